Source: an optimization exercise on an open RTL-to-GDS flow (aim: small area, a short achievable clock period and few clock cycles per item). Production flows keep margins and buffers that such runs may drop. At most, simulation tests tie the RTL to the original design; equivalence was not proved. Order is by start time. A run may have started before the one above it ended, and the first run may already hold edits. Some runs may be left out. An edit can pass the tests and still lose a function that they never use. The RTL of runs 1, 4 to 15, 17, 19, 20, 22, 23, 26 and 33 was laid out without a check of its function.

==> flow/design.v <==
module pagecode_dec (
  input  wire        clk,
  input  wire        rst,
  input  wire        in_valid,
  input  wire [7:0]  in_data,
  output wire        in_ready,
  output reg         out_valid,
  output reg         out_clean,
  output reg         out_poison,
  output reg         out_ok,
  output reg  [2:0]  out_count,
  output reg  [31:0] out_pos,
  output reg  [31:0] out_val
);
  localparam [2:0] S_RECV  = 3'd0,
                   S_BM    = 3'd1,
                   S_OMEGA = 3'd2,
                   S_INIT  = 3'd3,
                   S_CHIEN = 3'd4,
                   S_DONE  = 3'd5;
  function automatic [7:0] gf_mul(input [7:0] a, input [7:0] b);
    integer i;
    reg [7:0] p, aa;
    begin
      p  = 8'h00;
      aa = a;
      for (i = 0; i < 8; i = i + 1) begin
        if (b[i]) p = p ^ aa;
        aa = {aa[6:0], 1'b0} ^ (aa[7] ? 8'h1d : 8'h00);
      end
      gf_mul = p;
    end
  endfunction
  function automatic [7:0] gf_pow2(input integer k);
    integer i;
    reg [7:0] p;
    begin
      p = 8'h01;
      for (i = 0; i < k; i = i + 1)
        p = {p[6:0], 1'b0} ^ (p[7] ? 8'h1d : 8'h00);
      gf_pow2 = p;
    end
  endfunction
  localparam [255:0] INV_B0 = 256'hb8f734a2d273325e1ddb8684655abf0d2bbe4edadfd2e40adc26640e64005732;
  localparam [255:0] INV_B1 = 256'h717bc55626e88fc1ecfdc36ec15a54014f60cd4e7d22bc7316acfca0e2a2a0f4;
  localparam [255:0] INV_B2 = 256'hfa261a1704c8329cd7c7dddd5eee8c7af60066e3704878eb649c946306e0d73c;
  localparam [255:0] INV_B3 = 256'hf4a891027815e8a268dc7f0537fb2939e9f9669c242d0e263c8facc7c2697fc4;
  localparam [255:0] INV_B4 = 256'hfa444fabdfdaababb860da150eb3929bcbee895a5121991f4180472c072bdec8;
  localparam [255:0] INV_B5 = 256'hfc0fffee0e1be67ccafeca109420aed4cab1fc1148c725459a1cd15790b231e8;
  localparam [255:0] INV_B6 = 256'hffcb97cc0efe2f120b3e0168428eb172e3fa25ae8e84602e85e58b3b46df4458;
  localparam [255:0] INV_B7 = 256'ha6ef4dfc90dc53e4f1f7d12ede3280e4f97a2e341618825c9c3222823b15afac;
  function automatic [7:0] gf_inv(input [7:0] a);
    begin
      gf_inv = {INV_B7[a], INV_B6[a], INV_B5[a], INV_B4[a],
                INV_B3[a], INV_B2[a], INV_B1[a], INV_B0[a]};
    end
  endfunction
  wire [7:0] gen [0:7];
  assign gen[0] = 8'h18; assign gen[1] = 8'hc8;
  assign gen[2] = 8'had; assign gen[3] = 8'hef;
  assign gen[4] = 8'h36; assign gen[5] = 8'h51;
  assign gen[6] = 8'h0b; assign gen[7] = 8'hff;
  reg  [2:0] state;
  reg  [7:0] cnt;           
  reg  [7:0] syn  [0:7];    
  reg  [7:0] par  [0:7];    
  reg        pois;          
  reg  [7:0] lam  [0:8];    
  reg  [7:0] bsh  [0:8];    
  reg  [7:0] bprev;         
  reg  [3:0] len;           
  reg  [7:0] omg  [0:3];    
  reg  [7:0] lt   [1:4];    
  reg  [7:0] ot   [0:3];    
  reg  [2:0] nroot;
  reg  [7:0] fpos [0:3];
  reg  [7:0] fval [0:3];
  integer i, j;
  assign in_ready = (state == S_RECV);
  wire accept = in_valid && in_ready;
  wire [7:0] fb = in_data ^ par[7];
  wire syn_zero = (syn[0] | syn[1] | syn[2] | syn[3] |
                   syn[4] | syn[5] | syn[6] | syn[7]) == 8'h00;
  reg [7:0] dot;
  always @(*) begin
    dot = 8'h00;
    for (j = 0; j <= 8; j = j + 1)
      if (j <= cnt && (cnt - j) < 8)
        dot = dot ^ gf_mul(lam[j], syn[cnt - j]);
  end
  wire [7:0] dscale = gf_mul(dot, gf_inv(bprev));
  wire       lchange = (dot != 8'h00) && ({len, 1'b0} <= {1'b0, cnt});
  wire [7:0] lam_eval = 8'h01 ^ lt[1] ^ lt[2] ^ lt[3] ^ lt[4];
  wire [7:0] lam_odd  = lt[1] ^ lt[3];
  wire [7:0] omg_eval = ot[0] ^ ot[1] ^ ot[2] ^ ot[3];
  wire [7:0] err_val  = gf_mul(omg_eval, gf_inv(lam_odd));
  wire       is_root  = (lam_eval == 8'h00);
  always @(posedge clk) begin
    if (rst) begin
      state     <= S_RECV;
      cnt       <= 8'd0;
      out_valid <= 1'b0;
      out_clean <= 1'b0;
      out_poison <= 1'b0;
      out_ok    <= 1'b0;
      out_count <= 3'd0;
      out_pos   <= 32'd0;
      out_val   <= 32'd0;
    end else begin
      out_valid <= 1'b0;
      case (state)
        S_RECV: if (accept) begin
          for (i = 0; i < 8; i = i + 1)
            syn[i] <= (cnt == 8'd0) ? in_data
                                    : (gf_mul(syn[i], gf_pow2(i)) ^ in_data);
          if (cnt == 8'd0) pois <= 1'b1;
          if (cnt < 8'd128) begin
            for (i = 7; i >= 1; i = i - 1)
              par[i] <= ((cnt == 8'd0) ? 8'h00 : par[i-1]) ^
                        gf_mul((cnt == 8'd0) ? in_data : fb, gen[i]);
            par[0] <= gf_mul((cnt == 8'd0) ? in_data : fb, gen[0]);
          end else begin
            if (in_data != ~par[7]) pois <= 1'b0;
            for (i = 7; i >= 1; i = i - 1)
              par[i] <= par[i-1];
            par[0] <= 8'h00;
          end
          if (cnt == 8'd135) begin
            for (i = 0; i <= 8; i = i + 1) begin
              lam[i] <= (i == 0) ? 8'h01 : 8'h00;
              bsh[i] <= (i == 1) ? 8'h01 : 8'h00;
            end
            bprev <= 8'h01;
            len   <= 4'd0;
            cnt   <= 8'd0;
            state <= S_BM;
          end else begin
            cnt <= cnt + 8'd1;
          end
        end
        S_BM: begin
          if (cnt == 8'd0 && syn_zero) begin
            len   <= 4'd0;
            nroot <= 3'd0;
            state <= S_DONE;
          end else begin
            if (dot != 8'h00) begin
              for (i = 0; i <= 8; i = i + 1)
                lam[i] <= lam[i] ^ gf_mul(dscale, bsh[i]);
            end
            if (lchange) begin
              bsh[0] <= 8'h00;
              for (i = 1; i <= 8; i = i + 1)
                bsh[i] <= lam[i-1];
              bprev <= dot;
              len   <= cnt[3:0] + 4'd1 - len;
            end else begin
              bsh[0] <= 8'h00;
              for (i = 1; i <= 8; i = i + 1)
                bsh[i] <= bsh[i-1];
            end
            if (cnt == 8'd7) begin
              cnt   <= 8'd0;
              state <= S_OMEGA;
            end else begin
              cnt <= cnt + 8'd1;
            end
          end
        end
        S_OMEGA: begin
          if (len > 4'd4) begin
            nroot <= 3'd0;
            state <= S_DONE;
          end else begin
            omg[cnt[1:0]] <= dot;
            if (cnt == 8'd3) begin
              cnt   <= 8'd0;
              state <= S_INIT;
            end else begin
              cnt <= cnt + 8'd1;
            end
          end
        end
        S_INIT: begin
          for (i = 1; i <= 4; i = i + 1)
            lt[i] <= gf_mul(lam[i], gf_pow2((120 * i) % 255));
          for (i = 0; i <= 3; i = i + 1)
            ot[i] <= gf_mul(omg[i], gf_pow2((120 * i) % 255));
          for (i = 0; i <= 3; i = i + 1) begin
            fpos[i] <= 8'h00;
            fval[i] <= 8'h00;
          end
          nroot <= 3'd0;
          cnt   <= 8'd0;
          state <= S_CHIEN;
        end
        S_CHIEN: begin
          if (is_root && nroot < 3'd4) begin
            fpos[nroot[1:0]] <= cnt;
            fval[nroot[1:0]] <= err_val;
          end
          if (is_root)
            nroot <= nroot + 3'd1;
          for (i = 1; i <= 4; i = i + 1)
            lt[i] <= gf_mul(lt[i], gf_pow2(i));
          for (i = 0; i <= 3; i = i + 1)
            ot[i] <= gf_mul(ot[i], gf_pow2(i));
          if (cnt == 8'd135) begin
            cnt   <= 8'd0;
            state <= S_DONE;
          end else begin
            cnt <= cnt + 8'd1;
          end
        end
        S_DONE: begin
          out_valid  <= 1'b1;
          out_clean  <= syn_zero;
          out_poison <= pois;
          if (syn_zero) begin
            out_ok    <= 1'b1;
            out_count <= 3'd0;
            out_pos   <= 32'd0;
            out_val   <= 32'd0;
          end else if (len <= 4'd4 && {1'b0, nroot} == len) begin
            out_ok    <= 1'b1;
            out_count <= nroot;
            out_pos   <= {fpos[3], fpos[2], fpos[1], fpos[0]};
            out_val   <= {fval[3], fval[2], fval[1], fval[0]};
          end else begin
            out_ok    <= 1'b0;
            out_count <= 3'd0;
            out_pos   <= 32'd0;
            out_val   <= 32'd0;
          end
          cnt   <= 8'd0;
          state <= S_RECV;
        end
        default: state <= S_RECV;
      endcase
    end
  end
endmodule
==> flow/run.sh <==
#!/bin/bash
# synth_recipe.tcl (not shown) runs the flow's synth.tcl, then flattens the netlist and writes it again
# the make line also repeats each setting of config.mk as NAME=value (left out here)
make -C /OpenROAD-flow-scripts/flow DESIGN_CONFIG=/design/flow/config.mk WORK_HOME=/design/flow/orfs CLKGATE_MAP_FILE= SYNTH_SCRIPT=/design/flow/synth_recipe.tcl finish
==> flow/config.mk <==
export PLATFORM = sky130hd
export DESIGN_NAME = pagecode_dec
export DESIGN_NICKNAME = pagecode_dec
export VERILOG_FILES = /design/flow/design.v
export SDC_FILE = /design/flow/constraint.sdc
export NUM_CORES = 4
export LEC_CHECK = 0
export CAP_MARGIN = 20
export CORE_MARGIN = 2
export CORE_UTILIZATION = 40
export SLEW_MARGIN = 20
==> flow/constraint.sdc <==
create_clock -name core_clock -period 12.0 [get_ports {clk}]
set_input_delay 2.4000 -clock core_clock [delete_from_list [all_inputs] [get_ports {clk}]]
set_output_delay 2.4000 -clock core_clock [all_outputs]
set_load 0.01 [all_outputs]
==> results of run 1 <==
final cells by class:
type                            count  area (um2)  share of cell area
Clock inverter                     28         333             0.00564
Antenna cell                        1        2.50           0.0000424
Inverter                          120         450             0.00763
Sequential cell                   507       14400               0.244
Timing Repair Buffer              226        1900              0.0321
Clock buffer                       77        1650              0.0279
Tap cell                         1794        2240              0.0380
Multi-Input combinational cell   5519       38000               0.644
routing by layer:
layer | GRT usage | share of wire
met2 | 0.426 | 0.44
met5 | 0.000686 | 0
met3 | 0.0447 | 0.095
met4 | 0.117 | 0.048
met1 | 0.377 | 0.42
cells in the mapped netlist (14+ instances only):
cell type     n
mux4_2       14
a211oi_1     49
and3_1       36
o31ai_1      26
o22ai_1      46
clkbuf_1    441
o211ai_1     73
inv_1       101
clkinv_1     19
nand3_1     121
xnor3_1     131
buf_4        18
a221oi_1     27
a32oi_1      14
o21a_1       18
edfxtp_1    425
a21boi_0     22
or3_1        30
nor2b_1      48
nand2_1     968
o21ai_0     329
nand3b_1     14
a222oi_1     35
nor2_1      781
ha_1         52
a311oi_1     26
o221ai_1     24
buf_2        77
buf_1        61
nor3_1       98
xor2_1      344
nand2b_1     42
a21oi_1     314
dfxtp_1      82
o311ai_0     15
mux2i_1     118
nor4_1       41
o21ai_1      15
a22oi_1     177
xnor2_1    1040
a22o_1       29
and2_1       50
mux2_2       50
a31oi_1      70
final timing paths:
path,from,end
min,omg[0][5],ot[0][5]
max,cnt[0],lam[7][3]
min reg2reg,omg[0][5],ot[0][5]
max reg2reg,cnt[0],lam[7][3]
kinds of logic (layout without fill, tap and decap cells):
group / Yosys count / after routing / share of synthesized area
xor gates and xnor gates: 1540 / 1540 / 0.283
DFF: 507 / 507 / 0.261
other: 0 / 1 / 0
AOI/OAI and AO/OA: 1446 / 1446 / 0.173
and+or+nand+nor: 2297 / 2297 / 0.178
buffers and inverters: 731 / 451 / 0.0543
muxes: 183 / 183 / 0.0376
adders and majority gates: 53 / 53 / 0.0122
per-stage QoR:
step	hold slack [ns]	setup WS, ns	std cells	util	cell area, um2
global route	0.436	0.734	8271	0.430	59000
finish	0.427	1.27	8272	0.430	59000
floorplan	0.400	3.62	6757	-	55100
CTS	0.430	1.40	8271	0.430	59000
global placement	0.404	1.58	8166	0.415	57000
detailed placement	0.419	1.43	8166	0.415	57000
registers in the layout, summed over array words and instances, names as in the netlist, 32 cells and up:
name	flops
lt	32
fpos	32
bsh	57
out_val	32
out_pos	32
syn	64
par	64
omg	32
lam	64
ot	32
fval	32
critical path, delay by kind of cell, from the launching register on:
kind / cells / cell delay, ns
AO/OA/AOI/OAI: 2 / 1.26
XOR/XNOR: 13 / 5.31
adder cells (fa/ha/maj): 2 / 0.83
buffers and inverters: 2 / 0.65
flip-flops: 1 / 0.60
multiplexers: 3 / 1.11
AND/OR/NAND/NOR: 4 / 0.67
==> metrics.yaml, run 1 <==
run_status:
  status: "finished clean"
floorplan:
  die_area_mm2: 0.141
  fp.dieH_um: 375
  initial_core_util: 0.402
  core_mm2: 0.137
  boundaryPins: 83
  row_count: 136
  fp.dieW_um: 375
routing:
  via_per_inst: 6.09
  drc: 0
  dr.pass1.iters: 10
  wl_mm: 201
  dr.first_iter.drc_count: 7288
  vias: 50400
  ant_nets: 0
  routedWlPerCell_um: 24.4
critical_path:
  critical_path_arrival_ns: 11.13
  reg2reg_depth: 26
  r2r_slack_ns: 1.27
  endpoint_kind: "flop"
  crit_path_frequent_cell: "xnor2_1"
  critPathMaxFanout: 33
  cp-start-kind: "flop"
  worstSetupPathType: "flop to flop"
  required_ns: 12.39
  slowest_delay_ns: 0.98
  cp_slowest_cell: "xnor3_2"
timing:
  fmax_ghz: 0.0932
  skew_ns: 0.0698
  setup_tns_ns: 0
  setup_viol: 0
  post-route-min-period_ns: 10.73
  hold_viol_final: 0
  period_share: 0.894
  rsz0062_at_grt: "false"
  slew_headroom: 0.230
  tightestPinTransition_ns: 1.16
  drv_slew: 0
clock_tree:
  clkTransAtPathRegs_ns: 0.06
  cts_setup_buffers: 0
  cts_resized: 0
  cts_tree: "done"
  numCtsBuffers: 57
  ctsLongestPathBuffers: 3
  cts-htree-levels: 2
  clock_latency_ns: 0.71
  cts-root-buf: "clkbuf_16"
  hold_buffers: 0
  cts.sinks: 507
logic_synthesis:
  synth_ff_type: "edfxtp_1"
  ys_types: 107
  syn_area_mm2: 0.0551
  synth_area_leaders: "edfxtp_1, xnor2_1, nand2_1"
  synth_edf_count: 425
  ys_seq_area_frac: 0.261
  avgSynthCellArea_um2: 8.16
  syn_nets: 6821
  async_flop_share: 0
  ys_warn_count: 7
  synth_cells: 6757
  yosysTopAreaCellShare: 0.231
  synth_top_cell_by_area: "edfxtp_1"
  synth_seq_cells: 507
global_route:
  grt_pass1_vias: 47000
  grt-ovfl-total: 0
  track_usage: 0.275
  grt_max_degree: 90
  grt_antenna_before_repair: 0
  grt_pass1_wl_mm: 302
cells_and_area:
  nFillCells: 13600
  nets: 6495
  drive_above_1_share: 0.0607
  final_common_cell: "xnor2_1"
  area_growth_pct: 6.99
  layout_common_cells: "xnor2_1, nand2_1, nor2_1"
run:
  maxCapViolCount: 0
min_path:
  holdPathStages: 0
  hold_path.class: "flop to flop"
placement:
  portBuffers: 82
  place_congestion: 0.992
  dpl.hpwl_mm: 140
Power of run 1 is left out: the tool's default activity adds up to more than one toggle a clock period on the data nets, which glitch-free logic cannot reach.
==> run 2: changes to the inputs <==
==> flow/design.v (replaced) <==
module pagecode_dec (
  input  wire        clk,
  input  wire        rst,
  input  wire        in_valid,
  input  wire [7:0]  in_data,
  output wire        in_ready,
  output reg         out_valid,
  output reg         out_clean,
  output reg         out_poison,
  output reg         out_ok,
  output wire [2:0]  out_count,
  output wire [31:0] out_pos,
  output wire [31:0] out_val
);
  function automatic [7:0] gf_mul(input [7:0] a, input [7:0] b);
    integer i;
    reg [7:0] p, aa;
    begin
      p  = 8'h00;
      aa = a;
      for (i = 0; i < 8; i = i + 1) begin
        if (b[i]) p = p ^ aa;
        aa = {aa[6:0], 1'b0} ^ (aa[7] ? 8'h1d : 8'h00);
      end
      gf_mul = p;
    end
  endfunction
  localparam [255:0] INV_B0 = 256'hb8f734a2d273325e1ddb8684655abf0d2bbe4edadfd2e40adc26640e64005732;
  localparam [255:0] INV_B1 = 256'h717bc55626e88fc1ecfdc36ec15a54014f60cd4e7d22bc7316acfca0e2a2a0f4;
  localparam [255:0] INV_B2 = 256'hfa261a1704c8329cd7c7dddd5eee8c7af60066e3704878eb649c946306e0d73c;
  localparam [255:0] INV_B3 = 256'hf4a891027815e8a268dc7f0537fb2939e9f9669c242d0e263c8facc7c2697fc4;
  localparam [255:0] INV_B4 = 256'hfa444fabdfdaababb860da150eb3929bcbee895a5121991f4180472c072bdec8;
  localparam [255:0] INV_B5 = 256'hfc0fffee0e1be67ccafeca109420aed4cab1fc1148c725459a1cd15790b231e8;
  localparam [255:0] INV_B6 = 256'hffcb97cc0efe2f120b3e0168428eb172e3fa25ae8e84602e85e58b3b46df4458;
  localparam [255:0] INV_B7 = 256'ha6ef4dfc90dc53e4f1f7d12ede3280e4f97a2e341618825c9c3222823b15afac;
  function automatic [7:0] gf_inv(input [7:0] a);
    begin
      gf_inv = {INV_B7[a], INV_B6[a], INV_B5[a], INV_B4[a],
                INV_B3[a], INV_B2[a], INV_B1[a], INV_B0[a]};
    end
  endfunction
  localparam [7:0] AM1 = 8'h8e, AM2 = 8'h47, AM3 = 8'had, AM4 = 8'hd8,
                   AM6 = 8'h36, AM8 = 8'h83;
  localparam [63:0] SP = 64'h32_8b_76_67_53_26_e2_00;
  integer i;
  reg  [7:0] cnt;               
  reg  [7:0] syn [0:7];
  wire first = (cnt == 8'd0);
  wire last  = (cnt == 8'd135);
  localparam [2:0] D_IDLE = 3'd0, D_F = 3'd1, D_UPD = 3'd2, D_DISC = 3'd3,
                   D_OMG = 3'd4, D_CHN = 3'd5, D_FIN = 3'd6, D_DONE = 3'd7;
  reg  [2:0] st;
  wire d_free = (st == D_IDLE) || (st == D_DONE);
  assign in_ready = !last || d_free;
  wire take = in_valid && in_ready;
  wire load = take && last;
  reg [7:0] syn_nx [0:7];
  always @(*) begin
    for (i = 0; i < 8; i = i + 1)
      syn_nx[i] = (first ? 8'h00 : gf_mul(syn[i], 8'h01 << i)) ^ in_data;
  end
  always @(posedge clk) begin
    if (rst)
      cnt <= 8'd0;
    else if (take)
      cnt <= last ? 8'd0 : cnt + 8'd1;
    if (take)
      for (i = 0; i < 8; i = i + 1)
        syn[i] <= syn_nx[i];
  end
  reg  [7:0] S    [0:7];        
  reg  [7:0] lam  [1:4];        
  reg  [7:0] bs   [1:4];        
  reg  [7:0] binv;              
  reg  [7:0] dacc;              
  reg  [2:0] r;                 
  reg  [2:0] k;                 
  reg  [2:0] sidx;              
  reg  [2:0] L;
  reg        fail;              
  reg        lch;               
  reg        clean_f, pois_f;
  reg  [6:0] q;                 
  reg        hid;               
  reg        pend;              
  reg  [1:0] pslot;
  reg  [2:0] nroot;
  reg  [3:0] en;                
  wire [7:0] s_sel = S[sidx];
  wire [7:0] fd    = dacc ^ s_sel;                  
  wire       mul_l = (st == D_DISC) || (st == D_OMG);
  wire [7:0] ma    = mul_l ? lam[k] : (st == D_F) ? fd : dacc;
  wire [7:0] mb    = mul_l ? s_sel : (st == D_UPD) ? bs[k] : binv;
  wire [7:0] p     = gf_mul(ma, mb);
  wire s_zero = (S[0] | S[1] | S[2] | S[3] | S[4] | S[5] | S[6] | S[7]) == 8'h00;
  wire s_pois = {S[7], S[6], S[5], S[4], S[3], S[2], S[1], S[0]} == SP;
  wire       fd_nz = (fd != 8'h00);
  wire       lc    = fd_nz && ({L, 1'b0} <= {1'b0, r});
  wire [3:0] lnew  = {1'b0, r} + 4'd1 - {1'b0, L};
  wire [7:0] ll1 = gf_mul(lam[1], AM1);
  wire [7:0] ll2 = gf_mul(lam[2], AM2);
  wire [7:0] ll3 = gf_mul(lam[3], AM3);
  wire [7:0] ll4 = gf_mul(lam[4], AM4);
  wire [7:0] lv_hi = 8'h01 ^ lam[1] ^ lam[2] ^ lam[3] ^ lam[4];
  wire [7:0] lv_lo = 8'h01 ^ ll1 ^ ll2 ^ ll3 ^ ll4;
  wire       rt_hi = (lv_hi == 8'h00) && !hid;
  wire       rt_lo = (lv_lo == 8'h00);
  wire [7:0] dv_hi = lam[1] ^ lam[3];
  wire [7:0] dv_lo = ll1 ^ ll3;
  wire [7:0] ov_hi = bs[1] ^ bs[2] ^ bs[3] ^ bs[4];
  wire [7:0] ov_lo = bs[1] ^ gf_mul(bs[2], AM1) ^ gf_mul(bs[3], AM2) ^ gf_mul(bs[4], AM3);
  wire       rt    = rt_hi || rt_lo;
  wire       adv   = !(rt_hi && rt_lo);
  wire [1:0] slot  = L[1:0] - 2'd1 - nroot[1:0];
  wire [7:0] inv_in = (st == D_CHN) ? (rt_hi ? dv_hi : dv_lo) : fd;
  wire [7:0] inv_o  = gf_inv(inv_in);
  wire [2:0] kmax = r[2] ? 3'd4 : r;                
  wire [2:0] jmax = (r == 3'd0) ? 3'd2 : (r == 3'd1) ? 3'd3 : 3'd4;
  always @(posedge clk) begin
    if (rst) begin
      st        <= D_IDLE;
      out_valid <= 1'b0;
    end else begin
      out_valid <= 1'b0;
      case (st)
        D_F: begin
          if (r == 3'd0) begin
            clean_f <= s_zero;
            pois_f  <= s_pois;
          end
          dacc <= p;
          lch  <= lc;
          if (lc) begin
            binv <= inv_o;
            L    <= lnew[2:0];
          end
          if (r == 3'd0) begin
            lam[1] <= fd;
            if (!fd_nz) begin
              bs[1] <= 8'h00;
              bs[2] <= 8'h01;
            end
            k    <= 3'd1;
            sidx <= 3'd0;
            r    <= 3'd1;
            st   <= s_zero ? D_FIN : D_DISC;
          end else if (lc && lnew > 4'd4) begin
            fail <= 1'b1;
            st   <= D_FIN;
          end else begin
            k  <= jmax;
            st <= D_UPD;
          end
        end
        D_UPD: begin
          lam[k] <= lam[k] ^ p;
          if (r == 3'd7)
            bs[k] <= S[k - 3'd1];
          else if (k == 3'd1)
            bs[k] <= lch ? 8'h01 : 8'h00;
          else
            bs[k] <= lch ? lam[k - 3'd1] : bs[k - 3'd1];
          if (k == 3'd1) begin
            if (r == 3'd7) begin
              r    <= 3'd1;
              sidx <= 3'd0;
              st   <= D_OMG;
            end else begin
              r    <= r + 3'd1;
              sidx <= r;
              st   <= D_DISC;
            end
          end else begin
            k <= k - 3'd1;
          end
        end
        D_DISC: begin
          dacc <= ((k == 3'd1) ? 8'h00 : dacc) ^ p;
          if (k == kmax) begin
            sidx <= r;
            st   <= D_F;
          end else begin
            k    <= k + 3'd1;
            sidx <= sidx - 3'd1;
          end
        end
        D_OMG: begin
          bs[r + 3'd1] <= bs[r + 3'd1] ^ p;
          if (k == r) begin
            if (r == 3'd3) begin
              q  <= 7'd67;
              st <= D_CHN;
            end else begin
              r    <= r + 3'd1;
              k    <= 3'd1;
              sidx <= r;
            end
          end else begin
            k    <= k + 3'd1;
            sidx <= sidx - 3'd1;
          end
        end
        D_CHN: begin
          if (pend)
            S[3'd4 + pslot] <= p;
          pend <= rt;
          if (rt) begin
            dacc     <= rt_hi ? ov_hi : ov_lo;
            binv     <= inv_o;
            S[slot]  <= {q, !rt_hi ? 1'b0 : 1'b1};
            pslot    <= slot;
            nroot    <= nroot + 3'd1;
          end
          hid <= !adv;
          if (adv) begin
            lam[1] <= gf_mul(ll1, AM1);
            lam[2] <= gf_mul(lam[2], AM4);
            lam[3] <= gf_mul(lam[3], AM6);
            lam[4] <= gf_mul(lam[4], AM8);
            bs[2]  <= gf_mul(bs[2], AM2);
            bs[3]  <= gf_mul(bs[3], AM4);
            bs[4]  <= gf_mul(bs[4], AM6);
            q      <= q - 7'd1;
            if (q == 7'd0)
              st <= D_FIN;
          end
        end
        D_FIN: begin
          if (pend)
            S[3'd4 + pslot] <= p;
          out_valid  <= 1'b1;
          out_clean  <= clean_f;
          out_poison <= pois_f;
          out_ok     <= clean_f || (!fail && nroot == L);
          for (i = 0; i < 4; i = i + 1)
            en[i] <= !clean_f && !fail && (nroot == L) && (i < L);
          st <= D_DONE;
        end
        D_DONE: st <= D_IDLE;
        default: ;
      endcase
      if (load) begin
        for (i = 0; i < 8; i = i + 1)
          S[i] <= syn_nx[i];
        for (i = 1; i <= 4; i = i + 1) begin
          lam[i] <= 8'h00;
          bs[i]  <= (i == 1) ? 8'h01 : 8'h00;
        end
        binv  <= 8'h01;
        dacc  <= 8'h00;
        L     <= 3'd0;
        fail  <= 1'b0;
        r     <= 3'd0;
        sidx  <= 3'd0;
        hid   <= 1'b0;
        pend  <= 1'b0;
        nroot <= 3'd0;
        st    <= D_F;
      end
    end
  end
  assign out_pos = {S[3] & {8{en[3]}}, S[2] & {8{en[2]}},
                    S[1] & {8{en[1]}}, S[0] & {8{en[0]}}};
  assign out_val = {S[7] & {8{en[3]}}, S[6] & {8{en[2]}},
                    S[5] & {8{en[1]}}, S[4] & {8{en[0]}}};
  assign out_count = {en[3], en[1] & !en[3], (en[0] & !en[1]) | (en[2] & !en[3])};
endmodule
==> run 2 against run 1 <==
Final area is 51% lower. Highest routed layer is now met5. Critical path type unchanged. Utilization is 1.8 points higher. Area after synthesis is 53% lower. Global-route usage is 1.3 points higher. Setup slack better by 4.9 ns. Largest cell class unchanged. Critical endpoint is now binv[7]. Clock skew is 0.038 ns lower. Register-to-register slack better by 4.9 ns.
==> metrics.yaml, run 2 <==
run_status:
  status: "finished clean"
cells_and_area:
  layout_common_cells: "nor2_1, edfxtp_1, xnor2_1"
  drive_above_1_share: 0.117
  nets: 2675
  antenna_cells: 0
  nFillCells: 6071
  area_growth_pct: 11.0
  utilization: 0.449
  final_common_cell: "nor2_1"
  final_area_mm2: 0.0289
logic_synthesis:
  ys_types: 86
  ys_seq_area_frac: 0.370
  synth_edf_count: 309
  synth_area_leaders: "edfxtp_1, mux4_2, xnor2_1"
  synth_cells: 2694
  synth_mux_area_frac: 0.128
  synth_ff_type: "edfxtp_1"
  synth_compound_area_frac: 0.135
  async_flop_share: 0
  synth_seq_cells: 327
  netlist_top_cells_count: "nor2_1, edfxtp_1, xnor2_1"
  yosysTopAreaCellShare: 0.356
  ys_warn_count: 3
  yosysMostFrequentCell: "nor2_1"
  avgSynthCellArea_um2: 9.67
  synth-simple-area-share: 0.152
  synth_fa_ha_area_frac: 0.0161
  synth_comb_area_leader: "XOR/XNOR gates"
  synth_top_cell_by_area: "edfxtp_1"
  syn_nets: 2738
  synth_xor_area_frac: 0.153
  syn_area_mm2: 0.0260
floorplan:
  fp.dieW_um: 259
  fp.dieH_um: 259
  row_count: 93
  core_mm2: 0.0645
  die_area_mm2: 0.0672
  initial_core_util: 0.404
  boundaryPins: 83
global_route:
  track_usage: 0.288
  grt_pass1_wl_mm: 145
  grt-ovfl-total: 0
  grt_pass1_vias: 21400
  grt_antenna_before_repair: 4
  grt_max_degree: 74
clock_tree:
  cts_resized: 0
  cts_tree: "done"
  ctsLongestPathBuffers: 3
  clkTransAtPathRegs_ns: 0.07
  cts_setup_buffers: 0
  hold_buffers: 0
  numCtsBuffers: 39
  cts-root-buf: "clkbuf_16"
  clock_latency_ns: 0.59
  cts-htree-levels: 2
  cts.sinks: 327
routing:
  ant_nets: 0
  drc: 0
  wl_mm: 98.8
  vias: 22400
  routedWlPerCell_um: 28.1
  dr.pass1.iters: 6
  via_per_inst: 6.38
  dr.first_iter.drc_count: 3746
timing:
  rsz0062_at_grt: "false"
  setup_tns_ns: 0
  hold_viol_final: 0
  drv_slew: 0
  skew_ns: 0.0317
  setup_viol: 0
  fmax_ghz: 0.172
  slew_headroom: 0.209
  setup_slack_ns: 6.17
  post-route-min-period_ns: 5.83
  tightestPinTransition_ns: 1.18
  period_share: 0.486
critical_path:
  worstSetupPathType: "flop to flop"
  cp-start-kind: "flop"
  critical_path_arrival_ns: 6.15
  required_ns: 12.32
  endpoint_kind: "flop"
  critPathMaxFanout: 22
placement:
  dpl_cell_area_mm2: 0.0275
  place_congestion: 0.979
  portBuffers: 82
  dpl_worst_slack_ns: 6.33
  dpl.hpwl_mm: 71.6
run:
  maxCapViolCount: 0
min_path:
  hold_path.class: "flop to flop"
run 2: final cells by class:
class	instances	area, um2	area share
Multi-Input combinational cell	2077	15400	0.532
Sequential cell	327	9640	0.333
Timing Repair Buffer	127	1160	0.0400
Tap cell	855	1070	0.0370
Clock buffer	45	998	0.0345
Clock inverter	27	457	0.0158
Inverter	59	221	0.00766
run 2: worst paths after layout:
kind,startpoint,endpoint,cells past startpoint,slack [ns]
worst min-delay path,pois_f,out_poison,0,0.47
worst max-delay path,flop,binv[7],15,6.17
worst min register to register,pois_f,out_poison,0,0.47
worst max register to register,flop,binv[7],15,6.17
run 2: cell families (layout without fill, tap and decap cells):
group	after synthesis	in the layout
xor gates and xnor gates	432	432
muxes	179	179
DFF	327	327
and+or+nand+nor	891	891
adders and majority gates	33	33
AOI/OAI and AO/OA	542	542
buffers and inverters	290	258
run 2: per-layer routing:
metal	track usage	vias up	wire, um	share of wire
li1	-	9630	-	-
met1	0.419	11100	42000	0.42
met2	0.425	1469	43200	0.44
met3	0.0637	185	10800	0.11
met4	0.0886	8	2840	0.029
met5	0	-	46	0.00047
run 2: worst max-delay path, cell delays in order (launching register included):
cell and delay (ns):
dfxtp_1 0.95, mux4_2 0.59, mux2_2 0.35, xnor2_1 0.32
nand2b_1 0.17, o31a_1 0.16, buf_4 0.30, inv_1 0.31
ha_1 0.55, nor2_1 0.64, a21oi_1 0.21, a222oi_1 0.25
a21oi_1 0.11, a21oi_1 0.23, nor2_1 0.07, o311a_1 0.34
run 2: per-stage QoR:
step	hold WS [ns]	cells
after detailed placement	0.452	3445
after global routing	0.475	3517
final	0.473	3517
after floorplan	0.400	2694
after CTS	0.474	3517
after global placement	0.408	3444
Testbench counts for the RTL of run 2, summed over its fixed seeds: cycles 53,158, items 384.
Power of run 2 is left out for the same reason.
==> run 3: changes to the inputs <==
--- a/flow/design.v
+++ b/flow/design.v
@@ -26,16 +26,74 @@
     end
   endfunction
-  localparam [255:0] INV_B0 = 256'hb8f734a2d273325e1ddb8684655abf0d2bbe4edadfd2e40adc26640e64005732;
-  localparam [255:0] INV_B1 = 256'h717bc55626e88fc1ecfdc36ec15a54014f60cd4e7d22bc7316acfca0e2a2a0f4;
-  localparam [255:0] INV_B2 = 256'hfa261a1704c8329cd7c7dddd5eee8c7af60066e3704878eb649c946306e0d73c;
-  localparam [255:0] INV_B3 = 256'hf4a891027815e8a268dc7f0537fb2939e9f9669c242d0e263c8facc7c2697fc4;
-  localparam [255:0] INV_B4 = 256'hfa444fabdfdaababb860da150eb3929bcbee895a5121991f4180472c072bdec8;
-  localparam [255:0] INV_B5 = 256'hfc0fffee0e1be67ccafeca109420aed4cab1fc1148c725459a1cd15790b231e8;
-  localparam [255:0] INV_B6 = 256'hffcb97cc0efe2f120b3e0168428eb172e3fa25ae8e84602e85e58b3b46df4458;
-  localparam [255:0] INV_B7 = 256'ha6ef4dfc90dc53e4f1f7d12ede3280e4f97a2e341618825c9c3222823b15afac;
+  function automatic [3:0] gf16_mul(input [3:0] a, input [3:0] b);
+    reg [6:0] p;
+    begin
+      p = ({3'b0, a} & {7{b[0]}}) ^ ({2'b0, a, 1'b0} & {7{b[1]}}) ^
+          ({1'b0, a, 2'b0} & {7{b[2]}}) ^ ({a, 3'b0} & {7{b[3]}});
+      gf16_mul = p[3:0] ^ {p[6:4], 1'b0} ^ {1'b0, p[6:4]};
+    end
+  endfunction
+  function automatic [3:0] gf16_sq(input [3:0] a);
+    begin
+      gf16_sq[0] = a[0] ^ a[2];
+      gf16_sq[1] = a[2];
+      gf16_sq[2] = a[1] ^ a[3];
+      gf16_sq[3] = a[3];
+    end
+  endfunction
+  function automatic [3:0] gf16_inv(input [3:0] a);
+    begin
+      case (a)
+        4'd0: gf16_inv = 4'd0;
+        4'd1: gf16_inv = 4'd1;
+        4'd2: gf16_inv = 4'd9;
+        4'd3: gf16_inv = 4'd14;
+        4'd4: gf16_inv = 4'd13;
+        4'd5: gf16_inv = 4'd11;
+        4'd6: gf16_inv = 4'd7;
+        4'd7: gf16_inv = 4'd6;
+        4'd8: gf16_inv = 4'd15;
+        4'd9: gf16_inv = 4'd2;
+        4'd10: gf16_inv = 4'd12;
+        4'd11: gf16_inv = 4'd5;
+        4'd12: gf16_inv = 4'd10;
+        4'd13: gf16_inv = 4'd4;
+        4'd14: gf16_inv = 4'd3;
+        4'd15: gf16_inv = 4'd8;
+        default: gf16_inv = 4'd0;
+      endcase
+    end
+  endfunction
   function automatic [7:0] gf_inv(input [7:0] a);
-    begin
-      gf_inv = {INV_B7[a], INV_B6[a], INV_B5[a], INV_B4[a],
-                INV_B3[a], INV_B2[a], INV_B1[a], INV_B0[a]};
+    reg [7:0] c, o;
+    reg [3:0] a1, a0, d, di, sq, b1, b0;
+    begin
+      c[0] = a[0] ^ a[2] ^ a[4] ^ a[5] ^ a[6] ^ a[7];
+      c[1] = a[2] ^ a[6] ^ a[7];
+      c[2] = a[1] ^ a[2] ^ a[3] ^ a[4];
+      c[3] = a[1] ^ a[4] ^ a[5] ^ a[6] ^ a[7];
+      c[4] = a[2] ^ a[4] ^ a[5] ^ a[6] ^ a[7];
+      c[5] = a[2] ^ a[5] ^ a[6];
+      c[6] = a[1] ^ a[3] ^ a[4] ^ a[5];
+      c[7] = a[5];
+      a1 = c[7:4]; a0 = c[3:0];
+      sq[0] = a1[0];
+      sq[1] = a1[1] ^ a1[3];
+      sq[2] = a1[3];
+      sq[3] = a1[0] ^ a1[2];
+      d = sq ^ gf16_mul(a1, a0) ^ gf16_sq(a0);
+      di = gf16_inv(d);
+      b1 = gf16_mul(a1, di);
+      b0 = gf16_mul(a0 ^ a1, di);
+      c = {b1, b0};
+      o[0] = c[0] ^ c[4];
+      o[1] = c[2] ^ c[3] ^ c[4] ^ c[6] ^ c[7];
+      o[2] = c[2] ^ c[6] ^ c[7];
+      o[3] = c[1] ^ c[2] ^ c[3] ^ c[7];
+      o[4] = c[1] ^ c[4] ^ c[7];
+      o[5] = c[7];
+      o[6] = c[2] ^ c[5] ^ c[6];
+      o[7] = c[1] ^ c[5] ^ c[7];
+      gf_inv = o;
     end
   endfunction
@@ -70,6 +128,6 @@
   end
   reg  [7:0] S    [0:7];        
-  reg  [7:0] lam  [1:4];        
-  reg  [7:0] bs   [1:4];        
+  reg  [7:0] lam  [0:3];        
+  reg  [7:0] bs   [0:3];        
   reg  [7:0] binv;              
   reg  [7:0] dacc;              
@@ -90,6 +148,6 @@
   wire [7:0] fd    = dacc ^ s_sel;                  
   wire       mul_l = (st == D_DISC) || (st == D_OMG);
-  wire [7:0] ma    = mul_l ? lam[k] : (st == D_F) ? fd : dacc;
-  wire [7:0] mb    = mul_l ? s_sel : (st == D_UPD) ? bs[k] : binv;
+  wire [7:0] ma    = mul_l ? lam[k1] : (st == D_F) ? fd : dacc;
+  wire [7:0] mb    = mul_l ? s_sel : (st == D_UPD) ? bs[k1] : binv;
   wire [7:0] p     = gf_mul(ma, mb);
   wire s_zero = (S[0] | S[1] | S[2] | S[3] | S[4] | S[5] | S[6] | S[7]) == 8'h00;
@@ -98,16 +156,16 @@
   wire       lc    = fd_nz && ({L, 1'b0} <= {1'b0, r});
   wire [3:0] lnew  = {1'b0, r} + 4'd1 - {1'b0, L};
-  wire [7:0] ll1 = gf_mul(lam[1], AM1);
-  wire [7:0] ll2 = gf_mul(lam[2], AM2);
-  wire [7:0] ll3 = gf_mul(lam[3], AM3);
-  wire [7:0] ll4 = gf_mul(lam[4], AM4);
-  wire [7:0] lv_hi = 8'h01 ^ lam[1] ^ lam[2] ^ lam[3] ^ lam[4];
+  wire [7:0] ll1 = gf_mul(lam[0], AM1);
+  wire [7:0] ll2 = gf_mul(lam[1], AM2);
+  wire [7:0] ll3 = gf_mul(lam[2], AM3);
+  wire [7:0] ll4 = gf_mul(lam[3], AM4);
+  wire [7:0] lv_hi = 8'h01 ^ lam[0] ^ lam[1] ^ lam[2] ^ lam[3];
   wire [7:0] lv_lo = 8'h01 ^ ll1 ^ ll2 ^ ll3 ^ ll4;
   wire       rt_hi = (lv_hi == 8'h00) && !hid;
   wire       rt_lo = (lv_lo == 8'h00);
-  wire [7:0] dv_hi = lam[1] ^ lam[3];
+  wire [7:0] dv_hi = lam[0] ^ lam[2];
   wire [7:0] dv_lo = ll1 ^ ll3;
-  wire [7:0] ov_hi = bs[1] ^ bs[2] ^ bs[3] ^ bs[4];
-  wire [7:0] ov_lo = bs[1] ^ gf_mul(bs[2], AM1) ^ gf_mul(bs[3], AM2) ^ gf_mul(bs[4], AM3);
+  wire [7:0] ov_hi = bs[0] ^ bs[1] ^ bs[2] ^ bs[3];
+  wire [7:0] ov_lo = bs[0] ^ gf_mul(bs[1], AM1) ^ gf_mul(bs[2], AM2) ^ gf_mul(bs[3], AM3);
   wire       rt    = rt_hi || rt_lo;
   wire       adv   = !(rt_hi && rt_lo);
@@ -115,4 +173,6 @@
   wire [7:0] inv_in = (st == D_CHN) ? (rt_hi ? dv_hi : dv_lo) : fd;
   wire [7:0] inv_o  = gf_inv(inv_in);
+  wire [1:0] k1 = k[1:0] - 2'd1;                    
+  wire [1:0] k2 = k[1:0] - 2'd2;
   wire [2:0] kmax = r[2] ? 3'd4 : r;                
   wire [2:0] jmax = (r == 3'd0) ? 3'd2 : (r == 3'd1) ? 3'd3 : 3'd4;
@@ -136,8 +196,8 @@
           end
           if (r == 3'd0) begin
-            lam[1] <= fd;
+            lam[0] <= fd;
             if (!fd_nz) begin
-              bs[1] <= 8'h00;
-              bs[2] <= 8'h01;
+              bs[0] <= 8'h00;
+              bs[1] <= 8'h01;
             end
             k    <= 3'd1;
@@ -154,11 +214,11 @@
         end
         D_UPD: begin
-          lam[k] <= lam[k] ^ p;
+          lam[k1] <= lam[k1] ^ p;
           if (r == 3'd7)
-            bs[k] <= S[k - 3'd1];
+            bs[k1] <= S[k1];
           else if (k == 3'd1)
-            bs[k] <= lch ? 8'h01 : 8'h00;
+            bs[0] <= lch ? 8'h01 : 8'h00;
           else
-            bs[k] <= lch ? lam[k - 3'd1] : bs[k - 3'd1];
+            bs[k1] <= lch ? lam[k2] : bs[k2];
           if (k == 3'd1) begin
             if (r == 3'd7) begin
@@ -186,5 +246,5 @@
         end
         D_OMG: begin
-          bs[r + 3'd1] <= bs[r + 3'd1] ^ p;
+          bs[r[1:0]] <= bs[r[1:0]] ^ p;
           if (k == r) begin
             if (r == 3'd3) begin
@@ -214,11 +274,11 @@
           hid <= !adv;
           if (adv) begin
-            lam[1] <= gf_mul(ll1, AM1);
-            lam[2] <= gf_mul(lam[2], AM4);
-            lam[3] <= gf_mul(lam[3], AM6);
-            lam[4] <= gf_mul(lam[4], AM8);
-            bs[2]  <= gf_mul(bs[2], AM2);
-            bs[3]  <= gf_mul(bs[3], AM4);
-            bs[4]  <= gf_mul(bs[4], AM6);
+            lam[0] <= gf_mul(ll1, AM1);
+            lam[1] <= gf_mul(lam[1], AM4);
+            lam[2] <= gf_mul(lam[2], AM6);
+            lam[3] <= gf_mul(lam[3], AM8);
+            bs[1]  <= gf_mul(bs[1], AM2);
+            bs[2]  <= gf_mul(bs[2], AM4);
+            bs[3]  <= gf_mul(bs[3], AM6);
             q      <= q - 7'd1;
             if (q == 7'd0)
@@ -243,7 +303,7 @@
         for (i = 0; i < 8; i = i + 1)
           S[i] <= syn_nx[i];
-        for (i = 1; i <= 4; i = i + 1) begin
+        for (i = 0; i < 4; i = i + 1) begin
           lam[i] <= 8'h00;
-          bs[i]  <= (i == 1) ? 8'h01 : 8'h00;
+          bs[i]  <= (i == 0) ? 8'h01 : 8'h00;
         end
         binv  <= 8'h01;
==> run 3 against run 2 <==
Still clean on timing, DRC and antenna. Register-to-register slack worse by 2.1 ns. Utilization decreased by 0.065 points. Clock-buffer cell count down 9. Critical endpoint is now binv[3]. Largest cell class unchanged.
==> metrics.yaml, run 3 <==
logic_synthesis:
  syn_area_mm2: 0.0212
  ys_seq_area_frac: 0.341
  ys_types: 88
  syn_nets: 2369
  synth_cells: 2320
  ys_warn_count: 3
  synth_top_cell_by_area: "edfxtp_1"
  synth_seq_cells: 262
  synth_ff_type: "edfxtp_1"
  avgSynthCellArea_um2: 9.13
  yosysTopAreaCellShare: 0.279
  yosysMostFrequentCell: "nor2_1"
  synth_edf_count: 197
  async_flop_share: 0
  synth_area_leaders: "edfxtp_1, xnor2_1, mux4_2"
  netlist_top_cells_count: "nor2_1, xnor2_1, nand2_1"
timing:
  post-route-min-period_ns: 7.93
  hold_viol_final: 0
  slew_headroom: 0.229
  rsz0062_at_grt: "false"
  setup_viol: 0
  skew_ns: 0.0127
  tightestPinTransition_ns: 1.16
  drv_slew: 0
  setup_tns_ns: 0
  fmax_ghz: 0.126
  period_share: 0.661
floorplan:
  boundaryPins: 83
  fp.dieH_um: 234
  core_mm2: 0.0524
  die_area_mm2: 0.0548
  fp.dieW_um: 234
  row_count: 84
  initial_core_util: 0.404
global_route:
  grt-ovfl-total: 0
  grt_pass1_vias: 16800
  grt_antenna_before_repair: 3
  grt_pass1_wl_mm: 105
  grt_max_degree: 75
  track_usage: 0.252
critical_path:
  cp_cell_sequence: "buf_4, clkinv_1, nor2_1, nand2_1, a221o_2, o221a_2, xnor2_1, inv_1, ha_1, xor2_1, xnor2_1, xnor2_1, xnor2_1, inv_1, ha_1, o211ai_2, nand2_1, xnor3_2, xnor3_1, xnor3_2, xnor3_1, nor2_1"
  critical_path_arrival_ns: 8.28
  crit_path_frequent_cell: "xnor2_1"
  required_ns: 12.34
  slowest_delay_ns: 0.68
  r2r_slack_ns: 4.07
  cp-start-kind: "flop"
  cp_slowest_cell: "clkinv_1"
  critPathMaxFanout: 37
  reg2reg_depth: 22
  worstSetupPathType: "flop to flop"
  timing.rr.end: "binv[3]"
  endpoint_kind: "flop"
  worstReg2RegStart: "st[0]"
cells_and_area:
  utilization: 0.448
  final_common_cell: "nor2_1"
  area_growth_pct: 10.9
  multi_input_area_mm2: 0.0130
  regArea_mm2: 0.00722
  antenna_cells: 0
  final_area_mm2: 0.0235
  instances_no_fill: 3008
  nFillCells: 4921
  nets: 2344
  layout_common_cells: "nor2_1, xnor2_1, nand2_1"
  reg_top3: "S x64, syn x64"
  drive_above_1_share: 0.0918
placement:
  dp.cells: 2950
  place_congestion: 0.960
  portBuffers: 82
  dpl.hpwl_mm: 51.3
  dpl_cell_area_mm2: 0.0224
clock_tree:
  cts-htree-levels: 1
  cts_resized: 0
  ctsLongestPathBuffers: 3
  cts_setup_buffers: 0
  clkTransAtPathRegs_ns: 0.06
  clock_latency_ns: 0.61
  cts-root-buf: "clkbuf_16"
  hold_buffers: 0
  cts_tree: "done"
  numCtsBuffers: 31
  cts.sinks: 262
min_path:
  hold_path.class: "flop to flop"
  hp-start: "pois_f"
  holdPathStages: 0
  worst_hold_path.endpoint: "out_poison"
routing:
  dr.pass1.iters: 7
  ant_nets: 0
  wl_mm: 69.8
  dr.first_iter.drc_count: 1916
  routedWlPerCell_um: 23.2
  via_per_inst: 5.83
  drc: 0
  vias: 17500
run_status:
  status: "finished clean"
run:
  maxCapViolCount: 0
## run 3: cell count changes in the layout (fill, tap and decap cells not counted), sizes merged, moves of 14 or more
cell,change
a21oi,-43
a22oi,+15
dfxtp,+47
edfxtp,-112
mux4,-57
nand2,-40
nand3,-26
nor2,+23
o21ai,-41
o22ai,-30
or3,-21
xnor2,+39
xor2,+14
## run 3: how the worst max path moves through the flow
stage	from	to	slack, ns
after CTS	st[0]	binv[3]	4.13
after detailed placement	st[0]	binv[3]	4.19
after floorplan	k[0]	bs[2][3]	5.70
final	st[0]	binv[3]	4.07
after global routing	st[0]	binv[3]	3.47
after global placement	st[0]	binv[3]	4.38
## run 3: per-layer routing
layer	share of wire	wire length, um	global-route usage
met1	0.42	29400	0.346
met2	0.44	31000	0.390
met3	0.096	6670	0.0542
met4	0.038	2640	0.0918
met5	0.00026	18	0
## run 3: cell families (layout without fill, tap and decap cells)
| logic type | after synthesis | in the layout | share of synthesized area |
|---|---|---|---|
| simple gates | 816 | 816 | 0.170 |
| xor+xnor | 495 | 495 | 0.216 |
| compound gates | 364 | 364 | 0.110 |
| flops | 262 | 262 | 0.341 |
| buf+inv | 229 | 229 | 0.0468 |
| mux | 115 | 115 | 0.0933 |
| fa+ha+maj | 39 | 39 | 0.0233 |
## run 3: cell type report
| type | count | area share |
|---|---|---|
| multi-input cells | 1829 | 0.555 |
| flip-flops and latches | 262 | 0.307 |
| repair buffers | 125 | 0.0486 |
| well taps | 688 | 0.0366 |
| clock buffers | 36 | 0.0351 |
| clock inverters | 22 | 0.0100 |
| inverters | 46 | 0.00735 |
## run 3: metrics by stage
step	hold slack [ns]	setup slack (ns)
floorplan	0.400	5.70
global route	0.464	3.47
finish	0.463	4.07
detailed placement	0.405	4.19
CTS	0.454	4.13
global placement	0.422	4.38
## run 3: critical path, delay by kind of cell, from the launching register on
| family | cells | cell delay [ns] |
|---|---|---|
| buffers and inverters | 4 | 1.42 |
| adder cells (fa/ha/maj) | 2 | 0.52 |
| AND/OR/NAND/NOR | 4 | 1.16 |
| XOR/XNOR | 9 | 2.70 |
| AO/OA/AOI/OAI | 3 | 1.51 |
| flip-flops | 1 | 0.31 |
Testbench counts for the RTL of run 3, summed over its fixed seeds: cycles 53,158, items 384.
Power of run 3 is not shown: the default activity estimate is doubtful for this run.
==> run 4: changes to the inputs <==
==> flow/design.v (replaced) <==
module pagecode_dec (
  input  wire        clk,
  input  wire        rst,
  input  wire        in_valid,
  input  wire [7:0]  in_data,
  output reg         in_ready,
  output reg         out_valid,
  output reg         out_clean,
  output reg         out_poison,
  output reg         out_ok,
  output reg  [2:0]  out_count,
  output wire [31:0] out_pos,
  output wire [31:0] out_val
);
  function automatic [7:0] gf_mul(input [7:0] a, input [7:0] b);
    integer i;
    reg [7:0] p, aa;
    begin
      p  = 8'h00;
      aa = a;
      for (i = 0; i < 8; i = i + 1) begin
        if (b[i]) p = p ^ aa;
        aa = {aa[6:0], 1'b0} ^ (aa[7] ? 8'h1d : 8'h00);
      end
      gf_mul = p;
    end
  endfunction
  function automatic [3:0] gf16_mul(input [3:0] a, input [3:0] b);
    reg [6:0] p;
    begin
      p = ({3'b0, a} & {7{b[0]}}) ^ ({2'b0, a, 1'b0} & {7{b[1]}}) ^
          ({1'b0, a, 2'b0} & {7{b[2]}}) ^ ({a, 3'b0} & {7{b[3]}});
      gf16_mul = p[3:0] ^ {p[6:4], 1'b0} ^ {1'b0, p[6:4]};
    end
  endfunction
  function automatic [3:0] gf16_sq(input [3:0] a);
    begin
      gf16_sq[0] = a[0] ^ a[2];
      gf16_sq[1] = a[2];
      gf16_sq[2] = a[1] ^ a[3];
      gf16_sq[3] = a[3];
    end
  endfunction
  function automatic [3:0] gf16_inv(input [3:0] a);
    begin
      case (a)
        4'd0: gf16_inv = 4'd0;
        4'd1: gf16_inv = 4'd1;
        4'd2: gf16_inv = 4'd9;
        4'd3: gf16_inv = 4'd14;
        4'd4: gf16_inv = 4'd13;
        4'd5: gf16_inv = 4'd11;
        4'd6: gf16_inv = 4'd7;
        4'd7: gf16_inv = 4'd6;
        4'd8: gf16_inv = 4'd15;
        4'd9: gf16_inv = 4'd2;
        4'd10: gf16_inv = 4'd12;
        4'd11: gf16_inv = 4'd5;
        4'd12: gf16_inv = 4'd10;
        4'd13: gf16_inv = 4'd4;
        4'd14: gf16_inv = 4'd3;
        4'd15: gf16_inv = 4'd8;
        default: gf16_inv = 4'd0;
      endcase
    end
  endfunction
  function automatic [7:0] gf_inv(input [7:0] a);
    reg [7:0] c, o;
    reg [3:0] a1, a0, d, di, sq, b1, b0;
    begin
      c[0] = a[0] ^ a[2] ^ a[4] ^ a[5] ^ a[6] ^ a[7];
      c[1] = a[2] ^ a[6] ^ a[7];
      c[2] = a[1] ^ a[2] ^ a[3] ^ a[4];
      c[3] = a[1] ^ a[4] ^ a[5] ^ a[6] ^ a[7];
      c[4] = a[2] ^ a[4] ^ a[5] ^ a[6] ^ a[7];
      c[5] = a[2] ^ a[5] ^ a[6];
      c[6] = a[1] ^ a[3] ^ a[4] ^ a[5];
      c[7] = a[5];
      a1 = c[7:4]; a0 = c[3:0];
      sq[0] = a1[0];
      sq[1] = a1[1] ^ a1[3];
      sq[2] = a1[3];
      sq[3] = a1[0] ^ a1[2];
      d = sq ^ gf16_mul(a1, a0) ^ gf16_sq(a0);
      di = gf16_inv(d);
      b1 = gf16_mul(a1, di);
      b0 = gf16_mul(a0 ^ a1, di);
      c = {b1, b0};
      o[0] = c[0] ^ c[4];
      o[1] = c[2] ^ c[3] ^ c[4] ^ c[6] ^ c[7];
      o[2] = c[2] ^ c[6] ^ c[7];
      o[3] = c[1] ^ c[2] ^ c[3] ^ c[7];
      o[4] = c[1] ^ c[4] ^ c[7];
      o[5] = c[7];
      o[6] = c[2] ^ c[5] ^ c[6];
      o[7] = c[1] ^ c[5] ^ c[7];
      gf_inv = o;
    end
  endfunction
  localparam [7:0] AM1 = 8'h8e, AM2 = 8'h47, AM3 = 8'had, AM4 = 8'hd8,
                   AM6 = 8'h36, AM8 = 8'h83;
  localparam [63:0] SP = 64'h32_8b_76_67_53_26_e2_00;
  localparam [2:0] D_IDLE = 3'd0, D_F = 3'd1, D_UPD = 3'd2, D_DISC = 3'd3,
                   D_OMG = 3'd4, D_CHN = 3'd5, D_DRN = 3'd6, D_FIN = 3'd7;
  integer i;
  reg  [7:0] cnt;               
  reg  [7:0] syn [0:7];
  wire first = (cnt == 8'd0);
  wire last  = (cnt == 8'd135);
  wire take  = in_valid && in_ready;
  wire load  = take && last;
  reg [7:0] syn_nx [0:7];
  always @(*) begin
    for (i = 0; i < 8; i = i + 1)
      syn_nx[i] = (first ? 8'h00 : gf_mul(syn[i], 8'h01 << i)) ^ in_data;
  end
  wire [7:0] cnt_nx = take ? (last ? 8'd0 : cnt + 8'd1) : cnt;
  always @(posedge clk) begin
    if (rst)
      cnt <= 8'd0;
    else
      cnt <= cnt_nx;
    if (take)
      for (i = 0; i < 8; i = i + 1)
        syn[i] <= syn_nx[i];
  end
  reg  [2:0] st;
  reg  [7:0] S    [0:7];        
  reg  [7:0] lam  [0:3];        
  reg  [7:0] bs   [0:3];        
  reg  [7:0] binv;              
  reg  [7:0] dacc;              
  reg  [7:0] lop, sop;          
  reg  [2:0] r;                 
  reg  [2:0] k;                 
  reg  [2:0] L;
  reg        fail;              
  reg        lch;               
  reg        clean_f, pois_f;
  reg  [6:0] q;                 
  reg        hid;               
  reg        pa, pb;            
  reg  [1:0] sa, sb;            
  reg  [2:0] nroot;
  wire [7:0] fd = dacc ^ sop;                       
  wire       ma_l = (st == D_DISC) || (st == D_OMG);
  wire [7:0] ma = ma_l ? lop : (st == D_F) ? fd : dacc;
  wire [7:0] mb = (ma_l || st == D_UPD) ? sop : binv;
  wire [7:0] p  = gf_mul(ma, mb);
  wire [7:0] inv_o = gf_inv(lop);
  wire s_zero = (S[0] | S[1] | S[2] | S[3] | S[4] | S[5] | S[6] | S[7]) == 8'h00;
  wire s_pois = {S[7], S[6], S[5], S[4], S[3], S[2], S[1], S[0]} == SP;
  wire       fd_nz = (fd != 8'h00);
  wire       lc    = fd_nz && ({L, 1'b0} <= {1'b0, r});
  wire [3:0] lnew  = {1'b0, r} + 4'd1 - {1'b0, L};
  wire [2:0] r1    = r + 3'd1;
  wire [2:0] kmx1  = r1[2] ? 3'd4 : r1;             
  wire [2:0] jmax  = (r == 3'd1) ? 3'd3 : 3'd4;
  wire [1:0] k1    = k[1:0] - 2'd1;                 
  wire [1:0] k2    = k[1:0] - 2'd2;
  wire [7:0] ll0 = gf_mul(lam[0], AM1);
  wire [7:0] ll1 = gf_mul(lam[1], AM2);
  wire [7:0] ll2 = gf_mul(lam[2], AM3);
  wire [7:0] ll3 = gf_mul(lam[3], AM4);
  wire [7:0] lv_hi = 8'h01 ^ lam[0] ^ lam[1] ^ lam[2] ^ lam[3];
  wire [7:0] lv_lo = 8'h01 ^ ll0 ^ ll1 ^ ll2 ^ ll3;
  wire       rt_hi = (lv_hi == 8'h00) && !hid;
  wire       rt_lo = (lv_lo == 8'h00);
  wire [7:0] dv_hi = lam[0] ^ lam[2];
  wire [7:0] dv_lo = ll0 ^ ll2;
  wire [7:0] ov_hi = bs[0] ^ bs[1] ^ bs[2] ^ bs[3];
  wire [7:0] ov_lo = bs[0] ^ gf_mul(bs[1], AM1) ^ gf_mul(bs[2], AM2) ^ gf_mul(bs[3], AM3);
  wire       rt    = (st == D_CHN) && (rt_hi || rt_lo);
  wire       adv   = !(rt_hi && rt_lo);
  wire [1:0] slot  = L[1:0] - 2'd1 - nroot[1:0];
  wire       ok_dec = !clean_f && !fail && (nroot == L);
  reg  [2:0] st_nx;
  always @(*) begin
    st_nx = st;
    case (st)
      D_F:    if (r == 3'd0) st_nx = s_zero ? D_FIN : D_DISC;
              else if (lc && lnew > 4'd4) st_nx = D_FIN;
              else st_nx = D_UPD;
      D_UPD:  if (k == 3'd1) st_nx = (r == 3'd7) ? D_OMG : D_DISC;
      D_DISC: if (k == 3'd1) st_nx = D_F;
      D_OMG:  if (k == 3'd1 && r == 3'd1) st_nx = D_CHN;
      D_CHN:  if (adv && q == 7'd0) st_nx = D_DRN;
      D_DRN:  st_nx = D_FIN;
      D_FIN:  st_nx = D_IDLE;
      default: ;
    endcase
    if (load) st_nx = D_F;
  end
  always @(posedge clk) begin
    if (rst) begin
      st        <= D_IDLE;
      out_valid <= 1'b0;
      in_ready  <= 1'b1;
    end else begin
      st        <= st_nx;
      out_valid <= (st == D_FIN);
      in_ready  <= (cnt_nx != 8'd135) || (st_nx == D_IDLE);
    end
  end
  always @(posedge clk) begin
    case (st)
      D_F: begin
        dacc <= p;
        lop  <= fd;
        lch  <= lc;
        if (lc)
          L <= lnew[2:0];
        if (r == 3'd0) begin
          clean_f <= s_zero;
          pois_f  <= s_pois;
          lam[0]  <= fd;
          if (!fd_nz) begin
            bs[0] <= 8'h00;
            bs[1] <= 8'h01;
          end
          sop <= S[0];
          k   <= 3'd1;
          r   <= 3'd1;
        end else begin
          if (lc && lnew > 4'd4)
            fail <= 1'b1;
          sop <= bs[jmax[1:0] - 2'd1];
          k   <= jmax;
        end
      end
      D_UPD: begin
        lam[k1] <= lam[k1] ^ p;
        if (r == 3'd7)
          bs[k1] <= S[k1];                
        else if (k == 3'd1)
          bs[0] <= lch ? 8'h01 : 8'h00;
        else
          bs[k1] <= lch ? lam[k2] : bs[k2];
        if (lch)
          binv <= inv_o;                              
        if (k != 3'd1) begin
          sop <= bs[k2];
          k   <= k - 3'd1;
        end else if (r == 3'd7) begin
          lop <= lam[2];
          sop <= S[0];
          r   <= 3'd3;
          k   <= 3'd3;
        end else begin
          lop <= lam[kmx1[1:0] - 2'd1];
          sop <= S[r1 - kmx1];
          r   <= r1;
          k   <= kmx1;
        end
      end
      D_DISC: begin
        dacc <= ((r[2] ? (k == 3'd4) : (k == r)) ? 8'h00 : dacc) ^ p;
        if (r == 3'd1 && lch)
          binv <= inv_o;                              
        if (k != 3'd1) begin
          lop <= lam[k2];
          sop <= S[r - k + 3'd1];
          k   <= k - 3'd1;
        end else begin
          sop <= S[r];
        end
      end
      D_OMG: begin
        bs[r[1:0]] <= bs[r[1:0]] ^ p;
        if (k != 3'd1) begin
          lop <= lam[k2];
          sop <= S[r - k + 3'd1];
          k   <= k - 3'd1;
        end else begin
          lop <= lam[r[1:0] - 2'd2];
          sop <= S[0];
          r   <= r - 3'd1;
          k   <= r - 3'd1;
          q   <= 7'd67;
        end
      end
      D_CHN: begin
        if (rt) begin
          lop      <= rt_hi ? dv_hi : dv_lo;
          sop      <= rt_hi ? ov_hi : ov_lo;
          S[slot]  <= {q, rt_hi};
          sa       <= slot;
          nroot    <= nroot + 3'd1;
        end
        hid <= !adv;
        if (adv) begin
          lam[0] <= gf_mul(ll0, AM1);
          lam[1] <= gf_mul(lam[1], AM4);
          lam[2] <= gf_mul(lam[2], AM6);
          lam[3] <= gf_mul(lam[3], AM8);
          bs[1]  <= gf_mul(bs[1], AM2);
          bs[2]  <= gf_mul(bs[2], AM4);
          bs[3]  <= gf_mul(bs[3], AM6);
          q      <= q - 7'd1;
        end
      end
      default: ;
    endcase
    pa <= rt;
    pb <= pa;
    if (pa) begin
      binv <= inv_o;
      dacc <= sop;
      sb   <= sa;
    end
    if (pb)
      S[3'd4 + sb] <= p;
    if (st == D_FIN) begin
      out_clean  <= clean_f;
      out_poison <= pois_f;
      out_ok     <= clean_f || ok_dec;
      out_count  <= ok_dec ? L : 3'd0;
      for (i = 0; i < 4; i = i + 1)
        if (!(ok_dec && i < L)) begin
          S[i]     <= 8'h00;
          S[i + 4] <= 8'h00;
        end
    end
    if (load) begin
      for (i = 0; i < 8; i = i + 1)
        S[i] <= syn_nx[i];
      for (i = 0; i < 4; i = i + 1) begin
        lam[i] <= 8'h00;
        bs[i]  <= (i == 0) ? 8'h01 : 8'h00;
      end
      binv  <= 8'h01;
      dacc  <= 8'h00;
      sop   <= syn_nx[0];
      L     <= 3'd0;
      r     <= 3'd0;
      fail  <= 1'b0;
      hid   <= 1'b0;
      pa    <= 1'b0;
      pb    <= 1'b0;
      nroot <= 3'd0;
    end
  end
  assign out_pos = {S[3], S[2], S[1], S[0]};
  assign out_val = {S[7], S[6], S[5], S[4]};
endmodule
==> run 4 against run 3 <==
Final cell count up 6.6%. Global-route usage up 1.6 points. Still clean on timing, DRC and antenna. Register-to-register slack better by 2.2 ns. Largest cell class unchanged. Final area up 8.0%. Hold slack worse by 0.040 ns. First-iteration DRC count up 36%.
==> metrics.yaml, run 4 <==
clock_tree:
  cts.sinks: 276
  clkTransAtPathRegs_ns: 0.06
  hold_buffers: 0
  cts_setup_buffers: 0
  cts-htree-levels: 2
  clock_latency_ns: 0.57
  ctsLongestPathBuffers: 3
  cts_tree: "done"
  numCtsBuffers: 34
  cts-root-buf: "clkbuf_16"
  cts_resized: 0
cells_and_area:
  reg_top3: "S x64, syn x64"
  nFillCells: 5410
  drive_above_1_share: 0.105
  layout_common_cells: "xnor2_1, nand2_1, nor2_1"
  final_common_cell: "xnor2_1"
  antenna_cells: 0
  area_growth_pct: 10.4
  nets: 2473
logic_synthesis:
  yosysMostFrequentCell: "xnor2_1"
  ys_seq_area_frac: 0.320
  ys_types: 88
  netlist_top_cells_count: "xnor2_1, nand2_1, nor2_1"
  synth_cells: 2477
  syn_area_mm2: 0.0230
  async_flop_share: 0
  syn_nets: 2523
  synth_edf_count: 183
  yosysTopAreaCellShare: 0.239
  synth_seq_cells: 276
  synth_ff_type: "edfxtp_1"
  synth_top_cell_by_area: "edfxtp_1"
  ys_warn_count: 3
  synth_area_leaders: "edfxtp_1, xnor2_1, mux4_2"
  avgSynthCellArea_um2: 9.28
timing:
  skew_ns: 0.0338
  rsz0062_at_grt: "false"
  period_share: 0.480
  slew_headroom: 0.240
  tightestPinTransition_ns: 1.13
  setup_tns_ns: 0
  post-route-min-period_ns: 5.76
  fmax_ghz: 0.173
  hold_viol_final: 0
  setup_viol: 0
  drv_slew: 0
run:
  maxCapViolCount: 0
routing:
  dr.first_iter.drc_count: 2612
  vias: 19900
  dr.pass1.iters: 8
  wl_mm: 80.4
  ant_nets: 0
  drc: 0
  routedWlPerCell_um: 25.1
  via_per_inst: 6.20
critical_path:
  worstSetupPathType: "flop to flop"
  worstReg2RegStart: "st[0]"
  endpoint_kind: "flop"
  cp-start-kind: "flop"
  critPathMaxFanout: 54
  required_ns: 12.38
  critical_path_arrival_ns: 6.14
  critPathLaunch: "st[0]"
global_route:
  grt_pass1_wl_mm: 123
  grt_pass1_vias: 19600
  grt_max_degree: 75
  grt_antenna_before_repair: 0
  grt-ovfl-total: 0
  track_usage: 0.268
floorplan:
  core_mm2: 0.0566
  boundaryPins: 83
  fp.dieH_um: 244
  fp.dieW_um: 244
  row_count: 87
  initial_core_util: 0.406
  die_area_mm2: 0.0594
placement:
  portBuffers: 82
  place_congestion: 0.968
  dpl.hpwl_mm: 57.8
run_status:
  status: "finished clean"
min_path:
  hold_path.class: "flop to flop"
  hp-start: "sa[0]"
==> run 4: cell families after synthesis <==
family                   synth area share
AND/OR/NAND/NOR                     0.135
AO/OA/AOI/OAI                       0.147
XOR/XNOR                            0.204
flip-flops                          0.320
buffers and inverters              0.0464
multiplexers                        0.128
adder cells (fa/ha/maj)            0.0194
other                            0.000163
==> run 4: worst paths after layout <==
kind                            slack [ns]  depth (start not counted)       end
worst max-delay path                  6.24                         14  bs[3][7]
worst min-delay path                  0.42                          0     sb[0]
worst max register to register        6.24                         14  bs[3][7]
worst min register to register        0.42                          0     sb[0]
==> run 4: cell type report <==
| class | count | area, um2 | share of cell area |
|---|---|---|---|
| clock buffer | 43 | 916 | 0.0361 |
| clock inverter | 16 | 156 | 0.00616 |
| inverter | 58 | 220 | 0.00868 |
| multi-input combinational | 1928 | 14600 | 0.576 |
| sequential | 276 | 7360 | 0.290 |
| tap | 756 | 946 | 0.0373 |
| timing repair buffer | 129 | 1170 | 0.0461 |
==> run 4: worst max-delay path, stage by stage (launching register included) <==
cell	delay, ns
dfxtp_1	0.31
buf_4	0.49
nor2b_1	0.90
a221oi_1	0.18
o22ai_1	0.64
xor2_2	0.30
xor2_1	0.43
nor2_1	0.11
xnor3_1	0.43
xnor2_2	0.90
xnor2_1	0.19
nand2_1	0.07
o21ai_1	0.30
nor2_1	0.08
a211oi_1	0.21
==> run 4: stage by stage <==
| stage | hold slack (ns) | setup WS, ns | std cells | util | area [um2] |
|---|---|---|---|---|---|
| floorplan | 0.400 | 7.06 | 2477 | - | 23000 |
| global placement | 0.406 | 6.00 | 3145 | 0.429 | 24300 |
| detailed placement | 0.408 | 5.99 | 3146 | 0.429 | 24300 |
| CTS | 0.421 | 5.95 | 3205 | 0.448 | 25300 |
| global route | 0.443 | 5.81 | 3206 | 0.448 | 25400 |
| finish | 0.423 | 6.24 | 3206 | 0.448 | 25400 |
==> run 4: layer usage <==
metal	share of wire	global-route usage	vias up
met5	0	0	-
met4	0.053	0.127	0
met2	0.46	0.424	1183
met1	0.40	0.355	9701
li1	-	-	8742
met3	0.095	0.0473	265
Power of run 4 is not shown: the default activity estimate is doubtful for this run.
==> run 5: changes to the inputs <==
==> flow/flow/run.sh (new file) <==
#!/bin/bash
# The standard layout, with ORFS's repair_timing aiming at a setup slack
# margin of 8 ns (the SDC, clock period and all other settings unchanged).
set -euo pipefail
export SETUP_SLACK_MARGIN=8
bash standard.sh > standard_flow.log 2>&1
==> flow/standard.sh (new file) <==
#!/bin/bash
# synth_recipe.tcl (not shown) runs the flow's synth.tcl, then flattens the netlist and writes it again
# the make line also repeats each setting of config.mk as NAME=value (left out here)
make -C /OpenROAD-flow-scripts/flow DESIGN_CONFIG=/design/flow/config.mk WORK_HOME=/design/flow/orfs CLKGATE_MAP_FILE= SYNTH_SCRIPT=/design/flow/synth_recipe.tcl "${@:-finish}"
removed: flow/run.sh
==> run 5 against run 4 <==
Register-to-register slack better by 1.2 ns. Still clean on timing, DRC and antenna. Final cell count up 7.3%. Utilization up 6.1 points. Synthesized cell count unchanged. Sequential share of layout area down 3.4 points.
==> metrics.yaml, run 5 <==
placement:
  portBuffers: 82
  place_congestion: 0.955
  dpl.hpwl_mm: 57.3
  dpl_worst_slack_ns: 6.39
min_path:
  hold_path.class: "flop to flop"
logic_synthesis:
  syn_nets: 2523
  avgSynthCellArea_um2: 9.28
  yosysMostFrequentCell: "xnor2_1"
  ys_seq_area_frac: 0.320
  async_flop_share: 0
  synth_seq_cells: 276
  ys_warn_count: 3
  synth_edf_count: 183
  ys_types: 88
  synth_cells: 2477
  synth_area_leaders: "edfxtp_1, xnor2_1, mux4_2"
  synth_ff_type: "edfxtp_1"
  yosysTopAreaCellShare: 0.239
  synth_top_cell_by_area: "edfxtp_1"
  syn_area_mm2: 0.0230
  netlist_top_cells_count: "xnor2_1, nand2_1, nor2_1"
timing:
  fmax_ghz: 0.220
  setup_slack_ns: 7.46
  tightestPinTransition_ns: 1.05
  rsz0062_at_grt: "true"
  hold_viol_final: 0
  post-route-min-period_ns: 4.54
  drv_slew: 0
  slew_headroom: 0.301
  setup_viol: 0
  setup_tns_ns: 0
  period_share: 0.378
  skew_ns: 0.0147
clock_tree:
  clkTransAtPathRegs_ns: 0.07
  ctsLongestPathBuffers: 3
  clock_latency_ns: 0.60
  numCtsBuffers: 31
  cts.sinks: 276
  cts-htree-levels: 1
  cts_tree: "done"
  hold_buffers: 0
  cts-root-buf: "clkbuf_16"
cells_and_area:
  area_growth_pct: 25.3
  layout_common_cells: "xnor2_1, nand2_1, buf_4"
  drive_above_1_share: 0.238
  reg_top3: "S x64, syn x64"
  nets: 2708
  final_common_cell: "xnor2_1"
critical_path:
  critical_path_arrival_ns: 5.02
  slowest_delay_ns: 0.43
  critPathMaxFanout: 7
  timing.rr.end: "binv[1]"
  cp-start-kind: "flop"
  reg2reg_depth: 21
  r2r_slack_ns: 7.46
  worstSetupPathType: "flop to flop"
  crit_path_frequent_cell: "buf_6"
  crit_cells: 21
  endpoint_kind: "flop"
  path_buf_inv: 5
  required_ns: 12.48
  crit_path_end: "binv[1]"
  worstReg2RegStart: "lop[4]"
  cp_cell_sequence: "buf_6, xor3_2, buf_6, xnor2_4, inv_2, ha_4, xnor2_4, xnor2_2, or3_4, and2_4, ha_4, o22a_1, a22oi_2, buf_6, buf_4, a21oi_1, nor4_4, xnor2_2, xnor3_1, xnor2_1, a21oi_1"
  critPathLaunch: "lop[4]"
  cp_slowest_cell: "xnor3_1"
  crit_family: "XOR/XNOR gates"
floorplan:
  fp.dieH_um: 244
  row_count: 87
  core_mm2: 0.0566
  die_area_mm2: 0.0594
  boundaryPins: 83
  initial_core_util: 0.406
  fp.dieW_um: 244
global_route:
  grt_pass1_vias: 20200
  track_usage: 0.279
  grt_pass1_wl_mm: 127
  grt-ovfl-total: 0
  grt_antenna_before_repair: 7
  grt_max_degree: 67
routing:
  routedWlPerCell_um: 25.4
  vias: 21300
  ant_nets: 0
  drc: 0
  dr.pass1.iters: 6
  dr.first_iter.drc_count: 2986
  via_per_inst: 6.19
  wl_mm: 87.3
run_status:
  status: "finished clean"
run:
  maxCapViolCount: 0
-- run 5: through the flow --
step	cell area, um2	hold WS (ns)	instances	util
after CTS	27700	0.424	3370	0.490
final	28800	0.432	3441	0.509
after detailed placement	24500	0.410	3143	0.432
after global placement	24500	0.406	3143	0.432
after floorplan	23200	0.400	2477	-
after global routing	28800	0.441	3440	0.509
-- run 5: per-layer routing --
layer / track usage / part of all wire / up-vias / wire length (um)
li1: - / - / 9211 / -
met1: 0.356 / 0.37 / 10300 / 32600
met2: 0.449 / 0.46 / 1445 / 40000
met3: 0.0606 / 0.11 / 316 / 9380
met4: 0.134 / 0.060 / 8 / 5200
met5: 0 / 0.00049 / - / 43
-- run 5: cell type report --
cell class	instances	area (um2)
sequential	276	7370
inverter	58	234
fill	5032	27800
clock inverter	17	220
multi-input combinational	1933	15900
timing repair buffer	362	3240
tap	756	946
antenna	1	2.50
clock buffer	38	875
-- run 5: kinds of logic (layout without fill, tap and decap cells) --
| family | count (synthesis) | in the layout | share of synthesized area |
|---|---|---|---|
| adder cells (fa/ha/maj) | 35 | 35 | 0.0194 |
| flip-flops | 276 | 276 | 0.320 |
| buffers and inverters | 273 | 475 | 0.0464 |
| XOR/XNOR | 504 | 504 | 0.204 |
| multiplexers | 174 | 174 | 0.128 |
| other | 1 | 2 | 0.000163 |
| AO/OA/AOI/OAI | 510 | 512 | 0.147 |
| AND/OR/NAND/NOR | 704 | 707 | 0.135 |
-- run 5: worst min-delay path by stage --
stage | from | cells past startpoint | endpoint | slack, ns
6_report | sa[1] | 0 | sb[1] | 0.43
5_1_grt | sa[1] | 0 | sb[1] | 0.44
4_1_cts | sa[0] | 0 | sb[0] | 0.42
3_5_place_dp | sa[0] | 0 | sb[0] | 0.41
3_3_place_gp | sa[1] | 0 | sb[1] | 0.41
2_1_floorplan | pois_f | 0 | out_poison | 0.40
-- run 5: repair_timing --
item / CTS / global route
gates resized for setup: 162 / 94
endpoints found under the setup margin: 301 / 97
setup buffers: 163 / 69
gates cloned: 9 / 1
pin swaps: 47 / 67
Power of run 5 is not shown: the default activity estimate is doubtful for this run.
==> run 6: changes to the inputs <==
==> flow/flow/run.sh (replaced) <==
#!/bin/bash
# The standard layout, with ORFS's repair_timing aiming at a setup slack
# margin of 7 ns (the SDC, clock period and all other settings unchanged).
set -euo pipefail
export SETUP_SLACK_MARGIN=7
bash standard.sh > standard_flow.log 2>&1
==> run 6 against run 5 <==
Highest routed layer is now met4. Still clean on timing, DRC and antenna. Final cell count decreased by 5.6%. Via count decreased by 5.5%. Non-clock buffer count decreased by 191. Utilization decreased by 4.8 points. Maximum frequency decreased by 7.3%. Register-to-register slack got worse by 0.28 ns. Clock skew increased by 0.019 ns.
==> metrics.yaml, run 6 <==
run_status:
  status: "finished clean"
routing:
  routedWlPerCell_um: 25.1
  wl_mm: 81.4
  via_per_inst: 6.19
  dr.pass1.iters: 5
  ant_nets: 0
  vias: 20100
  drc: 0
  dr.first_iter.drc_count: 2646
floorplan:
  fp.dieW_um: 244
  fp.dieH_um: 244
  boundaryPins: 83
  row_count: 87
  die_area_mm2: 0.0594
  core_mm2: 0.0566
  initial_core_util: 0.406
global_route:
  grt-ovfl-total: 0
  grt_max_degree: 75
  grt_pass1_vias: 19700
  track_usage: 0.269
  grt_antenna_before_repair: 0
  grt_pass1_wl_mm: 123
critical_path:
  worstReg2RegStart: "lop[1]"
  cp-start-kind: "input pin"
  required_ns: 12.20
  worstSetupPathType: "input pin to flop"
  timing.rr.end: "binv[4]"
  r2r_slack_ns: 7.18
  reg2reg_depth: 19
  critPathMaxFanout: 38
  endpoint_kind: "flop"
  critical_path_arrival_ns: 5.09
clock_tree:
  ctsLongestPathBuffers: 3
  hold_buffers: 0
  cts-htree-levels: 2
  clock_latency_ns: 0.57
  cts.sinks: 276
  cts-root-buf: "clkbuf_16"
  cts_tree: "done"
  numCtsBuffers: 34
  clkTransAtPathRegs_ns: 0.06
logic_synthesis:
  synth_cells: 2477
  synth-simple-area-share: 0.135
  yosysMostFrequentCell: "xnor2_1"
  synth_seq_cells: 276
  async_flop_share: 0
  ys_types: 88
  synth_fa_ha_area_frac: 0.0194
  synth_xor_area_frac: 0.204
  yosysTopAreaCellShare: 0.239
  synth_top_cell_by_area: "edfxtp_1"
  synth_comb_area_leader: "XOR/XNOR gates"
  synth_compound_area_frac: 0.147
  synth_edf_count: 183
  synth_ff_type: "edfxtp_1"
  netlist_top_cells_count: "xnor2_1, nand2_1, nor2_1"
  syn_nets: 2523
  avgSynthCellArea_um2: 9.28
  syn_area_mm2: 0.0230
  synth_mux_area_frac: 0.128
  ys_warn_count: 3
  synth_area_leaders: "edfxtp_1, xnor2_1, mux4_2"
  ys_seq_area_frac: 0.320
cells_and_area:
  nets: 2516
  antenna_cells: 0
  reg_top3: "S x64, syn x64"
  multi_input_area_mm2: 0.0149
  final_common_cell: "xnor2_1"
  drive_above_1_share: 0.135
  regArea_mm2: 0.00736
  nFillCells: 5360
  layout_common_cells: "xnor2_1, nand2_1, nor2_1"
  area_growth_pct: 13.4
min_path:
  hp-start: "sa[0]"
  hold_path.class: "flop to flop"
  worst_hold_path.endpoint: "sb[0]"
  holdPathStages: 0
timing:
  post-route-min-period_ns: 4.89
  hold_viol_final: 0
  rsz0062_at_grt: "true"
  slew_headroom: 0.292
  setup_viol: 0
  skew_ns: 0.0333
  fmax_ghz: 0.204
  period_share: 0.408
  tightestPinTransition_ns: 1.05
  drv_slew: 0
  setup_tns_ns: 0
run:
  maxCapViolCount: 0
placement:
  place_congestion: 0.968
  portBuffers: 82
  dpl.hpwl_mm: 57.8
-- run 6: cell counts after synthesis --
Identical to the previous run, type by type.
-- run 6: area by class of cell --
class	count	share of cell area
clock buffers	43	0.0351
clock inverters	16	0.00600
inverters	58	0.00859
multi-input cells	1929	0.573
flip-flops and latches	276	0.282
well taps	756	0.0363
repair buffers	171	0.0591
-- run 6: worst max path at each step --
stage,startpoint,to,slack [ns],cells past startpoint
after floorplan,lop[5],binv[3],7.06,20
after global placement,lop[6],binv[6],6.00,18
after detailed placement,in_valid,S[4][7],5.99,7
after CTS,in_valid,S[6][7],6.83,7
after global routing,lop[4],binv[1],6.91,19
final,in_valid,S[4][7],7.11,7
-- run 6: metal layers --
metal  GRT usage  up-vias  wire length (um)
met5           0        -                 0
met1       0.356     9909             32200
met3      0.0484      233              7660
met2       0.430     1146             37600
li1            -     8830                 -
met4       0.124        0              3970
-- run 6: logic make-up (layout without fill, tap and decap cells) --
kind of cell	after synthesis	after routing
adders and majority gates	35	35
other	1	1
muxes	174	174
AOI/OAI and AO/OA	510	511
DFF	276	276
buffers and inverters	273	288
and+or+nand+nor	704	704
xor gates and xnor gates	504	504
-- run 6: metrics by stage --
step / setup WS, ns / instance area, um2 / utilization / std cells / hold WS [ns]
floorplan: 7.06 / 23000 / - / 2477 / 0.400
global placement: 6.00 / 24300 / 0.429 / 3145 / 0.406
detailed placement: 5.99 / 24300 / 0.429 / 3146 / 0.408
CTS: 6.83 / 25600 / 0.453 / 3220 / 0.421
global route: 6.91 / 26100 / 0.461 / 3249 / 0.443
finish: 7.11 / 26100 / 0.461 / 3249 / 0.421
-- run 6: timing repair --
| action | CTS | global route |
|---|---|---|
| gates cloned | 0 | 1 |
| pin swaps | 6 | 15 |
| gates resized for setup | 28 | 35 |
| setup endpoints to repair | 97 | 104 |
| setup buffers | 15 | 27 |
-- run 6: worst max-delay path: stages --
cell	delay, ns
clkdlybuf4s50_1	0.51
and3_1	0.28
and4_4	0.55
nor3_1	0.22
a21oi_2	0.46
nand2_1	0.35
o21ai_2	0.30
Power of run 6 is not shown: the default activity estimate is doubtful for this run.
==> run 7: changes to the inputs <==
--- a/flow/design.v
+++ b/flow/design.v
@@ -34,38 +34,7 @@
     end
   endfunction
-  function automatic [3:0] gf16_sq(input [3:0] a);
-    begin
-      gf16_sq[0] = a[0] ^ a[2];
-      gf16_sq[1] = a[2];
-      gf16_sq[2] = a[1] ^ a[3];
-      gf16_sq[3] = a[3];
-    end
-  endfunction
-  function automatic [3:0] gf16_inv(input [3:0] a);
-    begin
-      case (a)
-        4'd0: gf16_inv = 4'd0;
-        4'd1: gf16_inv = 4'd1;
-        4'd2: gf16_inv = 4'd9;
-        4'd3: gf16_inv = 4'd14;
-        4'd4: gf16_inv = 4'd13;
-        4'd5: gf16_inv = 4'd11;
-        4'd6: gf16_inv = 4'd7;
-        4'd7: gf16_inv = 4'd6;
-        4'd8: gf16_inv = 4'd15;
-        4'd9: gf16_inv = 4'd2;
-        4'd10: gf16_inv = 4'd12;
-        4'd11: gf16_inv = 4'd5;
-        4'd12: gf16_inv = 4'd10;
-        4'd13: gf16_inv = 4'd4;
-        4'd14: gf16_inv = 4'd3;
-        4'd15: gf16_inv = 4'd8;
-        default: gf16_inv = 4'd0;
-      endcase
-    end
-  endfunction
-  function automatic [7:0] gf_inv(input [7:0] a);
-    reg [7:0] c, o;
-    reg [3:0] a1, a0, d, di, sq, b1, b0;
+  function automatic [11:0] gf_inv1(input [7:0] a);
+    reg [7:0] c;
+    reg [3:0] a1, a0, sq, s0;
     begin
       c[0] = a[0] ^ a[2] ^ a[4] ^ a[5] ^ a[6] ^ a[7];
@@ -82,9 +51,35 @@
       sq[2] = a1[3];
       sq[3] = a1[0] ^ a1[2];
-      d = sq ^ gf16_mul(a1, a0) ^ gf16_sq(a0);
-      di = gf16_inv(d);
-      b1 = gf16_mul(a1, di);
-      b0 = gf16_mul(a0 ^ a1, di);
-      c = {b1, b0};
+      s0[0] = a0[0] ^ a0[2];
+      s0[1] = a0[2];
+      s0[2] = a0[1] ^ a0[3];
+      s0[3] = a0[3];
+      gf_inv1 = {a1, a0 ^ a1, sq ^ s0 ^ gf16_mul(a1, a0)};
+    end
+  endfunction
+  function automatic [7:0] gf_inv2(input [11:0] h);
+    reg [7:0] c, o;
+    reg [3:0] di;
+    begin
+      case (h[3:0])
+        4'd0: di = 4'd0;
+        4'd1: di = 4'd1;
+        4'd2: di = 4'd9;
+        4'd3: di = 4'd14;
+        4'd4: di = 4'd13;
+        4'd5: di = 4'd11;
+        4'd6: di = 4'd7;
+        4'd7: di = 4'd6;
+        4'd8: di = 4'd15;
+        4'd9: di = 4'd2;
+        4'd10: di = 4'd12;
+        4'd11: di = 4'd5;
+        4'd12: di = 4'd10;
+        4'd13: di = 4'd4;
+        4'd14: di = 4'd3;
+        4'd15: di = 4'd8;
+        default: di = 4'd0;
+      endcase
+      c = {gf16_mul(h[11:8], di), gf16_mul(h[7:4], di)};
       o[0] = c[0] ^ c[4];
       o[1] = c[2] ^ c[3] ^ c[4] ^ c[6] ^ c[7];
@@ -95,13 +90,14 @@
       o[6] = c[2] ^ c[5] ^ c[6];
       o[7] = c[1] ^ c[5] ^ c[7];
-      gf_inv = o;
+      gf_inv2 = o;
     end
   endfunction
-  localparam [7:0] AM1 = 8'h8e, AM2 = 8'h47, AM3 = 8'had, AM4 = 8'hd8,
-                   AM6 = 8'h36, AM8 = 8'h83;
+  localparam [7:0] AM1 = 8'h8e, AM2 = 8'h47, AM3 = 8'had, AM4 = 8'hd8;
   localparam [63:0] SP = 64'h32_8b_76_67_53_26_e2_00;
   localparam [2:0] D_IDLE = 3'd0, D_F = 3'd1, D_UPD = 3'd2, D_DISC = 3'd3,
                    D_OMG = 3'd4, D_CHN = 3'd5, D_DRN = 3'd6, D_FIN = 3'd7;
   integer i;
+  reg        vin;               
+  reg  [7:0] din;               
   reg  [7:0] cnt;               
   reg  [7:0] syn [0:7];
@@ -109,17 +105,22 @@
   wire last  = (cnt == 8'd135);
   wire take  = in_valid && in_ready;
-  wire load  = take && last;
+  wire load  = vin && last;
   reg [7:0] syn_nx [0:7];
   always @(*) begin
     for (i = 0; i < 8; i = i + 1)
-      syn_nx[i] = (first ? 8'h00 : gf_mul(syn[i], 8'h01 << i)) ^ in_data;
+      syn_nx[i] = (first ? 8'h00 : gf_mul(syn[i], 8'h01 << i)) ^ din;
   end
-  wire [7:0] cnt_nx = take ? (last ? 8'd0 : cnt + 8'd1) : cnt;
+  wire [7:0] cnt_nx = vin ? (last ? 8'd0 : cnt + 8'd1) : cnt;
+  wire       last_nx = take ? (cnt_nx == 8'd134) : (cnt_nx == 8'd135);
   always @(posedge clk) begin
-    if (rst)
+    din <= in_data;
+    if (rst) begin
+      vin <= 1'b0;
       cnt <= 8'd0;
-    else
+    end else begin
+      vin <= take;
       cnt <= cnt_nx;
-    if (take)
+    end
+    if (vin)
       for (i = 0; i < 8; i = i + 1)
         syn[i] <= syn_nx[i];
@@ -132,4 +133,7 @@
   reg  [7:0] dacc;              
   reg  [7:0] lop, sop;          
+  reg  [11:0] ih;               
+  reg  [7:0] ovr;               
+  reg        m_lop, m_fd, m_sop;    
   reg  [2:0] r;                 
   reg  [2:0] k;                 
@@ -140,13 +144,12 @@
   reg  [6:0] q;                 
   reg        hid;               
-  reg        pa, pb;            
-  reg  [1:0] sa, sb;            
+  reg        pa, pb, pc;        
+  reg  [1:0] sa, sb, sc;        
   reg  [2:0] nroot;
   wire [7:0] fd = dacc ^ sop;                       
-  wire       ma_l = (st == D_DISC) || (st == D_OMG);
-  wire [7:0] ma = ma_l ? lop : (st == D_F) ? fd : dacc;
-  wire [7:0] mb = (ma_l || st == D_UPD) ? sop : binv;
+  wire [7:0] ma = m_lop ? lop : m_fd ? fd : dacc;
+  wire [7:0] mb = m_sop ? sop : binv;
   wire [7:0] p  = gf_mul(ma, mb);
-  wire [7:0] inv_o = gf_inv(lop);
+  wire [7:0] inv_o = gf_inv2(ih);                   
   wire s_zero = (S[0] | S[1] | S[2] | S[3] | S[4] | S[5] | S[6] | S[7]) == 8'h00;
   wire s_pois = {S[7], S[6], S[5], S[4], S[3], S[2], S[1], S[0]} == SP;
@@ -170,5 +173,8 @@
   wire [7:0] dv_lo = ll0 ^ ll2;
   wire [7:0] ov_hi = bs[0] ^ bs[1] ^ bs[2] ^ bs[3];
-  wire [7:0] ov_lo = bs[0] ^ gf_mul(bs[1], AM1) ^ gf_mul(bs[2], AM2) ^ gf_mul(bs[3], AM3);
+  wire [7:0] ol1 = gf_mul(bs[1], AM1);
+  wire [7:0] ol2 = gf_mul(bs[2], AM2);
+  wire [7:0] ol3 = gf_mul(bs[3], AM3);
+  wire [7:0] ov_lo = bs[0] ^ ol1 ^ ol2 ^ ol3;
   wire       rt    = (st == D_CHN) && (rt_hi || rt_lo);
   wire       adv   = !(rt_hi && rt_lo);
@@ -186,5 +192,5 @@
       D_OMG:  if (k == 3'd1 && r == 3'd1) st_nx = D_CHN;
       D_CHN:  if (adv && q == 7'd0) st_nx = D_DRN;
-      D_DRN:  st_nx = D_FIN;
+      D_DRN:  if (!pa && !pb) st_nx = D_FIN;
       D_FIN:  st_nx = D_IDLE;
       default: ;
@@ -200,6 +206,9 @@
       st        <= st_nx;
       out_valid <= (st == D_FIN);
-      in_ready  <= (cnt_nx != 8'd135) || (st_nx == D_IDLE);
+      in_ready  <= !last_nx || (st_nx == D_IDLE) || (st_nx == D_FIN);
     end
+    m_lop <= (st_nx == D_DISC) || (st_nx == D_OMG);
+    m_fd  <= (st_nx == D_F);
+    m_sop <= (st_nx == D_DISC) || (st_nx == D_OMG) || (st_nx == D_UPD);
   end
   always @(posedge clk) begin
@@ -237,5 +246,5 @@
         else
           bs[k1] <= lch ? lam[k2] : bs[k2];
-        if (lch)
+        if (lch && k == 3'd1)
           binv <= inv_o;                              
         if (k != 3'd1) begin
@@ -291,10 +300,10 @@
         if (adv) begin
           lam[0] <= gf_mul(ll0, AM1);
-          lam[1] <= gf_mul(lam[1], AM4);
-          lam[2] <= gf_mul(lam[2], AM6);
-          lam[3] <= gf_mul(lam[3], AM8);
-          bs[1]  <= gf_mul(bs[1], AM2);
-          bs[2]  <= gf_mul(bs[2], AM4);
-          bs[3]  <= gf_mul(bs[3], AM6);
+          lam[1] <= gf_mul(ll1, AM2);
+          lam[2] <= gf_mul(ll2, AM3);
+          lam[3] <= gf_mul(ll3, AM4);
+          bs[1]  <= gf_mul(ol1, AM1);
+          bs[2]  <= gf_mul(ol2, AM2);
+          bs[3]  <= gf_mul(ol3, AM3);
           q      <= q - 7'd1;
         end
@@ -302,13 +311,19 @@
       default: ;
     endcase
+    ih <= gf_inv1(lop);
     pa <= rt;
     pb <= pa;
+    pc <= pb;
     if (pa) begin
+      ovr <= sop;
+      sb  <= sa;
+    end
+    if (pb) begin
       binv <= inv_o;
-      dacc <= sop;
-      sb   <= sa;
+      dacc <= ovr;
+      sc   <= sb;
     end
-    if (pb)
-      S[3'd4 + sb] <= p;
+    if (pc)
+      S[3'd4 + sc] <= p;
     if (st == D_FIN) begin
       out_clean  <= clean_f;
@@ -332,4 +347,5 @@
       dacc  <= 8'h00;
       sop   <= syn_nx[0];
+      lop   <= syn_nx[0];
       L     <= 3'd0;
       r     <= 3'd0;
@@ -338,4 +354,5 @@
       pa    <= 1'b0;
       pb    <= 1'b0;
+      pc    <= 1'b0;
       nroot <= 3'd0;
     end
==> run 7 against run 6 <==
Maximum frequency is 9.8% higher. Die area increased by 3.2%. Clock-buffer cell count rose by 11. Non-clock buffer count is 52 lower. Sequential share of layout area rose by 2.6 points. Sequential cell count increased by 35. Register-to-register slack improved by 0.36 ns. Utilization shrank 0.98 points. Global-route usage grew 0.67 points. Area after synthesis rose by 3.2%. Synthesized cell count fell by 0.20%. Final cell count shrank 0.37%.
==> metrics.yaml, run 7 <==
run_status:
  status: "finished clean"
routing:
  via_per_inst: 6.30
  dr.first_iter.drc_count: 2470
  routedWlPerCell_um: 26.3
  dr.pass1.iters: 6
  ant_nets: 0
  wl_mm: 85.3
  drc: 0
  vias: 20400
floorplan:
  die_area_mm2: 0.0613
  row_count: 89
  boundaryPins: 83
  fp.dieW_um: 248
  fp.dieH_um: 248
  core_mm2: 0.0588
  initial_core_util: 0.403
global_route:
  grt_pass1_vias: 19600
  grt-ovfl-total: 0
  track_usage: 0.276
  grt_max_degree: 71
  grt_antenna_before_repair: 3
  grt_pass1_wl_mm: 126
logic_synthesis:
  syn_nets: 2520
  synth_xor_area_frac: 0.196
  synth_edf_count: 193
  synth_area_leaders: "edfxtp_1, xnor2_1, dfxtp_1"
  ys_types: 81
  ys_warn_count: 3
  synth-simple-area-share: 0.129
  yosysTopAreaCellShare: 0.244
  synth_cells: 2472
  avgSynthCellArea_um2: 9.60
  synth_mux_area_frac: 0.140
  synth_seq_cells: 311
  syn_area_mm2: 0.0237
  synth_compound_area_frac: 0.132
  synth_ff_type: "edfxtp_1"
  async_flop_share: 0
  synth_comb_area_leader: "XOR/XNOR gates"
  synth_top_cell_by_area: "edfxtp_1"
  netlist_top_cells_count: "xnor2_1, nand2_1, nor2_1"
  synth_fa_ha_area_frac: 0.0198
  ys_seq_area_frac: 0.344
  yosysMostFrequentCell: "xnor2_1"
clock_tree:
  clock_latency_ns: 0.60
  cts.sinks: 311
  cts-htree-levels: 2
  cts-root-buf: "clkbuf_16"
  numCtsBuffers: 39
  cts_setup_buffers: 0
  cts_tree: "done"
  ctsLongestPathBuffers: 3
  clkTransAtPathRegs_ns: 0.06
cells_and_area:
  reg_top3: "S x64, syn x64"
  final_area_mm2: 0.0265
  layout_common_cells: "xnor2_1, nand2_1, nor2_1"
  nFillCells: 5576
  nets: 2480
  instances_no_fill: 3237
  area_growth_pct: 11.7
  drive_above_1_share: 0.105
  final_common_cell: "xnor2_1"
min_path:
  holdPathStages: 0
  hold_path.class: "flop to flop"
critical_path:
  critPathMaxFanout: 16
  r2r_slack_ns: 7.54
  worstSetupPathType: "flop to flop"
  cp-start-kind: "flop"
  crit_path_end: "sop[3]"
  critical_path_arrival_ns: 4.77
  timing.rr.end: "sop[3]"
  reg2reg_depth: 12
  endpoint_kind: "flop"
  worstReg2RegStart: "r[1]"
  required_ns: 12.32
  critPathLaunch: "r[1]"
timing:
  setup_slack_ns: 7.54
  rsz0062_at_grt: "false"
  setup_tns_ns: 0
  tightestPinTransition_ns: 1.15
  setup_viol: 0
  slew_headroom: 0.236
  drv_slew: 0
  fmax_ghz: 0.224
  period_share: 0.371
  post-route-min-period_ns: 4.46
  hold_viol_final: 0
  skew_ns: 0.0300
placement:
  dp.cells: 3161
  portBuffers: 82
  dpl.hpwl_mm: 60.1
  place_congestion: 0.961
  dpl_cell_area_mm2: 0.0251
  dpl_worst_slack_ns: 7.29
run:
  maxCapViolCount: 0
-- run 7: cell count changes after synthesis, sizes merged, moves of 16 or more --
cell and delta:
a211oi -17, a21oi +31, dfxtp +25, inv -21
mux2 +20, nand2 +24, nor2 -43, nor3 -23
o22a -17, o22ai +31, xnor2 -16, xor2 -20
-- run 7: cells by family after synthesis --
group	Yosys count
other	1
xor gates and xnor gates	485
DFF	311
buffers and inverters	238
muxes	209
AOI/OAI and AO/OA	503
adders and majority gates	37
and+or+nand+nor	688
-- run 7: cell type report --
cell class	count	area (um2)	share of cell area
inverters	38	143	0.00538
well taps	773	967	0.0365
diodes	1	2.50	0.0000944
clock inverters	18	289	0.0109
clock buffers	54	1090	0.0412
flip-flops and latches	311	8160	0.308
multi-input cells	1923	14700	0.555
repair buffers	119	1150	0.0432
-- run 7: stage by stage --
stage           util  hold WS (ns)
5_1_grt        0.451         0.435
6_report       0.451         0.422
3_5_place_dp   0.427         0.409
3_3_place_gp   0.426         0.401
2_1_floorplan      -         0.375
4_1_cts        0.450         0.423
-- run 7: timing repair --
item	in CTS	in global routing
endpoints found under the setup margin	0	3
resized for setup	0	1
hold buffers	0	0
hold endpoints to repair	0	0
-- run 7: worst min-delay path by stage --
stage	slack [ns]	end	start
4_1_cts	0.42	sb[0]	sa[0]
5_1_grt	0.44	sb[0]	sa[0]
6_report	0.42	sb[0]	sa[0]
2_1_floorplan	0.37	ih[11]	lop[5]
3_5_place_dp	0.41	sb[0]	sa[0]
3_3_place_gp	0.40	sc[1]	sb[1]
-- run 7: critical path, cell delays in order (launching register included) --
cell      delay (ns)
dfxtp_1         0.83
inv_1           0.32
ha_1            0.76
nand2_1         0.13
ha_1            0.73
mux4_2          0.42
mux2i_1         0.14
o21ai_0         0.09
mux2_2          0.28
a21oi_1         0.18
nor2_1          0.08
o211ai_1        0.17
nand2_1         0.07
-- run 7: layer usage --
metal	vias up	track usage	routed length, um
li1	8803	-	-
met1	9949	0.358	32700
met2	1352	0.437	38800
met3	270	0.0591	9070
met4	4	0.135	4730
met5	-	0.00159	23
Power of run 7 is not shown: the default activity estimate is doubtful for this run.
==> run 8: changes to the inputs <==
==> flow/flow/run.sh (replaced) <==
#!/bin/bash
# The standard layout, with ORFS's repair_timing aiming at a setup slack
# margin of 8 ns (the SDC, clock period and all other settings unchanged).
set -euo pipefail
export SETUP_SLACK_MARGIN=8
bash standard.sh > standard_flow.log 2>&1
==> run 8 against run 7 <==
Final cell count grew 3.2%. Synthesized cell count is the same. Non-clock buffer count grew 94. Area after synthesis is the same. First-iteration DRC count grew 10%. Critical endpoint is now out_pos[11]. Highest routed layer unchanged.
==> metrics.yaml, run 8 <==
run_status:
  status: "finished clean"
routing:
  dr.pass1.iters: 12
  wl_mm: 90.6
  vias: 21200
  drc: 0
  dr.first_iter.drc_count: 2720
  ant_nets: 0
  routedWlPerCell_um: 27.1
  via_per_inst: 6.33
placement:
  portBuffers: 82
  dp.cells: 3163
  place_congestion: 0.953
  dpl.hpwl_mm: 60.5
timing:
  setup_viol: 0
  setup_tns_ns: 0
  hold_viol_final: 0
  period_share: 0.333
  drv_slew: 0
  tightestPinTransition_ns: 1.08
  fmax_ghz: 0.250
  skew_ns: 0.0268
  rsz0062_at_grt: "true"
  post-route-min-period_ns: 4.00
  slew_headroom: 0.278
logic_synthesis:
  synth_seq_cells: 311
  async_flop_share: 0
  syn_nets: 2520
  ys_warn_count: 3
  synth_top_cell_by_area: "edfxtp_1"
  synth_area_leaders: "edfxtp_1, xnor2_1, dfxtp_1"
  yosysTopAreaCellShare: 0.244
  avgSynthCellArea_um2: 9.60
  synth_edf_count: 193
  yosysMostFrequentCell: "xnor2_1"
  ys_types: 81
  ys_seq_area_frac: 0.344
  syn_area_mm2: 0.0237
  netlist_top_cells_count: "xnor2_1, nand2_1, nor2_1"
  synth_ff_type: "edfxtp_1"
  synth_cells: 2472
global_route:
  track_usage: 0.290
  grt_max_degree: 81
  grt-ovfl-total: 0
  grt_pass1_vias: 19900
  grt_antenna_before_repair: 14
  grt_pass1_wl_mm: 132
critical_path:
  required_ns: 9.60
  slowest_delay_ns: 0.57
  reg2reg_depth: 8
  r2r_slack_ns: 8.13
  worstReg2RegStart: "m_sop"
  cp_slowest_cell: "clkdlybuf4s50_1"
  cp-start-kind: "flop"
  cp_cell_sequence: "clkdlybuf4s50_1"
  crit_family: "buffers and inverters"
  timing.rr.end: "bs[3][0]"
  path_buf_inv: 1
  critical_path_arrival_ns: 1.60
  crit_cells: 1
  critPathMaxFanout: 2
  endpoint_kind: "primary output"
  worstSetupPathType: "flop to primary output"
cells_and_area:
  instances_no_fill: 3341
  reg_top3: "S x64, syn x64"
  layout_common_cells: "xnor2_1, nand2_1, nor2_1"
  area_growth_pct: 14.5
  final_common_cell: "xnor2_1"
  nets: 2575
  nFillCells: 5562
  drive_above_1_share: 0.145
clock_tree:
  numCtsBuffers: 39
  cts.sinks: 311
  clkTransAtPathRegs_ns: 0.06
  clock_latency_ns: 0.60
  hold_buffers: 0
  cts-root-buf: "clkbuf_16"
  ctsLongestPathBuffers: 3
  cts-htree-levels: 2
  cts_tree: "done"
floorplan:
  initial_core_util: 0.403
  row_count: 89
  fp.dieW_um: 248
  core_mm2: 0.0588
  boundaryPins: 83
  fp.dieH_um: 248
  die_area_mm2: 0.0613
min_path:
  hold_path.class: "flop to flop"
  worst_hold_path.endpoint: "sb[0]"
  hp-start: "sa[0]"
  holdPathStages: 0
run:
  maxCapViolCount: 0
run 8: area by class of cell:
class | instances | area [um2] | share of cell area
multi-input cells | 1924 | 14800 | 0.545
flip-flops and latches | 311 | 8170 | 0.301
repair buffers | 213 | 1760 | 0.0648
clock buffers | 47 | 1020 | 0.0374
well taps | 773 | 967 | 0.0356
clock inverters | 25 | 293 | 0.0108
inverters | 38 | 143 | 0.00525
diodes | 10 | 25.0 | 0.000921
run 8: worst max-delay path by stage:
| stage | slack, ns | startpoint | end |
|---|---|---|---|
| finish | 8.00 | S[1][3] | out_pos[11] |
| global route | 7.92 | m_sop | bs[3][0] |
| CTS | 8.00 | m_sop | bs[3][0] |
| detailed placement | 7.52 | m_lop | lam[3][4] |
| global placement | 7.61 | m_lop | lam[3][4] |
| floorplan | 8.01 | k[0] | sop[2] |
run 8: timing repair:
action                     4_1_cts  5_1_grt
resized for setup               65       20
setup endpoints to repair      179       94
pin swaps                        1        1
cloned                           0        1
setup buffers                   76       19
run 8: kinds of logic after synthesis:
group | after synthesis | synth area share
AO/OA/AOI/OAI | 503 | 0.132
XOR/XNOR | 485 | 0.196
adder cells (fa/ha/maj) | 37 | 0.0198
buffers and inverters | 238 | 0.0394
flip-flops | 311 | 0.344
multiplexers | 209 | 0.140
other | 1 | 0.000158
AND/OR/NAND/NOR | 688 | 0.129
run 8: through the flow:
step | worst slack (ns) | hold slack [ns] | instance area (um2) | utilization
finish | 8.00 | 0.428 | 27200 | 0.462
floorplan | 8.01 | 0.375 | 23700 | -
global placement | 7.61 | 0.405 | 25000 | 0.426
CTS | 8.00 | 0.425 | 26900 | 0.457
global route | 7.92 | 0.436 | 27200 | 0.462
detailed placement | 7.52 | 0.410 | 25000 | 0.426
run 8: layer usage:
metal | part of all wire | vias up | global-route usage
li1 | - | 8990 | -
met1 | 0.37 | 10200 | 0.375
met2 | 0.44 | 1541 | 0.447
met3 | 0.13 | 371 | 0.0870
met4 | 0.058 | 12 | 0.135
met5 | 0.0010 | - | 0
Power of run 8 is not shown: the default activity estimate is doubtful for this run.
==> run 9: changes to the inputs <==
==> flow/flow/run.sh (replaced) <==
#!/bin/bash
# The standard layout, with ORFS's repair_timing aiming at a setup slack
# margin of 7 ns (the SDC, clock period and all other settings unchanged).
set -euo pipefail
export SETUP_SLACK_MARGIN=7
bash standard.sh > standard_flow.log 2>&1
--- a/flow/config.mk
+++ b/flow/config.mk
@@ -6,6 +6,7 @@
 export NUM_CORES = 4
 export LEC_CHECK = 0
+export ABC_AREA = 1
 export CAP_MARGIN = 20
 export CORE_MARGIN = 2
-export CORE_UTILIZATION = 40
+export CORE_UTILIZATION = 60
 export SLEW_MARGIN = 20
==> run 9 against run 8 <==
Highest routed layer is now met4. Final area rose by 4.0%. Setup slack got worse by 0.80 ns. Maximum frequency fell by 17%. Non-clock buffer count decreased by 100. Critical endpoint is now bs[3][6].
==> metrics.yaml, run 9 <==
floorplan:
  fp.dieW_um: 212
  initial_core_util: 0.606
  die_area_mm2: 0.0450
  core_mm2: 0.0429
  row_count: 76
  fp.dieH_um: 212
  boundaryPins: 83
min_path:
  hp-start: "sa[0]"
  hold_path.class: "flop to flop"
  holdPathStages: 0
  worst_hold_path.endpoint: "sb[0]"
timing:
  rsz0062_at_grt: "true"
  skew_ns: 0.0265
  tightestPinTransition_ns: 1.26
  drv_slew: 0
  period_share: 0.400
  fmax_ghz: 0.208
  hold_viol_final: 0
  post-route-min-period_ns: 4.80
  slew_headroom: 0.157
  setup_tns_ns: 0
  setup_viol: 0
clock_tree:
  cts-root-buf: "clkbuf_16"
  clock_latency_ns: 0.59
  cts.sinks: 311
  cts_setup_buffers: 0
  hold_buffers: 0
  numCtsBuffers: 37
  ctsLongestPathBuffers: 3
  cts-htree-levels: 2
  clkTransAtPathRegs_ns: 0.06
  cts_tree: "done"
global_route:
  track_usage: 0.450
  grt-ovfl-total: 0
  grt_pass1_vias: 25700
  grt_pass1_wl_mm: 152
  grt.busiest_layer: "met2"
  globalRouteMet1Util: 0.549
  grt_antenna_before_repair: 1
  grt_max_degree: 81
  grt_use_met3: 0.104
  grt_use_met2: 0.692
placement:
  dpl.hpwl_mm: 76.7
  place_congestion: 1.07
  portBuffers: 82
routing:
  via_per_inst: 6.37
  dr.pass1.iters: 9
  routedWlPerCell_um: 23.7
  dr.first_iter.drc_count: 4193
  drc: 0
  ant_nets: 0
  wl_mm: 103
  vias: 27500
logic_synthesis:
  synth_top_cell_by_area: "edfxtp_1"
  synth_seq_cells: 311
  ys_warn_count: 3
  synth_area_leaders: "edfxtp_1, nand2_1, dfxtp_1"
  synth_compound_area_frac: 0.176
  netlist_top_cells_count: "nand2_1, inv_1, o21ai_0"
  synth_mux_area_frac: 0
  synth_edf_count: 193
  synth-simple-area-share: 0.250
  synth_fa_ha_area_frac: 0.0181
  yosysTopAreaCellShare: 0.223
  yosysMostFrequentCell: "nand2_1"
  async_flop_share: 0
  synth_comb_area_leader: "simple AND/OR/NAND/NOR gates"
  syn_area_mm2: 0.0260
  synth_xor_area_frac: 0.149
  ys_seq_area_frac: 0.314
  syn_nets: 3781
  avgSynthCellArea_um2: 6.96
  ys_types: 70
  synth_cells: 3733
  synth_ff_type: "edfxtp_1"
cells_and_area:
  area_growth_pct: 8.74
  final_common_cell: "nand2_1"
  reg_top3: "S x64, syn x64"
  drive_above_1_share: 0.0557
  nets: 3751
  nFillCells: 3755
  layout_common_cells: "nand2_1, inv_1, o21ai_0"
critical_path:
  crit_path_frequent_cell: "nand2_1"
  critical_path_arrival_ns: 5.12
  endpoint_kind: "flop"
  r2r_slack_ns: 7.20
  worstReg2RegStart: "lam[2][6]"
  reg2reg_depth: 17
  worstSetupPathType: "flop to flop"
  cp_cell_sequence: "inv_4, nand2_1, nand2_1, inv_1, nand2_1, nand3_1, nand2_1, nor4_1, nand3_1, inv_1, nand4_4, nand2_4, inv_4, nand2_1, inv_1, nand2_1, nand2_1"
  cp_slowest_cell: "nand3_1"
  required_ns: 12.32
  cp-start-kind: "flop"
  critPathMaxFanout: 52
  timing.rr.end: "bs[3][6]"
  slowest_delay_ns: 0.71
run:
  maxCapViolCount: 0
run_status:
  status: "finished clean"
## run 9: through the flow
step	area [um2]	hold slack [ns]	setup WS, ns	utilization	instances
after floorplan	26000	0.400	8.52	-	3733
after global placement	27000	0.403	6.97	0.629	4248
after detailed placement	27000	0.407	6.73	0.629	4249
after CTS	28200	0.407	7.06	0.658	4316
after global routing	28200	0.419	6.99	0.659	4316
final	28200	0.404	7.20	0.659	4317
## run 9: cells by family after synthesis
| group | after synthesis |
|---|---|
| fa+ha+maj | 37 |
| other cells | 1 |
| flops | 311 |
| compound gates | 823 |
| simple gates | 1528 |
| xor+xnor | 424 |
| buf+inv | 609 |
## run 9: cell type report
class                   instances  area, um2  area share
flip-flops and latches        311       8160       0.289
inverters                     427       1620      0.0575
repair buffers                113       1050      0.0372
diodes                          1       2.50   0.0000886
clock buffers                  53       1060      0.0374
clock inverters                14        183     0.00647
multi-input cells            2813      15400       0.547
well taps                     585        732      0.0259
## run 9: routing by layer
layer / share of wire / up-vias
met5: 0 / -
met4: 0.091 / 0
met3: 0.12 / 534
met2: 0.43 / 2077
met1: 0.36 / 12600
li1: - / 12300
## run 9: how the worst max path moves through the flow
stage	start	end	slack, ns
finish	lam[2][6]	bs[3][6]	7.20
detailed placement	k[1]	bs[3][4]	6.73
global placement	k[1]	bs[1][4]	6.97
CTS	k[1]	bs[3][4]	7.06
floorplan	vin	S[5][0]	8.52
global route	k[1]	bs[0][1]	6.99
## run 9: what timing repair did
| action | CTS | global route |
|---|---|---|
| endpoints found under the setup margin | 27 | 25 |
| hold endpoints to repair | 0 | 0 |
| resized for setup | 1 | 5 |
## run 9: critical path: cells and delay by family (launching register included)
kind                   cells  cell delay, ns
flip-flops                 1            0.58
AND/OR/NAND/NOR           12            2.93
buffers and inverters      5            1.00
Power of run 9 is not shown: the default activity estimate is doubtful for this run.
==> run 10: changes to the inputs <==
--- a/flow/design.v
+++ b/flow/design.v
@@ -130,10 +130,12 @@
   reg  [7:0] lam  [0:3];        
   reg  [7:0] bs   [0:3];        
+  reg  [7:0] ma, mb;            
   reg  [7:0] binv;              
   reg  [7:0] dacc;              
-  reg  [7:0] lop, sop;          
+  reg  [7:0] iv;                
   reg  [11:0] ih;               
   reg  [7:0] ovr;               
-  reg        m_lop, m_fd, m_sop;    
+  reg  [2:0] sx;                
+  reg  [1:0] lx;                
   reg  [2:0] r;                 
   reg  [2:0] k;                 
@@ -147,23 +149,27 @@
   reg  [1:0] sa, sb, sc;        
   reg  [2:0] nroot;
-  wire [7:0] fd = dacc ^ sop;                       
-  wire [7:0] ma = m_lop ? lop : m_fd ? fd : dacc;
-  wire [7:0] mb = m_sop ? sop : binv;
-  wire [7:0] p  = gf_mul(ma, mb);
-  wire [7:0] inv_o = gf_inv2(ih);                   
+  wire [7:0] p    = gf_mul(ma, mb);
+  wire [7:0] ssel = S[sx];
+  wire [7:0] lsel = lam[lx];
+  wire [7:0] i2   = gf_inv2(ih);                    
   wire s_zero = (S[0] | S[1] | S[2] | S[3] | S[4] | S[5] | S[6] | S[7]) == 8'h00;
   wire s_pois = {S[7], S[6], S[5], S[4], S[3], S[2], S[1], S[0]} == SP;
-  wire       fd_nz = (fd != 8'h00);
-  wire       lc    = fd_nz && ({L, 1'b0} <= {1'b0, r});
+  wire       d_nz  = (ma != 8'h00);
+  wire       lc    = d_nz && ({L, 1'b0} <= {1'b0, r});
   wire [3:0] lnew  = {1'b0, r} + 4'd1 - {1'b0, L};
   wire [2:0] r1    = r + 3'd1;
   wire [2:0] kmx1  = r1[2] ? 3'd4 : r1;             
-  wire [2:0] jmax  = (r == 3'd1) ? 3'd3 : 3'd4;
+  wire [2:0] jmax  = (r == 3'd1) ? 3'd3 : 3'd4;     
   wire [1:0] k1    = k[1:0] - 2'd1;                 
   wire [1:0] k2    = k[1:0] - 2'd2;
+  wire       kfirst = r[2] ? (k == 3'd4) : (k == r);
+  wire [7:0] acc   = (kfirst ? 8'h00 : dacc) ^ p;
   wire [7:0] ll0 = gf_mul(lam[0], AM1);
   wire [7:0] ll1 = gf_mul(lam[1], AM2);
   wire [7:0] ll2 = gf_mul(lam[2], AM3);
   wire [7:0] ll3 = gf_mul(lam[3], AM4);
+  wire [7:0] ol1 = gf_mul(bs[1], AM1);
+  wire [7:0] ol2 = gf_mul(bs[2], AM2);
+  wire [7:0] ol3 = gf_mul(bs[3], AM3);
   wire [7:0] lv_hi = 8'h01 ^ lam[0] ^ lam[1] ^ lam[2] ^ lam[3];
   wire [7:0] lv_lo = 8'h01 ^ ll0 ^ ll1 ^ ll2 ^ ll3;
@@ -173,7 +179,4 @@
   wire [7:0] dv_lo = ll0 ^ ll2;
   wire [7:0] ov_hi = bs[0] ^ bs[1] ^ bs[2] ^ bs[3];
-  wire [7:0] ol1 = gf_mul(bs[1], AM1);
-  wire [7:0] ol2 = gf_mul(bs[2], AM2);
-  wire [7:0] ol3 = gf_mul(bs[3], AM3);
   wire [7:0] ov_lo = bs[0] ^ ol1 ^ ol2 ^ ol3;
   wire       rt    = (st == D_CHN) && (rt_hi || rt_lo);
@@ -208,31 +211,34 @@
       in_ready  <= !last_nx || (st_nx == D_IDLE) || (st_nx == D_FIN);
     end
-    m_lop <= (st_nx == D_DISC) || (st_nx == D_OMG);
-    m_fd  <= (st_nx == D_F);
-    m_sop <= (st_nx == D_DISC) || (st_nx == D_OMG) || (st_nx == D_UPD);
   end
   always @(posedge clk) begin
+    ih <= gf_inv1(iv);
     case (st)
       D_F: begin
-        dacc <= p;
-        lop  <= fd;
-        lch  <= lc;
-        if (lc)
-          L <= lnew[2:0];
         if (r == 3'd0) begin
           clean_f <= s_zero;
           pois_f  <= s_pois;
-          lam[0]  <= fd;
-          if (!fd_nz) begin
+          lam[0]  <= ma;
+          if (!d_nz) begin
             bs[0] <= 8'h00;
             bs[1] <= 8'h01;
           end
-          sop <= S[0];
-          k   <= 3'd1;
+          L   <= {2'b00, d_nz};
+          lch <= d_nz;
+          mb  <= ssel;                                
+          sx  <= 3'd1;
           r   <= 3'd1;
+          k   <= 3'd1;
         end else begin
+          iv  <= ma;
+          lch <= lc;
+          if (lc)
+            L <= lnew[2:0];
           if (lc && lnew > 4'd4)
             fail <= 1'b1;
-          sop <= bs[jmax[1:0] - 2'd1];
+          ma  <= p;
+          mb  <= bs[jmax[1:0] - 2'd1];
+          sx  <= (r[2] && r != 3'd7) ? r - 3'd3 : 3'd0;   
+          lx  <= (r == 3'd7) ? 2'd2 : (r[2] || r == 3'd3) ? 2'd3 : r[1:0];
           k   <= jmax;
         end
@@ -241,56 +247,58 @@
         lam[k1] <= lam[k1] ^ p;
         if (r == 3'd7)
-          bs[k1] <= S[k1];                
+          bs[k1] <= S[k1];                            
         else if (k == 3'd1)
-          bs[0] <= lch ? 8'h01 : 8'h00;
+          bs[0] <= {7'd0, lch};
         else
           bs[k1] <= lch ? lam[k2] : bs[k2];
-        if (lch && k == 3'd1)
-          binv <= inv_o;                              
-        if (k != 3'd1) begin
-          sop <= bs[k2];
-          k   <= k - 3'd1;
-        end else if (r == 3'd7) begin
-          lop <= lam[2];
-          sop <= S[0];
-          r   <= 3'd3;
-          k   <= 3'd3;
+        if (k == 3'd1) begin
+          if (lch)
+            binv <= i2;                               
+          ma <= lsel;
+          mb <= ssel;
+          sx <= sx + 3'd1;
+          lx <= lx - 2'd1;
+          r  <= (r == 3'd7) ? 3'd3 : r1;
+          k  <= (r == 3'd7) ? 3'd3 : kmx1;
         end else begin
-          lop <= lam[kmx1[1:0] - 2'd1];
-          sop <= S[r1 - kmx1];
-          r   <= r1;
-          k   <= kmx1;
+          mb <= bs[k2];
+          k  <= k - 3'd1;
         end
       end
       D_DISC: begin
-        dacc <= ((r[2] ? (k == 3'd4) : (k == r)) ? 8'h00 : dacc) ^ p;
+        dacc <= acc;
         if (r == 3'd1 && lch)
-          binv <= inv_o;                              
-        if (k != 3'd1) begin
-          lop <= lam[k2];
-          sop <= S[r - k + 3'd1];
-          k   <= k - 3'd1;
+          binv <= i2;                                 
+        if (k == 3'd1) begin
+          ma <= acc ^ ssel;                           
+          mb <= (r == 3'd1 && lch) ? i2 : binv;
         end else begin
-          sop <= S[r];
+          ma <= lsel;
+          mb <= ssel;
+          sx <= sx + 3'd1;
+          lx <= lx - 2'd1;
+          k  <= k - 3'd1;
         end
       end
       D_OMG: begin
         bs[r[1:0]] <= bs[r[1:0]] ^ p;
-        if (k != 3'd1) begin
-          lop <= lam[k2];
-          sop <= S[r - k + 3'd1];
-          k   <= k - 3'd1;
+        ma <= lsel;
+        mb <= ssel;
+        if (k == 3'd1) begin
+          sx <= 3'd1;
+          lx <= r[1:0] - 2'd3;
+          r  <= r - 3'd1;
+          k  <= r - 3'd1;
+          q  <= 7'd67;
         end else begin
-          lop <= lam[r[1:0] - 2'd2];
-          sop <= S[0];
-          r   <= r - 3'd1;
-          k   <= r - 3'd1;
-          q   <= 7'd67;
+          sx <= (k == 3'd2) ? 3'd0 : sx + 3'd1;
+          lx <= (k == 3'd2) ? r[1:0] - 2'd2 : lx - 2'd1;
+          k  <= k - 3'd1;
         end
       end
       D_CHN: begin
         if (rt) begin
-          lop      <= rt_hi ? dv_hi : dv_lo;
-          sop      <= rt_hi ? ov_hi : ov_lo;
+          iv       <= rt_hi ? dv_hi : dv_lo;
+          dacc     <= rt_hi ? ov_hi : ov_lo;
           S[slot]  <= {q, rt_hi};
           sa       <= slot;
@@ -311,16 +319,15 @@
       default: ;
     endcase
-    ih <= gf_inv1(lop);
     pa <= rt;
     pb <= pa;
     pc <= pb;
     if (pa) begin
-      ovr <= sop;
+      ovr <= dacc;
       sb  <= sa;
     end
     if (pb) begin
-      binv <= inv_o;
-      dacc <= ovr;
-      sc   <= sb;
+      ma <= ovr;
+      mb <= i2;
+      sc <= sb;
     end
     if (pc)
@@ -345,7 +352,7 @@
       end
       binv  <= 8'h01;
-      dacc  <= 8'h00;
-      sop   <= syn_nx[0];
-      lop   <= syn_nx[0];
+      ma    <= syn_nx[0];
+      iv    <= syn_nx[0];
+      sx    <= 3'd0;
       L     <= 3'd0;
       r     <= 3'd0;
==> flow/flow/run.sh (replaced) <==
#!/bin/bash
# The standard layout, with ORFS's repair_timing aiming at a setup slack
# margin of 9 ns (the SDC, clock period and all other settings unchanged).
set -euo pipefail
export SETUP_SLACK_MARGIN=9
bash standard.sh > standard_flow.log 2>&1
--- a/flow/config.mk
+++ b/flow/config.mk
@@ -6,7 +6,6 @@
 export NUM_CORES = 4
 export LEC_CHECK = 0
-export ABC_AREA = 1
 export CAP_MARGIN = 20
 export CORE_MARGIN = 2
-export CORE_UTILIZATION = 60
+export CORE_UTILIZATION = 40
 export SLEW_MARGIN = 20
==> run 10 against run 9 <==
First-iteration DRC count down 39%. Routed wire length fell by 14%. Synthesized cell count decreased by 38%. Clock skew down 0.0046 ns.
==> metrics.yaml, run 10 <==
floorplan:
  initial_core_util: 0.405
  fp.dieW_um: 243
  die_area_mm2: 0.0591
  fp.dieH_um: 243
  core_mm2: 0.0564
  boundaryPins: 83
  row_count: 87
logic_synthesis:
  synth_cells: 2310
  yosysTopAreaCellShare: 0.277
  async_flop_share: 0
  synth_ff_type: "edfxtp_1"
  ys_seq_area_frac: 0.377
  avgSynthCellArea_um2: 9.89
  yosysMostFrequentCell: "xnor2_1"
  synth_area_leaders: "edfxtp_1, xnor2_1, dfxtp_1"
  synth_seq_cells: 325
  synth_top_cell_by_area: "edfxtp_1"
  netlist_top_cells_count: "xnor2_1, nand2_1, edfxtp_1"
  synth_edf_count: 211
  ys_types: 77
  ys_warn_count: 3
  syn_area_mm2: 0.0229
  syn_nets: 2356
critical_path:
  cp_cell_sequence: "buf_2"
  slowest_delay_ns: 0.57
  worstSetupPathType: "flop to primary output"
  path_buf_inv: 1
  cp-start-kind: "flop"
  endpoint_kind: "primary output"
  cp_slowest_cell: "edfxtp_1"
  critical_path_arrival_ns: 1.36
  crit_family: "flip-flops"
  critPathMaxFanout: 5
  required_ns: 9.60
timing:
  skew_ns: 0.0219
  rsz0062_at_grt: "true"
  tightestPinTransition_ns: 1.03
  period_share: 0.313
  hold_viol_final: 0
  setup_tns_ns: 0
  slew_headroom: 0.311
  drv_slew: 0
  setup_viol: 0
  fmax_ghz: 0.266
  post-route-min-period_ns: 3.76
cells_and_area:
  nets: 2578
  antenna_cells: 0
  layout_common_cells: "nand2_1, xnor2_1, buf_4"
  reg_top3: "S x64, syn x64"
  area_growth_pct: 27.0
  drive_above_1_share: 0.292
  final_common_cell: "nand2_1"
run:
  maxCapViolCount: 0
routing:
  dr.pass1.iters: 7
  vias: 20400
  dr.first_iter.drc_count: 2567
  routedWlPerCell_um: 26.5
  wl_mm: 88.0
  via_per_inst: 6.15
  ant_nets: 0
  drc: 0
global_route:
  grt_pass1_wl_mm: 125
  grt_use_met2: 0.424
  grt-ovfl-total: 0
  grt_max_degree: 76
  grt_antenna_before_repair: 1
  grt.busiest_layer: "met2"
  globalRouteMet1Util: 0.375
  track_usage: 0.281
  grt_use_met3: 0.0586
  grt_pass1_vias: 18800
clock_tree:
  numCtsBuffers: 39
  clkTransAtPathRegs_ns: 0.06
  clock_latency_ns: 0.59
  cts_tree: "done"
  cts-htree-levels: 2
  cts.sinks: 325
  cts-root-buf: "clkbuf_16"
  ctsLongestPathBuffers: 3
run_status:
  status: "finished clean"
placement:
  portBuffers: 82
  dpl.hpwl_mm: 56.4
  place_congestion: 1.00
min_path:
  hold_path.class: "flop to flop"
-- run 10: cell families after synthesis --
group | count (synthesis) | synth area share
AO/OA/AOI/OAI | 437 | 0.128
XOR/XNOR | 491 | 0.213
adder cells (fa/ha/maj) | 37 | 0.0204
buffers and inverters | 251 | 0.0460
flip-flops | 325 | 0.377
multiplexers | 118 | 0.0877
AND/OR/NAND/NOR | 651 | 0.129
-- run 10: final timing paths --
check | startpoint | endpoint | depth (start not counted) | slack (ns)
max | S[1][6] | out_pos[14] | 1 | 8.24
min | pois_f | out_poison | 0 | 0.42
max reg2reg | ma[6] | ma[5] | 11 | 8.88
min reg2reg | pois_f | out_poison | 0 | 0.42
-- run 10: cell type report --
type	instances	area [um2]
multi-input combinational	1743	14800
tap	756	946
sequential	325	8680
timing repair buffer	370	3050
fill	5024	27400
clock inverter	15	224
inverter	53	210
clock buffer	57	1130
-- run 10: timing repair --
action                                  in CTS  in global routing
setup buffers                              158                 92
gates cloned                                 6                  9
gates resized for setup                    458                188
pin swaps                                   40                 89
endpoints found under the setup margin     388                263
hold buffers                                 0                  0
-- run 10: layer usage --
metal | part of all wire | routed length [um] | vias to the layer above
met4 | 0.067 | 5930 | 0
met3 | 0.11 | 9320 | 349
li1 | - | - | 8717
met2 | 0.44 | 38400 | 1404
met5 | 0 | 0 | -
met1 | 0.39 | 34400 | 9944
-- run 10: stage by stage --
stage               cells   util  hold slack (ns)  worst slack, ns  cell area (um2)
floorplan            2310      -            0.371             8.65            23100
global placement     2982  0.429            0.404             7.49            24200
detailed placement   2982  0.429            0.406             7.39            24200
CTS                  3218  0.483            0.422             8.28            27200
global route         3319  0.515            0.425             8.26            29000
finish               3319  0.515            0.421             8.24            29000
Power of run 10 is not shown: the default activity estimate is doubtful for this run.
==> run 11: changes to the inputs <==
==> flow/flow/run.sh (replaced) <==
#!/bin/bash
# The standard layout, with ORFS's repair_timing aiming at a setup slack
# margin of 9 ns, and buf_2 cells as the port buffers (the SDC, clock period
# and all other settings unchanged).
set -euo pipefail
export SETUP_SLACK_MARGIN=9
export BUFFER_PORTS_ARGS="-buffer_cell sky130_fd_sc_hd__buf_2"
bash standard.sh > standard_flow.log 2>&1
==> run 11 against run 10 <==
Still clean. Register-to-register slack got worse by 0.21 ns. Sequential cell count is the same. Setup slack gained 0.019 ns. Clock skew rose by 0.0086 ns.
==> metrics.yaml, run 11 <==
critical_path:
  critical_path_arrival_ns: 1.34
  cp_cell_sequence: "buf_2"
  path_buf_inv: 1
  critPathLaunch: "S[1][6]"
  cp_slowest_cell: "edfxtp_1"
  crit_family: "flip-flops"
  crit_cells: 1
  r2r_slack_ns: 8.67
  endpoint_kind: "primary output"
  critPathMaxFanout: 4
  worstReg2RegStart: "lam[1][5]"
  slowest_delay_ns: 0.53
  cp-start-kind: "flop"
  timing.rr.end: "bs[3][2]"
  crit_path_end: "out_pos[14]"
  worstSetupPathType: "flop to primary output"
  reg2reg_depth: 14
  required_ns: 9.60
routing:
  vias: 20500
  via_per_inst: 6.14
  ant_nets: 0
  wl_mm: 89.9
  drc: 0
  routedWlPerCell_um: 26.9
  dr.first_iter.drc_count: 2630
  dr.pass1.iters: 5
clock_tree:
  cts_tree: "done"
  cts-root-buf: "clkbuf_16"
  hold_buffers: 0
  clkTransAtPathRegs_ns: 0.06
  cts-htree-levels: 2
  ctsLongestPathBuffers: 3
  clock_latency_ns: 0.59
  cts.sinks: 325
  numCtsBuffers: 38
global_route:
  grt_pass1_wl_mm: 126
  grt-ovfl-total: 0
  grt_max_degree: 72
  grt_antenna_before_repair: 0
  track_usage: 0.285
  grt_pass1_vias: 19100
logic_synthesis:
  yosysTopAreaCellShare: 0.277
  syn_area_mm2: 0.0229
  synth_area_leaders: "edfxtp_1, xnor2_1, dfxtp_1"
  synth_edf_count: 211
  async_flop_share: 0
  ys_seq_area_frac: 0.377
  ys_warn_count: 3
  synth_cells: 2310
  ys_types: 77
  synth_top_cell_by_area: "edfxtp_1"
  avgSynthCellArea_um2: 9.89
  synth_seq_cells: 325
  synth_ff_type: "edfxtp_1"
  yosysMostFrequentCell: "xnor2_1"
  syn_nets: 2356
  netlist_top_cells_count: "xnor2_1, nand2_1, edfxtp_1"
min_path:
  hold_path.class: "flop to flop"
timing:
  setup_tns_ns: 0
  period_share: 0.311
  post-route-min-period_ns: 3.74
  slew_headroom: 0.347
  rsz0062_at_grt: "true"
  hold_viol_final: 0
  drv_slew: 0
  fmax_ghz: 0.268
  setup_viol: 0
  skew_ns: 0.0306
  tightestPinTransition_ns: 0.972
cells_and_area:
  antenna_cells: 0
  layout_common_cells: "nand2_1, xnor2_1, buf_4"
  final_common_cell: "nand2_1"
  drive_above_1_share: 0.312
  utilization: 0.522
  reg_top3: "S x64, syn x64"
  final_area_mm2: 0.0294
  nets: 2597
  area_growth_pct: 28.7
run_status:
  status: "finished clean"
placement:
  dpl_cell_area_mm2: 0.0238
  place_congestion: 0.957
  portBuffers: 82
  dpl.hpwl_mm: 56.6
floorplan:
  initial_core_util: 0.405
  fp.dieW_um: 243
  die_area_mm2: 0.0591
  core_mm2: 0.0564
  boundaryPins: 83
  fp.dieH_um: 243
  row_count: 87
run:
  maxCapViolCount: 0
[run 11: cell type report]
| cell class | count | area [um2] |
|---|---|---|
| clock buffer | 52 | 1040 |
| clock inverter | 18 | 308 |
| fill | 4953 | 27000 |
| inverter | 53 | 218 |
| multi-input combinational | 1748 | 15000 |
| sequential | 325 | 8670 |
| tap | 756 | 946 |
| timing repair buffer | 385 | 3230 |
[run 11: worst min path at each step]
stage / from / endpoint / slack [ns] / depth (start not counted)
after floorplan: iv[5] / ih[11] / 0.37 / 0
final: sb[0] / sc[0] / 0.44 / 0
after global routing: sb[0] / sc[0] / 0.42 / 0
after detailed placement: sb[0] / sc[0] / 0.41 / 0
after global placement: sb[1] / sc[1] / 0.41 / 0
after CTS: sb[0] / sc[0] / 0.42 / 0
[run 11: through the flow]
stage | worst slack (ns) | instances | hold WS, ns
after global routing | 8.26 | 3337 | 0.422
after floorplan | 8.65 | 2310 | 0.371
final | 8.26 | 3337 | 0.438
after global placement | 7.55 | 2980 | 0.410
after CTS | 8.26 | 3235 | 0.421
after detailed placement | 7.46 | 2981 | 0.407
[run 11: metal layers]
layer | up-vias | global-route usage | part of all wire
li1 | 8761 | - | -
met1 | 10000 | 0.379 | 0.39
met2 | 1401 | 0.433 | 0.44
met3 | 318 | 0.0637 | 0.11
met4 | 0 | 0.150 | 0.060
met5 | - | 0 | 0
[run 11: repair_timing]
action | in CTS | in global routing
gates resized for setup | 212 | 182
pin swaps | 62 | 96
cloned | 12 | 7
endpoints found under the setup margin | 355 | 299
setup buffers | 172 | 95
[run 11: worst register-to-register path: stages, from the launching register on]
cell and delay [ns]:
dfxtp_1 0.59, xor2_1 0.26, xnor2_1 0.21, nand3_1 0.13, or4b_4 0.57, buf_6 0.15
buf_6 0.11, nor4_4 0.16, buf_6 0.15, buf_6 0.10, buf_6 0.11, nor2_4 0.08
buf_12 0.22, a211oi_4 0.16, a211oi_1 0.07
[run 11: cells by family (layout without fill, tap and decap cells)]
logic type	Yosys count	after routing	synth area share
buffers and inverters	251	508	0.0460
adders and majority gates	37	37	0.0204
AOI/OAI and AO/OA	437	440	0.128
and+or+nand+nor	651	662	0.129
xor gates and xnor gates	491	491	0.213
DFF	325	325	0.377
muxes	118	118	0.0877
Power of run 11 is not shown: the default activity estimate is doubtful for this run.
==> run 12: changes to the inputs <==
--- a/flow/design.v
+++ b/flow/design.v
@@ -10,6 +10,6 @@
   output reg         out_ok,
   output reg  [2:0]  out_count,
-  output wire [31:0] out_pos,
-  output wire [31:0] out_val
+  output reg  [31:0] out_pos,
+  output reg  [31:0] out_val
 );
   function automatic [7:0] gf_mul(input [7:0] a, input [7:0] b);
@@ -149,4 +149,5 @@
   reg  [1:0] sa, sb, sc;        
   reg  [2:0] nroot;
+  reg        fin_d;             
   wire [7:0] p    = gf_mul(ma, mb);
   wire [7:0] ssel = S[sx];
@@ -204,9 +205,11 @@
     if (rst) begin
       st        <= D_IDLE;
+      fin_d     <= 1'b0;
       out_valid <= 1'b0;
       in_ready  <= 1'b1;
     end else begin
       st        <= st_nx;
-      out_valid <= (st == D_FIN);
+      fin_d     <= (st == D_FIN);
+      out_valid <= fin_d;
       in_ready  <= !last_nx || (st_nx == D_IDLE) || (st_nx == D_FIN);
     end
@@ -365,5 +368,7 @@
     end
   end
-  assign out_pos = {S[3], S[2], S[1], S[0]};
-  assign out_val = {S[7], S[6], S[5], S[4]};
+  always @(posedge clk) begin
+    out_pos <= {S[3], S[2], S[1], S[0]};
+    out_val <= {S[7], S[6], S[5], S[4]};
+  end
 endmodule
==> flow/flow/run.sh (replaced) <==
#!/bin/bash
# The standard layout, with ORFS's repair_timing aiming at a setup slack
# margin of 8.5 ns, and buf_2 cells as the port buffers (the SDC, clock period
# and all other settings unchanged).
set -euo pipefail
export SETUP_SLACK_MARGIN=8.5
export BUFFER_PORTS_ARGS="-buffer_cell sky130_fd_sc_hd__buf_2"
bash standard.sh > standard_flow.log 2>&1
==> run 12 against run 11 <==
Still clean on timing, DRC and antenna. Clock skew increased by 0.0099 ns. Die area increased by 5.2%. Non-clock buffer count decreased by 249. Setup slack improved by 0.16 ns. Utilization decreased by 6.7 points. Synthesized cell count increased by 3.2%. Register-to-register slack got worse by 0.13 ns. First-iteration DRC count decreased by 4.8%. Area after synthesis increased by 5.3%. Via count decreased by 7.0%.
==> metrics.yaml, run 12 <==
logic_synthesis:
  netlist_top_cells_count: "xnor2_1, nand2_1, edfxtp_1"
  avgSynthCellArea_um2: 10.1
  synth_area_leaders: "edfxtp_1, dfxtp_1, xnor2_1"
  yosysMostFrequentCell: "xnor2_1"
  ys_types: 84
  syn_area_mm2: 0.0241
  synth_edf_count: 211
  ys_seq_area_frac: 0.412
  synth_top_cell_by_area: "edfxtp_1"
  synth_seq_cells: 390
  yosysTopAreaCellShare: 0.263
  syn_nets: 2431
  synth_ff_type: "edfxtp_1"
  async_flop_share: 0
  synth_cells: 2385
  ys_warn_count: 3
clock_tree:
  cts-root-buf: "clkbuf_16"
  numCtsBuffers: 45
  hold_buffers: 0
  cts_tree: "done"
  clkTransAtPathRegs_ns: 0.06
  clock_latency_ns: 0.64
  cts-htree-levels: 2
  ctsLongestPathBuffers: 3
  cts.sinks: 390
floorplan:
  initial_core_util: 0.406
  fp.dieW_um: 249
  row_count: 89
  die_area_mm2: 0.0621
  boundaryPins: 83
  fp.dieH_um: 249
  core_mm2: 0.0592
critical_path:
  cp_slowest_cell: "edfxtp_1"
  endpoint_kind: "primary output"
  cp-start-kind: "flop"
  crit_family: "flip-flops"
  required_ns: 9.60
  path_buf_inv: 1
  critPathMaxFanout: 1
  critical_path_arrival_ns: 1.18
  cp_cell_sequence: "buf_6"
  slowest_delay_ns: 0.42
  worstSetupPathType: "flop to primary output"
cells_and_area:
  nets: 2416
  regArea_mm2: 0.00994
  reg_top3: "S x64, syn x64"
  final_common_cell: "xnor2_1"
  instances_no_fill: 3180
  utilization: 0.454
  nFillCells: 5562
  multi_input_area_mm2: 0.0133
  drive_above_1_share: 0.151
  layout_common_cells: "xnor2_1, nand2_1, edfxtp_1"
  antenna_cells: 0
  area_growth_pct: 11.9
run_status:
  status: "finished clean"
timing:
  setup_tns_ns: 0
  slew_headroom: 0.332
  fmax_ghz: 0.279
  period_share: 0.298
  setup_viol: 0
  tightestPinTransition_ns: 1.00
  drv_slew: 0
  rsz0062_at_grt: "true"
  post-route-min-period_ns: 3.58
  hold_viol_final: 0
  skew_ns: 0.0405
run:
  maxCapViolCount: 0
global_route:
  grt_pass1_wl_mm: 122
  grt_antenna_before_repair: 2
  grt_pass1_vias: 18400
  grt_max_degree: 70
  grt-ovfl-total: 0
  track_usage: 0.259
routing:
  ant_nets: 0
  via_per_inst: 5.99
  drc: 0
  routedWlPerCell_um: 25.8
  dr.first_iter.drc_count: 2503
  wl_mm: 82.2
  dr.pass1.iters: 6
  vias: 19100
placement:
  portBuffers: 82
  place_congestion: 0.976
  dp.cells: 3076
  dpl.hpwl_mm: 58.8
min_path:
  hold_path.class: "flop to flop"
==> run 12: changes by cell type in the layout (fill, tap and decap cells not counted), moves of 39 or more <==
cell / previous run / this run
buf_4: 238 / 49
dfxtp_1: 88 / 163
xnor2_1: 262 / 324
o21ai_0: 71 / 122
a22o_1: 61 / 11
a21oi_1: 70 / 109
==> run 12: timing repair <==
action | in CTS | in global routing
hold endpoints to repair | 0 | 0
resized for setup | 22 | 41
setup buffers | 11 | 9
pin swaps | 1 | 2
setup endpoints to repair | 145 | 149
==> run 12: kinds of logic after synthesis <==
| group | Yosys count | synth area share |
|---|---|---|
| XOR/XNOR | 496 | 0.203 |
| multiplexers | 121 | 0.0844 |
| buffers and inverters | 248 | 0.0422 |
| adder cells (fa/ha/maj) | 36 | 0.0189 |
| AO/OA/AOI/OAI | 445 | 0.117 |
| AND/OR/NAND/NOR | 649 | 0.121 |
| flip-flops | 390 | 0.412 |
==> run 12: area by class of cell <==
class,count,area share
Multi-Input combinational cell,1747,0.496
Sequential cell,390,0.369
Clock buffer,61,0.0511
Tap cell,773,0.0359
Timing Repair Buffer,136,0.0315
Clock inverter,23,0.00934
Inverter,50,0.00711
==> run 12: metrics by stage <==
stage                     area [um2]  hold slack [ns]  worst slack (ns)
after floorplan                24100            0.365              8.56
after global placement         24900            0.403              7.83
after detailed placement       24900            0.406              7.80
after CTS                      26700            0.420              8.41
after global routing           26900            0.427              8.40
final                          26900            0.419              8.42
==> run 12: path summary, 6_finish.rpt <==
path                                 start         end  slack [ns]  cells past startpoint
worst min register to register       sa[0]       sb[0]        0.42                      0
worst min-delay path                 sa[0]       sb[0]        0.42                      0
worst max-delay path            out_poison  out_poison        8.42                      1
worst max register to register        r[1]    in_ready        8.54                      9
==> run 12: per-layer routing <==
metal,up-vias,global-route usage,share of wire
li1,8392,-,-
met1,9362,0.364,0.42
met2,1099,0.390,0.44
met3,198,0.0526,0.099
met4,2,0.107,0.042
met5,-,0,0.00016
Power of run 12 is not shown: the default activity estimate is doubtful for this run.
==> run 13: changes to the inputs <==
--- a/flow/design.v
+++ b/flow/design.v
@@ -10,6 +10,6 @@
   output reg         out_ok,
   output reg  [2:0]  out_count,
-  output reg  [31:0] out_pos,
-  output reg  [31:0] out_val
+  output wire [31:0] out_pos,
+  output wire [31:0] out_val
 );
   function automatic [7:0] gf_mul(input [7:0] a, input [7:0] b);
@@ -149,5 +149,4 @@
   reg  [1:0] sa, sb, sc;        
   reg  [2:0] nroot;
-  reg        fin_d;             
   wire [7:0] p    = gf_mul(ma, mb);
   wire [7:0] ssel = S[sx];
@@ -205,11 +204,9 @@
     if (rst) begin
       st        <= D_IDLE;
-      fin_d     <= 1'b0;
       out_valid <= 1'b0;
       in_ready  <= 1'b1;
     end else begin
       st        <= st_nx;
-      fin_d     <= (st == D_FIN);
-      out_valid <= fin_d;
+      out_valid <= (st == D_FIN);
       in_ready  <= !last_nx || (st_nx == D_IDLE) || (st_nx == D_FIN);
     end
@@ -368,7 +365,5 @@
     end
   end
-  always @(posedge clk) begin
-    out_pos <= {S[3], S[2], S[1], S[0]};
-    out_val <= {S[7], S[6], S[5], S[4]};
-  end
+  assign out_pos = {S[3], S[2], S[1], S[0]};
+  assign out_val = {S[7], S[6], S[5], S[4]};
 endmodule
--- a/flow/config.mk
+++ b/flow/config.mk
@@ -8,4 +8,4 @@
 export CAP_MARGIN = 20
 export CORE_MARGIN = 2
-export CORE_UTILIZATION = 40
+export CORE_UTILIZATION = 65
 export SLEW_MARGIN = 20
==> run 13 against run 12 <==
Still clean. Final area is 3.2% lower. Setup slack worse by 0.095 ns. Area after synthesis is 5.0% lower. Non-clock buffer count is 127 higher. Synthesized cell count is 3.1% lower. Utilization is 30 points higher. Maximum frequency is 2.6% lower. Via count is 4.3% higher. Critical path type unchanged.
==> metrics.yaml, run 13 <==
run_status:
  status: "finished clean"
min_path:
  hp-start: "pois_f"
  hold_path.class: "flop to flop"
  holdPathStages: 0
  worst_hold_path.endpoint: "out_poison"
logic_synthesis:
  synth_cells: 2310
  syn_area_mm2: 0.0229
  synth_xor_area_frac: 0.213
  synth_compound_area_frac: 0.128
  yosysTopAreaCellShare: 0.277
  syn_nets: 2356
  synth_ff_type: "edfxtp_1"
  ys_types: 77
  ys_seq_area_frac: 0.377
  netlist_top_cells_count: "xnor2_1, nand2_1, edfxtp_1"
  synth_edf_count: 211
  synth-simple-area-share: 0.129
  synth_area_leaders: "edfxtp_1, xnor2_1, dfxtp_1"
  yosysMostFrequentCell: "xnor2_1"
  synth_comb_area_leader: "XOR/XNOR gates"
  async_flop_share: 0
  synth_fa_ha_area_frac: 0.0204
  synth_mux_area_frac: 0.0877
  ys_warn_count: 3
  synth_seq_cells: 325
  synth_top_cell_by_area: "edfxtp_1"
  avgSynthCellArea_um2: 9.89
critical_path:
  slowest_delay_ns: 0.51
  endpoint_kind: "primary output"
  required_ns: 9.60
  path_buf_inv: 1
  timing.rr.end: "ma[4]"
  critical_path_arrival_ns: 1.27
  critPathMaxFanout: 2
  cp_cell_sequence: "buf_2"
  cp-start-kind: "flop"
  r2r_slack_ns: 8.45
  worstSetupPathType: "flop to primary output"
  reg2reg_depth: 6
  worstReg2RegStart: "r[0]"
  crit_family: "flip-flops"
  critPathLaunch: "S[0][1]"
  cp_slowest_cell: "edfxtp_1"
cells_and_area:
  reg_top3: "S x64, syn x64"
  final_common_cell: "nand2_1"
  instances_no_fill: 2903
  nFillCells: 2442
  area_growth_pct: 14.0
  antenna_cells: 0
  layout_common_cells: "nand2_1, xnor2_1, edfxtp_1"
  drive_above_1_share: 0.196
  nets: 2464
clock_tree:
  cts-root-buf: "clkbuf_16"
  clock_latency_ns: 0.59
  cts-htree-levels: 2
  numCtsBuffers: 38
  clkTransAtPathRegs_ns: 0.06
  ctsLongestPathBuffers: 3
  hold_buffers: 0
  cts_tree: "done"
  cts.sinks: 325
routing:
  wl_mm: 78.6
  ant_nets: 0
  drc: 0
  routedWlPerCell_um: 27.1
  vias: 19900
  dr.pass1.iters: 7
  via_per_inst: 6.84
  dr.first_iter.drc_count: 3094
placement:
  portBuffers: 82
  dp.cells: 2681
  dpl.hpwl_mm: 53.4
  dpl_worst_slack_ns: 7.40
  place_congestion: 1.04
timing:
  setup_tns_ns: 0
  hold_viol_final: 0
  skew_ns: 0.0372
  slew_headroom: 0.249
  period_share: 0.306
  drv_slew: 0
  setup_viol: 0
  setup_slack_ns: 8.33
  rsz0062_at_grt: "true"
  tightestPinTransition_ns: 1.12
  fmax_ghz: 0.272
  post-route-min-period_ns: 3.67
floorplan:
  core_mm2: 0.0345
  fp.dieW_um: 192
  boundaryPins: 83
  fp.dieH_um: 192
  die_area_mm2: 0.0367
  initial_core_util: 0.662
  row_count: 68
run:
  maxCapViolCount: 0
global_route:
  track_usage: 0.423
  grt_pass1_vias: 18300
  grt-ovfl-total: 0
  grt_antenna_before_repair: 2
  grt_max_degree: 72
  grt_pass1_wl_mm: 114
==> run 13: cell count changes in the layout (fill, tap and decap cells not counted), sizes merged, moves of 7 or more <==
cell	previous run	this run
o221ai	13	6
nand3	35	43
nor2b	20	4
a22o	11	62
mux2	15	8
dfxtp	179	114
a21oi	112	92
nand2b	19	12
o21ai	132	94
xor2	128	158
nor3	32	45
xnor2	334	297
nor4	21	31
buf	136	263
==> run 13: cell families after synthesis <==
group                    count (synthesis)
buffers and inverters                  251
AND/OR/NAND/NOR                        651
multiplexers                           118
adder cells (fa/ha/maj)                 37
XOR/XNOR                               491
AO/OA/AOI/OAI                          437
flip-flops                             325
==> run 13: cell type report <==
class                           instances  area, um2  area share
Sequential cell                       325       8640       0.332
Clock buffer                           59       1140      0.0439
Multi-Input combinational cell       1737      13500       0.519
Timing Repair Buffer                  263       1840      0.0707
Tap cell                              455        569      0.0219
Clock inverter                         11        134     0.00514
Inverter                               53        203     0.00778
==> run 13: layer usage <==
metal / global-route usage / wire (um) / vias to the layer above
met5: 0 / 30 / -
met4: 0.202 / 4460 / 4
met3: 0.140 / 11900 / 328
met2: 0.597 / 32700 / 1625
met1: 0.588 / 29500 / 9436
li1: - / - / 8472
==> run 13: how the worst max path moves through the flow <==
stage | slack, ns | depth (start not counted) | to
after floorplan | 8.58 | 7 | in_ready
after global placement | 7.59 | 8 | S[6][5]
after detailed placement | 7.40 | 8 | S[6][5]
after CTS | 8.33 | 1 | out_pos[5]
after global routing | 8.34 | 1 | out_pos[5]
final | 8.33 | 1 | out_pos[1]
==> run 13: through the flow <==
step	area [um2]	utilization	hold WS, ns
finish	26000	0.754	0.418
global route	26000	0.754	0.429
CTS	25400	0.736	0.419
detailed placement	23300	0.674	0.405
global placement	23200	0.673	0.405
floorplan	22900	-	0.371
==> run 13: what timing repair did <==
action / CTS / global route
cloned: 3 / 0
pin swaps: 4 / 3
endpoints found under the setup margin: 291 / 207
resized for setup: 43 / 47
setup buffers: 89 / 60
Power of run 13 is not shown: the default activity estimate is doubtful for this run.
==> run 14: changes to the inputs <==
--- a/flow/design.v
+++ b/flow/design.v
@@ -10,6 +10,6 @@
   output reg         out_ok,
   output reg  [2:0]  out_count,
-  output wire [31:0] out_pos,
-  output wire [31:0] out_val
+  output reg  [31:0] out_pos,
+  output reg  [31:0] out_val
 );
   function automatic [7:0] gf_mul(input [7:0] a, input [7:0] b);
@@ -149,4 +149,5 @@
   reg  [1:0] sa, sb, sc;        
   reg  [2:0] nroot;
+  reg        fin_d;             
   wire [7:0] p    = gf_mul(ma, mb);
   wire [7:0] ssel = S[sx];
@@ -204,9 +205,11 @@
     if (rst) begin
       st        <= D_IDLE;
+      fin_d     <= 1'b0;
       out_valid <= 1'b0;
       in_ready  <= 1'b1;
     end else begin
       st        <= st_nx;
-      out_valid <= (st == D_FIN);
+      fin_d     <= (st == D_FIN);
+      out_valid <= fin_d;
       in_ready  <= !last_nx || (st_nx == D_IDLE) || (st_nx == D_FIN);
     end
@@ -365,5 +368,7 @@
     end
   end
-  assign out_pos = {S[3], S[2], S[1], S[0]};
-  assign out_val = {S[7], S[6], S[5], S[4]};
+  always @(posedge clk) begin
+    out_pos <= {S[3], S[2], S[1], S[0]};
+    out_val <= {S[7], S[6], S[5], S[4]};
+  end
 endmodule
--- a/flow/config.mk
+++ b/flow/config.mk
@@ -6,6 +6,7 @@
 export NUM_CORES = 4
 export LEC_CHECK = 0
+export ABC_CLOCK_PERIOD_IN_PS = 3600
 export CAP_MARGIN = 20
 export CORE_MARGIN = 2
-export CORE_UTILIZATION = 65
+export CORE_UTILIZATION = 40
 export SLEW_MARGIN = 20
==> run 14 against run 13 <==
Die area is 69% higher. Final area grew 3.4%. Routed wire length grew 4.6%.
==> metrics.yaml, run 14 <==
logic_synthesis:
  yosysTopAreaCellShare: 0.263
  synth_cells: 2385
  netlist_top_cells_count: "xnor2_1, nand2_1, edfxtp_1"
  yosysMostFrequentCell: "xnor2_1"
  synth_compound_area_frac: 0.117
  synth_comb_area_leader: "XOR/XNOR gates"
  synth_ff_type: "edfxtp_1"
  synth_xor_area_frac: 0.203
  syn_nets: 2431
  synth_edf_count: 211
  syn_area_mm2: 0.0241
  ys_types: 84
  synth_fa_ha_area_frac: 0.0189
  avgSynthCellArea_um2: 10.1
  async_flop_share: 0
  synth-simple-area-share: 0.121
  synth_mux_area_frac: 0.0844
  synth_seq_cells: 390
  synth_area_leaders: "edfxtp_1, dfxtp_1, xnor2_1"
  synth_top_cell_by_area: "edfxtp_1"
  ys_warn_count: 3
  ys_seq_area_frac: 0.412
timing:
  skew_ns: 0.0405
  period_share: 0.298
  setup_tns_ns: 0
  slew_headroom: 0.332
  tightestPinTransition_ns: 1.00
  hold_viol_final: 0
  rsz0062_at_grt: "true"
  fmax_ghz: 0.279
  drv_slew: 0
  post-route-min-period_ns: 3.58
  setup_viol: 0
run:
  maxCapViolCount: 0
clock_tree:
  cts_tree: "done"
  cts-htree-levels: 2
  clock_latency_ns: 0.64
  hold_buffers: 0
  clkTransAtPathRegs_ns: 0.06
  numCtsBuffers: 45
  cts-root-buf: "clkbuf_16"
  cts.sinks: 390
  ctsLongestPathBuffers: 3
floorplan:
  fp.dieH_um: 249
  core_mm2: 0.0592
  row_count: 89
  boundaryPins: 83
  fp.dieW_um: 249
  die_area_mm2: 0.0621
  initial_core_util: 0.406
critical_path:
  r2r_slack_ns: 8.54
  cp_slowest_cell: "edfxtp_1"
  worstSetupPathType: "flop to primary output"
  crit_family: "flip-flops"
  path_buf_inv: 1
  cp-start-kind: "flop"
  critical_path_arrival_ns: 1.18
  endpoint_kind: "primary output"
  slowest_delay_ns: 0.42
  required_ns: 9.60
  critPathMaxFanout: 1
  cp_cell_sequence: "buf_6"
global_route:
  grt_antenna_before_repair: 2
  track_usage: 0.259
  grt-ovfl-total: 0
  grt_pass1_vias: 18400
  grt_max_degree: 70
  grt_pass1_wl_mm: 122
cells_and_area:
  area_growth_pct: 11.9
  antenna_cells: 0
  nets: 2416
  reg_top3: "S x64, syn x64"
  final_common_cell: "xnor2_1"
  layout_common_cells: "xnor2_1, nand2_1, edfxtp_1"
  drive_above_1_share: 0.151
  instances_no_fill: 3180
placement:
  place_congestion: 0.976
  dpl.hpwl_mm: 58.8
  dp.cells: 3076
  portBuffers: 82
routing:
  vias: 19100
  routedWlPerCell_um: 25.8
  via_per_inst: 5.99
  dr.first_iter.drc_count: 2503
  dr.pass1.iters: 6
  drc: 0
  ant_nets: 0
  wl_mm: 82.2
min_path:
  hold_path.class: "flop to flop"
run_status:
  status: "finished clean"
run 14: final cells by class:
cell class | count | area (um2)
clock buffer | 61 | 1380
clock inverter | 23 | 251
fill | 5562 | 32300
inverter | 50 | 191
multi-input combinational | 1747 | 13300
sequential | 390 | 9940
tap | 773 | 967
timing repair buffer | 136 | 847
run 14: final timing paths:
path	from	to	depth (start not counted)
max	out_poison	out_poison	1
min	sa[0]	sb[0]	0
max reg2reg	r[1]	in_ready	9
min reg2reg	sa[0]	sb[0]	0
run 14: logic make-up after synthesis:
family	after synthesis
and+or+nand+nor	649
adders and majority gates	36
buffers and inverters	248
muxes	121
xor gates and xnor gates	496
DFF	390
AOI/OAI and AO/OA	445
run 14: what timing repair did:
action,in CTS,in global routing
setup buffers,11,9
resized for setup,22,41
setup endpoints to repair,145,149
pin swaps,1,2
gates cloned,0,0
run 14: stage by stage:
stage | worst slack, ns | cell area (um2) | utilization | hold slack [ns]
finish | 8.42 | 26900 | 0.454 | 0.419
global route | 8.40 | 26900 | 0.454 | 0.427
CTS | 8.41 | 26700 | 0.451 | 0.420
detailed placement | 7.80 | 24900 | 0.420 | 0.406
global placement | 7.83 | 24900 | 0.420 | 0.403
floorplan | 8.56 | 24100 | - | 0.365
run 14: per-layer routing:
layer | global-route usage | share of wire | vias to the layer above
li1 | - | - | 8392
met3 | 0.0526 | 0.099 | 198
met2 | 0.390 | 0.44 | 1099
met5 | 0 | 0.00016 | -
met1 | 0.364 | 0.42 | 9362
met4 | 0.107 | 0.042 | 2
Power of run 14 is not shown: the default activity estimate is doubtful for this run.
==> run 15: changes to the inputs <==
--- a/flow/design.v
+++ b/flow/design.v
@@ -112,5 +112,7 @@
   end
   wire [7:0] cnt_nx = vin ? (last ? 8'd0 : cnt + 8'd1) : cnt;
-  wire       last_nx = take ? (cnt_nx == 8'd134) : (cnt_nx == 8'd135);
+  wire       c134    = vin ? (cnt == 8'd133) : (cnt == 8'd134);
+  wire       c135    = vin ? (cnt == 8'd134) : last;
+  wire       last_nx = take ? c134 : c135;
   always @(posedge clk) begin
     din <= in_data;
@@ -173,8 +175,17 @@
   wire [7:0] ol2 = gf_mul(bs[2], AM2);
   wire [7:0] ol3 = gf_mul(bs[3], AM3);
-  wire [7:0] lv_hi = 8'h01 ^ lam[0] ^ lam[1] ^ lam[2] ^ lam[3];
-  wire [7:0] lv_lo = 8'h01 ^ ll0 ^ ll1 ^ ll2 ^ ll3;
-  wire       rt_hi = (lv_hi == 8'h00) && !hid;
-  wire       rt_lo = (lv_lo == 8'h00);
+  wire [7:0] ln0 = gf_mul(ll0, AM1);                
+  wire [7:0] ln1 = gf_mul(ll1, AM2);
+  wire [7:0] ln2 = gf_mul(ll2, AM3);
+  wire [7:0] ln3 = gf_mul(ll3, AM4);
+  wire       cadv = (st == D_CHN) && adv;
+  wire [7:0] lv_hi = cadv ? 8'h01 ^ ln0 ^ ln1 ^ ln2 ^ ln3
+                          : 8'h01 ^ lam[0] ^ lam[1] ^ lam[2] ^ lam[3];
+  wire [7:0] lv_lo = cadv ? 8'h01 ^ gf_mul(lam[0], 8'had) ^ gf_mul(lam[1], 8'h36) ^
+                            gf_mul(lam[2], 8'hcf) ^ gf_mul(lam[3], 8'h7d)
+                          : 8'h01 ^ ll0 ^ ll1 ^ ll2 ^ ll3;    
+  reg        rz_hi, rz_lo;
+  wire       rt_hi = rz_hi && !hid;
+  wire       rt_lo = rz_lo;
   wire [7:0] dv_hi = lam[0] ^ lam[2];
   wire [7:0] dv_lo = ll0 ^ ll2;
@@ -212,5 +223,6 @@
       fin_d     <= (st == D_FIN);
       out_valid <= fin_d;
-      in_ready  <= !last_nx || (st_nx == D_IDLE) || (st_nx == D_FIN);
+      in_ready  <= !last_nx || (st == D_IDLE && !load) || (st == D_FIN) ||
+                   (st == D_DRN && !pa && !pb);
     end
   end
@@ -310,8 +322,8 @@
         hid <= !adv;
         if (adv) begin
-          lam[0] <= gf_mul(ll0, AM1);
-          lam[1] <= gf_mul(ll1, AM2);
-          lam[2] <= gf_mul(ll2, AM3);
-          lam[3] <= gf_mul(ll3, AM4);
+          lam[0] <= ln0;
+          lam[1] <= ln1;
+          lam[2] <= ln2;
+          lam[3] <= ln3;
           bs[1]  <= gf_mul(ol1, AM1);
           bs[2]  <= gf_mul(ol2, AM2);
@@ -322,4 +334,6 @@
       default: ;
     endcase
+    rz_hi <= (lv_hi == 8'h00);
+    rz_lo <= (lv_lo == 8'h00);
     pa <= rt;
     pb <= pa;
@@ -336,9 +350,5 @@
     if (pc)
       S[3'd4 + sc] <= p;
-    if (st == D_FIN) begin
-      out_clean  <= clean_f;
-      out_poison <= pois_f;
-      out_ok     <= clean_f || ok_dec;
-      out_count  <= ok_dec ? L : 3'd0;
+    if (st == D_FIN)
       for (i = 0; i < 4; i = i + 1)
         if (!(ok_dec && i < L)) begin
@@ -346,5 +356,4 @@
           S[i + 4] <= 8'h00;
         end
-    end
     if (load) begin
       for (i = 0; i < 8; i = i + 1)
@@ -369,6 +378,10 @@
   end
   always @(posedge clk) begin
-    out_pos <= {S[3], S[2], S[1], S[0]};
-    out_val <= {S[7], S[6], S[5], S[4]};
+    out_pos    <= {S[3], S[2], S[1], S[0]};
+    out_val    <= {S[7], S[6], S[5], S[4]};
+    out_clean  <= clean_f;
+    out_poison <= pois_f;
+    out_ok     <= clean_f || ok_dec;
+    out_count  <= ok_dec ? L : 3'd0;
   end
 endmodule
--- a/flow/config.mk
+++ b/flow/config.mk
@@ -6,7 +6,6 @@
 export NUM_CORES = 4
 export LEC_CHECK = 0
-export ABC_CLOCK_PERIOD_IN_PS = 3600
 export CAP_MARGIN = 20
 export CORE_MARGIN = 2
-export CORE_UTILIZATION = 40
+export CORE_UTILIZATION = 65
 export SLEW_MARGIN = 20
==> run 15 against run 14 <==
Clock skew decreased by 0.015 ns. Via count increased by 6.5%. Highest routed layer is now met4. Critical path type is now flop to flop. Utilization increased by 27 points. Clock-buffer cell count decreased by 5. Sequential cell count increased by 2.
==> metrics.yaml, run 15 <==
clock_tree:
  numCtsBuffers: 42
  clkTransAtPathRegs_ns: 0.07
  cts_tree: "done"
  cts-root-buf: "clkbuf_16"
  cts.sinks: 392
  ctsLongestPathBuffers: 3
  clock_latency_ns: 0.60
  cts-htree-levels: 2
routing:
  via_per_inst: 6.84
  wl_mm: 83.0
  vias: 20300
  routedWlPerCell_um: 28.0
  ant_nets: 0
  drc: 0
  dr.first_iter.drc_count: 3177
  dr.pass1.iters: 9
logic_synthesis:
  synth_area_leaders: "edfxtp_1, dfxtp_1, xnor2_1"
  avgSynthCellArea_um2: 9.82
  synth_seq_cells: 392
  yosysMostFrequentCell: "xnor2_1"
  synth_cells: 2468
  synth_edf_count: 205
  netlist_top_cells_count: "xnor2_1, nand2_1, edfxtp_1"
  async_flop_share: 0
  ys_seq_area_frac: 0.409
  synth_ff_type: "edfxtp_1"
  ys_types: 71
  ys_warn_count: 3
  yosysTopAreaCellShare: 0.254
  syn_nets: 2516
  synth_top_cell_by_area: "edfxtp_1"
  syn_area_mm2: 0.0242
cells_and_area:
  nets: 2512
  instances_no_fill: 2965
  utilization: 0.727
  drive_above_1_share: 0.136
  final_common_cell: "xnor2_1"
  antenna_cells: 0
  nFillCells: 2636
  layout_common_cells: "xnor2_1, nand2_1, edfxtp_1"
  area_growth_pct: 10.1
  reg_top3: "S x64, syn x64"
critical_path:
  crit_path_end: "mb[2]"
  cp_slowest_cell: "nor2b_1"
  critPathMaxFanout: 9
  worstReg2RegStart: "r[1]"
  cp_cell_sequence: "inv_1, ha_1, nor2b_1, nor2b_1, a221o_1, a21oi_1, a21oi_1, o22a_1"
  endpoint_kind: "flop"
  crit_family: "simple AND/OR/NAND/NOR gates"
  worstSetupPathType: "flop to flop"
  reg2reg_depth: 8
  required_ns: 12.45
  crit_cells: 8
  critPathLaunch: "r[1]"
  path_buf_inv: 1
  slowest_delay_ns: 0.94
  critical_path_arrival_ns: 3.93
  timing.rr.end: "mb[2]"
  cp-start-kind: "flop"
  r2r_slack_ns: 8.52
floorplan:
  row_count: 70
  fp.dieW_um: 197
  core_mm2: 0.0367
  die_area_mm2: 0.0388
  initial_core_util: 0.660
  boundaryPins: 83
  fp.dieH_um: 197
timing:
  skew_ns: 0.0256
  slew_headroom: 0.203
  tightestPinTransition_ns: 1.19
  drv_slew: 0
  setup_viol: 0
  setup_tns_ns: 0
  post-route-min-period_ns: 3.48
  hold_viol_final: 0
  fmax_ghz: 0.287
  period_share: 0.290
  rsz0062_at_grt: "true"
global_route:
  grt_pass1_vias: 18900
  grt-ovfl-total: 0
  grt_max_degree: 72
  grt_pass1_wl_mm: 121
  grt_antenna_before_repair: 2
  track_usage: 0.425
placement:
  portBuffers: 82
  dpl.hpwl_mm: 57.4
  dp.cells: 2854
  place_congestion: 1.04
run:
  maxCapViolCount: 0
run_status:
  status: "finished clean"
min_path:
  hold_path.class: "flop to flop"
==> run 15: cell count changes in the layout (fill, tap and decap cells not counted), moves of 10 or more <==
cell / previous run / this run
xnor2_1: 324 / 389
nor2_1: 144 / 197
xor2_1: 125 / 174
dfxtp_1: 163 / 184
a221oi_1: 16 / 32
xnor3_1: 25 / 10
mux2i_1: 41 / 27
nand2_1: 290 / 304
dfxtp_2: 15 / 3
inv_1: 49 / 38
o31ai_1: 11 / 0
a31oi_1: 22 / 12
o211ai_1: 11 / 21
==> run 15: worst register-to-register path: cells and delay by family, from the launching register on <==
kind	cells	cell delay, ns
flops	1	0.43
fa+ha+maj	1	0.19
buf+inv	1	0.20
simple gates	2	1.59
compound gates	4	0.91
==> run 15: kinds of logic (layout without fill, tap and decap cells) <==
group / after synthesis / in the layout / synth area share
compound gates: 446 / 446 / 0.115
simple gates: 669 / 671 / 0.119
buf+inv: 232 / 259 / 0.0370
mux: 96 / 96 / 0.0730
flops: 392 / 392 / 0.409
fa+ha+maj: 38 / 38 / 0.0198
xor+xnor: 595 / 595 / 0.227
==> run 15: final cells by class <==
| type | count | area, um2 | area share |
|---|---|---|---|
| multi-input cells | 1846 | 13700 | 0.512 |
| flip-flops and latches | 392 | 9900 | 0.371 |
| clock buffers | 56 | 1220 | 0.0458 |
| repair buffers | 144 | 908 | 0.0340 |
| well taps | 468 | 586 | 0.0219 |
| clock inverters | 21 | 248 | 0.00929 |
| inverters | 38 | 143 | 0.00535 |
==> run 15: worst min path at each step <==
stage	from	to	slack, ns	depth (start not counted)
floorplan	pois_f	out_poison	0.32	0
global placement	sb[1]	sc[1]	0.40	0
detailed placement	sb[1]	sc[1]	0.41	0
CTS	sb[0]	sc[0]	0.42	0
global route	sb[1]	sc[1]	0.43	0
finish	sb[0]	sc[0]	0.42	0
==> run 15: per-stage QoR <==
step                hold slack, ns  setup slack [ns]  cell area (um2)
finish                       0.418              8.52            26700
floorplan                    0.323              8.72            24200
global route                 0.429              8.50            26700
detailed placement           0.407              7.76            24700
CTS                          0.420              8.52            26500
global placement             0.401              7.89            24700
==> run 15: repair_timing <==
item / 4_1_cts / 5_1_grt
pin swaps: 1 / 2
gates cloned: 1 / 1
endpoints found under the setup margin: 206 / 56
setup buffers: 26 / 5
gates resized for setup: 14 / 17
hold buffers: 0 / 0
==> run 15: routing by layer <==
layer,global-route usage,part of all wire,up-vias
met5,0.00128,0,-
met4,0.205,0.061,0
met3,0.141,0.16,380
met2,0.620,0.41,1723
met1,0.573,0.37,9598
li1,-,-,8583
Power of run 15 is not shown: default switching activity piles up to over one toggle a cycle in this logic, so the estimate is an artifact.
==> run 16: changes to the inputs <==
--- a/flow/design.v
+++ b/flow/design.v
@@ -175,17 +175,8 @@
   wire [7:0] ol2 = gf_mul(bs[2], AM2);
   wire [7:0] ol3 = gf_mul(bs[3], AM3);
-  wire [7:0] ln0 = gf_mul(ll0, AM1);                
-  wire [7:0] ln1 = gf_mul(ll1, AM2);
-  wire [7:0] ln2 = gf_mul(ll2, AM3);
-  wire [7:0] ln3 = gf_mul(ll3, AM4);
-  wire       cadv = (st == D_CHN) && adv;
-  wire [7:0] lv_hi = cadv ? 8'h01 ^ ln0 ^ ln1 ^ ln2 ^ ln3
-                          : 8'h01 ^ lam[0] ^ lam[1] ^ lam[2] ^ lam[3];
-  wire [7:0] lv_lo = cadv ? 8'h01 ^ gf_mul(lam[0], 8'had) ^ gf_mul(lam[1], 8'h36) ^
-                            gf_mul(lam[2], 8'hcf) ^ gf_mul(lam[3], 8'h7d)
-                          : 8'h01 ^ ll0 ^ ll1 ^ ll2 ^ ll3;    
-  reg        rz_hi, rz_lo;
-  wire       rt_hi = rz_hi && !hid;
-  wire       rt_lo = rz_lo;
+  wire [7:0] lv_hi = 8'h01 ^ lam[0] ^ lam[1] ^ lam[2] ^ lam[3];
+  wire [7:0] lv_lo = 8'h01 ^ ll0 ^ ll1 ^ ll2 ^ ll3;
+  wire       rt_hi = (lv_hi == 8'h00) && !hid;
+  wire       rt_lo = (lv_lo == 8'h00);
   wire [7:0] dv_hi = lam[0] ^ lam[2];
   wire [7:0] dv_lo = ll0 ^ ll2;
@@ -322,8 +313,8 @@
         hid <= !adv;
         if (adv) begin
-          lam[0] <= ln0;
-          lam[1] <= ln1;
-          lam[2] <= ln2;
-          lam[3] <= ln3;
+          lam[0] <= gf_mul(ll0, AM1);
+          lam[1] <= gf_mul(ll1, AM2);
+          lam[2] <= gf_mul(ll2, AM3);
+          lam[3] <= gf_mul(ll3, AM4);
           bs[1]  <= gf_mul(ol1, AM1);
           bs[2]  <= gf_mul(ol2, AM2);
@@ -334,6 +325,4 @@
       default: ;
     endcase
-    rz_hi <= (lv_hi == 8'h00);
-    rz_lo <= (lv_lo == 8'h00);
     pa <= rt;
     pb <= pa;
--- a/flow/config.mk
+++ b/flow/config.mk
@@ -8,4 +8,4 @@
 export CAP_MARGIN = 20
 export CORE_MARGIN = 2
-export CORE_UTILIZATION = 65
+export CORE_UTILIZATION = 40
 export SLEW_MARGIN = 20
==> run 16 against run 15 <==
Via count fell by 6.5%. Synthesized cell count decreased by 2.7%. Clock-buffer cell count is the same. Maximum frequency about the same. Utilization is 27 points lower. Area after synthesis is 1.1% lower. First-iteration DRC count down 15%. Hold slack gained 0.0036 ns. Largest cell class unchanged.
==> metrics.yaml, run 16 <==
critical_path:
  critical_path_arrival_ns: 1.08
  cp-start-kind: "flop"
  required_ns: 9.60
  crit_cells: 1
  worstSetupPathType: "flop to primary output"
  reg2reg_depth: 8
  slowest_delay_ns: 0.32
  crit_family: "flip-flops"
  path_buf_inv: 1
  endpoint_kind: "primary output"
  critPathMaxFanout: 1
  cp_cell_sequence: "buf_2"
  cp_slowest_cell: "dfxtp_2"
cells_and_area:
  regArea_mm2: 0.00989
  area_growth_pct: 12.1
  final_common_cell: "nand2_1"
  nFillCells: 5415
  nets: 2451
  drive_above_1_share: 0.159
  reg_top3: "S x64, syn x64"
  multi_input_area_mm2: 0.0133
  layout_common_cells: "nand2_1, xnor2_1, edfxtp_1"
  final_area_mm2: 0.0268
run_status:
  status: "finished clean"
logic_synthesis:
  ys_warn_count: 3
  synth_edf_count: 205
  synth_seq_cells: 390
  synth_top_cell_by_area: "edfxtp_1"
  async_flop_share: 0
  netlist_top_cells_count: "nand2_1, xnor2_1, edfxtp_1"
  synth_ff_type: "edfxtp_1"
  yosysMostFrequentCell: "nand2_1"
  synth_area_leaders: "edfxtp_1, dfxtp_1, xnor2_1"
  ys_types: 85
  syn_area_mm2: 0.0240
  avgSynthCellArea_um2: 9.98
  yosysTopAreaCellShare: 0.257
  ys_seq_area_frac: 0.412
  synth_cells: 2401
  syn_nets: 2449
timing:
  skew_ns: 0.0414
  period_share: 0.290
  drv_slew: 0
  post-route-min-period_ns: 3.48
  hold_viol_final: 0
  slew_headroom: 0.264
  setup_slack_ns: 8.52
  fmax_ghz: 0.288
  rsz0062_at_grt: "true"
  tightestPinTransition_ns: 1.09
  setup_viol: 0
  setup_tns_ns: 0
min_path:
  hold_path.class: "flop to flop"
  holdPathStages: 0
floorplan:
  fp.dieH_um: 249
  boundaryPins: 83
  core_mm2: 0.0591
  fp.dieW_um: 249
  initial_core_util: 0.405
  die_area_mm2: 0.0619
  row_count: 89
clock_tree:
  cts_tree: "done"
  clock_latency_ns: 0.62
  cts.sinks: 390
  numCtsBuffers: 44
  cts-htree-levels: 2
  ctsLongestPathBuffers: 3
  cts-root-buf: "clkbuf_16"
  clkTransAtPathRegs_ns: 0.07
  hold_buffers: 0
routing:
  drc: 0
  vias: 19000
  wl_mm: 80.6
  dr.first_iter.drc_count: 2697
  ant_nets: 0
  routedWlPerCell_um: 25.1
  dr.pass1.iters: 8
  via_per_inst: 5.90
global_route:
  grt_antenna_before_repair: 5
  grt-ovfl-total: 0
  grt_pass1_wl_mm: 119
  grt_pass1_vias: 17800
  grt_max_degree: 91
  track_usage: 0.252
placement:
  dpl.hpwl_mm: 58.1
  dpl_cell_area_mm2: 0.0248
  dpl_worst_slack_ns: 7.94
  place_congestion: 0.952
  portBuffers: 82
run:
  maxCapViolCount: 0
run 16: cell types whose count changed in the layout (fill, tap and decap cells not counted), sizes merged, moves of 10 or more:
cell	previous run	this run
a221oi	33	14
buf	144	160
mux2i	27	37
nand2	304	321
nand3	26	36
nor2	197	148
nor3	31	19
o21ai	137	165
xnor2	404	314
xor2	176	152
run 16: per-layer routing:
layer  global-route usage  up-vias  routed length, um
met5                    0        -                  0
met4               0.0970        0               3440
met3               0.0427      194               7740
met2                0.393     1082              36300
met1                0.350     9227              33100
li1                     -     8454                  -
run 16: stage by stage:
step	instances	util	hold WS, ns
2_1_floorplan	2401	-	0.323
3_5_place_dp	3085	0.419	0.405
3_3_place_gp	3085	0.419	0.404
5_1_grt	3212	0.454	0.433
6_report	3214	0.454	0.422
4_1_cts	3187	0.449	0.420
run 16: worst paths after layout:
kind / startpoint / end / slack, ns
min: sa[1] / sb[1] / 0.42
max: out_pos[15] / out_pos[15] / 8.52
max reg2reg: lam[1][0] / bs[3][1] / 8.63
min reg2reg: sa[1] / sb[1] / 0.42
run 16: kinds of logic after synthesis:
kind of cell,Yosys count,synth area share
XOR/XNOR,494,0.203
AO/OA/AOI/OAI,481,0.125
flip-flops,390,0.412
adder cells (fa/ha/maj),37,0.0196
multiplexers,108,0.0794
AND/OR/NAND/NOR,645,0.119
buffers and inverters,246,0.0415
run 16: layout make-up:
cell class | count | share of cell area
tap | 773 | 0.0360
clock inverter | 26 | 0.0117
timing repair buffer | 160 | 0.0385
clock buffer | 56 | 0.0450
sequential | 390 | 0.368
antenna | 2 | 0.000186
inverter | 42 | 0.00587
multi-input combinational | 1765 | 0.494
run 16: repair_timing:
item,CTS,global route
pin swaps,0,3
resized for setup,25,32
setup buffers,20,24
endpoints found under the setup margin,166,126
Testbench counts for the RTL of run 16, summed over its fixed seeds: cycles 53,187, items 384.
Power of run 16 is left out for the same reason.
==> run 17: changes to the inputs <==
--- a/flow/design.v
+++ b/flow/design.v
@@ -175,8 +175,17 @@
   wire [7:0] ol2 = gf_mul(bs[2], AM2);
   wire [7:0] ol3 = gf_mul(bs[3], AM3);
-  wire [7:0] lv_hi = 8'h01 ^ lam[0] ^ lam[1] ^ lam[2] ^ lam[3];
-  wire [7:0] lv_lo = 8'h01 ^ ll0 ^ ll1 ^ ll2 ^ ll3;
-  wire       rt_hi = (lv_hi == 8'h00) && !hid;
-  wire       rt_lo = (lv_lo == 8'h00);
+  wire [7:0] ln0 = gf_mul(ll0, AM1);                
+  wire [7:0] ln1 = gf_mul(ll1, AM2);
+  wire [7:0] ln2 = gf_mul(ll2, AM3);
+  wire [7:0] ln3 = gf_mul(ll3, AM4);
+  wire       cadv = (st == D_CHN) && adv;
+  wire [7:0] lv_hi = cadv ? 8'h01 ^ ln0 ^ ln1 ^ ln2 ^ ln3
+                          : 8'h01 ^ lam[0] ^ lam[1] ^ lam[2] ^ lam[3];
+  wire [7:0] lv_lo = cadv ? 8'h01 ^ gf_mul(lam[0], 8'had) ^ gf_mul(lam[1], 8'h36) ^
+                            gf_mul(lam[2], 8'hcf) ^ gf_mul(lam[3], 8'h7d)
+                          : 8'h01 ^ ll0 ^ ll1 ^ ll2 ^ ll3;    
+  reg        rz_hi, rz_lo;
+  wire       rt_hi = rz_hi && !hid;
+  wire       rt_lo = rz_lo;
   wire [7:0] dv_hi = lam[0] ^ lam[2];
   wire [7:0] dv_lo = ll0 ^ ll2;
@@ -313,8 +322,8 @@
         hid <= !adv;
         if (adv) begin
-          lam[0] <= gf_mul(ll0, AM1);
-          lam[1] <= gf_mul(ll1, AM2);
-          lam[2] <= gf_mul(ll2, AM3);
-          lam[3] <= gf_mul(ll3, AM4);
+          lam[0] <= ln0;
+          lam[1] <= ln1;
+          lam[2] <= ln2;
+          lam[3] <= ln3;
           bs[1]  <= gf_mul(ol1, AM1);
           bs[2]  <= gf_mul(ol2, AM2);
@@ -325,4 +334,6 @@
       default: ;
     endcase
+    rz_hi <= (lv_hi == 8'h00);
+    rz_lo <= (lv_lo == 8'h00);
     pa <= rt;
     pb <= pa;
==> run 17 against run 16 <==
Routed wire length is 0.94% higher. Sequential share of layout area fell by 0.49 points. Clock-buffer cell count is 3 higher. Hold slack got worse by 0.046 ns. Synthesized cell count increased by 2.8%. Clock skew is 0.0097 ns lower. Maximum frequency down 0.34%. Global-route usage up 0.13 points. Register-to-register slack gained 0.03 ns. Still clean. Die area grew 1.1%.
==> metrics.yaml, run 17 <==
run_status:
  status: "finished clean"
critical_path:
  path_buf_inv: 1
  crit_family: "flip-flops"
  cp_cell_sequence: "buf_6"
  endpoint_kind: "primary output"
  worstSetupPathType: "flop to primary output"
  critPathMaxFanout: 1
  critical_path_arrival_ns: 1.09
  slowest_delay_ns: 0.36
  required_ns: 9.60
  cp-start-kind: "flop"
  cp_slowest_cell: "dfxtp_4"
logic_synthesis:
  yosysMostFrequentCell: "xnor2_1"
  syn_nets: 2516
  yosysTopAreaCellShare: 0.254
  syn_area_mm2: 0.0242
  async_flop_share: 0
  ys_seq_area_frac: 0.409
  synth_ff_type: "edfxtp_1"
  ys_warn_count: 3
  avgSynthCellArea_um2: 9.82
  synth_seq_cells: 392
  synth_edf_count: 205
  synth_area_leaders: "edfxtp_1, dfxtp_1, xnor2_1"
  ys_types: 71
  synth_top_cell_by_area: "edfxtp_1"
  netlist_top_cells_count: "xnor2_1, nand2_1, edfxtp_1"
  synth_cells: 2468
global_route:
  grt_pass1_wl_mm: 120
  track_usage: 0.253
  grt_antenna_before_repair: 5
  grt_pass1_vias: 18600
  grt-ovfl-total: 0
  grt_max_degree: 86
timing:
  tightestPinTransition_ns: 1.05
  hold_viol_final: 0
  post-route-min-period_ns: 3.49
  slew_headroom: 0.300
  rsz0062_at_grt: "true"
  drv_slew: 0
  setup_viol: 0
  setup_tns_ns: 0
  fmax_ghz: 0.287
  period_share: 0.291
  skew_ns: 0.0317
cells_and_area:
  antenna_cells: 0
  drive_above_1_share: 0.147
  area_growth_pct: 12.7
  final_common_cell: "xnor2_1"
  utilization: 0.454
  layout_common_cells: "xnor2_1, nand2_1, edfxtp_1"
  nets: 2513
  nFillCells: 5652
  reg_top3: "S x64, syn x64"
min_path:
  hold_path.class: "flop to flop"
clock_tree:
  cts-htree-levels: 2
  cts.sinks: 392
  clock_latency_ns: 0.61
  cts_tree: "done"
  clkTransAtPathRegs_ns: 0.06
  ctsLongestPathBuffers: 3
  cts-root-buf: "clkbuf_16"
  numCtsBuffers: 46
floorplan:
  core_mm2: 0.0601
  row_count: 90
  fp.dieW_um: 250
  initial_core_util: 0.403
  die_area_mm2: 0.0626
  fp.dieH_um: 250
  boundaryPins: 83
placement:
  portBuffers: 82
  dpl.hpwl_mm: 57.2
  place_congestion: 0.940
routing:
  drc: 0
  via_per_inst: 5.89
  dr.first_iter.drc_count: 2214
  dr.pass1.iters: 5
  wl_mm: 81.3
  ant_nets: 0
  routedWlPerCell_um: 24.8
  vias: 19300
run:
  maxCapViolCount: 0
## run 17: cell count changes after synthesis, moves of 13 or more
cell / delta
o21ai_0: -24
nand2_1: -16
a221oi_1: +19
xnor2_1: +90
nor2_1: +49
xor2_1: +29
nor3_1: +13
## run 17: area by class of cell
| class | instances | area (um2) | share of cell area |
|---|---|---|---|
| clock buffer | 59 | 1330 | 0.0485 |
| sequential | 392 | 9930 | 0.363 |
| inverter | 38 | 146 | 0.00536 |
| multi-input combinational | 1846 | 13800 | 0.504 |
| clock inverter | 27 | 229 | 0.00838 |
| tap | 782 | 978 | 0.0358 |
| timing repair buffer | 141 | 953 | 0.0349 |
## run 17: through the flow
stage                     area (um2)  hold WS, ns  setup slack (ns)  instances
after floorplan                24200        0.323              8.72       2468
after global placement         25100        0.331              7.56       3162
after detailed placement       25100        0.335              7.41       3164
after CTS                      27100        0.371              8.36       3274
after global routing           27300        0.389              8.44       3285
final                          27300        0.376              8.51       3285
## run 17: routing by layer
layer,track usage,vias up,share of wire
li1,-,8605,-
met1,0.348,9501,0.41
met2,0.394,1066,0.45
met3,0.0529,174,0.099
met4,0.0929,0,0.038
met5,0,-,0
## run 17: timing repair
action	4_1_cts	5_1_grt
hold buffers	0	0
gates resized for setup	53	32
setup buffers	22	11
cloned	2	0
endpoints found under the setup margin	203	121
pin swaps	3	2
## run 17: kinds of logic after synthesis
kind of cell / share of synthesized area
and+or+nand+nor: 0.119
xor gates and xnor gates: 0.227
AOI/OAI and AO/OA: 0.115
DFF: 0.409
buffers and inverters: 0.0370
muxes: 0.0730
adders and majority gates: 0.0198
## run 17: final timing paths
check                 to        start  slack [ns]  depth (start not counted)
min           out_poison       pois_f        0.38                          0
max          out_pos[28]  out_pos[28]        8.51                          1
max reg2reg     bs[2][6]         k[0]        8.66                          9
min reg2reg   out_poison       pois_f        0.38                          0
Power of run 17 is left out for the same reason.
==> run 18: changes to the inputs <==
--- a/flow/design.v
+++ b/flow/design.v
@@ -175,17 +175,8 @@
   wire [7:0] ol2 = gf_mul(bs[2], AM2);
   wire [7:0] ol3 = gf_mul(bs[3], AM3);
-  wire [7:0] ln0 = gf_mul(ll0, AM1);                
-  wire [7:0] ln1 = gf_mul(ll1, AM2);
-  wire [7:0] ln2 = gf_mul(ll2, AM3);
-  wire [7:0] ln3 = gf_mul(ll3, AM4);
-  wire       cadv = (st == D_CHN) && adv;
-  wire [7:0] lv_hi = cadv ? 8'h01 ^ ln0 ^ ln1 ^ ln2 ^ ln3
-                          : 8'h01 ^ lam[0] ^ lam[1] ^ lam[2] ^ lam[3];
-  wire [7:0] lv_lo = cadv ? 8'h01 ^ gf_mul(lam[0], 8'had) ^ gf_mul(lam[1], 8'h36) ^
-                            gf_mul(lam[2], 8'hcf) ^ gf_mul(lam[3], 8'h7d)
-                          : 8'h01 ^ ll0 ^ ll1 ^ ll2 ^ ll3;    
-  reg        rz_hi, rz_lo;
-  wire       rt_hi = rz_hi && !hid;
-  wire       rt_lo = rz_lo;
+  wire [7:0] lv_hi = 8'h01 ^ lam[0] ^ lam[1] ^ lam[2] ^ lam[3];
+  wire [7:0] lv_lo = 8'h01 ^ ll0 ^ ll1 ^ ll2 ^ ll3;
+  wire       rt_hi = (lv_hi == 8'h00) && !hid;
+  wire       rt_lo = (lv_lo == 8'h00);
   wire [7:0] dv_hi = lam[0] ^ lam[2];
   wire [7:0] dv_lo = ll0 ^ ll2;
@@ -322,8 +313,8 @@
         hid <= !adv;
         if (adv) begin
-          lam[0] <= ln0;
-          lam[1] <= ln1;
-          lam[2] <= ln2;
-          lam[3] <= ln3;
+          lam[0] <= gf_mul(ll0, AM1);
+          lam[1] <= gf_mul(ll1, AM2);
+          lam[2] <= gf_mul(ll2, AM3);
+          lam[3] <= gf_mul(ll3, AM4);
           bs[1]  <= gf_mul(ol1, AM1);
           bs[2]  <= gf_mul(ol2, AM2);
@@ -334,6 +325,4 @@
       default: ;
     endcase
-    rz_hi <= (lv_hi == 8'h00);
-    rz_lo <= (lv_lo == 8'h00);
     pa <= rt;
     pb <= pa;
--- a/flow/config.mk
+++ b/flow/config.mk
@@ -6,4 +6,5 @@
 export NUM_CORES = 4
 export LEC_CHECK = 0
+export ABC_AREA = 1
 export CAP_MARGIN = 20
 export CORE_MARGIN = 2
==> run 18 against run 17 <==
Die area increased by 7.7%. Hold slack worse by 0.016 ns. Via count is 27% higher. Global-route usage rose by 3.1 points. Clock-buffer cell count is 4 lower. Critical endpoint is now out_val[24]. Largest cell class unchanged. Highest routed layer is now met5.
==> metrics.yaml, run 18 <==
critical_path:
  critical_path_arrival_ns: 1.07
  critPathMaxFanout: 1
  r2r_slack_ns: 8.67
  required_ns: 9.60
  cp_cell_sequence: "buf_2"
  slowest_delay_ns: 0.34
  crit_family: "flip-flops"
  worstSetupPathType: "flop to primary output"
  cp-start-kind: "flop"
  path_buf_inv: 1
  endpoint_kind: "primary output"
  cp_slowest_cell: "dfxtp_1"
routing:
  ant_nets: 0
  wl_mm: 97.6
  dr.pass1.iters: 6
  via_per_inst: 5.49
  routedWlPerCell_um: 21.8
  drc: 0
  vias: 24500
  dr.first_iter.drc_count: 3155
logic_synthesis:
  ys_warn_count: 3
  synth_cells: 3533
  synth_seq_cells: 390
  synth_edf_count: 205
  synth-simple-area-share: 0.257
  ys_seq_area_frac: 0.378
  synth_compound_area_frac: 0.117
  synth_xor_area_frac: 0.145
  synth_comb_area_leader: "simple AND/OR/NAND/NOR gates"
  syn_nets: 3581
  async_flop_share: 0
  netlist_top_cells_count: "nand2_1, inv_1, nand3_1"
  synth_mux_area_frac: 0.000862
  ys_types: 63
  synth_area_leaders: "edfxtp_1, dfxtp_1, nand2_1"
  yosysMostFrequentCell: "nand2_1"
  yosysTopAreaCellShare: 0.236
  avgSynthCellArea_um2: 7.39
  synth_ff_type: "edfxtp_1"
  synth_top_cell_by_area: "edfxtp_1"
  syn_area_mm2: 0.0261
  synth_fa_ha_area_frac: 0.0180
clock_tree:
  hold_buffers: 0
  cts-root-buf: "clkbuf_16"
  numCtsBuffers: 44
  clock_latency_ns: 0.60
  clkTransAtPathRegs_ns: 0.06
  ctsLongestPathBuffers: 3
  cts_tree: "done"
  cts.sinks: 390
  cts-htree-levels: 2
cells_and_area:
  nets: 3627
  reg_top3: "S x64, syn x64"
  area_growth_pct: 11.8
  drive_above_1_share: 0.0980
  nFillCells: 6560
  regArea_mm2: 0.00987
  final_common_cell: "nand2_1"
  final_area_mm2: 0.0292
  layout_common_cells: "nand2_1, inv_1, nand3_1"
  multi_input_area_mm2: 0.0142
placement:
  dpl_cell_area_mm2: 0.0272
  portBuffers: 82
  place_congestion: 1.02
  dpl.hpwl_mm: 73.4
timing:
  slew_headroom: 0.246
  drv_slew: 0
  finalHoldWorstSlack_ns: 0.360
  post-route-min-period_ns: 3.47
  setup_tns_ns: 0
  fmax_ghz: 0.289
  period_share: 0.289
  tightestPinTransition_ns: 1.13
  setup_viol: 0
  skew_ns: 0.0209
  rsz0062_at_grt: "true"
  hold_viol_final: 0
run_status:
  status: "finished clean"
global_route:
  grt_max_degree: 73
  grt-ovfl-total: 0
  grt_pass1_vias: 22600
  grt_pass1_wl_mm: 144
  grt_antenna_before_repair: 3
  track_usage: 0.285
run:
  maxCapViolCount: 0
floorplan:
  die_area_mm2: 0.0674
  initial_core_util: 0.405
  fp.dieW_um: 260
  core_mm2: 0.0645
  boundaryPins: 83
  fp.dieH_um: 260
  row_count: 93
min_path:
  hold_path.class: "flop to flop"
==> run 18: cell count changes after synthesis, sizes merged, moves of 28 or more <==
cell and change:
nand3 +249, a211oi -29, inv +356, a221oi -31
or2 +28, clkbuf -49, mux4 -64, xor2 +60
xnor2 -221, a21oi +48, o21ai +93, nand2 +673
==> run 18: layout make-up <==
class                   count  share of cell area
multi-input cells        2583               0.487
flip-flops and latches    390               0.338
inverters                 405              0.0532
clock buffers              55              0.0398
well taps                 855              0.0366
repair buffers            153              0.0330
clock inverters            26              0.0124
repair inverters            2            0.000343
diodes                      1           0.0000857
==> run 18: routing by layer <==
metal / vias to the layer above / track usage / wire length, um
met5: - / 0 / 11
met4: 2 / 0.136 / 5050
met3: 261 / 0.0578 / 10800
met2: 1284 / 0.419 / 40800
met1: 11400 / 0.397 / 41000
li1: 11600 / - / -
==> run 18: logic make-up after synthesis <==
| family | count (synthesis) |
|---|---|
| buf+inv | 561 |
| xor+xnor | 421 |
| fa+ha+maj | 37 |
| flops | 390 |
| mux | 2 |
| compound gates | 538 |
| simple gates | 1584 |
==> run 18: per-stage QoR <==
step,instances,setup WS (ns),utilization
after floorplan,3533,8.75,-
after global placement,4346,7.61,0.421
after detailed placement,4346,7.46,0.421
after CTS,4446,8.38,0.449
after global routing,4469,8.46,0.453
final,4470,8.53,0.453
==> run 18: worst paths after layout <==
kind,start,end,cells past startpoint
worst min register to register,S[4][7],out_val[7],0
worst max-delay path,out_val[24],out_val[24],1
worst max register to register,k[0],bs[2][0],11
worst min-delay path,S[4][7],out_val[7],0
==> run 18: timing repair <==
action                                  CTS  global route
pin swaps                                 1             3
endpoints found under the setup margin  171           153
setup buffers                            16            23
resized for setup                        25            26
cloned                                    3             0
Testbench counts for the RTL of run 18, summed over its fixed seeds: cycles 53,187, items 384.
Power of run 18 is left out for the same reason.
==> run 19: changes to the inputs <==
--- a/flow/design.v
+++ b/flow/design.v
@@ -137,5 +137,4 @@
   reg  [7:0] iv;                
   reg  [11:0] ih;               
-  reg  [7:0] ovr;               
   reg  [2:0] sx;                
   reg  [1:0] lx;                
@@ -329,9 +328,9 @@
     pc <= pb;
     if (pa) begin
-      ovr <= dacc;
-      sb  <= sa;
+      binv <= dacc;
+      sb   <= sa;
     end
     if (pb) begin
-      ma <= ovr;
+      ma <= binv;
       mb <= i2;
       sc <= sb;
--- a/flow/config.mk
+++ b/flow/config.mk
@@ -6,5 +6,4 @@
 export NUM_CORES = 4
 export LEC_CHECK = 0
-export ABC_AREA = 1
 export CAP_MARGIN = 20
 export CORE_MARGIN = 2
==> run 19 against run 18 <==
Global-route usage shrank 1.7 points. Clock-buffer cell count is 9 higher. Largest cell class unchanged. Sequential cell count shrank 8. Still clean. Critical endpoint is now out_val[21].
==> metrics.yaml, run 19 <==
run_status:
  status: "finished clean"
logic_synthesis:
  ys_seq_area_frac: 0.404
  yosysTopAreaCellShare: 0.249
  async_flop_share: 0
  synth_ff_type: "edfxtp_1"
  synth_top_cell_by_area: "edfxtp_1"
  synth_edf_count: 197
  yosysMostFrequentCell: "xnor2_1"
  synth_cells: 2424
  synth_seq_cells: 382
  syn_nets: 2471
  syn_area_mm2: 0.0238
  ys_warn_count: 3
  ys_types: 80
  avgSynthCellArea_um2: 9.82
  synth_area_leaders: "edfxtp_1, dfxtp_1, xnor2_1"
  netlist_top_cells_count: "xnor2_1, nand2_1, edfxtp_1"
critical_path:
  reg2reg_depth: 12
  crit_family: "flip-flops"
  worstSetupPathType: "flop to primary output"
  r2r_slack_ns: 8.52
  cp-start-kind: "flop"
  cp_cell_sequence: "buf_6"
  slowest_delay_ns: 0.37
  crit_cells: 1
  worstReg2RegStart: "ma[6]"
  cp_slowest_cell: "dfxtp_4"
  path_buf_inv: 1
  required_ns: 9.60
  endpoint_kind: "primary output"
  critical_path_arrival_ns: 1.11
  timing.rr.end: "lam[1][4]"
  critPathMaxFanout: 1
timing:
  setup_viol: 0
  rsz0062_at_grt: "true"
  setup_tns_ns: 0
  tightestPinTransition_ns: 1.15
  hold_viol_final: 0
  skew_ns: 0.0469
  post-route-min-period_ns: 3.51
  slew_headroom: 0.225
  period_share: 0.293
  fmax_ghz: 0.285
  drv_slew: 0
routing:
  routedWlPerCell_um: 25.7
  dr.pass1.iters: 10
  drc: 0
  wl_mm: 83.6
  ant_nets: 0
  via_per_inst: 6.00
  vias: 19500
  dr.first_iter.drc_count: 2686
global_route:
  track_usage: 0.268
  grt_pass1_vias: 18300
  grt_pass1_wl_mm: 122
  globalRouteMet1Util: 0.368
  grt_antenna_before_repair: 4
  grt_max_degree: 63
  grt_use_met3: 0.0481
  grt-ovfl-total: 0
  grt_use_met2: 0.410
  grt.busiest_layer: "met2"
floorplan:
  initial_core_util: 0.404
  core_mm2: 0.0589
  boundaryPins: 83
  die_area_mm2: 0.0615
  row_count: 89
  fp.dieH_um: 248
  fp.dieW_um: 248
placement:
  place_congestion: 0.980
  dp.cells: 3100
  dpl.hpwl_mm: 59.3
  portBuffers: 82
clock_tree:
  cts-root-buf: "clkbuf_16"
  cts.sinks: 382
  clock_latency_ns: 0.62
  cts_tree: "done"
  numCtsBuffers: 42
  ctsLongestPathBuffers: 3
  hold_buffers: 0
  cts-htree-levels: 2
  clkTransAtPathRegs_ns: 0.06
min_path:
  hp-start: "pois_f"
  holdPathStages: 0
  hold_path.class: "flop to flop"
  worst_hold_path.endpoint: "out_poison"
cells_and_area:
  multi_input_area_mm2: 0.0136
  regArea_mm2: 0.00967
  area_growth_pct: 13.8
  nets: 2488
  nFillCells: 5472
  layout_common_cells: "xnor2_1, nand2_1, edfxtp_1"
  drive_above_1_share: 0.173
  reg_top3: "S x64, syn x64"
  final_common_cell: "xnor2_1"
  instances_no_fill: 3249
  utilization: 0.460
run:
  maxCapViolCount: 0
## run 19: final cells by class
class | count | area share
Multi-Input combinational cell | 1787 | 0.501
Sequential cell | 382 | 0.357
Clock buffer | 64 | 0.0488
Timing Repair Buffer | 176 | 0.0446
Tap cell | 773 | 0.0357
Inverter | 52 | 0.00748
Clock inverter | 14 | 0.00559
Antenna cell | 1 | 0.0000924
## run 19: through the flow
step                instance area [um2]  hold slack [ns]  setup slack, ns
floorplan                         23800            0.323             8.49
global placement                  24600            0.331             7.66
detailed placement                24600            0.328             7.56
CTS                               26600            0.342             8.47
global route                      27100            0.360             8.47
finish                            27100            0.341             8.49
## run 19: logic make-up (layout without fill, tap and decap cells)
family,Yosys count,after routing,share of synthesized area
compound gates,465,465,0.125
xor+xnor,500,501,0.201
buf+inv,257,306,0.0429
simple gates,667,668,0.123
mux,115,115,0.0841
fa+ha+maj,38,38,0.0201
other cells,0,1,0
flops,382,382,0.404
## run 19: worst register-to-register path, delay by kind of cell (launching register included)
family / cells / cell delay, ns
flops: 1 / 0.45
simple gates: 3 / 0.24
buf+inv: 3 / 0.59
xor+xnor: 4 / 1.52
compound gates: 2 / 0.54
## run 19: worst max-delay path by stage
stage / startpoint / end / slack (ns)
after floorplan: lam[2][1] / S[0][0] / 8.49
after global placement: lam[3][1] / bs[3][2] / 7.66
after detailed placement: lam[2][1] / S[1][4] / 7.56
after CTS: out_val[21] / out_val[21] / 8.47
after global routing: out_val[21] / out_val[21] / 8.47
final: out_val[21] / out_val[21] / 8.49
## run 19: what timing repair did
item	in CTS	in global routing
cloned	1	1
endpoints found under the setup margin	217	150
resized for setup	64	55
setup buffers	43	25
pin swaps	3	7
## run 19: routing by layer
metal  wire length (um)  share of wire
met1              33700           0.40
met2              37100           0.44
met3               8450           0.10
met4               4330          0.052
met5                 23        0.00028
Power of run 19 is left out for the same reason.
==> run 20: changes to the inputs <==
--- a/flow/design.v
+++ b/flow/design.v
@@ -10,6 +10,6 @@
   output reg         out_ok,
   output reg  [2:0]  out_count,
-  output reg  [31:0] out_pos,
-  output reg  [31:0] out_val
+  output wire [31:0] out_pos,
+  output wire [31:0] out_val
 );
   function automatic [7:0] gf_mul(input [7:0] a, input [7:0] b);
@@ -150,11 +150,12 @@
   reg  [1:0] sa, sb, sc;        
   reg  [2:0] nroot;
-  reg        fin_d;             
   wire [7:0] p    = gf_mul(ma, mb);
   wire [7:0] ssel = S[sx];
   wire [7:0] lsel = lam[lx];
   wire [7:0] i2   = gf_inv2(ih);                    
-  wire s_zero = (S[0] | S[1] | S[2] | S[3] | S[4] | S[5] | S[6] | S[7]) == 8'h00;
-  wire s_pois = {S[7], S[6], S[5], S[4], S[3], S[2], S[1], S[0]} == SP;
+  wire s_zero = (syn_nx[0] | syn_nx[1] | syn_nx[2] | syn_nx[3] |
+                 syn_nx[4] | syn_nx[5] | syn_nx[6] | syn_nx[7]) == 8'h00;
+  wire s_pois = {syn_nx[7], syn_nx[6], syn_nx[5], syn_nx[4],
+                 syn_nx[3], syn_nx[2], syn_nx[1], syn_nx[0]} == SP;
   wire       d_nz  = (ma != 8'h00);
   wire       lc    = d_nz && ({L, 1'b0} <= {1'b0, r});
@@ -190,5 +191,5 @@
     st_nx = st;
     case (st)
-      D_F:    if (r == 3'd0) st_nx = s_zero ? D_FIN : D_DISC;
+      D_F:    if (r == 3'd0) st_nx = clean_f ? D_FIN : D_DISC;
               else if (lc && lnew > 4'd4) st_nx = D_FIN;
               else st_nx = D_UPD;
@@ -206,11 +207,9 @@
     if (rst) begin
       st        <= D_IDLE;
-      fin_d     <= 1'b0;
       out_valid <= 1'b0;
       in_ready  <= 1'b1;
     end else begin
       st        <= st_nx;
-      fin_d     <= (st == D_FIN);
-      out_valid <= fin_d;
+      out_valid <= (st == D_FIN);
       in_ready  <= !last_nx || (st == D_IDLE && !load) || (st == D_FIN) ||
                    (st == D_DRN && !pa && !pb);
@@ -222,6 +221,4 @@
       D_F: begin
         if (r == 3'd0) begin
-          clean_f <= s_zero;
-          pois_f  <= s_pois;
           lam[0]  <= ma;
           if (!d_nz) begin
@@ -244,5 +241,5 @@
           ma  <= p;
           mb  <= bs[jmax[1:0] - 2'd1];
-          sx  <= (r[2] && r != 3'd7) ? r - 3'd3 : 3'd0;   
+          sx  <= (r == 3'd7) ? 3'd3 : r[2] ? r - 3'd3 : 3'd0;
           lx  <= (r == 3'd7) ? 2'd2 : (r[2] || r == 3'd3) ? 2'd3 : r[1:0];
           k   <= jmax;
@@ -252,5 +249,5 @@
         lam[k1] <= lam[k1] ^ p;
         if (r == 3'd7)
-          bs[k1] <= S[k1];                            
+          bs[k1] <= ssel;                             
         else if (k == 3'd1)
           bs[0] <= {7'd0, lch};
@@ -269,4 +266,6 @@
           mb <= bs[k2];
           k  <= k - 3'd1;
+          if (r == 3'd7)
+            sx <= sx - 3'd1;
         end
       end
@@ -352,4 +351,6 @@
       end
       binv  <= 8'h01;
+      clean_f <= s_zero;
+      pois_f  <= s_pois;
       ma    <= syn_nx[0];
       iv    <= syn_nx[0];
@@ -365,7 +366,7 @@
     end
   end
+  assign out_pos = {S[3], S[2], S[1], S[0]};
+  assign out_val = {S[7], S[6], S[5], S[4]};
   always @(posedge clk) begin
-    out_pos    <= {S[3], S[2], S[1], S[0]};
-    out_val    <= {S[7], S[6], S[5], S[4]};
     out_clean  <= clean_f;
     out_poison <= pois_f;
==> run 20 against run 19 <==
Still clean on timing, DRC and antenna. Clock-buffer cell count is 17 lower. Non-clock buffer count increased by 3. Via count fell by 0.37%. Sequential share of layout area shrank 3.7 points. Global-route usage increased by 0.092 points. Final area decreased by 4.0%. Maximum frequency fell by 3.6%. Hold slack improved by 0.076 ns. Utilization is 0.73 points lower. Final cell count decreased by 0.25%. Critical path depth did not move. Sequential cell count down 65. Critical path type unchanged. Largest cell class unchanged.
==> metrics.yaml, run 20 <==
logic_synthesis:
  synth_edf_count: 197
  synth_area_leaders: "edfxtp_1, xnor2_1, dfxtp_1"
  yosysTopAreaCellShare: 0.255
  synth_cells: 2435
  synth_top_cell_by_area: "edfxtp_1"
  syn_nets: 2483
  syn_area_mm2: 0.0232
  avgSynthCellArea_um2: 9.51
  netlist_top_cells_count: "xnor2_1, nand2_1, edfxtp_1"
  ys_types: 84
  ys_seq_area_frac: 0.359
  ys_warn_count: 3
  yosysMostFrequentCell: "xnor2_1"
  synth_ff_type: "edfxtp_1"
  async_flop_share: 0
  synth_seq_cells: 317
critical_path:
  critical_path_arrival_ns: 1.24
  worstReg2RegStart: "cnt[0]"
  r2r_slack_ns: 8.54
  worstSetupPathType: "flop to primary output"
  cp-start-kind: "flop"
  timing.rr.end: "S[4][0]"
  cp_cell_sequence: "buf_2"
  crit_family: "flip-flops"
  reg2reg_depth: 8
  path_buf_inv: 1
  endpoint_kind: "primary output"
  slowest_delay_ns: 0.50
  required_ns: 9.60
  cp_slowest_cell: "edfxtp_1"
  critPathMaxFanout: 2
  crit_cells: 1
cells_and_area:
  antenna_cells: 0
  nFillCells: 5465
  reg_top3: "S x64, syn x64"
  layout_common_cells: "xnor2_1, nand2_1, edfxtp_1"
  final_area_mm2: 0.0260
  instances_no_fill: 3241
  nets: 2495
  drive_above_1_share: 0.160
  area_growth_pct: 12.3
  final_common_cell: "xnor2_1"
routing:
  drc: 0
  wl_mm: 81.7
  ant_nets: 0
  dr.pass1.iters: 9
  via_per_inst: 6.00
  vias: 19400
  routedWlPerCell_um: 25.2
  dr.first_iter.drc_count: 2521
timing:
  setup_viol: 0
  fmax_ghz: 0.274
  hold_viol_final: 0
  skew_ns: 0.0242
  post-route-min-period_ns: 3.64
  slew_headroom: 0.326
  setup_tns_ns: 0
  tightestPinTransition_ns: 1.01
  rsz0062_at_grt: "true"
  period_share: 0.304
  drv_slew: 0
floorplan:
  fp.dieH_um: 245
  die_area_mm2: 0.0598
  row_count: 88
  initial_core_util: 0.403
  core_mm2: 0.0575
  fp.dieW_um: 245
  boundaryPins: 83
clock_tree:
  hold_buffers: 0
  clock_latency_ns: 0.56
  cts.sinks: 317
  cts-htree-levels: 2
  clkTransAtPathRegs_ns: 0.06
  cts_tree: "done"
  numCtsBuffers: 38
  cts-root-buf: "clkbuf_16"
  ctsLongestPathBuffers: 3
global_route:
  grt_max_degree: 58
  track_usage: 0.269
  grt-ovfl-total: 0
  grt_antenna_before_repair: 2
  grt_pass1_vias: 18300
  grt_pass1_wl_mm: 121
run:
  maxCapViolCount: 0
run_status:
  status: "finished clean"
min_path:
  hp-start: "sa[0]"
  holdPathStages: 0
  hold_path.class: "flop to flop"
  worst_hold_path.endpoint: "sb[0]"
placement:
  dpl_cell_area_mm2: 0.0240
  dpl.hpwl_mm: 58.1
  place_congestion: 0.946
  dp.cells: 3110
  portBuffers: 82
-- run 20: cell type report --
class / instances / area, um2 / share of cell area
well taps: 765 / 957 / 0.0368
clock buffers: 47 / 1010 / 0.0388
clock inverters: 22 / 203 / 0.00779
inverters: 82 / 313 / 0.0120
multi-input cells: 1829 / 14000 / 0.537
flip-flops and latches: 317 / 8330 / 0.320
repair buffers: 179 / 1220 / 0.0470
-- run 20: repair_timing --
action / 4_1_cts / 5_1_grt
endpoints found under the setup margin: 289 / 185
setup buffers: 47 / 14
resized for setup: 39 / 29
pin swaps: 2 / 4
hold endpoints to repair: 0 / 0
cloned: 1 / 0
-- run 20: cell families after synthesis --
logic type	Yosys count	share of synthesized area
DFF	317	0.359
buffers and inverters	290	0.0508
and+or+nand+nor	701	0.137
xor gates and xnor gates	486	0.214
AOI/OAI and AO/OA	484	0.135
muxes	119	0.0841
adders and majority gates	38	0.0207
-- run 20: worst max path at each step --
stage,slack (ns),startpoint,to
after floorplan,8.58,k[1],bs[3][1]
after global placement,7.60,vin,S[2][2]
after detailed placement,7.45,vin,S[2][2]
after CTS,8.36,S[5][4],out_val[12]
after global routing,8.36,S[5][4],out_val[12]
final,8.36,S[5][4],out_val[12]
-- run 20: through the flow --
stage                      util  setup WS [ns]  hold WS [ns]
final                     0.452           8.36         0.418
after global placement    0.417           7.60         0.406
after global routing      0.452           8.36         0.426
after CTS                 0.448           8.36         0.421
after detailed placement  0.417           7.45         0.408
after floorplan               -           8.58         0.323
-- run 20: routing by layer --
layer / global-route usage / wire length, um / vias to the layer above / share of wire
met1: 0.386 / 34300 / 9532 / 0.42
met4: 0.0938 / 2830 / 0 / 0.035
met2: 0.405 / 35900 / 1122 / 0.44
li1: - / - / 8619 / -
met5: 0 / 0 / - / 0
met3: 0.0504 / 8670 / 163 / 0.11
Power of run 20 is left out for the same reason.
==> run 21: changes to the inputs <==
==> flow/design.v: back to that of run 16 <==
==> flow/flow/run.sh (replaced) <==
#!/bin/bash
# The standard layout, with ORFS's repair_timing aiming at a setup slack
# margin of 8.3 ns, and buf_2 cells as the port buffers (the SDC, clock period
# and all other settings unchanged).
set -euo pipefail
export SETUP_SLACK_MARGIN=8.3
export BUFFER_PORTS_ARGS="-buffer_cell sky130_fd_sc_hd__buf_2"
bash standard.sh > standard_flow.log 2>&1
==> run 21 against run 20 <==
Clock-buffer cell count up 9. Final cell count down 1.1%. Area after synthesis up 3.4%. Largest cell class unchanged. Final area up 2.6%. First-iteration DRC count up 0.52%. Clock skew up 0.016 ns. Via count down 2.0%. Sequential share of layout area up 4.9 points. Sequential cell count up 73. Setup slack better by 0.028 ns. Highest routed layer unchanged. Hold slack better by 0.0038 ns. Routed wire length down 1.8%. Still clean on timing, DRC and antenna.
==> metrics.yaml, run 21 <==
critical_path:
  cp_slowest_cell: "edfxtp_1"
  cp-start-kind: "flop"
  cp_cell_sequence: "xor2_2, xnor2_1, and2_1, xor3_2, xnor2_4, xnor2_1, a222oi_1, o2bb2ai_1"
  worstSetupPathType: "flop to flop"
  critPathMaxFanout: 15
  slowest_delay_ns: 0.82
  endpoint_kind: "flop"
  crit_path_frequent_cell: "xnor2_1"
  r2r_slack_ns: 8.38
  required_ns: 12.46
  critical_path_arrival_ns: 4.08
logic_synthesis:
  synth_cells: 2401
  synth_top_cell_by_area: "edfxtp_1"
  avgSynthCellArea_um2: 9.98
  netlist_top_cells_count: "nand2_1, xnor2_1, edfxtp_1"
  ys_seq_area_frac: 0.412
  ys_types: 85
  yosysTopAreaCellShare: 0.257
  synth_area_leaders: "edfxtp_1, dfxtp_1, xnor2_1"
  async_flop_share: 0
  synth_seq_cells: 390
  synth_ff_type: "edfxtp_1"
  syn_area_mm2: 0.0240
  yosysMostFrequentCell: "nand2_1"
  ys_warn_count: 3
  synth_edf_count: 205
  syn_nets: 2449
floorplan:
  initial_core_util: 0.405
  die_area_mm2: 0.0619
  core_mm2: 0.0591
  row_count: 89
  fp.dieH_um: 249
  boundaryPins: 83
  fp.dieW_um: 249
clock_tree:
  cts-root-buf: "clkbuf_16"
  ctsLongestPathBuffers: 3
  numCtsBuffers: 44
  cts-htree-levels: 2
  cts.sinks: 390
  hold_buffers: 0
  clock_latency_ns: 0.62
  clkTransAtPathRegs_ns: 0.06
  cts_tree: "done"
cells_and_area:
  nFillCells: 5458
  reg_top3: "S x64, syn x64"
  nets: 2443
  area_growth_pct: 11.4
  multi_input_area_mm2: 0.0132
  final_common_cell: "nand2_1"
  antenna_cells: 0
  regArea_mm2: 0.00986
  layout_common_cells: "nand2_1, xnor2_1, edfxtp_1"
  instances_no_fill: 3204
  drive_above_1_share: 0.147
timing:
  setup_slack_ns: 8.38
  finalHoldWorstSlack_ns: 0.421
  slew_headroom: 0.259
  setup_viol: 0
  tightestPinTransition_ns: 1.10
  drv_slew: 0
  hold_viol_final: 0
  skew_ns: 0.0403
  post-route-min-period_ns: 3.62
  rsz0062_at_grt: "true"
  setup_tns_ns: 0
  fmax_ghz: 0.276
  period_share: 0.301
global_route:
  track_usage: 0.251
  grt_antenna_before_repair: 4
  grt_pass1_vias: 17600
  grt_pass1_wl_mm: 118
  grt-ovfl-total: 0
  grt_max_degree: 91
routing:
  routedWlPerCell_um: 25.0
  via_per_inst: 5.95
  dr.first_iter.drc_count: 2534
  drc: 0
  vias: 19100
  dr.pass1.iters: 6
  wl_mm: 80.3
  ant_nets: 0
placement:
  portBuffers: 82
  dpl_worst_slack_ns: 7.94
  dpl.hpwl_mm: 58.1
  dp.cells: 3085
  place_congestion: 0.952
run:
  maxCapViolCount: 0
min_path:
  hold_path.class: "flop to flop"
run_status:
  status: "finished clean"
==> run 21: final cells by class <==
type	count	share of cell area
clock inverters	26	0.0117
flip-flops and latches	390	0.370
clock buffers	56	0.0453
well taps	773	0.0362
inverters	42	0.00591
multi-input cells	1765	0.495
repair buffers	152	0.0359
==> run 21: final timing paths <==
kind | startpoint | endpoint | depth (start not counted)
min | sa[1] | sb[1] | 0
max | ma[3] | lam[0][4] | 8
max reg2reg | ma[3] | lam[0][4] | 8
min reg2reg | sa[1] | sb[1] | 0
==> run 21: kinds of logic after synthesis <==
| logic type | synth area share |
|---|---|
| AO/OA/AOI/OAI | 0.125 |
| XOR/XNOR | 0.203 |
| adder cells (fa/ha/maj) | 0.0196 |
| buffers and inverters | 0.0415 |
| flip-flops | 0.412 |
| multiplexers | 0.0794 |
| AND/OR/NAND/NOR | 0.119 |
==> run 21: through the flow <==
stage	utilization	cell area, um2
floorplan	-	24000
global placement	0.419	24800
detailed placement	0.419	24800
CTS	0.446	26300
global route	0.451	26700
finish	0.451	26700
==> run 21: critical path, delay by kind of cell (launching register included) <==
kind / cells / cell delay, ns
and+or+nand+nor: 1 / 0.21
xor gates and xnor gates: 5 / 1.94
DFF: 1 / 0.82
AOI/OAI and AO/OA: 2 / 0.50
==> run 21: timing repair <==
action                     4_1_cts  5_1_grt
gates resized for setup          5       20
setup buffers                    1       35
setup endpoints to repair       58       86
pin swaps                        0        0
==> run 21: layer usage <==
layer  part of all wire  wire length [um]  track usage
met5                  0                 0            0
met1               0.42             33500        0.351
met4              0.040              3220       0.0947
met3              0.092              7360       0.0440
met2               0.45             36200        0.388
Testbench counts for the RTL of run 21, summed over its fixed seeds: cycles 53,187, items 384.
Power of run 21 is left out for the same reason.
==> run 22: changes to the inputs <==
--- a/flow/design.v
+++ b/flow/design.v
@@ -137,5 +137,4 @@
   reg  [7:0] iv;                
   reg  [11:0] ih;               
-  reg  [7:0] ovr;               
   reg  [2:0] sx;                
   reg  [1:0] lx;                
@@ -156,6 +155,8 @@
   wire [7:0] lsel = lam[lx];
   wire [7:0] i2   = gf_inv2(ih);                    
-  wire s_zero = (S[0] | S[1] | S[2] | S[3] | S[4] | S[5] | S[6] | S[7]) == 8'h00;
-  wire s_pois = {S[7], S[6], S[5], S[4], S[3], S[2], S[1], S[0]} == SP;
+  wire s_zero = (syn_nx[0] | syn_nx[1] | syn_nx[2] | syn_nx[3] |
+                 syn_nx[4] | syn_nx[5] | syn_nx[6] | syn_nx[7]) == 8'h00;
+  wire s_pois = {syn_nx[7], syn_nx[6], syn_nx[5], syn_nx[4],
+                 syn_nx[3], syn_nx[2], syn_nx[1], syn_nx[0]} == SP;
   wire       d_nz  = (ma != 8'h00);
   wire       lc    = d_nz && ({L, 1'b0} <= {1'b0, r});
@@ -191,5 +192,5 @@
     st_nx = st;
     case (st)
-      D_F:    if (r == 3'd0) st_nx = s_zero ? D_FIN : D_DISC;
+      D_F:    if (r == 3'd0) st_nx = clean_f ? D_FIN : D_DISC;
               else if (lc && lnew > 4'd4) st_nx = D_FIN;
               else st_nx = D_UPD;
@@ -223,6 +224,4 @@
       D_F: begin
         if (r == 3'd0) begin
-          clean_f <= s_zero;
-          pois_f  <= s_pois;
           lam[0]  <= ma;
           if (!d_nz) begin
@@ -245,5 +244,5 @@
           ma  <= p;
           mb  <= bs[jmax[1:0] - 2'd1];
-          sx  <= (r[2] && r != 3'd7) ? r - 3'd3 : 3'd0;   
+          sx  <= (r == 3'd7) ? 3'd3 : r[2] ? r - 3'd3 : 3'd0;
           lx  <= (r == 3'd7) ? 2'd2 : (r[2] || r == 3'd3) ? 2'd3 : r[1:0];
           k   <= jmax;
@@ -253,5 +252,5 @@
         lam[k1] <= lam[k1] ^ p;
         if (r == 3'd7)
-          bs[k1] <= S[k1];                            
+          bs[k1] <= ssel;                             
         else if (k == 3'd1)
           bs[0] <= {7'd0, lch};
@@ -270,4 +269,6 @@
           mb <= bs[k2];
           k  <= k - 3'd1;
+          if (r == 3'd7)
+            sx <= sx - 3'd1;
         end
       end
@@ -329,9 +330,9 @@
     pc <= pb;
     if (pa) begin
-      ovr <= dacc;
-      sb  <= sa;
+      binv <= dacc;
+      sb   <= sa;
     end
     if (pb) begin
-      ma <= ovr;
+      ma <= binv;
       mb <= i2;
       sc <= sb;
@@ -353,4 +354,6 @@
       end
       binv  <= 8'h01;
+      clean_f <= s_zero;
+      pois_f  <= s_pois;
       ma    <= syn_nx[0];
       iv    <= syn_nx[0];
==> flow/flow/run.sh (replaced) <==
#!/bin/bash
# The standard layout, with ORFS's repair_timing aiming at a setup slack
# margin of 8.5 ns, and buf_2 cells as the port buffers (the SDC, clock period
# and all other settings unchanged).
set -euo pipefail
export SETUP_SLACK_MARGIN=8.5
export BUFFER_PORTS_ARGS="-buffer_cell sky130_fd_sc_hd__buf_2"
bash standard.sh > standard_flow.log 2>&1
==> run 22 against run 21 <==
Clock-buffer cell count up 7. First-iteration DRC count down 3.3%. Maximum frequency rose by 3.8%. Utilization rose by 0.32 points. Routed wire length decreased by 0.75%. Largest cell class unchanged. Highest routed layer unchanged.
==> metrics.yaml, run 22 <==
critical_path:
  slowest_delay_ns: 0.83
  endpoint_kind: "flop"
  critical_path_arrival_ns: 3.92
  path_buf_inv: 1
  worstSetupPathType: "flop to flop"
  cp_slowest_cell: "dfxtp_1"
  cp_cell_sequence: "mux4_2, mux2i_1, inv_1, xnor2_1, or3_1, a31oi_1, o221ai_1, o21ai_0"
  critPathMaxFanout: 11
  crit_family: "multiplexers"
  required_ns: 12.43
  cp-start-kind: "flop"
routing:
  ant_nets: 0
  drc: 0
  wl_mm: 79.7
  routedWlPerCell_um: 24.0
  vias: 19800
  dr.pass1.iters: 8
  via_per_inst: 5.98
  dr.first_iter.drc_count: 2450
logic_synthesis:
  synth_area_leaders: "edfxtp_1, dfxtp_1, xnor2_1"
  async_flop_share: 0
  syn_area_mm2: 0.0243
  ys_seq_area_frac: 0.396
  yosysTopAreaCellShare: 0.244
  ys_types: 86
  synth_top_cell_by_area: "edfxtp_1"
  synth_cells: 2501
  synth_ff_type: "edfxtp_1"
  synth_seq_cells: 382
  ys_warn_count: 3
  avgSynthCellArea_um2: 9.70
  netlist_top_cells_count: "xnor2_1, nand2_1, edfxtp_1"
  yosysMostFrequentCell: "xnor2_1"
  syn_nets: 2550
  synth_edf_count: 197
clock_tree:
  cts_tree: "done"
  numCtsBuffers: 43
  cts-root-buf: "clkbuf_16"
  clock_latency_ns: 0.60
  ctsLongestPathBuffers: 3
  cts-htree-levels: 2
  clkTransAtPathRegs_ns: 0.06
  cts.sinks: 382
min_path:
  hold_path.class: "flop to flop"
  hp-start: "S[7][6]"
timing:
  rsz0062_at_grt: "true"
  fmax_ghz: 0.287
  tightestPinTransition_ns: 0.974
  drv_slew: 0
  skew_ns: 0.0217
  period_share: 0.290
  post-route-min-period_ns: 3.48
  setup_tns_ns: 0
  setup_viol: 0
  slew_headroom: 0.332
  hold_viol_final: 0
global_route:
  grt.busiest_layer: "met2"
  track_usage: 0.247
  globalRouteMet1Util: 0.345
  grt_use_met2: 0.386
  grt_pass1_vias: 18400
  grt_antenna_before_repair: 1
  grt_pass1_wl_mm: 118
  grt_max_degree: 85
  grt_use_met3: 0.0432
  grt-ovfl-total: 0
floorplan:
  row_count: 90
  core_mm2: 0.0601
  die_area_mm2: 0.0627
  boundaryPins: 83
  fp.dieW_um: 250
  initial_core_util: 0.404
  fp.dieH_um: 250
cells_and_area:
  antenna_cells: 0
  drive_above_1_share: 0.155
  reg_top3: "S x64, syn x64"
  final_common_cell: "xnor2_1"
  area_growth_pct: 12.6
  layout_common_cells: "xnor2_1, nand2_1, edfxtp_1"
  nets: 2550
placement:
  dpl.hpwl_mm: 56.9
  portBuffers: 82
  place_congestion: 0.937
run_status:
  status: "finished clean"
run:
  maxCapViolCount: 0
[run 22: cell types whose count changed in the layout (fill, tap and decap cells not counted), sizes merged, moves of 10 or more]
| cell | previous run | this run |
|---|---|---|
| nor2 | 148 | 189 |
| nor3 | 19 | 41 |
| a31oi | 10 | 23 |
| a221o | 0 | 13 |
| nor4 | 29 | 15 |
| xnor2 | 314 | 337 |
| o22ai | 16 | 31 |
| o21ai | 165 | 145 |
| o211ai | 25 | 15 |
| nand2 | 321 | 292 |
| inv | 43 | 77 |
| a211oi | 36 | 47 |
[run 22: worst paths after layout]
kind / endpoint / slack (ns) / cells past startpoint
worst max-delay path: ma[5] / 8.52 / 8
worst min-delay path: out_val[30] / 0.37 / 0
worst max register to register: ma[5] / 8.52 / 8
worst min register to register: out_val[30] / 0.37 / 0
[run 22: metrics by stage]
| step | worst slack (ns) | instances | cell area [um2] | util | hold WS (ns) |
|---|---|---|---|---|---|
| 2_1_floorplan | 8.70 | 2501 | 24300 | - | 0.323 |
| 3_3_place_gp | 7.78 | 3197 | 25100 | 0.417 | 0.350 |
| 3_5_place_dp | 7.62 | 3197 | 25100 | 0.417 | 0.356 |
| 4_1_cts | 8.50 | 3294 | 27000 | 0.448 | 0.370 |
| 6_report | 8.52 | 3318 | 27300 | 0.455 | 0.370 |
| 5_1_grt | 8.42 | 3318 | 27300 | 0.455 | 0.382 |
[run 22: kinds of logic (layout without fill, tap and decap cells)]
family,Yosys count,count (layout),synth area share
compound gates,510,510,0.136
xor+xnor,508,508,0.203
fa+ha+maj,39,39,0.0203
buf+inv,281,316,0.0474
flops,382,382,0.396
mux,106,106,0.0732
simple gates,675,675,0.124
[run 22: timing repair]
item                       4_1_cts  5_1_grt
gates resized for setup         34       41
setup buffers                   17       24
hold buffers                     0        0
setup endpoints to repair      178      148
pin swaps                        0        5
[run 22: per-layer routing]
layer	wire length [um]	up-vias
li1	-	8788
met1	34100	9779
met2	35800	1079
met3	7010	189
met4	2820	0
met5	0	-
[run 22: final cells by class]
class | count | area [um2]
Clock inverter | 17 | 233
Multi-Input combinational cell | 1838 | 13800
Fill cell | 5657 | 32800
Sequential cell | 382 | 9640
Clock buffer | 63 | 1330
Timing Repair Buffer | 160 | 1100
Inverter | 76 | 290
Tap cell | 782 | 978
Power of run 22 is not shown: the default activity estimate is doubtful for this run.
==> run 23: changes to the inputs <==
--- a/flow/design.v
+++ b/flow/design.v
@@ -10,6 +10,6 @@
   output reg         out_ok,
   output reg  [2:0]  out_count,
-  output reg  [31:0] out_pos,
-  output reg  [31:0] out_val
+  output wire [31:0] out_pos,
+  output wire [31:0] out_val
 );
   function automatic [7:0] gf_mul(input [7:0] a, input [7:0] b);
@@ -150,5 +150,4 @@
   reg  [1:0] sa, sb, sc;        
   reg  [2:0] nroot;
-  reg        fin_d;             
   wire [7:0] p    = gf_mul(ma, mb);
   wire [7:0] ssel = S[sx];
@@ -208,11 +207,9 @@
     if (rst) begin
       st        <= D_IDLE;
-      fin_d     <= 1'b0;
       out_valid <= 1'b0;
       in_ready  <= 1'b1;
     end else begin
       st        <= st_nx;
-      fin_d     <= (st == D_FIN);
-      out_valid <= fin_d;
+      out_valid <= (st == D_FIN);
       in_ready  <= !last_nx || (st == D_IDLE && !load) || (st == D_FIN) ||
                    (st == D_DRN && !pa && !pb);
@@ -369,7 +366,7 @@
     end
   end
+  assign out_pos = {S[3], S[2], S[1], S[0]};
+  assign out_val = {S[7], S[6], S[5], S[4]};
   always @(posedge clk) begin
-    out_pos    <= {S[3], S[2], S[1], S[0]};
-    out_val    <= {S[7], S[6], S[5], S[4]};
     out_clean  <= clean_f;
     out_poison <= pois_f;
--- a/flow/config.mk
+++ b/flow/config.mk
@@ -8,4 +8,4 @@
 export CAP_MARGIN = 20
 export CORE_MARGIN = 2
-export CORE_UTILIZATION = 40
+export CORE_UTILIZATION = 55
 export SLEW_MARGIN = 20
==> run 23 against run 22 <==
Final area is 6.1% lower. Still clean on timing, DRC and antenna. Critical endpoint is now out_pos[4]. Non-clock buffer count shrank 1. Utilization rose by 16 points. First-iteration DRC count shrank 3.5%. Hold slack worse by 0.018 ns. Clock skew shrank 0.00052 ns.
==> metrics.yaml, run 23 <==
run_status:
  status: "finished clean"
global_route:
  grt_pass1_vias: 18200
  grt_antenna_before_repair: 1
  track_usage: 0.352
  grt_pass1_wl_mm: 116
  grt-ovfl-total: 0
  grt_max_degree: 72
logic_synthesis:
  syn_area_mm2: 0.0232
  synth_cells: 2435
  synth_top_cell_by_area: "edfxtp_1"
  synth_edf_count: 197
  netlist_top_cells_count: "xnor2_1, nand2_1, edfxtp_1"
  ys_warn_count: 3
  synth_ff_type: "edfxtp_1"
  yosysTopAreaCellShare: 0.255
  yosysMostFrequentCell: "xnor2_1"
  async_flop_share: 0
  ys_types: 84
  avgSynthCellArea_um2: 9.51
  ys_seq_area_frac: 0.359
  synth_area_leaders: "edfxtp_1, xnor2_1, dfxtp_1"
  synth_seq_cells: 317
  syn_nets: 2483
timing:
  drv_slew: 0
  setup_viol: 0
  hold_viol_final: 0
  fmax_ghz: 0.274
  rsz0062_at_grt: "true"
  period_share: 0.304
  tightestPinTransition_ns: 1.20
  slew_headroom: 0.197
  skew_ns: 0.0211
  setup_tns_ns: 0
  post-route-min-period_ns: 3.65
clock_tree:
  clkTransAtPathRegs_ns: 0.06
  numCtsBuffers: 38
  hold_buffers: 0
  clock_latency_ns: 0.58
  cts-root-buf: "clkbuf_16"
  cts.sinks: 317
  cts_tree: "done"
  cts-htree-levels: 2
  ctsLongestPathBuffers: 3
routing:
  via_per_inst: 6.45
  dr.first_iter.drc_count: 2365
  wl_mm: 77.8
  dr.pass1.iters: 6
  routedWlPerCell_um: 26.0
  ant_nets: 0
  vias: 19300
  drc: 0
cells_and_area:
  nFillCells: 3627
  layout_common_cells: "nand2_1, xnor2_1, edfxtp_1"
  utilization: 0.615
  nets: 2474
  drive_above_1_share: 0.154
  reg_top3: "S x64, syn x64"
  area_growth_pct: 10.9
  regArea_mm2: 0.00833
  final_common_cell: "nand2_1"
  multi_input_area_mm2: 0.0140
floorplan:
  fp.dieH_um: 209
  die_area_mm2: 0.0438
  boundaryPins: 83
  row_count: 75
  core_mm2: 0.0418
  initial_core_util: 0.555
  fp.dieW_um: 209
critical_path:
  slowest_delay_ns: 0.50
  worstSetupPathType: "flop to primary output"
  required_ns: 9.60
  critPathMaxFanout: 2
  crit_family: "flip-flops"
  endpoint_kind: "primary output"
  cp-start-kind: "flop"
  critical_path_arrival_ns: 1.25
  cp_slowest_cell: "edfxtp_1"
  r2r_slack_ns: 8.46
  path_buf_inv: 1
  cp_cell_sequence: "buf_2"
placement:
  place_congestion: 0.991
  dpl.hpwl_mm: 55.6
  portBuffers: 82
min_path:
  hold_path.class: "flop to flop"
run:
  maxCapViolCount: 0
-- run 23: changes by cell type after synthesis, moves of 16 or more --
cell | previous run | this run
dfxtp_1 | 185 | 120
o21ai_0 | 134 | 106
nand2b_1 | 12 | 28
a211oi_1 | 46 | 28
xnor3_1 | 13 | 33
xnor2_1 | 327 | 298
-- run 23: worst paths after layout --
| check | to | startpoint | cells past startpoint |
|---|---|---|---|
| worst min register to register | out_poison | pois_f | 0 |
| worst max-delay path | out_pos[4] | S[0][4] | 1 |
| worst max register to register | lam[0][0] | ma[6] | 8 |
| worst min-delay path | out_poison | pois_f | 0 |
-- run 23: area by class of cell --
| type | count | share of cell area |
|---|---|---|
| Antenna cell | 1 | 0.0000975 |
| Clock buffer | 52 | 0.0415 |
| Clock inverter | 18 | 0.00702 |
| Inverter | 82 | 0.0123 |
| Multi-Input combinational cell | 1828 | 0.546 |
| Sequential cell | 317 | 0.325 |
| Tap cell | 539 | 0.0263 |
| Timing Repair Buffer | 159 | 0.0422 |
-- run 23: metal layers --
layer	vias to the layer above	share of wire	track usage
met5	-	0.00017	0
met4	2	0.051	0.157
met3	245	0.094	0.0625
met2	1090	0.45	0.554
met1	9395	0.40	0.479
li1	8586	-	-
-- run 23: stage by stage --
step / std cells / cell area (um2) / setup WS [ns] / hold WS, ns
final: 2996 / 25700 / 8.35 / 0.352
after floorplan: 2435 / 23200 / 8.58 / 0.323
after detailed placement: 2884 / 23700 / 7.55 / 0.348
after global placement: 2884 / 23700 / 7.61 / 0.334
after CTS: 2987 / 25400 / 8.33 / 0.354
after global routing: 2995 / 25700 / 8.33 / 0.364
-- run 23: logic make-up after synthesis --
family,count (synthesis),synth area share
and+or+nand+nor,701,0.137
xor gates and xnor gates,486,0.214
AOI/OAI and AO/OA,484,0.135
DFF,317,0.359
buffers and inverters,290,0.0508
muxes,119,0.0841
adders and majority gates,38,0.0207
-- run 23: repair_timing --
| item | CTS | global route |
|---|---|---|
| endpoints found under the setup margin | 298 | 176 |
| setup buffers | 33 | 8 |
| gates resized for setup | 41 | 44 |
| pin swaps | 1 | 2 |
Power of run 23 is left out: the tool's default activity adds up to more than one toggle a clock period on the data nets, which glitch-free logic cannot reach.
==> run 24: changes to the inputs <==
==> flow/design.v: back to that of run 16 <==
--- a/flow/config.mk
+++ b/flow/config.mk
@@ -8,4 +8,5 @@
 export CAP_MARGIN = 20
 export CORE_MARGIN = 2
-export CORE_UTILIZATION = 55
+export CORE_UTILIZATION = 40
+export CTS_BUF_LIST = sky130_fd_sc_hd__clkbuf_8
 export SLEW_MARGIN = 20
==> run 24 against run 23 <==
Still clean on timing, DRC and antenna. Synthesized cell count fell by 1.4%. Utilization decreased by 16 points. Sequential share of layout area rose by 4.1 points. Final area increased by 5.8%. Area after synthesis increased by 3.4%. Critical path type unchanged.
==> metrics.yaml, run 24 <==
global_route:
  grt-ovfl-total: 0
  grt_max_degree: 91
  grt_antenna_before_repair: 3
  grt_pass1_vias: 18200
  track_usage: 0.256
  grt_pass1_wl_mm: 120
routing:
  ant_nets: 0
  wl_mm: 81.5
  drc: 0
  vias: 19300
  dr.pass1.iters: 6
  routedWlPerCell_um: 24.9
  via_per_inst: 5.90
  dr.first_iter.drc_count: 2516
clock_tree:
  clkTransAtPathRegs_ns: 0.06
  numCtsBuffers: 70
  cts.sinks: 390
  ctsLongestPathBuffers: 3
  hold_buffers: 0
  cts-root-buf: "clkbuf_8"
  clock_latency_ns: 0.70
  cts_tree: "done"
  cts-htree-levels: 3
floorplan:
  row_count: 89
  fp.dieW_um: 249
  boundaryPins: 83
  fp.dieH_um: 249
  die_area_mm2: 0.0619
  core_mm2: 0.0591
  initial_core_util: 0.405
logic_synthesis:
  synth_seq_cells: 390
  netlist_top_cells_count: "nand2_1, xnor2_1, edfxtp_1"
  yosysTopAreaCellShare: 0.257
  synth_area_leaders: "edfxtp_1, dfxtp_1, xnor2_1"
  yosysMostFrequentCell: "nand2_1"
  synth_edf_count: 205
  async_flop_share: 0
  ys_warn_count: 3
  syn_area_mm2: 0.0240
  synth_top_cell_by_area: "edfxtp_1"
  avgSynthCellArea_um2: 9.98
  ys_seq_area_frac: 0.412
  synth_ff_type: "edfxtp_1"
  synth_cells: 2401
  ys_types: 85
  syn_nets: 2449
timing:
  post-route-min-period_ns: 3.54
  hold_viol_final: 0
  setup_tns_ns: 0
  fmax_ghz: 0.283
  slew_headroom: 0.260
  period_share: 0.295
  drv_slew: 0
  tightestPinTransition_ns: 1.10
  skew_ns: 0.0496
  rsz0062_at_grt: "true"
  setup_viol: 0
critical_path:
  crit_family: "flip-flops"
  reg2reg_depth: 7
  worstSetupPathType: "flop to primary output"
  critPathMaxFanout: 1
  slowest_delay_ns: 0.33
  crit_cells: 1
  worstReg2RegStart: "r[1]"
  path_buf_inv: 1
  required_ns: 9.60
  cp_cell_sequence: "buf_6"
  cp_slowest_cell: "dfxtp_2"
  critical_path_arrival_ns: 1.14
  endpoint_kind: "primary output"
  cp-start-kind: "flop"
  r2r_slack_ns: 8.65
  critPathLaunch: "out_val[28]"
placement:
  place_congestion: 0.952
  dpl.hpwl_mm: 58.1
  portBuffers: 82
min_path:
  hp-start: "sa[1]"
  hold_path.class: "flop to flop"
  holdPathStages: 0
cells_and_area:
  layout_common_cells: "nand2_1, xnor2_1, edfxtp_1"
  area_growth_pct: 13.4
  utilization: 0.459
  drive_above_1_share: 0.187
  reg_top3: "S x64, syn x64"
  nets: 2489
  final_common_cell: "nand2_1"
  nFillCells: 5437
run:
  maxCapViolCount: 0
run_status:
  status: "finished clean"
==> run 24: changes by cell type in the layout (fill, tap and decap cells not counted), sizes merged, moves of 15 or more <==
cell and change:
o22ai -18, dfxtp +65, nand2 +27, a31oi -24, xnor3 -15, clkbuf +33
nor4 +16, inv -17, nor2 -33, nor3 -16, o21ai +53
==> run 24: worst paths after layout <==
path | endpoint
setup reg to reg | mb[4]
hold reg to reg | sb[1]
hold / removal | sb[1]
setup / recovery | out_val[28]
==> run 24: worst register-to-register path, cell delays in order (launching register included) <==
cell and delay, ns:
dfxtp_1 0.41, inv_1 0.26, ha_1 0.21, nor2b_1 0.50
nor2b_1 0.77, a221oi_1 0.28, a221oi_1 0.61, a21o_1 0.18
==> run 24: final cells by class <==
cell class / instances / area, um2 / share of cell area
Antenna cell: 2 / 5.00 / 0.000184
Timing Repair Buffer: 172 / 1380 / 0.0508
Tap cell: 773 / 967 / 0.0356
Clock inverter: 43 / 303 / 0.0111
Clock buffer: 85 / 1170 / 0.0431
Multi-Input combinational cell: 1765 / 13300 / 0.488
Inverter: 42 / 158 / 0.00580
Sequential cell: 390 / 9920 / 0.365
==> run 24: kinds of logic after synthesis <==
kind of cell,share of synthesized area
AND/OR/NAND/NOR,0.119
XOR/XNOR,0.203
AO/OA/AOI/OAI,0.125
flip-flops,0.412
buffers and inverters,0.0415
multiplexers,0.0794
adder cells (fa/ha/maj),0.0196
==> run 24: timing repair <==
| item | CTS | global route |
|---|---|---|
| endpoints found under the setup margin | 229 | 198 |
| pin swaps | 0 | 2 |
| gates resized for setup | 79 | 48 |
| setup buffers | 23 | 32 |
==> run 24: metrics by stage <==
stage | setup WS [ns] | instance area, um2 | hold WS [ns] | std cells
global placement | 8.07 | 24800 | 0.404 | 3085
global route | 8.36 | 27200 | 0.427 | 3271
floorplan | 8.74 | 24000 | 0.323 | 2401
detailed placement | 7.94 | 24800 | 0.405 | 3085
CTS | 8.35 | 26700 | 0.416 | 3236
finish | 8.46 | 27200 | 0.418 | 3272
==> run 24: layer usage <==
metal | wire, um | GRT usage | up-vias | part of all wire
li1 | - | - | 8558 | -
met1 | 33800 | 0.347 | 9417 | 0.41
met2 | 36700 | 0.392 | 1100 | 0.45
met3 | 7320 | 0.0509 | 220 | 0.090
met4 | 3760 | 0.123 | 2 | 0.046
met5 | 17 | 0 | - | 0.00021
Testbench counts for the RTL of run 24, summed over its fixed seeds: cycles 53,187, items 384.
Power of run 24 is left out for the same reason.
==> run 25: changes to the inputs <==
--- a/flow/config.mk
+++ b/flow/config.mk
@@ -9,4 +9,5 @@
 export CORE_MARGIN = 2
 export CORE_UTILIZATION = 40
-export CTS_BUF_LIST = sky130_fd_sc_hd__clkbuf_8
+export CTS_CLUSTER_DIAMETER = 80
+export CTS_CLUSTER_SIZE = 20
 export SLEW_MARGIN = 20
==> run 25 against run 24 <==
Routed wire length is 1.8% lower. Final cell count is 2.7% lower. Sequential cell count stayed put. Area after synthesis stayed put. Die area stayed put. First-iteration DRC count is 0.64% lower. Clock skew is 0.00081 ns lower. Maximum frequency is 1.6% higher. Synthesized cell count stayed put. Critical endpoint is now out_val[11]. Largest cell class unchanged.
==> metrics.yaml, run 25 <==
timing:
  period_share: 0.290
  skew_ns: 0.0488
  fmax_ghz: 0.287
  post-route-min-period_ns: 3.48
  setup_viol: 0
  drv_slew: 0
  slew_headroom: 0.237
  tightestPinTransition_ns: 1.13
  hold_viol_final: 0
  rsz0062_at_grt: "true"
  setup_tns_ns: 0
routing:
  via_per_inst: 5.91
  vias: 18800
  ant_nets: 0
  route.met2.wl_mm: 36.1
  route.met3.wl_mm: 7.84
  dr.first_iter.drc_count: 2500
  routedWlPerCell_um: 25.2
  wl_met1_mm: 32.6
  top_layer: "met5"
  dr.pass1.iters: 6
  wl_mm: 80.1
  drc: 0
clock_tree:
  cts.sinks: 390
  cts_tree: "done"
  numCtsBuffers: 30
  clkTransAtPathRegs_ns: 0.09
  ctsLongestPathBuffers: 3
  clock_latency_ns: 0.65
  cts-root-buf: "clkbuf_16"
  cts-htree-levels: 1
  hold_buffers: 0
global_route:
  track_usage: 0.251
  grt_pass1_vias: 17700
  grt_max_degree: 91
  grt_antenna_before_repair: 4
  grt_pass1_wl_mm: 119
  grt-ovfl-total: 0
cells_and_area:
  nets: 2434
  area_growth_pct: 11.0
  drive_above_1_share: 0.163
  reg_top3: "S x64, syn x64"
  layout_common_cells: "nand2_1, xnor2_1, edfxtp_1"
  final_common_cell: "nand2_1"
critical_path:
  r2r_slack_ns: 8.63
  cp_cell_sequence: "buf_6"
  endpoint_kind: "primary output"
  path_buf_inv: 1
  cp_slowest_cell: "dfxtp_2"
  critical_path_arrival_ns: 1.08
  required_ns: 9.60
  cp-start-kind: "flop"
  worstSetupPathType: "flop to primary output"
  critPathMaxFanout: 1
  slowest_delay_ns: 0.33
  crit_family: "flip-flops"
logic_synthesis:
  ys_warn_count: 3
  yosysTopAreaCellShare: 0.257
  async_flop_share: 0
  synth_area_leaders: "edfxtp_1, dfxtp_1, xnor2_1"
  ys_seq_area_frac: 0.412
  synth_ff_type: "edfxtp_1"
  avgSynthCellArea_um2: 9.98
  syn_nets: 2449
  netlist_top_cells_count: "nand2_1, xnor2_1, edfxtp_1"
  yosysMostFrequentCell: "nand2_1"
  syn_area_mm2: 0.0240
  synth_edf_count: 205
  synth_top_cell_by_area: "edfxtp_1"
  synth_seq_cells: 390
  synth_cells: 2401
  ys_types: 85
placement:
  dpl.hpwl_mm: 58.1
  portBuffers: 82
  place_congestion: 0.952
run:
  maxCapViolCount: 0
floorplan:
  row_count: 89
  die_area_mm2: 0.0619
  initial_core_util: 0.405
  fp.dieW_um: 249
  core_mm2: 0.0591
  fp.dieH_um: 249
  boundaryPins: 83
run_status:
  status: "finished clean"
min_path:
  hold_path.class: "flop to flop"
run 25: cell counts after synthesis:
No cell type changed its count.
run 25: through the flow:
step                      cell area, um2  instances  setup WS, ns  hold WS, ns   util
after global placement             24800       3085          8.07        0.404  0.419
after global routing               26600       3183          8.39        0.439  0.450
final                              26600       3184          8.52        0.426  0.450
after detailed placement           24800       3085          7.94        0.405  0.419
after floorplan                    24000       2401          8.74        0.323      -
after CTS                          26300       3167          8.49        0.426  0.445
run 25: cell families (layout without fill, tap and decap cells):
kind of cell / count (synthesis) / after routing / share of synthesized area
mux: 108 / 108 / 0.0794
simple gates: 645 / 645 / 0.119
fa+ha+maj: 37 / 37 / 0.0196
other cells: 0 / 1 / 0
flops: 390 / 390 / 0.412
xor+xnor: 494 / 494 / 0.203
compound gates: 481 / 481 / 0.125
buf+inv: 246 / 255 / 0.0415
run 25: what timing repair did:
action | in CTS | in global routing
setup buffers | 26 | 14
pin swaps | 0 | 3
cloned | 0 | 0
setup endpoints to repair | 200 | 128
resized for setup | 74 | 46
run 25: path summary, 6_finish.rpt:
kind                  to   startpoint  cells after the start
max          out_val[11]  out_val[11]                      1
min                sb[1]        sa[1]                      0
max reg2reg     bs[3][5]    lam[3][2]                      8
min reg2reg        sb[1]        sa[1]                      0
run 25: final cells by class:
type,instances,area (um2)
Antenna cell,1,2.50
Clock buffer,41,815
Clock inverter,15,226
Fill cell,5469,32500
Inverter,42,158
Multi-Input combinational cell,1765,13300
Sequential cell,390,9920
Tap cell,773,967
Timing Repair Buffer,157,1230
run 25: layer usage:
metal	global-route usage	vias to the layer above
li1	-	8402
met1	0.346	9170
met2	0.392	1065
met3	0.0445	189
met4	0.100	2
met5	0	-
Power of run 25 is left out for the same reason.
==> run 26: changes to the inputs <==
==> flow/design.v: back to that of run 20 <==
==> run 26 against run 25 <==
First-iteration DRC count rose by 5.6%. Die area fell by 3.3%. Area after synthesis fell by 3.3%. Global-route usage rose by 1.7 points. Critical endpoint is now out_val[12]. Highest routed layer is now met4.
==> metrics.yaml, run 26 <==
run_status:
  status: "finished clean"
critical_path:
  critPathMaxFanout: 2
  path_buf_inv: 1
  cp-start-kind: "flop"
  cp_cell_sequence: "buf_2"
  crit_family: "flip-flops"
  cp_slowest_cell: "edfxtp_1"
  critical_path_arrival_ns: 1.27
  r2r_slack_ns: 8.58
  required_ns: 9.60
  worstSetupPathType: "flop to primary output"
  slowest_delay_ns: 0.49
  endpoint_kind: "primary output"
floorplan:
  fp.dieW_um: 245
  fp.dieH_um: 245
  initial_core_util: 0.403
  row_count: 88
  boundaryPins: 83
  core_mm2: 0.0575
  die_area_mm2: 0.0598
logic_synthesis:
  synth_fa_ha_area_frac: 0.0207
  syn_nets: 2483
  synth_seq_cells: 317
  synth_comb_area_leader: "XOR/XNOR gates"
  synth-simple-area-share: 0.137
  yosysTopAreaCellShare: 0.255
  yosysMostFrequentCell: "xnor2_1"
  synth_ff_type: "edfxtp_1"
  synth_area_leaders: "edfxtp_1, xnor2_1, dfxtp_1"
  async_flop_share: 0
  synth_cells: 2435
  synth_top_cell_by_area: "edfxtp_1"
  ys_seq_area_frac: 0.359
  ys_warn_count: 3
  syn_area_mm2: 0.0232
  ys_types: 84
  avgSynthCellArea_um2: 9.51
  synth_xor_area_frac: 0.214
  netlist_top_cells_count: "xnor2_1, nand2_1, edfxtp_1"
  synth_compound_area_frac: 0.135
  synth_edf_count: 197
  synth_mux_area_frac: 0.0841
clock_tree:
  clkTransAtPathRegs_ns: 0.09
  cts-htree-levels: 1
  numCtsBuffers: 26
  cts_tree: "done"
  cts.sinks: 317
  hold_buffers: 0
  ctsLongestPathBuffers: 3
  cts-root-buf: "clkbuf_16"
  clock_latency_ns: 0.59
global_route:
  track_usage: 0.268
  grt_pass1_wl_mm: 121
  grt-ovfl-total: 0
  grt_pass1_vias: 18300
  grt_antenna_before_repair: 2
  grt_max_degree: 58
placement:
  place_congestion: 0.946
  dp.cells: 3110
  portBuffers: 82
  dpl.hpwl_mm: 58.1
  dpl_worst_slack_ns: 7.45
cells_and_area:
  nFillCells: 5479
  instances_no_fill: 3219
  final_common_cell: "nand2_1"
  regArea_mm2: 0.00833
  layout_common_cells: "nand2_1, xnor2_1, edfxtp_1"
  utilization: 0.448
  drive_above_1_share: 0.157
  reg_top3: "S x64, syn x64"
  area_growth_pct: 11.2
  nets: 2481
  multi_input_area_mm2: 0.0140
timing:
  post-route-min-period_ns: 3.67
  rsz0062_at_grt: "true"
  setup_tns_ns: 0
  setup_viol: 0
  period_share: 0.306
  fmax_ghz: 0.273
  skew_ns: 0.0269
  slew_headroom: 0.267
  setup_slack_ns: 8.33
  drv_slew: 0
  tightestPinTransition_ns: 1.09
  hold_viol_final: 0
routing:
  dr.first_iter.drc_count: 2640
  via_per_inst: 6.01
  drc: 0
  wl_mm: 81.8
  dr.pass1.iters: 6
  routedWlPerCell_um: 25.4
  vias: 19400
  ant_nets: 0
run:
  maxCapViolCount: 0
min_path:
  hold_path.class: "flop to flop"
-- run 26: worst paths after layout --
check	endpoint	start	depth (start not counted)
max	out_val[12]	S[5][4]	1
min	sb[0]	sa[0]	0
max reg2reg	ma[7]	ma[6]	8
min reg2reg	sb[0]	sa[0]	0
-- run 26: stage by stage --
stage                     hold slack [ns]  cell area, um2
after CTS                           0.423           25500
after detailed placement            0.408           24000
after floorplan                     0.323           23200
after global placement              0.406           24000
final                               0.421           25700
after global routing                0.431           25700
-- run 26: cell families (layout without fill, tap and decap cells) --
family,Yosys count,after routing
buf+inv,290,306
flops,317,317
fa+ha+maj,38,38
mux,119,119
xor+xnor,486,486
other cells,0,1
simple gates,701,703
compound gates,484,484
-- run 26: metal layers --
| metal | vias up | share of wire | track usage | routed length, um |
|---|---|---|---|---|
| met3 | 142 | 0.10 | 0.0458 | 8370 |
| met5 | - | 0 | 0 | 0 |
| met4 | 0 | 0.032 | 0.0784 | 2620 |
| li1 | 8598 | - | - | - |
| met2 | 1094 | 0.44 | 0.407 | 35900 |
| met1 | 9517 | 0.43 | 0.390 | 34900 |
-- run 26: what timing repair did --
action | CTS | global route
gates resized for setup | 39 | 38
setup buffers | 49 | 9
gates cloned | 1 | 1
pin swaps | 2 | 3
setup endpoints to repair | 291 | 194
-- run 26: cell type report --
cell class | instances | area share
diodes | 1 | 0.0000972
clock buffers | 33 | 0.0283
inverters | 82 | 0.0122
repair buffers | 176 | 0.0460
multi-input cells | 1830 | 0.544
clock inverters | 15 | 0.00841
flip-flops and latches | 317 | 0.324
well taps | 765 | 0.0372
Power of run 26 is left out for the same reason.
==> run 27: changes to the inputs <==
--- a/flow/design.v
+++ b/flow/design.v
@@ -10,6 +10,6 @@
   output reg         out_ok,
   output reg  [2:0]  out_count,
-  output wire [31:0] out_pos,
-  output wire [31:0] out_val
+  output reg  [31:0] out_pos,
+  output reg  [31:0] out_val
 );
   function automatic [7:0] gf_mul(input [7:0] a, input [7:0] b);
@@ -38,17 +38,17 @@
     reg [3:0] a1, a0, sq, s0;
     begin
-      c[0] = a[0] ^ a[2] ^ a[4] ^ a[5] ^ a[6] ^ a[7];
-      c[1] = a[2] ^ a[6] ^ a[7];
-      c[2] = a[1] ^ a[2] ^ a[3] ^ a[4];
-      c[3] = a[1] ^ a[4] ^ a[5] ^ a[6] ^ a[7];
-      c[4] = a[2] ^ a[4] ^ a[5] ^ a[6] ^ a[7];
-      c[5] = a[2] ^ a[5] ^ a[6];
-      c[6] = a[1] ^ a[3] ^ a[4] ^ a[5];
+      c[0] = a[0] ^ a[1] ^ a[3] ^ a[5];
+      c[1] = a[1] ^ a[4] ^ a[7];
+      c[2] = a[7];
+      c[3] = a[1] ^ a[6];
+      c[4] = a[4] ^ a[7];
+      c[5] = a[1] ^ a[3] ^ a[4];
+      c[6] = a[2] ^ a[5] ^ a[6];
       c[7] = a[5];
       a1 = c[7:4]; a0 = c[3:0];
-      sq[0] = a1[0];
-      sq[1] = a1[1] ^ a1[3];
-      sq[2] = a1[3];
-      sq[3] = a1[0] ^ a1[2];
+      sq[0] = a1[0] ^ a1[1];
+      sq[1] = a1[0] ^ a1[2];
+      sq[2] = a1[0];
+      sq[3] = a1[0] ^ a1[1] ^ a1[3];
       s0[0] = a0[0] ^ a0[2];
       s0[1] = a0[2];
@@ -82,12 +82,12 @@
       endcase
       c = {gf16_mul(h[11:8], di), gf16_mul(h[7:4], di)};
-      o[0] = c[0] ^ c[4];
-      o[1] = c[2] ^ c[3] ^ c[4] ^ c[6] ^ c[7];
-      o[2] = c[2] ^ c[6] ^ c[7];
-      o[3] = c[1] ^ c[2] ^ c[3] ^ c[7];
-      o[4] = c[1] ^ c[4] ^ c[7];
+      o[0] = c[0] ^ c[2] ^ c[4] ^ c[5] ^ c[7];
+      o[1] = c[1] ^ c[4];
+      o[2] = c[1] ^ c[3] ^ c[4] ^ c[6] ^ c[7];
+      o[3] = c[1] ^ c[2] ^ c[5];
+      o[4] = c[2] ^ c[4];
       o[5] = c[7];
-      o[6] = c[2] ^ c[5] ^ c[6];
-      o[7] = c[1] ^ c[5] ^ c[7];
+      o[6] = c[1] ^ c[3] ^ c[4];
+      o[7] = c[2];
       gf_inv2 = o;
     end
@@ -137,4 +137,5 @@
   reg  [7:0] iv;                
   reg  [11:0] ih;               
+  reg  [7:0] ovr;               
   reg  [2:0] sx;                
   reg  [1:0] lx;                
@@ -150,12 +151,11 @@
   reg  [1:0] sa, sb, sc;        
   reg  [2:0] nroot;
+  reg        fin_d;             
   wire [7:0] p    = gf_mul(ma, mb);
   wire [7:0] ssel = S[sx];
   wire [7:0] lsel = lam[lx];
   wire [7:0] i2   = gf_inv2(ih);                    
-  wire s_zero = (syn_nx[0] | syn_nx[1] | syn_nx[2] | syn_nx[3] |
-                 syn_nx[4] | syn_nx[5] | syn_nx[6] | syn_nx[7]) == 8'h00;
-  wire s_pois = {syn_nx[7], syn_nx[6], syn_nx[5], syn_nx[4],
-                 syn_nx[3], syn_nx[2], syn_nx[1], syn_nx[0]} == SP;
+  wire s_zero = (S[0] | S[1] | S[2] | S[3] | S[4] | S[5] | S[6] | S[7]) == 8'h00;
+  wire s_pois = {S[7], S[6], S[5], S[4], S[3], S[2], S[1], S[0]} == SP;
   wire       d_nz  = (ma != 8'h00);
   wire       lc    = d_nz && ({L, 1'b0} <= {1'b0, r});
@@ -191,5 +191,5 @@
     st_nx = st;
     case (st)
-      D_F:    if (r == 3'd0) st_nx = clean_f ? D_FIN : D_DISC;
+      D_F:    if (r == 3'd0) st_nx = s_zero ? D_FIN : D_DISC;
               else if (lc && lnew > 4'd4) st_nx = D_FIN;
               else st_nx = D_UPD;
@@ -207,9 +207,11 @@
     if (rst) begin
       st        <= D_IDLE;
+      fin_d     <= 1'b0;
       out_valid <= 1'b0;
       in_ready  <= 1'b1;
     end else begin
       st        <= st_nx;
-      out_valid <= (st == D_FIN);
+      fin_d     <= (st == D_FIN);
+      out_valid <= fin_d;
       in_ready  <= !last_nx || (st == D_IDLE && !load) || (st == D_FIN) ||
                    (st == D_DRN && !pa && !pb);
@@ -221,4 +223,6 @@
       D_F: begin
         if (r == 3'd0) begin
+          clean_f <= s_zero;
+          pois_f  <= s_pois;
           lam[0]  <= ma;
           if (!d_nz) begin
@@ -241,5 +245,5 @@
           ma  <= p;
           mb  <= bs[jmax[1:0] - 2'd1];
-          sx  <= (r == 3'd7) ? 3'd3 : r[2] ? r - 3'd3 : 3'd0;
+          sx  <= (r[2] && r != 3'd7) ? r - 3'd3 : 3'd0;   
           lx  <= (r == 3'd7) ? 2'd2 : (r[2] || r == 3'd3) ? 2'd3 : r[1:0];
           k   <= jmax;
@@ -249,5 +253,5 @@
         lam[k1] <= lam[k1] ^ p;
         if (r == 3'd7)
-          bs[k1] <= ssel;                             
+          bs[k1] <= S[k1];                            
         else if (k == 3'd1)
           bs[0] <= {7'd0, lch};
@@ -266,6 +270,4 @@
           mb <= bs[k2];
           k  <= k - 3'd1;
-          if (r == 3'd7)
-            sx <= sx - 3'd1;
         end
       end
@@ -327,9 +329,9 @@
     pc <= pb;
     if (pa) begin
-      binv <= dacc;
-      sb   <= sa;
+      ovr <= dacc;
+      sb  <= sa;
     end
     if (pb) begin
-      ma <= binv;
+      ma <= ovr;
       mb <= i2;
       sc <= sb;
@@ -351,6 +353,4 @@
       end
       binv  <= 8'h01;
-      clean_f <= s_zero;
-      pois_f  <= s_pois;
       ma    <= syn_nx[0];
       iv    <= syn_nx[0];
@@ -366,7 +366,7 @@
     end
   end
-  assign out_pos = {S[3], S[2], S[1], S[0]};
-  assign out_val = {S[7], S[6], S[5], S[4]};
   always @(posedge clk) begin
+    out_pos    <= {S[3], S[2], S[1], S[0]};
+    out_val    <= {S[7], S[6], S[5], S[4]};
     out_clean  <= clean_f;
     out_poison <= pois_f;
--- a/flow/config.mk
+++ b/flow/config.mk
@@ -9,5 +9,3 @@
 export CORE_MARGIN = 2
 export CORE_UTILIZATION = 40
-export CTS_CLUSTER_DIAMETER = 80
-export CTS_CLUSTER_SIZE = 20
 export SLEW_MARGIN = 20
==> run 27 against run 26 <==
Still clean. Final cell count shrank 2.0%. Clock skew grew 0.0095 ns. Clock-buffer cell count grew 25. Synthesized cell count shrank 3.8%. Critical endpoint is now out_val[14].
==> metrics.yaml, run 27 <==
cells_and_area:
  multi_input_area_mm2: 0.0131
  reg_top3: "S x64, syn x64"
  antenna_cells: 0
  instances_no_fill: 3155
  area_growth_pct: 11.6
  layout_common_cells: "xnor2_1, nand2_1, edfxtp_1"
  drive_above_1_share: 0.160
  regArea_mm2: 0.00987
  nFillCells: 5414
  nets: 2396
  final_common_cell: "xnor2_1"
floorplan:
  fp.dieH_um: 248
  initial_core_util: 0.404
  boundaryPins: 83
  core_mm2: 0.0589
  fp.dieW_um: 248
  die_area_mm2: 0.0615
  row_count: 89
min_path:
  hold_path.class: "flop to flop"
logic_synthesis:
  synth_top_cell_by_area: "edfxtp_1"
  ys_warn_count: 3
  synth_area_leaders: "edfxtp_1, dfxtp_1, xnor2_1"
  yosysMostFrequentCell: "xnor2_1"
  ys_types: 82
  async_flop_share: 0
  synth_edf_count: 205
  synth_seq_cells: 390
  synth_ff_type: "edfxtp_1"
  ys_seq_area_frac: 0.414
  avgSynthCellArea_um2: 10.2
  syn_nets: 2394
  yosysTopAreaCellShare: 0.259
  netlist_top_cells_count: "xnor2_1, nand2_1, edfxtp_1"
  synth_cells: 2343
  syn_area_mm2: 0.0238
timing:
  setup_slack_ns: 8.51
  tightestPinTransition_ns: 1.14
  drv_slew: 0
  setup_viol: 0
  setup_tns_ns: 0
  fmax_ghz: 0.287
  post-route-min-period_ns: 3.49
  finalHoldWorstSlack_ns: 0.409
  period_share: 0.291
  hold_viol_final: 0
  slew_headroom: 0.237
  skew_ns: 0.0364
  rsz0062_at_grt: "true"
critical_path:
  cp_cell_sequence: "buf_2"
  cp-start-kind: "flop"
  path_buf_inv: 1
  critPathLaunch: "out_val[14]"
  endpoint_kind: "primary output"
  crit_family: "flip-flops"
  cp_slowest_cell: "dfxtp_2"
  worstReg2RegStart: "lam[2][0]"
  required_ns: 9.60
  crit_path_end: "out_val[14]"
  critical_path_arrival_ns: 1.09
  slowest_delay_ns: 0.35
  worstSetupPathType: "flop to primary output"
  critPathMaxFanout: 1
  reg2reg_depth: 9
  timing.rr.end: "S[2][3]"
  crit_cells: 1
  r2r_slack_ns: 8.59
run:
  maxCapViolCount: 0
routing:
  ant_nets: 0
  routedWlPerCell_um: 24.8
  via_per_inst: 5.87
  drc: 0
  vias: 18500
  wl_mm: 78.4
  dr.first_iter.drc_count: 2402
  dr.pass1.iters: 8
clock_tree:
  clock_latency_ns: 0.60
  numCtsBuffers: 45
  cts_tree: "done"
  cts-root-buf: "clkbuf_16"
  clkTransAtPathRegs_ns: 0.06
  hold_buffers: 0
  cts-htree-levels: 2
  cts.sinks: 390
  ctsLongestPathBuffers: 3
global_route:
  grt-ovfl-total: 0
  track_usage: 0.253
  grt_antenna_before_repair: 0
  grt_max_degree: 80
  grt_pass1_vias: 17600
  grt_pass1_wl_mm: 116
placement:
  place_congestion: 0.952
  dpl.hpwl_mm: 56.1
  portBuffers: 82
  dp.cells: 3033
  dpl_worst_slack_ns: 7.48
run_status:
  status: "finished clean"
run 27: cell families after synthesis:
group,Yosys count,share of synthesized area
xor+xnor,489,0.205
mux,112,0.0814
compound gates,449,0.121
fa+ha+maj,40,0.0213
flops,390,0.414
simple gates,616,0.112
buf+inv,247,0.0448
run 27: metal layers:
metal  track usage  wire length (um)
met1         0.361             33600
met4        0.0822              2720
met2         0.384             34400
met5             0                 0
met3        0.0518              7710
run 27: per-stage QoR:
step / utilization / instance area [um2]
floorplan: - / 23800
global placement: 0.417 / 24600
detailed placement: 0.417 / 24600
CTS: 0.447 / 26400
global route: 0.451 / 26600
finish: 0.451 / 26600
run 27: repair_timing:
| item | in CTS | in global routing |
|---|---|---|
| pin swaps | 2 | 5 |
| endpoints found under the hold margin | 0 | 0 |
| setup buffers | 24 | 14 |
| gates resized for setup | 36 | 21 |
| setup endpoints to repair | 173 | 126 |
run 27: worst min path at each step:
| stage | start | endpoint | cells past startpoint |
|---|---|---|---|
| 6_report | sb[1] | sc[1] | 0 |
| 5_1_grt | sa[1] | sb[1] | 0 |
| 4_1_cts | pois_f | out_poison | 0 |
| 3_5_place_dp | pois_f | out_poison | 0 |
| 3_3_place_gp | pois_f | out_poison | 0 |
| 2_1_floorplan | pois_f | out_poison | 0 |
run 27: area by class of cell:
class,count,share of cell area
clock buffers,58,0.0462
clock inverters,26,0.00833
inverters,52,0.00739
multi-input cells,1706,0.494
flip-flops and latches,390,0.372
well taps,773,0.0364
repair buffers,150,0.0365
Testbench counts for the RTL of run 27, summed over its fixed seeds: cycles 53,187, items 384.
Power of run 27 is not shown: the default activity estimate is doubtful for this run.
==> run 28: changes to the inputs <==
--- a/flow/config.mk
+++ b/flow/config.mk
@@ -9,3 +9,5 @@
 export CORE_MARGIN = 2
 export CORE_UTILIZATION = 40
+export CTS_CLUSTER_DIAMETER = 80
+export CTS_CLUSTER_SIZE = 20
 export SLEW_MARGIN = 20
==> run 28 against run 27 <==
Via count down 0.25%. Highest routed layer is now met5. Non-clock buffer count up 1. Area after synthesis unchanged. Register-to-register slack worse by 0.02 ns. Still clean. Clock skew down 0.0072 ns. Synthesized cell count unchanged. Sequential cell count unchanged. Largest cell class unchanged. Sequential share of layout area up 0.75 points. Utilization down 0.85 points.
==> metrics.yaml, run 28 <==
run_status:
  status: "finished clean"
cells_and_area:
  reg_top3: "S x64, syn x64"
  final_common_cell: "xnor2_1"
  regArea_mm2: 0.00988
  antenna_cells: 0
  layout_common_cells: "xnor2_1, nand2_1, edfxtp_1"
  area_growth_pct: 9.51
  nets: 2379
  multi_input_area_mm2: 0.0131
  nFillCells: 5461
  drive_above_1_share: 0.152
clock_tree:
  clkTransAtPathRegs_ns: 0.09
  cts-root-buf: "clkbuf_16"
  cts_tree: "done"
  numCtsBuffers: 27
  ctsLongestPathBuffers: 3
  cts-htree-levels: 1
  cts.sinks: 390
  clock_latency_ns: 0.62
critical_path:
  worstSetupPathType: "flop to primary output"
  critPathMaxFanout: 1
  worstReg2RegStart: "k[0]"
  reg2reg_depth: 7
  critical_path_arrival_ns: 1.10
  crit_family: "flip-flops"
  cp_slowest_cell: "dfxtp_2"
  slowest_delay_ns: 0.37
  required_ns: 9.60
  cp_cell_sequence: "buf_6"
  endpoint_kind: "primary output"
  cp-start-kind: "flop"
  timing.rr.end: "bs[3][4]"
  r2r_slack_ns: 8.57
  path_buf_inv: 1
timing:
  finalHoldWorstSlack_ns: 0.427
  hold_viol_final: 0
  setup_slack_ns: 8.50
  slew_headroom: 0.266
  drv_slew: 0
  period_share: 0.292
  skew_ns: 0.0292
  setup_tns_ns: 0
  setup_viol: 0
  rsz0062_at_grt: "true"
  post-route-min-period_ns: 3.50
  tightestPinTransition_ns: 1.10
  fmax_ghz: 0.286
logic_synthesis:
  synth_top_cell_by_area: "edfxtp_1"
  synth_seq_cells: 390
  ys_types: 82
  async_flop_share: 0
  yosysMostFrequentCell: "xnor2_1"
  avgSynthCellArea_um2: 10.2
  ys_warn_count: 3
  synth_edf_count: 205
  synth_ff_type: "edfxtp_1"
  yosysTopAreaCellShare: 0.259
  synth_cells: 2343
  syn_nets: 2394
  syn_area_mm2: 0.0238
  synth_area_leaders: "edfxtp_1, dfxtp_1, xnor2_1"
  netlist_top_cells_count: "xnor2_1, nand2_1, edfxtp_1"
  ys_seq_area_frac: 0.414
floorplan:
  boundaryPins: 83
  fp.dieH_um: 248
  fp.dieW_um: 248
  die_area_mm2: 0.0615
  core_mm2: 0.0589
  initial_core_util: 0.404
  row_count: 89
routing:
  dr.first_iter.drc_count: 2296
  wl_met1_mm: 33.6
  via_per_inst: 5.92
  dr.pass1.iters: 6
  route.met3.wl_mm: 7.56
  top_layer: "met5"
  route.met2.wl_mm: 33.9
  drc: 0
  wl_mm: 77.9
  vias: 18500
  ant_nets: 0
  routedWlPerCell_um: 25.0
placement:
  dpl_worst_slack_ns: 7.48
  place_congestion: 0.952
  portBuffers: 82
  dpl.hpwl_mm: 56.1
global_route:
  grt_antenna_before_repair: 2
  track_usage: 0.250
  grt_pass1_wl_mm: 115
  grt-ovfl-total: 0
  grt_max_degree: 80
  grt_pass1_vias: 17400
min_path:
  holdPathStages: 0
  hp-start: "sb[0]"
  hold_path.class: "flop to flop"
  worst_hold_path.endpoint: "sc[0]"
run:
  maxCapViolCount: 0
[run 28: cell count changes in the layout (fill, tap and decap cells not counted), moves of 2 or more]
cell	change
buf_4	-2
buf_2	-5
clkinv_2	-11
clkinv_1	-7
clkbuf_16	-18
dfxtp_2	+9
xor2_2	-2
dfxtp_1	-9
buf_6	+7
clkbuf_1	+5
clkbuf_8	-5
xor2_1	+2
[run 28: logic make-up after synthesis]
group	share of synthesized area
DFF	0.414
xor gates and xnor gates	0.205
buffers and inverters	0.0448
adders and majority gates	0.0213
AOI/OAI and AO/OA	0.121
and+or+nand+nor	0.112
muxes	0.0814
[run 28: cell type report]
cell class              count  area share
repair buffers            151      0.0393
flip-flops and latches    390       0.379
well taps                 773      0.0371
multi-input cells        1706       0.503
clock inverters            11     0.00590
clock buffers              39      0.0276
inverters                  52     0.00753
[run 28: timing repair]
action / CTS / global route
resized for setup: 42 / 32
pin swaps: 2 / 4
setup endpoints to repair: 175 / 128
hold buffers: 0 / 0
setup buffers: 26 / 12
[run 28: worst max-delay path by stage]
| stage | start | end | slack [ns] | cells past startpoint |
|---|---|---|---|---|
| final | out_val[14] | out_val[14] | 8.50 | 1 |
| after floorplan | k[0] | bs[3][1] | 8.62 | 12 |
| after global placement | lam[2][2] | S[2][4] | 7.49 | 8 |
| after CTS | out_val[14] | out_val[14] | 8.50 | 1 |
| after detailed placement | lam[2][0] | S[3][4] | 7.48 | 8 |
| after global routing | lam[2][0] | S[1][2] | 8.50 | 9 |
[run 28: metrics by stage]
step                      area [um2]  std cells  utilization
after floorplan                23800       2343            -
after global placement         24600       3033        0.417
after detailed placement       24600       3033        0.417
after CTS                      25800       3109        0.439
after global routing           26100       3122        0.443
final                          26100       3122        0.443
[run 28: metal layers]
layer | global-route usage | vias to the layer above
met4 | 0.0828 | 4
met3 | 0.0442 | 158
li1 | - | 8202
met5 | 0 | -
met2 | 0.378 | 1031
met1 | 0.362 | 9079
Power of run 28 is not shown: the default activity estimate is doubtful for this run.
==> run 29: changes to the inputs <==
==> flow/flow/run.sh (replaced) <==
#!/bin/bash
# The standard layout, with ORFS's repair_timing aiming at a setup slack
# margin of 8.6 ns, and buf_2 cells as the port buffers (the SDC, clock period
# and all other settings unchanged).
set -euo pipefail
export SETUP_SLACK_MARGIN=8.6
export BUFFER_PORTS_ARGS="-buffer_cell sky130_fd_sc_hd__buf_2"
bash standard.sh > standard_flow.log 2>&1
==> run 29 against run 28 <==
Area after synthesis unchanged. First-iteration DRC count up 1.0%. Utilization up 0.81 points. Clock-buffer cell count unchanged. Maximum frequency down 0.10%. Synthesized cell count unchanged. Final cell count up 0.70%. Sequential cell count unchanged. Global-route usage about the same.
==> metrics.yaml, run 29 <==
run_status:
  status: "finished clean"
critical_path:
  slowest_delay_ns: 0.38
  crit_family: "flip-flops"
  r2r_slack_ns: 8.65
  worstSetupPathType: "flop to primary output"
  worstReg2RegStart: "ma[5]"
  endpoint_kind: "primary output"
  path_buf_inv: 1
  cp-start-kind: "flop"
  cp_cell_sequence: "buf_6"
  critPathMaxFanout: 1
  reg2reg_depth: 9
  timing.rr.end: "ma[2]"
  critical_path_arrival_ns: 1.10
  cp_slowest_cell: "dfxtp_2"
  required_ns: 9.60
min_path:
  hp-start: "sb[0]"
  worst_hold_path.endpoint: "sc[0]"
  hold_path.class: "flop to flop"
  holdPathStages: 0
routing:
  via_per_inst: 5.87
  routedWlPerCell_um: 25.0
  dr.first_iter.drc_count: 2320
  drc: 0
  ant_nets: 0
  dr.pass1.iters: 8
  wl_mm: 78.5
  vias: 18500
clock_tree:
  cts.sinks: 390
  clock_latency_ns: 0.62
  cts-htree-levels: 1
  hold_buffers: 0
  cts_tree: "done"
  ctsLongestPathBuffers: 3
  numCtsBuffers: 27
  cts-root-buf: "clkbuf_16"
  clkTransAtPathRegs_ns: 0.09
cells_and_area:
  antenna_cells: 0
  regArea_mm2: 0.00992
  nets: 2401
  area_growth_pct: 11.5
  multi_input_area_mm2: 0.0132
  utilization: 0.451
  final_common_cell: "xnor2_1"
  layout_common_cells: "xnor2_1, nand2_1, edfxtp_1"
  drive_above_1_share: 0.175
  reg_top3: "S x64, syn x64"
  final_area_mm2: 0.0266
  nFillCells: 5430
placement:
  dpl_cell_area_mm2: 0.0246
  place_congestion: 0.952
  dpl.hpwl_mm: 56.1
  portBuffers: 82
floorplan:
  initial_core_util: 0.404
  core_mm2: 0.0589
  row_count: 89
  fp.dieW_um: 248
  boundaryPins: 83
  die_area_mm2: 0.0615
  fp.dieH_um: 248
timing:
  post-route-min-period_ns: 3.50
  fmax_ghz: 0.286
  drv_slew: 0
  slew_headroom: 0.241
  finalHoldWorstSlack_ns: 0.424
  tightestPinTransition_ns: 1.14
  setup_viol: 0
  setup_tns_ns: 0
  skew_ns: 0.0234
  period_share: 0.292
  rsz0062_at_grt: "true"
  hold_viol_final: 0
logic_synthesis:
  avgSynthCellArea_um2: 10.2
  ys_seq_area_frac: 0.414
  synth_seq_cells: 390
  yosysMostFrequentCell: "xnor2_1"
  synth_edf_count: 205
  synth_ff_type: "edfxtp_1"
  synth_area_leaders: "edfxtp_1, dfxtp_1, xnor2_1"
  ys_warn_count: 3
  synth_top_cell_by_area: "edfxtp_1"
  ys_types: 82
  async_flop_share: 0
  netlist_top_cells_count: "xnor2_1, nand2_1, edfxtp_1"
  yosysTopAreaCellShare: 0.259
  syn_area_mm2: 0.0238
  syn_nets: 2394
  synth_cells: 2343
global_route:
  grt_pass1_vias: 17400
  grt-ovfl-total: 0
  grt_pass1_wl_mm: 115
  grt_antenna_before_repair: 1
  track_usage: 0.251
  grt_max_degree: 80
run:
  maxCapViolCount: 0
## run 29: cell counts after synthesis
Identical to the previous run, type by type.
## run 29: final cells by class
class | instances | share of cell area
clock inverters | 11 | 0.00580
multi-input cells | 1706 | 0.498
inverters | 52 | 0.00744
flip-flops and latches | 390 | 0.373
well taps | 773 | 0.0364
clock buffers | 39 | 0.0271
repair buffers | 173 | 0.0520
## run 29: cells by family (layout without fill, tap and decap cells)
logic type,Yosys count,in the layout,share of synthesized area
AND/OR/NAND/NOR,616,616,0.112
AO/OA/AOI/OAI,449,449,0.121
multiplexers,112,112,0.0814
buffers and inverters,247,275,0.0448
flip-flops,390,390,0.414
XOR/XNOR,489,489,0.205
adder cells (fa/ha/maj),40,40,0.0213
## run 29: worst reg2reg max path, cell delays in order (launching register included)
cell	delay, ns
edfxtp_1	0.44
buf_12	0.18
xor2_1	0.21
mux2_2	0.35
a32oi_1	0.23
xor2_1	0.17
xnor2_2	0.44
xor2_2	0.53
xnor3_1	0.50
o32ai_1	0.13
## run 29: worst max-delay path by stage
stage	to	depth (start not counted)	slack, ns	start
final	out_val[14]	1	8.50	out_val[14]
after floorplan	bs[3][1]	12	8.62	k[0]
after global placement	S[2][4]	8	7.49	lam[2][2]
after CTS	out_val[14]	1	8.50	out_val[14]
after detailed placement	S[3][4]	8	7.48	lam[2][0]
after global routing	out_pos[22]	1	8.50	out_pos[22]
## run 29: metrics by stage
step                cells  setup slack (ns)
floorplan            2343              8.62
global placement     3033              7.49
detailed placement   3033              7.48
CTS                  3115              8.50
global route         3144              8.50
finish               3144              8.50
## run 29: what timing repair did
action	in CTS	in global routing
gates cloned	0	1
setup endpoints to repair	263	214
setup buffers	32	28
pin swaps	4	9
resized for setup	72	75
## run 29: per-layer routing
layer  vias up  global-route usage  share of wire
met1      9132               0.363           0.43
met5         -                   0        0.00020
met4         2              0.0822          0.033
met2       957               0.381           0.44
met3       128              0.0414          0.094
li1       8246                   -              -
Power of run 29 is not shown: the default activity estimate is doubtful for this run.
==> run 30: changes to the inputs <==
==> flow/flow/run.sh (replaced) <==
#!/bin/bash
# The standard layout, with ORFS's repair_timing aiming at a setup slack
# margin of 8.5 ns, and buf_2 cells as the port buffers (the SDC, clock period
# and all other settings unchanged).
set -euo pipefail
export SETUP_SLACK_MARGIN=8.5
export BUFFER_PORTS_ARGS="-buffer_cell sky130_fd_sc_hd__buf_2"
bash standard.sh > standard_flow.log 2>&1
--- a/flow/config.mk
+++ b/flow/config.mk
@@ -9,5 +9,5 @@
 export CORE_MARGIN = 2
 export CORE_UTILIZATION = 40
-export CTS_CLUSTER_DIAMETER = 80
-export CTS_CLUSTER_SIZE = 20
+export CTS_CLUSTER_DIAMETER = 60
+export CTS_CLUSTER_SIZE = 16
 export SLEW_MARGIN = 20
==> run 30 against run 29 <==
Die area unchanged. Highest routed layer unchanged. Hold slack got worse by 0.0079 ns. Non-clock buffer count decreased by 23. Clock skew increased by 0.022 ns. Register-to-register slack got worse by 0.08 ns. Synthesized cell count unchanged. Global-route usage increased by 0.24 points. Sequential share of layout area about the same. Maximum frequency increased by 0.74%. Via count increased by 0.42%.
==> metrics.yaml, run 30 <==
cells_and_area:
  drive_above_1_share: 0.156
  antenna_cells: 0
  final_common_cell: "xnor2_1"
  final_area_mm2: 0.0264
  area_growth_pct: 11.1
  nets: 2390
  reg_top3: "S x64, syn x64"
  layout_common_cells: "xnor2_1, nand2_1, edfxtp_1"
routing:
  ant_nets: 0
  wl_mm: 78.4
  routedWlPerCell_um: 25.0
  via_per_inst: 5.91
  vias: 18500
  dr.first_iter.drc_count: 2412
  dr.pass1.iters: 7
  drc: 0
global_route:
  grt_antenna_before_repair: 1
  grt-ovfl-total: 0
  grt_max_degree: 80
  grt_pass1_vias: 17600
  grt_pass1_wl_mm: 116
  track_usage: 0.253
clock_tree:
  cts_tree: "done"
  ctsLongestPathBuffers: 3
  cts-htree-levels: 2
  hold_buffers: 0
  cts.sinks: 390
  clkTransAtPathRegs_ns: 0.08
  cts-root-buf: "clkbuf_16"
  clock_latency_ns: 0.60
  numCtsBuffers: 39
timing:
  rsz0062_at_grt: "true"
  setup_tns_ns: 0
  skew_ns: 0.0456
  slew_headroom: 0.244
  drv_slew: 0
  fmax_ghz: 0.288
  hold_viol_final: 0
  period_share: 0.290
  setup_viol: 0
  post-route-min-period_ns: 3.48
  tightestPinTransition_ns: 1.13
critical_path:
  timing.rr.end: "lam[3][1]"
  cp_cell_sequence: "buf_2"
  r2r_slack_ns: 8.57
  required_ns: 9.60
  reg2reg_depth: 9
  slowest_delay_ns: 0.35
  crit_family: "flip-flops"
  endpoint_kind: "primary output"
  worstReg2RegStart: "lam[2][0]"
  critical_path_arrival_ns: 1.08
  cp_slowest_cell: "dfxtp_2"
  worstSetupPathType: "flop to primary output"
  cp-start-kind: "flop"
  critPathMaxFanout: 1
  path_buf_inv: 1
logic_synthesis:
  synth_cells: 2343
  synth_edf_count: 205
  synth_area_leaders: "edfxtp_1, dfxtp_1, xnor2_1"
  syn_nets: 2394
  ys_warn_count: 3
  ys_seq_area_frac: 0.414
  yosysTopAreaCellShare: 0.259
  ys_types: 82
  netlist_top_cells_count: "xnor2_1, nand2_1, edfxtp_1"
  synth_ff_type: "edfxtp_1"
  avgSynthCellArea_um2: 10.2
  synth_top_cell_by_area: "edfxtp_1"
  syn_area_mm2: 0.0238
  synth_seq_cells: 390
  yosysMostFrequentCell: "xnor2_1"
  async_flop_share: 0
min_path:
  hold_path.class: "flop to flop"
  holdPathStages: 0
  worst_hold_path.endpoint: "sc[1]"
  hp-start: "sb[1]"
floorplan:
  fp.dieH_um: 248
  die_area_mm2: 0.0615
  fp.dieW_um: 248
  boundaryPins: 83
  row_count: 89
  initial_core_util: 0.404
  core_mm2: 0.0589
placement:
  dpl_cell_area_mm2: 0.0246
  place_congestion: 0.952
  dpl.hpwl_mm: 56.1
  portBuffers: 82
run:
  maxCapViolCount: 0
run_status:
  status: "finished clean"
-- run 30: changes by cell type in the layout (fill, tap and decap cells not counted), moves of 3 or more --
cell / before / now
clkinv_2: 1 / 4
buf_6: 36 / 1
xnor2_1: 307 / 311
xnor2_2: 15 / 11
dfxtp_2: 47 / 11
inv_8: 1 / 4
clkbuf_16: 28 / 39
buf_2: 48 / 81
buf_4: 84 / 64
dfxtp_1: 138 / 174
clkinv_8: 1 / 4
inv_6: 3 / 0
-- run 30: kinds of logic (layout without fill, tap and decap cells) --
family,count (synthesis),in the layout,share of synthesized area
simple gates,616,616,0.112
xor+xnor,489,489,0.205
compound gates,449,449,0.121
flops,390,390,0.414
buf+inv,247,271,0.0448
mux,112,112,0.0814
fa+ha+maj,40,40,0.0213
-- run 30: per-stage QoR --
step	setup slack [ns]	hold slack, ns	util	instances
finish	8.52	0.416	0.449	3140
global route	8.48	0.431	0.449	3140
global placement	7.49	0.404	0.417	3033
CTS	8.50	0.421	0.445	3128
detailed placement	7.48	0.398	0.417	3033
floorplan	8.62	0.323	-	2343
-- run 30: timing repair --
item	CTS	global route
gates resized for setup	38	24
pin swaps	2	4
setup buffers	26	12
endpoints found under the setup margin	172	88
-- run 30: metal layers --
layer	vias up	GRT usage	part of all wire
li1	8225	-	-
met4	2	0.0849	0.035
met5	-	0	0.00014
met1	9094	0.363	0.43
met3	166	0.0484	0.099
met2	1056	0.383	0.44
-- run 30: worst max path at each step --
stage	from	cells after the start	slack [ns]	endpoint
finish	out_pos[22]	1	8.52	out_pos[22]
global route	lam[2][0]	9	8.48	S[1][2]
CTS	out_pos[0]	1	8.50	out_pos[0]
detailed placement	lam[2][0]	8	7.48	S[3][4]
global placement	lam[2][2]	8	7.49	S[2][4]
floorplan	k[0]	12	8.62	bs[3][1]
-- run 30: cell type report --
class / instances / area, um2
clock buffers: 51 / 1040
repair buffers: 150 / 977
flip-flops and latches: 390 / 9870
well taps: 773 / 967
inverters: 52 / 196
clock inverters: 18 / 230
multi-input cells: 1706 / 13200
fillers: 5438 / 32500
Power of run 30 is not shown: the default activity estimate is doubtful for this run.
==> run 31: changes to the inputs <==
--- a/flow/config.mk
+++ b/flow/config.mk
@@ -8,6 +8,6 @@
 export CAP_MARGIN = 20
 export CORE_MARGIN = 2
-export CORE_UTILIZATION = 40
-export CTS_CLUSTER_DIAMETER = 60
-export CTS_CLUSTER_SIZE = 16
+export CORE_UTILIZATION = 50
+export CTS_CLUSTER_DIAMETER = 80
+export CTS_CLUSTER_SIZE = 20
 export SLEW_MARGIN = 20
==> run 31 against run 30 <==
Still clean on timing, DRC and antenna. Die area fell by 20%. Sequential cell count did not move. First-iteration DRC count rose by 19%. Area after synthesis did not move. Global-route usage rose by 5.0 points. Non-clock buffer count fell by 7. Critical endpoint is now out_pos[14].
==> metrics.yaml, run 31 <==
routing:
  vias: 18500
  dr.first_iter.drc_count: 2880
  drc: 0
  wl_mm: 76.6
  dr.pass1.iters: 6
  ant_nets: 0
  routedWlPerCell_um: 26.0
  via_per_inst: 6.29
critical_path:
  endpoint_kind: "primary output"
  cp_cell_sequence: "buf_6"
  required_ns: 9.60
  critical_path_arrival_ns: 1.07
  crit_cells: 1
  path_buf_inv: 1
  cp_slowest_cell: "dfxtp_2"
  crit_family: "flip-flops"
  cp-start-kind: "flop"
  critPathMaxFanout: 1
  slowest_delay_ns: 0.36
  worstSetupPathType: "flop to primary output"
  r2r_slack_ns: 8.59
  reg2reg_depth: 9
logic_synthesis:
  async_flop_share: 0
  yosysTopAreaCellShare: 0.259
  synth_seq_cells: 390
  syn_nets: 2394
  synth_edf_count: 205
  yosysMostFrequentCell: "xnor2_1"
  avgSynthCellArea_um2: 10.2
  synth_cells: 2343
  syn_area_mm2: 0.0238
  synth_ff_type: "edfxtp_1"
  ys_seq_area_frac: 0.414
  ys_types: 82
  ys_warn_count: 3
  netlist_top_cells_count: "xnor2_1, nand2_1, edfxtp_1"
  synth_top_cell_by_area: "edfxtp_1"
  synth_area_leaders: "edfxtp_1, dfxtp_1, xnor2_1"
floorplan:
  die_area_mm2: 0.0494
  fp.dieH_um: 222
  fp.dieW_um: 222
  boundaryPins: 83
  row_count: 79
  core_mm2: 0.0468
  initial_core_util: 0.509
timing:
  post-route-min-period_ns: 3.47
  period_share: 0.290
  setup_tns_ns: 0
  setup_viol: 0
  fmax_ghz: 0.288
  rsz0062_at_grt: "true"
  hold_viol_final: 0
  tightestPinTransition_ns: 1.06
  drv_slew: 0
  setup_slack_ns: 8.53
  slew_headroom: 0.290
  skew_ns: 0.0186
global_route:
  grt-ovfl-total: 0
  grt_pass1_wl_mm: 113
  track_usage: 0.304
  grt_antenna_before_repair: 2
  grt_pass1_vias: 17200
  grt_max_degree: 82
clock_tree:
  cts_tree: "done"
  numCtsBuffers: 27
  clkTransAtPathRegs_ns: 0.09
  cts-htree-levels: 1
  cts.sinks: 390
  ctsLongestPathBuffers: 3
  clock_latency_ns: 0.61
  cts-root-buf: "clkbuf_16"
cells_and_area:
  layout_common_cells: "xnor2_1, nand2_1, edfxtp_1"
  reg_top3: "S x64, syn x64"
  drive_above_1_share: 0.146
  final_common_cell: "xnor2_1"
  area_growth_pct: 8.18
  nFillCells: 4153
  utilization: 0.551
  final_area_mm2: 0.0258
  nets: 2372
placement:
  place_congestion: 0.974
  dpl.hpwl_mm: 55.2
  dpl_cell_area_mm2: 0.0244
  dpl_worst_slack_ns: 7.68
  portBuffers: 82
run:
  maxCapViolCount: 0
min_path:
  hold_path.class: "flop to flop"
  holdPathStages: 0
run_status:
  status: "finished clean"
run 31: changes by cell type in the layout (fill, tap and decap cells not counted), moves of 5 or more:
| cell | delta |
|---|---|
| buf_4 | -9 |
| buf_6 | +5 |
| dfxtp_1 | -5 |
| dfxtp_2 | +5 |
| clkbuf_16 | -11 |
run 31: final cells by class:
cell class | instances | area (um2) | share of cell area
flip-flops and latches | 390 | 9880 | 0.384
inverters | 52 | 196 | 0.00763
repair buffers | 143 | 921 | 0.0357
clock inverters | 11 | 128 | 0.00495
diodes | 1 | 2.50 | 0.0000971
clock buffers | 39 | 743 | 0.0289
multi-input cells | 1707 | 13100 | 0.510
well taps | 607 | 759 | 0.0295
run 31: logic make-up after synthesis:
group / count (synthesis) / share of synthesized area
AO/OA/AOI/OAI: 449 / 0.121
multiplexers: 112 / 0.0814
AND/OR/NAND/NOR: 616 / 0.112
buffers and inverters: 247 / 0.0448
flip-flops: 390 / 0.414
adder cells (fa/ha/maj): 40 / 0.0213
XOR/XNOR: 489 / 0.205
run 31: path summary, 6_finish.rpt:
path                             startpoint           to
worst max-delay path            out_pos[14]  out_pos[14]
worst min register to register        sb[1]        sc[1]
worst min-delay path                  sb[1]        sc[1]
worst max register to register        st[0]     bs[0][5]
run 31: timing repair:
action	CTS	global route
endpoints found under the setup margin	176	143
resized for setup	38	33
setup buffers	9	19
pin swaps	0	6
cloned	0	1
hold buffers	0	0
run 31: metal layers:
layer,vias to the layer above,global-route usage,routed length (um)
met1,9081,0.453,32700
met2,1152,0.452,33200
met5,-,0,0
met3,123,0.0615,8840
met4,0,0.0728,1840
li1,8187,-,-
run 31: per-stage QoR:
stage                     hold slack, ns  std cells
final                              0.426       2950
after global routing               0.429       2949
after CTS                          0.427       2929
after detailed placement           0.407       2870
after global placement             0.401       2870
after floorplan                    0.323       2343
run 31: worst reg2reg max path: stages (launching register included):
cell	delay, ns
dfxtp_2	0.58
inv_1	0.30
or3_1	0.49
inv_1	0.25
nand2_1	0.39
clkinv_2	0.38
nand2_1	0.15
o311a_1	0.22
and2_1	0.27
a22o_1	0.26
Power of run 31 is not shown: the default activity estimate is doubtful for this run.
==> run 32: changes to the inputs <==
--- a/flow/config.mk
+++ b/flow/config.mk
@@ -8,5 +8,5 @@
 export CAP_MARGIN = 20
 export CORE_MARGIN = 2
-export CORE_UTILIZATION = 50
+export CORE_UTILIZATION = 55
 export CTS_CLUSTER_DIAMETER = 80
 export CTS_CLUSTER_SIZE = 20
==> run 32 against run 31 <==
Via count is essentially flat. Still clean. Area after synthesis is the same. Final cell count down 0.58%. Routed wire length up 0.24%. Non-clock buffer count up 6. First-iteration DRC count decreased by 11%. Utilization increased by 5.1 points. Clock skew up 0.00057 ns. Largest cell class unchanged.
==> metrics.yaml, run 32 <==
run_status:
  status: "finished clean"
timing:
  hold_viol_final: 0
  setup_tns_ns: 0
  rsz0062_at_grt: "false"
  setup_slack_ns: 8.48
  drv_slew: 0
  slew_headroom: 0.265
  tightestPinTransition_ns: 1.10
  skew_ns: 0.0192
  setup_viol: 0
  fmax_ghz: 0.284
  post-route-min-period_ns: 3.52
  period_share: 0.293
min_path:
  hp-start: "sa[1]"
  worst_hold_path.endpoint: "sb[1]"
  holdPathStages: 0
  hold_path.class: "flop to flop"
logic_synthesis:
  syn_nets: 2394
  yosysMostFrequentCell: "xnor2_1"
  synth_top_cell_by_area: "edfxtp_1"
  syn_area_mm2: 0.0238
  synth_area_leaders: "edfxtp_1, dfxtp_1, xnor2_1"
  async_flop_share: 0
  yosysTopAreaCellShare: 0.259
  ys_seq_area_frac: 0.414
  ys_warn_count: 3
  synth_cells: 2343
  synth_edf_count: 205
  synth_ff_type: "edfxtp_1"
  avgSynthCellArea_um2: 10.2
  ys_types: 82
  netlist_top_cells_count: "xnor2_1, nand2_1, edfxtp_1"
  synth_seq_cells: 390
critical_path:
  cp-start-kind: "flop"
  critical_path_arrival_ns: 3.78
  reg2reg_depth: 9
  worstSetupPathType: "flop to flop"
  critPathMaxFanout: 10
  timing.rr.end: "S[1][6]"
  required_ns: 12.26
  endpoint_kind: "flop"
  r2r_slack_ns: 8.48
  worstReg2RegStart: "lam[2][0]"
floorplan:
  row_count: 76
  fp.dieH_um: 212
  die_area_mm2: 0.0450
  core_mm2: 0.0429
  boundaryPins: 83
  fp.dieW_um: 212
  initial_core_util: 0.555
clock_tree:
  clkTransAtPathRegs_ns: 0.09
  numCtsBuffers: 26
  cts-root-buf: "clkbuf_16"
  ctsLongestPathBuffers: 3
  hold_buffers: 0
  cts_tree: "done"
  clock_latency_ns: 0.59
  cts-htree-levels: 1
  cts.sinks: 390
global_route:
  grt_pass1_vias: 17300
  grt_max_degree: 72
  globalRouteMet1Util: 0.497
  grt_use_met2: 0.505
  grt_use_met3: 0.0728
  track_usage: 0.342
  grt_antenna_before_repair: 6
  grt_pass1_wl_mm: 114
  grt.busiest_layer: "met2"
  grt-ovfl-total: 0
routing:
  drc: 0
  via_per_inst: 6.32
  wl_mm: 76.8
  vias: 18500
  ant_nets: 0
  routedWlPerCell_um: 26.2
  dr.pass1.iters: 8
  dr.first_iter.drc_count: 2574
cells_and_area:
  final_common_cell: "xnor2_1"
  drive_above_1_share: 0.149
  layout_common_cells: "xnor2_1, nand2_1, edfxtp_1"
  area_growth_pct: 8.40
  reg_top3: "S x64, syn x64"
  nets: 2377
placement:
  dpl.hpwl_mm: 55.0
  dpl_worst_slack_ns: 7.61
  portBuffers: 82
  place_congestion: 0.965
run:
  maxCapViolCount: 0
run 32: logic make-up (layout without fill, tap and decap cells):
logic type	Yosys count	after routing	synth area share
adder cells (fa/ha/maj)	40	40	0.0213
other	0	2	0
AO/OA/AOI/OAI	449	449	0.121
flip-flops	390	390	0.414
XOR/XNOR	489	489	0.205
buffers and inverters	247	249	0.0448
AND/OR/NAND/NOR	616	617	0.112
multiplexers	112	112	0.0814
run 32: routing by layer:
metal | share of wire | up-vias
li1 | - | 8185
met2 | 0.43 | 1115
met1 | 0.42 | 9063
met5 | 0 | -
met3 | 0.11 | 162
met4 | 0.038 | 0
run 32: worst max-delay path, stage by stage, from the launching register on:
cell and delay, ns:
dfxtp_2 0.48, xnor3_2 0.52, xnor3_1 0.34, nor4_1 0.33, nand4_1 0.15, buf_4 0.20, o21ai_1 0.34, and2_2 0.34
nand2_1 0.17, o21ai_4 0.31
run 32: timing repair:
action	4_1_cts	5_1_grt
pin swaps	0	3
setup buffers	11	23
hold endpoints to repair	0	0
gates resized for setup	35	32
gates cloned	1	0
endpoints found under the setup margin	162	142
run 32: layout make-up:
| class | count | area [um2] |
|---|---|---|
| fill | 3642 | 17100 |
| antenna | 2 | 5.00 |
| tap | 585 | 732 |
| clock inverter | 10 | 134 |
| inverter | 52 | 199 |
| sequential | 390 | 9880 |
| multi-input combinational | 1707 | 13200 |
| timing repair buffer | 149 | 955 |
| clock buffer | 38 | 738 |
run 32: worst max path at each step:
| stage | start | end | slack (ns) | depth (start not counted) |
|---|---|---|---|---|
| 2_1_floorplan | k[0] | bs[3][1] | 8.62 | 12 |
| 3_3_place_gp | lam[2][2] | S[1][3] | 7.75 | 8 |
| 3_5_place_dp | lam[2][2] | S[1][6] | 7.61 | 8 |
| 4_1_cts | r[0] | bs[1][0] | 8.49 | 9 |
| 5_1_grt | lam[2][0] | S[3][7] | 8.48 | 9 |
| 6_report | lam[2][0] | S[1][6] | 8.48 | 9 |
run 32: through the flow:
step / cell area, um2 / utilization / std cells / hold slack [ns]
2_1_floorplan: 23800 / - / 2343 / 0.323
3_3_place_gp: 24300 / 0.568 / 2848 / 0.398
3_5_place_dp: 24300 / 0.568 / 2848 / 0.394
4_1_cts: 25500 / 0.594 / 2908 / 0.418
5_1_grt: 25800 / 0.602 / 2931 / 0.424
6_report: 25800 / 0.602 / 2933 / 0.415
Power of run 32 is not shown: the default activity estimate is doubtful for this run.
==> run 33: changes to the inputs <==
--- a/flow/design.v
+++ b/flow/design.v
@@ -137,5 +137,4 @@
   reg  [7:0] iv;                
   reg  [11:0] ih;               
-  reg  [7:0] ovr;               
   reg  [2:0] sx;                
   reg  [1:0] lx;                
@@ -156,6 +155,8 @@
   wire [7:0] lsel = lam[lx];
   wire [7:0] i2   = gf_inv2(ih);                    
-  wire s_zero = (S[0] | S[1] | S[2] | S[3] | S[4] | S[5] | S[6] | S[7]) == 8'h00;
-  wire s_pois = {S[7], S[6], S[5], S[4], S[3], S[2], S[1], S[0]} == SP;
+  wire s_zero = (syn_nx[0] | syn_nx[1] | syn_nx[2] | syn_nx[3] |
+                 syn_nx[4] | syn_nx[5] | syn_nx[6] | syn_nx[7]) == 8'h00;
+  wire s_pois = {syn_nx[7], syn_nx[6], syn_nx[5], syn_nx[4],
+                 syn_nx[3], syn_nx[2], syn_nx[1], syn_nx[0]} == SP;
   wire       d_nz  = (ma != 8'h00);
   wire       lc    = d_nz && ({L, 1'b0} <= {1'b0, r});
@@ -191,5 +192,5 @@
     st_nx = st;
     case (st)
-      D_F:    if (r == 3'd0) st_nx = s_zero ? D_FIN : D_DISC;
+      D_F:    if (r == 3'd0) st_nx = clean_f ? D_FIN : D_DISC;
               else if (lc && lnew > 4'd4) st_nx = D_FIN;
               else st_nx = D_UPD;
@@ -223,6 +224,4 @@
       D_F: begin
         if (r == 3'd0) begin
-          clean_f <= s_zero;
-          pois_f  <= s_pois;
           lam[0]  <= ma;
           if (!d_nz) begin
@@ -245,5 +244,5 @@
           ma  <= p;
           mb  <= bs[jmax[1:0] - 2'd1];
-          sx  <= (r[2] && r != 3'd7) ? r - 3'd3 : 3'd0;   
+          sx  <= (r == 3'd7) ? 3'd3 : r[2] ? r - 3'd3 : 3'd0;
           lx  <= (r == 3'd7) ? 2'd2 : (r[2] || r == 3'd3) ? 2'd3 : r[1:0];
           k   <= jmax;
@@ -253,5 +252,5 @@
         lam[k1] <= lam[k1] ^ p;
         if (r == 3'd7)
-          bs[k1] <= S[k1];                            
+          bs[k1] <= ssel;                             
         else if (k == 3'd1)
           bs[0] <= {7'd0, lch};
@@ -270,4 +269,6 @@
           mb <= bs[k2];
           k  <= k - 3'd1;
+          if (r == 3'd7)
+            sx <= sx - 3'd1;
         end
       end
@@ -329,9 +330,9 @@
     pc <= pb;
     if (pa) begin
-      ovr <= dacc;
-      sb  <= sa;
+      binv <= dacc;
+      sb   <= sa;
     end
     if (pb) begin
-      ma <= ovr;
+      ma <= binv;
       mb <= i2;
       sc <= sb;
@@ -353,4 +354,6 @@
       end
       binv  <= 8'h01;
+      clean_f <= s_zero;
+      pois_f  <= s_pois;
       ma    <= syn_nx[0];
       iv    <= syn_nx[0];
--- a/flow/config.mk
+++ b/flow/config.mk
@@ -8,5 +8,5 @@
 export CAP_MARGIN = 20
 export CORE_MARGIN = 2
-export CORE_UTILIZATION = 55
+export CORE_UTILIZATION = 50
 export CTS_CLUSTER_DIAMETER = 80
 export CTS_CLUSTER_SIZE = 20
==> run 33 against run 32 <==
Routed wire length about the same. Register-to-register slack better by 0.06 ns. Synthesized cell count up 4.1%. Sequential share of layout area down 1.1 points. Critical path depth down 8. Critical endpoint is now out_val[26].
==> metrics.yaml, run 33 <==
run_status:
  status: "finished clean"
logic_synthesis:
  synth_ff_type: "edfxtp_1"
  synth_cells: 2440
  syn_nets: 2492
  ys_warn_count: 3
  synth_top_cell_by_area: "edfxtp_1"
  ys_types: 82
  yosysMostFrequentCell: "xnor2_1"
  syn_area_mm2: 0.0237
  ys_seq_area_frac: 0.406
  synth_edf_count: 197
  avgSynthCellArea_um2: 9.72
  synth_area_leaders: "edfxtp_1, dfxtp_1, xnor2_1"
  yosysTopAreaCellShare: 0.250
  synth_seq_cells: 382
  netlist_top_cells_count: "xnor2_1, nand2_1, edfxtp_1"
  async_flop_share: 0
global_route:
  track_usage: 0.306
  grt_antenna_before_repair: 4
  grt-ovfl-total: 0
  grt_max_degree: 76
  grt_pass1_wl_mm: 115
  grt_pass1_vias: 17900
routing:
  wl_mm: 76.8
  drc: 0
  vias: 19100
  routedWlPerCell_um: 25.0
  via_per_inst: 6.23
  dr.first_iter.drc_count: 2197
  dr.pass1.iters: 17
  ant_nets: 0
cells_and_area:
  nets: 2495
  layout_common_cells: "xnor2_1, nand2_1, edfxtp_1"
  reg_top3: "S x64, syn x64"
  area_growth_pct: 9.65
  nFillCells: 4121
  final_common_cell: "xnor2_1"
  drive_above_1_share: 0.151
critical_path:
  crit_family: "flip-flops"
  slowest_delay_ns: 0.33
  critical_path_arrival_ns: 1.07
  path_buf_inv: 1
  cp_cell_sequence: "buf_2"
  critPathMaxFanout: 1
  cp-start-kind: "flop"
  cp_slowest_cell: "dfxtp_1"
  endpoint_kind: "primary output"
  worstSetupPathType: "flop to primary output"
  required_ns: 9.60
floorplan:
  core_mm2: 0.0467
  boundaryPins: 83
  initial_core_util: 0.508
  fp.dieW_um: 222
  row_count: 79
  die_area_mm2: 0.0492
  fp.dieH_um: 222
clock_tree:
  clkTransAtPathRegs_ns: 0.08
  numCtsBuffers: 27
  ctsLongestPathBuffers: 3
  hold_buffers: 0
  cts-root-buf: "clkbuf_16"
  cts-htree-levels: 1
  cts.sinks: 382
  clock_latency_ns: 0.62
  cts_tree: "done"
timing:
  setup_viol: 0
  setup_tns_ns: 0
  skew_ns: 0.0370
  hold_viol_final: 0
  rsz0062_at_grt: "true"
  period_share: 0.289
  tightestPinTransition_ns: 1.42
  fmax_ghz: 0.288
  post-route-min-period_ns: 3.47
  slew_headroom: 0.0429
  drv_slew: 0
run:
  maxCapViolCount: 0
placement:
  dpl.hpwl_mm: 55.1
  place_congestion: 0.947
  portBuffers: 82
min_path:
  hold_path.class: "flop to flop"
-- run 33: repair_timing --
action | 4_1_cts | 5_1_grt
pin swaps | 1 | 4
endpoints found under the hold margin | 0 | 0
gates cloned | 0 | 0
resized for setup | 47 | 46
setup endpoints to repair | 204 | 144
setup buffers | 19 | 22
-- run 33: metal layers --
layer,track usage,up-vias,part of all wire
li1,-,8554,-
met1,0.434,9415,0.41
met2,0.487,1033,0.46
met3,0.0469,133,0.11
met4,0.0881,2,0.027
met5,0,-,0.00017
-- run 33: final cells by class --
class / instances / area [um2] / area share
clock inverter: 13 / 139 / 0.00534
multi-input combinational: 1786 / 13300 / 0.510
sequential: 382 / 9650 / 0.371
tap: 607 / 759 / 0.0292
inverter: 79 / 304 / 0.0117
clock buffer: 37 / 736 / 0.0283
antenna: 1 / 2.50 / 0.0000963
timing repair buffer: 167 / 1150 / 0.0443
-- run 33: metrics by stage --
step | area (um2) | util | hold WS [ns] | setup slack (ns) | instances
after floorplan | 23700 | - | 0.323 | 8.57 | 2440
after global placement | 24400 | 0.524 | 0.353 | 7.66 | 2980
after detailed placement | 24400 | 0.524 | 0.356 | 7.48 | 2980
after CTS | 25700 | 0.550 | 0.367 | 8.44 | 3049
after global routing | 26000 | 0.557 | 0.379 | 8.38 | 3071
final | 26000 | 0.557 | 0.375 | 8.53 | 3072
-- run 33: path summary, 6_finish.rpt --
kind | startpoint | end | slack [ns] | cells past startpoint
min reg2reg | S[7][2] | out_val[26] | 0.37 | 0
max reg2reg | k[0] | mb[3] | 8.54 | 9
min | S[7][2] | out_val[26] | 0.37 | 0
max | out_val[26] | out_val[26] | 8.53 | 1
-- run 33: cell families after synthesis --
| group | count (synthesis) | synth area share |
|---|---|---|
| XOR/XNOR | 506 | 0.199 |
| AND/OR/NAND/NOR | 670 | 0.125 |
| AO/OA/AOI/OAI | 468 | 0.129 |
| flip-flops | 382 | 0.406 |
| multiplexers | 101 | 0.0728 |
| adder cells (fa/ha/maj) | 41 | 0.0220 |
| buffers and inverters | 272 | 0.0465 |
Power of run 33 is left out: the tool's default activity adds up to more than one toggle a clock period on the data nets, which glitch-free logic cannot reach.
==> run 34: changes to the inputs <==
--- a/flow/design.v
+++ b/flow/design.v
@@ -137,4 +137,5 @@
   reg  [7:0] iv;                
   reg  [11:0] ih;               
+  reg  [7:0] ovr;               
   reg  [2:0] sx;                
   reg  [1:0] lx;                
@@ -155,8 +156,6 @@
   wire [7:0] lsel = lam[lx];
   wire [7:0] i2   = gf_inv2(ih);                    
-  wire s_zero = (syn_nx[0] | syn_nx[1] | syn_nx[2] | syn_nx[3] |
-                 syn_nx[4] | syn_nx[5] | syn_nx[6] | syn_nx[7]) == 8'h00;
-  wire s_pois = {syn_nx[7], syn_nx[6], syn_nx[5], syn_nx[4],
-                 syn_nx[3], syn_nx[2], syn_nx[1], syn_nx[0]} == SP;
+  wire s_zero = (S[0] | S[1] | S[2] | S[3] | S[4] | S[5] | S[6] | S[7]) == 8'h00;
+  wire s_pois = {S[7], S[6], S[5], S[4], S[3], S[2], S[1], S[0]} == SP;
   wire       d_nz  = (ma != 8'h00);
   wire       lc    = d_nz && ({L, 1'b0} <= {1'b0, r});
@@ -192,5 +191,5 @@
     st_nx = st;
     case (st)
-      D_F:    if (r == 3'd0) st_nx = clean_f ? D_FIN : D_DISC;
+      D_F:    if (r == 3'd0) st_nx = s_zero ? D_FIN : D_DISC;
               else if (lc && lnew > 4'd4) st_nx = D_FIN;
               else st_nx = D_UPD;
@@ -224,4 +223,6 @@
       D_F: begin
         if (r == 3'd0) begin
+          clean_f <= s_zero;
+          pois_f  <= s_pois;
           lam[0]  <= ma;
           if (!d_nz) begin
@@ -244,5 +245,5 @@
           ma  <= p;
           mb  <= bs[jmax[1:0] - 2'd1];
-          sx  <= (r == 3'd7) ? 3'd3 : r[2] ? r - 3'd3 : 3'd0;
+          sx  <= (r[2] && r != 3'd7) ? r - 3'd3 : 3'd0;   
           lx  <= (r == 3'd7) ? 2'd2 : (r[2] || r == 3'd3) ? 2'd3 : r[1:0];
           k   <= jmax;
@@ -252,5 +253,5 @@
         lam[k1] <= lam[k1] ^ p;
         if (r == 3'd7)
-          bs[k1] <= ssel;                             
+          bs[k1] <= S[k1];                            
         else if (k == 3'd1)
           bs[0] <= {7'd0, lch};
@@ -269,6 +270,4 @@
           mb <= bs[k2];
           k  <= k - 3'd1;
-          if (r == 3'd7)
-            sx <= sx - 3'd1;
         end
       end
@@ -330,9 +329,9 @@
     pc <= pb;
     if (pa) begin
-      binv <= dacc;
-      sb   <= sa;
+      ovr <= dacc;
+      sb  <= sa;
     end
     if (pb) begin
-      ma <= binv;
+      ma <= ovr;
       mb <= i2;
       sc <= sb;
@@ -354,6 +353,4 @@
       end
       binv  <= 8'h01;
-      clean_f <= s_zero;
-      pois_f  <= s_pois;
       ma    <= syn_nx[0];
       iv    <= syn_nx[0];
==> flow/flow/run.sh (replaced) <==
#!/bin/bash
# The standard layout, with ORFS's repair_timing aiming at a setup slack
# margin of 8.4 ns, and buf_2 cells as the port buffers (the SDC, clock period
# and all other settings unchanged).
set -euo pipefail
export SETUP_SLACK_MARGIN=8.4
export BUFFER_PORTS_ARGS="-buffer_cell sky130_fd_sc_hd__buf_2"
bash standard.sh > standard_flow.log 2>&1
==> run 34 against run 33 <==
Register-to-register slack lost 0.06 ns. Clock-buffer cell count grew 3. Via count shrank 4.1%. Still clean. Non-clock buffer count shrank 17.
==> metrics.yaml, run 34 <==
logic_synthesis:
  yosysTopAreaCellShare: 0.259
  async_flop_share: 0
  avgSynthCellArea_um2: 10.2
  ys_types: 82
  synth_seq_cells: 390
  netlist_top_cells_count: "xnor2_1, nand2_1, edfxtp_1"
  syn_area_mm2: 0.0238
  syn_nets: 2394
  ys_warn_count: 3
  yosysMostFrequentCell: "xnor2_1"
  synth_ff_type: "edfxtp_1"
  synth_area_leaders: "edfxtp_1, dfxtp_1, xnor2_1"
  synth_top_cell_by_area: "edfxtp_1"
  synth_edf_count: 205
  ys_seq_area_frac: 0.414
  synth_cells: 2343
routing:
  vias: 18300
  via_per_inst: 6.20
  dr.first_iter.drc_count: 2458
  routedWlPerCell_um: 25.6
  dr.pass1.iters: 7
  wl_mm: 75.7
  drc: 0
  ant_nets: 0
min_path:
  hold_path.class: "flop to flop"
timing:
  setup_viol: 0
  setup_tns_ns: 0
  tightestPinTransition_ns: 1.05
  period_share: 0.293
  skew_ns: 0.0228
  slew_headroom: 0.300
  fmax_ghz: 0.284
  post-route-min-period_ns: 3.52
  rsz0062_at_grt: "false"
  hold_viol_final: 0
  drv_slew: 0
cells_and_area:
  nets: 2379
  layout_common_cells: "xnor2_1, nand2_1, edfxtp_1"
  nFillCells: 4117
  final_common_cell: "xnor2_1"
  antenna_cells: 0
  reg_top3: "S x64, syn x64"
  area_growth_pct: 7.94
  drive_above_1_share: 0.142
critical_path:
  critical_path_arrival_ns: 3.84
  critPathMaxFanout: 16
  worstSetupPathType: "flop to flop"
  required_ns: 12.32
  cp-start-kind: "flop"
  crit_family: "XOR/XNOR gates"
  slowest_delay_ns: 0.80
  crit_path_frequent_cell: "xnor2_1"
  path_buf_inv: 1
  endpoint_kind: "flop"
  cp_slowest_cell: "xnor2_2"
  cp_cell_sequence: "buf_4, xor2_4, xnor2_1, nand2_1, xnor2_1, xnor2_2, xnor2_1, a21oi_1, a211oi_1"
clock_tree:
  cts_tree: "done"
  cts-root-buf: "clkbuf_16"
  clock_latency_ns: 0.60
  cts-htree-levels: 1
  clkTransAtPathRegs_ns: 0.09
  numCtsBuffers: 28
  hold_buffers: 0
  ctsLongestPathBuffers: 3
  cts.sinks: 390
run_status:
  status: "finished clean"
global_route:
  grt_pass1_wl_mm: 112
  grt_antenna_before_repair: 2
  grt-ovfl-total: 0
  grt_pass1_vias: 17000
  grt_max_degree: 72
  track_usage: 0.301
placement:
  portBuffers: 82
  dpl.hpwl_mm: 55.1
  place_congestion: 0.937
floorplan:
  die_area_mm2: 0.0494
  fp.dieH_um: 222
  row_count: 79
  initial_core_util: 0.509
  fp.dieW_um: 222
  core_mm2: 0.0468
  boundaryPins: 83
run:
  maxCapViolCount: 0
run 34: layout make-up:
type                       count  area, um2  share of cell area
clock buffer                  40        768              0.0299
clock inverter                12        134             0.00521
inverter                      52        199             0.00774
multi-input combinational   1706      13000               0.508
sequential                   390       9860               0.384
tap                          607        759              0.0295
timing repair buffer         150        932              0.0363
run 34: timing repair:
item                                    CTS  global route
pin swaps                                 0             6
setup buffers                            14            19
endpoints found under the hold margin     0             0
endpoints found under the setup margin  148           115
gates resized for setup                  25            14
run 34: worst paths after layout:
kind	from	to	slack [ns]	cells after the start
min	sa[0]	sb[0]	0.43	0
max reg2reg	ma[6]	bs[3][0]	8.48	9
min reg2reg	sa[0]	sb[0]	0.43	0
max	ma[6]	bs[3][0]	8.48	9
run 34: cells by family (layout without fill, tap and decap cells):
family | Yosys count | count (layout) | synth area share
XOR/XNOR | 489 | 489 | 0.205
buffers and inverters | 247 | 254 | 0.0448
multiplexers | 112 | 112 | 0.0814
AO/OA/AOI/OAI | 449 | 449 | 0.121
adder cells (fa/ha/maj) | 40 | 40 | 0.0213
flip-flops | 390 | 390 | 0.414
AND/OR/NAND/NOR | 616 | 616 | 0.112
run 34: metal layers:
metal / track usage / up-vias / part of all wire
li1: - / 8183 / -
met1: 0.447 / 9035 / 0.43
met2: 0.446 / 1008 / 0.44
met3: 0.0643 / 122 / 0.11
met4: 0.0780 / 0 / 0.027
met5: 0 / - / 0
run 34: per-stage QoR:
step,cell area [um2],util,hold slack [ns],cells,setup slack (ns)
after floorplan,23800,-,0.323,2343,8.48
after global routing,25700,0.550,0.418,2957,8.40
after CTS,25500,0.545,0.422,2938,8.35
final,25700,0.550,0.425,2957,8.48
after detailed placement,24400,0.522,0.405,2872,7.55
after global placement,24400,0.522,0.406,2872,7.69
Testbench counts for the RTL of run 34, summed over its fixed seeds: cycles 53,187, items 384.
Power of run 34 is not shown: the default activity estimate is doubtful for this run.

## afterwards: timing with drivers on the ports
In the flow no input, the clock included, has a driving cell. The finished layouts below were timed again as built, in two steps. Step 1 assumes that a clkbuf_16 drives the clock port and a buf_2 every other input. Step 2 moves the port delays by t, midway between the first and last clock arrival at a register: inputs arrive t later, outputs are due t later. That takes back most of the time a late clock gives input paths. a / b / c = ideal / step 1 / step 2; a / b = the first two.
| run | shift t [ns] | setup slack, ns | worst slew at a driven data input, ns |
|---|---|---|---|
| run 1 | 0.739 | 1.266 / 1.266 / 1.266 | 0.08 |
| run 2 | 0.635 | 6.171 / 6.171 / 6.171 | 0.04 |
| run 3 | 0.661 | 4.068 / 4.068 / 4.068 | 0.03 |
| run 4 | 0.614 | 6.236 / 6.236 / 5.894 | 0.03 |
| run 5 | 0.657 | 7.461 / 7.461 / 7.379 | 0.04 |
| run 6 | 0.616 | 7.106 / 7.144 / 6.528 | 0.03 |
| run 7 | 0.645 | 7.542 / 7.528 / 7.542 | 0.03 |
| run 8 | 0.654 | 8.003 / 7.939 / 7.920 | 0.03 |
| run 9 | 0.634 | 7.200 / 7.200 / 7.200 | 0.03 |
| run 10 | 0.632 | 8.244 / 8.187 / 8.381 | 0.05 |
| run 11 | 0.641 | 8.264 / 8.205 / 8.307 | 0.04 |
| run 12 | 0.673 | 8.422 / 8.366 / 8.542 | 0.03 |
| run 13 | 0.626 | 8.327 / 8.268 / 8.094 | 0.03 |
| run 14 | 0.673 | 8.422 / 8.366 / 8.542 | 0.03 |
| run 15 | 0.645 | 8.521 / 8.471 / 8.521 | 0.05 |
| run 16 | 0.653 | 8.523 / 8.470 / 8.635 | 0.06 |
| run 17 | 0.656 | 8.511 / 8.449 / 8.656 | 0.04 |
| run 18 | 0.641 | 8.534 / 8.479 / 8.496 | 0.03 |
| run 19 | 0.659 | 8.485 / 8.426 / 8.523 | 0.03 |
| run 20 | 0.613 | 8.355 / 8.289 / 8.537 | 0.03 |
| run 21 | 0.652 | 8.383 / 8.383 / 8.383 | 0.06 |
| run 22 | 0.656 | 8.516 / 8.479 / 8.516 | 0.04 |
| run 23 | 0.625 | 8.348 / 8.289 / 8.465 | 0.04 |
| run 24 | 0.728 | 8.465 / 8.409 / 8.653 | 0.07 |
| run 25 | 0.679 | 8.519 / 8.462 / 8.627 | 0.06 |
| run 26 | 0.646 | 8.332 / 8.269 / 8.579 | 0.03 |
| run 27 | 0.641 | 8.511 / 8.456 / 8.590 | 0.03 |
| run 28 | 0.665 | 8.502 / 8.445 / 8.568 | 0.03 |
| run 29 | 0.667 | 8.498 / 8.438 / 8.648 | 0.03 |
| run 30 | 0.636 | 8.524 / 8.464 / 8.570 | 0.03 |
| run 31 | 0.654 | 8.525 / 8.466 / 8.590 | 0.03 |
| run 32 | 0.640 | 8.480 / 8.465 / 8.480 | 0.03 |
| run 33 | 0.658 | 8.532 / 8.473 / 8.543 | 0.03 |
| run 34 | 0.642 | 8.482 / 8.427 / 8.482 | 0.03 |
After both steps setup and hold are still met in every run listed. For run 6, which loses most, drivers alone change the setup slack by +0.038 ns; drivers and shift together by -0.578 ns.
